This is an optimization exercise on Yosys and OpenROAD, whose aim is small area and few clock cycles, not a production implementation.
RTL that was checked went through simulation tests only; none was proved equivalent to the original.
Order is by start time. A run may have started before the one above it ended, and the first run may already hold edits.
The series may have gaps, and a smaller design here may also do less where the tests do not look.
The RTL of run 6 was laid out without a check of its function.
Power figures rest on the tool's default switching activity, not on a simulated workload.

==> flow/design.v <==
module tdc_div #(
    parameter NW = 58,
    parameter DW = 24
) (
    input  wire          clk,
    input  wire          rst,
    input  wire          start,
    input  wire [NW-1:0] num,
    input  wire [DW-1:0] den,
    output reg           done,       
    output wire [NW-1:0] quo,
    output wire [DW-1:0] rem
);
    reg [NW-1:0] q;
    reg [DW:0]   r;
    reg [DW-1:0] d;
    reg [6:0]    cnt;
    reg          busy;
    wire [DW:0] r_sh  = {r[DW-1:0], q[NW-1]};
    wire [DW:0] r_sub = r_sh - {1'b0, d};
    wire        fits  = r_sh >= {1'b0, d};
    always @(posedge clk) begin
        done <= 1'b0;
        if (rst) begin
            busy <= 1'b0;
        end else if (start) begin
            q    <= num;
            r    <= {(DW+1){1'b0}};
            d    <= den;
            cnt  <= NW[6:0];
            busy <= 1'b1;
        end else if (busy) begin
            q   <= {q[NW-2:0], fits};
            r   <= fits ? r_sub : r_sh;
            cnt <= cnt - 7'd1;
            if (cnt == 7'd1) begin
                busy <= 1'b0;
                done <= 1'b1;
            end
        end
    end
    assign quo = q;
    assign rem = r[DW-1:0];
endmodule
module tdc_calc (
    input  wire        clk,
    input  wire        rst,           
    input  wire        cmd_valid,
    output wire        cmd_ready,
    input  wire [1:0]  cmd_op,        
    input  wire [23:0] cmd_s1,        
    input  wire [23:0] cmd_s2,        
    input  wire [31:0] cmd_r,         
    input  wire [20:0] cmd_k_start,   
    input  wire [20:0] cmd_k_stop,    
    output reg         cal_done,
    output reg         cal_pass,
    output reg  [31:0] gain,
    output reg  [15:0] offset,
    output reg  [31:0] m1,
    output reg  [31:0] m2,
    output reg         res_done,
    output reg  [47:0] value,
    output reg  [31:0] vmin,
    output reg  [31:0] vmax,
    output reg         order_rev,
    output reg         below_res,
    output reg  [15:0] shots,
    output reg  [15:0] rev
);
    localparam OP_CAL = 2'd0, OP_START = 2'd1, OP_SHOT = 2'd2, OP_END = 2'd3;
    localparam S_IDLE    = 3'd0,
               S_CAL_CHK = 3'd1,
               S_CAL_DIV = 3'd2,
               S_CAL_FIN = 3'd3,
               S_END_CHK = 3'd4,
               S_END_DIV = 3'd5,
               S_END_FIN = 3'd6;
    reg [2:0] state;
    assign cmd_ready = state == S_IDLE;
    wire accept = cmd_valid && cmd_ready;
    function automatic signed [63:0] rshift_round(input signed [63:0] x, input integer sh);
        reg [63:0] mag;
        begin
            mag = x[63] ? -x : x;
            mag = (mag + (64'd1 << (sh - 1))) >> sh;
            rshift_round = x[63] ? -$signed(mag) : $signed(mag);
        end
    endfunction
    reg signed [23:0] s1_q, s2_q;
    wire signed [24:0] dm  = {s2_q[23], s2_q} - {s1_q[23], s1_q};        
    wire signed [25:0] e1  = {{2{s1_q[23]}}, s1_q} - 26'sd32768;         
    wire signed [25:0] e2  = {dm[24], dm} - 26'sd32768;                  
    wire cal_ok = e1 >= -26'sd2048 && e1 <= 26'sd2048 &&
                  e2 >= -26'sd1024 && e2 <= 26'sd1024;
    wire signed [63:0] m1_new = rshift_round({{40{s1_q[23]}}, s1_q}, 4);
    wire signed [63:0] m2_new = rshift_round({{40{s2_q[23]}}, s2_q}, 4);
    reg         div_start;
    reg  [57:0] div_num;
    reg  [23:0] div_den;
    wire        div_done;
    wire [57:0] div_quo;
    wire [23:0] div_rem;
    tdc_div #(.NW(58), .DW(24)) u_div (
        .clk(clk), .rst(rst), .start(div_start), .num(div_num), .den(div_den),
        .done(div_done), .quo(div_quo), .rem(div_rem)
    );
    wire [58:0] div_rnd = {1'b0, div_quo} + (({div_rem, 1'b0} >= {1'b0, div_den}) ? 59'd1 : 59'd0);
    wire [31:0]        gain_new = div_rnd[31:0];
    wire signed [63:0] gs1      = $signed({32'd0, gain_new}) * $signed({{40{s1_q[23]}}, s1_q});
    wire signed [63:0] ofs_num  = (64'sd1 <<< 45) - gs1;
    wire signed [63:0] ofs_new  = rshift_round(ofs_num, 34);
    reg               shot_v;
    reg signed [31:0] r_q;
    reg signed [20:0] ks_q, kp_q;
    wire signed [63:0] prod  = $signed({32'd0, gain}) * $signed({{32{r_q[31]}}, r_q});
    wire signed [63:0] pscl  = rshift_round(prod, 22);                    
    wire signed [22:0] kterm = {{7{offset[15]}}, offset} + {{2{kp_q[20]}}, kp_q} - {{2{ks_q[20]}}, ks_q};
    wire signed [41:0] v256  = pscl[41:0] + {{11{kterm[22]}}, kterm, 8'd0};
    reg signed [57:0] acc_sum;
    reg signed [41:0] acc_min, acc_max;
    reg        [15:0] acc_cnt, acc_rev;
    reg               sum_neg;
    function automatic [31:0] to_ticks_sat(input signed [41:0] x);
        reg signed [63:0] t;
        begin
            t = rshift_round({{22{x[41]}}, x}, 8);
            if (t > 64'sd2147483647)       to_ticks_sat = 32'h7FFFFFFF;
            else if (t < -64'sd2147483648) to_ticks_sat = 32'h80000000;
            else                           to_ticks_sat = t[31:0];
        end
    endfunction
    wire signed [47:0] value_new = sum_neg ? -$signed(div_rnd[47:0]) : $signed(div_rnd[47:0]);
    always @(posedge clk) begin
        cal_done  <= 1'b0;
        res_done  <= 1'b0;
        div_start <= 1'b0;
        if (rst) begin
            state   <= S_IDLE;
            shot_v  <= 1'b0;
            gain    <= 32'h4000_0000;
            offset  <= 16'd0;
            m1      <= 32'd0;
            m2      <= 32'd0;
            acc_sum <= 58'd0;
            acc_cnt <= 16'd0;
            acc_rev <= 16'd0;
            acc_min <= 42'd0;
            acc_max <= 42'd0;
        end else begin
            shot_v <= accept && cmd_op == OP_SHOT;
            r_q    <= cmd_r;
            ks_q   <= cmd_k_start;
            kp_q   <= cmd_k_stop;
            if (shot_v) begin
                acc_sum <= acc_sum + {{16{v256[41]}}, v256};
                acc_cnt <= acc_cnt + 16'd1;
                if (v256 < 0) acc_rev <= acc_rev + 16'd1;
                if (acc_cnt == 16'd0 || v256 < acc_min) acc_min <= v256;
                if (acc_cnt == 16'd0 || v256 > acc_max) acc_max <= v256;
            end
            case (state)
                S_IDLE: if (accept) begin
                    case (cmd_op)
                        OP_CAL: begin
                            s1_q  <= cmd_s1;
                            s2_q  <= cmd_s2;
                            state <= S_CAL_CHK;
                        end
                        OP_START: begin
                            acc_sum <= 58'd0;
                            acc_cnt <= 16'd0;
                            acc_rev <= 16'd0;
                            acc_min <= 42'd0;
                            acc_max <= 42'd0;
                        end
                        OP_END:  state <= S_END_CHK;
                        default: ;
                    endcase
                end
                S_CAL_CHK: begin
                    if (cal_ok) begin
                        div_num   <= 58'd1 << 45;
                        div_den   <= {7'd0, dm[16:0]};
                        div_start <= 1'b1;
                        state     <= S_CAL_DIV;
                    end else begin
                        cal_done <= 1'b1;
                        cal_pass <= 1'b0;
                        state    <= S_IDLE;
                    end
                end
                S_CAL_DIV: if (div_done) state <= S_CAL_FIN;
                S_CAL_FIN: begin
                    gain     <= gain_new;
                    offset   <= ofs_new[15:0];
                    m1       <= m1_new[31:0];
                    m2       <= m2_new[31:0];
                    cal_done <= 1'b1;
                    cal_pass <= 1'b1;
                    state    <= S_IDLE;
                end
                S_END_CHK: begin
                    if (acc_cnt == 16'd0) begin
                        value     <= 48'd0;
                        vmin      <= 32'd0;
                        vmax      <= 32'd0;
                        order_rev <= 1'b0;
                        below_res <= 1'b1;
                        shots     <= 16'd0;
                        rev       <= 16'd0;
                        res_done  <= 1'b1;
                        state     <= S_IDLE;
                    end else begin
                        sum_neg   <= acc_sum < 0;
                        div_num   <= acc_sum < 0 ? -acc_sum : acc_sum;
                        div_den   <= {acc_cnt, 8'd0};
                        div_start <= 1'b1;
                        state     <= S_END_DIV;
                    end
                end
                S_END_DIV: if (div_done) state <= S_END_FIN;
                S_END_FIN: begin
                    value     <= value_new;
                    vmin      <= to_ticks_sat(acc_min);
                    vmax      <= to_ticks_sat(acc_max);
                    order_rev <= value_new < 0;
                    below_res <= value_new > -48'sd32 && value_new < 48'sd32;
                    shots     <= acc_cnt;
                    rev       <= acc_rev;
                    res_done  <= 1'b1;
                    state     <= S_IDLE;
                end
                default: state <= S_IDLE;
            endcase
        end
    end
endmodule
==> flow/run.sh <==
#!/bin/bash
# synth_recipe.tcl (not shown) runs the flow's synth.tcl, then flattens the netlist and writes it again
# the make line also repeats each setting of config.mk as NAME=value (left out here)
make -C /OpenROAD-flow-scripts/flow DESIGN_CONFIG=/design/flow/config.mk WORK_HOME=/design/flow/orfs CLKGATE_MAP_FILE= SYNTH_SCRIPT=/design/flow/synth_recipe.tcl finish
==> flow/config.mk <==
export PLATFORM = sky130hd
export DESIGN_NAME = tdc_calc
export DESIGN_NICKNAME = tdc_calc
export VERILOG_FILES = /design/flow/design.v
export SDC_FILE = /design/flow/constraint.sdc
export NUM_CORES = 4
export LEC_CHECK = 0
export CAP_MARGIN = 20
export CORE_MARGIN = 2
export CORE_UTILIZATION = 40
export SLEW_MARGIN = 20
==> flow/constraint.sdc <==
create_clock -name core_clock -period 30.0 [get_ports {clk}]
set_input_delay 6.0000 -clock core_clock [delete_from_list [all_inputs] [get_ports {clk}]]
set_output_delay 6.0000 -clock core_clock [all_outputs]
set_load 0.01 [all_outputs]
==> results of run 1 <==
[through the flow]
step	total power, mW	hold slack, ns	cell area, um^2	setup WS, ns
2_1_floorplan	5.60	0.426	115000	10.61
3_3_place_gp	7.39	0.433	122000	9.53
3_5_place_dp	7.39	0.438	122000	9.29
4_1_cts	8.68	0.451	126000	9.23
5_1_grt	9.45	0.462	126000	7.62
6_report	8.72	0.450	126000	9.25
[cell families after synthesis]
kind of cell	count (synthesis)	share of synthesized area
AND/OR/NAND/NOR	4400	0.188
buffers and inverters	2650	0.0874
adder cells (fa/ha/maj)	2425	0.369
AO/OA/AOI/OAI	1720	0.0999
XOR/XNOR	784	0.0601
flip-flops	759	0.173
multiplexers	246	0.0222
[Yosys cell counts, types with 157 or more instances]
master / instances
inv_1: 1970
fa_1: 1594
nand2_1: 1517
nor2_1: 903
ha_1: 827
and2_1: 775
clkbuf_1: 589
xnor2_1: 517
edfxtp_1: 464
a21oi_1: 403
o21ai_0: 385
dfxtp_1: 295
xor2_1: 266
nor3_1: 203
nand3_1: 196
mux2i_1: 180
a21o_1: 157
[worst min-delay path by stage]
| stage | depth (start not counted) | slack (ns) | to | from |
|---|---|---|---|---|
| 3_3_place_gp | 0 | 0.43 | u_div.d[8] | div_den[8] |
| 3_5_place_dp | 0 | 0.44 | u_div.d[18] | div_den[18] |
| 6_report | 0 | 0.45 | u_div.d[15] | div_den[15] |
| 5_1_grt | 0 | 0.46 | u_div.d[19] | div_den[19] |
| 4_1_cts | 0 | 0.45 | u_div.d[18] | div_den[18] |
| 2_1_floorplan | 0 | 0.43 | u_div.d[10] | div_den[10] |
[where the power goes]
group / internal (mW) / switching [mW]
sequential: 1.13 / 0.0481
clock: 0.685 / 0.543
combinational: 2.44 / 3.87
[registers in the layout (all words and copies together), names as in the netlist, 32 cells and up]
| name | cells |
|---|---|
| acc_sum | 58 |
| div_num | 58 |
| u_div.q | 58 |
| value | 47 |
| acc_max | 42 |
| acc_min | 42 |
| gain | 32 |
| m1 | 32 |
| m2 | 32 |
| r_q | 32 |
| vmax | 32 |
| vmin | 32 |
[area by class of cell]
type                            instances  share of cell area
Antenna cell                            5           0.0000995
Multi-Input combinational cell       9575               0.676
Sequential cell                       759               0.158
Inverter                             1981              0.0592
Clock inverter                         62             0.00581
Clock buffer                          116              0.0200
Tap cell                             3762              0.0374
Timing Repair Buffer                  594              0.0432
[layout by cell type, fill, tap and decap left out, types with 65 or more instances in the layout]
| cell | count |
|---|---|
| inv_1 | 1969 |
| fa_1 | 1594 |
| nand2_1 | 1513 |
| nor2_1 | 900 |
| ha_1 | 827 |
| and2_1 | 775 |
| xnor2_1 | 494 |
| edfxtp_1 | 464 |
| a21oi_1 | 402 |
| clkdlybuf4s50_1 | 387 |
| o21ai_0 | 384 |
| dfxtp_1 | 290 |
| xor2_1 | 257 |
| buf_4 | 206 |
| nor3_1 | 203 |
| nand3_1 | 196 |
| mux2i_1 | 180 |
| a21o_1 | 157 |
| nand4_1 | 115 |
| and3_1 | 109 |
| a211oi_1 | 106 |
| nand2b_1 | 102 |
| clkbuf_16 | 96 |
| or3_1 | 86 |
| nor2b_1 | 73 |
| nor4_1 | 67 |
| o21a_1 | 66 |
| a31oi_1 | 66 |
| mux2_2 | 65 |
[per-layer routing]
layer | GRT usage | share of wire | up-vias
li1 | - | - | 42067
met1 | 0.353 | 0.45 | 45199
met2 | 0.382 | 0.44 | 3154
met3 | 0.0474 | 0.081 | 478
met4 | 0.0730 | 0.035 | 0
met5 | 0 | 0 | -
==> qor.csv, run 1 <==
stage;metric;value;unit
critical_path;slowest CP cell;edfxtp_1;
min_path;Tightest Hold Check Type;register to register;
yosys;sequential share of the synthesized area;0.173;
die;Rows;196;
sta;fmax;48.2;MHz
drt;DRT Wirelength;361000;um
global_route;first-pass GRT wire length;559000;um
drt;Antenna Nets Post-Route;0;
critical_path;WP data required;30.67;ns
clock_tree;Max clock buf depth;3;
placed_design;PortBufs;388;
clock_tree;Worst-path clk slew;0.06;ns
layout;Util after Layout;0.441;
drt;Pre-Repair DR Iteration Count;6;
critical_path;delay of the slowest critical-path stage;1.03;ns
critical_path;r2r startpoint;r_q[31];
layout;# fillers;28034;
die;Horiz. Die Dim;539;um
yosys;Post-synth top flop;edfxtp_1;
status;status;no timing/DRC/antenna violations;
yosys;cell count after synthesis;12984;
global_route;gr ovfl total;0;
clock_tree;TritonCTS buffer count;94;
clock_tree;CTS Hold Bufs;0;
drt;DRC violation count after routing;0;
layout;ratio of cells with drive above 1 in the final layout;0.0471;
pwr;Leak;55.1;nW
critical_path;r2r setup slk;9.25;ns
yosys;yosys warns;2;
layout;area occupied by multi-input gates;0.0851;mm^2
sta;count of pins over their slew limit;0;
clock_tree;CTS Sinks;759;
pwr;PD cells;69.3;mW/mm^2
sta;Hold Violations, Final;0;
sta;Slew Limit Headroom;0.222;
sta;Tmin final;20.75;ns
die;core area;0.285;mm^2
flow_run;max-capacitance violation count;0;
yosys;asr flop ratio synth;0;
yosys;top cells by area, synth;fa_1 28%, edfxtp_1 12%, ha_1 9.0%;
yosys;Cell Area, Synth;0.115;mm^2
yosys;Yosys cell types;121;
global_route;largest net degree at the start of global routing;88;
die;DIE AREA;0.291;mm^2
placed_design;HPWL Detailed;271000;um
sta;Worst Tran Pin Value;1.16;ns
critical_path;crit-path max FO;62;
critical_path;worst setup path start;r_q[31];
yosys;Yosys top cell by area;fa_1;
global_route;initial antenna violation count;10;
clock_tree;Post-CTS Setup Inserts;0;
yosys;Avg Cell Area, Syn;8.82;um^2
clock_tree;cts repair resizes;0;
placed_design;RePlAce Congestion;0.922;
layout;Area growth, synth to finish;9.79;%
critical_path;endpoint type of the worst setup path;register;
yosys;number of synthesized flops with an enable pin;464;
critical_path;Top delay family on crit path;compound AO/OA/AOI/OAI gates;
sta;clk_skew;0.0805;ns
global_route;vias in the first global route;90080;
sta;setup_tns;0;ns
drt;vias per cell;5.39;
pwr;Worst VDD drop;115;uV
layout;Layout Cells excl Fill;16854;
drt;Routed WL per cell;21.4;um
layout;register area;0.0199;mm^2
critical_path;Worst Reg-to-Reg Cells;68;
critical_path;worst setup path end;acc_sum[57];
clock_tree;Max H-tree Level;3;
critical_path;critical path arrival;21.42;ns
critical_path;WS Path Type;register to register;
die;Starting Density;0.402;
drt;via count;90898;
global_route;total track usage;0.248;
die;die height;539;um
sta;RSZ-0062 raised after global routing;false;
drt;Iteration-0 DRC Markers;7343;
clock_tree;Clock Root Buffer;clkbuf_16;
clock_tree;clock latency (worst-skew pair);0.79;ns
placed_design;placed insts;16670;
clock_tree;CTS tree;done;
yosys;Yosys reg bits;759;
layout;Final Net Count;15553;
critical_path;Startpoint Class;register;
critical_path;Bufs and invs on worst path;6;
critical_path;cell repeated most along the worst path;fa_1;
sta;final setup fails;0;
critical_path;stages on the worst setup path;68;
critical_path;Reg-to-Reg End;acc_sum[57];
sta;final worst path period share;0.692;
yosys;Synth top area share;0.279;
die;IO Count;389;
Testbench counts, summed over its fixed seeds: cycles 50,171.
==> inputs of run 2 (changes only) <==
==> flow/design.v (replaced) <==
module tdc_div #(
    parameter K  = 4,
    parameter RW = 16,
    parameter QW = 36
) (
    input  wire [RW-1:0] r_in,
    input  wire [QW-1:0] q_in,
    input  wire [RW-1:0] d,
    output wire [RW-1:0] r_out,
    output wire [QW-1:0] q_out
);
    wire [RW-1:0] r [0:K];
    wire [QW-1:0] q [0:K];
    assign r[0] = r_in;
    assign q[0] = q_in;
    genvar i;
    generate
        for (i = 0; i < K; i = i + 1) begin : g_step
            wire [RW:0] sh  = {r[i], q[i][QW-1]};
            wire [RW:0] sub = sh - {1'b0, d};
            wire        fit = !sub[RW];
            assign r[i+1] = fit ? sub[RW-1:0] : sh[RW-1:0];
            assign q[i+1] = {q[i][QW-2:0], fit};
        end
    endgenerate
    assign r_out = r[K];
    assign q_out = q[K];
endmodule
module tdc_calc (
    input  wire        clk,
    input  wire        rst,           
    input  wire        cmd_valid,
    output wire        cmd_ready,
    input  wire [1:0]  cmd_op,        
    input  wire [23:0] cmd_s1,        
    input  wire [23:0] cmd_s2,        
    input  wire [31:0] cmd_r,         
    input  wire [20:0] cmd_k_start,   
    input  wire [20:0] cmd_k_stop,    
    output reg         cal_done,
    output reg         cal_pass,
    output wire [31:0] gain,
    output wire [15:0] offset,
    output wire [31:0] m1,
    output wire [31:0] m2,
    output reg         res_done,
    output wire [47:0] value,
    output wire [31:0] vmin,
    output wire [31:0] vmax,
    output wire        order_rev,
    output wire        below_res,
    output wire [15:0] shots,
    output wire [15:0] rev
);
    localparam OP_CAL = 2'd0, OP_START = 2'd1, OP_SHOT = 2'd2, OP_END = 2'd3;
    localparam K  = 4;                  
    localparam NC = 32 / K;             
    localparam NE = 36 / K;             
    localparam S_IDLE = 2'd0, S_CDIV = 2'd1, S_OFS = 2'd2, S_EDIV = 2'd3;
    reg [1:0] state;
    reg [3:0] step;
    assign cmd_ready = state == S_IDLE || (state == S_OFS && cmd_op == OP_START);
    wire accept = cmd_valid && cmd_ready;
    wire is_cal   = accept && cmd_op == OP_CAL;
    wire is_start = accept && cmd_op == OP_START;
    wire is_shot  = accept && cmd_op == OP_SHOT;
    wire is_end   = accept && cmd_op == OP_END;
    reg signed [26:0] dlt;
    reg signed [8:0]  offs;
    reg [11:0] m1q;
    reg [12:0] m2q;
    assign gain   = {1'b0, ~dlt[26], {3{dlt[26]}}, dlt};
    assign offset = {{7{offs[8]}}, offs};
    assign m1     = {20'd0, m1q};
    assign m2     = {19'd0, m2q};
    reg signed [56:0] sum;              
    reg        [15:0] cnt;              
    reg        [15:0] nrev;             
    reg signed [31:0] tmin, tmax;       
    wire ofs = state == S_OFS;
    wire signed [31:0] r   = ofs ? $signed({16'd0, nrev}) : $signed(cmd_r);
    wire signed [22:0] kt  = ofs ? 23'sd0 :
        $signed({{14{offs[8]}}, offs}) + $signed({{2{cmd_k_stop[20]}}, cmd_k_stop})
                                       - $signed({{2{cmd_k_start[20]}}, cmd_k_start});
    wire        rneg = r[31];
    wire [21:0] rc   = ofs ? 22'd0 : (rneg ? 22'h1FFFFF : 22'h200000);
    wire signed [31:0] g31 = {1'b0, gain[30:0]};
    wire signed [62:0] W = g31 * r + ($signed({{40{kt[22]}}, kt}) <<< 30) + $signed({41'd0, rc});
    wire signed [40:0] v = W[62:22];
    wire        vc  = v[7] & (!v[40] | (v[6:0] != 7'd0));
    wire signed [32:0] t33 = v[40:8] + {32'd0, vc};
    wire signed [31:0] t = (t33[32] != t33[31]) ? {t33[32], {31{!t33[32]}}} : t33[31:0];
    wire       ob       = W[33] & ((W[32:0] != 33'd0) | W[45]);
    wire [8:0] offs_new = ~W[42:34] + {8'd0, !ob};
    wire signed [24:0] dm = $signed({cmd_s2[23], cmd_s2}) - $signed({cmd_s1[23], cmd_s1});
    wire cal_ok = $signed(cmd_s1) >= 24'sd30720 && $signed(cmd_s1) <= 24'sd34816 &&
                  dm >= 25'sd31744 && dm <= 25'sd33792;
    reg  [15:0] dr;
    reg  [35:0] dq;
    wire [15:0] dr_n;
    wire [35:0] dq_n;
    tdc_div #(.K(K), .RW(16), .QW(36)) u_div (
        .r_in(dr), .q_in(dq), .d(cnt), .r_out(dr_n), .q_out(dq_n)
    );
    wire        sneg  = sum[56];
    wire [56:0] xsum  = (sum ^ {57{sneg}}) + {34'd0, cnt, 7'd0} + {56'd0, sneg};
    wire [32:0] mag   = dq[33:1];
    wire [33:0] sval  = ({1'b0, mag} ^ {34{sneg}}) + {33'd0, sneg};
    assign value     = {{14{sval[33]}}, sval};
    assign order_rev = sval[33];
    assign below_res = mag < 33'd32;
    assign vmin  = tmin;
    assign vmax  = tmax;
    assign shots = cnt;
    assign rev   = nrev;
    always @(posedge clk) begin
        cal_done <= 1'b0;
        res_done <= 1'b0;
        if (rst) begin
            state <= S_IDLE;
            dlt   <= 27'sd0;
            offs  <= 9'sd0;
            m1q   <= 12'd0;
            m2q   <= 13'd0;
        end else begin
            if (is_shot) begin
                sum  <= sum + {{16{v[40]}}, v};
                cnt  <= cnt + 16'd1;
                nrev <= nrev + {15'd0, v[40]};
                if (cnt == 16'd0 || t < tmin) tmin <= t;
                if (cnt == 16'd0 || t > tmax) tmax <= t;
            end
            if (is_start) begin
                sum  <= 57'sd0;
                cnt  <= 16'd0;
                nrev <= 16'd0;
                tmin <= 32'sd0;
                tmax <= 32'sd0;
            end
            case (state)
                S_IDLE: begin
                    if (is_cal) begin
                        cal_pass <= cal_ok;
                        if (cal_ok) begin
                            m1q   <= cmd_s1[15:4] + {11'd0, cmd_s1[3]};
                            m2q   <= cmd_s2[16:4] + {12'd0, cmd_s2[3]};
                            cnt   <= dm[15:0];
                            nrev  <= cmd_s1[15:0];
                            dr    <= 16'd16384;                 
                            dq    <= {16'd0, dm[15:0], 4'd0};
                            step  <= 4'd0;
                            state <= S_CDIV;
                        end else begin
                            cal_done <= 1'b1;
                        end
                    end
                    if (is_end) begin
                        dr   <= {2'b00, xsum[56:43]};
                        dq   <= xsum[42:7];
                        step <= 4'd0;
                        if (cnt == 16'd0) res_done <= 1'b1;
                        else              state    <= S_EDIV;
                    end
                end
                S_CDIV: begin
                    dr   <= dr_n;
                    dq   <= dq_n;
                    step <= step + 4'd1;
                    if (step == NC - 1) begin
                        dlt   <= dq_n[27:1];                    
                        state <= S_OFS;
                    end
                end
                S_OFS: begin
                    offs     <= offs_new;
                    cal_done <= 1'b1;
                    state    <= S_IDLE;
                end
                S_EDIV: begin
                    dr   <= dr_n;
                    dq   <= dq_n;
                    step <= step + 4'd1;
                    if (step == NE - 1) begin
                        res_done <= 1'b1;
                        state    <= S_IDLE;
                    end
                end
            endcase
        end
    end
endmodule
==> run 2 against run 1 <==
Still clean. Global-route usage increased by 0.88 points. Sequential share of layout area decreased by 4.7 points. Setup slack got worse by 0.36 ns. Clock-buffer cell count decreased by 70. Via count decreased by 44%. Fmax decreased by 1.7%. Area after synthesis decreased by 46%. Routed wire length decreased by 44%. Hold slack improved by 0.0055 ns. Final cell count decreased by 44%. Utilization increased by 0.34 points. Die area decreased by 46%. Critical path type is now input port to register.
==> qor.csv, run 2 <==
stage;metric;value;unit;change
die;core area;0.154;mm^2;-46%
sta;clk_skew;0.0318;ns;-0.0487 ns
global_route;gr ovfl total;0;;unchanged
global_route;initial antenna violation count;6;;-4
sta;RSZ-0062 raised after global routing;false;;
clock_tree;Post-CTS Setup Inserts;0;;unchanged
layout;Area growth, synth to finish;10.5;%;
critical_path;critical path arrival;21.33;ns;-0.09 ns
flow_run;max-capacitance violation count;0;;unchanged
die;die height;397;um;-26%
critical_path;crit-path max FO;32;;-48%
drt;via count;51029;;-44%
critical_path;WS Path Type;input port to register;;
critical_path;WP data required;30.22;ns;-0.45 ns
sta;Worst Tran Pin Value;1.15;ns;-0.0107 ns
drt;DRC violation count after routing;0;;unchanged
layout;number of flip-flops under the largest register name;57;;
min_path;Hold Path Cell Cnt;2;;+2
clock_tree;Max H-tree Level;2;;-1
layout;Final Net Count;8934;;-43%
yosys;Synth top area share;0.302;;+0.0234
placed_design;PortBufs;348;;-10%
global_route;vias in the first global route;52182;;-42%
yosys;Cell Area, Synth;0.0619;mm^2;-46%
sta;final setup fails;0;;unchanged
clock_tree;cts repair resizes;0;;unchanged
sta;Slew Limit Headroom;0.224;;+0.00218
drt;Iteration-0 DRC Markers;4205;;-43%
die;DIE AREA;0.158;mm^2;-46%
clock_tree;CTS tree;done;;
clock_tree;CTS Hold Bufs;0;;unchanged
clock_tree;Max clock buf depth;3;;unchanged
drt;Antenna Nets Post-Route;0;;unchanged
sta;Tmin final;21.11;ns;+0.363 ns
critical_path;Worst Reg-to-Reg Cells;50;;-26%
layout;ratio of cells with drive above 1 in the final layout;0.0431;;-0.00398
yosys;top cells by area, synth;fa_1 30%, ha_1 11%, edfxtp_1 10%;;
sta;count of pins over their slew limit;0;;unchanged
die;Starting Density;0.402;;+0.000481
die;Rows;144;;-27%
critical_path;Startpoint Class;input port;;
status;status;no timing/DRC/antenna violations;;
sta;setup_tns;0;ns;unchanged
placed_design;RePlAce Congestion;0.950;;+3.0%
global_route;first-pass GRT wire length;315000;um;-44%
die;IO Count;389;;unchanged
yosys;yosys warns;2;;unchanged
critical_path;endpoint type of the worst setup path;register;;
layout;Top Registers;sum: 57 flops, dq: 36 flops;;
drt;DRT Wirelength;202000;um;-44%
yosys;Yosys cell types;96;;-21%
yosys;Yosys reg bits;275;;-64%
layout;area occupied by multi-input gates;0.0481;mm^2;-43%
yosys;number of synthesized flops with an enable pin;210;;-55%
sta;final worst path period share;0.704;;+0.0121
yosys;asr flop ratio synth;0;;unchanged
layout;most common cell after layout, fill and taps aside;inv_1;;
critical_path;delay of the slowest critical-path stage;0.74;ns;-0.29 ns
die;Horiz. Die Dim;397;um;-26%
clock_tree;CTS Sinks;275;;-64%
yosys;sequential share of the synthesized area;0.123;;-0.0503
clock_tree;Clock Root Buffer;clkbuf_16;;
global_route;total track usage;0.257;;+0.00876
min_path;Tightest Hold Check Type;register to register;;
critical_path;cell repeated most along the worst path;fa_1;;
yosys;cell count after synthesis;7213;;-44%
critical_path;slowest CP cell;and2_0;;
yosys;most frequent cells after synthesis;1259 x inv_1, 934 x fa_1, 778 x nand2_1;;
drt;Routed WL per cell;21.5;um;+0.32%
yosys;Post-synth top flop;edfxtp_1;;
drt;vias per cell;5.43;;+0.60%
drt;Pre-Repair DR Iteration Count;6;;unchanged
yosys;Avg Cell Area, Syn;8.58;um^2;-2.7%
layout;# fillers;15266;;-46%
layout;Top reg by flops;sum;;
sta;fmax;47.4;MHz;-1.7%
placed_design;HPWL Detailed;163000;um;-40%
clock_tree;TritonCTS buffer count;35;;-63%
yosys;Yosys top cell by area;fa_1;;
clock_tree;Worst-path clk slew;0.07;ns;about the same
clock_tree;clock latency (worst-skew pair);0.58;ns;-0.21 ns
layout;register area;0.00761;mm^2;-62%
yosys;count leader, synth;inv_1;;
sta;Hold Violations, Final;0;;unchanged
global_route;largest net degree at the start of global routing;74;;-16%
layout;commonest cells after routing, fill and taps aside;1257 x inv_1, 934 x fa_1, 777 x nand2_1;;
-- run 2: changes by cell type in the layout (fill, tap and decap cells not counted), sizes merged, moves of 283 or more --
| cell | change |
|---|---|
| nor2 | -523 |
| fa | -660 |
| ha | -283 |
| and2 | -336 |
| inv | -718 |
| nand2 | -741 |
-- run 2: metal layers --
metal,GRT usage,part of all wire,up-vias
li1,-,-,23389
met1,0.358,0.44,25643
met2,0.416,0.46,1684
met3,0.0283,0.060,311
met4,0.0837,0.038,2
met5,0,0.000069,-
-- run 2: through the flow --
step	utilization	instance area, um^2	setup WS (ns)	hold slack [ns]	instances
floorplan	-	62100	9.63	0.478	7258
global placement	0.436	67200	8.45	0.442	9335
detailed placement	0.437	67200	8.51	0.448	9336
CTS	0.445	68400	9.06	0.455	9400
global route	0.445	68400	7.76	0.476	9401
finish	0.445	68400	8.89	0.456	9405
-- run 2: final cells by class --
class,instances,area share
clock inverters,18,0.00358
well taps,2044,0.0374
flip-flops and latches,275,0.111
diodes,5,0.000183
repair buffers,440,0.0612
clock buffers,46,0.0142
inverters,1261,0.0692
multi-input cells,5316,0.703
-- run 2: path summary, 6_finish.rpt --
kind / startpoint / to / slack, ns
setup / recovery: cmd_k_stop[1] / tmin[28] / 8.89
hold / removal: dlt[14] / dlt[14] / 0.46
setup reg to reg: state[0] / tmin[28] / 13.08
hold reg to reg: dlt[14] / dlt[14] / 0.46
-- run 2: logic make-up after synthesis --
kind of cell,count (synthesis),share of synthesized area
other,2,0.000121
multiplexers,99,0.0172
XOR/XNOR,362,0.0515
flip-flops,275,0.123
AO/OA/AOI/OAI,1088,0.113
AND/OR/NAND/NOR,2241,0.177
adder cells (fa/ha/maj),1479,0.412
buffers and inverters,1667,0.106
-- run 2: worst max-delay path: cells and delay by family --
kind                       cells  cell delay, ns
xor gates and xnor gates       1            0.14
adders and majority gates     12            5.17
AOI/OAI and AO/OA             21            4.72
and+or+nand+nor                9            3.22
buffers and inverters         10            2.02
Testbench counts for the RTL of run 2, summed over its fixed seeds: cycles 29,627.
Power of run 2 is left out: the tool's default activity adds up to more than one toggle a clock period on the data nets, which glitch-free logic cannot reach.
==> inputs of run 3 (changes only) <==
==> flow/design.v (replaced) <==
module tdc_fa (
    input  wire a,
    input  wire b,
    input  wire c,
    output wire s,
    output wire co
);
    assign {co, s} = {1'b0, a} + {1'b0, b} + {1'b0, c};
endmodule
module tdc_ha (
    input  wire a,
    input  wire b,
    output wire s,
    output wire co
);
    assign {co, s} = {1'b0, a} + {1'b0, b};
endmodule
module tdc_bpp (
    input  wire one,
    input  wire two,
    input  wire neg,
    input  wire x,
    input  wire y,
    output wire p
);
    assign p = ((one & x) | (two & y)) ^ neg;
endmodule
module tdc_cmp (
    input  wire a,
    input  wire b,
    input  wire c,
    output wire co
);
    assign co = (a & ~b) | (c & (a | ~b));
endmodule
module tdc_add #(
    parameter W = 8
) (
    input  wire [W-1:0] a,
    input  wire [W-1:0] b,
    input  wire         ci,
    output wire [W-1:0] s,
    output wire         co
);
    wire [W:0] c;
    assign c[0] = ci;
    tdc_fa u_fa [W-1:0] (.a(a), .b(b), .c(c[W-1:0]), .s(s), .co(c[W:1]));
    assign co = c[W];
endmodule
module tdc_inc #(
    parameter W = 8
) (
    input  wire [W-1:0] a,
    input  wire         ci,
    output wire [W-1:0] s
);
    wire [W:0] c;
    assign c[0] = ci;
    tdc_ha u_ha [W-1:0] (.a(a), .b(c[W-1:0]), .s(s), .co(c[W:1]));
endmodule
module tdc_geu #(
    parameter W = 8
) (
    input  wire [W-1:0] a,
    input  wire [W-1:0] b,
    output wire         ge
);
    wire [W:0] c;
    assign c[0] = 1'b1;
    tdc_cmp u_cmp [W-1:0] (.a(a), .b(b), .c(c[W-1:0]), .co(c[W:1]));
    assign ge = c[W];
endmodule
module tdc_dstep (
    input  wire [15:0] r_in,
    input  wire        qb,
    input  wire [15:0] d,
    output wire [15:0] r_out,
    output wire        fit
);
    wire [16:0] sh = {r_in, qb};
    wire [16:0] df;
    tdc_add #(.W(17)) u_sub (.a(sh), .b(~{1'b0, d}), .ci(1'b1), .s(df), .co(fit));
    assign r_out = fit ? df[15:0] : sh[15:0];
endmodule
module tdc_mul (
    input  wire [26:0] d,
    input  wire [31:0] r,
    input  wire [8:0]  o,
    input  wire [20:0] kp,
    input  wire [20:0] ks,
    input  wire        ob,
    input  wire [21:0] rc,
    output wire [62:0] w
);
    wire [28:0] dx = {d[26], d, 1'b0};
    wire [33:0] rx = {r[31], r, 1'b0};
    wire b0n = dx[2];
    wire b0o = dx[1] ^ dx[0];
    wire b0t = (dx[2] & ~dx[1] & ~dx[0]) | (~dx[2] & dx[1] & dx[0]);
    wire [32:0] p0;
    tdc_bpp u_p0 [32:0] (.one(b0o), .two(b0t), .neg(b0n), .x(rx[33:1]), .y(rx[32:0]), .p(p0));
    wire b1n = dx[4];
    wire b1o = dx[3] ^ dx[2];
    wire b1t = (dx[4] & ~dx[3] & ~dx[2]) | (~dx[4] & dx[3] & dx[2]);
    wire [32:0] p1;
    tdc_bpp u_p1 [32:0] (.one(b1o), .two(b1t), .neg(b1n), .x(rx[33:1]), .y(rx[32:0]), .p(p1));
    wire b2n = dx[6];
    wire b2o = dx[5] ^ dx[4];
    wire b2t = (dx[6] & ~dx[5] & ~dx[4]) | (~dx[6] & dx[5] & dx[4]);
    wire [32:0] p2;
    tdc_bpp u_p2 [32:0] (.one(b2o), .two(b2t), .neg(b2n), .x(rx[33:1]), .y(rx[32:0]), .p(p2));
    wire b3n = dx[8];
    wire b3o = dx[7] ^ dx[6];
    wire b3t = (dx[8] & ~dx[7] & ~dx[6]) | (~dx[8] & dx[7] & dx[6]);
    wire [32:0] p3;
    tdc_bpp u_p3 [32:0] (.one(b3o), .two(b3t), .neg(b3n), .x(rx[33:1]), .y(rx[32:0]), .p(p3));
    wire b4n = dx[10];
    wire b4o = dx[9] ^ dx[8];
    wire b4t = (dx[10] & ~dx[9] & ~dx[8]) | (~dx[10] & dx[9] & dx[8]);
    wire [32:0] p4;
    tdc_bpp u_p4 [32:0] (.one(b4o), .two(b4t), .neg(b4n), .x(rx[33:1]), .y(rx[32:0]), .p(p4));
    wire b5n = dx[12];
    wire b5o = dx[11] ^ dx[10];
    wire b5t = (dx[12] & ~dx[11] & ~dx[10]) | (~dx[12] & dx[11] & dx[10]);
    wire [32:0] p5;
    tdc_bpp u_p5 [32:0] (.one(b5o), .two(b5t), .neg(b5n), .x(rx[33:1]), .y(rx[32:0]), .p(p5));
    wire b6n = dx[14];
    wire b6o = dx[13] ^ dx[12];
    wire b6t = (dx[14] & ~dx[13] & ~dx[12]) | (~dx[14] & dx[13] & dx[12]);
    wire [32:0] p6;
    tdc_bpp u_p6 [32:0] (.one(b6o), .two(b6t), .neg(b6n), .x(rx[33:1]), .y(rx[32:0]), .p(p6));
    wire b7n = dx[16];
    wire b7o = dx[15] ^ dx[14];
    wire b7t = (dx[16] & ~dx[15] & ~dx[14]) | (~dx[16] & dx[15] & dx[14]);
    wire [32:0] p7;
    tdc_bpp u_p7 [32:0] (.one(b7o), .two(b7t), .neg(b7n), .x(rx[33:1]), .y(rx[32:0]), .p(p7));
    wire b8n = dx[18];
    wire b8o = dx[17] ^ dx[16];
    wire b8t = (dx[18] & ~dx[17] & ~dx[16]) | (~dx[18] & dx[17] & dx[16]);
    wire [32:0] p8;
    tdc_bpp u_p8 [32:0] (.one(b8o), .two(b8t), .neg(b8n), .x(rx[33:1]), .y(rx[32:0]), .p(p8));
    wire b9n = dx[20];
    wire b9o = dx[19] ^ dx[18];
    wire b9t = (dx[20] & ~dx[19] & ~dx[18]) | (~dx[20] & dx[19] & dx[18]);
    wire [32:0] p9;
    tdc_bpp u_p9 [32:0] (.one(b9o), .two(b9t), .neg(b9n), .x(rx[33:1]), .y(rx[32:0]), .p(p9));
    wire b10n = dx[22];
    wire b10o = dx[21] ^ dx[20];
    wire b10t = (dx[22] & ~dx[21] & ~dx[20]) | (~dx[22] & dx[21] & dx[20]);
    wire [32:0] p10;
    tdc_bpp u_p10 [32:0] (.one(b10o), .two(b10t), .neg(b10n), .x(rx[33:1]), .y(rx[32:0]), .p(p10));
    wire b11n = dx[24];
    wire b11o = dx[23] ^ dx[22];
    wire b11t = (dx[24] & ~dx[23] & ~dx[22]) | (~dx[24] & dx[23] & dx[22]);
    wire [32:0] p11;
    tdc_bpp u_p11 [32:0] (.one(b11o), .two(b11t), .neg(b11n), .x(rx[33:1]), .y(rx[32:0]), .p(p11));
    wire b12n = dx[26];
    wire b12o = dx[25] ^ dx[24];
    wire b12t = (dx[26] & ~dx[25] & ~dx[24]) | (~dx[26] & dx[25] & dx[24]);
    wire [32:0] p12;
    tdc_bpp u_p12 [32:0] (.one(b12o), .two(b12t), .neg(b12n), .x(rx[33:1]), .y(rx[32:0]), .p(p12));
    wire b13n = dx[28];
    wire b13o = dx[27] ^ dx[26];
    wire b13t = (dx[28] & ~dx[27] & ~dx[26]) | (~dx[28] & dx[27] & dx[26]);
    wire [32:0] p13;
    tdc_bpp u_p13 [32:0] (.one(b13o), .two(b13t), .neg(b13n), .x(rx[33:1]), .y(rx[32:0]), .p(p13));
    wire t1 = ~(p0[30]);
    wire t2 = ~(~p0[32]);
    wire t3 = ~(p1[31]);
    wire t4 = ~(p2[31]);
    wire t5 = ~(p3[31]);
    wire t6 = ~(~p3[32]);
    wire t7 = ~(p5[31]);
    wire t8 = ~(p6[31]);
    wire t9 = ~(p7[31]);
    wire t10 = ~(p8[31]);
    wire t11 = ~(p9[31]);
    wire t12 = ~(p11[31]);
    wire t13 = ~(p12[31]);
    wire t14 = ~(p13[31]);
    wire t15 = ~(r[29]);
    wire t16 = ~(r[30]);
    wire t17, t18;
    tdc_ha u_t17 (.a(p0[24]), .b(p1[22]), .s(t17), .co(t18));
    wire t19, t20;
    tdc_ha u_t19 (.a(p0[25]), .b(p1[23]), .s(t19), .co(t20));
    wire t21, t22;
    tdc_fa u_t21 (.a(p0[26]), .b(p1[24]), .c(p2[22]), .s(t21), .co(t22));
    wire t23, t24;
    tdc_ha u_t23 (.a(p3[20]), .b(p4[18]), .s(t23), .co(t24));
    wire t25, t26;
    tdc_fa u_t25 (.a(p0[27]), .b(p1[25]), .c(p2[23]), .s(t25), .co(t26));
    wire t27, t28;
    tdc_ha u_t27 (.a(p3[21]), .b(p4[19]), .s(t27), .co(t28));
    wire t29, t30;
    tdc_fa u_t29 (.a(p0[28]), .b(p1[26]), .c(p2[24]), .s(t29), .co(t30));
    wire t31, t32;
    tdc_ha u_t31 (.a(p3[22]), .b(p4[20]), .s(t31), .co(t32));
    wire t33, t34;
    tdc_fa u_t33 (.a(p0[29]), .b(p1[27]), .c(p2[25]), .s(t33), .co(t34));
    wire t35, t36;
    tdc_ha u_t35 (.a(p3[23]), .b(p4[21]), .s(t35), .co(t36));
    wire t37, t38;
    tdc_fa u_t37 (.a(p1[28]), .b(p2[26]), .c(p3[24]), .s(t37), .co(t38));
    wire t39, t40;
    tdc_fa u_t39 (.a(p4[22]), .b(p5[20]), .c(p6[18]), .s(t39), .co(t40));
    wire t41, t42;
    tdc_fa u_t41 (.a(p7[16]), .b(p8[14]), .c(p9[12]), .s(t41), .co(t42));
    wire t43, t44;
    tdc_fa u_t43 (.a(p10[10]), .b(p11[8]), .c(p12[6]), .s(t43), .co(t44));
    wire t45, t46;
    tdc_fa u_t45 (.a(p0[31]), .b(p1[29]), .c(p2[27]), .s(t45), .co(t46));
    wire t47, t48;
    tdc_fa u_t47 (.a(p3[25]), .b(p4[23]), .c(p5[21]), .s(t47), .co(t48));
    wire t49, t50;
    tdc_fa u_t49 (.a(p6[19]), .b(p7[17]), .c(p8[15]), .s(t49), .co(t50));
    wire t51, t52;
    tdc_fa u_t51 (.a(p9[13]), .b(p10[11]), .c(p11[9]), .s(t51), .co(t52));
    wire t53, t54;
    tdc_fa u_t53 (.a(p12[7]), .b(p13[5]), .c(r[1]), .s(t53), .co(t54));
    wire t55, t56;
    tdc_fa u_t55 (.a(p1[30]), .b(p2[28]), .c(p3[26]), .s(t55), .co(t56));
    wire t57, t58;
    tdc_fa u_t57 (.a(p4[24]), .b(p5[22]), .c(p6[20]), .s(t57), .co(t58));
    wire t59, t60;
    tdc_fa u_t59 (.a(p7[18]), .b(p8[16]), .c(p9[14]), .s(t59), .co(t60));
    wire t61, t62;
    tdc_fa u_t61 (.a(p10[12]), .b(p11[10]), .c(p12[8]), .s(t61), .co(t62));
    wire t63, t64;
    tdc_fa u_t63 (.a(p13[6]), .b(r[2]), .c(o[2]), .s(t63), .co(t64));
    wire t65, t66;
    tdc_fa u_t65 (.a(p2[29]), .b(p3[27]), .c(p4[25]), .s(t65), .co(t66));
    wire t67, t68;
    tdc_fa u_t67 (.a(p5[23]), .b(p6[21]), .c(p7[19]), .s(t67), .co(t68));
    wire t69, t70;
    tdc_fa u_t69 (.a(p8[17]), .b(p9[15]), .c(p10[13]), .s(t69), .co(t70));
    wire t71, t72;
    tdc_fa u_t71 (.a(p11[11]), .b(p12[9]), .c(p13[7]), .s(t71), .co(t72));
    wire t73, t74;
    tdc_fa u_t73 (.a(r[3]), .b(o[3]), .c(kp[3]), .s(t73), .co(t74));
    wire t75, t76;
    tdc_fa u_t75 (.a(~p1[32]), .b(p2[30]), .c(p3[28]), .s(t75), .co(t76));
    wire t77, t78;
    tdc_fa u_t77 (.a(p4[26]), .b(p5[24]), .c(p6[22]), .s(t77), .co(t78));
    wire t79, t80;
    tdc_fa u_t79 (.a(p7[20]), .b(p8[18]), .c(p9[16]), .s(t79), .co(t80));
    wire t81, t82;
    tdc_fa u_t81 (.a(p10[14]), .b(p11[12]), .c(p12[10]), .s(t81), .co(t82));
    wire t83, t84;
    tdc_fa u_t83 (.a(p13[8]), .b(r[4]), .c(o[4]), .s(t83), .co(t84));
    wire t85, t86;
    tdc_fa u_t85 (.a(p3[29]), .b(p4[27]), .c(p5[25]), .s(t85), .co(t86));
    wire t87, t88;
    tdc_fa u_t87 (.a(p6[23]), .b(p7[21]), .c(p8[19]), .s(t87), .co(t88));
    wire t89, t90;
    tdc_fa u_t89 (.a(p9[17]), .b(p10[15]), .c(p11[13]), .s(t89), .co(t90));
    wire t91, t92;
    tdc_fa u_t91 (.a(p12[11]), .b(p13[9]), .c(r[5]), .s(t91), .co(t92));
    wire t93, t94;
    tdc_fa u_t93 (.a(~p2[32]), .b(p3[30]), .c(p4[28]), .s(t93), .co(t94));
    wire t95, t96;
    tdc_fa u_t95 (.a(p5[26]), .b(p6[24]), .c(p7[22]), .s(t95), .co(t96));
    wire t97, t98;
    tdc_fa u_t97 (.a(p8[20]), .b(p9[18]), .c(p10[16]), .s(t97), .co(t98));
    wire t99, t100;
    tdc_fa u_t99 (.a(p11[14]), .b(p12[12]), .c(p13[10]), .s(t99), .co(t100));
    wire t101, t102;
    tdc_fa u_t101 (.a(p4[29]), .b(p5[27]), .c(p6[25]), .s(t101), .co(t102));
    wire t103, t104;
    tdc_fa u_t103 (.a(p7[23]), .b(p8[21]), .c(p9[19]), .s(t103), .co(t104));
    wire t105, t106;
    tdc_fa u_t105 (.a(p10[17]), .b(p11[15]), .c(p12[13]), .s(t105), .co(t106));
    wire t107, t108;
    tdc_fa u_t107 (.a(p4[30]), .b(p5[28]), .c(p6[26]), .s(t107), .co(t108));
    wire t109, t110;
    tdc_fa u_t109 (.a(p7[24]), .b(p8[22]), .c(p9[20]), .s(t109), .co(t110));
    wire t111, t112;
    tdc_fa u_t111 (.a(p10[18]), .b(p11[16]), .c(p12[14]), .s(t111), .co(t112));
    wire t113, t114;
    tdc_fa u_t113 (.a(p4[31]), .b(p5[29]), .c(p6[27]), .s(t113), .co(t114));
    wire t115, t116;
    tdc_fa u_t115 (.a(p7[25]), .b(p8[23]), .c(p9[21]), .s(t115), .co(t116));
    wire t117, t118;
    tdc_fa u_t117 (.a(~p4[32]), .b(p5[30]), .c(p6[28]), .s(t117), .co(t118));
    wire t119, t120;
    tdc_ha u_t119 (.a(p0[14]), .b(p1[12]), .s(t119), .co(t120));
    wire t121, t122;
    tdc_ha u_t121 (.a(p0[15]), .b(p1[13]), .s(t121), .co(t122));
    wire t123, t124;
    tdc_fa u_t123 (.a(p0[16]), .b(p1[14]), .c(p2[12]), .s(t123), .co(t124));
    wire t125, t126;
    tdc_ha u_t125 (.a(p3[10]), .b(p4[8]), .s(t125), .co(t126));
    wire t127, t128;
    tdc_fa u_t127 (.a(p0[17]), .b(p1[15]), .c(p2[13]), .s(t127), .co(t128));
    wire t129, t130;
    tdc_ha u_t129 (.a(p3[11]), .b(p4[9]), .s(t129), .co(t130));
    wire t131, t132;
    tdc_fa u_t131 (.a(p0[18]), .b(p1[16]), .c(p2[14]), .s(t131), .co(t132));
    wire t133, t134;
    tdc_fa u_t133 (.a(p3[12]), .b(p4[10]), .c(p5[8]), .s(t133), .co(t134));
    wire t135, t136;
    tdc_ha u_t135 (.a(p6[6]), .b(p7[4]), .s(t135), .co(t136));
    wire t137, t138;
    tdc_fa u_t137 (.a(p0[19]), .b(p1[17]), .c(p2[15]), .s(t137), .co(t138));
    wire t139, t140;
    tdc_fa u_t139 (.a(p3[13]), .b(p4[11]), .c(p5[9]), .s(t139), .co(t140));
    wire t141, t142;
    tdc_ha u_t141 (.a(p6[7]), .b(p7[5]), .s(t141), .co(t142));
    wire t143, t144;
    tdc_fa u_t143 (.a(p0[20]), .b(p1[18]), .c(p2[16]), .s(t143), .co(t144));
    wire t145, t146;
    tdc_fa u_t145 (.a(p3[14]), .b(p4[12]), .c(p5[10]), .s(t145), .co(t146));
    wire t147, t148;
    tdc_fa u_t147 (.a(p6[8]), .b(p7[6]), .c(p8[4]), .s(t147), .co(t148));
    wire t149, t150;
    tdc_ha u_t149 (.a(p9[2]), .b(p10[0]), .s(t149), .co(t150));
    wire t151, t152;
    tdc_fa u_t151 (.a(p0[21]), .b(p1[19]), .c(p2[17]), .s(t151), .co(t152));
    wire t153, t154;
    tdc_fa u_t153 (.a(p3[15]), .b(p4[13]), .c(p5[11]), .s(t153), .co(t154));
    wire t155, t156;
    tdc_fa u_t155 (.a(p6[9]), .b(p7[7]), .c(p8[5]), .s(t155), .co(t156));
    wire t157, t158;
    tdc_ha u_t157 (.a(p9[3]), .b(p10[1]), .s(t157), .co(t158));
    wire t159, t160;
    tdc_fa u_t159 (.a(p0[22]), .b(p1[20]), .c(p2[18]), .s(t159), .co(t160));
    wire t161, t162;
    tdc_fa u_t161 (.a(p3[16]), .b(p4[14]), .c(p5[12]), .s(t161), .co(t162));
    wire t163, t164;
    tdc_fa u_t163 (.a(p6[10]), .b(p7[8]), .c(p8[6]), .s(t163), .co(t164));
    wire t165, t166;
    tdc_fa u_t165 (.a(p9[4]), .b(p10[2]), .c(p11[0]), .s(t165), .co(t166));
    wire t167, t168;
    tdc_fa u_t167 (.a(p0[23]), .b(p1[21]), .c(p2[19]), .s(t167), .co(t168));
    wire t169, t170;
    tdc_fa u_t169 (.a(p3[17]), .b(p4[15]), .c(p5[13]), .s(t169), .co(t170));
    wire t171, t172;
    tdc_fa u_t171 (.a(p6[11]), .b(p7[9]), .c(p8[7]), .s(t171), .co(t172));
    wire t173, t174;
    tdc_ha u_t173 (.a(p9[5]), .b(p10[3]), .s(t173), .co(t174));
    wire t175, t176;
    tdc_fa u_t175 (.a(t17), .b(p2[20]), .c(p3[18]), .s(t175), .co(t176));
    wire t177, t178;
    tdc_fa u_t177 (.a(p4[16]), .b(p5[14]), .c(p6[12]), .s(t177), .co(t178));
    wire t179, t180;
    tdc_fa u_t179 (.a(p7[10]), .b(p8[8]), .c(p9[6]), .s(t179), .co(t180));
    wire t181, t182;
    tdc_fa u_t181 (.a(p10[4]), .b(p11[2]), .c(p12[0]), .s(t181), .co(t182));
    wire t183, t184;
    tdc_fa u_t183 (.a(t19), .b(p2[21]), .c(p3[19]), .s(t183), .co(t184));
    wire t185, t186;
    tdc_fa u_t185 (.a(p4[17]), .b(p5[15]), .c(p6[13]), .s(t185), .co(t186));
    wire t187, t188;
    tdc_fa u_t187 (.a(p7[11]), .b(p8[9]), .c(p9[7]), .s(t187), .co(t188));
    wire t189, t190;
    tdc_fa u_t189 (.a(p10[5]), .b(p11[3]), .c(p12[1]), .s(t189), .co(t190));
    wire t191, t192;
    tdc_fa u_t191 (.a(t21), .b(t23), .c(p5[16]), .s(t191), .co(t192));
    wire t193, t194;
    tdc_fa u_t193 (.a(p6[14]), .b(p7[12]), .c(p8[10]), .s(t193), .co(t194));
    wire t195, t196;
    tdc_fa u_t195 (.a(p9[8]), .b(p10[6]), .c(p11[4]), .s(t195), .co(t196));
    wire t197, t198;
    tdc_fa u_t197 (.a(p12[2]), .b(p13[0]), .c(b13n), .s(t197), .co(t198));
    wire t199, t200;
    tdc_fa u_t199 (.a(t25), .b(t27), .c(p5[17]), .s(t199), .co(t200));
    wire t201, t202;
    tdc_fa u_t201 (.a(p6[15]), .b(p7[13]), .c(p8[11]), .s(t201), .co(t202));
    wire t203, t204;
    tdc_fa u_t203 (.a(p9[9]), .b(p10[7]), .c(p11[5]), .s(t203), .co(t204));
    wire t205, t206;
    tdc_fa u_t205 (.a(p12[3]), .b(p13[1]), .c(t22), .s(t205), .co(t206));
    wire t207, t208;
    tdc_fa u_t207 (.a(t29), .b(t31), .c(p5[18]), .s(t207), .co(t208));
    wire t209, t210;
    tdc_fa u_t209 (.a(p6[16]), .b(p7[14]), .c(p8[12]), .s(t209), .co(t210));
    wire t211, t212;
    tdc_fa u_t211 (.a(p9[10]), .b(p10[8]), .c(p11[6]), .s(t211), .co(t212));
    wire t213, t214;
    tdc_fa u_t213 (.a(p12[4]), .b(p13[2]), .c(t26), .s(t213), .co(t214));
    wire t215, t216;
    tdc_fa u_t215 (.a(t33), .b(t35), .c(p5[19]), .s(t215), .co(t216));
    wire t217, t218;
    tdc_fa u_t217 (.a(p6[17]), .b(p7[15]), .c(p8[13]), .s(t217), .co(t218));
    wire t219, t220;
    tdc_fa u_t219 (.a(p9[11]), .b(p10[9]), .c(p11[7]), .s(t219), .co(t220));
    wire t221, t222;
    tdc_fa u_t221 (.a(p12[5]), .b(p13[3]), .c(t30), .s(t221), .co(t222));
    wire t223, t224;
    tdc_fa u_t223 (.a(t37), .b(t39), .c(t41), .s(t223), .co(t224));
    wire t225, t226;
    tdc_fa u_t225 (.a(t43), .b(p13[4]), .c(r[0]), .s(t225), .co(t226));
    wire t227, t228;
    tdc_fa u_t227 (.a(o[0]), .b(kp[0]), .c(~ks[0]), .s(t227), .co(t228));
    wire t229, t230;
    tdc_fa u_t229 (.a(ob), .b(t1), .c(t34), .s(t229), .co(t230));
    wire t231, t232;
    tdc_fa u_t231 (.a(t45), .b(t47), .c(t49), .s(t231), .co(t232));
    wire t233, t234;
    tdc_fa u_t233 (.a(t51), .b(t53), .c(o[1]), .s(t233), .co(t234));
    wire t235, t236;
    tdc_fa u_t235 (.a(kp[1]), .b(~ks[1]), .c(p0[30]), .s(t235), .co(t236));
    wire t237, t238;
    tdc_fa u_t237 (.a(t38), .b(t40), .c(t42), .s(t237), .co(t238));
    wire t239, t240;
    tdc_fa u_t239 (.a(t55), .b(t57), .c(t59), .s(t239), .co(t240));
    wire t241, t242;
    tdc_fa u_t241 (.a(t61), .b(t63), .c(kp[2]), .s(t241), .co(t242));
    wire t243, t244;
    tdc_fa u_t243 (.a(~ks[2]), .b(t2), .c(t46), .s(t243), .co(t244));
    wire t245, t246;
    tdc_fa u_t245 (.a(t48), .b(t50), .c(t52), .s(t245), .co(t246));
    wire t247, t248;
    tdc_fa u_t247 (.a(t65), .b(t67), .c(t69), .s(t247), .co(t248));
    wire t249, t250;
    tdc_fa u_t249 (.a(t71), .b(t73), .c(~ks[3]), .s(t249), .co(t250));
    wire t251, t252;
    tdc_fa u_t251 (.a(~p0[32]), .b(t3), .c(t56), .s(t251), .co(t252));
    wire t253, t254;
    tdc_fa u_t253 (.a(t58), .b(t60), .c(t62), .s(t253), .co(t254));
    wire t255, t256;
    tdc_fa u_t255 (.a(t75), .b(t77), .c(t79), .s(t255), .co(t256));
    wire t257, t258;
    tdc_fa u_t257 (.a(t81), .b(t83), .c(kp[4]), .s(t257), .co(t258));
    wire t259, t260;
    tdc_fa u_t259 (.a(~ks[4]), .b(p1[31]), .c(t66), .s(t259), .co(t260));
    wire t261, t262;
    tdc_fa u_t261 (.a(t68), .b(t70), .c(t72), .s(t261), .co(t262));
    wire t263, t264;
    tdc_fa u_t263 (.a(t85), .b(t87), .c(t89), .s(t263), .co(t264));
    wire t265, t266;
    tdc_fa u_t265 (.a(t91), .b(o[5]), .c(kp[5]), .s(t265), .co(t266));
    wire t267, t268;
    tdc_fa u_t267 (.a(~ks[5]), .b(t4), .c(t76), .s(t267), .co(t268));
    wire t269, t270;
    tdc_fa u_t269 (.a(t78), .b(t80), .c(t82), .s(t269), .co(t270));
    wire t271, t272;
    tdc_fa u_t271 (.a(t93), .b(t95), .c(t97), .s(t271), .co(t272));
    wire t273, t274;
    tdc_fa u_t273 (.a(t99), .b(r[6]), .c(o[6]), .s(t273), .co(t274));
    wire t275, t276;
    tdc_fa u_t275 (.a(kp[6]), .b(~ks[6]), .c(p2[31]), .s(t275), .co(t276));
    wire t277, t278;
    tdc_fa u_t277 (.a(t86), .b(t88), .c(t90), .s(t277), .co(t278));
    wire t279, t280;
    tdc_fa u_t279 (.a(t101), .b(t103), .c(t105), .s(t279), .co(t280));
    wire t281, t282;
    tdc_fa u_t281 (.a(p13[11]), .b(r[7]), .c(o[7]), .s(t281), .co(t282));
    wire t283, t284;
    tdc_fa u_t283 (.a(kp[7]), .b(~ks[7]), .c(t5), .s(t283), .co(t284));
    wire t285, t286;
    tdc_fa u_t285 (.a(t94), .b(t96), .c(t98), .s(t285), .co(t286));
    wire t287, t288;
    tdc_fa u_t287 (.a(t107), .b(t109), .c(t111), .s(t287), .co(t288));
    wire t289, t290;
    tdc_fa u_t289 (.a(p13[12]), .b(r[8]), .c(~o[8]), .s(t289), .co(t290));
    wire t291, t292;
    tdc_fa u_t291 (.a(kp[8]), .b(~ks[8]), .c(p3[31]), .s(t291), .co(t292));
    wire t293, t294;
    tdc_fa u_t293 (.a(t6), .b(t102), .c(t104), .s(t293), .co(t294));
    wire t295, t296;
    tdc_fa u_t295 (.a(t113), .b(t115), .c(p10[19]), .s(t295), .co(t296));
    wire t297, t298;
    tdc_fa u_t297 (.a(p11[17]), .b(p12[15]), .c(p13[13]), .s(t297), .co(t298));
    wire t299, t300;
    tdc_fa u_t299 (.a(r[9]), .b(kp[9]), .c(~ks[9]), .s(t299), .co(t300));
    wire t301, t302;
    tdc_fa u_t301 (.a(~p3[32]), .b(t108), .c(t110), .s(t301), .co(t302));
    wire t303, t304;
    tdc_fa u_t303 (.a(t117), .b(p7[26]), .c(p8[24]), .s(t303), .co(t304));
    wire t305, t306;
    tdc_fa u_t305 (.a(p9[22]), .b(p10[20]), .c(p11[18]), .s(t305), .co(t306));
    wire t307, t308;
    tdc_fa u_t307 (.a(p12[16]), .b(p13[14]), .c(r[10]), .s(t307), .co(t308));
    wire t309, t310;
    tdc_fa u_t309 (.a(kp[10]), .b(~ks[10]), .c(t114), .s(t309), .co(t310));
    wire t311, t312;
    tdc_fa u_t311 (.a(p6[29]), .b(p7[27]), .c(p8[25]), .s(t311), .co(t312));
    wire t313, t314;
    tdc_fa u_t313 (.a(p9[23]), .b(p10[21]), .c(p11[19]), .s(t313), .co(t314));
    wire t315, t316;
    tdc_fa u_t315 (.a(p12[17]), .b(p13[15]), .c(r[11]), .s(t315), .co(t316));
    wire t317, t318;
    tdc_fa u_t317 (.a(kp[11]), .b(~ks[11]), .c(t7), .s(t317), .co(t318));
    wire t319, t320;
    tdc_fa u_t319 (.a(~p5[32]), .b(p6[30]), .c(p7[28]), .s(t319), .co(t320));
    wire t321, t322;
    tdc_fa u_t321 (.a(p8[26]), .b(p9[24]), .c(p10[22]), .s(t321), .co(t322));
    wire t323, t324;
    tdc_fa u_t323 (.a(p11[20]), .b(p12[18]), .c(p13[16]), .s(t323), .co(t324));
    wire t325, t326;
    tdc_fa u_t325 (.a(r[12]), .b(kp[12]), .c(~ks[12]), .s(t325), .co(t326));
    wire t327, t328;
    tdc_fa u_t327 (.a(p7[29]), .b(p8[27]), .c(p9[25]), .s(t327), .co(t328));
    wire t329, t330;
    tdc_fa u_t329 (.a(p10[23]), .b(p11[21]), .c(p12[19]), .s(t329), .co(t330));
    wire t331, t332;
    tdc_fa u_t331 (.a(p13[17]), .b(r[13]), .c(kp[13]), .s(t331), .co(t332));
    wire t333, t334;
    tdc_fa u_t333 (.a(~p6[32]), .b(p7[30]), .c(p8[28]), .s(t333), .co(t334));
    wire t335, t336;
    tdc_fa u_t335 (.a(p9[26]), .b(p10[24]), .c(p11[22]), .s(t335), .co(t336));
    wire t337, t338;
    tdc_fa u_t337 (.a(p12[20]), .b(p13[18]), .c(r[14]), .s(t337), .co(t338));
    wire t339, t340;
    tdc_fa u_t339 (.a(p8[29]), .b(p9[27]), .c(p10[25]), .s(t339), .co(t340));
    wire t341, t342;
    tdc_fa u_t341 (.a(p11[23]), .b(p12[21]), .c(p13[19]), .s(t341), .co(t342));
    wire t343, t344;
    tdc_fa u_t343 (.a(~p7[32]), .b(p8[30]), .c(p9[28]), .s(t343), .co(t344));
    wire t345, t346;
    tdc_fa u_t345 (.a(p10[26]), .b(p11[24]), .c(p12[22]), .s(t345), .co(t346));
    wire t347, t348;
    tdc_fa u_t347 (.a(p9[29]), .b(p10[27]), .c(p11[25]), .s(t347), .co(t348));
    wire t349, t350;
    tdc_fa u_t349 (.a(~p8[32]), .b(p9[30]), .c(p10[28]), .s(t349), .co(t350));
    wire t351, t352;
    tdc_ha u_t351 (.a(p0[8]), .b(p1[6]), .s(t351), .co(t352));
    wire t353, t354;
    tdc_ha u_t353 (.a(p0[9]), .b(p1[7]), .s(t353), .co(t354));
    wire t355, t356;
    tdc_fa u_t355 (.a(p0[10]), .b(p1[8]), .c(p2[6]), .s(t355), .co(t356));
    wire t357, t358;
    tdc_ha u_t357 (.a(p3[4]), .b(p4[2]), .s(t357), .co(t358));
    wire t359, t360;
    tdc_fa u_t359 (.a(p0[11]), .b(p1[9]), .c(p2[7]), .s(t359), .co(t360));
    wire t361, t362;
    tdc_ha u_t361 (.a(p3[5]), .b(p4[3]), .s(t361), .co(t362));
    wire t363, t364;
    tdc_fa u_t363 (.a(p0[12]), .b(p1[10]), .c(p2[8]), .s(t363), .co(t364));
    wire t365, t366;
    tdc_fa u_t365 (.a(p3[6]), .b(p4[4]), .c(p5[2]), .s(t365), .co(t366));
    wire t367, t368;
    tdc_ha u_t367 (.a(p6[0]), .b(b6n), .s(t367), .co(t368));
    wire t369, t370;
    tdc_fa u_t369 (.a(p0[13]), .b(p1[11]), .c(p2[9]), .s(t369), .co(t370));
    wire t371, t372;
    tdc_fa u_t371 (.a(p3[7]), .b(p4[5]), .c(p5[3]), .s(t371), .co(t372));
    wire t373, t374;
    tdc_ha u_t373 (.a(p6[1]), .b(rc[13]), .s(t373), .co(t374));
    wire t375, t376;
    tdc_fa u_t375 (.a(t119), .b(p2[10]), .c(p3[8]), .s(t375), .co(t376));
    wire t377, t378;
    tdc_fa u_t377 (.a(p4[6]), .b(p5[4]), .c(p6[2]), .s(t377), .co(t378));
    wire t379, t380;
    tdc_fa u_t379 (.a(p7[0]), .b(b7n), .c(rc[14]), .s(t379), .co(t380));
    wire t381, t382;
    tdc_fa u_t381 (.a(t121), .b(p2[11]), .c(p3[9]), .s(t381), .co(t382));
    wire t383, t384;
    tdc_fa u_t383 (.a(p4[7]), .b(p5[5]), .c(p6[3]), .s(t383), .co(t384));
    wire t385, t386;
    tdc_fa u_t385 (.a(p7[1]), .b(rc[15]), .c(t120), .s(t385), .co(t386));
    wire t387, t388;
    tdc_fa u_t387 (.a(t123), .b(t125), .c(p5[6]), .s(t387), .co(t388));
    wire t389, t390;
    tdc_fa u_t389 (.a(p6[4]), .b(p7[2]), .c(p8[0]), .s(t389), .co(t390));
    wire t391, t392;
    tdc_fa u_t391 (.a(b8n), .b(rc[16]), .c(t122), .s(t391), .co(t392));
    wire t393, t394;
    tdc_fa u_t393 (.a(t127), .b(t129), .c(p5[7]), .s(t393), .co(t394));
    wire t395, t396;
    tdc_fa u_t395 (.a(p6[5]), .b(p7[3]), .c(p8[1]), .s(t395), .co(t396));
    wire t397, t398;
    tdc_fa u_t397 (.a(rc[17]), .b(t124), .c(t126), .s(t397), .co(t398));
    wire t399, t400;
    tdc_fa u_t399 (.a(t131), .b(t133), .c(t135), .s(t399), .co(t400));
    wire t401, t402;
    tdc_fa u_t401 (.a(p8[2]), .b(p9[0]), .c(b9n), .s(t401), .co(t402));
    wire t403, t404;
    tdc_fa u_t403 (.a(rc[18]), .b(t128), .c(t130), .s(t403), .co(t404));
    wire t405, t406;
    tdc_fa u_t405 (.a(t137), .b(t139), .c(t141), .s(t405), .co(t406));
    wire t407, t408;
    tdc_fa u_t407 (.a(p8[3]), .b(p9[1]), .c(rc[19]), .s(t407), .co(t408));
    wire t409, t410;
    tdc_fa u_t409 (.a(t132), .b(t134), .c(t136), .s(t409), .co(t410));
    wire t411, t412;
    tdc_fa u_t411 (.a(t143), .b(t145), .c(t147), .s(t411), .co(t412));
    wire t413, t414;
    tdc_fa u_t413 (.a(t149), .b(b10n), .c(rc[20]), .s(t413), .co(t414));
    wire t415, t416;
    tdc_fa u_t415 (.a(t138), .b(t140), .c(t142), .s(t415), .co(t416));
    wire t417, t418;
    tdc_fa u_t417 (.a(t151), .b(t153), .c(t155), .s(t417), .co(t418));
    wire t419, t420;
    tdc_fa u_t419 (.a(t157), .b(rc[21]), .c(t144), .s(t419), .co(t420));
    wire t421, t422;
    tdc_fa u_t421 (.a(t146), .b(t148), .c(t150), .s(t421), .co(t422));
    wire t423, t424;
    tdc_fa u_t423 (.a(t159), .b(t161), .c(t163), .s(t423), .co(t424));
    wire t425, t426;
    tdc_fa u_t425 (.a(t165), .b(b11n), .c(t152), .s(t425), .co(t426));
    wire t427, t428;
    tdc_fa u_t427 (.a(t154), .b(t156), .c(t158), .s(t427), .co(t428));
    wire t429, t430;
    tdc_fa u_t429 (.a(t167), .b(t169), .c(t171), .s(t429), .co(t430));
    wire t431, t432;
    tdc_fa u_t431 (.a(t173), .b(p11[1]), .c(t160), .s(t431), .co(t432));
    wire t433, t434;
    tdc_fa u_t433 (.a(t162), .b(t164), .c(t166), .s(t433), .co(t434));
    wire t435, t436;
    tdc_fa u_t435 (.a(t175), .b(t177), .c(t179), .s(t435), .co(t436));
    wire t437, t438;
    tdc_fa u_t437 (.a(t181), .b(b12n), .c(t168), .s(t437), .co(t438));
    wire t439, t440;
    tdc_fa u_t439 (.a(t170), .b(t172), .c(t174), .s(t439), .co(t440));
    wire t441, t442;
    tdc_fa u_t441 (.a(t183), .b(t185), .c(t187), .s(t441), .co(t442));
    wire t443, t444;
    tdc_fa u_t443 (.a(t189), .b(t18), .c(t176), .s(t443), .co(t444));
    wire t445, t446;
    tdc_fa u_t445 (.a(t178), .b(t180), .c(t182), .s(t445), .co(t446));
    wire t447, t448;
    tdc_fa u_t447 (.a(t191), .b(t193), .c(t195), .s(t447), .co(t448));
    wire t449, t450;
    tdc_fa u_t449 (.a(t197), .b(t20), .c(t184), .s(t449), .co(t450));
    wire t451, t452;
    tdc_fa u_t451 (.a(t186), .b(t188), .c(t190), .s(t451), .co(t452));
    wire t453, t454;
    tdc_fa u_t453 (.a(t199), .b(t201), .c(t203), .s(t453), .co(t454));
    wire t455, t456;
    tdc_fa u_t455 (.a(t205), .b(t24), .c(t192), .s(t455), .co(t456));
    wire t457, t458;
    tdc_fa u_t457 (.a(t194), .b(t196), .c(t198), .s(t457), .co(t458));
    wire t459, t460;
    tdc_fa u_t459 (.a(t207), .b(t209), .c(t211), .s(t459), .co(t460));
    wire t461, t462;
    tdc_fa u_t461 (.a(t213), .b(t28), .c(t200), .s(t461), .co(t462));
    wire t463, t464;
    tdc_fa u_t463 (.a(t202), .b(t204), .c(t206), .s(t463), .co(t464));
    wire t465, t466;
    tdc_fa u_t465 (.a(t215), .b(t217), .c(t219), .s(t465), .co(t466));
    wire t467, t468;
    tdc_fa u_t467 (.a(t221), .b(t32), .c(t208), .s(t467), .co(t468));
    wire t469, t470;
    tdc_fa u_t469 (.a(t210), .b(t212), .c(t214), .s(t469), .co(t470));
    wire t471, t472;
    tdc_fa u_t471 (.a(t223), .b(t225), .c(t227), .s(t471), .co(t472));
    wire t473, t474;
    tdc_fa u_t473 (.a(t229), .b(t36), .c(t216), .s(t473), .co(t474));
    wire t475, t476;
    tdc_fa u_t475 (.a(t218), .b(t220), .c(t222), .s(t475), .co(t476));
    wire t477, t478;
    tdc_fa u_t477 (.a(t231), .b(t233), .c(t235), .s(t477), .co(t478));
    wire t479, t480;
    tdc_fa u_t479 (.a(t237), .b(t44), .c(t224), .s(t479), .co(t480));
    wire t481, t482;
    tdc_fa u_t481 (.a(t226), .b(t228), .c(t230), .s(t481), .co(t482));
    wire t483, t484;
    tdc_fa u_t483 (.a(t239), .b(t241), .c(t243), .s(t483), .co(t484));
    wire t485, t486;
    tdc_fa u_t485 (.a(t245), .b(t54), .c(t232), .s(t485), .co(t486));
    wire t487, t488;
    tdc_fa u_t487 (.a(t234), .b(t236), .c(t238), .s(t487), .co(t488));
    wire t489, t490;
    tdc_fa u_t489 (.a(t247), .b(t249), .c(t251), .s(t489), .co(t490));
    wire t491, t492;
    tdc_fa u_t491 (.a(t253), .b(t64), .c(t240), .s(t491), .co(t492));
    wire t493, t494;
    tdc_fa u_t493 (.a(t242), .b(t244), .c(t246), .s(t493), .co(t494));
    wire t495, t496;
    tdc_fa u_t495 (.a(t255), .b(t257), .c(t259), .s(t495), .co(t496));
    wire t497, t498;
    tdc_fa u_t497 (.a(t261), .b(t74), .c(t248), .s(t497), .co(t498));
    wire t499, t500;
    tdc_fa u_t499 (.a(t250), .b(t252), .c(t254), .s(t499), .co(t500));
    wire t501, t502;
    tdc_fa u_t501 (.a(t263), .b(t265), .c(t267), .s(t501), .co(t502));
    wire t503, t504;
    tdc_fa u_t503 (.a(t269), .b(t84), .c(t256), .s(t503), .co(t504));
    wire t505, t506;
    tdc_fa u_t505 (.a(t258), .b(t260), .c(t262), .s(t505), .co(t506));
    wire t507, t508;
    tdc_fa u_t507 (.a(t271), .b(t273), .c(t275), .s(t507), .co(t508));
    wire t509, t510;
    tdc_fa u_t509 (.a(t277), .b(t92), .c(t264), .s(t509), .co(t510));
    wire t511, t512;
    tdc_fa u_t511 (.a(t266), .b(t268), .c(t270), .s(t511), .co(t512));
    wire t513, t514;
    tdc_fa u_t513 (.a(t279), .b(t281), .c(t283), .s(t513), .co(t514));
    wire t515, t516;
    tdc_fa u_t515 (.a(t285), .b(t100), .c(t272), .s(t515), .co(t516));
    wire t517, t518;
    tdc_fa u_t517 (.a(t274), .b(t276), .c(t278), .s(t517), .co(t518));
    wire t519, t520;
    tdc_fa u_t519 (.a(t287), .b(t289), .c(t291), .s(t519), .co(t520));
    wire t521, t522;
    tdc_fa u_t521 (.a(t293), .b(t106), .c(t280), .s(t521), .co(t522));
    wire t523, t524;
    tdc_fa u_t523 (.a(t282), .b(t284), .c(t286), .s(t523), .co(t524));
    wire t525, t526;
    tdc_fa u_t525 (.a(t295), .b(t297), .c(t299), .s(t525), .co(t526));
    wire t527, t528;
    tdc_fa u_t527 (.a(t301), .b(t112), .c(t288), .s(t527), .co(t528));
    wire t529, t530;
    tdc_fa u_t529 (.a(t290), .b(t292), .c(t294), .s(t529), .co(t530));
    wire t531, t532;
    tdc_fa u_t531 (.a(t303), .b(t305), .c(t307), .s(t531), .co(t532));
    wire t533, t534;
    tdc_fa u_t533 (.a(t309), .b(t116), .c(t296), .s(t533), .co(t534));
    wire t535, t536;
    tdc_fa u_t535 (.a(t298), .b(t300), .c(t302), .s(t535), .co(t536));
    wire t537, t538;
    tdc_fa u_t537 (.a(t311), .b(t313), .c(t315), .s(t537), .co(t538));
    wire t539, t540;
    tdc_fa u_t539 (.a(t317), .b(t118), .c(t304), .s(t539), .co(t540));
    wire t541, t542;
    tdc_fa u_t541 (.a(t306), .b(t308), .c(t310), .s(t541), .co(t542));
    wire t543, t544;
    tdc_fa u_t543 (.a(t319), .b(t321), .c(t323), .s(t543), .co(t544));
    wire t545, t546;
    tdc_fa u_t545 (.a(t325), .b(p5[31]), .c(t312), .s(t545), .co(t546));
    wire t547, t548;
    tdc_fa u_t547 (.a(t314), .b(t316), .c(t318), .s(t547), .co(t548));
    wire t549, t550;
    tdc_fa u_t549 (.a(t327), .b(t329), .c(t331), .s(t549), .co(t550));
    wire t551, t552;
    tdc_fa u_t551 (.a(~ks[13]), .b(t8), .c(t320), .s(t551), .co(t552));
    wire t553, t554;
    tdc_fa u_t553 (.a(t322), .b(t324), .c(t326), .s(t553), .co(t554));
    wire t555, t556;
    tdc_fa u_t555 (.a(t333), .b(t335), .c(t337), .s(t555), .co(t556));
    wire t557, t558;
    tdc_fa u_t557 (.a(kp[14]), .b(~ks[14]), .c(p6[31]), .s(t557), .co(t558));
    wire t559, t560;
    tdc_fa u_t559 (.a(t328), .b(t330), .c(t332), .s(t559), .co(t560));
    wire t561, t562;
    tdc_fa u_t561 (.a(t339), .b(t341), .c(r[15]), .s(t561), .co(t562));
    wire t563, t564;
    tdc_fa u_t563 (.a(kp[15]), .b(~ks[15]), .c(t9), .s(t563), .co(t564));
    wire t565, t566;
    tdc_fa u_t565 (.a(t334), .b(t336), .c(t338), .s(t565), .co(t566));
    wire t567, t568;
    tdc_fa u_t567 (.a(t343), .b(t345), .c(p13[20]), .s(t567), .co(t568));
    wire t569, t570;
    tdc_fa u_t569 (.a(r[16]), .b(kp[16]), .c(~ks[16]), .s(t569), .co(t570));
    wire t571, t572;
    tdc_fa u_t571 (.a(p7[31]), .b(t340), .c(t342), .s(t571), .co(t572));
    wire t573, t574;
    tdc_fa u_t573 (.a(t347), .b(p12[23]), .c(p13[21]), .s(t573), .co(t574));
    wire t575, t576;
    tdc_fa u_t575 (.a(r[17]), .b(kp[17]), .c(~ks[17]), .s(t575), .co(t576));
    wire t577, t578;
    tdc_fa u_t577 (.a(t10), .b(t344), .c(t346), .s(t577), .co(t578));
    wire t579, t580;
    tdc_fa u_t579 (.a(t349), .b(p11[26]), .c(p12[24]), .s(t579), .co(t580));
    wire t581, t582;
    tdc_fa u_t581 (.a(p13[22]), .b(r[18]), .c(kp[18]), .s(t581), .co(t582));
    wire t583, t584;
    tdc_fa u_t583 (.a(~ks[18]), .b(p8[31]), .c(t348), .s(t583), .co(t584));
    wire t585, t586;
    tdc_fa u_t585 (.a(p10[29]), .b(p11[27]), .c(p12[25]), .s(t585), .co(t586));
    wire t587, t588;
    tdc_fa u_t587 (.a(p13[23]), .b(r[19]), .c(kp[19]), .s(t587), .co(t588));
    wire t589, t590;
    tdc_fa u_t589 (.a(~ks[19]), .b(t11), .c(t350), .s(t589), .co(t590));
    wire t591, t592;
    tdc_fa u_t591 (.a(~p9[32]), .b(p10[30]), .c(p11[28]), .s(t591), .co(t592));
    wire t593, t594;
    tdc_fa u_t593 (.a(p12[26]), .b(p13[24]), .c(r[20]), .s(t593), .co(t594));
    wire t595, t596;
    tdc_fa u_t595 (.a(~kp[20]), .b(ks[20]), .c(p9[31]), .s(t595), .co(t596));
    wire t597, t598;
    tdc_fa u_t597 (.a(p10[31]), .b(p11[29]), .c(p12[27]), .s(t597), .co(t598));
    wire t599, t600;
    tdc_ha u_t599 (.a(p0[4]), .b(p1[2]), .s(t599), .co(t600));
    wire t601, t602;
    tdc_ha u_t601 (.a(p0[5]), .b(p1[3]), .s(t601), .co(t602));
    wire t603, t604;
    tdc_fa u_t603 (.a(p0[6]), .b(p1[4]), .c(p2[2]), .s(t603), .co(t604));
    wire t605, t606;
    tdc_ha u_t605 (.a(p3[0]), .b(b3n), .s(t605), .co(t606));
    wire t607, t608;
    tdc_fa u_t607 (.a(p0[7]), .b(p1[5]), .c(p2[3]), .s(t607), .co(t608));
    wire t609, t610;
    tdc_ha u_t609 (.a(p3[1]), .b(rc[7]), .s(t609), .co(t610));
    wire t611, t612;
    tdc_fa u_t611 (.a(t351), .b(p2[4]), .c(p3[2]), .s(t611), .co(t612));
    wire t613, t614;
    tdc_fa u_t613 (.a(p4[0]), .b(b4n), .c(rc[8]), .s(t613), .co(t614));
    wire t615, t616;
    tdc_fa u_t615 (.a(t353), .b(p2[5]), .c(p3[3]), .s(t615), .co(t616));
    wire t617, t618;
    tdc_fa u_t617 (.a(p4[1]), .b(rc[9]), .c(t352), .s(t617), .co(t618));
    wire t619, t620;
    tdc_fa u_t619 (.a(t355), .b(t357), .c(p5[0]), .s(t619), .co(t620));
    wire t621, t622;
    tdc_fa u_t621 (.a(b5n), .b(rc[10]), .c(t354), .s(t621), .co(t622));
    wire t623, t624;
    tdc_fa u_t623 (.a(t359), .b(t361), .c(p5[1]), .s(t623), .co(t624));
    wire t625, t626;
    tdc_fa u_t625 (.a(rc[11]), .b(t356), .c(t358), .s(t625), .co(t626));
    wire t627, t628;
    tdc_fa u_t627 (.a(t363), .b(t365), .c(t367), .s(t627), .co(t628));
    wire t629, t630;
    tdc_fa u_t629 (.a(rc[12]), .b(t360), .c(t362), .s(t629), .co(t630));
    wire t631, t632;
    tdc_fa u_t631 (.a(t369), .b(t371), .c(t373), .s(t631), .co(t632));
    wire t633, t634;
    tdc_fa u_t633 (.a(t364), .b(t366), .c(t368), .s(t633), .co(t634));
    wire t635, t636;
    tdc_fa u_t635 (.a(t375), .b(t377), .c(t379), .s(t635), .co(t636));
    wire t637, t638;
    tdc_fa u_t637 (.a(t370), .b(t372), .c(t374), .s(t637), .co(t638));
    wire t639, t640;
    tdc_fa u_t639 (.a(t381), .b(t383), .c(t385), .s(t639), .co(t640));
    wire t641, t642;
    tdc_fa u_t641 (.a(t376), .b(t378), .c(t380), .s(t641), .co(t642));
    wire t643, t644;
    tdc_fa u_t643 (.a(t387), .b(t389), .c(t391), .s(t643), .co(t644));
    wire t645, t646;
    tdc_fa u_t645 (.a(t382), .b(t384), .c(t386), .s(t645), .co(t646));
    wire t647, t648;
    tdc_fa u_t647 (.a(t393), .b(t395), .c(t397), .s(t647), .co(t648));
    wire t649, t650;
    tdc_fa u_t649 (.a(t388), .b(t390), .c(t392), .s(t649), .co(t650));
    wire t651, t652;
    tdc_fa u_t651 (.a(t399), .b(t401), .c(t403), .s(t651), .co(t652));
    wire t653, t654;
    tdc_fa u_t653 (.a(t394), .b(t396), .c(t398), .s(t653), .co(t654));
    wire t655, t656;
    tdc_fa u_t655 (.a(t405), .b(t407), .c(t409), .s(t655), .co(t656));
    wire t657, t658;
    tdc_fa u_t657 (.a(t400), .b(t402), .c(t404), .s(t657), .co(t658));
    wire t659, t660;
    tdc_fa u_t659 (.a(t411), .b(t413), .c(t415), .s(t659), .co(t660));
    wire t661, t662;
    tdc_fa u_t661 (.a(t406), .b(t408), .c(t410), .s(t661), .co(t662));
    wire t663, t664;
    tdc_fa u_t663 (.a(t417), .b(t419), .c(t421), .s(t663), .co(t664));
    wire t665, t666;
    tdc_fa u_t665 (.a(t412), .b(t414), .c(t416), .s(t665), .co(t666));
    wire t667, t668;
    tdc_fa u_t667 (.a(t423), .b(t425), .c(t427), .s(t667), .co(t668));
    wire t669, t670;
    tdc_fa u_t669 (.a(t418), .b(t420), .c(t422), .s(t669), .co(t670));
    wire t671, t672;
    tdc_fa u_t671 (.a(t429), .b(t431), .c(t433), .s(t671), .co(t672));
    wire t673, t674;
    tdc_fa u_t673 (.a(t424), .b(t426), .c(t428), .s(t673), .co(t674));
    wire t675, t676;
    tdc_fa u_t675 (.a(t435), .b(t437), .c(t439), .s(t675), .co(t676));
    wire t677, t678;
    tdc_fa u_t677 (.a(t430), .b(t432), .c(t434), .s(t677), .co(t678));
    wire t679, t680;
    tdc_fa u_t679 (.a(t441), .b(t443), .c(t445), .s(t679), .co(t680));
    wire t681, t682;
    tdc_fa u_t681 (.a(t436), .b(t438), .c(t440), .s(t681), .co(t682));
    wire t683, t684;
    tdc_fa u_t683 (.a(t447), .b(t449), .c(t451), .s(t683), .co(t684));
    wire t685, t686;
    tdc_fa u_t685 (.a(t442), .b(t444), .c(t446), .s(t685), .co(t686));
    wire t687, t688;
    tdc_fa u_t687 (.a(t453), .b(t455), .c(t457), .s(t687), .co(t688));
    wire t689, t690;
    tdc_fa u_t689 (.a(t448), .b(t450), .c(t452), .s(t689), .co(t690));
    wire t691, t692;
    tdc_fa u_t691 (.a(t459), .b(t461), .c(t463), .s(t691), .co(t692));
    wire t693, t694;
    tdc_fa u_t693 (.a(t454), .b(t456), .c(t458), .s(t693), .co(t694));
    wire t695, t696;
    tdc_fa u_t695 (.a(t465), .b(t467), .c(t469), .s(t695), .co(t696));
    wire t697, t698;
    tdc_fa u_t697 (.a(t460), .b(t462), .c(t464), .s(t697), .co(t698));
    wire t699, t700;
    tdc_fa u_t699 (.a(t471), .b(t473), .c(t475), .s(t699), .co(t700));
    wire t701, t702;
    tdc_fa u_t701 (.a(t466), .b(t468), .c(t470), .s(t701), .co(t702));
    wire t703, t704;
    tdc_fa u_t703 (.a(t477), .b(t479), .c(t481), .s(t703), .co(t704));
    wire t705, t706;
    tdc_fa u_t705 (.a(t472), .b(t474), .c(t476), .s(t705), .co(t706));
    wire t707, t708;
    tdc_fa u_t707 (.a(t483), .b(t485), .c(t487), .s(t707), .co(t708));
    wire t709, t710;
    tdc_fa u_t709 (.a(t478), .b(t480), .c(t482), .s(t709), .co(t710));
    wire t711, t712;
    tdc_fa u_t711 (.a(t489), .b(t491), .c(t493), .s(t711), .co(t712));
    wire t713, t714;
    tdc_fa u_t713 (.a(t484), .b(t486), .c(t488), .s(t713), .co(t714));
    wire t715, t716;
    tdc_fa u_t715 (.a(t495), .b(t497), .c(t499), .s(t715), .co(t716));
    wire t717, t718;
    tdc_fa u_t717 (.a(t490), .b(t492), .c(t494), .s(t717), .co(t718));
    wire t719, t720;
    tdc_fa u_t719 (.a(t501), .b(t503), .c(t505), .s(t719), .co(t720));
    wire t721, t722;
    tdc_fa u_t721 (.a(t496), .b(t498), .c(t500), .s(t721), .co(t722));
    wire t723, t724;
    tdc_fa u_t723 (.a(t507), .b(t509), .c(t511), .s(t723), .co(t724));
    wire t725, t726;
    tdc_fa u_t725 (.a(t502), .b(t504), .c(t506), .s(t725), .co(t726));
    wire t727, t728;
    tdc_fa u_t727 (.a(t513), .b(t515), .c(t517), .s(t727), .co(t728));
    wire t729, t730;
    tdc_fa u_t729 (.a(t508), .b(t510), .c(t512), .s(t729), .co(t730));
    wire t731, t732;
    tdc_fa u_t731 (.a(t519), .b(t521), .c(t523), .s(t731), .co(t732));
    wire t733, t734;
    tdc_fa u_t733 (.a(t514), .b(t516), .c(t518), .s(t733), .co(t734));
    wire t735, t736;
    tdc_fa u_t735 (.a(t525), .b(t527), .c(t529), .s(t735), .co(t736));
    wire t737, t738;
    tdc_fa u_t737 (.a(t520), .b(t522), .c(t524), .s(t737), .co(t738));
    wire t739, t740;
    tdc_fa u_t739 (.a(t531), .b(t533), .c(t535), .s(t739), .co(t740));
    wire t741, t742;
    tdc_fa u_t741 (.a(t526), .b(t528), .c(t530), .s(t741), .co(t742));
    wire t743, t744;
    tdc_fa u_t743 (.a(t537), .b(t539), .c(t541), .s(t743), .co(t744));
    wire t745, t746;
    tdc_fa u_t745 (.a(t532), .b(t534), .c(t536), .s(t745), .co(t746));
    wire t747, t748;
    tdc_fa u_t747 (.a(t543), .b(t545), .c(t547), .s(t747), .co(t748));
    wire t749, t750;
    tdc_fa u_t749 (.a(t538), .b(t540), .c(t542), .s(t749), .co(t750));
    wire t751, t752;
    tdc_fa u_t751 (.a(t549), .b(t551), .c(t553), .s(t751), .co(t752));
    wire t753, t754;
    tdc_fa u_t753 (.a(t544), .b(t546), .c(t548), .s(t753), .co(t754));
    wire t755, t756;
    tdc_fa u_t755 (.a(t555), .b(t557), .c(t559), .s(t755), .co(t756));
    wire t757, t758;
    tdc_fa u_t757 (.a(t550), .b(t552), .c(t554), .s(t757), .co(t758));
    wire t759, t760;
    tdc_fa u_t759 (.a(t561), .b(t563), .c(t565), .s(t759), .co(t760));
    wire t761, t762;
    tdc_fa u_t761 (.a(t556), .b(t558), .c(t560), .s(t761), .co(t762));
    wire t763, t764;
    tdc_fa u_t763 (.a(t567), .b(t569), .c(t571), .s(t763), .co(t764));
    wire t765, t766;
    tdc_fa u_t765 (.a(t562), .b(t564), .c(t566), .s(t765), .co(t766));
    wire t767, t768;
    tdc_fa u_t767 (.a(t573), .b(t575), .c(t577), .s(t767), .co(t768));
    wire t769, t770;
    tdc_fa u_t769 (.a(t568), .b(t570), .c(t572), .s(t769), .co(t770));
    wire t771, t772;
    tdc_fa u_t771 (.a(t579), .b(t581), .c(t583), .s(t771), .co(t772));
    wire t773, t774;
    tdc_fa u_t773 (.a(t574), .b(t576), .c(t578), .s(t773), .co(t774));
    wire t775, t776;
    tdc_fa u_t775 (.a(t585), .b(t587), .c(t589), .s(t775), .co(t776));
    wire t777, t778;
    tdc_fa u_t777 (.a(t580), .b(t582), .c(t584), .s(t777), .co(t778));
    wire t779, t780;
    tdc_fa u_t779 (.a(t591), .b(t593), .c(t595), .s(t779), .co(t780));
    wire t781, t782;
    tdc_fa u_t781 (.a(t586), .b(t588), .c(t590), .s(t781), .co(t782));
    wire t783, t784;
    tdc_fa u_t783 (.a(t597), .b(p13[25]), .c(r[21]), .s(t783), .co(t784));
    wire t785, t786;
    tdc_fa u_t785 (.a(t592), .b(t594), .c(t596), .s(t785), .co(t786));
    wire t787, t788;
    tdc_fa u_t787 (.a(~p10[32]), .b(p11[30]), .c(p12[28]), .s(t787), .co(t788));
    wire t789, t790;
    tdc_fa u_t789 (.a(p13[26]), .b(r[22]), .c(t598), .s(t789), .co(t790));
    wire t791, t792;
    tdc_fa u_t791 (.a(p12[29]), .b(p13[27]), .c(r[23]), .s(t791), .co(t792));
    wire t793, t794;
    tdc_fa u_t793 (.a(~p11[32]), .b(p12[30]), .c(p13[28]), .s(t793), .co(t794));
    wire t795, t796;
    tdc_ha u_t795 (.a(p0[2]), .b(p1[0]), .s(t795), .co(t796));
    wire t797, t798;
    tdc_ha u_t797 (.a(p0[3]), .b(p1[1]), .s(t797), .co(t798));
    wire t799, t800;
    tdc_fa u_t799 (.a(t599), .b(p2[0]), .c(b2n), .s(t799), .co(t800));
    wire t801, t802;
    tdc_fa u_t801 (.a(t601), .b(p2[1]), .c(rc[5]), .s(t801), .co(t802));
    wire t803, t804;
    tdc_fa u_t803 (.a(t603), .b(t605), .c(rc[6]), .s(t803), .co(t804));
    wire t805, t806;
    tdc_fa u_t805 (.a(t607), .b(t609), .c(t604), .s(t805), .co(t806));
    wire t807, t808;
    tdc_fa u_t807 (.a(t611), .b(t613), .c(t608), .s(t807), .co(t808));
    wire t809, t810;
    tdc_fa u_t809 (.a(t615), .b(t617), .c(t612), .s(t809), .co(t810));
    wire t811, t812;
    tdc_fa u_t811 (.a(t619), .b(t621), .c(t616), .s(t811), .co(t812));
    wire t813, t814;
    tdc_fa u_t813 (.a(t623), .b(t625), .c(t620), .s(t813), .co(t814));
    wire t815, t816;
    tdc_fa u_t815 (.a(t627), .b(t629), .c(t624), .s(t815), .co(t816));
    wire t817, t818;
    tdc_fa u_t817 (.a(t631), .b(t633), .c(t628), .s(t817), .co(t818));
    wire t819, t820;
    tdc_fa u_t819 (.a(t635), .b(t637), .c(t632), .s(t819), .co(t820));
    wire t821, t822;
    tdc_fa u_t821 (.a(t639), .b(t641), .c(t636), .s(t821), .co(t822));
    wire t823, t824;
    tdc_fa u_t823 (.a(t643), .b(t645), .c(t640), .s(t823), .co(t824));
    wire t825, t826;
    tdc_fa u_t825 (.a(t647), .b(t649), .c(t644), .s(t825), .co(t826));
    wire t827, t828;
    tdc_fa u_t827 (.a(t651), .b(t653), .c(t648), .s(t827), .co(t828));
    wire t829, t830;
    tdc_fa u_t829 (.a(t655), .b(t657), .c(t652), .s(t829), .co(t830));
    wire t831, t832;
    tdc_fa u_t831 (.a(t659), .b(t661), .c(t656), .s(t831), .co(t832));
    wire t833, t834;
    tdc_fa u_t833 (.a(t663), .b(t665), .c(t660), .s(t833), .co(t834));
    wire t835, t836;
    tdc_fa u_t835 (.a(t667), .b(t669), .c(t664), .s(t835), .co(t836));
    wire t837, t838;
    tdc_fa u_t837 (.a(t671), .b(t673), .c(t668), .s(t837), .co(t838));
    wire t839, t840;
    tdc_fa u_t839 (.a(t675), .b(t677), .c(t672), .s(t839), .co(t840));
    wire t841, t842;
    tdc_fa u_t841 (.a(t679), .b(t681), .c(t676), .s(t841), .co(t842));
    wire t843, t844;
    tdc_fa u_t843 (.a(t683), .b(t685), .c(t680), .s(t843), .co(t844));
    wire t845, t846;
    tdc_fa u_t845 (.a(t687), .b(t689), .c(t684), .s(t845), .co(t846));
    wire t847, t848;
    tdc_fa u_t847 (.a(t691), .b(t693), .c(t688), .s(t847), .co(t848));
    wire t849, t850;
    tdc_fa u_t849 (.a(t695), .b(t697), .c(t692), .s(t849), .co(t850));
    wire t851, t852;
    tdc_fa u_t851 (.a(t699), .b(t701), .c(t696), .s(t851), .co(t852));
    wire t853, t854;
    tdc_fa u_t853 (.a(t703), .b(t705), .c(t700), .s(t853), .co(t854));
    wire t855, t856;
    tdc_fa u_t855 (.a(t707), .b(t709), .c(t704), .s(t855), .co(t856));
    wire t857, t858;
    tdc_fa u_t857 (.a(t711), .b(t713), .c(t708), .s(t857), .co(t858));
    wire t859, t860;
    tdc_fa u_t859 (.a(t715), .b(t717), .c(t712), .s(t859), .co(t860));
    wire t861, t862;
    tdc_fa u_t861 (.a(t719), .b(t721), .c(t716), .s(t861), .co(t862));
    wire t863, t864;
    tdc_fa u_t863 (.a(t723), .b(t725), .c(t720), .s(t863), .co(t864));
    wire t865, t866;
    tdc_fa u_t865 (.a(t727), .b(t729), .c(t724), .s(t865), .co(t866));
    wire t867, t868;
    tdc_fa u_t867 (.a(t731), .b(t733), .c(t728), .s(t867), .co(t868));
    wire t869, t870;
    tdc_fa u_t869 (.a(t735), .b(t737), .c(t732), .s(t869), .co(t870));
    wire t871, t872;
    tdc_fa u_t871 (.a(t739), .b(t741), .c(t736), .s(t871), .co(t872));
    wire t873, t874;
    tdc_fa u_t873 (.a(t743), .b(t745), .c(t740), .s(t873), .co(t874));
    wire t875, t876;
    tdc_fa u_t875 (.a(t747), .b(t749), .c(t744), .s(t875), .co(t876));
    wire t877, t878;
    tdc_fa u_t877 (.a(t751), .b(t753), .c(t748), .s(t877), .co(t878));
    wire t879, t880;
    tdc_fa u_t879 (.a(t755), .b(t757), .c(t752), .s(t879), .co(t880));
    wire t881, t882;
    tdc_fa u_t881 (.a(t759), .b(t761), .c(t756), .s(t881), .co(t882));
    wire t883, t884;
    tdc_fa u_t883 (.a(t763), .b(t765), .c(t760), .s(t883), .co(t884));
    wire t885, t886;
    tdc_fa u_t885 (.a(t767), .b(t769), .c(t764), .s(t885), .co(t886));
    wire t887, t888;
    tdc_fa u_t887 (.a(t771), .b(t773), .c(t768), .s(t887), .co(t888));
    wire t889, t890;
    tdc_fa u_t889 (.a(t775), .b(t777), .c(t772), .s(t889), .co(t890));
    wire t891, t892;
    tdc_fa u_t891 (.a(t779), .b(t781), .c(t776), .s(t891), .co(t892));
    wire t893, t894;
    tdc_fa u_t893 (.a(t783), .b(t785), .c(t780), .s(t893), .co(t894));
    wire t895, t896;
    tdc_fa u_t895 (.a(t787), .b(t789), .c(t784), .s(t895), .co(t896));
    wire t897, t898;
    tdc_fa u_t897 (.a(t791), .b(t12), .c(t788), .s(t897), .co(t898));
    wire t899, t900;
    tdc_fa u_t899 (.a(t793), .b(r[24]), .c(p11[31]), .s(t899), .co(t900));
    wire t901, t902;
    tdc_fa u_t901 (.a(p13[29]), .b(r[25]), .c(t13), .s(t901), .co(t902));
    wire t903, t904;
    tdc_fa u_t903 (.a(~p12[32]), .b(p13[30]), .c(r[26]), .s(t903), .co(t904));
    wire t905, t906;
    tdc_ha u_t905 (.a(p0[0]), .b(b0n), .s(t905), .co(t906));
    wire t907, t908;
    tdc_ha u_t907 (.a(p0[1]), .b(rc[1]), .s(t907), .co(t908));
    wire t909, t910;
    tdc_fa u_t909 (.a(t795), .b(b1n), .c(rc[2]), .s(t909), .co(t910));
    wire t911, t912;
    tdc_fa u_t911 (.a(t797), .b(rc[3]), .c(t796), .s(t911), .co(t912));
    wire t913, t914;
    tdc_fa u_t913 (.a(t799), .b(rc[4]), .c(t798), .s(t913), .co(t914));
    wire t915, t916;
    tdc_fa u_t915 (.a(t801), .b(t600), .c(t800), .s(t915), .co(t916));
    wire t917, t918;
    tdc_fa u_t917 (.a(t803), .b(t602), .c(t802), .s(t917), .co(t918));
    wire t919, t920;
    tdc_fa u_t919 (.a(t805), .b(t606), .c(t804), .s(t919), .co(t920));
    wire t921, t922;
    tdc_fa u_t921 (.a(t807), .b(t610), .c(t806), .s(t921), .co(t922));
    wire t923, t924;
    tdc_fa u_t923 (.a(t809), .b(t614), .c(t808), .s(t923), .co(t924));
    wire t925, t926;
    tdc_fa u_t925 (.a(t811), .b(t618), .c(t810), .s(t925), .co(t926));
    wire t927, t928;
    tdc_fa u_t927 (.a(t813), .b(t622), .c(t812), .s(t927), .co(t928));
    wire t929, t930;
    tdc_fa u_t929 (.a(t815), .b(t626), .c(t814), .s(t929), .co(t930));
    wire t931, t932;
    tdc_fa u_t931 (.a(t817), .b(t630), .c(t816), .s(t931), .co(t932));
    wire t933, t934;
    tdc_fa u_t933 (.a(t819), .b(t634), .c(t818), .s(t933), .co(t934));
    wire t935, t936;
    tdc_fa u_t935 (.a(t821), .b(t638), .c(t820), .s(t935), .co(t936));
    wire t937, t938;
    tdc_fa u_t937 (.a(t823), .b(t642), .c(t822), .s(t937), .co(t938));
    wire t939, t940;
    tdc_fa u_t939 (.a(t825), .b(t646), .c(t824), .s(t939), .co(t940));
    wire t941, t942;
    tdc_fa u_t941 (.a(t827), .b(t650), .c(t826), .s(t941), .co(t942));
    wire t943, t944;
    tdc_fa u_t943 (.a(t829), .b(t654), .c(t828), .s(t943), .co(t944));
    wire t945, t946;
    tdc_fa u_t945 (.a(t831), .b(t658), .c(t830), .s(t945), .co(t946));
    wire t947, t948;
    tdc_fa u_t947 (.a(t833), .b(t662), .c(t832), .s(t947), .co(t948));
    wire t949, t950;
    tdc_fa u_t949 (.a(t835), .b(t666), .c(t834), .s(t949), .co(t950));
    wire t951, t952;
    tdc_fa u_t951 (.a(t837), .b(t670), .c(t836), .s(t951), .co(t952));
    wire t953, t954;
    tdc_fa u_t953 (.a(t839), .b(t674), .c(t838), .s(t953), .co(t954));
    wire t955, t956;
    tdc_fa u_t955 (.a(t841), .b(t678), .c(t840), .s(t955), .co(t956));
    wire t957, t958;
    tdc_fa u_t957 (.a(t843), .b(t682), .c(t842), .s(t957), .co(t958));
    wire t959, t960;
    tdc_fa u_t959 (.a(t845), .b(t686), .c(t844), .s(t959), .co(t960));
    wire t961, t962;
    tdc_fa u_t961 (.a(t847), .b(t690), .c(t846), .s(t961), .co(t962));
    wire t963, t964;
    tdc_fa u_t963 (.a(t849), .b(t694), .c(t848), .s(t963), .co(t964));
    wire t965, t966;
    tdc_fa u_t965 (.a(t851), .b(t698), .c(t850), .s(t965), .co(t966));
    wire t967, t968;
    tdc_fa u_t967 (.a(t853), .b(t702), .c(t852), .s(t967), .co(t968));
    wire t969, t970;
    tdc_fa u_t969 (.a(t855), .b(t706), .c(t854), .s(t969), .co(t970));
    wire t971, t972;
    tdc_fa u_t971 (.a(t857), .b(t710), .c(t856), .s(t971), .co(t972));
    wire t973, t974;
    tdc_fa u_t973 (.a(t859), .b(t714), .c(t858), .s(t973), .co(t974));
    wire t975, t976;
    tdc_fa u_t975 (.a(t861), .b(t718), .c(t860), .s(t975), .co(t976));
    wire t977, t978;
    tdc_fa u_t977 (.a(t863), .b(t722), .c(t862), .s(t977), .co(t978));
    wire t979, t980;
    tdc_fa u_t979 (.a(t865), .b(t726), .c(t864), .s(t979), .co(t980));
    wire t981, t982;
    tdc_fa u_t981 (.a(t867), .b(t730), .c(t866), .s(t981), .co(t982));
    wire t983, t984;
    tdc_fa u_t983 (.a(t869), .b(t734), .c(t868), .s(t983), .co(t984));
    wire t985, t986;
    tdc_fa u_t985 (.a(t871), .b(t738), .c(t870), .s(t985), .co(t986));
    wire t987, t988;
    tdc_fa u_t987 (.a(t873), .b(t742), .c(t872), .s(t987), .co(t988));
    wire t989, t990;
    tdc_fa u_t989 (.a(t875), .b(t746), .c(t874), .s(t989), .co(t990));
    wire t991, t992;
    tdc_fa u_t991 (.a(t877), .b(t750), .c(t876), .s(t991), .co(t992));
    wire t993, t994;
    tdc_fa u_t993 (.a(t879), .b(t754), .c(t878), .s(t993), .co(t994));
    wire t995, t996;
    tdc_fa u_t995 (.a(t881), .b(t758), .c(t880), .s(t995), .co(t996));
    wire t997, t998;
    tdc_fa u_t997 (.a(t883), .b(t762), .c(t882), .s(t997), .co(t998));
    wire t999, t1000;
    tdc_fa u_t999 (.a(t885), .b(t766), .c(t884), .s(t999), .co(t1000));
    wire t1001, t1002;
    tdc_fa u_t1001 (.a(t887), .b(t770), .c(t886), .s(t1001), .co(t1002));
    wire t1003, t1004;
    tdc_fa u_t1003 (.a(t889), .b(t774), .c(t888), .s(t1003), .co(t1004));
    wire t1005, t1006;
    tdc_fa u_t1005 (.a(t891), .b(t778), .c(t890), .s(t1005), .co(t1006));
    wire t1007, t1008;
    tdc_fa u_t1007 (.a(t893), .b(t782), .c(t892), .s(t1007), .co(t1008));
    wire t1009, t1010;
    tdc_fa u_t1009 (.a(t895), .b(t786), .c(t894), .s(t1009), .co(t1010));
    wire t1011, t1012;
    tdc_fa u_t1011 (.a(t897), .b(t790), .c(t896), .s(t1011), .co(t1012));
    wire t1013, t1014;
    tdc_fa u_t1013 (.a(t899), .b(t792), .c(t898), .s(t1013), .co(t1014));
    wire t1015, t1016;
    tdc_fa u_t1015 (.a(t901), .b(t794), .c(t900), .s(t1015), .co(t1016));
    wire t1017, t1018;
    tdc_fa u_t1017 (.a(t903), .b(p12[31]), .c(t902), .s(t1017), .co(t1018));
    wire t1019, t1020;
    tdc_fa u_t1019 (.a(r[27]), .b(t14), .c(t904), .s(t1019), .co(t1020));
    wire t1021, t1022;
    tdc_fa u_t1021 (.a(~p13[32]), .b(r[28]), .c(p13[31]), .s(t1021), .co(t1022));
    wire [62:0] sa = {1'b1, ~r[31], r[29], t15, t1021, t1019, t1017, t1015, t1013, t1011, t1009, t1007, t1005, t1003, t1001, t999, t997, t995, t993, t991, t989, t987, t985, t983, t981, t979, t977, t975, t973, t971, t969, t967, t965, t963, t961, t959, t957, t955, t953, t951, t949, t947, t945, t943, t941, t939, t937, t935, t933, t931, t929, t927, t925, t923, t921, t919, t917, t915, t913, t911, t909, t907, t905};
    wire [62:0] sb = {1'b0, r[30], t16, t1022, t1020, t1018, t1016, t1014, t1012, t1010, t1008, t1006, t1004, t1002, t1000, t998, t996, t994, t992, t990, t988, t986, t984, t982, t980, t978, t976, t974, t972, t970, t968, t966, t964, t962, t960, t958, t956, t954, t952, t950, t948, t946, t944, t942, t940, t938, t936, t934, t932, t930, t928, t926, t924, t922, t920, t918, t916, t914, t912, t910, t908, t906, rc[0]};
    wire [32:0] cl;
    assign cl[0] = 1'b0;
    wire [62:32] h0, h1;
    wire [63:32] c0, c1;
    assign c0[32] = 1'b0;
    assign c1[32] = 1'b1;
    genvar k;
    generate for (k = 0; k < 32; k = k + 1) begin : g_lo
        tdc_fa u_fa (.a(sa[k]), .b(sb[k]), .c(cl[k]), .s(w[k]), .co(cl[k+1]));
    end endgenerate
    generate for (k = 32; k < 63; k = k + 1) begin : g_hi
        tdc_fa u_fa0 (.a(sa[k]), .b(sb[k]), .c(c0[k]), .s(h0[k]), .co(c0[k+1]));
        tdc_fa u_fa1 (.a(sa[k]), .b(sb[k]), .c(c1[k]), .s(h1[k]), .co(c1[k+1]));
    end endgenerate
    assign w[62:32] = cl[32] ? h1 : h0;
endmodule
module tdc_calc (
    input  wire        clk,
    input  wire        rst,           
    input  wire        cmd_valid,
    output wire        cmd_ready,
    input  wire [1:0]  cmd_op,        
    input  wire [23:0] cmd_s1,        
    input  wire [23:0] cmd_s2,        
    input  wire [31:0] cmd_r,         
    input  wire [20:0] cmd_k_start,   
    input  wire [20:0] cmd_k_stop,    
    output reg         cal_done,
    output reg         cal_pass,
    output wire [31:0] gain,
    output wire [15:0] offset,
    output wire [31:0] m1,
    output wire [31:0] m2,
    output reg         res_done,
    output wire [47:0] value,
    output wire [31:0] vmin,
    output wire [31:0] vmax,
    output wire        order_rev,
    output wire        below_res,
    output wire [15:0] shots,
    output wire [15:0] rev
);
    localparam OP_CAL = 2'd0, OP_START = 2'd1, OP_SHOT = 2'd2, OP_END = 2'd3;
    localparam K  = 3;                  
    localparam ND = 33 / K;             
    localparam S_IDLE = 3'd0, S_CDIV = 3'd1, S_OFS = 3'd2, S_EPREP = 3'd3, S_EDIV = 3'd4;
    reg [2:0] state;
    reg [3:0] step;
    assign cmd_ready = state == S_IDLE || (state == S_OFS && cmd_op == OP_START);
    wire accept   = cmd_valid && cmd_ready;
    wire is_cal   = accept && cmd_op == OP_CAL;
    wire is_start = accept && cmd_op == OP_START;
    wire is_shot  = accept && cmd_op == OP_SHOT;
    wire is_end   = accept && cmd_op == OP_END;
    reg signed [26:0] dlt;
    reg        [8:0]  ou;
    reg               ob;
    reg        [11:0] m1q;
    reg        [12:0] m2q;
    wire       [8:0]  ofs_v;
    tdc_inc #(.W(9)) u_oinc (.a(ou), .ci(ob), .s(ofs_v));
    assign gain   = {1'b0, ~dlt[26], {3{dlt[26]}}, dlt};
    assign offset = {{7{ofs_v[8]}}, ofs_v};
    assign m1     = {20'd0, m1q};
    assign m2     = {19'd0, m2q};
    reg        [56:0] acc;
    reg        [15:0] cnt;              
    reg        [15:0] nrev;             
    reg        [31:0] tmin, tmax;       
    reg               sgn;              
    wire ofs = state == S_OFS;
    wire [31:0] r    = ofs ? {16'd0, nrev} : cmd_r;
    wire [21:0] rc   = ofs ? 22'd0 : (r[31] ? 22'h1FFFFF : 22'h200000);
    wire [62:0] W;
    tdc_mul u_mul (
        .d(dlt), .r(r), .o(ofs ? 9'd0 : ou), .ob(ob & !ofs),
        .kp(ofs ? 21'd0 : cmd_k_stop), .ks(ofs ? 21'd0 : cmd_k_start),
        .rc(rc), .w(W)
    );
    reg  [40:0] vq;                     
    reg         shot_v;
    wire ofs_b = W[33] & ((W[32:0] != 33'd0) | W[45]);
    wire        vc = vq[7] & (!vq[40] | (vq[6:0] != 7'd0));
    wire [32:0] t33;
    tdc_inc #(.W(33)) u_tinc (.a(vq[40:8]), .ci(vc), .s(t33));
    wire [31:0] t = (t33[32] != t33[31]) ? {t33[32], {31{!t33[32]}}} : t33[31:0];
    wire t_ge_min, max_ge_t;
    tdc_geu #(.W(32)) u_cmin (.a({~t[31], t[30:0]}), .b({~tmin[31], tmin[30:0]}), .ge(t_ge_min));
    tdc_geu #(.W(32)) u_cmax (.a({~tmax[31], tmax[30:0]}), .b({~t[31], t[30:0]}), .ge(max_ge_t));
    wire [15:0] cnt_inc, nrev_inc;
    tdc_inc #(.W(16)) u_cinc (.a(cnt), .ci(1'b1), .s(cnt_inc));
    tdc_inc #(.W(16)) u_rinc (.a(nrev), .ci(vq[40]), .s(nrev_inc));
    wire        prep  = state == S_EPREP;
    wire        aneg  = acc[56];
    wire [56:0] add_a = acc ^ {57{prep & aneg}};
    wire [56:0] add_b = prep ? {34'd0, cnt, 7'd0} : {{16{vq[40]}}, vq};
    wire [56:0] add_s;
    wire        add_co;
    tdc_add #(.W(57)) u_acc (.a(add_a), .b(add_b), .ci(prep & aneg), .s(add_s), .co(add_co));
    wire [24:0] dm;
    wire        dm_co;
    tdc_add #(.W(25)) u_dm (.a({cmd_s2[23], cmd_s2}), .b(~{cmd_s1[23], cmd_s1}), .ci(1'b1),
                            .s(dm), .co(dm_co));
    wire s1_ok = cmd_s1[23:16] == 8'd0 &&
                 (cmd_s1[15:11] == 5'b01111 || cmd_s1[15:11] == 5'b10000 || cmd_s1[15:0] == 16'h8800);
    wire dm_ok = dm[24:16] == 9'd0 &&
                 (dm[15:10] == 6'b011111 || dm[15:10] == 6'b100000 || dm[15:0] == 16'h8400);
    wire cal_ok = s1_ok && dm_ok;
    wire [11:0] m1_new;
    wire [12:0] m2_new;
    tdc_inc #(.W(12)) u_m1 (.a(cmd_s1[15:4]), .ci(cmd_s1[3]), .s(m1_new));
    tdc_inc #(.W(13)) u_m2 (.a(cmd_s2[16:4]), .ci(cmd_s2[3]), .s(m2_new));
    wire [15:0] dr [0:K];
    wire [32:0] dq [0:K];
    assign dr[0] = acc[48:33];
    assign dq[0] = acc[32:0];
    genvar gi;
    generate
        for (gi = 0; gi < K; gi = gi + 1) begin : g_div
            wire fit;
            tdc_dstep u_step (.r_in(dr[gi]), .qb(dq[gi][32]), .d(cnt), .r_out(dr[gi+1]), .fit(fit));
            assign dq[gi+1] = {dq[gi][31:0], fit};
        end
    endgenerate
    wire [31:0] mag = acc[32:1];
    wire [32:0] sval;
    tdc_inc #(.W(33)) u_neg (.a({1'b0, mag} ^ {33{sgn}}), .ci(sgn), .s(sval));
    assign value     = {{15{sval[32]}}, sval};
    assign order_rev = sval[32];
    assign below_res = mag[31:5] == 27'd0;
    assign vmin  = tmin;
    assign vmax  = tmax;
    assign shots = cnt;
    assign rev   = nrev;
    always @(posedge clk) begin
        cal_done <= 1'b0;
        res_done <= 1'b0;
        vq       <= W[62:22];
        shot_v   <= is_shot;
        if (shot_v) begin
            acc  <= add_s;
            cnt  <= cnt_inc;
            nrev <= nrev_inc;
            if (cnt == 16'd0 || !t_ge_min) tmin <= t;
            if (cnt == 16'd0 || !max_ge_t) tmax <= t;
        end
        if (is_start) begin
            acc  <= 57'd0;
            cnt  <= 16'd0;
            nrev <= 16'd0;
            tmin <= 32'd0;
            tmax <= 32'd0;
        end
        case (state)
            S_IDLE: begin
                if (is_cal) begin
                    cal_pass <= cal_ok;
                    if (cal_ok) begin
                        m1q   <= m1_new;
                        m2q   <= m2_new;
                        cnt   <= dm[15:0];
                        nrev  <= cmd_s1[15:0];
                        acc   <= {8'd0, 16'd16384, 16'd0, dm[15:0], 1'b0};
                        step  <= 4'd0;
                        state <= S_CDIV;
                    end else begin
                        cal_done <= 1'b1;
                    end
                end
                if (is_end) state <= S_EPREP;
            end
            S_CDIV: begin
                acc[48:0] <= {dr[K], dq[K]};
                step      <= step + 4'd1;
                if (step == ND - 1) begin
                    dlt   <= dq[K][28:2];             
                    state <= S_OFS;
                end
            end
            S_OFS: begin
                ou       <= ~W[42:34];
                ob       <= !ofs_b;
                cal_done <= 1'b1;
                state    <= S_IDLE;
            end
            S_EPREP: begin
                acc  <= {7'd0, add_s[56:7]};           
                sgn  <= aneg;
                step <= 4'd0;
                if (cnt == 16'd0) begin
                    res_done <= 1'b1;
                    state    <= S_IDLE;
                end else begin
                    state    <= S_EDIV;
                end
            end
            S_EDIV: begin
                acc[48:0] <= {dr[K], dq[K]};
                step      <= step + 4'd1;
                if (step == ND - 1) begin
                    res_done <= 1'b1;
                    state    <= S_IDLE;
                end
            end
            default: state <= S_IDLE;
        endcase
        if (rst) begin
            state    <= S_IDLE;
            shot_v   <= 1'b0;
            cal_done <= 1'b0;
            res_done <= 1'b0;
            dlt      <= 27'sd0;
            ou       <= 9'd0;
            ob       <= 1'b0;
            m1q      <= 12'd0;
            m2q      <= 13'd0;
        end
    end
endmodule
--- a/flow/config.mk
+++ b/flow/config.mk
@@ -11 +11,3 @@
 export SLEW_MARGIN = 20
+export SYNTH_HIERARCHICAL = 1
+export SYNTH_MINIMUM_KEEP_SIZE = 0
==> run 3 against run 2 <==
Still clean. Sequential cell count decreased by 7. Sequential share of layout area grew 0.070 points. Utilization is 2.6 points higher. Non-clock buffer count is 35 higher. First-iteration DRC count is 39% lower. Register-to-register slack lost 8.3 ns. Routed wire length shrank 28%. Synthesized cell count down 49%. Design area shrank 29%. Clock skew down 0.0043 ns. Critical path type is now register to register. Critical endpoint is now acc[56].
==> qor.csv, run 3 <==
stage;metric;value;unit;change
drt;via count;31113;;-39%
die;DIE AREA;0.107;mm^2;-32%
critical_path;WS Path Type;register to register;;
layout;register area;0.00545;mm^2;-28%
sta;count of pins over their slew limit;0;;unchanged
sta;Slew Limit Headroom;0.268;;+0.0441
yosys;Yosys cell types;63;;-34%
clock_tree;Max clock buf depth;3;;unchanged
clock_tree;clock latency (worst-skew pair);0.62;ns;+0.04 ns
layout;most common cell after layout, fill and taps aside;fa_1;;
drt;Antenna Nets Post-Route;0;;unchanged
die;Starting Density;0.403;;+0.000748
layout;Area growth, synth to finish;16.8;%;
yosys;yosys warns;7;;+5
sta;PnR worst setup slack;4.82;ns;-4.07 ns
die;Rows;118;;-18%
critical_path;r2r setup slk;4.82;ns;-8.26 ns
critical_path;critical path arrival;25.70;ns;+4.37 ns
clock_tree;CTS Hold Bufs;0;;unchanged
pwr;Worst VDD drop;65.2;uV;
critical_path;Startpoint Class;register;;
sta;Tmin final;25.18;ns;+4.07 ns
global_route;initial antenna violation count;5;;-1
die;IO Count;389;;unchanged
layout;# fillers;9631;;-37%
clock_tree;Post-CTS Setup Inserts;0;;unchanged
status;status;no timing/DRC/antenna violations;;
sta;setup_tns;0;ns;unchanged
layout;area occupied by multi-input gates;0.0350;mm^2;-27%
sta;Worst Tran Pin Value;1.09;ns;-0.0513 ns
sta;fmax;39.7;MHz;-16%
clock_tree;Clock Root Buffer;clkbuf_16;;
die;die height;327;um;-18%
yosys;Avg Cell Area, Syn;11.3;um^2;+32%
die;Horiz. Die Dim;327;um;-18%
sta;RSZ-0062 raised after global routing;false;;
clock_tree;TritonCTS buffer count;31;;-11%
global_route;vias in the first global route;33061;;-37%
sta;final worst path period share;0.839;;+0.136
flow_run;max-capacitance violation count;0;;unchanged
yosys;largest family of logic cells by synthesized area;adder cells;;
yosys;number of synthesized flops with an enable pin;6;;-97%
layout;commonest cells after routing, fill and taps aside;701 x fa_1, 519 x xnor2_1, 462 x a22oi_2;;
yosys;cell count after synthesis;3680;;-49%
critical_path;Reg-to-Reg End;acc[56];;
placed_design;RePlAce Congestion;0.902;;-5.1%
yosys;mux share of post-synthesis cell area;0.0455;;+0.0283
global_route;gr ovfl total;0;;unchanged
placed_design;PortBufs;348;;unchanged
yosys;Yosys top cell by area;fa_1;;
yosys;XOR/XNOR Fraction of Synth Area;0.119;;+0.0673
clock_tree;CTS Sinks;268;;-2.5%
layout;Top reg by flops;acc;;
min_path;hold path start;m2q[7];;
drt;vias per cell;5.68;;+4.7%
yosys;sequential share of the synthesized area;0.130;;+0.00735
global_route;largest net degree at the start of global routing;80;;+8.1%
placed_design;Place WS;5.23;ns;-3.28 ns
min_path;Hold Path Cell Cnt;2;;unchanged
pwr;Final Power;2.74;mW;
clock_tree;CTS tree;done;;
critical_path;slowest CP cell;dfxtp_1;;
layout;ratio of cells with drive above 1 in the final layout;0.218;;+0.175
yosys;compound-cell area share of the yosys netlist;0.192;;+0.0789
yosys;Cell Area, Synth;0.0417;mm^2;-33%
min_path;hold path endpoint;m2q[7];;
drt;DRC violation count after routing;0;;unchanged
drt;Pre-Repair DR Iteration Count;5;;-1
layout;number of flip-flops under the largest register name;57;;unchanged
yosys;post-synthesis adder-cell area fraction;0.404;;-0.00842
pwr;PD cells;56.3;mW/mm^2;
critical_path;endpoint type of the worst setup path;register;;
placed_design;HPWL Detailed;106000;um;-35%
yosys;Yosys reg bits;268;;-2.5%
critical_path;r2r startpoint;state[0];;
layout;Final Net Count;5063;;-43%
drt;Routed WL per cell;26.5;um;+23%
die;core area;0.103;mm^2;-33%
yosys;Synth top area share;0.337;;+0.0348
critical_path;WP data required;30.52;ns;+0.30 ns
global_route;total track usage;0.270;;+0.0133
min_path;Tightest Hold Check Type;register to register;;
clock_tree;Max H-tree Level;1;;-1
global_route;first-pass GRT wire length;217000;um;-31%
yosys;count leader, synth;fa_1;;
critical_path;cell repeated most along the worst path;fa_1;;
drt;Iteration-0 DRC Markers;2559;;-39%
sta;Hold Violations, Final;0;;unchanged
yosys;top cells by area, synth;fa_1 34%, a22oi_2 14%, dfxtp_1 13%;;
sta;final setup fails;0;;unchanged
yosys;Post-synth top flop;dfxtp_1;;
critical_path;crit-path max FO;31;;-3.1%
sta;clk_skew;0.0275;ns;-0.00430 ns
layout;Util after Layout;0.471;;+0.0263
yosys;Simple-Gate Fraction of Synth Area;0.0587;;-0.119
critical_path;Worst Reg-to-Reg Cells;64;;+28%
critical_path;delay of the slowest critical-path stage;0.54;ns;-0.20 ns
layout;Top Registers;acc: 57 flops, vq: 41 flops;;
yosys;asr flop ratio synth;0;;unchanged
clock_tree;Worst-path clk slew;0.06;ns;about the same
pwr;Leak;18.3;nW;
drt;DRT Wirelength;145000;um;-28%
yosys;most frequent cells after synthesis;701 x fa_1, 519 x xnor2_1, 462 x a22oi_2;;
clock_tree;cts repair resizes;0;;unchanged
-- run 3: critical path: cells and delay by family, from the launching register on --
kind                     cells  cell delay, ns
adder cells (fa/ha/maj)     57           22.87
XOR/XNOR                     1            0.27
multiplexers                 1            0.08
flip-flops                   1            0.54
AND/OR/NAND/NOR              4            0.88
buffers and inverters        1            0.44
-- run 3: modules after synthesis, one instance, submodules excluded, excerpt --
| module | flops+latches | times used |
|---|---|---|
| tdc_dstep | 0 | 3 |
| tdc_fa | 0 | 701 |
| tdc_mul | 0 | 1 |
| tdc_bpp | 0 | 462 |
| tdc_calc | 268 | 1 |
| tdc_ha | 0 | 161 |
| tdc_cmp | 0 | 64 |
-- run 3: final cells by class --
cell class | count | share of cell area
multi-input combinational | 3068 | 0.720
sequential | 268 | 0.112
timing repair buffer | 475 | 0.0911
tap | 1380 | 0.0355
clock buffer | 39 | 0.0182
inverter | 226 | 0.0174
clock inverter | 19 | 0.00584
antenna | 3 | 0.000154
-- run 3: worst max path at each step --
| stage | startpoint | endpoint | slack [ns] | cells after the start |
|---|---|---|---|---|
| after global placement | state[0] | acc[56] | 5.20 | 64 |
| final | state[0] | acc[56] | 4.82 | 64 |
| after detailed placement | state[0] | acc[56] | 5.23 | 64 |
| after CTS | state[0] | acc[56] | 5.06 | 64 |
| after floorplan | cmd_r[31] | vq[40] | 6.27 | 41 |
| after global routing | state[0] | acc[56] | 4.11 | 64 |
-- run 3: report_power, final --
part           leakage [nW]  internal, mW  total, mW  switching (mW)
combinational          15.5         0.794       1.73           0.940
sequential             2.22         0.448      0.572           0.124
clock                 0.575         0.262      0.437           0.175
total                  18.3          1.50       2.74            1.24
-- run 3: metal layers --
metal / global-route usage / vias to the layer above / share of wire
li1: - / 13374 / -
met1: 0.372 / 16002 / 0.42
met2: 0.431 / 1486 / 0.46
met3: 0.0488 / 249 / 0.084
met4: 0.0875 / 2 / 0.034
met5: 0 / - / 0.000090
-- run 3: cell families after synthesis --
kind of cell	Yosys count
adders and majority gates	930
DFF	268
and+or+nand+nor	491
other	9
AOI/OAI and AO/OA	810
muxes	168
xor gates and xnor gates	565
buffers and inverters	439
-- run 3: through the flow --
| step | instances | hold slack (ns) | instance area, um^2 |
|---|---|---|---|
| 2_1_floorplan | 3775 | 0.443 | 42000 |
| 3_3_place_gp | 5416 | 0.458 | 47500 |
| 3_5_place_dp | 5416 | 0.467 | 47500 |
| 4_1_cts | 5474 | 0.475 | 48700 |
| 5_1_grt | 5477 | 0.499 | 48700 |
| 6_report | 5478 | 0.473 | 48700 |
Testbench counts for the RTL of run 3, summed over its fixed seeds: cycles 30,779.
==> inputs of run 4 (changes only) <==
==> flow/design.v (replaced) <==
module tdc_fa (
    input  wire a,
    input  wire b,
    input  wire c,
    output wire s,
    output wire co
);
    assign {co, s} = {1'b0, a} + {1'b0, b} + {1'b0, c};
endmodule
module tdc_ha (
    input  wire a,
    input  wire b,
    output wire s,
    output wire co
);
    assign {co, s} = {1'b0, a} + {1'b0, b};
endmodule
module tdc_pp3 (
    input  wire a,
    input  wire b,
    input  wire c,
    input  wire x,
    input  wire y,
    input  wire z,
    output wire pn
);
    assign pn = ~((a & x) | (b & y) | (c & z));
endmodule
module tdc_cmp (
    input  wire a,
    input  wire b,
    input  wire c,
    output wire co
);
    assign co = (a & ~b) | (c & (a | ~b));
endmodule
module tdc_add #(
    parameter W = 8
) (
    input  wire [W-1:0] a,
    input  wire [W-1:0] b,
    input  wire         ci,
    output wire [W-1:0] s,
    output wire         co
);
    wire [W:0] c;
    assign c[0] = ci;
    tdc_fa u_fa [W-1:0] (.a(a), .b(b), .c(c[W-1:0]), .s(s), .co(c[W:1]));
    assign co = c[W];
endmodule
module tdc_inc #(
    parameter W = 8
) (
    input  wire [W-1:0] a,
    input  wire         ci,
    output wire [W-1:0] s
);
    wire [W:0] c;
    assign c[0] = ci;
    tdc_ha u_ha [W-1:0] (.a(a), .b(c[W-1:0]), .s(s), .co(c[W:1]));
endmodule
module tdc_geu #(
    parameter W = 8
) (
    input  wire [W-1:0] a,
    input  wire [W-1:0] b,
    output wire         ge
);
    wire [W:0] c;
    assign c[0] = 1'b1;
    tdc_cmp u_cmp [W-1:0] (.a(a), .b(b), .c(c[W-1:0]), .co(c[W:1]));
    assign ge = c[W];
endmodule
module tdc_dstep (
    input  wire [15:0] r_in,
    input  wire        qb,
    input  wire [15:0] d,
    output wire [15:0] r_out,
    output wire        fit
);
    wire [16:0] sh = {r_in, qb};
    wire [16:0] df;
    tdc_add #(.W(17)) u_sub (.a(sh), .b(~{1'b0, d}), .ci(1'b1), .s(df), .co(fit));
    assign r_out = fit ? df[15:0] : sh[15:0];
endmodule
module tdc_mul (
    input  wire [26:0] d,
    input  wire [28:0] d3,
    input  wire [31:0] r,
    input  wire [8:0]  o,
    input  wire        ob,
    input  wire [20:0] kp,
    input  wire [20:0] ks,
    input  wire [21:0] rc,
    output wire [62:0] w
);
    wire [29:0] dx = {{3{d[26]}}, d};           
    wire s0a = ~r[1] & r[0];
    wire s0b = r[1] & ~r[0];
    wire s0c = r[1] & r[0];
    wire [28:0] pn0;
    tdc_pp3 u_pp0 [28:0] (.a(s0a), .b(s0b), .c(s0c), .x(dx[28:0]), .y({dx[27:0], 1'b0}), .z(d3), .pn(pn0));
    wire s1a = ~r[3] & r[2];
    wire s1b = r[3] & ~r[2];
    wire s1c = r[3] & r[2];
    wire [28:0] pn1;
    tdc_pp3 u_pp1 [28:0] (.a(s1a), .b(s1b), .c(s1c), .x(dx[28:0]), .y({dx[27:0], 1'b0}), .z(d3), .pn(pn1));
    wire s2a = ~r[5] & r[4];
    wire s2b = r[5] & ~r[4];
    wire s2c = r[5] & r[4];
    wire [28:0] pn2;
    tdc_pp3 u_pp2 [28:0] (.a(s2a), .b(s2b), .c(s2c), .x(dx[28:0]), .y({dx[27:0], 1'b0}), .z(d3), .pn(pn2));
    wire s3a = ~r[7] & r[6];
    wire s3b = r[7] & ~r[6];
    wire s3c = r[7] & r[6];
    wire [28:0] pn3;
    tdc_pp3 u_pp3 [28:0] (.a(s3a), .b(s3b), .c(s3c), .x(dx[28:0]), .y({dx[27:0], 1'b0}), .z(d3), .pn(pn3));
    wire s4a = ~r[9] & r[8];
    wire s4b = r[9] & ~r[8];
    wire s4c = r[9] & r[8];
    wire [28:0] pn4;
    tdc_pp3 u_pp4 [28:0] (.a(s4a), .b(s4b), .c(s4c), .x(dx[28:0]), .y({dx[27:0], 1'b0}), .z(d3), .pn(pn4));
    wire s5a = ~r[11] & r[10];
    wire s5b = r[11] & ~r[10];
    wire s5c = r[11] & r[10];
    wire [28:0] pn5;
    tdc_pp3 u_pp5 [28:0] (.a(s5a), .b(s5b), .c(s5c), .x(dx[28:0]), .y({dx[27:0], 1'b0}), .z(d3), .pn(pn5));
    wire s6a = ~r[13] & r[12];
    wire s6b = r[13] & ~r[12];
    wire s6c = r[13] & r[12];
    wire [28:0] pn6;
    tdc_pp3 u_pp6 [28:0] (.a(s6a), .b(s6b), .c(s6c), .x(dx[28:0]), .y({dx[27:0], 1'b0}), .z(d3), .pn(pn6));
    wire s7a = ~r[15] & r[14];
    wire s7b = r[15] & ~r[14];
    wire s7c = r[15] & r[14];
    wire [28:0] pn7;
    tdc_pp3 u_pp7 [28:0] (.a(s7a), .b(s7b), .c(s7c), .x(dx[28:0]), .y({dx[27:0], 1'b0}), .z(d3), .pn(pn7));
    wire s8a = ~r[17] & r[16];
    wire s8b = r[17] & ~r[16];
    wire s8c = r[17] & r[16];
    wire [28:0] pn8;
    tdc_pp3 u_pp8 [28:0] (.a(s8a), .b(s8b), .c(s8c), .x(dx[28:0]), .y({dx[27:0], 1'b0}), .z(d3), .pn(pn8));
    wire s9a = ~r[19] & r[18];
    wire s9b = r[19] & ~r[18];
    wire s9c = r[19] & r[18];
    wire [28:0] pn9;
    tdc_pp3 u_pp9 [28:0] (.a(s9a), .b(s9b), .c(s9c), .x(dx[28:0]), .y({dx[27:0], 1'b0}), .z(d3), .pn(pn9));
    wire s10a = ~r[21] & r[20];
    wire s10b = r[21] & ~r[20];
    wire s10c = r[21] & r[20];
    wire [28:0] pn10;
    tdc_pp3 u_pp10 [28:0] (.a(s10a), .b(s10b), .c(s10c), .x(dx[28:0]), .y({dx[27:0], 1'b0}), .z(d3), .pn(pn10));
    wire s11a = ~r[23] & r[22];
    wire s11b = r[23] & ~r[22];
    wire s11c = r[23] & r[22];
    wire [28:0] pn11;
    tdc_pp3 u_pp11 [28:0] (.a(s11a), .b(s11b), .c(s11c), .x(dx[28:0]), .y({dx[27:0], 1'b0}), .z(d3), .pn(pn11));
    wire s12a = ~r[25] & r[24];
    wire s12b = r[25] & ~r[24];
    wire s12c = r[25] & r[24];
    wire [28:0] pn12;
    tdc_pp3 u_pp12 [28:0] (.a(s12a), .b(s12b), .c(s12c), .x(dx[28:0]), .y({dx[27:0], 1'b0}), .z(d3), .pn(pn12));
    wire s13a = ~r[27] & r[26];
    wire s13b = r[27] & ~r[26];
    wire s13c = r[27] & r[26];
    wire [28:0] pn13;
    tdc_pp3 u_pp13 [28:0] (.a(s13a), .b(s13b), .c(s13c), .x(dx[28:0]), .y({dx[27:0], 1'b0}), .z(d3), .pn(pn13));
    wire s14a = ~r[29] & r[28];
    wire s14b = r[29] & ~r[28];
    wire s14c = r[29] & r[28];
    wire [28:0] pn14;
    tdc_pp3 u_pp14 [28:0] (.a(s14a), .b(s14b), .c(s14c), .x(dx[28:0]), .y({dx[27:0], 1'b0}), .z(d3), .pn(pn14));
    wire t1, t2;
    tdc_fa u_t1 (.a(~pn1[28]), .b(pn2[26]), .c(pn3[24]), .s(t1), .co(t2));
    wire t3, t4;
    tdc_fa u_t3 (.a(pn2[27]), .b(pn3[25]), .c(1'b1), .s(t3), .co(t4));
    wire t5, t6;
    tdc_fa u_t5 (.a(~pn2[28]), .b(pn3[26]), .c(pn4[24]), .s(t5), .co(t6));
    wire t7, t8;
    tdc_fa u_t7 (.a(pn3[27]), .b(pn4[25]), .c(1'b1), .s(t7), .co(t8));
    wire t9, t10;
    tdc_fa u_t9 (.a(pn0[26]), .b(pn1[24]), .c(1'b1), .s(t9), .co(t10));
    wire t11, t12;
    tdc_fa u_t11 (.a(pn0[27]), .b(pn1[25]), .c(pn2[23]), .s(t11), .co(t12));
    wire t13, t14;
    tdc_fa u_t13 (.a(~pn0[28]), .b(pn1[26]), .c(pn2[24]), .s(t13), .co(t14));
    wire t15, t16;
    tdc_fa u_t15 (.a(pn3[22]), .b(pn4[20]), .c(pn5[18]), .s(t15), .co(t16));
    wire t17, t18;
    tdc_fa u_t17 (.a(pn1[27]), .b(pn2[25]), .c(pn3[23]), .s(t17), .co(t18));
    wire t19, t20;
    tdc_fa u_t19 (.a(pn4[21]), .b(pn5[19]), .c(pn6[17]), .s(t19), .co(t20));
    wire t21, t22;
    tdc_fa u_t21 (.a(t1), .b(pn4[22]), .c(pn5[20]), .s(t21), .co(t22));
    wire t23, t24;
    tdc_fa u_t23 (.a(pn6[18]), .b(pn7[16]), .c(pn8[14]), .s(t23), .co(t24));
    wire t25, t26;
    tdc_fa u_t25 (.a(pn9[12]), .b(pn10[10]), .c(pn11[8]), .s(t25), .co(t26));
    wire t27, t28;
    tdc_fa u_t27 (.a(pn12[6]), .b(pn13[4]), .c(pn14[2]), .s(t27), .co(t28));
    wire t29, t30;
    tdc_fa u_t29 (.a(t3), .b(pn4[23]), .c(pn5[21]), .s(t29), .co(t30));
    wire t31, t32;
    tdc_fa u_t31 (.a(pn6[19]), .b(pn7[17]), .c(pn8[15]), .s(t31), .co(t32));
    wire t33, t34;
    tdc_fa u_t33 (.a(pn9[13]), .b(pn10[11]), .c(pn11[9]), .s(t33), .co(t34));
    wire t35, t36;
    tdc_fa u_t35 (.a(pn12[7]), .b(pn13[5]), .c(pn14[3]), .s(t35), .co(t36));
    wire t37, t38;
    tdc_fa u_t37 (.a((r[31] & d[0])), .b(~(r[30] & d[1])), .c(~r[1]), .s(t37), .co(t38));
    wire t39, t40;
    tdc_fa u_t39 (.a(t5), .b(pn5[22]), .c(pn6[20]), .s(t39), .co(t40));
    wire t41, t42;
    tdc_fa u_t41 (.a(pn7[18]), .b(pn8[16]), .c(pn9[14]), .s(t41), .co(t42));
    wire t43, t44;
    tdc_fa u_t43 (.a(pn10[12]), .b(pn11[10]), .c(pn12[8]), .s(t43), .co(t44));
    wire t45, t46;
    tdc_fa u_t45 (.a(pn13[6]), .b(pn14[4]), .c((r[31] & d[1])), .s(t45), .co(t46));
    wire t47, t48;
    tdc_fa u_t47 (.a(~(r[30] & d[2])), .b(~r[2]), .c(~o[2]), .s(t47), .co(t48));
    wire t49, t50;
    tdc_fa u_t49 (.a(~kp[2]), .b(ks[2]), .c(1'b1), .s(t49), .co(t50));
    wire t51, t52;
    tdc_fa u_t51 (.a(t7), .b(pn5[23]), .c(pn6[21]), .s(t51), .co(t52));
    wire t53, t54;
    tdc_fa u_t53 (.a(pn7[19]), .b(pn8[17]), .c(pn9[15]), .s(t53), .co(t54));
    wire t55, t56;
    tdc_fa u_t55 (.a(pn10[13]), .b(pn11[11]), .c(pn12[9]), .s(t55), .co(t56));
    wire t57, t58;
    tdc_fa u_t57 (.a(pn13[7]), .b(pn14[5]), .c((r[31] & d[2])), .s(t57), .co(t58));
    wire t59, t60;
    tdc_fa u_t59 (.a(~(r[30] & d[3])), .b(~r[3]), .c(~o[3]), .s(t59), .co(t60));
    wire t61, t62;
    tdc_ha u_t61 (.a(~kp[3]), .b(ks[3]), .s(t61), .co(t62));
    wire t63, t64;
    tdc_fa u_t63 (.a(~pn3[28]), .b(pn4[26]), .c(pn5[24]), .s(t63), .co(t64));
    wire t65, t66;
    tdc_fa u_t65 (.a(pn6[22]), .b(pn7[20]), .c(pn8[18]), .s(t65), .co(t66));
    wire t67, t68;
    tdc_fa u_t67 (.a(pn9[16]), .b(pn10[14]), .c(pn11[12]), .s(t67), .co(t68));
    wire t69, t70;
    tdc_fa u_t69 (.a(pn12[10]), .b(pn13[8]), .c(pn14[6]), .s(t69), .co(t70));
    wire t71, t72;
    tdc_fa u_t71 (.a((r[31] & d[3])), .b(~(r[30] & d[4])), .c(~r[4]), .s(t71), .co(t72));
    wire t73, t74;
    tdc_fa u_t73 (.a(~o[4]), .b(~kp[4]), .c(ks[4]), .s(t73), .co(t74));
    wire t75, t76;
    tdc_fa u_t75 (.a(pn4[27]), .b(pn5[25]), .c(pn6[23]), .s(t75), .co(t76));
    wire t77, t78;
    tdc_fa u_t77 (.a(pn7[21]), .b(pn8[19]), .c(pn9[17]), .s(t77), .co(t78));
    wire t79, t80;
    tdc_fa u_t79 (.a(pn10[15]), .b(pn11[13]), .c(pn12[11]), .s(t79), .co(t80));
    wire t81, t82;
    tdc_fa u_t81 (.a(pn13[9]), .b(pn14[7]), .c((r[31] & d[4])), .s(t81), .co(t82));
    wire t83, t84;
    tdc_fa u_t83 (.a(~(r[30] & d[5])), .b(~r[5]), .c(~o[5]), .s(t83), .co(t84));
    wire t85, t86;
    tdc_fa u_t85 (.a(~kp[5]), .b(ks[5]), .c(1'b1), .s(t85), .co(t86));
    wire t87, t88;
    tdc_fa u_t87 (.a(~pn4[28]), .b(pn5[26]), .c(pn6[24]), .s(t87), .co(t88));
    wire t89, t90;
    tdc_fa u_t89 (.a(pn7[22]), .b(pn8[20]), .c(pn9[18]), .s(t89), .co(t90));
    wire t91, t92;
    tdc_fa u_t91 (.a(pn10[16]), .b(pn11[14]), .c(pn12[12]), .s(t91), .co(t92));
    wire t93, t94;
    tdc_fa u_t93 (.a(pn13[10]), .b(pn14[8]), .c((r[31] & d[5])), .s(t93), .co(t94));
    wire t95, t96;
    tdc_fa u_t95 (.a(~(r[30] & d[6])), .b(~r[6]), .c(~o[6]), .s(t95), .co(t96));
    wire t97, t98;
    tdc_fa u_t97 (.a(pn5[27]), .b(pn6[25]), .c(pn7[23]), .s(t97), .co(t98));
    wire t99, t100;
    tdc_fa u_t99 (.a(pn8[21]), .b(pn9[19]), .c(pn10[17]), .s(t99), .co(t100));
    wire t101, t102;
    tdc_fa u_t101 (.a(pn11[15]), .b(pn12[13]), .c(pn13[11]), .s(t101), .co(t102));
    wire t103, t104;
    tdc_fa u_t103 (.a(pn14[9]), .b((r[31] & d[6])), .c(~(r[30] & d[7])), .s(t103), .co(t104));
    wire t105, t106;
    tdc_fa u_t105 (.a(~r[7]), .b(~o[7]), .c(1'b1), .s(t105), .co(t106));
    wire t107, t108;
    tdc_fa u_t107 (.a(~pn5[28]), .b(pn6[26]), .c(pn7[24]), .s(t107), .co(t108));
    wire t109, t110;
    tdc_fa u_t109 (.a(pn8[22]), .b(pn9[20]), .c(pn10[18]), .s(t109), .co(t110));
    wire t111, t112;
    tdc_fa u_t111 (.a(pn11[16]), .b(pn12[14]), .c(pn13[12]), .s(t111), .co(t112));
    wire t113, t114;
    tdc_fa u_t113 (.a(pn14[10]), .b((r[31] & d[7])), .c(~(r[30] & d[8])), .s(t113), .co(t114));
    wire t115, t116;
    tdc_fa u_t115 (.a(~r[8]), .b(o[8]), .c(1'b1), .s(t115), .co(t116));
    wire t117, t118;
    tdc_fa u_t117 (.a(pn6[27]), .b(pn7[25]), .c(pn8[23]), .s(t117), .co(t118));
    wire t119, t120;
    tdc_fa u_t119 (.a(pn9[21]), .b(pn10[19]), .c(pn11[17]), .s(t119), .co(t120));
    wire t121, t122;
    tdc_fa u_t121 (.a(pn12[15]), .b(pn13[13]), .c(pn14[11]), .s(t121), .co(t122));
    wire t123, t124;
    tdc_fa u_t123 (.a(~pn6[28]), .b(pn7[26]), .c(pn8[24]), .s(t123), .co(t124));
    wire t125, t126;
    tdc_fa u_t125 (.a(pn9[22]), .b(pn10[20]), .c(pn11[18]), .s(t125), .co(t126));
    wire t127, t128;
    tdc_fa u_t127 (.a(pn7[27]), .b(pn8[25]), .c(pn9[23]), .s(t127), .co(t128));
    wire t129, t130;
    tdc_fa u_t129 (.a(pn10[21]), .b(pn11[19]), .c(1'b1), .s(t129), .co(t130));
    wire t131, t132;
    tdc_fa u_t131 (.a(~pn7[28]), .b(pn8[26]), .c(pn9[24]), .s(t131), .co(t132));
    wire t133, t134;
    tdc_fa u_t133 (.a(pn8[27]), .b(pn9[25]), .c(1'b1), .s(t133), .co(t134));
    wire t135, t136;
    tdc_fa u_t135 (.a(pn0[16]), .b(pn1[14]), .c(1'b1), .s(t135), .co(t136));
    wire t137, t138;
    tdc_fa u_t137 (.a(pn0[17]), .b(pn1[15]), .c(pn2[13]), .s(t137), .co(t138));
    wire t139, t140;
    tdc_fa u_t139 (.a(pn0[18]), .b(pn1[16]), .c(pn2[14]), .s(t139), .co(t140));
    wire t141, t142;
    tdc_fa u_t141 (.a(pn3[12]), .b(pn4[10]), .c(1'b1), .s(t141), .co(t142));
    wire t143, t144;
    tdc_fa u_t143 (.a(pn0[19]), .b(pn1[17]), .c(pn2[15]), .s(t143), .co(t144));
    wire t145, t146;
    tdc_fa u_t145 (.a(pn3[13]), .b(pn4[11]), .c(pn5[9]), .s(t145), .co(t146));
    wire t147, t148;
    tdc_fa u_t147 (.a(pn0[20]), .b(pn1[18]), .c(pn2[16]), .s(t147), .co(t148));
    wire t149, t150;
    tdc_fa u_t149 (.a(pn3[14]), .b(pn4[12]), .c(pn5[10]), .s(t149), .co(t150));
    wire t151, t152;
    tdc_fa u_t151 (.a(pn6[8]), .b(pn7[6]), .c(1'b1), .s(t151), .co(t152));
    wire t153, t154;
    tdc_fa u_t153 (.a(pn0[21]), .b(pn1[19]), .c(pn2[17]), .s(t153), .co(t154));
    wire t155, t156;
    tdc_fa u_t155 (.a(pn3[15]), .b(pn4[13]), .c(pn5[11]), .s(t155), .co(t156));
    wire t157, t158;
    tdc_fa u_t157 (.a(pn6[9]), .b(pn7[7]), .c(pn8[5]), .s(t157), .co(t158));
    wire t159, t160;
    tdc_fa u_t159 (.a(pn0[22]), .b(pn1[20]), .c(pn2[18]), .s(t159), .co(t160));
    wire t161, t162;
    tdc_fa u_t161 (.a(pn3[16]), .b(pn4[14]), .c(pn5[12]), .s(t161), .co(t162));
    wire t163, t164;
    tdc_fa u_t163 (.a(pn6[10]), .b(pn7[8]), .c(pn8[6]), .s(t163), .co(t164));
    wire t165, t166;
    tdc_fa u_t165 (.a(pn0[23]), .b(pn1[21]), .c(pn2[19]), .s(t165), .co(t166));
    wire t167, t168;
    tdc_fa u_t167 (.a(pn3[17]), .b(pn4[15]), .c(pn5[13]), .s(t167), .co(t168));
    wire t169, t170;
    tdc_fa u_t169 (.a(pn6[11]), .b(pn7[9]), .c(pn8[7]), .s(t169), .co(t170));
    wire t171, t172;
    tdc_fa u_t171 (.a(pn0[24]), .b(pn1[22]), .c(pn2[20]), .s(t171), .co(t172));
    wire t173, t174;
    tdc_fa u_t173 (.a(pn3[18]), .b(pn4[16]), .c(pn5[14]), .s(t173), .co(t174));
    wire t175, t176;
    tdc_fa u_t175 (.a(pn6[12]), .b(pn7[10]), .c(pn8[8]), .s(t175), .co(t176));
    wire t177, t178;
    tdc_fa u_t177 (.a(pn9[6]), .b(pn10[4]), .c(1'b1), .s(t177), .co(t178));
    wire t179, t180;
    tdc_fa u_t179 (.a(pn0[25]), .b(pn1[23]), .c(pn2[21]), .s(t179), .co(t180));
    wire t181, t182;
    tdc_fa u_t181 (.a(pn3[19]), .b(pn4[17]), .c(pn5[15]), .s(t181), .co(t182));
    wire t183, t184;
    tdc_fa u_t183 (.a(pn6[13]), .b(pn7[11]), .c(pn8[9]), .s(t183), .co(t184));
    wire t185, t186;
    tdc_fa u_t185 (.a(pn9[7]), .b(pn10[5]), .c(pn11[3]), .s(t185), .co(t186));
    wire t187, t188;
    tdc_fa u_t187 (.a(t9), .b(pn2[22]), .c(pn3[20]), .s(t187), .co(t188));
    wire t189, t190;
    tdc_fa u_t189 (.a(pn4[18]), .b(pn5[16]), .c(pn6[14]), .s(t189), .co(t190));
    wire t191, t192;
    tdc_fa u_t191 (.a(pn7[12]), .b(pn8[10]), .c(pn9[8]), .s(t191), .co(t192));
    wire t193, t194;
    tdc_fa u_t193 (.a(pn10[6]), .b(pn11[4]), .c(pn12[2]), .s(t193), .co(t194));
    wire t195, t196;
    tdc_fa u_t195 (.a(t11), .b(pn3[21]), .c(pn4[19]), .s(t195), .co(t196));
    wire t197, t198;
    tdc_fa u_t197 (.a(pn5[17]), .b(pn6[15]), .c(pn7[13]), .s(t197), .co(t198));
    wire t199, t200;
    tdc_fa u_t199 (.a(pn8[11]), .b(pn9[9]), .c(pn10[7]), .s(t199), .co(t200));
    wire t201, t202;
    tdc_fa u_t201 (.a(pn11[5]), .b(pn12[3]), .c(pn13[1]), .s(t201), .co(t202));
    wire t203, t204;
    tdc_fa u_t203 (.a(t13), .b(t15), .c(pn6[16]), .s(t203), .co(t204));
    wire t205, t206;
    tdc_fa u_t205 (.a(pn7[14]), .b(pn8[12]), .c(pn9[10]), .s(t205), .co(t206));
    wire t207, t208;
    tdc_fa u_t207 (.a(pn10[8]), .b(pn11[6]), .c(pn12[4]), .s(t207), .co(t208));
    wire t209, t210;
    tdc_ha u_t209 (.a(pn13[2]), .b(pn14[0]), .s(t209), .co(t210));
    wire t211, t212;
    tdc_fa u_t211 (.a(t17), .b(t19), .c(pn7[15]), .s(t211), .co(t212));
    wire t213, t214;
    tdc_fa u_t213 (.a(pn8[13]), .b(pn9[11]), .c(pn10[9]), .s(t213), .co(t214));
    wire t215, t216;
    tdc_fa u_t215 (.a(pn11[7]), .b(pn12[5]), .c(pn13[3]), .s(t215), .co(t216));
    wire t217, t218;
    tdc_ha u_t217 (.a(pn14[1]), .b(t14), .s(t217), .co(t218));
    wire t219, t220;
    tdc_fa u_t219 (.a(t21), .b(t23), .c(t25), .s(t219), .co(t220));
    wire t221, t222;
    tdc_fa u_t221 (.a(t27), .b(~(r[30] & d[0])), .c(~r[0]), .s(t221), .co(t222));
    wire t223, t224;
    tdc_fa u_t223 (.a(~o[0]), .b(~ob), .c(~kp[0]), .s(t223), .co(t224));
    wire t225, t226;
    tdc_ha u_t225 (.a(ks[0]), .b(t18), .s(t225), .co(t226));
    wire t227, t228;
    tdc_fa u_t227 (.a(t29), .b(t31), .c(t33), .s(t227), .co(t228));
    wire t229, t230;
    tdc_fa u_t229 (.a(t35), .b(t37), .c(~o[1]), .s(t229), .co(t230));
    wire t231, t232;
    tdc_fa u_t231 (.a(~kp[1]), .b(ks[1]), .c(t2), .s(t231), .co(t232));
    wire t233, t234;
    tdc_fa u_t233 (.a(t22), .b(t24), .c(t26), .s(t233), .co(t234));
    wire t235, t236;
    tdc_fa u_t235 (.a(t39), .b(t41), .c(t43), .s(t235), .co(t236));
    wire t237, t238;
    tdc_fa u_t237 (.a(t45), .b(t47), .c(t49), .s(t237), .co(t238));
    wire t239, t240;
    tdc_ha u_t239 (.a(t4), .b(t30), .s(t239), .co(t240));
    wire t241, t242;
    tdc_fa u_t241 (.a(t32), .b(t34), .c(t36), .s(t241), .co(t242));
    wire t243, t244;
    tdc_fa u_t243 (.a(t51), .b(t53), .c(t55), .s(t243), .co(t244));
    wire t245, t246;
    tdc_fa u_t245 (.a(t57), .b(t59), .c(t61), .s(t245), .co(t246));
    wire t247, t248;
    tdc_fa u_t247 (.a(t6), .b(t40), .c(t42), .s(t247), .co(t248));
    wire t249, t250;
    tdc_fa u_t249 (.a(t44), .b(t46), .c(t48), .s(t249), .co(t250));
    wire t251, t252;
    tdc_fa u_t251 (.a(t63), .b(t65), .c(t67), .s(t251), .co(t252));
    wire t253, t254;
    tdc_fa u_t253 (.a(t69), .b(t71), .c(t73), .s(t253), .co(t254));
    wire t255, t256;
    tdc_fa u_t255 (.a(t8), .b(t52), .c(t54), .s(t255), .co(t256));
    wire t257, t258;
    tdc_fa u_t257 (.a(t56), .b(t58), .c(t60), .s(t257), .co(t258));
    wire t259, t260;
    tdc_fa u_t259 (.a(t75), .b(t77), .c(t79), .s(t259), .co(t260));
    wire t261, t262;
    tdc_fa u_t261 (.a(t81), .b(t83), .c(t85), .s(t261), .co(t262));
    wire t263, t264;
    tdc_ha u_t263 (.a(t64), .b(t66), .s(t263), .co(t264));
    wire t265, t266;
    tdc_fa u_t265 (.a(t68), .b(t70), .c(t72), .s(t265), .co(t266));
    wire t267, t268;
    tdc_fa u_t267 (.a(t87), .b(t89), .c(t91), .s(t267), .co(t268));
    wire t269, t270;
    tdc_fa u_t269 (.a(t93), .b(t95), .c(~kp[6]), .s(t269), .co(t270));
    wire t271, t272;
    tdc_fa u_t271 (.a(ks[6]), .b(t76), .c(t78), .s(t271), .co(t272));
    wire t273, t274;
    tdc_fa u_t273 (.a(t80), .b(t82), .c(t84), .s(t273), .co(t274));
    wire t275, t276;
    tdc_fa u_t275 (.a(t97), .b(t99), .c(t101), .s(t275), .co(t276));
    wire t277, t278;
    tdc_fa u_t277 (.a(t103), .b(t105), .c(~kp[7]), .s(t277), .co(t278));
    wire t279, t280;
    tdc_ha u_t279 (.a(ks[7]), .b(t88), .s(t279), .co(t280));
    wire t281, t282;
    tdc_fa u_t281 (.a(t90), .b(t92), .c(t94), .s(t281), .co(t282));
    wire t283, t284;
    tdc_fa u_t283 (.a(t107), .b(t109), .c(t111), .s(t283), .co(t284));
    wire t285, t286;
    tdc_fa u_t285 (.a(t113), .b(t115), .c(~kp[8]), .s(t285), .co(t286));
    wire t287, t288;
    tdc_ha u_t287 (.a(ks[8]), .b(t98), .s(t287), .co(t288));
    wire t289, t290;
    tdc_fa u_t289 (.a(t100), .b(t102), .c(t104), .s(t289), .co(t290));
    wire t291, t292;
    tdc_fa u_t291 (.a(t117), .b(t119), .c(t121), .s(t291), .co(t292));
    wire t293, t294;
    tdc_fa u_t293 (.a((r[31] & d[8])), .b(~(r[30] & d[9])), .c(~r[9]), .s(t293), .co(t294));
    wire t295, t296;
    tdc_fa u_t295 (.a(~kp[9]), .b(ks[9]), .c(t108), .s(t295), .co(t296));
    wire t297, t298;
    tdc_fa u_t297 (.a(t110), .b(t112), .c(t114), .s(t297), .co(t298));
    wire t299, t300;
    tdc_fa u_t299 (.a(t123), .b(t125), .c(pn12[16]), .s(t299), .co(t300));
    wire t301, t302;
    tdc_fa u_t301 (.a(pn13[14]), .b(pn14[12]), .c((r[31] & d[9])), .s(t301), .co(t302));
    wire t303, t304;
    tdc_fa u_t303 (.a(~(r[30] & d[10])), .b(~r[10]), .c(~kp[10]), .s(t303), .co(t304));
    wire t305, t306;
    tdc_fa u_t305 (.a(ks[10]), .b(t118), .c(t120), .s(t305), .co(t306));
    wire t307, t308;
    tdc_fa u_t307 (.a(t127), .b(t129), .c(pn12[17]), .s(t307), .co(t308));
    wire t309, t310;
    tdc_fa u_t309 (.a(pn13[15]), .b(pn14[13]), .c((r[31] & d[10])), .s(t309), .co(t310));
    wire t311, t312;
    tdc_fa u_t311 (.a(~(r[30] & d[11])), .b(~r[11]), .c(~kp[11]), .s(t311), .co(t312));
    wire t313, t314;
    tdc_ha u_t313 (.a(ks[11]), .b(t124), .s(t313), .co(t314));
    wire t315, t316;
    tdc_fa u_t315 (.a(t131), .b(pn10[22]), .c(pn11[20]), .s(t315), .co(t316));
    wire t317, t318;
    tdc_fa u_t317 (.a(pn12[18]), .b(pn13[16]), .c(pn14[14]), .s(t317), .co(t318));
    wire t319, t320;
    tdc_fa u_t319 (.a((r[31] & d[11])), .b(~(r[30] & d[12])), .c(~r[12]), .s(t319), .co(t320));
    wire t321, t322;
    tdc_fa u_t321 (.a(~kp[12]), .b(ks[12]), .c(t128), .s(t321), .co(t322));
    wire t323, t324;
    tdc_fa u_t323 (.a(t133), .b(pn10[23]), .c(pn11[21]), .s(t323), .co(t324));
    wire t325, t326;
    tdc_fa u_t325 (.a(pn12[19]), .b(pn13[17]), .c(pn14[15]), .s(t325), .co(t326));
    wire t327, t328;
    tdc_fa u_t327 (.a((r[31] & d[12])), .b(~(r[30] & d[13])), .c(~r[13]), .s(t327), .co(t328));
    wire t329, t330;
    tdc_ha u_t329 (.a(~kp[13]), .b(ks[13]), .s(t329), .co(t330));
    wire t331, t332;
    tdc_fa u_t331 (.a(~pn8[28]), .b(pn9[26]), .c(pn10[24]), .s(t331), .co(t332));
    wire t333, t334;
    tdc_fa u_t333 (.a(pn11[22]), .b(pn12[20]), .c(pn13[18]), .s(t333), .co(t334));
    wire t335, t336;
    tdc_fa u_t335 (.a(pn14[16]), .b((r[31] & d[13])), .c(~(r[30] & d[14])), .s(t335), .co(t336));
    wire t337, t338;
    tdc_fa u_t337 (.a(~r[14]), .b(~kp[14]), .c(ks[14]), .s(t337), .co(t338));
    wire t339, t340;
    tdc_fa u_t339 (.a(pn9[27]), .b(pn10[25]), .c(pn11[23]), .s(t339), .co(t340));
    wire t341, t342;
    tdc_fa u_t341 (.a(pn12[21]), .b(pn13[19]), .c(pn14[17]), .s(t341), .co(t342));
    wire t343, t344;
    tdc_fa u_t343 (.a((r[31] & d[14])), .b(~(r[30] & d[15])), .c(~r[15]), .s(t343), .co(t344));
    wire t345, t346;
    tdc_fa u_t345 (.a(~kp[15]), .b(ks[15]), .c(1'b1), .s(t345), .co(t346));
    wire t347, t348;
    tdc_fa u_t347 (.a(~pn9[28]), .b(pn10[26]), .c(pn11[24]), .s(t347), .co(t348));
    wire t349, t350;
    tdc_fa u_t349 (.a(pn12[22]), .b(pn13[20]), .c(pn14[18]), .s(t349), .co(t350));
    wire t351, t352;
    tdc_fa u_t351 (.a((r[31] & d[15])), .b(~(r[30] & d[16])), .c(~r[16]), .s(t351), .co(t352));
    wire t353, t354;
    tdc_fa u_t353 (.a(pn10[27]), .b(pn11[25]), .c(pn12[23]), .s(t353), .co(t354));
    wire t355, t356;
    tdc_fa u_t355 (.a(pn13[21]), .b(pn14[19]), .c((r[31] & d[16])), .s(t355), .co(t356));
    wire t357, t358;
    tdc_fa u_t357 (.a(~(r[30] & d[17])), .b(~r[17]), .c(1'b1), .s(t357), .co(t358));
    wire t359, t360;
    tdc_fa u_t359 (.a(~pn10[28]), .b(pn11[26]), .c(pn12[24]), .s(t359), .co(t360));
    wire t361, t362;
    tdc_fa u_t361 (.a(pn13[22]), .b(pn14[20]), .c((r[31] & d[17])), .s(t361), .co(t362));
    wire t363, t364;
    tdc_fa u_t363 (.a(pn11[27]), .b(pn12[25]), .c(pn13[23]), .s(t363), .co(t364));
    wire t365, t366;
    tdc_fa u_t365 (.a(pn14[21]), .b((r[31] & d[18])), .c(1'b1), .s(t365), .co(t366));
    wire t367, t368;
    tdc_fa u_t367 (.a(~pn11[28]), .b(pn12[26]), .c(pn13[24]), .s(t367), .co(t368));
    wire t369, t370;
    tdc_fa u_t369 (.a(pn0[10]), .b(pn1[8]), .c(1'b1), .s(t369), .co(t370));
    wire t371, t372;
    tdc_fa u_t371 (.a(pn0[11]), .b(pn1[9]), .c(pn2[7]), .s(t371), .co(t372));
    wire t373, t374;
    tdc_fa u_t373 (.a(pn0[12]), .b(pn1[10]), .c(pn2[8]), .s(t373), .co(t374));
    wire t375, t376;
    tdc_fa u_t375 (.a(pn3[6]), .b(pn4[4]), .c(1'b1), .s(t375), .co(t376));
    wire t377, t378;
    tdc_fa u_t377 (.a(pn0[13]), .b(pn1[11]), .c(pn2[9]), .s(t377), .co(t378));
    wire t379, t380;
    tdc_fa u_t379 (.a(pn3[7]), .b(pn4[5]), .c(pn5[3]), .s(t379), .co(t380));
    wire t381, t382;
    tdc_fa u_t381 (.a(pn0[14]), .b(pn1[12]), .c(pn2[10]), .s(t381), .co(t382));
    wire t383, t384;
    tdc_fa u_t383 (.a(pn3[8]), .b(pn4[6]), .c(pn5[4]), .s(t383), .co(t384));
    wire t385, t386;
    tdc_fa u_t385 (.a(pn6[2]), .b(pn7[0]), .c(1'b1), .s(t385), .co(t386));
    wire t387, t388;
    tdc_fa u_t387 (.a(pn0[15]), .b(pn1[13]), .c(pn2[11]), .s(t387), .co(t388));
    wire t389, t390;
    tdc_fa u_t389 (.a(pn3[9]), .b(pn4[7]), .c(pn5[5]), .s(t389), .co(t390));
    wire t391, t392;
    tdc_fa u_t391 (.a(pn6[3]), .b(pn7[1]), .c(~rc[15]), .s(t391), .co(t392));
    wire t393, t394;
    tdc_fa u_t393 (.a(t135), .b(pn2[12]), .c(pn3[10]), .s(t393), .co(t394));
    wire t395, t396;
    tdc_fa u_t395 (.a(pn4[8]), .b(pn5[6]), .c(pn6[4]), .s(t395), .co(t396));
    wire t397, t398;
    tdc_fa u_t397 (.a(pn7[2]), .b(pn8[0]), .c(~rc[16]), .s(t397), .co(t398));
    wire t399, t400;
    tdc_fa u_t399 (.a(t137), .b(pn3[11]), .c(pn4[9]), .s(t399), .co(t400));
    wire t401, t402;
    tdc_fa u_t401 (.a(pn5[7]), .b(pn6[5]), .c(pn7[3]), .s(t401), .co(t402));
    wire t403, t404;
    tdc_fa u_t403 (.a(pn8[1]), .b(~rc[17]), .c(t136), .s(t403), .co(t404));
    wire t405, t406;
    tdc_fa u_t405 (.a(t139), .b(t141), .c(pn5[8]), .s(t405), .co(t406));
    wire t407, t408;
    tdc_fa u_t407 (.a(pn6[6]), .b(pn7[4]), .c(pn8[2]), .s(t407), .co(t408));
    wire t409, t410;
    tdc_fa u_t409 (.a(pn9[0]), .b(~rc[18]), .c(t138), .s(t409), .co(t410));
    wire t411, t412;
    tdc_fa u_t411 (.a(t143), .b(t145), .c(pn6[7]), .s(t411), .co(t412));
    wire t413, t414;
    tdc_fa u_t413 (.a(pn7[5]), .b(pn8[3]), .c(pn9[1]), .s(t413), .co(t414));
    wire t415, t416;
    tdc_fa u_t415 (.a(~rc[19]), .b(t140), .c(t142), .s(t415), .co(t416));
    wire t417, t418;
    tdc_fa u_t417 (.a(t147), .b(t149), .c(t151), .s(t417), .co(t418));
    wire t419, t420;
    tdc_fa u_t419 (.a(pn8[4]), .b(pn9[2]), .c(pn10[0]), .s(t419), .co(t420));
    wire t421, t422;
    tdc_fa u_t421 (.a(~rc[20]), .b(t144), .c(t146), .s(t421), .co(t422));
    wire t423, t424;
    tdc_fa u_t423 (.a(t153), .b(t155), .c(t157), .s(t423), .co(t424));
    wire t425, t426;
    tdc_fa u_t425 (.a(pn9[3]), .b(pn10[1]), .c(~rc[21]), .s(t425), .co(t426));
    wire t427, t428;
    tdc_fa u_t427 (.a(t148), .b(t150), .c(t152), .s(t427), .co(t428));
    wire t429, t430;
    tdc_fa u_t429 (.a(t159), .b(t161), .c(t163), .s(t429), .co(t430));
    wire t431, t432;
    tdc_fa u_t431 (.a(pn9[4]), .b(pn10[2]), .c(pn11[0]), .s(t431), .co(t432));
    wire t433, t434;
    tdc_fa u_t433 (.a(t154), .b(t156), .c(t158), .s(t433), .co(t434));
    wire t435, t436;
    tdc_fa u_t435 (.a(t165), .b(t167), .c(t169), .s(t435), .co(t436));
    wire t437, t438;
    tdc_fa u_t437 (.a(pn9[5]), .b(pn10[3]), .c(pn11[1]), .s(t437), .co(t438));
    wire t439, t440;
    tdc_fa u_t439 (.a(t160), .b(t162), .c(t164), .s(t439), .co(t440));
    wire t441, t442;
    tdc_fa u_t441 (.a(t171), .b(t173), .c(t175), .s(t441), .co(t442));
    wire t443, t444;
    tdc_fa u_t443 (.a(t177), .b(pn11[2]), .c(pn12[0]), .s(t443), .co(t444));
    wire t445, t446;
    tdc_fa u_t445 (.a(t166), .b(t168), .c(t170), .s(t445), .co(t446));
    wire t447, t448;
    tdc_fa u_t447 (.a(t179), .b(t181), .c(t183), .s(t447), .co(t448));
    wire t449, t450;
    tdc_fa u_t449 (.a(t185), .b(pn12[1]), .c(t172), .s(t449), .co(t450));
    wire t451, t452;
    tdc_fa u_t451 (.a(t174), .b(t176), .c(t178), .s(t451), .co(t452));
    wire t453, t454;
    tdc_fa u_t453 (.a(t187), .b(t189), .c(t191), .s(t453), .co(t454));
    wire t455, t456;
    tdc_fa u_t455 (.a(t193), .b(pn13[0]), .c(t180), .s(t455), .co(t456));
    wire t457, t458;
    tdc_fa u_t457 (.a(t182), .b(t184), .c(t186), .s(t457), .co(t458));
    wire t459, t460;
    tdc_fa u_t459 (.a(t195), .b(t197), .c(t199), .s(t459), .co(t460));
    wire t461, t462;
    tdc_fa u_t461 (.a(t201), .b(t10), .c(t188), .s(t461), .co(t462));
    wire t463, t464;
    tdc_fa u_t463 (.a(t190), .b(t192), .c(t194), .s(t463), .co(t464));
    wire t465, t466;
    tdc_fa u_t465 (.a(t203), .b(t205), .c(t207), .s(t465), .co(t466));
    wire t467, t468;
    tdc_fa u_t467 (.a(t209), .b(t12), .c(t196), .s(t467), .co(t468));
    wire t469, t470;
    tdc_fa u_t469 (.a(t198), .b(t200), .c(t202), .s(t469), .co(t470));
    wire t471, t472;
    tdc_fa u_t471 (.a(t211), .b(t213), .c(t215), .s(t471), .co(t472));
    wire t473, t474;
    tdc_fa u_t473 (.a(t217), .b(t16), .c(t204), .s(t473), .co(t474));
    wire t475, t476;
    tdc_fa u_t475 (.a(t206), .b(t208), .c(t210), .s(t475), .co(t476));
    wire t477, t478;
    tdc_fa u_t477 (.a(t219), .b(t221), .c(t223), .s(t477), .co(t478));
    wire t479, t480;
    tdc_fa u_t479 (.a(t225), .b(t20), .c(t212), .s(t479), .co(t480));
    wire t481, t482;
    tdc_fa u_t481 (.a(t214), .b(t216), .c(t218), .s(t481), .co(t482));
    wire t483, t484;
    tdc_fa u_t483 (.a(t227), .b(t229), .c(t231), .s(t483), .co(t484));
    wire t485, t486;
    tdc_fa u_t485 (.a(t233), .b(t28), .c(t220), .s(t485), .co(t486));
    wire t487, t488;
    tdc_fa u_t487 (.a(t222), .b(t224), .c(t226), .s(t487), .co(t488));
    wire t489, t490;
    tdc_fa u_t489 (.a(t235), .b(t237), .c(t239), .s(t489), .co(t490));
    wire t491, t492;
    tdc_fa u_t491 (.a(t241), .b(t38), .c(t228), .s(t491), .co(t492));
    wire t493, t494;
    tdc_fa u_t493 (.a(t230), .b(t232), .c(t234), .s(t493), .co(t494));
    wire t495, t496;
    tdc_fa u_t495 (.a(t243), .b(t245), .c(t247), .s(t495), .co(t496));
    wire t497, t498;
    tdc_fa u_t497 (.a(t249), .b(t50), .c(t236), .s(t497), .co(t498));
    wire t499, t500;
    tdc_fa u_t499 (.a(t238), .b(t240), .c(t242), .s(t499), .co(t500));
    wire t501, t502;
    tdc_fa u_t501 (.a(t251), .b(t253), .c(t255), .s(t501), .co(t502));
    wire t503, t504;
    tdc_fa u_t503 (.a(t257), .b(t62), .c(t244), .s(t503), .co(t504));
    wire t505, t506;
    tdc_fa u_t505 (.a(t246), .b(t248), .c(t250), .s(t505), .co(t506));
    wire t507, t508;
    tdc_fa u_t507 (.a(t259), .b(t261), .c(t263), .s(t507), .co(t508));
    wire t509, t510;
    tdc_fa u_t509 (.a(t265), .b(t74), .c(t252), .s(t509), .co(t510));
    wire t511, t512;
    tdc_fa u_t511 (.a(t254), .b(t256), .c(t258), .s(t511), .co(t512));
    wire t513, t514;
    tdc_fa u_t513 (.a(t267), .b(t269), .c(t271), .s(t513), .co(t514));
    wire t515, t516;
    tdc_fa u_t515 (.a(t273), .b(t86), .c(t260), .s(t515), .co(t516));
    wire t517, t518;
    tdc_fa u_t517 (.a(t262), .b(t264), .c(t266), .s(t517), .co(t518));
    wire t519, t520;
    tdc_fa u_t519 (.a(t275), .b(t277), .c(t279), .s(t519), .co(t520));
    wire t521, t522;
    tdc_fa u_t521 (.a(t281), .b(t96), .c(t268), .s(t521), .co(t522));
    wire t523, t524;
    tdc_fa u_t523 (.a(t270), .b(t272), .c(t274), .s(t523), .co(t524));
    wire t525, t526;
    tdc_fa u_t525 (.a(t283), .b(t285), .c(t287), .s(t525), .co(t526));
    wire t527, t528;
    tdc_fa u_t527 (.a(t289), .b(t106), .c(t276), .s(t527), .co(t528));
    wire t529, t530;
    tdc_fa u_t529 (.a(t278), .b(t280), .c(t282), .s(t529), .co(t530));
    wire t531, t532;
    tdc_fa u_t531 (.a(t291), .b(t293), .c(t295), .s(t531), .co(t532));
    wire t533, t534;
    tdc_fa u_t533 (.a(t297), .b(t116), .c(t284), .s(t533), .co(t534));
    wire t535, t536;
    tdc_fa u_t535 (.a(t286), .b(t288), .c(t290), .s(t535), .co(t536));
    wire t537, t538;
    tdc_fa u_t537 (.a(t299), .b(t301), .c(t303), .s(t537), .co(t538));
    wire t539, t540;
    tdc_fa u_t539 (.a(t305), .b(t122), .c(t292), .s(t539), .co(t540));
    wire t541, t542;
    tdc_fa u_t541 (.a(t294), .b(t296), .c(t298), .s(t541), .co(t542));
    wire t543, t544;
    tdc_fa u_t543 (.a(t307), .b(t309), .c(t311), .s(t543), .co(t544));
    wire t545, t546;
    tdc_fa u_t545 (.a(t313), .b(t126), .c(t300), .s(t545), .co(t546));
    wire t547, t548;
    tdc_fa u_t547 (.a(t302), .b(t304), .c(t306), .s(t547), .co(t548));
    wire t549, t550;
    tdc_fa u_t549 (.a(t315), .b(t317), .c(t319), .s(t549), .co(t550));
    wire t551, t552;
    tdc_fa u_t551 (.a(t321), .b(t130), .c(t308), .s(t551), .co(t552));
    wire t553, t554;
    tdc_fa u_t553 (.a(t310), .b(t312), .c(t314), .s(t553), .co(t554));
    wire t555, t556;
    tdc_fa u_t555 (.a(t323), .b(t325), .c(t327), .s(t555), .co(t556));
    wire t557, t558;
    tdc_fa u_t557 (.a(t329), .b(t132), .c(t316), .s(t557), .co(t558));
    wire t559, t560;
    tdc_fa u_t559 (.a(t318), .b(t320), .c(t322), .s(t559), .co(t560));
    wire t561, t562;
    tdc_fa u_t561 (.a(t331), .b(t333), .c(t335), .s(t561), .co(t562));
    wire t563, t564;
    tdc_fa u_t563 (.a(t337), .b(t134), .c(t324), .s(t563), .co(t564));
    wire t565, t566;
    tdc_fa u_t565 (.a(t326), .b(t328), .c(t330), .s(t565), .co(t566));
    wire t567, t568;
    tdc_fa u_t567 (.a(t339), .b(t341), .c(t343), .s(t567), .co(t568));
    wire t569, t570;
    tdc_ha u_t569 (.a(t345), .b(t332), .s(t569), .co(t570));
    wire t571, t572;
    tdc_fa u_t571 (.a(t334), .b(t336), .c(t338), .s(t571), .co(t572));
    wire t573, t574;
    tdc_fa u_t573 (.a(t347), .b(t349), .c(t351), .s(t573), .co(t574));
    wire t575, t576;
    tdc_fa u_t575 (.a(~kp[16]), .b(ks[16]), .c(t340), .s(t575), .co(t576));
    wire t577, t578;
    tdc_fa u_t577 (.a(t342), .b(t344), .c(t346), .s(t577), .co(t578));
    wire t579, t580;
    tdc_fa u_t579 (.a(t353), .b(t355), .c(t357), .s(t579), .co(t580));
    wire t581, t582;
    tdc_ha u_t581 (.a(~kp[17]), .b(ks[17]), .s(t581), .co(t582));
    wire t583, t584;
    tdc_fa u_t583 (.a(t348), .b(t350), .c(t352), .s(t583), .co(t584));
    wire t585, t586;
    tdc_fa u_t585 (.a(t359), .b(t361), .c(~(r[30] & d[18])), .s(t585), .co(t586));
    wire t587, t588;
    tdc_fa u_t587 (.a(~r[18]), .b(~kp[18]), .c(ks[18]), .s(t587), .co(t588));
    wire t589, t590;
    tdc_fa u_t589 (.a(t354), .b(t356), .c(t358), .s(t589), .co(t590));
    wire t591, t592;
    tdc_fa u_t591 (.a(t363), .b(t365), .c(~(r[30] & d[19])), .s(t591), .co(t592));
    wire t593, t594;
    tdc_fa u_t593 (.a(~r[19]), .b(~kp[19]), .c(ks[19]), .s(t593), .co(t594));
    wire t595, t596;
    tdc_ha u_t595 (.a(t360), .b(t362), .s(t595), .co(t596));
    wire t597, t598;
    tdc_fa u_t597 (.a(t367), .b(pn14[22]), .c((r[31] & d[19])), .s(t597), .co(t598));
    wire t599, t600;
    tdc_fa u_t599 (.a(~(r[30] & d[20])), .b(~r[20]), .c(kp[20]), .s(t599), .co(t600));
    wire t601, t602;
    tdc_fa u_t601 (.a(~ks[20]), .b(t364), .c(t366), .s(t601), .co(t602));
    wire t603, t604;
    tdc_fa u_t603 (.a(pn12[27]), .b(pn13[25]), .c(pn14[23]), .s(t603), .co(t604));
    wire t605, t606;
    tdc_fa u_t605 (.a((r[31] & d[20])), .b(~(r[30] & d[21])), .c(~r[21]), .s(t605), .co(t606));
    wire t607, t608;
    tdc_fa u_t607 (.a(~pn12[28]), .b(pn13[26]), .c(pn14[24]), .s(t607), .co(t608));
    wire t609, t610;
    tdc_fa u_t609 (.a(pn13[27]), .b(pn14[25]), .c(1'b1), .s(t609), .co(t610));
    wire t611, t612;
    tdc_fa u_t611 (.a(pn0[6]), .b(pn1[4]), .c(1'b1), .s(t611), .co(t612));
    wire t613, t614;
    tdc_fa u_t613 (.a(pn0[7]), .b(pn1[5]), .c(pn2[3]), .s(t613), .co(t614));
    wire t615, t616;
    tdc_fa u_t615 (.a(pn0[8]), .b(pn1[6]), .c(pn2[4]), .s(t615), .co(t616));
    wire t617, t618;
    tdc_fa u_t617 (.a(pn3[2]), .b(pn4[0]), .c(1'b1), .s(t617), .co(t618));
    wire t619, t620;
    tdc_fa u_t619 (.a(pn0[9]), .b(pn1[7]), .c(pn2[5]), .s(t619), .co(t620));
    wire t621, t622;
    tdc_fa u_t621 (.a(pn3[3]), .b(pn4[1]), .c(~rc[9]), .s(t621), .co(t622));
    wire t623, t624;
    tdc_fa u_t623 (.a(t369), .b(pn2[6]), .c(pn3[4]), .s(t623), .co(t624));
    wire t625, t626;
    tdc_fa u_t625 (.a(pn4[2]), .b(pn5[0]), .c(~rc[10]), .s(t625), .co(t626));
    wire t627, t628;
    tdc_fa u_t627 (.a(t371), .b(pn3[5]), .c(pn4[3]), .s(t627), .co(t628));
    wire t629, t630;
    tdc_fa u_t629 (.a(pn5[1]), .b(~rc[11]), .c(t370), .s(t629), .co(t630));
    wire t631, t632;
    tdc_fa u_t631 (.a(t373), .b(t375), .c(pn5[2]), .s(t631), .co(t632));
    wire t633, t634;
    tdc_fa u_t633 (.a(pn6[0]), .b(~rc[12]), .c(t372), .s(t633), .co(t634));
    wire t635, t636;
    tdc_fa u_t635 (.a(t377), .b(t379), .c(pn6[1]), .s(t635), .co(t636));
    wire t637, t638;
    tdc_fa u_t637 (.a(~rc[13]), .b(t374), .c(t376), .s(t637), .co(t638));
    wire t639, t640;
    tdc_fa u_t639 (.a(t381), .b(t383), .c(t385), .s(t639), .co(t640));
    wire t641, t642;
    tdc_fa u_t641 (.a(~rc[14]), .b(t378), .c(t380), .s(t641), .co(t642));
    wire t643, t644;
    tdc_fa u_t643 (.a(t387), .b(t389), .c(t391), .s(t643), .co(t644));
    wire t645, t646;
    tdc_fa u_t645 (.a(t382), .b(t384), .c(t386), .s(t645), .co(t646));
    wire t647, t648;
    tdc_fa u_t647 (.a(t393), .b(t395), .c(t397), .s(t647), .co(t648));
    wire t649, t650;
    tdc_fa u_t649 (.a(t388), .b(t390), .c(t392), .s(t649), .co(t650));
    wire t651, t652;
    tdc_fa u_t651 (.a(t399), .b(t401), .c(t403), .s(t651), .co(t652));
    wire t653, t654;
    tdc_fa u_t653 (.a(t394), .b(t396), .c(t398), .s(t653), .co(t654));
    wire t655, t656;
    tdc_fa u_t655 (.a(t405), .b(t407), .c(t409), .s(t655), .co(t656));
    wire t657, t658;
    tdc_fa u_t657 (.a(t400), .b(t402), .c(t404), .s(t657), .co(t658));
    wire t659, t660;
    tdc_fa u_t659 (.a(t411), .b(t413), .c(t415), .s(t659), .co(t660));
    wire t661, t662;
    tdc_fa u_t661 (.a(t406), .b(t408), .c(t410), .s(t661), .co(t662));
    wire t663, t664;
    tdc_fa u_t663 (.a(t417), .b(t419), .c(t421), .s(t663), .co(t664));
    wire t665, t666;
    tdc_fa u_t665 (.a(t412), .b(t414), .c(t416), .s(t665), .co(t666));
    wire t667, t668;
    tdc_fa u_t667 (.a(t423), .b(t425), .c(t427), .s(t667), .co(t668));
    wire t669, t670;
    tdc_fa u_t669 (.a(t418), .b(t420), .c(t422), .s(t669), .co(t670));
    wire t671, t672;
    tdc_fa u_t671 (.a(t429), .b(t431), .c(t433), .s(t671), .co(t672));
    wire t673, t674;
    tdc_fa u_t673 (.a(t424), .b(t426), .c(t428), .s(t673), .co(t674));
    wire t675, t676;
    tdc_fa u_t675 (.a(t435), .b(t437), .c(t439), .s(t675), .co(t676));
    wire t677, t678;
    tdc_fa u_t677 (.a(t430), .b(t432), .c(t434), .s(t677), .co(t678));
    wire t679, t680;
    tdc_fa u_t679 (.a(t441), .b(t443), .c(t445), .s(t679), .co(t680));
    wire t681, t682;
    tdc_fa u_t681 (.a(t436), .b(t438), .c(t440), .s(t681), .co(t682));
    wire t683, t684;
    tdc_fa u_t683 (.a(t447), .b(t449), .c(t451), .s(t683), .co(t684));
    wire t685, t686;
    tdc_fa u_t685 (.a(t442), .b(t444), .c(t446), .s(t685), .co(t686));
    wire t687, t688;
    tdc_fa u_t687 (.a(t453), .b(t455), .c(t457), .s(t687), .co(t688));
    wire t689, t690;
    tdc_fa u_t689 (.a(t448), .b(t450), .c(t452), .s(t689), .co(t690));
    wire t691, t692;
    tdc_fa u_t691 (.a(t459), .b(t461), .c(t463), .s(t691), .co(t692));
    wire t693, t694;
    tdc_fa u_t693 (.a(t454), .b(t456), .c(t458), .s(t693), .co(t694));
    wire t695, t696;
    tdc_fa u_t695 (.a(t465), .b(t467), .c(t469), .s(t695), .co(t696));
    wire t697, t698;
    tdc_fa u_t697 (.a(t460), .b(t462), .c(t464), .s(t697), .co(t698));
    wire t699, t700;
    tdc_fa u_t699 (.a(t471), .b(t473), .c(t475), .s(t699), .co(t700));
    wire t701, t702;
    tdc_fa u_t701 (.a(t466), .b(t468), .c(t470), .s(t701), .co(t702));
    wire t703, t704;
    tdc_fa u_t703 (.a(t477), .b(t479), .c(t481), .s(t703), .co(t704));
    wire t705, t706;
    tdc_fa u_t705 (.a(t472), .b(t474), .c(t476), .s(t705), .co(t706));
    wire t707, t708;
    tdc_fa u_t707 (.a(t483), .b(t485), .c(t487), .s(t707), .co(t708));
    wire t709, t710;
    tdc_fa u_t709 (.a(t478), .b(t480), .c(t482), .s(t709), .co(t710));
    wire t711, t712;
    tdc_fa u_t711 (.a(t489), .b(t491), .c(t493), .s(t711), .co(t712));
    wire t713, t714;
    tdc_fa u_t713 (.a(t484), .b(t486), .c(t488), .s(t713), .co(t714));
    wire t715, t716;
    tdc_fa u_t715 (.a(t495), .b(t497), .c(t499), .s(t715), .co(t716));
    wire t717, t718;
    tdc_fa u_t717 (.a(t490), .b(t492), .c(t494), .s(t717), .co(t718));
    wire t719, t720;
    tdc_fa u_t719 (.a(t501), .b(t503), .c(t505), .s(t719), .co(t720));
    wire t721, t722;
    tdc_fa u_t721 (.a(t496), .b(t498), .c(t500), .s(t721), .co(t722));
    wire t723, t724;
    tdc_fa u_t723 (.a(t507), .b(t509), .c(t511), .s(t723), .co(t724));
    wire t725, t726;
    tdc_fa u_t725 (.a(t502), .b(t504), .c(t506), .s(t725), .co(t726));
    wire t727, t728;
    tdc_fa u_t727 (.a(t513), .b(t515), .c(t517), .s(t727), .co(t728));
    wire t729, t730;
    tdc_fa u_t729 (.a(t508), .b(t510), .c(t512), .s(t729), .co(t730));
    wire t731, t732;
    tdc_fa u_t731 (.a(t519), .b(t521), .c(t523), .s(t731), .co(t732));
    wire t733, t734;
    tdc_fa u_t733 (.a(t514), .b(t516), .c(t518), .s(t733), .co(t734));
    wire t735, t736;
    tdc_fa u_t735 (.a(t525), .b(t527), .c(t529), .s(t735), .co(t736));
    wire t737, t738;
    tdc_fa u_t737 (.a(t520), .b(t522), .c(t524), .s(t737), .co(t738));
    wire t739, t740;
    tdc_fa u_t739 (.a(t531), .b(t533), .c(t535), .s(t739), .co(t740));
    wire t741, t742;
    tdc_fa u_t741 (.a(t526), .b(t528), .c(t530), .s(t741), .co(t742));
    wire t743, t744;
    tdc_fa u_t743 (.a(t537), .b(t539), .c(t541), .s(t743), .co(t744));
    wire t745, t746;
    tdc_fa u_t745 (.a(t532), .b(t534), .c(t536), .s(t745), .co(t746));
    wire t747, t748;
    tdc_fa u_t747 (.a(t543), .b(t545), .c(t547), .s(t747), .co(t748));
    wire t749, t750;
    tdc_fa u_t749 (.a(t538), .b(t540), .c(t542), .s(t749), .co(t750));
    wire t751, t752;
    tdc_fa u_t751 (.a(t549), .b(t551), .c(t553), .s(t751), .co(t752));
    wire t753, t754;
    tdc_fa u_t753 (.a(t544), .b(t546), .c(t548), .s(t753), .co(t754));
    wire t755, t756;
    tdc_fa u_t755 (.a(t555), .b(t557), .c(t559), .s(t755), .co(t756));
    wire t757, t758;
    tdc_fa u_t757 (.a(t550), .b(t552), .c(t554), .s(t757), .co(t758));
    wire t759, t760;
    tdc_fa u_t759 (.a(t561), .b(t563), .c(t565), .s(t759), .co(t760));
    wire t761, t762;
    tdc_fa u_t761 (.a(t556), .b(t558), .c(t560), .s(t761), .co(t762));
    wire t763, t764;
    tdc_fa u_t763 (.a(t567), .b(t569), .c(t571), .s(t763), .co(t764));
    wire t765, t766;
    tdc_fa u_t765 (.a(t562), .b(t564), .c(t566), .s(t765), .co(t766));
    wire t767, t768;
    tdc_fa u_t767 (.a(t573), .b(t575), .c(t577), .s(t767), .co(t768));
    wire t769, t770;
    tdc_fa u_t769 (.a(t568), .b(t570), .c(t572), .s(t769), .co(t770));
    wire t771, t772;
    tdc_fa u_t771 (.a(t579), .b(t581), .c(t583), .s(t771), .co(t772));
    wire t773, t774;
    tdc_fa u_t773 (.a(t574), .b(t576), .c(t578), .s(t773), .co(t774));
    wire t775, t776;
    tdc_fa u_t775 (.a(t585), .b(t587), .c(t589), .s(t775), .co(t776));
    wire t777, t778;
    tdc_fa u_t777 (.a(t580), .b(t582), .c(t584), .s(t777), .co(t778));
    wire t779, t780;
    tdc_fa u_t779 (.a(t591), .b(t593), .c(t595), .s(t779), .co(t780));
    wire t781, t782;
    tdc_fa u_t781 (.a(t586), .b(t588), .c(t590), .s(t781), .co(t782));
    wire t783, t784;
    tdc_fa u_t783 (.a(t597), .b(t599), .c(t601), .s(t783), .co(t784));
    wire t785, t786;
    tdc_fa u_t785 (.a(t592), .b(t594), .c(t596), .s(t785), .co(t786));
    wire t787, t788;
    tdc_fa u_t787 (.a(t603), .b(t605), .c(t368), .s(t787), .co(t788));
    wire t789, t790;
    tdc_fa u_t789 (.a(t598), .b(t600), .c(t602), .s(t789), .co(t790));
    wire t791, t792;
    tdc_fa u_t791 (.a(t607), .b((r[31] & d[21])), .c(~(r[30] & d[22])), .s(t791), .co(t792));
    wire t793, t794;
    tdc_fa u_t793 (.a(~r[22]), .b(t604), .c(t606), .s(t793), .co(t794));
    wire t795, t796;
    tdc_fa u_t795 (.a(t609), .b((r[31] & d[22])), .c(~(r[30] & d[23])), .s(t795), .co(t796));
    wire t797, t798;
    tdc_ha u_t797 (.a(~r[23]), .b(t608), .s(t797), .co(t798));
    wire t799, t800;
    tdc_fa u_t799 (.a(~pn13[28]), .b(pn14[26]), .c((r[31] & d[23])), .s(t799), .co(t800));
    wire t801, t802;
    tdc_fa u_t801 (.a(~(r[30] & d[24])), .b(~r[24]), .c(t610), .s(t801), .co(t802));
    wire t803, t804;
    tdc_fa u_t803 (.a(pn14[27]), .b((r[31] & d[24])), .c(~(r[30] & d[25])), .s(t803), .co(t804));
    wire t805, t806;
    assign t805 = r[25];
    assign t806 = ~r[25];
    wire t807, t808;
    tdc_fa u_t807 (.a(~pn14[28]), .b((r[31] & d[25])), .c((r[30] & d[26])), .s(t807), .co(t808));
    wire t809, t810;
    assign t809 = r[26];
    assign t810 = ~r[26];
    wire t811, t812;
    tdc_fa u_t811 (.a(~(r[31] & d[26])), .b(~r[27]), .c(1'b1), .s(t811), .co(t812));
    wire t813, t814;
    tdc_fa u_t813 (.a(pn0[4]), .b(pn1[2]), .c(1'b1), .s(t813), .co(t814));
    wire t815, t816;
    tdc_fa u_t815 (.a(pn0[5]), .b(pn1[3]), .c(pn2[1]), .s(t815), .co(t816));
    wire t817, t818;
    tdc_fa u_t817 (.a(t611), .b(pn2[2]), .c(pn3[0]), .s(t817), .co(t818));
    wire t819, t820;
    tdc_fa u_t819 (.a(t613), .b(pn3[1]), .c(~rc[7]), .s(t819), .co(t820));
    wire t821, t822;
    tdc_fa u_t821 (.a(t615), .b(t617), .c(~rc[8]), .s(t821), .co(t822));
    wire t823, t824;
    tdc_fa u_t823 (.a(t619), .b(t621), .c(t616), .s(t823), .co(t824));
    wire t825, t826;
    tdc_fa u_t825 (.a(t623), .b(t625), .c(t620), .s(t825), .co(t826));
    wire t827, t828;
    tdc_fa u_t827 (.a(t627), .b(t629), .c(t624), .s(t827), .co(t828));
    wire t829, t830;
    tdc_fa u_t829 (.a(t631), .b(t633), .c(t628), .s(t829), .co(t830));
    wire t831, t832;
    tdc_fa u_t831 (.a(t635), .b(t637), .c(t632), .s(t831), .co(t832));
    wire t833, t834;
    tdc_fa u_t833 (.a(t639), .b(t641), .c(t636), .s(t833), .co(t834));
    wire t835, t836;
    tdc_fa u_t835 (.a(t643), .b(t645), .c(t640), .s(t835), .co(t836));
    wire t837, t838;
    tdc_fa u_t837 (.a(t647), .b(t649), .c(t644), .s(t837), .co(t838));
    wire t839, t840;
    tdc_fa u_t839 (.a(t651), .b(t653), .c(t648), .s(t839), .co(t840));
    wire t841, t842;
    tdc_fa u_t841 (.a(t655), .b(t657), .c(t652), .s(t841), .co(t842));
    wire t843, t844;
    tdc_fa u_t843 (.a(t659), .b(t661), .c(t656), .s(t843), .co(t844));
    wire t845, t846;
    tdc_fa u_t845 (.a(t663), .b(t665), .c(t660), .s(t845), .co(t846));
    wire t847, t848;
    tdc_fa u_t847 (.a(t667), .b(t669), .c(t664), .s(t847), .co(t848));
    wire t849, t850;
    tdc_fa u_t849 (.a(t671), .b(t673), .c(t668), .s(t849), .co(t850));
    wire t851, t852;
    tdc_fa u_t851 (.a(t675), .b(t677), .c(t672), .s(t851), .co(t852));
    wire t853, t854;
    tdc_fa u_t853 (.a(t679), .b(t681), .c(t676), .s(t853), .co(t854));
    wire t855, t856;
    tdc_fa u_t855 (.a(t683), .b(t685), .c(t680), .s(t855), .co(t856));
    wire t857, t858;
    tdc_fa u_t857 (.a(t687), .b(t689), .c(t684), .s(t857), .co(t858));
    wire t859, t860;
    tdc_fa u_t859 (.a(t691), .b(t693), .c(t688), .s(t859), .co(t860));
    wire t861, t862;
    tdc_fa u_t861 (.a(t695), .b(t697), .c(t692), .s(t861), .co(t862));
    wire t863, t864;
    tdc_fa u_t863 (.a(t699), .b(t701), .c(t696), .s(t863), .co(t864));
    wire t865, t866;
    tdc_fa u_t865 (.a(t703), .b(t705), .c(t700), .s(t865), .co(t866));
    wire t867, t868;
    tdc_fa u_t867 (.a(t707), .b(t709), .c(t704), .s(t867), .co(t868));
    wire t869, t870;
    tdc_fa u_t869 (.a(t711), .b(t713), .c(t708), .s(t869), .co(t870));
    wire t871, t872;
    tdc_fa u_t871 (.a(t715), .b(t717), .c(t712), .s(t871), .co(t872));
    wire t873, t874;
    tdc_fa u_t873 (.a(t719), .b(t721), .c(t716), .s(t873), .co(t874));
    wire t875, t876;
    tdc_fa u_t875 (.a(t723), .b(t725), .c(t720), .s(t875), .co(t876));
    wire t877, t878;
    tdc_fa u_t877 (.a(t727), .b(t729), .c(t724), .s(t877), .co(t878));
    wire t879, t880;
    tdc_fa u_t879 (.a(t731), .b(t733), .c(t728), .s(t879), .co(t880));
    wire t881, t882;
    tdc_fa u_t881 (.a(t735), .b(t737), .c(t732), .s(t881), .co(t882));
    wire t883, t884;
    tdc_fa u_t883 (.a(t739), .b(t741), .c(t736), .s(t883), .co(t884));
    wire t885, t886;
    tdc_fa u_t885 (.a(t743), .b(t745), .c(t740), .s(t885), .co(t886));
    wire t887, t888;
    tdc_fa u_t887 (.a(t747), .b(t749), .c(t744), .s(t887), .co(t888));
    wire t889, t890;
    tdc_fa u_t889 (.a(t751), .b(t753), .c(t748), .s(t889), .co(t890));
    wire t891, t892;
    tdc_fa u_t891 (.a(t755), .b(t757), .c(t752), .s(t891), .co(t892));
    wire t893, t894;
    tdc_fa u_t893 (.a(t759), .b(t761), .c(t756), .s(t893), .co(t894));
    wire t895, t896;
    tdc_fa u_t895 (.a(t763), .b(t765), .c(t760), .s(t895), .co(t896));
    wire t897, t898;
    tdc_fa u_t897 (.a(t767), .b(t769), .c(t764), .s(t897), .co(t898));
    wire t899, t900;
    tdc_fa u_t899 (.a(t771), .b(t773), .c(t768), .s(t899), .co(t900));
    wire t901, t902;
    tdc_fa u_t901 (.a(t775), .b(t777), .c(t772), .s(t901), .co(t902));
    wire t903, t904;
    tdc_fa u_t903 (.a(t779), .b(t781), .c(t776), .s(t903), .co(t904));
    wire t905, t906;
    tdc_fa u_t905 (.a(t783), .b(t785), .c(t780), .s(t905), .co(t906));
    wire t907, t908;
    tdc_fa u_t907 (.a(t787), .b(t789), .c(t784), .s(t907), .co(t908));
    wire t909, t910;
    tdc_fa u_t909 (.a(t791), .b(t793), .c(t788), .s(t909), .co(t910));
    wire t911, t912;
    tdc_fa u_t911 (.a(t795), .b(t797), .c(t792), .s(t911), .co(t912));
    wire t913, t914;
    tdc_fa u_t913 (.a(t799), .b(t801), .c(t796), .s(t913), .co(t914));
    wire t915, t916;
    tdc_fa u_t915 (.a(t803), .b(t805), .c(t800), .s(t915), .co(t916));
    wire t917, t918;
    tdc_fa u_t917 (.a(t807), .b(t809), .c(t804), .s(t917), .co(t918));
    wire t919, t920;
    tdc_ha u_t919 (.a(t811), .b(t808), .s(t919), .co(t920));
    wire t921, t922;
    tdc_fa u_t921 (.a(pn0[2]), .b(pn1[0]), .c(1'b1), .s(t921), .co(t922));
    wire t923, t924;
    tdc_fa u_t923 (.a(pn0[3]), .b(pn1[1]), .c(~rc[3]), .s(t923), .co(t924));
    wire t925, t926;
    tdc_fa u_t925 (.a(t813), .b(pn2[0]), .c(~rc[4]), .s(t925), .co(t926));
    wire t927, t928;
    tdc_fa u_t927 (.a(t815), .b(~rc[5]), .c(t814), .s(t927), .co(t928));
    wire t929, t930;
    tdc_fa u_t929 (.a(t817), .b(~rc[6]), .c(t816), .s(t929), .co(t930));
    wire t931, t932;
    tdc_fa u_t931 (.a(t819), .b(t612), .c(t818), .s(t931), .co(t932));
    wire t933, t934;
    tdc_fa u_t933 (.a(t821), .b(t614), .c(t820), .s(t933), .co(t934));
    wire t935, t936;
    tdc_fa u_t935 (.a(t823), .b(t618), .c(t822), .s(t935), .co(t936));
    wire t937, t938;
    tdc_fa u_t937 (.a(t825), .b(t622), .c(t824), .s(t937), .co(t938));
    wire t939, t940;
    tdc_fa u_t939 (.a(t827), .b(t626), .c(t826), .s(t939), .co(t940));
    wire t941, t942;
    tdc_fa u_t941 (.a(t829), .b(t630), .c(t828), .s(t941), .co(t942));
    wire t943, t944;
    tdc_fa u_t943 (.a(t831), .b(t634), .c(t830), .s(t943), .co(t944));
    wire t945, t946;
    tdc_fa u_t945 (.a(t833), .b(t638), .c(t832), .s(t945), .co(t946));
    wire t947, t948;
    tdc_fa u_t947 (.a(t835), .b(t642), .c(t834), .s(t947), .co(t948));
    wire t949, t950;
    tdc_fa u_t949 (.a(t837), .b(t646), .c(t836), .s(t949), .co(t950));
    wire t951, t952;
    tdc_fa u_t951 (.a(t839), .b(t650), .c(t838), .s(t951), .co(t952));
    wire t953, t954;
    tdc_fa u_t953 (.a(t841), .b(t654), .c(t840), .s(t953), .co(t954));
    wire t955, t956;
    tdc_fa u_t955 (.a(t843), .b(t658), .c(t842), .s(t955), .co(t956));
    wire t957, t958;
    tdc_fa u_t957 (.a(t845), .b(t662), .c(t844), .s(t957), .co(t958));
    wire t959, t960;
    tdc_fa u_t959 (.a(t847), .b(t666), .c(t846), .s(t959), .co(t960));
    wire t961, t962;
    tdc_fa u_t961 (.a(t849), .b(t670), .c(t848), .s(t961), .co(t962));
    wire t963, t964;
    tdc_fa u_t963 (.a(t851), .b(t674), .c(t850), .s(t963), .co(t964));
    wire t965, t966;
    tdc_fa u_t965 (.a(t853), .b(t678), .c(t852), .s(t965), .co(t966));
    wire t967, t968;
    tdc_fa u_t967 (.a(t855), .b(t682), .c(t854), .s(t967), .co(t968));
    wire t969, t970;
    tdc_fa u_t969 (.a(t857), .b(t686), .c(t856), .s(t969), .co(t970));
    wire t971, t972;
    tdc_fa u_t971 (.a(t859), .b(t690), .c(t858), .s(t971), .co(t972));
    wire t973, t974;
    tdc_fa u_t973 (.a(t861), .b(t694), .c(t860), .s(t973), .co(t974));
    wire t975, t976;
    tdc_fa u_t975 (.a(t863), .b(t698), .c(t862), .s(t975), .co(t976));
    wire t977, t978;
    tdc_fa u_t977 (.a(t865), .b(t702), .c(t864), .s(t977), .co(t978));
    wire t979, t980;
    tdc_fa u_t979 (.a(t867), .b(t706), .c(t866), .s(t979), .co(t980));
    wire t981, t982;
    tdc_fa u_t981 (.a(t869), .b(t710), .c(t868), .s(t981), .co(t982));
    wire t983, t984;
    tdc_fa u_t983 (.a(t871), .b(t714), .c(t870), .s(t983), .co(t984));
    wire t985, t986;
    tdc_fa u_t985 (.a(t873), .b(t718), .c(t872), .s(t985), .co(t986));
    wire t987, t988;
    tdc_fa u_t987 (.a(t875), .b(t722), .c(t874), .s(t987), .co(t988));
    wire t989, t990;
    tdc_fa u_t989 (.a(t877), .b(t726), .c(t876), .s(t989), .co(t990));
    wire t991, t992;
    tdc_fa u_t991 (.a(t879), .b(t730), .c(t878), .s(t991), .co(t992));
    wire t993, t994;
    tdc_fa u_t993 (.a(t881), .b(t734), .c(t880), .s(t993), .co(t994));
    wire t995, t996;
    tdc_fa u_t995 (.a(t883), .b(t738), .c(t882), .s(t995), .co(t996));
    wire t997, t998;
    tdc_fa u_t997 (.a(t885), .b(t742), .c(t884), .s(t997), .co(t998));
    wire t999, t1000;
    tdc_fa u_t999 (.a(t887), .b(t746), .c(t886), .s(t999), .co(t1000));
    wire t1001, t1002;
    tdc_fa u_t1001 (.a(t889), .b(t750), .c(t888), .s(t1001), .co(t1002));
    wire t1003, t1004;
    tdc_fa u_t1003 (.a(t891), .b(t754), .c(t890), .s(t1003), .co(t1004));
    wire t1005, t1006;
    tdc_fa u_t1005 (.a(t893), .b(t758), .c(t892), .s(t1005), .co(t1006));
    wire t1007, t1008;
    tdc_fa u_t1007 (.a(t895), .b(t762), .c(t894), .s(t1007), .co(t1008));
    wire t1009, t1010;
    tdc_fa u_t1009 (.a(t897), .b(t766), .c(t896), .s(t1009), .co(t1010));
    wire t1011, t1012;
    tdc_fa u_t1011 (.a(t899), .b(t770), .c(t898), .s(t1011), .co(t1012));
    wire t1013, t1014;
    tdc_fa u_t1013 (.a(t901), .b(t774), .c(t900), .s(t1013), .co(t1014));
    wire t1015, t1016;
    tdc_fa u_t1015 (.a(t903), .b(t778), .c(t902), .s(t1015), .co(t1016));
    wire t1017, t1018;
    tdc_fa u_t1017 (.a(t905), .b(t782), .c(t904), .s(t1017), .co(t1018));
    wire t1019, t1020;
    tdc_fa u_t1019 (.a(t907), .b(t786), .c(t906), .s(t1019), .co(t1020));
    wire t1021, t1022;
    tdc_fa u_t1021 (.a(t909), .b(t790), .c(t908), .s(t1021), .co(t1022));
    wire t1023, t1024;
    tdc_fa u_t1023 (.a(t911), .b(t794), .c(t910), .s(t1023), .co(t1024));
    wire t1025, t1026;
    tdc_fa u_t1025 (.a(t913), .b(t798), .c(t912), .s(t1025), .co(t1026));
    wire t1027, t1028;
    tdc_fa u_t1027 (.a(t915), .b(t802), .c(t914), .s(t1027), .co(t1028));
    wire t1029, t1030;
    tdc_fa u_t1029 (.a(t917), .b(t806), .c(t916), .s(t1029), .co(t1030));
    wire t1031, t1032;
    tdc_fa u_t1031 (.a(t919), .b(t810), .c(t918), .s(t1031), .co(t1032));
    wire t1033, t1034;
    tdc_fa u_t1033 (.a(~r[28]), .b(t812), .c(t920), .s(t1033), .co(t1034));
    wire t1035, t1036;
    assign t1035 = r[29];
    assign t1036 = ~r[29];
    wire t1037, t1038;
    assign t1037 = r[30];
    assign t1038 = ~r[30];
    wire [62:0] an = {1'b0, r[31], t1037, t1035, t1033, t1031, t1029, t1027, t1025, t1023, t1021, t1019, t1017, t1015, t1013, t1011, t1009, t1007, t1005, t1003, t1001, t999, t997, t995, t993, t991, t989, t987, t985, t983, t981, t979, t977, t975, t973, t971, t969, t967, t965, t963, t961, t959, t957, t955, t953, t951, t949, t947, t945, t943, t941, t939, t937, t935, t933, t931, t929, t927, t925, t923, t921, pn0[1], pn0[0]};
    wire [62:0] bn = {1'b1, t1038, t1036, t1034, t1032, t1030, t1028, t1026, t1024, t1022, t1020, t1018, t1016, t1014, t1012, t1010, t1008, t1006, t1004, t1002, t1000, t998, t996, t994, t992, t990, t988, t986, t984, t982, t980, t978, t976, t974, t972, t970, t968, t966, t964, t962, t960, t958, t956, t954, t952, t950, t948, t946, t944, t942, t940, t938, t936, t934, t932, t930, t928, t926, t924, t922, ~rc[2], ~rc[1], ~rc[0]};
    wire [32:0] cl;                   
    assign cl[0] = 1'b1;
    wire [62:0] wn;
    tdc_fa u_lo [31:0] (.a(an[31:0]), .b(bn[31:0]), .c(cl[31:0]), .s(wn[31:0]), .co(cl[32:1]));
    wire [62:32] h0, h1;
    wire [63:32] c0, c1;
    assign c0[32] = 1'b1;               
    assign c1[32] = 1'b0;               
    tdc_fa u_h0 [62:32] (.a(an[62:32]), .b(bn[62:32]), .c(c0[62:32]), .s(h0), .co(c0[63:33]));
    tdc_fa u_h1 [62:32] (.a(an[62:32]), .b(bn[62:32]), .c(c1[62:32]), .s(h1), .co(c1[63:33]));
    assign wn[62:32] = cl[32] ? h0 : h1;
    assign w = ~wn;
endmodule
module tdc_calc (
    input  wire        clk,
    input  wire        rst,           
    input  wire        cmd_valid,
    output wire        cmd_ready,
    input  wire [1:0]  cmd_op,        
    input  wire [23:0] cmd_s1,        
    input  wire [23:0] cmd_s2,        
    input  wire [31:0] cmd_r,         
    input  wire [20:0] cmd_k_start,   
    input  wire [20:0] cmd_k_stop,    
    output reg         cal_done,
    output reg         cal_pass,
    output wire [31:0] gain,
    output wire [15:0] offset,
    output wire [31:0] m1,
    output wire [31:0] m2,
    output reg         res_done,
    output wire [47:0] value,
    output wire [31:0] vmin,
    output wire [31:0] vmax,
    output wire        order_rev,
    output wire        below_res,
    output wire [15:0] shots,
    output wire [15:0] rev
);
    localparam OP_CAL = 2'd0, OP_START = 2'd1, OP_SHOT = 2'd2, OP_END = 2'd3;
    localparam K  = 3;                  
    localparam ND = 33 / K;             
    localparam NS = 21 / K;             
    localparam S_IDLE = 3'd0, S_CDIV = 3'd1, S_M3 = 3'd5, S_OFS = 3'd2, S_EPREP = 3'd3,
               S_EDIV = 3'd4;
    reg [2:0] state;
    reg [3:0] step;
    assign cmd_ready = state == S_IDLE || (state == S_OFS && cmd_op == OP_START);
    wire accept   = cmd_valid && cmd_ready;
    wire is_cal   = accept && cmd_op == OP_CAL;
    wire is_start = accept && cmd_op == OP_START;
    wire is_shot  = accept && cmd_op == OP_SHOT;
    wire is_end   = accept && cmd_op == OP_END;
    reg signed [26:0] dlt;
    reg        [28:0] dlt3;             
    reg        [8:0]  ou;
    reg               ob;
    reg        [11:0] m1q;
    reg        [12:0] m2q;
    wire       [8:0]  ofs_v;
    tdc_inc #(.W(9)) u_oinc (.a(ou), .ci(ob), .s(ofs_v));
    assign gain   = {1'b0, ~dlt[26], {3{dlt[26]}}, dlt};
    assign offset = {{7{ofs_v[8]}}, ofs_v};
    assign m1     = {20'd0, m1q};
    assign m2     = {19'd0, m2q};
    reg        [56:0] acc;
    reg        [15:0] cnt;              
    reg        [15:0] nrev;             
    reg        [31:0] tmin, tmax;       
    reg               sgn;              
    reg               big;              
    wire ofs = state == S_OFS;
    wire m3  = state == S_M3;
    wire aux = ofs | m3;
    wire [31:0] r    = m3 ? 32'd6 : ofs ? {16'd0, nrev} : cmd_r;
    wire [21:0] rc   = aux ? 22'd0 : (r[31] ? 22'h1FFFFF : 22'h200000);
    wire [62:0] W;
    tdc_mul u_mul (
        .d(dlt), .d3(dlt3), .r(r), .o(aux ? 9'd0 : ou), .ob(ob & !aux),
        .kp(aux ? 21'd0 : cmd_k_stop), .ks(aux ? 21'd0 : cmd_k_start),
        .rc(rc), .w(W)
    );
    reg  [40:0] vq;                     
    reg         shot_v;
    wire ofs_b = W[33] & ((W[32:0] != 33'd0) | W[45]);
    wire        vc = vq[7] & (!vq[40] | (vq[6:0] != 7'd0));
    wire [32:0] t33;
    tdc_inc #(.W(33)) u_tinc (.a(vq[40:8]), .ci(vc), .s(t33));
    wire [31:0] t = (t33[32] != t33[31]) ? {t33[32], {31{!t33[32]}}} : t33[31:0];
    wire t_ge_min, max_ge_t;
    tdc_geu #(.W(32)) u_cmin (.a({~t[31], t[30:0]}), .b({~tmin[31], tmin[30:0]}), .ge(t_ge_min));
    tdc_geu #(.W(32)) u_cmax (.a({~tmax[31], tmax[30:0]}), .b({~t[31], t[30:0]}), .ge(max_ge_t));
    wire [15:0] cnt_inc, nrev_inc;
    tdc_inc #(.W(16)) u_cinc (.a(cnt), .ci(1'b1), .s(cnt_inc));
    tdc_inc #(.W(16)) u_rinc (.a(nrev), .ci(vq[40]), .s(nrev_inc));
    wire        prep  = state == S_EPREP;
    wire        aneg  = acc[56];
    wire [56:0] add_a = acc ^ {57{prep & aneg}};
    wire [56:0] add_b = prep ? {34'd0, cnt, 7'd0} : {{16{vq[40]}}, vq};
    wire [56:0] add_s;
    wire        add_co;
    tdc_add #(.W(57)) u_acc (.a(add_a), .b(add_b), .ci(prep & aneg), .s(add_s), .co(add_co));
    wire [24:0] dm;
    wire        dm_co;
    tdc_add #(.W(25)) u_dm (.a({cmd_s2[23], cmd_s2}), .b(~{cmd_s1[23], cmd_s1}), .ci(1'b1),
                            .s(dm), .co(dm_co));
    wire s1_ok = cmd_s1[23:16] == 8'd0 &&
                 (cmd_s1[15:11] == 5'b01111 || cmd_s1[15:11] == 5'b10000 || cmd_s1[15:0] == 16'h8800);
    wire dm_ok = dm[24:16] == 9'd0 &&
                 (dm[15:10] == 6'b011111 || dm[15:10] == 6'b100000 || dm[15:0] == 16'h8400);
    wire cal_ok = s1_ok && dm_ok;
    wire [11:0] m1_new;
    wire [12:0] m2_new;
    tdc_inc #(.W(12)) u_m1 (.a(cmd_s1[15:4]), .ci(cmd_s1[3]), .s(m1_new));
    tdc_inc #(.W(13)) u_m2 (.a(cmd_s2[16:4]), .ci(cmd_s2[3]), .s(m2_new));
    wire [15:0] dr [0:K];
    wire [32:0] dq [0:K];
    assign dr[0] = acc[48:33];
    assign dq[0] = acc[32:0];
    genvar gi;
    generate
        for (gi = 0; gi < K; gi = gi + 1) begin : g_div
            wire fit;
            tdc_dstep u_step (.r_in(dr[gi]), .qb(dq[gi][32]), .d(cnt), .r_out(dr[gi+1]), .fit(fit));
            assign dq[gi+1] = {dq[gi][31:0], fit};
        end
    endgenerate
    wire [31:0] mag = acc[32:1];
    wire [32:0] sval;
    tdc_inc #(.W(33)) u_neg (.a({1'b0, mag} ^ {33{sgn}}), .ci(sgn), .s(sval));
    assign value     = {{15{sval[32]}}, sval};
    assign order_rev = sval[32];
    assign below_res = mag[31:5] == 27'd0;
    assign vmin  = tmin;
    assign vmax  = tmax;
    assign shots = cnt;
    assign rev   = nrev;
    always @(posedge clk) begin
        cal_done <= 1'b0;
        res_done <= 1'b0;
        vq       <= W[62:22];
        shot_v   <= is_shot;
        if (shot_v) begin
            acc  <= add_s;
            cnt  <= cnt_inc;
            nrev <= nrev_inc;
            if (cnt == 16'd0 || !t_ge_min) tmin <= t;
            if (cnt == 16'd0 || !max_ge_t) tmax <= t;
            if (vq[40:26] != {15{vq[40]}}) big <= 1'b1;
        end
        if (is_start) begin
            acc  <= 57'd0;
            cnt  <= 16'd0;
            nrev <= 16'd0;
            tmin <= 32'd0;
            tmax <= 32'd0;
            big  <= 1'b0;
        end
        case (state)
            S_IDLE: begin
                if (is_cal) begin
                    cal_pass <= cal_ok;
                    if (cal_ok) begin
                        m1q   <= m1_new;
                        m2q   <= m2_new;
                        cnt   <= dm[15:0];
                        nrev  <= cmd_s1[15:0];
                        acc   <= {8'd0, 16'd16384, 16'd0, dm[15:0], 1'b0};
                        step  <= 4'd0;
                        state <= S_CDIV;
                    end else begin
                        cal_done <= 1'b1;
                    end
                end
                if (is_end) state <= S_EPREP;
            end
            S_CDIV: begin
                acc[48:0] <= {dr[K], dq[K]};
                step      <= step + 4'd1;
                if (step == ND - 1) begin
                    dlt   <= dq[K][28:2];             
                    state <= S_M3;
                end
            end
            S_M3: begin
                dlt3  <= W[29:1];
                state <= S_OFS;
            end
            S_OFS: begin
                ou       <= ~W[42:34];
                ob       <= !ofs_b;
                cal_done <= 1'b1;
                state    <= S_IDLE;
            end
            S_EPREP: begin
                if (big) acc <= {7'd0, add_s[56:7]};
                else     acc <= {8'd0, add_s[43:7], 12'd0};
                sgn  <= aneg;
                step <= 4'd0;
                if (cnt == 16'd0) begin
                    res_done <= 1'b1;
                    state    <= S_IDLE;
                end else begin
                    state    <= S_EDIV;
                end
            end
            S_EDIV: begin
                acc[48:0] <= {dr[K], dq[K]};
                step      <= step + 4'd1;
                if (step == (big ? ND - 1 : NS - 1)) begin
                    res_done <= 1'b1;
                    state    <= S_IDLE;
                end
            end
            default: state <= S_IDLE;
        endcase
        if (rst) begin
            state    <= S_IDLE;
            shot_v   <= 1'b0;
            cal_done <= 1'b0;
            res_done <= 1'b0;
            dlt      <= 27'sd0;
            dlt3     <= 29'd0;
            ou       <= 9'd0;
            ob       <= 1'b0;
            m1q      <= 12'd0;
            m2q      <= 13'd0;
        end
    end
endmodule
--- a/flow/config.mk
+++ b/flow/config.mk
@@ -8,4 +8,6 @@
 export CAP_MARGIN = 20
+export CELL_PAD_IN_SITES_DETAIL_PLACEMENT = 2
+export CELL_PAD_IN_SITES_GLOBAL_PLACEMENT = 2
 export CORE_MARGIN = 2
-export CORE_UTILIZATION = 40
+export CORE_UTILIZATION = 30
 export SLEW_MARGIN = 20
==> run 4 against run 3 <==
Non-clock buffer count grew 27. Sequential share of layout area increased by 1.9 points. Combinational power rose by 27%.
==> qor.csv, run 4 <==
stage;metric;value;unit;change
status;status;no timing/DRC/antenna violations;;
layout;Top Registers;acc: 57 flops, vq: 41 flops;;
yosys;Avg Cell Area, Syn;11.0;um^2;-3.2%
drt;Pre-Repair DR Iteration Count;13;;+8
layout;Area growth, synth to finish;19.0;%;
yosys;asr flop ratio synth;0;;unchanged
die;DIE AREA;0.132;mm^2;+23%
yosys;sequential share of the synthesized area;0.156;;+0.0259
yosys;Post-synth top flop;dfxtp_1;;
yosys;yosys warns;7;;unchanged
critical_path;crit-path max FO;29;;-6.5%
yosys;number of synthesized flops with an enable pin;6;;unchanged
layout;Finished Cell Area;0.0459;mm^2;-5.6%
critical_path;endpoint type of the worst setup path;register;;
drt;DRT Wirelength;191000;um;+32%
placed_design;placed cell area;0.0445;mm^2;-6.4%
drt;Iteration-0 DRC Markers;5824;;+130%
yosys;Yosys reg bits;298;;+11%
sta;Hold Violations, Final;0;;unchanged
placed_design;PortBufs;348;;unchanged
layout;commonest cells after routing, fill and taps aside;726 x fa_1, 436 x a222oi_1, 347 x clkdlybuf4s50_1;;
pwr;combinational share of power;0.653;;+0.021
critical_path;worst setup path end;acc[56];;
min_path;Tightest Hold Check Type;register to register;;
pwr;Internal Pwr Total;1.74;mW;+16%
sta;RSZ-0062 raised after global routing;false;;
flow_run;max-capacitance violation count;0;;unchanged
layout;Final Net Count;4913;;-3.0%
clock_tree;clock latency (worst-skew pair);0.62;ns;about the same
layout;number of flip-flops under the largest register name;57;;unchanged
critical_path;stages on the worst setup path;65;;+1.6%
yosys;Yosys cell types;62;;-1.6%
drt;Antenna Nets Post-Route;0;;unchanged
sta;PnR worst setup slack;4.10;ns;-0.717 ns
layout;# fillers;13615;;+41%
yosys;Yosys top cell by area;fa_1;;
layout;Layout Cells excl Fill;5610;;+2.4%
placed_design;Place WS;4.46;ns;-0.773 ns
drt;Routed WL per cell;34.1;um;+29%
clock_tree;cts repair resizes;0;;unchanged
sta;count of pins over their slew limit;0;;unchanged
sta;Worst Tran Pin Value;1.11;ns;+0.0154 ns
drt;DRC violation count after routing;0;;unchanged
drt;vias per cell;6.21;;+9.3%
critical_path;Worst Reg-to-Reg Cells;65;;+1.6%
pwr;Sequential Power Share;0.187;;-0.021
placed_design;RePlAce Congestion;0.926;;+2.8%
yosys;top cells by area, synth;fa_1 38%, dfxtp_1 15%, a222oi_1 11%;;
pwr;Worst VDD drop;41.7;uV;-36%
global_route;gr ovfl total;0;;unchanged
die;Horiz. Die Dim;363;um;+11%
clock_tree;CTS Sinks;298;;+11%
die;core area;0.128;mm^2;+24%
critical_path;r2r startpoint;state[0];;
layout;register area;0.00603;mm^2;+11%
critical_path;Reg-to-Reg End;acc[56];;
yosys;count leader, synth;fa_1;;
sta;Slew Limit Headroom;0.239;;-0.0293
sta;final setup fails;0;;unchanged
critical_path;critical path arrival;26.42;ns;+0.72 ns
critical_path;slowest CP cell;fa_1;;
pwr;Leak;15.7;nW;-14%
die;IO Count;389;;unchanged
clock_tree;Worst-path clk slew;0.06;ns;about the same
sta;setup_tns;0;ns;unchanged
yosys;Cell Area, Synth;0.0386;mm^2;-7.4%
critical_path;Bufs and invs on worst path;2;;+1
clock_tree;Clock Root Buffer;clkbuf_16;;
clock_tree;Max clock buf depth;3;;unchanged
die;Starting Density;0.302;;-0.101
global_route;largest net degree at the start of global routing;73;;-8.8%
clock_tree;CTS Hold Bufs;0;;unchanged
pwr;Sw Ratio;0.483;;+0.0311
pwr;part of the power in the clock network;0.160;;about the same
yosys;Synth top area share;0.377;;+0.0403
global_route;total track usage;0.284;;+0.0138
sta;final worst path period share;0.863;;+0.0239
clock_tree;CTS tree;done;;
clock_tree;Max H-tree Level;2;;+1
sta;fmax;38.6;MHz;-2.8%
global_route;initial antenna violation count;10;;+5
critical_path;delay of the slowest critical-path stage;0.52;ns;-0.02 ns
global_route;first-pass GRT wire length;275000;um;+26%
clock_tree;Post-CTS Setup Inserts;0;;unchanged
yosys;most frequent cells after synthesis;727 x fa_1, 436 x a222oi_1, 319 x inv_1;;
sta;Tmin final;25.90;ns;+0.717 ns
critical_path;Startpoint Class;register;;
critical_path;WS Path Type;register to register;;
die;die height;363;um;+11%
pwr;PD cells;73.1;mW/mm^2;+30%
critical_path;WP data required;30.52;ns;about the same
yosys;cell count after synthesis;3521;;-4.3%
critical_path;cell repeated most along the worst path;fa_1;;
placed_design;HPWL Detailed;134000;um;+26%
pwr;Final Power;3.36;mW;+22%
layout;area occupied by multi-input gates;0.0305;mm^2;-13%
critical_path;Top delay family on crit path;adder cells;;
layout;Top reg by flops;acc;;
pwr;switching power;1.62;mW;+31%
layout;most common cell after layout, fill and taps aside;fa_1;;
global_route;vias in the first global route;38229;;+16%
placed_design;placed insts;5525;;+2.0%
clock_tree;TritonCTS buffer count;43;;+39%
sta;clk_skew;0.0374;ns;+0.00990 ns
drt;via count;34822;;+12%
die;Rows;131;;+11%
layout;ratio of cells with drive above 1 in the final layout;0.0997;;-0.118
critical_path;worst setup path start;state[0];;
critical_path;r2r setup slk;4.10;ns;-0.72 ns
-- run 4: changes by cell type after synthesis, sizes merged, moves of 41 or more --
| cell | previous run | this run |
|---|---|---|
| and3 | 2 | 74 |
| a22oi | 511 | 14 |
| inv | 225 | 320 |
| a222oi | 1 | 436 |
| nand2 | 159 | 232 |
| o21ai | 88 | 8 |
| nand3 | 59 | 16 |
| o221ai | 0 | 43 |
| nand4 | 5 | 46 |
| mux2i | 88 | 156 |
| xnor2 | 519 | 57 |
-- run 4: per-module statistics from Yosys (local to each module, per instance), a selection --
module     cell area [um^2]  cells inside
tdc_mul                1440           271
tdc_ha                 12.5             1
tdc_dstep               313            35
tdc_cmp                15.0             2
tdc_pp3                10.0             1
tdc_calc              14500          1706
tdc_fa                 20.0             1
-- run 4: how the worst min path moves through the flow --
stage / start / end / slack [ns] / cells past startpoint
after floorplan: acc[56] / sgn / 0.44 / 0
after global placement: dlt3[14] / dlt3[14] / 0.44 / 2
after detailed placement: dlt3[19] / dlt3[19] / 0.46 / 2
after CTS: dlt3[19] / dlt3[19] / 0.47 / 2
after global routing: m2q[12] / m2q[12] / 0.49 / 2
final: dlt3[14] / dlt3[14] / 0.46 / 2
-- run 4: layout make-up --
type	count	share of cell area
Antenna cell	8	0.000436
Clock buffer	56	0.0263
Clock inverter	21	0.00556
Inverter	321	0.0262
Multi-Input combinational cell	2742	0.664
Sequential cell	298	0.131
Tap cell	1662	0.0453
Timing Repair Buffer	502	0.101
-- run 4: routing by layer --
metal	vias up	routed length (um)	track usage
met1	18307	75300	0.360
met4	2	9540	0.129
met5	-	99	0.00555
met2	2239	87400	0.457
met3	456	19000	0.0688
li1	13818	-	-
-- run 4: logic make-up (layout without fill, tap and decap cells) --
group           count (synthesis)  count (layout)  synth area share
flops                         298             298             0.156
xor+xnor                       90              90            0.0204
buf+inv                       569             900            0.0662
simple gates                  624             624            0.0798
compound gates                783             783             0.174
other cells                     9             105          0.000875
mux                           206             206            0.0580
fa+ha+maj                     942             942             0.445
-- run 4: power by group through the flow --
stage | clock network [mW] | logic (mW) | registers (mW)
after detailed placement | 0 | 2.18 | 0.636
after floorplan | 0 | 1.39 | 0.575
after global placement | 0 | 2.09 | 0.634
after CTS | 0.554 | 2.19 | 0.628
after global routing | 0.570 | 2.39 | 0.641
final | 0.538 | 2.19 | 0.627
-- run 4: metrics by stage --
step | hold WS (ns) | utilization
finish | 0.457 | 0.360
global route | 0.494 | 0.360
CTS | 0.465 | 0.360
detailed placement | 0.459 | 0.348
global placement | 0.444 | 0.348
floorplan | 0.443 | -
-- run 4: worst reg2reg max path: cells and delay by family (launching register included) --
kind                     cells  cell delay (ns)
multiplexers                 1             0.08
AND/OR/NAND/NOR              4             1.29
XOR/XNOR                     1             0.27
flip-flops                   1             0.51
adder cells (fa/ha/maj)     57            23.03
buffers and inverters        2             0.62
Testbench counts for the RTL of run 4, summed over its fixed seeds: cycles 30,203.
==> inputs of run 5 (changes only) <==
--- a/flow/config.mk
+++ b/flow/config.mk
@@ -12,2 +12,3 @@
 export CORE_UTILIZATION = 30
+export CTS_BUF_LIST = sky130_fd_sc_hd__clkbuf_4
 export SLEW_MARGIN = 20
==> run 5 against run 4 <==
Critical path depth unchanged. Highest routed layer unchanged. Clock power decreased by 16%. Sequential cell count unchanged. Largest cell class unchanged. Routed wire length about the same. First-iteration DRC count decreased by 3.5%. Clock-buffer cell count increased by 82. Design area decreased by 0.41%.
==> qor.csv, run 5 <==
stage;metric;value;unit;change
status;status;no timing/DRC/antenna violations;;
sta;final worst path period share;0.864;;+0.000885
critical_path;endpoint type of the worst setup path;register;;
layout;commonest cells after routing, fill and taps aside;726 x fa_1, 436 x a222oi_1, 347 x clkdlybuf4s50_1;;
pwr;PD cells;71.5;mW/mm^2;-2.1%
critical_path;slowest CP cell;dfxtp_1;;
drt;WL met1;74800;um;-0.78%
yosys;asr flop ratio synth;0;;unchanged
pwr;Sequential Power Share;0.192;;+0.005
sta;Slew Limit Headroom;0.237;;-0.00145
clock_tree;Post-CTS Setup Inserts;0;;unchanged
drt;DRC violation count after routing;0;;unchanged
die;Rows;131;;unchanged
clock_tree;Worst-path clk slew;0.07;ns;about the same
sta;Hold WS;0.459;ns;+0.00131 ns
critical_path;Startpoint Class;register;;
drt;Highest Signal Layer;met5;;
placed_design;placed cell area;0.0445;mm^2;unchanged
layout;Top Registers;acc: 57 flops, vq: 41 flops;;
pwr;switching power;1.62;mW;-0.15%
drt;DRT Wirelength;191000;um;about the same
clock_tree;Max clock buf depth;3;;unchanged
sta;Worst Tran Pin Value;1.11;ns;+0.00212 ns
pwr;Worst VDD drop;43.5;uV;+4.3%
placed_design;RePlAce Congestion;0.926;;unchanged
yosys;Yosys reg bits;298;;unchanged
global_route;largest net degree at the start of global routing;73;;unchanged
yosys;Yosys top cell by area;fa_1;;
yosys;sequential share of the synthesized area;0.156;;unchanged
global_route;first-pass GRT wire length;275000;um;about the same
flow_run;max-capacitance violation count;0;;unchanged
critical_path;Worst Reg-to-Reg Cells;65;;unchanged
drt;vias per cell;6.13;;-1.2%
yosys;Yosys cell types;62;;unchanged
sta;clk_skew;0.108;ns;+0.0705 ns
layout;Finished Cell Area;0.0458;mm^2;-0.41%
yosys;number of synthesized flops with an enable pin;6;;unchanged
yosys;Cell Area, Synth;0.0386;mm^2;unchanged
critical_path;Reg-to-Reg End;acc[56];;
sta;count of pins over their slew limit;0;;unchanged
die;DIE AREA;0.132;mm^2;unchanged
sta;Hold Violations, Final;0;;unchanged
critical_path;critical path arrival;26.81;ns;+0.39 ns
pwr;Leak;15.7;nW;+0.10%
global_route;initial antenna violation count;13;;+3
layout;number of flip-flops under the largest register name;57;;unchanged
clock_tree;Clock Root Buffer;clkbuf_4;;
layout;Layout Cells excl Fill;5711;;+1.8%
pwr;Sw Ratio;0.494;;+0.0118
clock_tree;Max H-tree Level;3;;+1
yosys;most frequent cells after synthesis;727 x fa_1, 436 x a222oi_1, 319 x inv_1;;
drt;Pre-Repair DR Iteration Count;14;;+1
critical_path;WS Path Type;register to register;;
layout;ratio of cells with drive above 1 in the final layout;0.116;;+0.0163
yosys;Synth top area share;0.377;;unchanged
clock_tree;CTS tree;done;;
pwr;part of the power in the clock network;0.138;;-0.022
drt;Iteration-0 DRC Markers;5621;;-3.5%
layout;Final Net Count;4967;;+1.1%
placed_design;placed insts;5525;;unchanged
min_path;Hold Path Cell Cnt;2;;unchanged
placed_design;PortBufs;348;;unchanged
yosys;Post-synth top flop;dfxtp_1;;
yosys;top cells by area, synth;fa_1 38%, dfxtp_1 15%, a222oi_1 11%;;
drt;routed length on met2;87200;um;-0.24%
die;die height;363;um;unchanged
min_path;hold path start;dlt3[14];;
clock_tree;clock latency (worst-skew pair);0.98;ns;+0.36 ns
die;Horiz. Die Dim;363;um;unchanged
sta;setup_tns;0;ns;unchanged
die;core area;0.128;mm^2;unchanged
global_route;gr ovfl total;0;;unchanged
critical_path;delay of the slowest critical-path stage;0.52;ns;about the same
sta;RSZ-0062 raised after global routing;false;;
sta;Tmin final;25.93;ns;+0.0266 ns
drt;Antenna Nets Post-Route;0;;unchanged
min_path;Tightest Hold Check Type;register to register;;
layout;Top reg by flops;acc;;
yosys;cell count after synthesis;3521;;unchanged
pwr;combinational share of power;0.670;;+0.017
die;Starting Density;0.302;;unchanged
global_route;total track usage;0.285;;+0.00122
yosys;Avg Cell Area, Syn;11.0;um^2;unchanged
pwr;Final Power;3.27;mW;-2.5%
clock_tree;CTS Hold Bufs;0;;unchanged
clock_tree;CTS Sinks;298;;unchanged
layout;Area growth, synth to finish;18.5;%;
die;IO Count;389;;unchanged
critical_path;r2r startpoint;state[0];;
placed_design;HPWL Detailed;134000;um;unchanged
sta;final setup fails;0;;unchanged
critical_path;WP data required;30.88;ns;+0.36 ns
global_route;vias in the first global route;38561;;+0.87%
clock_tree;TritonCTS buffer count;97;;+130%
yosys;count leader, synth;fa_1;;
clock_tree;cts repair resizes;0;;unchanged
critical_path;r2r setup slk;4.07;ns;-0.03 ns
min_path;hold path endpoint;dlt3[14];;
drt;Routed WL per cell;33.5;um;-1.8%
sta;fmax;38.6;MHz;-0.10%
critical_path;cell repeated most along the worst path;fa_1;;
layout;most common cell after layout, fill and taps aside;fa_1;;
yosys;yosys warns;7;;unchanged
critical_path;crit-path max FO;29;;unchanged
drt;via count;35017;;+0.56%
pwr;Internal Pwr Total;1.65;mW;-4.7%
drt;met3 routed WL;19300;um;+1.7%
[run 5: cell counts after synthesis]
No cell type changed its count.
[run 5: routing by layer]
metal / up-vias / global-route usage
met4: 2 / 0.134
li1: 13986 / -
met1: 18237 / 0.357
met3: 502 / 0.0767
met2: 2290 / 0.456
met5: - / 0.00555
[run 5: kinds of logic after synthesis]
logic type / count (synthesis) / share of synthesized area
compound gates: 783 / 0.174
mux: 206 / 0.0580
flops: 298 / 0.156
fa+ha+maj: 942 / 0.445
xor+xnor: 90 / 0.0204
buf+inv: 569 / 0.0662
simple gates: 624 / 0.0798
other cells: 9 / 0.000875
[run 5: modules after synthesis, one instance, submodules excluded, a selection]
module,flops+latches,copies in the design,area [um^2]
tdc_fa,0,727,20.0
tdc_pp3,0,435,10.0
tdc_dstep,0,3,313
tdc_calc,298,1,14500
tdc_cmp,0,64,15.0
tdc_mul,0,1,1440
tdc_ha,0,147,12.5
[run 5: power groups by stage]
stage	clock (mW)	combinational [mW]	sequential, mW
6_report	0.453	2.19	0.627
5_1_grt	0.496	2.39	0.641
4_1_cts	0.476	2.19	0.628
3_5_place_dp	0	2.18	0.636
3_3_place_gp	0	2.09	0.634
2_1_floorplan	0	1.39	0.575
[run 5: worst max-delay path: cells and delay by family (launching register included)]
kind | cells | cell delay, ns
and+or+nand+nor | 4 | 1.26
buffers and inverters | 2 | 0.60
adders and majority gates | 57 | 23.07
DFF | 1 | 0.52
xor gates and xnor gates | 1 | 0.26
muxes | 1 | 0.08
[run 5: per-stage QoR]
stage,worst slack [ns],utilization
floorplan,6.46,-
global placement,4.72,0.348
detailed placement,4.46,0.348
CTS,4.30,0.358
global route,3.37,0.358
finish,4.07,0.358
[run 5: worst max path at each step]
stage	endpoint	slack (ns)	cells past startpoint	startpoint
floorplan	acc[56]	6.46	67	state[2]
global placement	acc[56]	4.72	65	state[0]
detailed placement	acc[56]	4.46	65	state[0]
CTS	acc[56]	4.30	65	state[0]
global route	acc[56]	3.37	65	state[0]
finish	acc[56]	4.07	65	state[0]
[run 5: cell type report]
cell class | count | area (um^2)
tap | 1662 | 2080
clock inverter | 32 | 219
fill | 13694 | 81900
antenna | 16 | 40.0
timing repair buffer | 502 | 4640
multi-input combinational | 2742 | 30500
clock buffer | 138 | 1040
inverter | 321 | 1200
sequential | 298 | 6030
==> inputs of run 6 (changes only) <==
--- a/flow/design.v
+++ b/flow/design.v
@@ -88,6 +88,6 @@
     input  wire [28:0] d3,
-    input  wire [31:0] r,
-    input  wire [8:0]  o,
+    input  wire [31:0] rn,                 
+    input  wire [8:0]  on,                 
     input  wire        ob,
-    input  wire [20:0] kp,
+    input  wire [20:0] kpn,                
     input  wire [20:0] ks,
@@ -96,2 +96,3 @@
 );
+    wire [31:0] r  = ~rn;
     wire [29:0] dx = {{3{d[26]}}, d};           
@@ -209,3 +210,3 @@
     wire t37, t38;
-    tdc_fa u_t37 (.a((r[31] & d[0])), .b(~(r[30] & d[1])), .c(~r[1]), .s(t37), .co(t38));
+    tdc_fa u_t37 (.a((r[31] & d[0])), .b(~(r[30] & d[1])), .c(rn[1]), .s(t37), .co(t38));
     wire t39, t40;
@@ -219,5 +220,5 @@
     wire t47, t48;
-    tdc_fa u_t47 (.a(~(r[30] & d[2])), .b(~r[2]), .c(~o[2]), .s(t47), .co(t48));
+    tdc_fa u_t47 (.a(~(r[30] & d[2])), .b(rn[2]), .c(on[2]), .s(t47), .co(t48));
     wire t49, t50;
-    tdc_fa u_t49 (.a(~kp[2]), .b(ks[2]), .c(1'b1), .s(t49), .co(t50));
+    tdc_fa u_t49 (.a(kpn[2]), .b(ks[2]), .c(1'b1), .s(t49), .co(t50));
     wire t51, t52;
@@ -231,5 +232,5 @@
     wire t59, t60;
-    tdc_fa u_t59 (.a(~(r[30] & d[3])), .b(~r[3]), .c(~o[3]), .s(t59), .co(t60));
+    tdc_fa u_t59 (.a(~(r[30] & d[3])), .b(rn[3]), .c(on[3]), .s(t59), .co(t60));
     wire t61, t62;
-    tdc_ha u_t61 (.a(~kp[3]), .b(ks[3]), .s(t61), .co(t62));
+    tdc_ha u_t61 (.a(kpn[3]), .b(ks[3]), .s(t61), .co(t62));
     wire t63, t64;
@@ -243,5 +244,5 @@
     wire t71, t72;
-    tdc_fa u_t71 (.a((r[31] & d[3])), .b(~(r[30] & d[4])), .c(~r[4]), .s(t71), .co(t72));
+    tdc_fa u_t71 (.a((r[31] & d[3])), .b(~(r[30] & d[4])), .c(rn[4]), .s(t71), .co(t72));
     wire t73, t74;
-    tdc_fa u_t73 (.a(~o[4]), .b(~kp[4]), .c(ks[4]), .s(t73), .co(t74));
+    tdc_fa u_t73 (.a(on[4]), .b(kpn[4]), .c(ks[4]), .s(t73), .co(t74));
     wire t75, t76;
@@ -255,5 +256,5 @@
     wire t83, t84;
-    tdc_fa u_t83 (.a(~(r[30] & d[5])), .b(~r[5]), .c(~o[5]), .s(t83), .co(t84));
+    tdc_fa u_t83 (.a(~(r[30] & d[5])), .b(rn[5]), .c(on[5]), .s(t83), .co(t84));
     wire t85, t86;
-    tdc_fa u_t85 (.a(~kp[5]), .b(ks[5]), .c(1'b1), .s(t85), .co(t86));
+    tdc_fa u_t85 (.a(kpn[5]), .b(ks[5]), .c(1'b1), .s(t85), .co(t86));
     wire t87, t88;
@@ -267,3 +268,3 @@
     wire t95, t96;
-    tdc_fa u_t95 (.a(~(r[30] & d[6])), .b(~r[6]), .c(~o[6]), .s(t95), .co(t96));
+    tdc_fa u_t95 (.a(~(r[30] & d[6])), .b(rn[6]), .c(on[6]), .s(t95), .co(t96));
     wire t97, t98;
@@ -277,3 +278,3 @@
     wire t105, t106;
-    tdc_fa u_t105 (.a(~r[7]), .b(~o[7]), .c(1'b1), .s(t105), .co(t106));
+    tdc_fa u_t105 (.a(rn[7]), .b(on[7]), .c(1'b1), .s(t105), .co(t106));
     wire t107, t108;
@@ -287,3 +288,3 @@
     wire t115, t116;
-    tdc_fa u_t115 (.a(~r[8]), .b(o[8]), .c(1'b1), .s(t115), .co(t116));
+    tdc_fa u_t115 (.a(rn[8]), .b(~on[8]), .c(1'b1), .s(t115), .co(t116));
     wire t117, t118;
@@ -393,5 +394,5 @@
     wire t221, t222;
-    tdc_fa u_t221 (.a(t27), .b(~(r[30] & d[0])), .c(~r[0]), .s(t221), .co(t222));
+    tdc_fa u_t221 (.a(t27), .b(~(r[30] & d[0])), .c(rn[0]), .s(t221), .co(t222));
     wire t223, t224;
-    tdc_fa u_t223 (.a(~o[0]), .b(~ob), .c(~kp[0]), .s(t223), .co(t224));
+    tdc_fa u_t223 (.a(on[0]), .b(~ob), .c(kpn[0]), .s(t223), .co(t224));
     wire t225, t226;
@@ -401,5 +402,5 @@
     wire t229, t230;
-    tdc_fa u_t229 (.a(t35), .b(t37), .c(~o[1]), .s(t229), .co(t230));
+    tdc_fa u_t229 (.a(t35), .b(t37), .c(on[1]), .s(t229), .co(t230));
     wire t231, t232;
-    tdc_fa u_t231 (.a(~kp[1]), .b(ks[1]), .c(t2), .s(t231), .co(t232));
+    tdc_fa u_t231 (.a(kpn[1]), .b(ks[1]), .c(t2), .s(t231), .co(t232));
     wire t233, t234;
@@ -441,3 +442,3 @@
     wire t269, t270;
-    tdc_fa u_t269 (.a(t93), .b(t95), .c(~kp[6]), .s(t269), .co(t270));
+    tdc_fa u_t269 (.a(t93), .b(t95), .c(kpn[6]), .s(t269), .co(t270));
     wire t271, t272;
@@ -449,3 +450,3 @@
     wire t277, t278;
-    tdc_fa u_t277 (.a(t103), .b(t105), .c(~kp[7]), .s(t277), .co(t278));
+    tdc_fa u_t277 (.a(t103), .b(t105), .c(kpn[7]), .s(t277), .co(t278));
     wire t279, t280;
@@ -457,3 +458,3 @@
     wire t285, t286;
-    tdc_fa u_t285 (.a(t113), .b(t115), .c(~kp[8]), .s(t285), .co(t286));
+    tdc_fa u_t285 (.a(t113), .b(t115), .c(kpn[8]), .s(t285), .co(t286));
     wire t287, t288;
@@ -465,5 +466,5 @@
     wire t293, t294;
-    tdc_fa u_t293 (.a((r[31] & d[8])), .b(~(r[30] & d[9])), .c(~r[9]), .s(t293), .co(t294));
+    tdc_fa u_t293 (.a((r[31] & d[8])), .b(~(r[30] & d[9])), .c(rn[9]), .s(t293), .co(t294));
     wire t295, t296;
-    tdc_fa u_t295 (.a(~kp[9]), .b(ks[9]), .c(t108), .s(t295), .co(t296));
+    tdc_fa u_t295 (.a(kpn[9]), .b(ks[9]), .c(t108), .s(t295), .co(t296));
     wire t297, t298;
@@ -475,3 +476,3 @@
     wire t303, t304;
-    tdc_fa u_t303 (.a(~(r[30] & d[10])), .b(~r[10]), .c(~kp[10]), .s(t303), .co(t304));
+    tdc_fa u_t303 (.a(~(r[30] & d[10])), .b(rn[10]), .c(kpn[10]), .s(t303), .co(t304));
     wire t305, t306;
@@ -483,3 +484,3 @@
     wire t311, t312;
-    tdc_fa u_t311 (.a(~(r[30] & d[11])), .b(~r[11]), .c(~kp[11]), .s(t311), .co(t312));
+    tdc_fa u_t311 (.a(~(r[30] & d[11])), .b(rn[11]), .c(kpn[11]), .s(t311), .co(t312));
     wire t313, t314;
@@ -491,5 +492,5 @@
     wire t319, t320;
-    tdc_fa u_t319 (.a((r[31] & d[11])), .b(~(r[30] & d[12])), .c(~r[12]), .s(t319), .co(t320));
+    tdc_fa u_t319 (.a((r[31] & d[11])), .b(~(r[30] & d[12])), .c(rn[12]), .s(t319), .co(t320));
     wire t321, t322;
-    tdc_fa u_t321 (.a(~kp[12]), .b(ks[12]), .c(t128), .s(t321), .co(t322));
+    tdc_fa u_t321 (.a(kpn[12]), .b(ks[12]), .c(t128), .s(t321), .co(t322));
     wire t323, t324;
@@ -499,5 +500,5 @@
     wire t327, t328;
-    tdc_fa u_t327 (.a((r[31] & d[12])), .b(~(r[30] & d[13])), .c(~r[13]), .s(t327), .co(t328));
+    tdc_fa u_t327 (.a((r[31] & d[12])), .b(~(r[30] & d[13])), .c(rn[13]), .s(t327), .co(t328));
     wire t329, t330;
-    tdc_ha u_t329 (.a(~kp[13]), .b(ks[13]), .s(t329), .co(t330));
+    tdc_ha u_t329 (.a(kpn[13]), .b(ks[13]), .s(t329), .co(t330));
     wire t331, t332;
@@ -509,3 +510,3 @@
     wire t337, t338;
-    tdc_fa u_t337 (.a(~r[14]), .b(~kp[14]), .c(ks[14]), .s(t337), .co(t338));
+    tdc_fa u_t337 (.a(rn[14]), .b(kpn[14]), .c(ks[14]), .s(t337), .co(t338));
     wire t339, t340;
@@ -515,5 +516,5 @@
     wire t343, t344;
-    tdc_fa u_t343 (.a((r[31] & d[14])), .b(~(r[30] & d[15])), .c(~r[15]), .s(t343), .co(t344));
+    tdc_fa u_t343 (.a((r[31] & d[14])), .b(~(r[30] & d[15])), .c(rn[15]), .s(t343), .co(t344));
     wire t345, t346;
-    tdc_fa u_t345 (.a(~kp[15]), .b(ks[15]), .c(1'b1), .s(t345), .co(t346));
+    tdc_fa u_t345 (.a(kpn[15]), .b(ks[15]), .c(1'b1), .s(t345), .co(t346));
     wire t347, t348;
@@ -523,3 +524,3 @@
     wire t351, t352;
-    tdc_fa u_t351 (.a((r[31] & d[15])), .b(~(r[30] & d[16])), .c(~r[16]), .s(t351), .co(t352));
+    tdc_fa u_t351 (.a((r[31] & d[15])), .b(~(r[30] & d[16])), .c(rn[16]), .s(t351), .co(t352));
     wire t353, t354;
@@ -529,3 +530,3 @@
     wire t357, t358;
-    tdc_fa u_t357 (.a(~(r[30] & d[17])), .b(~r[17]), .c(1'b1), .s(t357), .co(t358));
+    tdc_fa u_t357 (.a(~(r[30] & d[17])), .b(rn[17]), .c(1'b1), .s(t357), .co(t358));
     wire t359, t360;
@@ -747,3 +748,3 @@
     wire t575, t576;
-    tdc_fa u_t575 (.a(~kp[16]), .b(ks[16]), .c(t340), .s(t575), .co(t576));
+    tdc_fa u_t575 (.a(kpn[16]), .b(ks[16]), .c(t340), .s(t575), .co(t576));
     wire t577, t578;
@@ -753,3 +754,3 @@
     wire t581, t582;
-    tdc_ha u_t581 (.a(~kp[17]), .b(ks[17]), .s(t581), .co(t582));
+    tdc_ha u_t581 (.a(kpn[17]), .b(ks[17]), .s(t581), .co(t582));
     wire t583, t584;
@@ -759,3 +760,3 @@
     wire t587, t588;
-    tdc_fa u_t587 (.a(~r[18]), .b(~kp[18]), .c(ks[18]), .s(t587), .co(t588));
+    tdc_fa u_t587 (.a(rn[18]), .b(kpn[18]), .c(ks[18]), .s(t587), .co(t588));
     wire t589, t590;
@@ -765,3 +766,3 @@
     wire t593, t594;
-    tdc_fa u_t593 (.a(~r[19]), .b(~kp[19]), .c(ks[19]), .s(t593), .co(t594));
+    tdc_fa u_t593 (.a(rn[19]), .b(kpn[19]), .c(ks[19]), .s(t593), .co(t594));
     wire t595, t596;
@@ -771,3 +772,3 @@
     wire t599, t600;
-    tdc_fa u_t599 (.a(~(r[30] & d[20])), .b(~r[20]), .c(kp[20]), .s(t599), .co(t600));
+    tdc_fa u_t599 (.a(~(r[30] & d[20])), .b(rn[20]), .c(~kpn[20]), .s(t599), .co(t600));
     wire t601, t602;
@@ -777,3 +778,3 @@
     wire t605, t606;
-    tdc_fa u_t605 (.a((r[31] & d[20])), .b(~(r[30] & d[21])), .c(~r[21]), .s(t605), .co(t606));
+    tdc_fa u_t605 (.a((r[31] & d[20])), .b(~(r[30] & d[21])), .c(rn[21]), .s(t605), .co(t606));
     wire t607, t608;
@@ -965,3 +966,3 @@
     wire t793, t794;
-    tdc_fa u_t793 (.a(~r[22]), .b(t604), .c(t606), .s(t793), .co(t794));
+    tdc_fa u_t793 (.a(rn[22]), .b(t604), .c(t606), .s(t793), .co(t794));
     wire t795, t796;
@@ -969,3 +970,3 @@
     wire t797, t798;
-    tdc_ha u_t797 (.a(~r[23]), .b(t608), .s(t797), .co(t798));
+    tdc_ha u_t797 (.a(rn[23]), .b(t608), .s(t797), .co(t798));
     wire t799, t800;
@@ -973,3 +974,3 @@
     wire t801, t802;
-    tdc_fa u_t801 (.a(~(r[30] & d[24])), .b(~r[24]), .c(t610), .s(t801), .co(t802));
+    tdc_fa u_t801 (.a(~(r[30] & d[24])), .b(rn[24]), .c(t610), .s(t801), .co(t802));
     wire t803, t804;
@@ -977,4 +978,4 @@
     wire t805, t806;
-    assign t805 = r[25];
-    assign t806 = ~r[25];
+    assign t805 = ~rn[25];
+    assign t806 = rn[25];
     wire t807, t808;
@@ -982,6 +983,6 @@
     wire t809, t810;
-    assign t809 = r[26];
-    assign t810 = ~r[26];
+    assign t809 = ~rn[26];
+    assign t810 = rn[26];
     wire t811, t812;
-    tdc_fa u_t811 (.a(~(r[31] & d[26])), .b(~r[27]), .c(1'b1), .s(t811), .co(t812));
+    tdc_fa u_t811 (.a(~(r[31] & d[26])), .b(rn[27]), .c(1'b1), .s(t811), .co(t812));
     wire t813, t814;
@@ -1207,10 +1208,10 @@
     wire t1033, t1034;
-    tdc_fa u_t1033 (.a(~r[28]), .b(t812), .c(t920), .s(t1033), .co(t1034));
+    tdc_fa u_t1033 (.a(rn[28]), .b(t812), .c(t920), .s(t1033), .co(t1034));
     wire t1035, t1036;
-    assign t1035 = r[29];
-    assign t1036 = ~r[29];
+    assign t1035 = ~rn[29];
+    assign t1036 = rn[29];
     wire t1037, t1038;
-    assign t1037 = r[30];
-    assign t1038 = ~r[30];
-    wire [62:0] an = {1'b0, r[31], t1037, t1035, t1033, t1031, t1029, t1027, t1025, t1023, t1021, t1019, t1017, t1015, t1013, t1011, t1009, t1007, t1005, t1003, t1001, t999, t997, t995, t993, t991, t989, t987, t985, t983, t981, t979, t977, t975, t973, t971, t969, t967, t965, t963, t961, t959, t957, t955, t953, t951, t949, t947, t945, t943, t941, t939, t937, t935, t933, t931, t929, t927, t925, t923, t921, pn0[1], pn0[0]};
+    assign t1037 = ~rn[30];
+    assign t1038 = rn[30];
+    wire [62:0] an = {1'b0, ~rn[31], t1037, t1035, t1033, t1031, t1029, t1027, t1025, t1023, t1021, t1019, t1017, t1015, t1013, t1011, t1009, t1007, t1005, t1003, t1001, t999, t997, t995, t993, t991, t989, t987, t985, t983, t981, t979, t977, t975, t973, t971, t969, t967, t965, t963, t961, t959, t957, t955, t953, t951, t949, t947, t945, t943, t941, t939, t937, t935, t933, t931, t929, t927, t925, t923, t921, pn0[1], pn0[0]};
     wire [62:0] bn = {1'b1, t1038, t1036, t1034, t1032, t1030, t1028, t1026, t1024, t1022, t1020, t1018, t1016, t1014, t1012, t1010, t1008, t1006, t1004, t1002, t1000, t998, t996, t994, t992, t990, t988, t986, t984, t982, t980, t978, t976, t974, t972, t970, t968, t966, t964, t962, t960, t958, t956, t954, t952, t950, t948, t946, t944, t942, t940, t938, t936, t934, t932, t930, t928, t926, t924, t922, ~rc[2], ~rc[1], ~rc[0]};
@@ -1294,4 +1295,4 @@
     tdc_mul u_mul (
-        .d(dlt), .d3(dlt3), .r(r), .o(aux ? 9'd0 : ou), .ob(ob & !aux),
-        .kp(aux ? 21'd0 : cmd_k_stop), .ks(aux ? 21'd0 : cmd_k_start),
+        .d(dlt), .d3(dlt3), .rn(~r), .on(~(aux ? 9'd0 : ou)), .ob(ob & !aux),
+        .kpn(~(aux ? 21'd0 : cmd_k_stop)), .ks(aux ? 21'd0 : cmd_k_start),
         .rc(rc), .w(W)
--- a/flow/config.mk
+++ b/flow/config.mk
@@ -12,3 +12,3 @@
 export CORE_UTILIZATION = 30
-export CTS_BUF_LIST = sky130_fd_sc_hd__clkbuf_4
+export GPL_TIMING_DRIVEN = 0
 export SLEW_MARGIN = 20
==> run 6 against run 5 <==
Die area down 0.83%. Clock skew shrank 0.071 ns. Register-to-register slack got worse by 0.05 ns. Via count rose by 0.83%. Sequential power shrank 3%. Sequential share of layout area is 0.43 points lower. Fmax decreased by 0.19%. First-iteration DRC count up 4.6%. Clock power up 4.9%. Utilization up 1.8 points. Sequential cell count unchanged. Still clean.
==> qor.csv, run 6 <==
stage;metric;value;unit;change
status;status;no timing/DRC/antenna violations;;
yosys;Cell Area, Synth;0.0383;mm^2;-0.84%
yosys;Post-synth top flop;dfxtp_1;;
critical_path;delay of the slowest critical-path stage;0.52;ns;about the same
critical_path;r2r startpoint;state[2];;
global_route;gr ovfl total;0;;unchanged
drt;Iteration-0 DRC Markers;5877;;+4.6%
min_path;hold path start;m2q[12];;
global_route;total track usage;0.301;;+0.0162
layout;number of flip-flops under the largest register name;57;;unchanged
clock_tree;Clock Root Buffer;clkbuf_16;;
yosys;top cells by area, synth;fa_1 38%, dfxtp_1 15%, a222oi_1 11%;;
critical_path;Startpoint Class;register;;
layout;Final Net Count;5022;;+1.1%
yosys;Yosys cell types;60;;-3.2%
yosys;cell count after synthesis;3463;;-1.6%
die;die height;361;um;-0.42%
critical_path;worst setup path start;state[2];;
clock_tree;CTS Sinks;298;;unchanged
die;Horiz. Die Dim;361;um;-0.42%
critical_path;slowest CP cell;fa_1;;
layout;Finished Cell Area;0.0478;mm^2;+4.4%
sta;count of pins over their slew limit;0;;unchanged
layout;commonest cells after routing, fill and taps aside;727 x fa_1, 436 x a222oi_1, 347 x clkdlybuf4s50_1;;
clock_tree;Worst-path clk slew;0.06;ns;about the same
yosys;Yosys top cell by area;fa_1;;
pwr;PD cells;70.5;mW/mm^2;-1.4%
global_route;vias in the first global route;38389;;-0.45%
sta;final setup fails;0;;unchanged
layout;Top Registers;acc: 57 flops, vq: 41 flops;;
flow_run;max-capacitance violation count;0;;unchanged
die;DIE AREA;0.130;mm^2;-0.83%
sta;Tmin final;25.98;ns;+0.0503 ns
critical_path;crit-path max FO;10;;-66%
layout;ratio of cells with drive above 1 in the final layout;0.115;;-0.000867
critical_path;critical path arrival;26.47;ns;-0.34 ns
clock_tree;CTS tree;done;;
drt;Pre-Repair DR Iteration Count;15;;+1
sta;RSZ-0062 raised after global routing;false;;
clock_tree;TritonCTS buffer count;39;;-60%
layout;Top reg by flops;acc;;
yosys;asr flop ratio synth;0;;unchanged
critical_path;cell repeated most along the worst path;fa_1;;
sta;Slew Limit Headroom;0.112;;-0.125
drt;via count;35306;;+0.83%
placed_design;placed cell area;0.0465;mm^2;+4.5%
pwr;Worst VDD drop;47.3;uV;+8.9%
die;core area;0.127;mm^2;-0.51%
global_route;initial antenna violation count;10;;-3
sta;final worst path period share;0.866;;+0.00168
drt;DRT Wirelength;201000;um;+5.1%
layout;Area growth, synth to finish;24.8;%;
yosys;number of synthesized flops with an enable pin;6;;unchanged
layout;Layout Cells excl Fill;5714;;+0.053%
global_route;largest net degree at the start of global routing;44;;-40%
clock_tree;clock latency (worst-skew pair);0.59;ns;-0.39 ns
sta;Hold WS;0.474;ns;+0.0155 ns
placed_design;HPWL Detailed;153000;um;+15%
yosys;sequential share of the synthesized area;0.157;;+0.00132
drt;DRC violation count after routing;0;;unchanged
sta;Hold Violations, Final;0;;unchanged
critical_path;WP data required;30.49;ns;-0.39 ns
layout;most common cell after layout, fill and taps aside;fa_1;;
sta;Worst Tran Pin Value;1.33;ns;+0.218 ns
critical_path;endpoint type of the worst setup path;register;;
die;Rows;131;;unchanged
critical_path;WS Path Type;register to register;;
clock_tree;Max H-tree Level;2;;-1
drt;Routed WL per cell;35.2;um;+5.0%
clock_tree;Max clock buf depth;3;;unchanged
yosys;Yosys reg bits;298;;unchanged
clock_tree;Post-CTS Setup Inserts;0;;unchanged
die;Starting Density;0.301;;-0.000991
min_path;Tightest Hold Check Type;register to register;;
yosys;most frequent cells after synthesis;727 x fa_1, 436 x a222oi_1, 292 x dfxtp_1;;
yosys;Synth top area share;0.380;;+0.00319
sta;clk_skew;0.0366;ns;-0.0713 ns
clock_tree;CTS Hold Bufs;0;;unchanged
drt;Antenna Nets Post-Route;0;;unchanged
sta;fmax;38.5;MHz;-0.19%
yosys;Avg Cell Area, Syn;11.1;um^2;+0.82%
yosys;yosys warns;7;;unchanged
sta;setup_tns;0;ns;unchanged
placed_design;placed insts;5638;;+2.0%
die;IO Count;389;;unchanged
yosys;count leader, synth;fa_1;;
placed_design;RePlAce Congestion;0.907;;-2.1%
pwr;Leak;16.2;nW;+2.7%
clock_tree;cts repair resizes;0;;unchanged
global_route;first-pass GRT wire length;286000;um;+4.1%
placed_design;PortBufs;347;;-0.29%
drt;vias per cell;6.18;;+0.77%
-- run 6: worst paths after layout --
check,endpoint,slack [ns],depth (start not counted)
max reg2reg,acc[56],4.02,67
max,acc[56],4.02,67
min,m2q[12],0.47,2
min reg2reg,m2q[12],0.47,2
-- run 6: where the power goes --
part,internal (mW),switching (mW)
Sequential,0.496,0.113
Combinational,0.960,1.32
Clock,0.274,0.201
-- run 6: per-module statistics from Yosys, one instance, submodules excluded, a selection --
module / copies in the design / flip-flops and latches / cell area (um^2) / cells inside
tdc_cmp: 64 / 0 / 15.0 / 2
tdc_dstep: 3 / 0 / 313 / 35
tdc_calc: 1 / 298 / 14400 / 1701
tdc_ha: 147 / 0 / 12.5 / 1
tdc_pp3: 435 / 0 / 10.0 / 1
tdc_mul: 1 / 0 / 1270 / 218
tdc_fa: 727 / 0 / 20.0 / 1
-- run 6: cell type report --
| type | count | area, um^2 |
|---|---|---|
| antenna | 6 | 15.0 |
| inverter | 270 | 1010 |
| fill | 13409 | 79300 |
| sequential | 298 | 6090 |
| multi-input combinational | 2741 | 30600 |
| clock inverter | 11 | 101 |
| timing repair buffer | 425 | 5360 |
| clock buffer | 59 | 1150 |
| tap | 1662 | 2080 |
| buffer | 242 | 1320 |
-- run 6: metal layers --
| layer | GRT usage | wire length [um] | share of wire |
|---|---|---|---|
| met1 | 0.372 | 78000 | 0.39 |
| met4 | 0.146 | 11300 | 0.056 |
| met3 | 0.0772 | 18600 | 0.092 |
| met2 | 0.490 | 93100 | 0.46 |
| met5 | 0 | 61 | 0.00030 |
-- run 6: kinds of logic (layout without fill, tap and decap cells) --
kind of cell | after synthesis | count (layout) | synth area share
compound gates | 783 | 783 | 0.175
buf+inv | 512 | 1007 | 0.0608
simple gates | 623 | 623 | 0.0785
mux | 206 | 206 | 0.0584
fa+ha+maj | 942 | 942 | 0.448
other cells | 9 | 103 | 0.000883
flops | 298 | 298 | 0.157
xor+xnor | 90 | 90 | 0.0206
-- run 6: metrics by stage --
step	total power [mW]	utilization	setup slack, ns
CTS	3.39	0.376	4.17
global placement	2.78	0.348	2.96
global route	3.61	0.376	3.44
finish	3.37	0.376	4.02
detailed placement	2.90	0.366	4.29
floorplan	1.96	-	6.46
-- run 6: worst max-delay path: cells and delay by family (launching register included) --
kind / cells / cell delay (ns)
multiplexers: 1 / 0.08
AND/OR/NAND/NOR: 4 / 0.92
buffers and inverters: 5 / 1.32
flip-flops: 1 / 0.31
adder cells (fa/ha/maj): 57 / 23.23
==> inputs of run 7 (changes only) <==
--- a/flow/design.v
+++ b/flow/design.v
@@ -73,2 +73,10 @@
 endmodule
+module tdc_mx (
+    input  wire s,
+    input  wire a,
+    input  wire b,
+    output wire y
+);
+    assign y = s ? a : b;
+endmodule
 module tdc_dstep (
@@ -76,3 +84,3 @@
     input  wire        qb,
-    input  wire [15:0] d,
+    input  wire [15:0] dn,
     output wire [15:0] r_out,
@@ -82,4 +90,4 @@
     wire [16:0] df;
-    tdc_add #(.W(17)) u_sub (.a(sh), .b(~{1'b0, d}), .ci(1'b1), .s(df), .co(fit));
-    assign r_out = fit ? df[15:0] : sh[15:0];
+    tdc_add #(.W(17)) u_sub (.a(sh), .b({1'b1, dn}), .ci(1'b1), .s(df), .co(fit));
+    tdc_mx u_mx [15:0] (.s(fit), .a(df[15:0]), .b(sh[15:0]), .y(r_out));
 endmodule
@@ -1332,2 +1340,3 @@
     tdc_inc #(.W(13)) u_m2 (.a(cmd_s2[16:4]), .ci(cmd_s2[3]), .s(m2_new));
+    wire [15:0] cnt_n = ~cnt;
     wire [15:0] dr [0:K];
@@ -1340,3 +1349,3 @@
             wire fit;
-            tdc_dstep u_step (.r_in(dr[gi]), .qb(dq[gi][32]), .d(cnt), .r_out(dr[gi+1]), .fit(fit));
+            tdc_dstep u_step (.r_in(dr[gi]), .qb(dq[gi][32]), .dn(cnt_n), .r_out(dr[gi+1]), .fit(fit));
             assign dq[gi+1] = {dq[gi][31:0], fit};
--- a/flow/config.mk
+++ b/flow/config.mk
@@ -12,3 +12,2 @@
 export CORE_UTILIZATION = 30
-export GPL_TIMING_DRIVEN = 0
 export SLEW_MARGIN = 20
==> run 7 against run 6 <==
Setup slack better by 0.0019 ns. Synthesized cell count fell by 1.6%. Critical path depth is 3 lower. Sequential share of layout area increased by 0.49 points. Largest power group unchanged. Critical endpoint unchanged. Clock power rose by 19%. Global-route usage is 2.2 points lower. Non-clock buffer count fell by 179. Clock skew rose by 0.0051 ns.
==> qor.csv, run 7 <==
stage;metric;value;unit;change
critical_path;Worst Reg-to-Reg Cells;64;;-4.5%
drt;DRC violation count after routing;0;;unchanged
yosys;yosys warns;7;;unchanged
clock_tree;Worst-path clk slew;0.06;ns;about the same
layout;# fillers;13356;;-0.40%
clock_tree;Max clock buf depth;3;;unchanged
sta;final setup fails;0;;unchanged
placed_design;placed insts;5399;;-4.2%
flow_run;max-capacitance violation count;0;;unchanged
critical_path;Startpoint Class;register;;
drt;vias per cell;6.15;;-0.43%
yosys;number of synthesized flops with an enable pin;6;;unchanged
critical_path;Reg-to-Reg End;acc[56];;
die;Rows;130;;-0.76%
critical_path;delay of the slowest critical-path stage;0.56;ns;+0.04 ns
yosys;Cell Area, Synth;0.0381;mm^2;-0.49%
sta;clk_skew;0.0417;ns;+0.00510 ns
drt;Routed WL per cell;33.7;um;-4.4%
sta;final worst path period share;0.866;;about the same
pwr;Leak;15.4;nW;-4.8%
yosys;Yosys cell types;59;;-1.7%
pwr;switching power;1.56;mW;-5.0%
global_route;vias in the first global route;36867;;-4.0%
layout;Layout Cells excl Fill;5480;;-4.1%
drt;Iteration-0 DRC Markers;5271;;-10%
pwr;Final Power;3.34;mW;-1.0%
pwr;part of the power in the clock network;0.169;;+0.028
global_route;gr ovfl total;0;;unchanged
sta;Slew Limit Headroom;0.199;;+0.0871
clock_tree;Post-CTS Setup Inserts;0;;unchanged
die;IO Count;389;;unchanged
yosys;cell count after synthesis;3409;;-1.6%
yosys;Yosys reg bits;298;;unchanged
die;Starting Density;0.303;;+0.00162
critical_path;WP data required;30.46;ns;-0.03 ns
layout;Final Net Count;4797;;-4.5%
sta;Tmin final;25.97;ns;-0.00193 ns
clock_tree;Clock Root Buffer;clkbuf_16;;
yosys;Post-synth top flop;dfxtp_1;;
yosys;Synth top area share;0.382;;+0.00186
clock_tree;TritonCTS buffer count;41;;+5.1%
layout;most common cell after layout, fill and taps aside;fa_1;;
yosys;most frequent cells after synthesis;727 x fa_1, 436 x a222oi_1, 292 x dfxtp_1;;
clock_tree;CTS Hold Bufs;0;;unchanged
layout;Util after Layout;0.362;;-0.0136
layout;number of flip-flops under the largest register name;57;;unchanged
critical_path;critical path arrival;26.43;ns;-0.04 ns
critical_path;r2r startpoint;state[0];;
drt;Pre-Repair DR Iteration Count;13;;-2
yosys;Avg Cell Area, Syn;11.2;um^2;+1.1%
pwr;combinational share of power;0.642;;-0.036
sta;PnR worst setup slack;4.03;ns;+0.00193 ns
critical_path;WS Path Type;register to register;;
layout;commonest cells after routing, fill and taps aside;726 x fa_1, 436 x a222oi_1, 347 x clkdlybuf4s50_1;;
global_route;largest net degree at the start of global routing;79;;+80%
min_path;hold path endpoint;dlt3[18];;
global_route;initial antenna violation count;9;;-1
die;die height;360;um;-0.24%
sta;count of pins over their slew limit;0;;unchanged
pwr;Internal Pwr Total;1.78;mW;+2.8%
pwr;Sw Ratio;0.467;;-0.0199
drt;Antenna Nets Post-Route;0;;unchanged
yosys;asr flop ratio synth;0;;unchanged
global_route;total track usage;0.279;;-0.0223
min_path;hold path start;dlt3[18];;
yosys;count leader, synth;fa_1;;
global_route;first-pass GRT wire length;268000;um;-6.2%
critical_path;cell repeated most along the worst path;fa_1;;
critical_path;endpoint type of the worst setup path;register;;
critical_path;slowest CP cell;inv_1;;
min_path;Tightest Hold Check Type;register to register;;
layout;Top Registers;acc: 57 flops, vq: 41 flops;;
layout;Area growth, synth to finish;19.6;%;
critical_path;crit-path max FO;30;;+20
sta;Worst Tran Pin Value;1.20;ns;-0.129 ns
min_path;Hold Path Cell Cnt;2;;unchanged
placed_design;RePlAce Congestion;0.926;;+2.2%
yosys;top cells by area, synth;fa_1 38%, dfxtp_1 15%, a222oi_1 11%;;
layout;Top reg by flops;acc;;
clock_tree;cts repair resizes;0;;unchanged
sta;setup_tns;0;ns;unchanged
die;core area;0.126;mm^2;-1.0%
critical_path;r2r setup slk;4.03;ns;about the same
placed_design;PortBufs;348;;+0.29%
status;status;no timing/DRC/antenna violations;;
sta;RSZ-0062 raised after global routing;false;;
sta;Hold Violations, Final;0;;unchanged
yosys;sequential share of the synthesized area;0.158;;+0.000771
pwr;PD cells;73.2;mW/mm^2;+3.8%
placed_design;Place WS;4.32;ns;+0.0250 ns
placed_design;HPWL Detailed;133000;um;-13%
yosys;Yosys top cell by area;fa_1;;
clock_tree;clock latency (worst-skew pair);0.61;ns;+0.02 ns
drt;via count;33716;;-4.5%
clock_tree;CTS Sinks;298;;unchanged
die;DIE AREA;0.130;mm^2;-0.48%
clock_tree;CTS tree;done;;
die;Horiz. Die Dim;360;um;-0.24%
clock_tree;Max H-tree Level;2;;unchanged
layout;ratio of cells with drive above 1 in the final layout;0.104;;-0.0116
sta;fmax;38.5;MHz;about the same
drt;DRT Wirelength;184000;um;-8.3%
pwr;Sequential Power Share;0.189;;+0.008
pwr;Worst VDD drop;42.3;uV;-11%
==> run 7: routing by layer <==
layer	wire, um	vias to the layer above	global-route usage
met5	28	-	0
met4	8140	4	0.112
met3	16000	403	0.0577
met2	86100	1984	0.455
met1	74100	17807	0.361
li1	-	13518	-
==> run 7: worst max-delay path, delay by kind of cell, from the launching register on <==
family | cells | cell delay [ns]
XOR/XNOR | 1 | 0.26
adder cells (fa/ha/maj) | 57 | 22.99
buffers and inverters | 1 | 0.56
flip-flops | 1 | 0.50
multiplexers | 1 | 0.15
AND/OR/NAND/NOR | 4 | 1.32
==> run 7: how the worst max path moves through the flow <==
stage | from | to | slack, ns
3_3_place_gp | state[0] | acc[56] | 4.57
2_1_floorplan | state[0] | acc[56] | 6.46
3_5_place_dp | state[0] | acc[56] | 4.32
4_1_cts | state[0] | acc[56] | 4.13
5_1_grt | state[0] | acc[56] | 3.28
6_report | state[0] | acc[56] | 4.03
==> run 7: power by group through the flow <==
| stage | combinational (mW) | sequential (mW) | clock [mW] |
|---|---|---|---|
| 2_1_floorplan | 1.40 | 0.575 | 0 |
| 3_3_place_gp | 2.07 | 0.637 | 0 |
| 3_5_place_dp | 2.15 | 0.638 | 0 |
| 6_report | 2.14 | 0.630 | 0.565 |
| 5_1_grt | 2.36 | 0.643 | 0.596 |
| 4_1_cts | 2.16 | 0.631 | 0.581 |
==> run 7: cells by family (layout without fill, tap and decap cells) <==
family	after synthesis	in the layout	synth area share
flip-flops	298	298	0.158
AO/OA/AOI/OAI	799	799	0.178
adder cells (fa/ha/maj)	942	942	0.451
buffers and inverters	474	802	0.0555
multiplexers	206	206	0.0605
other	9	102	0.000887
XOR/XNOR	90	90	0.0207
AND/OR/NAND/NOR	591	591	0.0757
==> run 7: layout make-up <==
type | instances | area [um^2] | area share
multi-input combinational | 2725 | 30500 | 0.669
sequential | 298 | 6030 | 0.132
timing repair buffer | 488 | 4530 | 0.0994
tap | 1650 | 2060 | 0.0453
clock buffer | 54 | 1200 | 0.0263
inverter | 238 | 893 | 0.0196
clock inverter | 22 | 332 | 0.00728
antenna | 5 | 12.5 | 0.000275
==> run 7: per-module statistics from Yosys, one instance, submodules excluded, a selection <==
module | flip-flops and latches | cells | cell area, um^2 | times used
tdc_cmp | 0 | 2 | 15.0 | 64
tdc_dstep | 0 | 1 | 3.75 | 3
tdc_ha | 0 | 1 | 12.5 | 147
tdc_mul | 0 | 218 | 1270 | 1
tdc_mx | 0 | 1 | 15.0 | 48
tdc_pp3 | 0 | 1 | 10.0 | 435
==> run 7: stage by stage <==
step	hold WS [ns]	instance area, um^2
6_report	0.457	45600
5_1_grt	0.499	45500
4_1_cts	0.460	45500
3_5_place_dp	0.453	44000
3_3_place_gp	0.444	44000
2_1_floorplan	0.443	38400
Testbench counts for the RTL of run 7, summed over its fixed seeds: cycles 30,203.
==> inputs of run 8 (changes only) <==
--- a/flow/config.mk
+++ b/flow/config.mk
@@ -12,2 +12,5 @@
 export CORE_UTILIZATION = 30
+export CTS_BUF_LIST = sky130_fd_sc_hd__clkbuf_8
+export CTS_CLUSTER_DIAMETER = 60
+export CTS_CLUSTER_SIZE = 15
 export SLEW_MARGIN = 20
==> run 8 against run 7 <==
Clock power is 29% lower. Largest power group unchanged. Register-to-register slack got worse by 0.05 ns. Die area unchanged. Critical endpoint unchanged. Routed wire length fell by 0.18%. Synthesized cell count unchanged. First-iteration DRC count increased by 3.3%. Setup slack worse by 0.049 ns. Sequential share of layout area rose by 0.15 points. Clock-buffer cell count rose by 1.
==> qor.csv, run 8 <==
stage;metric;value;unit;change
yosys;Yosys cell types;59;;unchanged
drt;DRC violation count after routing;0;;unchanged
layout;most common cell after layout, fill and taps aside;fa_1;;
yosys;Synth top area share;0.382;;unchanged
sta;final setup fails;0;;unchanged
yosys;Yosys reg bits;298;;unchanged
layout;# fillers;13415;;+0.44%
critical_path;endpoint type of the worst setup path;register;;
die;DIE AREA;0.130;mm^2;unchanged
sta;final worst path period share;0.867;;+0.00164
pwr;Worst VDD drop;40.8;uV;-3.5%
die;Rows;130;;unchanged
critical_path;slowest CP cell;inv_1;;
min_path;Tightest Hold Check Type;register to register;;
placed_design;RePlAce Congestion;0.926;;unchanged
drt;vias per cell;6.13;;-0.31%
clock_tree;clock latency (worst-skew pair);0.72;ns;+0.11 ns
clock_tree;CTS Sinks;298;;unchanged
layout;number of flip-flops under the largest register name;57;;unchanged
critical_path;Startpoint Class;register;;
global_route;first-pass GRT wire length;267000;um;-0.56%
critical_path;cell repeated most along the worst path;fa_1;;
yosys;number of synthesized flops with an enable pin;6;;unchanged
yosys;yosys warns;7;;unchanged
clock_tree;CTS tree;done;;
critical_path;Top delay family on crit path;adder cells;;
yosys;asr flop ratio synth;0;;unchanged
global_route;initial antenna violation count;12;;+3
layout;register area;0.00603;mm^2;unchanged
flow_run;max-capacitance violation count;0;;unchanged
yosys;top cells by area, synth;fa_1 38%, dfxtp_1 15%, a222oi_1 11%;;
clock_tree;Clock Root Buffer;clkbuf_8;;
layout;commonest cells after routing, fill and taps aside;726 x fa_1, 436 x a222oi_1, 347 x clkdlybuf4s50_1;;
drt;Pre-Repair DR Iteration Count;14;;+1
critical_path;Bufs and invs on worst path;1;;unchanged
sta;fmax;38.4;MHz;-0.19%
status;status;no timing/DRC/antenna violations;;
layout;Finished Cell Area;0.0451;mm^2;-1.1%
critical_path;WS Path Type;register to register;;
drt;Iteration-0 DRC Markers;5443;;+3.3%
layout;Top reg by flops;acc;;
placed_design;PortBufs;348;;unchanged
die;die height;360;um;unchanged
placed_design;placed cell area;0.0440;mm^2;unchanged
sta;Worst Tran Pin Value;1.22;ns;+0.0146 ns
die;Starting Density;0.303;;unchanged
drt;Routed WL per cell;33.5;um;-0.40%
pwr;Leak;15.2;nW;-1.3%
sta;Slew Limit Headroom;0.189;;-0.00973
yosys;most frequent cells after synthesis;727 x fa_1, 436 x a222oi_1, 292 x dfxtp_1;;
sta;Hold Violations, Final;0;;unchanged
critical_path;crit-path max FO;30;;unchanged
yosys;Avg Cell Area, Syn;11.2;um^2;unchanged
drt;DRT Wirelength;184000;um;-0.18%
global_route;largest net degree at the start of global routing;79;;unchanged
clock_tree;Post-CTS Setup Inserts;0;;unchanged
global_route;total track usage;0.278;;-0.00154
global_route;vias in the first global route;36663;;-0.55%
yosys;Cell Area, Synth;0.0381;mm^2;unchanged
critical_path;critical path arrival;26.63;ns;+0.20 ns
sta;PnR worst setup slack;3.98;ns;-0.0491 ns
yosys;Post-synth top flop;dfxtp_1;;
yosys;sequential share of the synthesized area;0.158;;unchanged
critical_path;delay of the slowest critical-path stage;0.56;ns;about the same
clock_tree;CTS Hold Bufs;0;;unchanged
clock_tree;cts repair resizes;0;;unchanged
global_route;gr ovfl total;0;;unchanged
layout;ratio of cells with drive above 1 in the final layout;0.105;;+0.00158
critical_path;WP data required;30.61;ns;+0.15 ns
sta;Tmin final;26.02;ns;+0.0491 ns
layout;area occupied by multi-input gates;0.0305;mm^2;unchanged
die;core area;0.126;mm^2;unchanged
pwr;PD cells;70.4;mW/mm^2;-3.8%
die;Horiz. Die Dim;360;um;unchanged
placed_design;Place WS;4.32;ns;unchanged
layout;Area growth, synth to finish;18.3;%;
placed_design;HPWL Detailed;133000;um;unchanged
drt;Antenna Nets Post-Route;0;;unchanged
yosys;Yosys top cell by area;fa_1;;
sta;RSZ-0062 raised after global routing;false;;
clock_tree;TritonCTS buffer count;46;;+12%
layout;Top Registers;acc: 57 flops, vq: 41 flops;;
drt;via count;33686;;-0.089%
clock_tree;Worst-path clk slew;0.07;ns;about the same
die;IO Count;389;;unchanged
sta;count of pins over their slew limit;0;;unchanged
sta;clk_skew;0.0695;ns;+0.0278 ns
yosys;count leader, synth;fa_1;;
clock_tree;Max H-tree Level;2;;unchanged
layout;Final Net Count;4802;;+0.10%
yosys;cell count after synthesis;3409;;unchanged
clock_tree;Max clock buf depth;3;;unchanged
sta;setup_tns;0;ns;unchanged
[run 8: power breakdown]
part | switching [mW] | internal [mW]
Clock | 0.210 | 0.193
Sequential | 0.133 | 0.496
Combinational | 1.21 | 0.932
Total | 1.55 | 1.62
[run 8: path summary, 6_finish.rpt]
path | startpoint | to | slack, ns | cells after the start
max | state[0] | acc[56] | 3.98 | 64
min | dlt3[18] | dlt3[18] | 0.46 | 2
max reg2reg | state[0] | acc[56] | 3.98 | 64
min reg2reg | dlt3[18] | dlt3[18] | 0.46 | 2
[run 8: logic make-up (layout without fill, tap and decap cells)]
logic type | count (synthesis) | after routing | synth area share
AO/OA/AOI/OAI | 799 | 799 | 0.178
XOR/XNOR | 90 | 90 | 0.0207
adder cells (fa/ha/maj) | 942 | 942 | 0.451
buffers and inverters | 474 | 811 | 0.0555
flip-flops | 298 | 298 | 0.158
multiplexers | 206 | 206 | 0.0605
other | 9 | 105 | 0.000887
AND/OR/NAND/NOR | 591 | 591 | 0.0757
[run 8: worst min-delay path: stages (launching register included)]
cell,delay [ns]
dfxtp_1,0.31
nand2_1,0.05
a21oi_1,0.05
[run 8: modules after synthesis, one instance, submodules excluded, excerpt]
module,flip-flops and latches,copies in the design
tdc_dstep,0,3
tdc_mul,0,1
tdc_cmp,0,64
tdc_pp3,0,435
tdc_ha,0,147
tdc_fa,0,727
tdc_mx,0,48
tdc_calc,298,1
[run 8: routing by layer]
metal  routed length (um)  GRT usage  up-vias
li1                     -          -    13544
met1                74100      0.359    17786
met2                85900      0.453     1961
met3                16000     0.0573      391
met4                 7970      0.109        4
met5                   25          0        -
[run 8: area by class of cell]
cell class / instances / area share
multi-input combinational: 2725 / 0.677
antenna: 8 / 0.000444
inverter: 238 / 0.0198
sequential: 298 / 0.134
timing repair buffer: 488 / 0.101
clock buffer: 55 / 0.0168
clock inverter: 30 / 0.00594
tap: 1650 / 0.0458
[run 8: per-stage QoR]
stage	hold WS [ns]	util	total power [mW]	std cells
finish	0.459	0.358	3.17	5492
global route	0.502	0.358	3.44	5488
CTS	0.462	0.358	3.21	5484
detailed placement	0.453	0.350	2.79	5399
global placement	0.444	0.350	2.71	5397
floorplan	0.443	-	1.97	3497
==> inputs of run 9 (changes only) <==
--- a/flow/config.mk
+++ b/flow/config.mk
@@ -7,3 +7,3 @@
 export LEC_CHECK = 0
-export CAP_MARGIN = 20
+export CAP_MARGIN = 5
 export CELL_PAD_IN_SITES_DETAIL_PLACEMENT = 2
@@ -15,3 +15,3 @@
 export CTS_CLUSTER_SIZE = 15
-export SLEW_MARGIN = 20
+export SLEW_MARGIN = 5
 export SYNTH_HIERARCHICAL = 1
==> run 9 against run 8 <==
Via count shrank 0.14%. Synthesized cell count is the same. Sequential share of layout area is essentially flat. Fmax is essentially flat.
==> qor.csv, run 9 <==
stage;metric;value;unit;change
die;Rows;130;;unchanged
sta;Slew Limit Headroom;0.182;;-0.00686
status;status;no timing/DRC/antenna violations;;
sta;Worst Tran Pin Value;1.22;ns;+0.00476 ns
yosys;top cells by area, synth;fa_1 38%, dfxtp_1 15%, a222oi_1 11%;;
min_path;hold path start;dlt3[16];;
yosys;Post-synth top flop;dfxtp_1;;
drt;DRT Wirelength;184000;um;-0.14%
clock_tree;Worst-path clk slew;0.08;ns;about the same
yosys;Yosys top cell by area;fa_1;;
critical_path;crit-path max FO;30;;unchanged
min_path;hold path endpoint;dlt3[16];;
die;DIE AREA;0.130;mm^2;unchanged
clock_tree;clock latency (worst-skew pair);0.72;ns;about the same
die;core area;0.126;mm^2;unchanged
layout;# fillers;13434;;+0.14%
drt;via count;33639;;-0.14%
yosys;number of synthesized flops with an enable pin;6;;unchanged
global_route;gr ovfl total;0;;unchanged
global_route;largest net degree at the start of global routing;79;;unchanged
clock_tree;TritonCTS buffer count;45;;-2.2%
drt;Highest Signal Layer;met5;;
placed_design;HPWL Detailed;133000;um;about the same
clock_tree;cts repair resizes;0;;unchanged
layout;Area growth, synth to finish;18.6;%;
sta;clk_skew;0.0388;ns;-0.0307 ns
layout;ratio of cells with drive above 1 in the final layout;0.105;;-0.000179
drt;Antenna Nets Post-Route;0;;unchanged
critical_path;r2r startpoint;state[0];;
critical_path;WS Path Type;register to register;;
critical_path;WP data required;30.63;ns;+0.02 ns
yosys;Cell Area, Synth;0.0381;mm^2;unchanged
drt;routed length on met2;86100;um;+0.23%
layout;Top Registers;acc: 57 flops, vq: 41 flops;;
pwr;Leak;15.2;nW;+0.22%
critical_path;r2r setup slk;3.99;ns;+0.02 ns
critical_path;Worst Reg-to-Reg Cells;64;;unchanged
drt;DRC violation count after routing;0;;unchanged
clock_tree;Post-CTS Setup Inserts;0;;unchanged
sta;Tmin final;26.01;ns;-0.0157 ns
sta;fmax;38.4;MHz;about the same
critical_path;critical path arrival;26.63;ns;about the same
yosys;Yosys cell types;59;;unchanged
yosys;Yosys reg bits;298;;unchanged
yosys;Avg Cell Area, Syn;11.2;um^2;unchanged
critical_path;cell repeated most along the worst path;fa_1;;
clock_tree;Max H-tree Level;2;;unchanged
drt;vias per cell;6.13;;about the same
critical_path;Reg-to-Reg End;acc[56];;
drt;Iteration-0 DRC Markers;5630;;+3.4%
drt;Routed WL per cell;33.5;um;about the same
drt;Pre-Repair DR Iteration Count;14;;unchanged
critical_path;delay of the slowest critical-path stage;0.58;ns;+0.02 ns
flow_run;max-capacitance violation count;0;;unchanged
layout;most common cell after layout, fill and taps aside;fa_1;;
pwr;switching power;1.57;mW;+0.86%
pwr;Internal Pwr Total;1.66;mW;+2.2%
die;IO Count;389;;unchanged
global_route;first-pass GRT wire length;267000;um;-0.16%
critical_path;Startpoint Class;register;;
clock_tree;CTS Hold Bufs;0;;unchanged
min_path;Hold Path Cell Cnt;2;;unchanged
global_route;initial antenna violation count;8;;-4
placed_design;PortBufs;348;;unchanged
yosys;count leader, synth;fa_1;;
pwr;Final Power;3.22;mW;+1.5%
yosys;cell count after synthesis;3409;;unchanged
layout;Final Net Count;4800;;-0.042%
global_route;total track usage;0.277;;-0.000279
yosys;sequential share of the synthesized area;0.158;;unchanged
yosys;Synth top area share;0.382;;unchanged
pwr;PD cells;71.3;mW/mm^2;+1.3%
clock_tree;CTS tree;done;;
sta;final setup fails;0;;unchanged
drt;WL met1;73900;um;-0.24%
sta;count of pins over their slew limit;0;;unchanged
global_route;vias in the first global route;36739;;+0.21%
clock_tree;CTS Sinks;298;;unchanged
die;die height;360;um;unchanged
drt;met3 routed WL;15900;um;-0.99%
critical_path;slowest CP cell;inv_1;;
sta;Hold Violations, Final;0;;unchanged
pwr;part of the power in the clock network;0.139;;+0.012
yosys;asr flop ratio synth;0;;unchanged
min_path;Tightest Hold Check Type;register to register;;
layout;Top reg by flops;acc;;
pwr;Worst VDD drop;41.1;uV;+0.78%
die;Horiz. Die Dim;360;um;unchanged
critical_path;endpoint type of the worst setup path;register;;
layout;number of flip-flops under the largest register name;57;;unchanged
clock_tree;Clock Root Buffer;clkbuf_8;;
sta;Hold WS;0.464;ns;+0.00478 ns
pwr;Sw Ratio;0.486;;-0.00318
sta;RSZ-0062 raised after global routing;false;;
sta;setup_tns;0;ns;unchanged
layout;commonest cells after routing, fill and taps aside;726 x fa_1, 436 x a222oi_1, 347 x clkdlybuf4s50_1;;
yosys;yosys warns;7;;unchanged
clock_tree;Max clock buf depth;3;;unchanged
placed_design;RePlAce Congestion;0.926;;unchanged
pwr;Sequential Power Share;0.195;;-0.003
yosys;most frequent cells after synthesis;727 x fa_1, 436 x a222oi_1, 292 x dfxtp_1;;
pwr;combinational share of power;0.666;;-0.009
die;Starting Density;0.303;;unchanged
sta;final worst path period share;0.867;;about the same
## run 9: cell counts after synthesis
No cell type changed its count.
## run 9: Yosys stat by module, one instance, submodules excluded, a selection
module | area (um^2) | times used
tdc_fa | 20.0 | 727
tdc_pp3 | 10.0 | 435
tdc_dstep | 3.75 | 3
tdc_mx | 15.0 | 48
tdc_calc | 14400 | 1
tdc_cmp | 15.0 | 64
tdc_mul | 1270 | 1
tdc_ha | 12.5 | 147
## run 9: routing by layer
layer,global-route usage,up-vias
met5,0,-
met3,0.0566,374
met2,0.453,1926
met4,0.112,4
met1,0.358,17804
li1,-,13531
## run 9: logic make-up (layout without fill, tap and decap cells)
logic type,after synthesis,after routing,synth area share
compound gates,799,799,0.178
simple gates,591,591,0.0757
flops,298,298,0.158
xor+xnor,90,90,0.0207
other cells,9,103,0.000887
mux,206,206,0.0605
buf+inv,474,808,0.0555
fa+ha+maj,942,942,0.451
## run 9: power groups by stage
stage / clock network (mW) / registers, mW / logic, mW
after CTS: 0.465 / 0.630 / 2.16
after global placement: 0 / 0.637 / 2.07
final: 0.449 / 0.628 / 2.14
after detailed placement: 0 / 0.638 / 2.15
after global routing: 0.478 / 0.642 / 2.36
after floorplan: 0 / 0.575 / 1.40
## run 9: layout make-up
cell class,instances,area [um^2],area share
timing repair buffer,487,4530,0.100
tap,1650,2060,0.0457
antenna,6,15.0,0.000332
inverter,238,893,0.0198
clock buffer,47,647,0.0143
sequential,298,6030,0.134
multi-input combinational,2725,30500,0.675
clock inverter,36,509,0.0113
## run 9: worst max-delay path by stage
stage               cells past startpoint      end  slack, ns  startpoint
finish                                 64  acc[56]       3.99    state[0]
global route                           64  acc[56]       3.27    state[0]
CTS                                    64  acc[56]       4.11    state[0]
detailed placement                     64  acc[56]       4.31    state[0]
global placement                       64  acc[56]       4.57    state[0]
floorplan                              66  acc[56]       6.46    state[0]
## run 9: critical path, delay by kind of cell (launching register included)
family,cells,cell delay (ns)
adders and majority gates,57,23.05
buffers and inverters,1,0.58
xor gates and xnor gates,1,0.26
DFF,1,0.51
muxes,1,0.08
and+or+nand+nor,4,1.38
## run 9: through the flow
step	util	cell area (um^2)	cells	setup slack (ns)
floorplan	-	38400	3497	6.46
global placement	0.350	44000	5397	4.57
detailed placement	0.350	44000	5398	4.31
CTS	0.359	45100	5481	4.11
global route	0.359	45200	5484	3.27
finish	0.359	45200	5487	3.99
==> inputs of run 10 (changes only) <==
--- a/flow/design.v
+++ b/flow/design.v
@@ -73,21 +73,16 @@
 endmodule
-module tdc_mx (
-    input  wire s,
-    input  wire a,
-    input  wire b,
-    output wire y
-);
-    assign y = s ? a : b;
-endmodule
 module tdc_dstep (
-    input  wire [15:0] r_in,
+    input  wire [16:0] r_in,
     input  wire        qb,
-    input  wire [15:0] dn,
-    output wire [15:0] r_out,
-    output wire        fit
+    input  wire [15:0] d,
+    output wire [16:0] r_out,
+    output wire        q
 );
-    wire [16:0] sh = {r_in, qb};
-    wire [16:0] df;
-    tdc_add #(.W(17)) u_sub (.a(sh), .b({1'b1, dn}), .ci(1'b1), .s(df), .co(fit));
-    tdc_mx u_mx [15:0] (.s(fit), .a(df[15:0]), .b(sh[15:0]), .y(r_out));
+    wire        sub = !r_in[16];
+    wire [17:0] sm;
+    wire        co;
+    tdc_add #(.W(18)) u_add (.a({r_in, qb}), .b({{2{sub}}, d ^ {16{sub}}}), .ci(sub),
+                             .s(sm), .co(co));
+    assign r_out = sm[16:0];
+    assign q     = !sm[16];
 endmodule
@@ -1340,6 +1335,5 @@
     tdc_inc #(.W(13)) u_m2 (.a(cmd_s2[16:4]), .ci(cmd_s2[3]), .s(m2_new));
-    wire [15:0] cnt_n = ~cnt;
-    wire [15:0] dr [0:K];
+    wire [16:0] dr [0:K];
     wire [32:0] dq [0:K];
-    assign dr[0] = acc[48:33];
+    assign dr[0] = acc[49:33];
     assign dq[0] = acc[32:0];
@@ -1348,5 +1342,5 @@
         for (gi = 0; gi < K; gi = gi + 1) begin : g_div
-            wire fit;
-            tdc_dstep u_step (.r_in(dr[gi]), .qb(dq[gi][32]), .dn(cnt_n), .r_out(dr[gi+1]), .fit(fit));
-            assign dq[gi+1] = {dq[gi][31:0], fit};
+            wire qbit;
+            tdc_dstep u_step (.r_in(dr[gi]), .qb(dq[gi][32]), .d(cnt), .r_out(dr[gi+1]), .q(qbit));
+            assign dq[gi+1] = {dq[gi][31:0], qbit};
         end
@@ -1403,3 +1397,3 @@
             S_CDIV: begin
-                acc[48:0] <= {dr[K], dq[K]};
+                acc[49:0] <= {dr[K], dq[K]};
                 step      <= step + 4'd1;
@@ -1433,3 +1427,3 @@
             S_EDIV: begin
-                acc[48:0] <= {dr[K], dq[K]};
+                acc[49:0] <= {dr[K], dq[K]};
                 step      <= step + 4'd1;
--- a/flow/config.mk
+++ b/flow/config.mk
@@ -7,3 +7,3 @@
 export LEC_CHECK = 0
-export CAP_MARGIN = 5
+export CAP_MARGIN = 20
 export CELL_PAD_IN_SITES_DETAIL_PLACEMENT = 2
@@ -15,3 +15,3 @@
 export CTS_CLUSTER_SIZE = 15
-export SLEW_MARGIN = 5
+export SLEW_MARGIN = 20
 export SYNTH_HIERARCHICAL = 1
==> run 10 against run 9 <==
Critical path depth up 1. Critical path type unchanged. Clock-buffer cell count down 6. Sequential power up 0.6%. Largest cell class unchanged.
==> qor.csv, run 10 <==
stage;metric;value;unit;change
status;status;no timing/DRC/antenna violations;;
pwr;Worst VDD drop;147;uV;+260%
layout;ratio of cells with drive above 1 in the final layout;0.0933;;-0.0117
global_route;initial antenna violation count;12;;+4
sta;count of pins over their slew limit;0;;unchanged
sta;fmax;38.6;MHz;+0.48%
sta;clk_skew;0.0605;ns;+0.0217 ns
clock_tree;CTS Sinks;298;;unchanged
pwr;Internal Pwr Total;2.17;mW;+31%
global_route;vias in the first global route;36475;;-0.72%
drt;Antenna Nets Post-Route;0;;unchanged
layout;Area growth, synth to finish;17.7;%;
clock_tree;Worst-path clk slew;0.11;ns;+0.03 ns
clock_tree;Max clock buf depth;3;;unchanged
pwr;part of the power in the clock network;0.077;;-0.062
drt;Pre-Repair DR Iteration Count;15;;+1
clock_tree;clock latency (worst-skew pair);0.66;ns;-0.06 ns
die;Rows;130;;unchanged
global_route;gr ovfl total;0;;unchanged
sta;final worst path period share;0.863;;-0.00413
global_route;first-pass GRT wire length;263000;um;-1.3%
die;core area;0.125;mm^2;-0.26%
clock_tree;CTS tree;done;;
critical_path;Startpoint Class;register;;
drt;vias per cell;6.12;;-0.25%
layout;number of flip-flops under the largest register name;57;;unchanged
sta;Hold Violations, Final;0;;unchanged
die;DIE AREA;0.129;mm^2;-0.54%
clock_tree;TritonCTS buffer count;36;;-20%
sta;Slew Limit Headroom;0.327;;+0.145
yosys;Avg Cell Area, Syn;11.1;um^2;-0.75%
pwr;Sequential Power Share;0.141;;-0.054
pwr;combinational share of power;0.782;;+0.116
placed_design;RePlAce Congestion;0.899;;-3.0%
placed_design;placed insts;5413;;+0.28%
flow_run;max-capacitance violation count;0;;unchanged
sta;setup_tns;0;ns;unchanged
die;die height;359;um;-0.27%
critical_path;WP data required;30.57;ns;-0.06 ns
die;Horiz. Die Dim;359;um;-0.27%
drt;Routed WL per cell;33.0;um;-1.5%
clock_tree;Clock Root Buffer;clkbuf_8;;
min_path;Tightest Hold Check Type;register to register;;
critical_path;slowest CP cell;buf_4;;
drt;via count;33511;;-0.38%
clock_tree;CTS Hold Bufs;0;;unchanged
die;Starting Density;0.302;;-0.000880
layout;most common cell after layout, fill and taps aside;fa_1;;
pwr;switching power;2.32;mW;+48%
pwr;Leak;14.9;nW;-2.3%
layout;Top Registers;acc: 57 flops, vq: 41 flops;;
layout;# fillers;13429;;-0.037%
sta;Worst Tran Pin Value;0.981;ns;-0.240 ns
clock_tree;Post-CTS Setup Inserts;0;;unchanged
sta;Tmin final;25.88;ns;-0.124 ns
layout;Final Net Count;4806;;+0.13%
pwr;PD cells;101;mW/mm^2;+41%
sta;RSZ-0062 raised after global routing;false;;
clock_tree;Max H-tree Level;2;;unchanged
clock_tree;cts repair resizes;0;;unchanged
critical_path;cell repeated most along the worst path;fa_1;;
critical_path;delay of the slowest critical-path stage;0.62;ns;+0.04 ns
yosys;Cell Area, Synth;0.0379;mm^2;-0.55%
drt;DRT Wirelength;181000;um;-1.7%
global_route;largest net degree at the start of global routing;79;;unchanged
layout;Top reg by flops;acc;;
drt;DRC violation count after routing;0;;unchanged
critical_path;endpoint type of the worst setup path;register;;
layout;commonest cells after routing, fill and taps aside;726 x fa_1, 436 x a222oi_1, 347 x clkdlybuf4s50_1;;
placed_design;HPWL Detailed;130000;um;-2.4%
layout;Layout Cells excl Fill;5480;;-0.13%
critical_path;critical path arrival;26.46;ns;-0.17 ns
yosys;cell count after synthesis;3416;;+0.21%
pwr;Sw Ratio;0.517;;+0.0307
global_route;total track usage;0.273;;-0.00448
die;IO Count;389;;unchanged
critical_path;crit-path max FO;78;;+160%
yosys;yosys warns;7;;unchanged
placed_design;PortBufs;348;;unchanged
drt;Iteration-0 DRC Markers;5730;;+1.8%
sta;final setup fails;0;;unchanged
critical_path;WS Path Type;register to register;;
-- run 10: final timing paths --
path	slack [ns]	end	depth (start not counted)	start
max	4.12	acc[56]	65	state[2]
min	0.47	m2q[1]	2	m2q[1]
max reg2reg	4.12	acc[56]	65	state[2]
min reg2reg	0.47	m2q[1]	2	m2q[1]
-- run 10: cell type report --
class                   count  area, um^2  area share
multi-input cells        2735       30200       0.677
flip-flops and latches    298        6030       0.135
repair buffers            502        4640       0.104
well taps                1650        2060      0.0463
inverters                 228         856      0.0192
clock buffers              41         564      0.0127
clock inverters            24         244     0.00547
diodes                      2        5.00    0.000112
-- run 10: power groups by stage --
stage / clock network, mW / logic (mW) / registers (mW)
finish: 0.347 / 3.52 / 0.632
global placement: 0 / 3.37 / 0.641
global route: 0.374 / 3.97 / 0.644
detailed placement: 0 / 3.50 / 0.644
floorplan: 0 / 2.45 / 0.577
CTS: 0.362 / 3.56 / 0.634
-- run 10: critical path: cells and delay by family (launching register included) --
family	cells	cell delay, ns
xor+xnor	1	0.16
fa+ha+maj	57	23.03
buf+inv	2	1.07
flops	1	0.50
mux	1	0.08
simple gates	4	0.92
-- run 10: stage by stage --
stage	hold slack (ns)	util	setup slack (ns)	instance area, um^2	power [mW]
2_1_floorplan	0.443	-	6.45	38200	3.03
3_3_place_gp	0.453	0.349	4.60	43800	4.01
3_5_place_dp	0.461	0.349	4.31	43800	4.14
4_1_cts	0.476	0.356	4.20	44600	4.55
5_1_grt	0.498	0.356	3.32	44600	4.99
6_report	0.471	0.356	4.12	44600	4.50
-- run 10: routing by layer --
metal / global-route usage / vias up / part of all wire
met4: 0.127 / 4 / 0.051
li1: - / 13486 / -
met3: 0.0538 / 430 / 0.088
met2: 0.436 / 2043 / 0.46
met5: 0.00518 / - / 0.00064
met1: 0.354 / 17548 / 0.40
Testbench counts for the RTL of run 10, summed over its fixed seeds: cycles 30,203.
==> inputs of run 11 (changes only) <==
--- a/flow/design.v
+++ b/flow/design.v
@@ -1220,13 +1220,13 @@
     wire [62:0] bn = {1'b1, t1038, t1036, t1034, t1032, t1030, t1028, t1026, t1024, t1022, t1020, t1018, t1016, t1014, t1012, t1010, t1008, t1006, t1004, t1002, t1000, t998, t996, t994, t992, t990, t988, t986, t984, t982, t980, t978, t976, t974, t972, t970, t968, t966, t964, t962, t960, t958, t956, t954, t952, t950, t948, t946, t944, t942, t940, t938, t936, t934, t932, t930, t928, t926, t924, t922, ~rc[2], ~rc[1], ~rc[0]};
-    wire [32:0] cl;                   
+    wire [44:0] cl;                   
     assign cl[0] = 1'b1;
     wire [62:0] wn;
-    tdc_fa u_lo [31:0] (.a(an[31:0]), .b(bn[31:0]), .c(cl[31:0]), .s(wn[31:0]), .co(cl[32:1]));
-    wire [62:32] h0, h1;
-    wire [63:32] c0, c1;
-    assign c0[32] = 1'b1;               
-    assign c1[32] = 1'b0;               
-    tdc_fa u_h0 [62:32] (.a(an[62:32]), .b(bn[62:32]), .c(c0[62:32]), .s(h0), .co(c0[63:33]));
-    tdc_fa u_h1 [62:32] (.a(an[62:32]), .b(bn[62:32]), .c(c1[62:32]), .s(h1), .co(c1[63:33]));
-    assign wn[62:32] = cl[32] ? h0 : h1;
+    tdc_fa u_lo [43:0] (.a(an[43:0]), .b(bn[43:0]), .c(cl[43:0]), .s(wn[43:0]), .co(cl[44:1]));
+    wire [62:44] h0, h1;
+    wire [63:44] c0, c1;
+    assign c0[44] = 1'b1;               
+    assign c1[44] = 1'b0;               
+    tdc_fa u_h0 [62:44] (.a(an[62:44]), .b(bn[62:44]), .c(c0[62:44]), .s(h0), .co(c0[63:45]));
+    tdc_fa u_h1 [62:44] (.a(an[62:44]), .b(bn[62:44]), .c(c1[62:44]), .s(h1), .co(c1[63:45]));
+    assign wn[62:44] = cl[44] ? h0 : h1;
     assign w = ~wn;
==> run 11 against run 10 <==
Still clean. Design area decreased by 0.24%. Fmax decreased by 3.4%. Routed wire length is 3.9% higher. Sequential share of layout area about the same. Critical path depth down 9. Global-route usage increased by 1.4 points. Sequential power is 1% higher. Critical endpoint is now ob.
==> qor.csv, run 11 <==
stage;metric;value;unit;change
placed_design;PortBufs;348;;unchanged
critical_path;cell repeated most along the worst path;fa_1;;
yosys;yosys warns;7;;unchanged
drt;Routed WL per cell;34.3;um;+4.0%
drt;DRC violation count after routing;0;;unchanged
clock_tree;clock latency (worst-skew pair);0.68;ns;+0.02 ns
global_route;gr ovfl total;0;;unchanged
layout;# fillers;13256;;-1.3%
pwr;PD cells;99.8;mW/mm^2;-1.1%
placed_design;RePlAce Congestion;0.915;;+1.8%
drt;Iteration-0 DRC Markers;5632;;-1.7%
sta;final worst path period share;0.893;;+0.0306
die;IO Count;389;;unchanged
layout;ratio of cells with drive above 1 in the final layout;0.0968;;+0.00353
status;status;no timing/DRC/antenna violations;;
clock_tree;Max H-tree Level;2;;unchanged
placed_design;Place WS;2.22;ns;-2.09 ns
layout;commonest cells after routing, fill and taps aside;715 x fa_1, 436 x a222oi_1, 347 x clkdlybuf4s50_1;;
drt;via count;33865;;+1.1%
yosys;Cell Area, Synth;0.0375;mm^2;-0.87%
critical_path;critical path arrival;27.41;ns;+0.95 ns
drt;Antenna Nets Post-Route;0;;unchanged
flow_run;max-capacitance violation count;0;;unchanged
pwr;Internal Pwr Total;2.17;mW;about the same
sta;Tmin final;26.80;ns;+0.919 ns
sta;setup_tns;0;ns;unchanged
yosys;cell count after synthesis;3402;;-0.41%
layout;Area growth, synth to finish;18.5;%;
placed_design;HPWL Detailed;137000;um;+5.3%
global_route;initial antenna violation count;4;;-8
critical_path;Startpoint Class;input port;;
clock_tree;Clock Root Buffer;clkbuf_8;;
pwr;combinational share of power;0.767;;-0.015
die;Horiz. Die Dim;358;um;-0.43%
drt;Pre-Repair DR Iteration Count;19;;+4
clock_tree;CTS Hold Bufs;0;;unchanged
pwr;part of the power in the clock network;0.089;;+0.012
clock_tree;Post-CTS Setup Inserts;0;;unchanged
layout;register area;0.00603;mm^2;about the same
sta;count of pins over their slew limit;0;;unchanged
layout;Final Net Count;4793;;-0.27%
global_route;total track usage;0.287;;+0.0139
pwr;Leak;14.9;nW;-0.12%
critical_path;WP data required;30.61;ns;+0.04 ns
clock_tree;cts repair resizes;0;;unchanged
die;DIE AREA;0.128;mm^2;-0.86%
clock_tree;CTS tree;done;;
global_route;first-pass GRT wire length;269000;um;+2.1%
global_route;vias in the first global route;36651;;+0.48%
sta;RSZ-0062 raised after global routing;false;;
global_route;largest net degree at the start of global routing;66;;-16%
clock_tree;TritonCTS buffer count;41;;+14%
sta;clk_skew;0.0550;ns;-0.00549 ns
critical_path;slowest CP cell;nor2b_4;;
drt;vias per cell;6.19;;+1.2%
layout;area occupied by multi-input gates;0.0298;mm^2;-1.2%
critical_path;endpoint type of the worst setup path;register;;
layout;most common cell after layout, fill and taps aside;fa_1;;
die;die height;358;um;-0.43%
pwr;Worst VDD drop;193;uV;+32%
layout;Top reg by flops;acc;;
sta;Hold Violations, Final;0;;unchanged
pwr;Sequential Power Share;0.144;;+0.003
layout;Top Registers;acc: 57 flops, vq: 41 flops;;
clock_tree;Worst-path clk slew;0.09;ns;-0.02 ns
pwr;switching power;2.27;mW;-2.5%
yosys;Avg Cell Area, Syn;11.0;um^2;-0.46%
layout;number of flip-flops under the largest register name;57;;unchanged
critical_path;crit-path max FO;29;;-63%
pwr;Sw Ratio;0.511;;-0.00616
sta;fmax;37.3;MHz;-3.4%
sta;Worst Tran Pin Value;0.932;ns;-0.0490 ns
sta;Slew Limit Headroom;0.379;;+0.0514
die;Rows;129;;-0.77%
clock_tree;Max clock buf depth;3;;unchanged
die;core area;0.124;mm^2;-1.2%
die;Starting Density;0.303;;+0.000866
min_path;Tightest Hold Check Type;register to register;;
drt;DRT Wirelength;188000;um;+3.9%
sta;PnR worst setup slack;3.20;ns;-0.919 ns
clock_tree;CTS Sinks;298;;unchanged
critical_path;delay of the slowest critical-path stage;0.69;ns;+0.07 ns
critical_path;WS Path Type;input port to register;;
sta;final setup fails;0;;unchanged
-- run 11: critical path, delay by kind of cell --
kind	cells	cell delay, ns
compound gates	3	0.76
simple gates	6	1.59
fa+ha+maj	44	17.95
buf+inv	2	0.80
mux	1	0.25
-- run 11: metrics by stage --
stage	std cells	hold slack, ns	utilization	instance area (um^2)	total power, mW
floorplan	3487	0.443	-	37900	2.95
finish	5472	0.476	0.359	44500	4.44
global placement	5393	0.453	0.351	43500	3.91
global route	5471	0.501	0.359	44500	4.86
detailed placement	5394	0.466	0.351	43500	4.02
CTS	5470	0.479	0.359	44500	4.48
-- run 11: cell type report --
class / count / share of cell area
multi-input combinational: 2711 / 0.671
sequential: 298 / 0.136
timing repair buffer: 508 / 0.105
tap: 1637 / 0.0460
inverter: 240 / 0.0202
clock buffer: 42 / 0.0130
clock inverter: 34 / 0.00883
antenna: 2 / 0.000112
-- run 11: power groups by stage --
stage / combinational, mW / clock, mW / sequential (mW)
global route: 3.78 / 0.424 / 0.651
global placement: 3.27 / 0 / 0.649
CTS: 3.44 / 0.408 / 0.639
floorplan: 2.38 / 0 / 0.578
finish: 3.41 / 0.394 / 0.639
detailed placement: 3.37 / 0 / 0.648
-- run 11: worst paths after layout --
path	start	end	slack, ns	cells after the start
worst max-delay path	cmd_r[1]	ob	3.20	56
worst min-delay path	m1q[8]	m1q[8]	0.48	2
worst max register to register	state[0]	acc[49]	4.24	64
worst min register to register	m1q[8]	m1q[8]	0.48	2
-- run 11: layer usage --
layer / GRT usage / routed length, um / up-vias
met5: 0.00148 / 23 / -
met4: 0.134 / 10500 / 2
met3: 0.0749 / 18000 / 475
met2: 0.456 / 84800 / 2098
met1: 0.364 / 74300 / 17836
li1: - / - / 13454
Testbench counts for the RTL of run 11, summed over its fixed seeds: cycles 30,203.
==> inputs of run 12 (changes only) <==
--- a/flow/config.mk
+++ b/flow/config.mk
@@ -13,4 +13,4 @@
 export CTS_BUF_LIST = sky130_fd_sc_hd__clkbuf_8
-export CTS_CLUSTER_DIAMETER = 60
-export CTS_CLUSTER_SIZE = 15
+export CTS_CLUSTER_DIAMETER = 50
+export CTS_CLUSTER_SIZE = 20
 export SLEW_MARGIN = 20
==> run 12 against run 11 <==
Design area rose by 0.43%. Clock power rose by 12%. Area after synthesis did not move. Register-to-register slack got worse by 0.07 ns. Critical path depth did not move. Synthesized cell count did not move. Highest routed layer is now met4.
==> qor.csv, run 12 <==
stage;metric;value;unit;change
status;status;no timing/DRC/antenna violations;;
critical_path;slowest CP cell;nor2b_4;;
critical_path;delay of the slowest critical-path stage;0.68;ns;about the same
clock_tree;CTS Hold Bufs;0;;unchanged
pwr;Worst VDD drop;195;uV;+1.0%
placed_design;HPWL Detailed;137000;um;unchanged
critical_path;worst setup path start;cmd_r[1];;
critical_path;cell repeated most along the worst path;fa_1;;
critical_path;WP data required;30.59;ns;-0.02 ns
clock_tree;Max H-tree Level;2;;unchanged
drt;vias per cell;6.16;;-0.47%
global_route;total track usage;0.287;;+0.000655
sta;fmax;37.3;MHz;about the same
drt;Pre-Repair DR Iteration Count;17;;-2
sta;Hold Violations, Final;0;;unchanged
die;Rows;129;;unchanged
critical_path;endpoint type of the worst setup path;register;;
yosys;Avg Cell Area, Syn;11.0;um^2;unchanged
clock_tree;Clock Root Buffer;clkbuf_8;;
drt;DRT Wirelength;188000;um;about the same
drt;Antenna Nets Post-Route;0;;unchanged
sta;final setup fails;0;;unchanged
die;die height;358;um;unchanged
clock_tree;cts repair resizes;0;;unchanged
layout;ratio of cells with drive above 1 in the final layout;0.0992;;+0.00240
global_route;vias in the first global route;36669;;+0.049%
critical_path;crit-path max FO;29;;unchanged
sta;Hold WS;0.473;ns;-0.00316 ns
clock_tree;CTS Sinks;298;;unchanged
critical_path;critical path arrival;27.42;ns;about the same
global_route;first-pass GRT wire length;269000;um;+0.11%
layout;Top Registers;acc: 57 flops, vq: 41 flops;;
sta;setup_tns;0;ns;unchanged
min_path;hold path start;m2q[0];;
sta;Worst Tran Pin Value;0.934;ns;+0.00226 ns
global_route;largest net degree at the start of global routing;66;;unchanged
yosys;Cell Area, Synth;0.0375;mm^2;unchanged
yosys;yosys warns;7;;unchanged
layout;number of flip-flops under the largest register name;57;;unchanged
layout;Top reg by flops;acc;;
die;core area;0.124;mm^2;unchanged
placed_design;RePlAce Congestion;0.915;;unchanged
pwr;Leak;15.0;nW;+0.73%
global_route;initial antenna violation count;3;;-1
critical_path;WS Path Type;input port to register;;
die;Horiz. Die Dim;358;um;unchanged
pwr;PD cells;101;mW/mm^2;+0.92%
drt;Routed WL per cell;34.2;um;-0.28%
sta;count of pins over their slew limit;0;;unchanged
layout;# fillers;13254;;-0.015%
global_route;gr ovfl total;0;;unchanged
die;IO Count;389;;unchanged
sta;clk_skew;0.0600;ns;+0.00503 ns
die;DIE AREA;0.128;mm^2;unchanged
clock_tree;CTS tree;done;;
clock_tree;Worst-path clk slew;0.08;ns;about the same
clock_tree;Max clock buf depth;3;;unchanged
layout;Final Net Count;4802;;+0.19%
min_path;Tightest Hold Check Type;register to register;;
flow_run;max-capacitance violation count;0;;unchanged
drt;via count;33816;;-0.14%
critical_path;Startpoint Class;input port;;
sta;Tmin final;26.83;ns;+0.0244 ns
clock_tree;TritonCTS buffer count;50;;+22%
clock_tree;Post-CTS Setup Inserts;0;;unchanged
placed_design;PortBufs;348;;unchanged
critical_path;r2r startpoint;state[0];;
layout;most common cell after layout, fill and taps aside;fa_1;;
yosys;cell count after synthesis;3402;;unchanged
drt;Iteration-0 DRC Markers;5691;;+1.0%
sta;RSZ-0062 raised after global routing;false;;
drt;DRC violation count after routing;0;;unchanged
sta;Slew Limit Headroom;0.377;;-0.00151
die;Starting Density;0.303;;unchanged
sta;final worst path period share;0.894;;about the same
layout;commonest cells after routing, fill and taps aside;715 x fa_1, 436 x a222oi_1, 347 x clkdlybuf4s50_1;;
layout;Area growth, synth to finish;19.0;%;
clock_tree;clock latency (worst-skew pair);0.69;ns;about the same
==> run 12: metrics by stage <==
step	cells	instance area, um^2	power [mW]	setup slack (ns)	utilization
after CTS	5488	44700	4.54	2.91	0.360
after global routing	5489	44700	4.90	2.46	0.360
after detailed placement	5394	43500	4.02	2.22	0.351
final	5490	44700	4.50	3.17	0.360
after floorplan	3487	37900	2.95	4.46	-
after global placement	5393	43500	3.91	2.68	0.351
==> run 12: final timing paths <==
kind,to,slack [ns],depth (start not counted)
worst max-delay path,ob,3.17,56
worst max register to register,acc[56],4.17,64
worst min register to register,m2q[0],0.47,2
worst min-delay path,m2q[0],0.47,2
==> run 12: final cells by class <==
| type | instances | area, um^2 | area share |
|---|---|---|---|
| diodes | 2 | 5.00 | 0.000112 |
| clock buffers | 51 | 702 | 0.0157 |
| clock inverters | 43 | 462 | 0.0103 |
| inverters | 240 | 901 | 0.0202 |
| multi-input cells | 2711 | 29800 | 0.668 |
| flip-flops and latches | 298 | 6030 | 0.135 |
| well taps | 1637 | 2050 | 0.0458 |
| repair buffers | 508 | 4690 | 0.105 |
==> run 12: power by group <==
group / switching, mW / internal [mW]
Sequential: 0.139 / 0.500
Clock: 0.218 / 0.223
Combinational: 1.92 / 1.50
==> run 12: critical path: cells and delay by family <==
| kind | cells | cell delay (ns) |
|---|---|---|
| adder cells (fa/ha/maj) | 44 | 17.98 |
| AND/OR/NAND/NOR | 6 | 1.60 |
| buffers and inverters | 2 | 0.79 |
| AO/OA/AOI/OAI | 3 | 0.76 |
| multiplexers | 1 | 0.25 |
==> run 12: metal layers <==
layer / GRT usage / up-vias / part of all wire
li1: - / 13474 / -
met1: 0.364 / 17787 / 0.39
met2: 0.455 / 2067 / 0.45
met3: 0.0759 / 488 / 0.097
met4: 0.139 / 0 / 0.057
met5: 0.00148 / - / 0
==> inputs of run 13 (changes only) <==
--- a/flow/config.mk
+++ b/flow/config.mk
@@ -8,4 +8,4 @@
 export CAP_MARGIN = 20
-export CELL_PAD_IN_SITES_DETAIL_PLACEMENT = 2
-export CELL_PAD_IN_SITES_GLOBAL_PLACEMENT = 2
+export CELL_PAD_IN_SITES_DETAIL_PLACEMENT = 3
+export CELL_PAD_IN_SITES_GLOBAL_PLACEMENT = 3
 export CORE_MARGIN = 2
@@ -13,4 +13,4 @@
 export CTS_BUF_LIST = sky130_fd_sc_hd__clkbuf_8
-export CTS_CLUSTER_DIAMETER = 50
-export CTS_CLUSTER_SIZE = 20
+export CTS_CLUSTER_DIAMETER = 60
+export CTS_CLUSTER_SIZE = 15
 export SLEW_MARGIN = 20
==> run 13 against run 12 <==
Clock-buffer cell count fell by 4. Still clean on timing, DRC and antenna. First-iteration DRC count fell by 13%. Area after synthesis unchanged. Synthesized cell count did not move. Die area is the same. Register-to-register slack lost 0.73 ns. Final cell count barely moved. Routed wire length rose by 9.0%.
==> qor.csv, run 13 <==
stage;metric;value;unit;change
drt;Routed WL per cell;37.3;um;+8.9%
pwr;Leak;14.9;nW;-0.38%
global_route;vias in the first global route;38713;;+5.6%
sta;Worst Tran Pin Value;1.12;ns;+0.184 ns
drt;vias per cell;6.23;;+1.1%
pwr;PD cells;103;mW/mm^2;+2.6%
layout;Top Registers;acc: 57 flops, vq: 41 flops;;
placed_design;HPWL Detailed;150000;um;+9.5%
die;Horiz. Die Dim;358;um;unchanged
yosys;Cell Area, Synth;0.0375;mm^2;unchanged
sta;final worst path period share;0.885;;-0.00900
drt;via count;34202;;+1.1%
clock_tree;CTS Hold Bufs;0;;unchanged
clock_tree;TritonCTS buffer count;45;;-10%
drt;Pre-Repair DR Iteration Count;12;;-5
global_route;gr ovfl total;0;;unchanged
critical_path;WP data required;30.53;ns;-0.06 ns
critical_path;cell repeated most along the worst path;fa_1;;
sta;final setup fails;0;;unchanged
die;die height;358;um;unchanged
global_route;first-pass GRT wire length;293000;um;+8.9%
sta;Slew Limit Headroom;0.248;;-0.129
sta;count of pins over their slew limit;0;;unchanged
sta;Hold Violations, Final;0;;unchanged
sta;RSZ-0062 raised after global routing;false;;
layout;number of flip-flops under the largest register name;57;;unchanged
clock_tree;Post-CTS Setup Inserts;0;;unchanged
layout;# fillers;14379;;+8.5%
yosys;yosys warns;7;;unchanged
die;Starting Density;0.303;;unchanged
drt;Antenna Nets Post-Route;0;;unchanged
critical_path;crit-path max FO;78;;+170%
global_route;largest net degree at the start of global routing;80;;+21%
global_route;initial antenna violation count;7;;+4
clock_tree;CTS Sinks;298;;unchanged
sta;fmax;37.7;MHz;+1.0%
critical_path;endpoint type of the worst setup path;register;;
die;core area;0.124;mm^2;unchanged
clock_tree;Max H-tree Level;2;;unchanged
clock_tree;clock latency (worst-skew pair);0.70;ns;about the same
status;status;no timing/DRC/antenna violations;;
critical_path;WS Path Type;register to register;;
clock_tree;CTS tree;done;;
clock_tree;Max clock buf depth;3;;unchanged
clock_tree;Worst-path clk slew;0.10;ns;+0.02 ns
critical_path;delay of the slowest critical-path stage;0.83;ns;+0.15 ns
die;DIE AREA;0.128;mm^2;unchanged
sta;setup_tns;0;ns;unchanged
global_route;total track usage;0.315;;+0.0279
flow_run;max-capacitance violation count;0;;unchanged
layout;Area growth, synth to finish;18.8;%;
clock_tree;Clock Root Buffer;clkbuf_8;;
placed_design;placed cell area;0.0436;mm^2;+0.12%
layout;Final Net Count;4803;;+0.021%
min_path;Tightest Hold Check Type;register to register;;
layout;Top reg by flops;acc;;
pwr;Worst VDD drop;130;uV;-33%
die;IO Count;389;;unchanged
drt;DRT Wirelength;205000;um;+9.0%
yosys;cell count after synthesis;3402;;unchanged
clock_tree;cts repair resizes;0;;unchanged
layout;ratio of cells with drive above 1 in the final layout;0.0993;;+0.000129
sta;clk_skew;0.0749;ns;+0.0149 ns
drt;Iteration-0 DRC Markers;4967;;-13%
placed_design;PortBufs;348;;unchanged
critical_path;slowest CP cell;nand2_2;;
yosys;Avg Cell Area, Syn;11.0;um^2;unchanged
sta;Tmin final;26.56;ns;-0.270 ns
die;Rows;129;;unchanged
critical_path;Startpoint Class;register;;
layout;most common cell after layout, fill and taps aside;fa_1;;
layout;commonest cells after routing, fill and taps aside;715 x fa_1, 436 x a222oi_1, 347 x clkdlybuf4s50_1;;
critical_path;critical path arrival;27.09;ns;-0.33 ns
layout;Finished Cell Area;0.0446;mm^2;-0.18%
drt;DRC violation count after routing;0;;unchanged
placed_design;RePlAce Congestion;0.929;;+1.4%
run 13: critical path: cells and delay by family (launching register included):
kind,cells,cell delay (ns)
adder cells (fa/ha/maj),57,23.15
AND/OR/NAND/NOR,3,1.11
buffers and inverters,2,1.09
flip-flops,1,0.52
AO/OA/AOI/OAI,2,0.31
XOR/XNOR,1,0.19
run 13: report_power, final:
part           internal (mW)  leakage [nW]  total [mW]  switching, mW
Clock                  0.186         0.519       0.408          0.221
Sequential             0.500          2.46       0.647          0.148
Combinational           1.54          11.9        3.55           2.02
Total                   2.22          14.9        4.61           2.39
run 13: layout make-up:
class | count | area [um^2] | area share
Clock inverter | 36 | 385 | 0.00864
Timing Repair Buffer | 514 | 4730 | 0.106
Antenna cell | 8 | 20.0 | 0.000449
Clock buffer | 47 | 647 | 0.0145
Inverter | 240 | 901 | 0.0202
Multi-Input combinational cell | 2711 | 29800 | 0.669
Tap cell | 1637 | 2050 | 0.0459
Sequential cell | 298 | 6030 | 0.135
run 13: worst paths after layout:
path / cells past startpoint / endpoint / slack [ns] / start
setup / recovery: 65 / acc[49] / 3.44 / state[2]
hold reg to reg: 2 / m2q[8] / 0.48 / m2q[8]
hold / removal: 2 / m2q[8] / 0.48 / m2q[8]
setup reg to reg: 65 / acc[49] / 3.44 / state[2]
run 13: layer usage:
metal,track usage,up-vias,routed length [um],share of wire
met4,0.165,2,12200,0.060
met1,0.398,18307,81100,0.40
met3,0.0560,456,15100,0.074
li1,-,13480,-,-
met5,0,-,13,0.000064
met2,0.516,1957,96200,0.47
run 13: metrics by stage:
step | total power, mW | instances | utilization | hold WS (ns) | setup WS (ns)
2_1_floorplan | 2.95 | 3487 | - | 0.443 | 4.46
3_3_place_gp | 3.94 | 5400 | 0.351 | 0.456 | 3.53
3_5_place_dp | 4.20 | 5400 | 0.351 | 0.471 | 3.11
4_1_cts | 4.69 | 5483 | 0.360 | 0.482 | 3.55
5_1_grt | 5.05 | 5488 | 0.360 | 0.499 | 2.54
6_report | 4.61 | 5491 | 0.360 | 0.477 | 3.44

==> afterwards: timing with drivers on the ports <==
How much do the figures lean on ideal ports? The routed layouts below were timed once more, with nothing changed but the port constraints. Step 1 (the two cells are an assumption about what drives the block):
set clk [get_ports {clk}]
set_driving_cell -lib_cell sky130_fd_sc_hd__clkbuf_16 $clk
set_driving_cell -lib_cell sky130_fd_sc_hd__buf_2 [delete_from_list [all_inputs] $clk]
Step 2 also shifts input and output timing later by t, the mid clock arrival at the registers, as if the neighbouring blocks saw the same clock. a / b / c = ideal ports / drivers / drivers and shift; a / b = the first two.
run | shift t [ns] | setup slack, ns | pins driven straight from the clock port
run 1 | 0.832 | 9.252 / 9.252 / 9.252 | 1
run 2 | 0.637 | 8.889 / 8.932 / 8.295 | 1
run 3 | 0.675 | 4.817 / 4.817 / 4.817 | 1
run 4 | 0.657 | 4.100 / 4.100 / 4.100 | 1
run 5 | 0.998 | 4.074 / 4.074 / 4.074 | 1
run 6 | 0.638 | 4.023 / 4.023 / 4.023 | 1
run 7 | 0.656 | 4.025 / 4.025 / 4.025 | 1
run 8 | 0.752 | 3.976 / 3.976 / 3.976 | 1
run 9 | 0.763 | 3.992 / 3.992 / 3.992 | 1
run 10 | 0.685 | 4.116 / 4.116 / 4.116 | 1
run 11 | 0.706 | 3.197 / 3.216 / 2.511 | 1
run 12 | 0.715 | 3.172 / 3.194 / 2.480 | 1
run 13 | 0.720 | 3.442 / 3.442 / 3.112 | 1
After both steps every run listed still meets setup and hold. The setup slack of run 12, which loses most, moves by +0.022 ns with the drivers and by -0.692 ns with both steps.
